This is an optimization exercise on Yosys and OpenROAD, whose aim is small area, a short achievable clock period and few clock cycles per item, not a production implementation. At most, simulation tests tie the RTL to the original design; equivalence was not proved. The runs stand in the order in which they began. Some may have run side by side, so a run need not build on the results above it, and the first need not be the original design. Not every run is shown, and edits may drop behaviour that the tests do not exercise. No functional check of the RTL was part of runs 2 to 11. Power is estimated from default activity; no workload was simulated.

===== flow/run.sh =====
#!/bin/bash
# synth_recipe.tcl (not shown) runs the flow's synth.tcl, then flattens the netlist and writes it again
# the make line also repeats each setting of config.mk as NAME=value (left out here)
make -C /OpenROAD-flow-scripts/flow DESIGN_CONFIG=/design/flow/config.mk WORK_HOME=/design/flow/orfs CLKGATE_MAP_FILE= SYNTH_SCRIPT=/design/flow/synth_recipe.tcl finish

===== flow/design.v =====
module elrek_tx (
    input  wire         clk,
    input  wire         rst,
    input  wire [30:0]  seed,         
    input  wire         st_valid,
    output wire         st_ready,
    input  wire [3:0]   st_type,
    input  wire [3:0]   st_seq,
    input  wire [511:0] st_payload,
    output reg          tx_valid,
    output reg  [31:0]  tx_data       
);
    localparam [3:0] T_ALIGN = 4'h4;
    reg  [30:0]  scr;
    reg  [527:0] sbuf;       
    reg  [9:0]   sleft;      
    reg  [31:0]  acc;        
    reg  [5:0]   nacc;       
    reg          run_bit;
    reg  [3:0]   run_len;
    assign st_ready = (sleft == 10'd0);
    reg  [511:0] scr_pay;
    reg  [30:0]  scr_next;
    reg  [7:0]   chk;
    reg  [30:0]  s;
    reg          o;
    reg          fb;
    integer      i;
    always @(*) begin
        s = scr;
        for (i = 511; i >= 0; i = i - 1) begin
            o = s[30] ^ s[27];
            s = {s[29:0], o};
            scr_pay[i] = st_payload[i] ^ o;
        end
        if (st_type == T_ALIGN) begin
            scr_pay  = st_payload;
            scr_next = scr;
        end else begin
            scr_next = s;
        end
        chk = 8'hFF;
        for (i = 7; i >= 0; i = i - 1) begin
            fb  = chk[7] ^ (i >= 4 ? st_type[i - 4] : st_seq[i]);
            chk = {chk[6:0], 1'b0} ^ (fb ? 8'h2F : 8'h00);
        end
        for (i = 511; i >= 0; i = i - 1) begin
            fb  = chk[7] ^ scr_pay[i];
            chk = {chk[6:0], 1'b0} ^ (fb ? 8'h2F : 8'h00);
        end
    end
    wire [527:0] line = {st_type, st_seq, chk, scr_pay};
    reg  [31:0]  a;
    reg  [5:0]   n;
    reg          rb;
    reg  [3:0]   rl;
    reg  [5:0]   k;         
    reg          b;
    integer      j;
    always @(*) begin
        a  = acc;
        n  = nacc;
        rb = run_bit;
        rl = run_len;
        k  = 6'd0;
        b  = 1'b0;
        for (j = 0; j < 32; j = j + 1) begin
            if (n < 6'd32) begin
                if (rl == 4'd11) begin
                    b  = ~rb;
                    rb = b;
                    rl = 4'd1;
                    a[31 - n] = b;
                    n  = n + 6'd1;
                end else if ({4'd0, k} < sleft) begin
                    b  = sbuf[527 - k];
                    if (b == rb)
                        rl = rl + 4'd1;
                    else
                        rl = 4'd1;
                    rb = b;
                    a[31 - n] = b;
                    n  = n + 6'd1;
                    k  = k + 6'd1;
                end
            end
        end
    end
    always @(posedge clk) begin
        if (rst) begin
            scr      <= seed;
            sleft    <= 10'd0;
            nacc     <= 6'd0;
            run_bit  <= 1'b0;
            run_len  <= 4'd0;
            tx_valid <= 1'b0;
        end else begin
            run_bit <= rb;
            run_len <= rl;
            if (n == 6'd32) begin
                tx_valid <= 1'b1;
                tx_data  <= a;
                nacc     <= 6'd0;
            end else begin
                tx_valid <= 1'b0;
                acc      <= a;
                nacc     <= n;
            end
            if (st_valid && st_ready) begin
                sbuf  <= line;
                sleft <= 10'd528;
                scr   <= scr_next;
            end else begin
                sbuf  <= sbuf << k;
                sleft <= sleft - {4'd0, k};
            end
        end
    end
endmodule

===== flow/config.mk =====
export PLATFORM = sky130hd
export DESIGN_NAME = elrek_tx
export DESIGN_NICKNAME = elrek_tx
export VERILOG_FILES = /design/flow/design.v
export SDC_FILE = /design/flow/constraint.sdc
export NUM_CORES = 8
export LEC_CHECK = 0
export CAP_MARGIN = 20
export CORE_MARGIN = 2
export CORE_UTILIZATION = 40
export SLEW_MARGIN = 20

===== flow/constraint.sdc =====
create_clock -name core_clock -period 80.0 [get_ports {clk}]
set_input_delay 16.0000 -clock core_clock [delete_from_list [all_inputs] [get_ports {clk}]]
set_output_delay 16.0000 -clock core_clock [all_outputs]
set_load 0.01 [all_outputs]

==> flow_summary.toml, run 1 <==
[worst_setup_path]
criticalPathCategory = "reg -> reg"
start_kind = "flop"
arrival_ns = 76.55
r2r-end = "sbuf[428]"
reg2reg_depth = 289
r2r_slack_ns = 4.06
crit_fanout = 85
path_depth = 289
worst_setup_path_end_kind = "flop"
slowest_delay_ns = 0.95
cpMaxStageDelayCell = "nor4_2"
rr_startpoint = "sleft[6]"
critPathTopFamily = "compound AO/OA/AOI/OAI gates"
crit_buf_inv = 36
critical_path_required_ns = 80.61
crit_top_cell = "ha_1"

[grt]
grt_remaining_overflow = 0
antenna_found_initial = 102
grt_pass1_wl_um = 1480000
grt_pass1_vias = 183000
track_usage = 0.475
grt_max_degree = 212

[route]
dr_total_vias = 202000
routed_via_density = 7.06
antenna_left = 0
drc_errors = 0
drt-initial-drc-count = 33400
wl_per_cell_um = 38.3
dr.pass1.iters = 14
wirelength_um = 1090000

[logic_synthesis]
yosys.area.top_type = "xnor2_1"
synth-compound-area-share = 0.227
synthFlopType = "edfxtp_1"
ys_ff_latch = 645
yosysWarnings = 1
ys_types = 202
synthXorXnorAreaFrac = 0.199
synth_common_cells = "2275 x xnor2_1, 1955 x nor3_1, 1946 x nor2_1"
synth-edff-count = 623
synthAdderAreaFrac = 0.0337
synth_top_area_frac = 0.115
synth-simple-area-share = 0.231
syn_area_um2 = 173000
synth_comb_area_leader = "simple AND/OR/NAND/NOR gates"
post-synth-top-count-cell = "xnor2_1"
synthCells = 22700
syn_avg_cell_area_um2 = 7.62
synthArstFlopShare = 0
synthTopCellsByArea = "xnor2_1 12%, edfxtp_1 11%, mux2i_1 8.9%"
synth_mux_area_frac = 0.132
yosysSeqAreaShare = 0.111

[floorplan]
ioPinCount = 588
core-area_um2 = 431000
rows = 241
die-area_um2 = 438000
initial_core_util = 0.402
chipHeight_um = 662
die_w_um = 662

[clock_network]
htreeDepth = 3
cts_tree = "built"
cts_sinks = 645
cts_buffers = 92
cts_buffer_depth = 4
clkLatencyLatePin_ns = 0.91
path_clk_slew_ns = 0.06
root_buffer = "clkbuf_16"
ctsHoldBuffers = 0

[sta]
fmax_ghz = 0.0132
worstMarginPinSlew_ns = 1.37
finalSetupViolCount = 0
hold_viol = 0
drv_slew = 0
maxSlewHeadroom = 0.0873
finalCriticalPeriod_ns = 75.94
clock-skew-final_ns = 0.0865
rsz0062_at_grt = "false"
min_period_over_period = 0.949
tns_ns = 0

[final_layout]
area_delta_synth_final_pct = 9.54
nNetsFinal = 23700
drive_gt1_frac = 0.112

[worst_hold_path]
min_path_cells = 2
hp-class = "reg -> reg"
timing.hold.worst_endpoint = "sleft[9]"
hold_start = "sleft[9]"

[place]
portBuffers = 587
place_hpwl_um = 836000
globalplace.congestion = 1.13

[run_status]
status = "no timing/DRC/antenna violations"

[run]
drv_cap = 0
flip-flops by register name (all words and copies together) (netlist names):
register	flops
sbuf	528
acc	32
tx_data	32
scr	31
sleft	10
nacc	6
run_len	4
run_bit	1
tx_valid	1
worst register-to-register path, delay by kind of cell (launching register included):
family,cells,cell delay (ns)
compound gates,119,29.26
flops,1,0.37
buf+inv,36,9.44
mux,8,3.17
xor+xnor,18,5.01
simple gates,77,18.37
fa+ha+maj,31,10.05
repair_timing:
action / CTS / global route
setup buffers: 0 / 16
setup endpoints to repair: 0 / 680
gates resized for setup: 0 / 136
per-layer routing:
layer	track usage	share of wire	up-vias	wire length, um
met4	0.418	0.11	36	122000
met3	0.170	0.12	4754	133000
met1	0.544	0.35	96400	387000
li1	-	-	85200	-
met5	0.00222	0.00049	-	541
met2	0.694	0.41	15500	451000
metrics by stage:
step | setup slack (ns) | instances | hold slack (ns) | util | cell area (um2)
floorplan | 11.54 | 22700 | 0.583 | - | 173000
CTS | 0.516 | 28400 | 0.639 | 0.436 | 188000
global route | 0.226 | 28500 | 0.661 | 0.439 | 189000
global placement | 1.55 | 28200 | 0.612 | 0.429 | 185000
detailed placement | 0.913 | 28300 | 0.618 | 0.429 | 185000
finish | 4.06 | 28600 | 0.636 | 0.440 | 190000
kinds of logic after synthesis:
logic type               Yosys count
AND/OR/NAND/NOR                 8110
AO/OA/AOI/OAI                   5949
XOR/XNOR                        3396
buffers and inverters           2200
multiplexers                    1940
flip-flops                       645
adder cells (fa/ha/maj)          466
other                              2
how the worst max path moves through the flow:
stage,from,endpoint,slack [ns]
after global placement,sleft[6],sbuf[183],1.55
after CTS,sleft[6],sbuf[183],0.52
after floorplan,sleft[6],acc[0],11.54
after global routing,sleft[6],sbuf[133],0.23
after detailed placement,sleft[6],sbuf[183],0.91
final,sleft[6],sbuf[428],4.06
cells in the final DEF (no fill, tap or decap), types with 74 or more instances in the layout:
master           instances
nand2_1               1599
a21boi_1               161
a211oi_1               334
nand4_1                184
o2111ai_1               75
clkdlybuf4s50_1        586
xnor2_2                213
xor2_1                 690
nor4_1                 457
o21ai_1                154
xnor3_1                109
buf_4                  885
nor4_2                 110
mux2_2                 125
inv_2                   74
a22oi_1                198
or3_1                  143
nand2b_1                88
a31oi_1                134
xnor2_1               2211
mux4_2                 215
nor3_1                1951
inv_1                  398
or2_2                   81
nand3_1                422
diode_2                146
a21oi_1               1532
and2_1                 147
edfxtp_1               623
mux2i_1               1525
and3_1                 521
ha_1                   465
o211ai_1               181
o21ai_0                892
a21o_1                  80
nor2_1                1933
a21boi_0               268
clkbuf_16               93
o22ai_1                814
o221ai_1               103
area by class of cell:
cell class / count / area (um2)
clock inverter: 54 / 718
multi-input combinational: 19900 / 144000
clock buffer: 109 / 2400
tap: 5710 / 7140
antenna: 146 / 365
timing repair inverter: 2 / 10.0
inverter: 529 / 2070
fill: 44300 / 241000
timing repair buffer: 1524 / 13300
sequential: 645 / 19100
Testbench counts, summed over its fixed seeds: cycles 59,109, items 3,200.
Power of run 1 is left out: the tool's default activity adds up to more than one toggle a clock period on the data nets, which glitch-free logic cannot reach.
==> run 2: changes to the inputs <==
==> flow/design.v (replaced) <==
module elrek_tx (
    input  wire         clk,
    input  wire         rst,
    input  wire [30:0]  seed,
    input  wire         st_valid,
    output wire         st_ready,
    input  wire [3:0]   st_type,
    input  wire [3:0]   st_seq,
    input  wire [511:0] st_payload,
    output reg          tx_valid,
    output reg  [31:0]  tx_data
);
    localparam [3:0] T_ALIGN = 4'h4;
    reg  [511:0] P;          
    reg  [7:0]   tq;         
    reg          ready;
    reg          pfull;      
    reg  [4:0]   rp;         
    reg  [30:0]  scr;
    reg  [62:0]  B;          
    reg  [5:0]   c;          
    reg          lb;         
    reg  [4:0]   h;          
    reg          tkl;        
    reg          pend;       
    reg          fresh;      
    assign st_ready = ready;
    wire align = (tq[7:4] == T_ALIGN);
    reg          o;
    wire cq0 = P[119] ^ P[246] ^ P[373] ^ P[500];
    wire cq1 = P[120] ^ P[247] ^ P[374] ^ P[501];
    wire cq2 = P[121] ^ P[248] ^ P[375] ^ P[502];
    wire cq3 = P[15] ^ P[142] ^ P[269] ^ P[396];
    wire cq4 = P[122] ^ P[249] ^ P[376] ^ P[503];
    wire cq5 = P[72] ^ P[199] ^ P[326] ^ P[453];
    wire cq6 = P[89] ^ P[216] ^ P[343] ^ P[470];
    wire cq7 = P[16] ^ P[143] ^ P[270] ^ P[397];
    wire cq8 = P[123] ^ P[250] ^ P[377] ^ P[504];
    wire cq9 = P[79] ^ P[206] ^ P[333] ^ P[460];
    wire cq10 = P[38] ^ P[165] ^ P[292] ^ P[419];
    wire cq11 = P[73] ^ P[200] ^ P[327] ^ P[454];
    wire cq12 = P[54] ^ P[181] ^ P[308] ^ P[435];
    wire cq13 = P[90] ^ P[217] ^ P[344] ^ P[471];
    wire cq14 = P[17] ^ P[144] ^ P[271] ^ P[398];
    wire cq15 = P[83] ^ P[210] ^ P[337] ^ P[464];
    wire cq16 = P[124] ^ P[251] ^ P[378] ^ P[505];
    wire cq17 = P[112] ^ P[239] ^ P[366] ^ P[493];
    wire cq18 = P[12] ^ P[139] ^ P[266] ^ P[393];
    wire cq19 = P[80] ^ P[207] ^ P[334] ^ P[461];
    wire cq20 = P[64] ^ P[191] ^ P[318] ^ P[445];
    wire cq21 = P[39] ^ P[166] ^ P[293] ^ P[420];
    wire cq22 = P[74] ^ P[201] ^ P[328] ^ P[455];
    wire cq23 = P[0] ^ P[127] ^ P[254] ^ P[381] ^ P[508];
    wire cq24 = P[95] ^ P[222] ^ P[349] ^ P[476];
    wire cq25 = P[55] ^ P[182] ^ P[309] ^ P[436];
    wire cq26 = P[91] ^ P[218] ^ P[345] ^ P[472];
    wire cq27 = P[115] ^ P[242] ^ P[369] ^ P[496];
    wire cq28 = P[18] ^ P[145] ^ P[272] ^ P[399];
    wire cq29 = P[27] ^ P[154] ^ P[281] ^ P[408];
    wire cq30 = P[46] ^ P[173] ^ P[300] ^ P[427];
    wire cq31 = P[84] ^ P[211] ^ P[338] ^ P[465];
    wire cq32 = P[125] ^ P[252] ^ P[379] ^ P[506];
    wire cq33 = P[110] ^ P[237] ^ P[364] ^ P[491];
    wire cq34 = P[25] ^ P[152] ^ P[279] ^ P[406];
    wire cq35 = P[113] ^ P[240] ^ P[367] ^ P[494];
    wire cq36 = P[70] ^ P[197] ^ P[324] ^ P[451];
    wire cq37 = P[13] ^ P[140] ^ P[267] ^ P[394];
    wire cq38 = P[81] ^ P[208] ^ P[335] ^ P[462];
    wire cq39 = P[77] ^ P[204] ^ P[331] ^ P[458];
    wire cq40 = P[59] ^ P[186] ^ P[313] ^ P[440];
    wire cq41 = P[65] ^ P[192] ^ P[319] ^ P[446];
    wire cq42 = P[40] ^ P[167] ^ P[294] ^ P[421];
    wire cq43 = P[3] ^ P[130] ^ P[257] ^ P[384] ^ P[511];
    wire cq44 = P[75] ^ P[202] ^ P[329] ^ P[456];
    wire cq45 = P[108] ^ P[235] ^ P[362] ^ P[489];
    wire cq46 = P[106] ^ P[233] ^ P[360] ^ P[487];
    wire cq47 = P[1] ^ P[128] ^ P[255] ^ P[382] ^ P[509];
    wire cq48 = P[99] ^ P[226] ^ P[353] ^ P[480];
    wire cq49 = P[96] ^ P[223] ^ P[350] ^ P[477];
    wire cq50 = P[56] ^ P[183] ^ P[310] ^ P[437];
    wire cq51 = P[67] ^ P[194] ^ P[321] ^ P[448];
    wire cq52 = P[92] ^ P[219] ^ P[346] ^ P[473];
    wire cq53 = P[61] ^ P[188] ^ P[315] ^ P[442];
    wire cq54 = P[51] ^ P[178] ^ P[305] ^ P[432];
    wire cq55 = P[116] ^ P[243] ^ P[370] ^ P[497];
    wire cq56 = P[19] ^ P[146] ^ P[273] ^ P[400];
    wire cq57 = P[5] ^ P[132] ^ P[259] ^ P[386];
    wire cq58 = P[33] ^ P[160] ^ P[287] ^ P[414];
    wire cq59 = P[28] ^ P[155] ^ P[282] ^ P[409];
    wire cq60 = P[102] ^ P[229] ^ P[356] ^ P[483];
    wire cq61 = P[47] ^ P[174] ^ P[301] ^ P[428];
    wire cq62 = P[85] ^ P[212] ^ P[339] ^ P[466];
    wire cq63 = P[42] ^ P[169] ^ P[296] ^ P[423];
    wire cq64 = P[126] ^ P[253] ^ P[380] ^ P[507];
    wire cq65 = P[63] ^ P[190] ^ P[317] ^ P[444];
    wire cq66 = P[11] ^ P[138] ^ P[265] ^ P[392];
    wire cq67 = P[111] ^ P[238] ^ P[365] ^ P[492];
    wire cq68 = P[45] ^ P[172] ^ P[299] ^ P[426];
    wire cq69 = P[26] ^ P[153] ^ P[280] ^ P[407];
    wire cq70 = P[114] ^ P[241] ^ P[368] ^ P[495];
    wire cq71 = P[94] ^ P[221] ^ P[348] ^ P[475];
    wire cq72 = P[88] ^ P[215] ^ P[342] ^ P[469];
    wire cq73 = P[71] ^ P[198] ^ P[325] ^ P[452];
    wire cq74 = P[14] ^ P[141] ^ P[268] ^ P[395];
    wire cq75 = P[118] ^ P[245] ^ P[372] ^ P[499];
    wire cq76 = P[82] ^ P[209] ^ P[336] ^ P[463];
    wire cq77 = P[53] ^ P[180] ^ P[307] ^ P[434];
    wire cq78 = P[37] ^ P[164] ^ P[291] ^ P[418];
    wire cq79 = P[78] ^ P[205] ^ P[332] ^ P[459];
    wire cq80 = P[50] ^ P[177] ^ P[304] ^ P[431];
    wire cq81 = P[60] ^ P[187] ^ P[314] ^ P[441];
    wire cq82 = P[66] ^ P[193] ^ P[320] ^ P[447];
    wire cq83 = P[98] ^ P[225] ^ P[352] ^ P[479];
    wire cq84 = P[41] ^ P[168] ^ P[295] ^ P[422];
    wire cq85 = P[101] ^ P[228] ^ P[355] ^ P[482];
    wire cq86 = P[32] ^ P[159] ^ P[286] ^ P[413];
    wire cq87 = P[4] ^ P[131] ^ P[258] ^ P[385];
    wire cq88 = P[76] ^ P[203] ^ P[330] ^ P[457];
    wire cq89 = P[69] ^ P[196] ^ P[323] ^ P[450];
    wire cq90 = P[24] ^ P[151] ^ P[278] ^ P[405];
    wire cq91 = P[109] ^ P[236] ^ P[363] ^ P[490];
    wire cq92 = P[105] ^ P[232] ^ P[359] ^ P[486];
    wire cq93 = P[107] ^ P[234] ^ P[361] ^ P[488];
    wire cq94 = P[2] ^ P[129] ^ P[256] ^ P[383] ^ P[510];
    wire cq95 = P[58] ^ P[185] ^ P[312] ^ P[439];
    wire cq96 = P[31] ^ P[158] ^ P[285] ^ P[412];
    wire cq97 = P[100] ^ P[227] ^ P[354] ^ P[481];
    wire cq98 = P[97] ^ P[224] ^ P[351] ^ P[478];
    wire cq99 = P[49] ^ P[176] ^ P[303] ^ P[430];
    wire cq100 = P[57] ^ P[184] ^ P[311] ^ P[438];
    wire cq101 = P[104] ^ P[231] ^ P[358] ^ P[485];
    wire cq102 = P[23] ^ P[150] ^ P[277] ^ P[404];
    wire cq103 = P[68] ^ P[195] ^ P[322] ^ P[449];
    wire cq104 = P[93] ^ P[220] ^ P[347] ^ P[474];
    wire cq105 = P[44] ^ P[171] ^ P[298] ^ P[425];
    wire cq106 = P[10] ^ P[137] ^ P[264] ^ P[391];
    wire cq107 = P[62] ^ P[189] ^ P[316] ^ P[443];
    wire cq108 = P[36] ^ P[163] ^ P[290] ^ P[417];
    wire cq109 = P[52] ^ P[179] ^ P[306] ^ P[433];
    wire cq110 = P[117] ^ P[244] ^ P[371] ^ P[498];
    wire cq111 = P[87] ^ P[214] ^ P[341] ^ P[468];
    wire cq112 = P[20] ^ P[147] ^ P[274] ^ P[401];
    wire cq113 = P[7] ^ P[134] ^ P[261] ^ P[388];
    wire cq114 = P[6] ^ P[133] ^ P[260] ^ P[387];
    wire cq115 = P[8] ^ P[135] ^ P[262] ^ P[389];
    wire cq116 = P[34] ^ P[161] ^ P[288] ^ P[415];
    wire cq117 = P[29] ^ P[156] ^ P[283] ^ P[410];
    wire cq118 = P[21] ^ P[148] ^ P[275] ^ P[402];
    wire cq119 = P[22] ^ P[149] ^ P[276] ^ P[403];
    wire cq120 = P[103] ^ P[230] ^ P[357] ^ P[484];
    wire cq121 = P[48] ^ P[175] ^ P[302] ^ P[429];
    wire cq122 = P[30] ^ P[157] ^ P[284] ^ P[411];
    wire cq123 = P[86] ^ P[213] ^ P[340] ^ P[467];
    wire cq124 = P[35] ^ P[162] ^ P[289] ^ P[416];
    wire cq125 = P[9] ^ P[136] ^ P[263] ^ P[390];
    wire cq126 = P[43] ^ P[170] ^ P[297] ^ P[424];
    wire [7:0] chs;
    wire ch_x0, ch_x1, ch_x2, ch_x3, ch_x4, ch_x5, ch_x6, ch_x7, ch_x8, ch_x9, ch_x10, ch_x11, ch_x12, ch_x13, ch_x14, ch_x15, ch_x16, ch_x17, ch_x18, ch_x19, ch_x20;
    assign ch_x0 = scr[0] ^ scr[24];
    assign ch_x1 = scr[23] ^ scr[8];
    assign ch_x2 = scr[14] ^ scr[30];
    assign ch_x3 = scr[12] ^ scr[2];
    assign ch_x4 = scr[10] ^ scr[7];
    assign ch_x5 = ch_x0 ^ scr[15];
    assign ch_x6 = scr[6] ^ scr[9];
    assign ch_x7 = scr[16] ^ scr[5];
    assign ch_x8 = scr[13] ^ scr[4];
    assign ch_x9 = ch_x4 ^ scr[25];
    assign ch_x10 = ch_x1 ^ scr[26];
    assign ch_x11 = scr[29] ^ scr[3];
    assign ch_x12 = scr[1] ^ scr[28];
    assign ch_x13 = scr[11] ^ scr[13];
    assign ch_x14 = scr[10] ^ scr[19];
    assign ch_x15 = ch_x7 ^ ch_x9;
    assign ch_x16 = ch_x6 ^ scr[27];
    assign ch_x17 = ch_x5 ^ ch_x8;
    assign ch_x18 = ch_x3 ^ scr[23];
    assign ch_x19 = ch_x11 ^ scr[18];
    assign ch_x20 = ch_x10 ^ ch_x3;
    assign chs[0] = ch_x12 ^ ch_x13 ^ ch_x15 ^ ch_x18 ^ scr[0] ^ scr[17] ^ scr[30];
    assign chs[1] = ch_x0 ^ ch_x10 ^ ch_x15 ^ ch_x19 ^ ch_x2 ^ scr[6];
    assign chs[2] = ch_x14 ^ ch_x16 ^ ch_x17 ^ ch_x20 ^ ch_x7;
    assign chs[3] = ch_x16 ^ ch_x18 ^ ch_x2 ^ scr[20] ^ scr[24] ^ scr[3];
    assign chs[4] = ch_x17 ^ ch_x9 ^ scr[21] ^ scr[3];
    assign chs[5] = ch_x2 ^ ch_x20 ^ ch_x4 ^ ch_x8 ^ scr[17] ^ scr[22] ^ scr[28];
    assign chs[6] = ch_x1 ^ ch_x13 ^ ch_x19 ^ ch_x5 ^ scr[14] ^ scr[27] ^ scr[28] ^ scr[5] ^ scr[9];
    assign chs[7] = ch_x12 ^ ch_x14 ^ ch_x2 ^ ch_x5 ^ ch_x6 ^ scr[12] ^ scr[16] ^ scr[25] ^ scr[29] ^ scr[4];
    wire [7:0] chg = chs & {8{~align}};
    wire [7:0] chx;
    wire cp_x0, cp_x1, cp_x2, cp_x3, cp_x4, cp_x5, cp_x6, cp_x7, cp_x8, cp_x9, cp_x10, cp_x11, cp_x12, cp_x13, cp_x14, cp_x15, cp_x16, cp_x17, cp_x18, cp_x19, cp_x20, cp_x21, cp_x22, cp_x23, cp_x24, cp_x25, cp_x26, cp_x27, cp_x28, cp_x29, cp_x30, cp_x31, cp_x32, cp_x33, cp_x34, cp_x35, cp_x36, cp_x37, cp_x38, cp_x39, cp_x40, cp_x41, cp_x42, cp_x43, cp_x44, cp_x45, cp_x46, cp_x47, cp_x48, cp_x49, cp_x50, cp_x51, cp_x52, cp_x53, cp_x54, cp_x55, cp_x56, cp_x57, cp_x58, cp_x59, cp_x60, cp_x61, cp_x62, cp_x63, cp_x64, cp_x65, cp_x66, cp_x67, cp_x68, cp_x69, cp_x70, cp_x71, cp_x72, cp_x73, cp_x74, cp_x75, cp_x76, cp_x77, cp_x78, cp_x79, cp_x80, cp_x81, cp_x82, cp_x83, cp_x84, cp_x85, cp_x86, cp_x87, cp_x88, cp_x89, cp_x90, cp_x91, cp_x92, cp_x93, cp_x94, cp_x95, cp_x96, cp_x97, cp_x98, cp_x99, cp_x100, cp_x101, cp_x102, cp_x103, cp_x104, cp_x105, cp_x106, cp_x107, cp_x108, cp_x109;
    assign cp_x0 = cq125 ^ tq[5];
    assign cp_x1 = cq63 ^ cq95;
    assign cp_x2 = cq124 ^ cq126;
    assign cp_x3 = cq118 ^ cq122;
    assign cp_x4 = cp_x0 ^ cq111;
    assign cp_x5 = cq87 ^ tq[0];
    assign cp_x6 = cq57 ^ tq[1];
    assign cp_x7 = cq115 ^ tq[4];
    assign cp_x8 = cq114 ^ tq[2];
    assign cp_x9 = cq113 ^ tq[3];
    assign cp_x10 = cq106 ^ tq[6];
    assign cp_x11 = cp_x4 ^ cq78;
    assign cp_x12 = cp_x3 ^ cq99;
    assign cp_x13 = cp_x2 ^ cq93;
    assign cp_x14 = cp_x1 ^ cq31;
    assign cp_x15 = cq92 ^ cq94;
    assign cp_x16 = cq90 ^ cq91;
    assign cp_x17 = cq85 ^ cq89;
    assign cp_x18 = cq83 ^ cq86;
    assign cp_x19 = cq77 ^ cq79;
    assign cp_x20 = cq71 ^ cq75;
    assign cp_x21 = cq61 ^ cq62;
    assign cp_x22 = cq58 ^ cq60;
    assign cp_x23 = cq55 ^ cq59;
    assign cp_x24 = cq53 ^ cq54;
    assign cp_x25 = cq46 ^ cq47;
    assign cp_x26 = cq43 ^ cq51;
    assign cp_x27 = cq39 ^ cq45;
    assign cp_x28 = cq29 ^ cq30;
    assign cp_x29 = cq23 ^ cq27;
    assign cp_x30 = cq121 ^ cq123;
    assign cp_x31 = cq119 ^ cq120;
    assign cp_x32 = cq116 ^ cq117;
    assign cp_x33 = cq109 ^ cq110;
    assign cp_x34 = cq105 ^ cq108;
    assign cp_x35 = cq103 ^ cq107;
    assign cp_x36 = cq101 ^ cq102;
    assign cp_x37 = cp_x8 ^ cp_x9;
    assign cp_x38 = cp_x36 ^ cp_x7;
    assign cp_x39 = cp_x30 ^ cp_x31;
    assign cp_x40 = cp_x22 ^ cp_x6;
    assign cp_x41 = cp_x14 ^ cq15;
    assign cp_x42 = cp_x13 ^ cp_x5;
    assign cp_x43 = cp_x12 ^ cp_x35;
    assign cp_x44 = cp_x10 ^ cp_x34;
    assign cp_x45 = cq66 ^ tq[7];
    assign cp_x46 = cp_x44 ^ cq96;
    assign cp_x47 = cp_x43 ^ cq98;
    assign cp_x48 = cp_x42 ^ cq84;
    assign cp_x49 = cp_x41 ^ cq7;
    assign cp_x50 = cp_x40 ^ cq56;
    assign cp_x51 = cp_x39 ^ cq88;
    assign cp_x52 = cp_x38 ^ cq68;
    assign cp_x53 = cp_x37 ^ cq97;
    assign cp_x54 = cp_x33 ^ cq76;
    assign cp_x55 = cp_x32 ^ cq52;
    assign cp_x56 = cp_x29 ^ cq3;
    assign cp_x57 = cp_x28 ^ cq28;
    assign cp_x58 = cp_x27 ^ cq5;
    assign cp_x59 = cp_x26 ^ cq35;
    assign cp_x60 = cp_x25 ^ cq44;
    assign cp_x61 = cp_x24 ^ cq48;
    assign cp_x62 = cp_x23 ^ cq50;
    assign cp_x63 = cp_x21 ^ cp_x60;
    assign cp_x64 = cp_x20 ^ cq67;
    assign cp_x65 = cp_x19 ^ cq73;
    assign cp_x66 = cp_x18 ^ cq82;
    assign cp_x67 = cp_x17 ^ cq81;
    assign cp_x68 = cp_x16 ^ cq74;
    assign cp_x69 = cp_x15 ^ cp_x57;
    assign cp_x70 = cp_x11 ^ cq72;
    assign cp_x71 = cq69 ^ cq70;
    assign cp_x72 = cq65 ^ cq9;
    assign cp_x73 = cq41 ^ cq49;
    assign cp_x74 = cq40 ^ cq42;
    assign cp_x75 = cq38 ^ cq6;
    assign cp_x76 = cq36 ^ cq37;
    assign cp_x77 = cq33 ^ cq34;
    assign cp_x78 = cq25 ^ cq26;
    assign cp_x79 = cq24 ^ cq80;
    assign cp_x80 = cq21 ^ cq22;
    assign cp_x81 = cq18 ^ cq20;
    assign cp_x82 = cq17 ^ cq19;
    assign cp_x83 = cq13 ^ cq14;
    assign cp_x84 = cq104 ^ cq112;
    assign cp_x85 = cq10 ^ cq12;
    assign cp_x86 = cp_x84 ^ cq100;
    assign cp_x87 = cp_x79 ^ cp_x81;
    assign cp_x88 = cp_x70 ^ cp_x85;
    assign cp_x89 = cp_x69 ^ cp_x83;
    assign cp_x90 = cp_x68 ^ cq11;
    assign cp_x91 = cp_x67 ^ cp_x82;
    assign cp_x92 = cp_x64 ^ cp_x66;
    assign cp_x93 = cp_x63 ^ cp_x89;
    assign cp_x94 = cp_x61 ^ cp_x87;
    assign cp_x95 = cp_x59 ^ cp_x73;
    assign cp_x96 = cp_x58 ^ cp_x72;
    assign cp_x97 = cp_x56 ^ cp_x96;
    assign cp_x98 = cp_x55 ^ cp_x80;
    assign cp_x99 = cp_x54 ^ cp_x93;
    assign cp_x100 = cp_x53 ^ cp_x95;
    assign cp_x101 = cp_x52 ^ cp_x71;
    assign cp_x102 = cp_x51 ^ cp_x78;
    assign cp_x103 = cp_x50 ^ cp_x74;
    assign cp_x104 = cp_x49 ^ cp_x75;
    assign cp_x105 = cp_x48 ^ cp_x98;
    assign cp_x106 = cp_x47 ^ cp_x92;
    assign cp_x107 = cp_x46 ^ cp_x86;
    assign cp_x108 = cp_x106 ^ cp_x45;
    assign cp_x109 = cp_x104 ^ cp_x11;
    assign chx[0] = chg[0] ^ cp_x1 ^ cp_x12 ^ cp_x17 ^ cp_x18 ^ cp_x20 ^ cp_x26 ^ cp_x28 ^ cp_x40 ^ cp_x45 ^ cp_x46 ^ cp_x52 ^ cp_x77 ^ cp_x88 ^ cp_x9 ^ cp_x94 ^ cp_x97 ^ cq0 ^ cq119 ^ cq124 ^ cq15 ^ cq17 ^ cq36 ^ cq40 ^ cq46 ^ cq6 ^ cq77 ^ cq90 ^ cq92;
    assign chx[1] = chg[1] ^ cp_x100 ^ cp_x23 ^ cp_x42 ^ cp_x43 ^ cp_x49 ^ cp_x6 ^ cp_x64 ^ cp_x65 ^ cp_x91 ^ cp_x97 ^ cq1 ^ cq101 ^ cq105 ^ cq109 ^ cq11 ^ cq111 ^ cq116 ^ cq120 ^ cq13 ^ cq21 ^ cq25 ^ cq29 ^ cq33 ^ cq37 ^ cq47 ^ cq53 ^ cq61 ^ cq69 ^ cq83 ^ cq91;
    assign chx[2] = chg[2] ^ cp_x10 ^ cp_x108 ^ cp_x109 ^ cp_x25 ^ cp_x5 ^ cp_x56 ^ cp_x59 ^ cp_x62 ^ cp_x8 ^ cp_x90 ^ cq10 ^ cq102 ^ cq110 ^ cq117 ^ cq121 ^ cq126 ^ cq14 ^ cq18 ^ cq19 ^ cq2 ^ cq22 ^ cq26 ^ cq30 ^ cq34 ^ cq39 ^ cq42 ^ cq54 ^ cq58 ^ cq62 ^ cq70 ^ cq79 ^ cq94;
    assign chx[3] = chg[3] ^ cp_x101 ^ cp_x105 ^ cp_x109 ^ cp_x19 ^ cp_x24 ^ cp_x58 ^ cp_x76 ^ cp_x99 ^ cq100 ^ cq103 ^ cq108 ^ cq118 ^ cq12 ^ cq123 ^ cq20 ^ cq23 ^ cq4 ^ cq55 ^ cq60 ^ cq71 ^ cq85 ^ cq86;
    assign chx[4] = chg[4] ^ cp_x102 ^ cp_x103 ^ cp_x13 ^ cp_x41 ^ cp_x44 ^ cp_x65 ^ cp_x88 ^ cp_x90 ^ cp_x99 ^ cq104 ^ cq107 ^ cq122 ^ cq24 ^ cq27 ^ cq41 ^ cq43 ^ cq45 ^ cq59 ^ cq75 ^ cq8 ^ cq89 ^ cq9;
    assign chx[5] = chg[5] ^ cp_x0 ^ cp_x102 ^ cp_x105 ^ cp_x14 ^ cp_x16 ^ cp_x21 ^ cp_x29 ^ cp_x3 ^ cp_x37 ^ cp_x50 ^ cp_x62 ^ cp_x66 ^ cp_x69 ^ cp_x7 ^ cp_x91 ^ cp_x94 ^ cq112 ^ cq16 ^ cq49 ^ cq51;
    assign chx[6] = chg[6] ^ cp_x100 ^ cp_x103 ^ cp_x107 ^ cp_x2 ^ cp_x27 ^ cp_x33 ^ cp_x38 ^ cp_x39 ^ cp_x4 ^ cp_x47 ^ cp_x55 ^ cp_x61 ^ cp_x62 ^ cp_x63 ^ cp_x76 ^ cp_x77 ^ cq32 ^ cq38 ^ cq63;
    assign chx[7] = chg[7] ^ cp_x101 ^ cp_x107 ^ cp_x108 ^ cp_x15 ^ cp_x32 ^ cp_x48 ^ cp_x51 ^ cp_x53 ^ cp_x54 ^ cp_x65 ^ cp_x67 ^ cp_x68 ^ cp_x70 ^ cq64 ^ cq65 ^ cq80 ^ cq95;
    wire [7:0] chk = chx ^ 8'h9C;
    wire [15:0] marker = {tq, chk};
    wire [3:0]  widx = (rp == 5'd0) ? 4'd0 : rp[3:0] - 4'd1;
    reg  [31:0] raw;
    integer     w;
    always @(*) begin
        raw = 32'd0;
        for (w = 0; w < 16; w = w + 1)
            raw = raw | (P[511 - 32*w -: 32] & {32{widx == w}});
    end
    reg  [31:0] ks;
    reg  [30:0] s2;
    integer     m;
    always @(*) begin
        s2 = scr;
        for (m = 31; m >= 0; m = m - 1) begin
            o     = s2[30] ^ s2[27];
            s2    = {s2[29:0], o};
            ks[m] = o;
        end
    end
    wire [31:0] word     = raw ^ (align ? 32'd0 : ks);
    wire [30:0] scr_next = align ? scr : s2;
    wire [65:0] Bx = {B, 3'd0};
    wire [5:0]  a  = c - 6'd29;
    wire [31:0] A  = Bx[a + 31 -: 32];       
    reg  [31:0] L;                           
    reg  [4:0]  hs [0:31];
    reg  [1:0]  T  [0:32];                   
    reg  [31:0] tk;
    reg  [31:0] ow;                          
    reg  [5:0]  u;
    reg         complete;
    reg         e, pl, pt;
    reg  [4:0]  ph;
    integer     j;
    always @(*) begin
        for (j = 0; j < 32; j = j + 1) L[j] = A[31 - j];
        pl = lb; ph = h; pt = tkl;
        T[0] = {1'b0, pend};
        for (j = 0; j < 32; j = j + 1) begin
            e = (L[j] == pl) ^ pt;
            if (j == 0 && fresh) e = 1'b0;
            tk[j]  = e & ph[4] & ~ph[3];
            hs[j]  = {5{e}} & {ph[3:0], ~ph[4]};
            T[j+1] = T[j] + {1'b0, tk[j]};
            pl = L[j]; ph = hs[j]; pt = tk[j];
        end
        for (j = 0; j < 32; j = j + 1) begin
            ow[j] = (j == 0) & pend & ~lb;
            if (T[j] == 2'd0) ow[j] = ow[j] | L[j];
            if (j >= 1) begin
                if (T[j-1] == 2'd1) ow[j] = ow[j] | L[j-1];
                if (T[j-1] == 2'd0) ow[j] = ow[j] | (tk[j-1] & ~L[j-1]);
            end
            if (j >= 2) begin
                if (T[j-2] == 2'd2) ow[j] = ow[j] | L[j-2];
                if (T[j-2] == 2'd1) ow[j] = ow[j] | (tk[j-2] & ~L[j-2]);
            end
            if (j >= 3) begin
                if (T[j-3] == 2'd3) ow[j] = ow[j] | L[j-3];
                if (T[j-3] == 2'd2) ow[j] = ow[j] | (tk[j-3] & ~L[j-3]);
            end
        end
        complete = (c >= 6'd32) ||
                   (c == 6'd31 && T[31] >= 2'd1) ||
                   (c == 6'd30 && T[30] >= 2'd2) ||
                   (c == 6'd29 && T[29] == 2'd3);
        u = 6'd29 + {5'd0, T[29] <= 2'd2} + {5'd0, T[30] <= 2'd1} + {5'd0, T[31] == 2'd0};
    end
    reg         lb_n, tk_n, pd_n;
    reg  [4:0]  h_n;
    always @(*) begin
        case (u[1:0])
            2'd1:    begin lb_n = L[28]; h_n = hs[28]; tk_n = tk[28]; pd_n = (T[28] != 2'd2); end
            2'd2:    begin lb_n = L[29]; h_n = hs[29]; tk_n = tk[29]; pd_n = (T[29] != 2'd1); end
            2'd3:    begin lb_n = L[30]; h_n = hs[30]; tk_n = tk[30]; pd_n = (T[30] != 2'd0); end
            default: begin lb_n = L[31]; h_n = hs[31]; tk_n = tk[31]; pd_n = 1'b1;           end
        endcase
    end
    wire [5:0] c1 = complete ? c - u : c;
    reg  [1:0] n;           
    reg  [4:0] rp_n;
    reg        pfull_n;
    always @(*) begin
        n = 2'd0; rp_n = rp; pfull_n = pfull;
        if (pfull) begin
            if (rp == 5'd0) begin
                if (c1 <= 6'd15) begin
                    n = 2'd3; rp_n = 5'd2;
                end else if (c1 <= 6'd47) begin
                    n = 2'd1; rp_n = 5'd1;
                end
            end else if (c1 <= 6'd31) begin
                n = 2'd2; rp_n = rp + 5'd1;
                if (rp == 5'd16) pfull_n = 1'b0;
            end
        end
    end
    wire [5:0] c_n = c1 + {n[1], n[0] & ~n[1], 4'd0} + {1'b0, n[1] & n[0], 4'd0};
    wire       ok_n = (c_n <= 6'd60);
    always @(posedge clk) begin
        if (ready) begin
            P  <= st_payload;
            tq <= {st_type, st_seq};
        end
        tx_data <= {ow[0], ow[1], ow[2], ow[3], ow[4], ow[5], ow[6], ow[7],
                    ow[8], ow[9], ow[10], ow[11], ow[12], ow[13], ow[14], ow[15],
                    ow[16], ow[17], ow[18], ow[19], ow[20], ow[21], ow[22], ow[23],
                    ow[24], ow[25], ow[26], ow[27], ow[28], ow[29], ow[30], ow[31]};
        case (n)
            2'd1: B <= {B[46:0], marker};
            2'd2: B <= {B[30:0], word};
            2'd3: B <= {B[14:0], marker, word};
            default: ;
        endcase
        if (rst) begin
            scr      <= seed;
            ready    <= 1'b1;
            pfull    <= 1'b0;
            rp       <= 5'd0;
            c        <= 6'd0;
            lb       <= 1'b0;
            h        <= 5'd0;
            tkl      <= 1'b0;
            pend     <= 1'b0;
            fresh    <= 1'b1;
            tx_valid <= 1'b0;
        end else begin
            tx_valid <= complete;
            if (complete) begin
                lb    <= lb_n;
                h     <= h_n;
                tkl   <= tk_n;
                pend  <= tk_n & pd_n;
                fresh <= 1'b0;
            end
            c <= c_n;
            if (n[1]) scr <= scr_next;
            if (ready && st_valid) begin
                pfull <= 1'b1;
                rp    <= 5'd0;
            end else begin
                pfull <= pfull_n;
                rp    <= rp_n;
            end
            ready <= !(ready && st_valid) && (!pfull_n || (rp_n == 5'd16 && ok_n));
        end
    end
endmodule
==> run 2 against run 1 <==
Against the previous run:
- still clean
- first-iteration DRC count down 87%
- sequential share of layout area is 27 points higher
- non-clock buffer count down 883
- via count decreased by 83%
- final area decreased by 72%
- critical path type unchanged
- critical endpoint is now scr[13]
- highest routed layer unchanged
==> flow_summary.toml, run 2 <==
[run_status]
status = "no timing/DRC/antenna violations"

[grt]
antenna_found_initial = 28
track_usage = 0.315
grt_max_degree = 162
grt_pass1_wl_um = 244000
grt_pass1_vias = 33600
grt_remaining_overflow = 0

[floorplan]
die_w_um = 331
initial_core_util = 0.404
die-area_um2 = 109000
chipHeight_um = 331
core-area_um2 = 106000
ioPinCount = 588
rows = 119

[sta]
drv_slew = 0
tns_ns = 0
finalSetupViolCount = 0
hold_viol = 0
rsz0062_at_grt = "false"
min_period_over_period = 0.274
fmax_ghz = 0.0457
worstMarginPinSlew_ns = 1.19
finalCriticalPeriod_ns = 21.90
maxSlewHeadroom = 0.204
holdWs_ns = 0.583
clock-skew-final_ns = 0.0246

[final_layout]
largestRegisters = "P x512, B x63, tx_data x32"
regMostFlops = "P"
area_delta_synth_final_pct = 23.6
nNetsFinal = 4887
layout_common_cells = "760 x xnor2_1, 614 x edfxtp_1, 586 x clkdlybuf4s50_1"
drive_gt1_frac = 0.0865
largest_reg_flops = 512
final_common_cell = "xnor2_1"

[worst_setup_path]
crit_fanout = 62
worst_setup_path_end_kind = "flop"
slowest_delay_ns = 0.76
criticalPathCategory = "reg -> reg"
cpMaxStageDelayCell = "dfxtp_2"
arrival_ns = 22.21
r2r_slack_ns = 58.10
start_kind = "flop"
critical_path_required_ns = 80.31
crit_top_cell = "ha_1"

[logic_synthesis]
syn_area_um2 = 42700
synth_top_area_frac = 0.432
yosys.area.top_type = "edfxtp_1"
yosysSeqAreaShare = 0.458
post-synth-top-count-cell = "xnor2_1"
ys_types = 120
synthArstFlopShare = 0
syn_avg_cell_area_um2 = 11.4
synthFlopType = "edfxtp_1"
ys_ff_latch = 669
synthCells = 3741
synth_common_cells = "763 x xnor2_1, 614 x edfxtp_1, 233 x nor2_1"
synthTopCellsByArea = "edfxtp_1 43%, xnor2_1 16%, a221oi_1 2.9%"
synth-edff-count = 614
yosysWarnings = 3

[clock_network]
cts_sinks = 669
ctsResizeCount = 0
clkLatencyLatePin_ns = 0.68
cts_tree = "built"
ctsHoldBuffers = 0
cts_buffer_depth = 3
postCtsSetupBuffers = 0
cts_buffers = 77
path_clk_slew_ns = 0.06
root_buffer = "clkbuf_16"
htreeDepth = 3

[route]
drc_errors = 0
dr_total_vias = 34500
dr.pass1.iters = 6
wirelength_um = 176000
routed_via_density = 5.99
drt-initial-drc-count = 4415
antenna_left = 0
wl_per_cell_um = 30.6

[run]
drv_cap = 0

[place]
globalplace.congestion = 0.987
place_hpwl_um = 140000
portBuffers = 587

[worst_hold_path]
hp-class = "reg -> reg"
run 2: changes by cell type after synthesis, moves of 524 or more:
cell and delta:
clkbuf_1 -650, o22ai_1 -788, a21oi_1 -1415, nor3_1 -1890, nor4_1 -524, xor2_1 -591, mux2i_1 -1421, xnor2_1 -1512
nand2_1 -1408, o21ai_0 -807, nor2_1 -1713
run 2: stage by stage:
step | utilization | setup slack (ns) | cells | area (um2)
after floorplan | - | 52.24 | 3741 | 42700
after global placement | 0.476 | 58.78 | 5597 | 50200
after detailed placement | 0.476 | 58.41 | 5597 | 50200
after CTS | 0.500 | 58.28 | 5736 | 52700
after global routing | 0.500 | 56.86 | 5748 | 52800
final | 0.500 | 58.10 | 5751 | 52800
run 2: worst max-delay path, delay by kind of cell (launching register included):
| kind | cells | cell delay (ns) |
|---|---|---|
| and+or+nand+nor | 8 | 1.76 |
| DFF | 1 | 0.76 |
| muxes | 2 | 1.00 |
| adders and majority gates | 35 | 13.78 |
| buffers and inverters | 7 | 1.96 |
| xor gates and xnor gates | 2 | 0.21 |
| AOI/OAI and AO/OA | 7 | 1.93 |
run 2: path summary, 6_finish.rpt:
| kind | cells after the start | from | endpoint |
|---|---|---|---|
| worst max-delay path | 61 | c[0] | scr[13] |
| worst min-delay path | 2 | rp[4] | rp[4] |
| worst max register to register | 61 | c[0] | scr[13] |
| worst min register to register | 2 | rp[4] | rp[4] |
run 2: logic make-up (layout without fill, tap and decap cells):
logic type	after synthesis	count (layout)	share of synthesized area
other cells	0	15	0
fa+ha+maj	49	49	0.0145
buf+inv	250	854	0.0244
flops	669	669	0.458
simple gates	813	813	0.0942
xor+xnor	918	918	0.199
mux	196	196	0.0572
compound gates	846	846	0.153
run 2: final cells by class:
class	instances	area (um2)
multi-input combinational	2822	22400
inverter	74	278
clock buffer	94	1990
tap	1391	1740
fill	9546	52800
clock inverter	45	538
antenna	15	37.5
sequential	669	19500
timing repair buffer	641	6290
run 2: routing by layer:
layer  global-route usage  vias up  wire [um]
met5                    0        -        169
met4                0.140       24       8570
met3               0.0662      343      15800
met2                0.514     1892      83000
met1                0.403    16900      68500
li1                     -    15300          -
Power of run 2 is left out for the same reason.
==> run 3: changes to the inputs <==
--- a/flow/design.v
+++ b/flow/design.v
@@ -15,18 +15,14 @@
     reg  [7:0]   tq;         
     reg          ready;
     reg          pfull;      
-    reg  [4:0]   rp;         
+    reg          mk;         
+    reg  [3:0]   wp;         
     reg  [30:0]  scr;
     reg  [62:0]  B;          
     reg  [5:0]   c;          
-    reg          lb;         
-    reg  [4:0]   h;          
-    reg          tkl;        
-    reg          pend;       
     reg          fresh;      
     assign st_ready = ready;
     wire align = (tq[7:4] == T_ALIGN);
-    reg          o;
     wire cq0 = P[119] ^ P[246] ^ P[373] ^ P[500];
     wire cq1 = P[120] ^ P[247] ^ P[374] ^ P[501];
     wire cq2 = P[121] ^ P[248] ^ P[375] ^ P[502];
@@ -308,151 +304,156 @@
     assign chx[7] = chg[7] ^ cp_x101 ^ cp_x107 ^ cp_x108 ^ cp_x15 ^ cp_x32 ^ cp_x48 ^ cp_x51 ^ cp_x53 ^ cp_x54 ^ cp_x65 ^ cp_x67 ^ cp_x68 ^ cp_x70 ^ cq64 ^ cq65 ^ cq80 ^ cq95;
     wire [7:0] chk = chx ^ 8'h9C;
     wire [15:0] marker = {tq, chk};
-    wire [3:0]  widx = (rp == 5'd0) ? 4'd0 : rp[3:0] - 4'd1;
+    reg  [15:0] ws;
     reg  [31:0] raw;
-    integer     w;
+    integer     w, b;
     always @(*) begin
-        raw = 32'd0;
-        for (w = 0; w < 16; w = w + 1)
-            raw = raw | (P[511 - 32*w -: 32] & {32{widx == w}});
+        for (w = 0; w < 16; w = w + 1) ws[w] = (wp == w);
+        for (b = 0; b < 32; b = b + 1) begin
+            raw[b] = 1'b0;
+            for (w = 0; w < 16; w = w + 1)
+                raw[b] = raw[b] | (P[511 - 32*w - 31 + b] & ws[w]);
+        end
     end
-    reg  [31:0] ks;
-    reg  [30:0] s2;
+    reg  [62:0] ksx;         
     integer     m;
     always @(*) begin
-        s2 = scr;
-        for (m = 31; m >= 0; m = m - 1) begin
-            o     = s2[30] ^ s2[27];
-            s2    = {s2[29:0], o};
-            ks[m] = o;
-        end
+        ksx[62:32] = scr;
+        for (m = 31; m >= 0; m = m - 1) ksx[m] = ksx[m + 31] ^ ksx[m + 28];
+    end
+    wire [31:0] word     = raw ^ (ksx[31:0] & {32{~align}});
+    wire [30:0] scr_next = ksx[30:0];
+    wire [62:0] Y = {c[5] ? B[62:32] : B[30:0], B[31:0]};
+    wire [4:0]  a = c[4:0];
+    reg  [38:0] f1;
+    reg  [32:0] f2;
+    reg  [31:0] A;
+    integer     i;
+    always @(*) begin
+        for (i = 0; i < 39; i = i + 1)
+            case (a[4:3])
+                2'd0: f1[i] = Y[i];
+                2'd1: f1[i] = Y[i + 8];
+                2'd2: f1[i] = Y[i + 16];
+                default: f1[i] = Y[i + 24];
+            endcase
+        for (i = 0; i < 33; i = i + 1)
+            case (a[2:1])
+                2'd0: f2[i] = f1[i];
+                2'd1: f2[i] = f1[i + 2];
+                2'd2: f2[i] = f1[i + 4];
+                default: f2[i] = f1[i + 6];
+            endcase
+        for (i = 0; i < 32; i = i + 1)
+            A[i] = a[0] ? f2[i + 1] : f2[i];
     end
-    wire [31:0] word     = raw ^ (align ? 32'd0 : ks);
-    wire [30:0] scr_next = align ? scr : s2;
-    wire [65:0] Bx = {B, 3'd0};
-    wire [5:0]  a  = c - 6'd29;
-    wire [31:0] A  = Bx[a + 31 -: 32];       
-    reg  [31:0] L;                           
-    reg  [4:0]  hs [0:31];
-    reg  [1:0]  T  [0:32];                   
+    reg  [42:0] X;
+    reg  [42:0] d;           
+    reg  [42:0] tkx;         
     reg  [31:0] tk;
-    reg  [31:0] ow;                          
+    reg  [32:0] F1, F2, F3;  
+    reg  [31:0] xs;          
+    reg  [31:0] ow;          
+    reg         pend, rr, rq, tp;
     reg  [5:0]  u;
     reg         complete;
-    reg         e, pl, pt;
-    reg  [4:0]  ph;
-    integer     j;
+    integer     j, k;
     always @(*) begin
-        for (j = 0; j < 32; j = j + 1) L[j] = A[31 - j];
-        pl = lb; ph = h; pt = tkl;
-        T[0] = {1'b0, pend};
+        pend = ~fresh & ((tx_data[10:0] == 11'h7FF) | (tx_data[10:0] == 11'h000));
+        for (j = 0; j < 11; j = j + 1) X[10 - j] = tx_data[j];
+        if (pend) X[10:0] = {~X[10], X[10:1]};
+        for (j = 0; j < 32; j = j + 1) X[11 + j] = A[31 - j];
+        d[0] = 1'b0;
+        for (k = 1; k < 43; k = k + 1) d[k] = (X[k] == X[k-1]);
+        if (fresh) d[11:0] = 12'd0;
+        tkx = 43'd0;
+        for (k = 11; k < 43; k = k + 1) begin
+            rr = &d[k -: 10];                
+            rq = &d[k -: 9];                 
+            tkx[k] = (rr & (d[k-10] ~^ tkx[k-11])) | (tkx[k-10] & ~d[k-9] & rq);
+        end
+        tk = tkx[42:11];
+        F1[0] = pend; F2[0] = 1'b0; F3[0] = 1'b0;
         for (j = 0; j < 32; j = j + 1) begin
-            e = (L[j] == pl) ^ pt;
-            if (j == 0 && fresh) e = 1'b0;
-            tk[j]  = e & ph[4] & ~ph[3];
-            hs[j]  = {5{e}} & {ph[3:0], ~ph[4]};
-            T[j+1] = T[j] + {1'b0, tk[j]};
-            pl = L[j]; ph = hs[j]; pt = tk[j];
+            F1[j+1] = F1[j] | tk[j];
+            F2[j+1] = F2[j] | (tk[j] & F1[j]);
+            F3[j+1] = F3[j] | (tk[j] & F2[j]);
         end
         for (j = 0; j < 32; j = j + 1) begin
-            ow[j] = (j == 0) & pend & ~lb;
-            if (T[j] == 2'd0) ow[j] = ow[j] | L[j];
-            if (j >= 1) begin
-                if (T[j-1] == 2'd1) ow[j] = ow[j] | L[j-1];
-                if (T[j-1] == 2'd0) ow[j] = ow[j] | (tk[j-1] & ~L[j-1]);
-            end
-            if (j >= 2) begin
-                if (T[j-2] == 2'd2) ow[j] = ow[j] | L[j-2];
-                if (T[j-2] == 2'd1) ow[j] = ow[j] | (tk[j-2] & ~L[j-2]);
-            end
-            if (j >= 3) begin
-                if (T[j-3] == 2'd3) ow[j] = ow[j] | L[j-3];
-                if (T[j-3] == 2'd2) ow[j] = ow[j] | (tk[j-3] & ~L[j-3]);
+            xs[j] = X[11 + j];
+            if (j >= 1 && F1[j-1]) begin
+                xs[j] = X[10 + j];
+                if (j >= 2 && F2[j-2]) begin
+                    xs[j] = X[9 + j];
+                    if (j >= 3 && F3[j-3]) xs[j] = X[8 + j];
+                end
             end
         end
-        complete = (c >= 6'd32) ||
-                   (c == 6'd31 && T[31] >= 2'd1) ||
-                   (c == 6'd30 && T[30] >= 2'd2) ||
-                   (c == 6'd29 && T[29] == 2'd3);
-        u = 6'd29 + {5'd0, T[29] <= 2'd2} + {5'd0, T[30] <= 2'd1} + {5'd0, T[31] == 2'd0};
-    end
-    reg         lb_n, tk_n, pd_n;
-    reg  [4:0]  h_n;
-    always @(*) begin
-        case (u[1:0])
-            2'd1:    begin lb_n = L[28]; h_n = hs[28]; tk_n = tk[28]; pd_n = (T[28] != 2'd2); end
-            2'd2:    begin lb_n = L[29]; h_n = hs[29]; tk_n = tk[29]; pd_n = (T[29] != 2'd1); end
-            2'd3:    begin lb_n = L[30]; h_n = hs[30]; tk_n = tk[30]; pd_n = (T[30] != 2'd0); end
-            default: begin lb_n = L[31]; h_n = hs[31]; tk_n = tk[31]; pd_n = 1'b1;           end
-        endcase
-    end
-    wire [5:0] c1 = complete ? c - u : c;
-    reg  [1:0] n;           
-    reg  [4:0] rp_n;
-    reg        pfull_n;
-    always @(*) begin
-        n = 2'd0; rp_n = rp; pfull_n = pfull;
-        if (pfull) begin
-            if (rp == 5'd0) begin
-                if (c1 <= 6'd15) begin
-                    n = 2'd3; rp_n = 5'd2;
-                end else if (c1 <= 6'd47) begin
-                    n = 2'd1; rp_n = 5'd1;
-                end
-            end else if (c1 <= 6'd31) begin
-                n = 2'd2; rp_n = rp + 5'd1;
-                if (rp == 5'd16) pfull_n = 1'b0;
+        for (j = 0; j < 32; j = j + 1) begin
+            if (j == 0)
+                tp = pend;
+            else begin
+                tp = F1[j] & ~F1[j-1];
+                if (j >= 2) tp = tp | (F2[j-1] & ~F2[j-2]);
+                if (j >= 3) tp = tp | (F3[j-2] & ~F3[j-3]);
             end
+            if (j == 0) ow[j] = tp ? X[10] : xs[0];
+            else        ow[j] = tp ? ~xs[j-1] : xs[j];
         end
+        complete = c[5] | (c[4:0] == 5'd31 & F1[31]) | (c[4:0] == 5'd30 & F2[30]) |
+                   (c[4:0] == 5'd29 & F3[29]);
+        u = 6'd29 + {5'd0, ~F3[29]} + {5'd0, ~F2[30]} + {5'd0, ~F1[31]};
     end
-    wire [5:0] c_n = c1 + {n[1], n[0] & ~n[1], 4'd0} + {1'b0, n[1] & n[0], 4'd0};
-    wire       ok_n = (c_n <= 6'd60);
+    wire [5:0] c1   = complete ? c - u : c;
+    wire [5:0] c1e  = c1;
+    wire       n_mw = pfull & mk & (c1e <= 6'd15);              
+    wire       n_m  = pfull & mk & ~n_mw & (c1e <= 6'd47);      
+    wire       n_w  = pfull & ~mk & (c1e <= 6'd31);             
+    wire       take = n_mw | n_w;                               
+    wire       last = take & (wp == 4'd15);
+    wire [5:0] add  = {n_mw | n_w, n_mw | n_m, 4'd0};
+    wire [5:0] c_n  = c1 + add;
+    wire [5:0] c_ne = c1e + add;
+    wire       pfull_n = pfull & ~last;
+    wire [3:0] wp_n = wp + {3'd0, take};
     always @(posedge clk) begin
         if (ready) begin
             P  <= st_payload;
             tq <= {st_type, st_seq};
         end
-        tx_data <= {ow[0], ow[1], ow[2], ow[3], ow[4], ow[5], ow[6], ow[7],
-                    ow[8], ow[9], ow[10], ow[11], ow[12], ow[13], ow[14], ow[15],
-                    ow[16], ow[17], ow[18], ow[19], ow[20], ow[21], ow[22], ow[23],
-                    ow[24], ow[25], ow[26], ow[27], ow[28], ow[29], ow[30], ow[31]};
-        case (n)
-            2'd1: B <= {B[46:0], marker};
-            2'd2: B <= {B[30:0], word};
-            2'd3: B <= {B[14:0], marker, word};
-            default: ;
-        endcase
+        if (complete && !rst)
+            tx_data <= {ow[0], ow[1], ow[2], ow[3], ow[4], ow[5], ow[6], ow[7],
+                        ow[8], ow[9], ow[10], ow[11], ow[12], ow[13], ow[14], ow[15],
+                        ow[16], ow[17], ow[18], ow[19], ow[20], ow[21], ow[22], ow[23],
+                        ow[24], ow[25], ow[26], ow[27], ow[28], ow[29], ow[30], ow[31]};
+        if (n_m)  B <= {B[46:0], marker};
+        if (n_w)  B <= {B[30:0], word};
+        if (n_mw) B <= {B[14:0], marker, word};
         if (rst) begin
             scr      <= seed;
             ready    <= 1'b1;
             pfull    <= 1'b0;
-            rp       <= 5'd0;
+            mk       <= 1'b0;
+            wp       <= 4'd0;
             c        <= 6'd0;
-            lb       <= 1'b0;
-            h        <= 5'd0;
-            tkl      <= 1'b0;
-            pend     <= 1'b0;
             fresh    <= 1'b1;
             tx_valid <= 1'b0;
         end else begin
             tx_valid <= complete;
-            if (complete) begin
-                lb    <= lb_n;
-                h     <= h_n;
-                tkl   <= tk_n;
-                pend  <= tk_n & pd_n;
-                fresh <= 1'b0;
-            end
+            if (complete) fresh <= 1'b0;
             c <= c_n;
-            if (n[1]) scr <= scr_next;
+            if (take) scr <= align ? scr : scr_next;
             if (ready && st_valid) begin
                 pfull <= 1'b1;
-                rp    <= 5'd0;
+                mk    <= 1'b1;
+                wp    <= 4'd0;
             end else begin
                 pfull <= pfull_n;
-                rp    <= rp_n;
+                mk    <= mk & ~(n_m | n_mw);
+                wp    <= wp_n;
             end
-            ready <= !(ready && st_valid) && (!pfull_n || (rp_n == 5'd16 && ok_n));
+            ready <= !(ready && st_valid) &&
+                     (!pfull_n || (!mk && wp_n == 4'd15 && c_ne <= 6'd60));
         end
     end
 endmodule
==> run 3 against run 2 <==
Against the previous run:
- first-iteration DRC count up 2.8%
- worst hold slack worse by 0.0034 ns
- worst setup slack better by 4.0 ns
- die area down 5.9%
- sequential share of layout area up 2.4 points
- synthesized cell count down 11%
- register-to-register slack better by 8.7 ns
- via count down 9.2%
- wire length down 8.1%
- cell count down 8.7%
- clock skew down 0.0030 ns
- global-route usage down 0.63 points
- highest routed layer unchanged
==> flow_summary.toml, run 3 <==
[worst_setup_path]
crit_buf_inv = 1
rr_startpoint = "c[4]"
crit_fanout = 8
worst_setup_path_end_kind = "output port"
criticalPathCategory = "reg -> out"
reg2reg_depth = 40
r2r-end = "ready"
path_cells = "clkdlybuf4s50_1"
start_kind = "flop"
critPathTopFamily = "buffers and inverters"
critical_path_required_ns = 64.00
r2r_slack_ns = 66.83
arrival_ns = 1.87
slowest_delay_ns = 0.62
cpMaxStageDelayCell = "clkdlybuf4s50_1"

[clock_network]
postCtsSetupBuffers = 0
htreeDepth = 3
cts_tree = "built"
clkLatencyLatePin_ns = 0.67
ctsHoldBuffers = 0
root_buffer = "clkbuf_16"
ctsResizeCount = 0
cts_buffer_depth = 3
cts_buffers = 77
path_clk_slew_ns = 0.05
cts_sinks = 661

[route]
drc_errors = 0
dr.pass1.iters = 8
routed_via_density = 5.95
dr_total_vias = 31300
antenna_left = 0
wl_per_cell_um = 30.8
drt-initial-drc-count = 4539
wirelength_um = 162000

[logic_synthesis]
syn_avg_cell_area_um2 = 12.1
syn_area_um2 = 40100
yosys.area.top_type = "edfxtp_1"
synth_top_area_frac = 0.483
post-synth-top-count-cell = "xnor2_1"
synthCells = 3318
ys_ff_latch = 661
synthArstFlopShare = 0
ys_types = 117
synth_common_cells = "717 x xnor2_1, 646 x edfxtp_1, 151 x a221oi_1"
synth-edff-count = 646
yosysSeqAreaShare = 0.491
synthFlopType = "edfxtp_1"
yosysWarnings = 7
synthTopCellsByArea = "edfxtp_1 48%, xnor2_1 16%, a221oi_1 3.3%"

[floorplan]
core-area_um2 = 99700
rows = 116
die_w_um = 321
die-area_um2 = 103000
initial_core_util = 0.402
chipHeight_um = 321
ioPinCount = 588

[final_layout]
final_common_cell = "xnor2_1"
area_delta_synth_final_pct = 24.6
regMostFlops = "P"
register_area_um2 = 19700
nNetsFinal = 4468
largest_reg_flops = 512
largestRegisters = "P x512, B x63, tx_data x32"
layout_common_cells = "717 x xnor2_1, 646 x edfxtp_1, 586 x clkdlybuf4s50_1"
utilization = 0.501
drive_gt1_frac = 0.0943
stdcell_area_um2 = 50000
multi_input_area_um2 = 19600
fillers = 8804

[sta]
clock-skew-final_ns = 0.0216
drv_slew = 0
hold_viol = 0
tns_ns = 0
worstMarginPinSlew_ns = 1.07
min_period_over_period = 0.223
rsz0062_at_grt = "false"
maxSlewHeadroom = 0.286
fmax_ghz = 0.0560
finalSetupViolCount = 0
finalCriticalPeriod_ns = 17.87

[pwr]
power_density_nw_per_um2 = 38.4
p_int_w = 0.00113
swShare = 0.411
seqPwrFrac = 0.258
peakVddDrop_v = 0.000117
p_switching_w = 0.000791
leakagePower_nw = 17.4
pwr-share-comb = 0.557
clockPowerShare = 0.185

[run_status]
status = "no timing/DRC/antenna violations"

[worst_hold_path]
min_path_cells = 2
timing.hold.worst_endpoint = "mk"
hold_start = "mk"
hp-class = "reg -> reg"

[grt]
grt_pass1_wl_um = 227000
antenna_found_initial = 19
track_usage = 0.309
grt_remaining_overflow = 0
grt_max_degree = 91
grt_pass1_vias = 30900

[place]
portBuffers = 587
place_hpwl_um = 127000
globalplace.congestion = 0.944
place_area_um2 = 47400

[run]
drv_cap = 0
## run 3: cell count changes in the layout (fill, tap and decap cells not counted), sizes merged, moves of 32 or more
cell,before,now
xor2,130,92
xnor2,776,717
dfxtp,55,15
and3,47,15
nor2,235,140
edfxtp,614,646
mux2,54,111
nand2,202,150
## run 3: per-stage QoR
step                      setup WS, ns  hold WS, ns  power (W)  cells
after floorplan                  52.21        0.505    0.00125   3318
after global placement           62.42        0.559    0.00155   5099
after detailed placement         62.42        0.569    0.00156   5099
after CTS                        62.10        0.575    0.00191   5242
after global routing             62.08        0.617    0.00201   5248
final                            62.13        0.580    0.00192   5253
## run 3: layout make-up
class                      instances  share of cell area
sequential                       661               0.394
inverter                          76             0.00581
tap                             1298              0.0325
clock inverter                    45              0.0101
timing repair buffer             636               0.125
antenna                           11            0.000551
multi-input combinational       2428               0.392
clock buffer                      98              0.0401
## run 3: cells by family (layout without fill, tap and decap cells)
kind of cell    after synthesis  in the layout  share of synthesized area
compound gates              738            738                      0.143
xor+xnor                    818            818                      0.182
fa+ha+maj                    37             37                     0.0117
buf+inv                     229            855                     0.0241
flops                       661            661                      0.491
mux                         261            261                     0.0757
other cells                   0             11                          0
simple gates                574            574                     0.0725
## run 3: worst max path at each step
stage               cells past startpoint          to  slack (ns)  startpoint
floorplan                               0    st_ready       52.21       ready
global placement                        4     scr[23]       62.42         rst
detailed placement                      4     scr[16]       62.42         rst
CTS                                     1  tx_data[0]       62.10  tx_data[0]
global route                            1  tx_data[0]       62.08  tx_data[0]
finish                                  1  tx_data[0]       62.13  tx_data[0]
## run 3: power groups by stage
stage               combinational, W  sequential (W)  clock [W]
floorplan                   0.000754        0.000500          0
global placement             0.00105        0.000501          0
detailed placement           0.00105        0.000502          0
CTS                          0.00106        0.000495   0.000360
global route                 0.00114        0.000499   0.000374
finish                       0.00107        0.000496   0.000356
## run 3: layer usage
| layer | share of wire | global-route usage | vias up | wire length (um) |
|---|---|---|---|---|
| met1 | 0.39 | 0.389 | 15400 | 62700 |
| met5 | 0.00063 | 0 | - | 102 |
| met4 | 0.039 | 0.112 | 14 | 6270 |
| li1 | - | - | 13800 | - |
| met2 | 0.49 | 0.527 | 1772 | 79100 |
| met3 | 0.084 | 0.0587 | 292 | 13600 |
==> run 4: changes to the inputs <==
==> flow/flow/run.sh (new file) <==
#!/bin/bash
set -euo pipefail
export BUFFER_PORTS_ARGS="-buffer_cell sky130_fd_sc_hd__buf_1"
bash standard.sh > standard.log 2>&1
==> flow/standard.sh (new file) <==
#!/bin/bash
# synth_recipe.tcl (not shown) runs the flow's synth.tcl, then flattens the netlist and writes it again
# the make line also repeats each setting of config.mk as NAME=value (left out here)
make -C /OpenROAD-flow-scripts/flow DESIGN_CONFIG=/design/flow/config.mk WORK_HOME=/design/flow/orfs CLKGATE_MAP_FILE= SYNTH_SCRIPT=/design/flow/synth_recipe.tcl "${@:-finish}"
removed: flow/run.sh
==> run 4 against run 3 <==
Against the previous run:
- sequential power barely moved
- total power fell by 1.6%
- via count fell by 0.58%
- worst setup slack improved by 0.22 ns
- non-clock buffer count fell by 1
- first-iteration DRC count fell by 14%
- synthesized cell count did not move
- critical endpoint is now st_ready
- largest cell class unchanged
- largest power group unchanged
==> flow_summary.toml, run 4 <==
[logic_synthesis]
ys_ff_latch = 661
synthArstFlopShare = 0
synthTopCellsByArea = "edfxtp_1 48%, xnor2_1 16%, a221oi_1 3.3%"
synth_common_cells = "717 x xnor2_1, 646 x edfxtp_1, 151 x a221oi_1"
synth_top_area_frac = 0.483
synth-edff-count = 646
yosysSeqAreaShare = 0.491
syn_area_um2 = 40100
yosys.area.top_type = "edfxtp_1"
post-synth-top-count-cell = "xnor2_1"
syn_avg_cell_area_um2 = 12.1
synthCells = 3318
yosysWarnings = 7
ys_types = 117
synthFlopType = "edfxtp_1"

[final_layout]
regMostFlops = "P"
layout_common_cells = "717 x xnor2_1, 646 x edfxtp_1, 586 x buf_1"
drive_gt1_frac = 0.0978
nNetsFinal = 4464
largest_reg_flops = 512
largestRegisters = "P x512, B x63, tx_data x32"
area_delta_synth_final_pct = 15.5
fillers = 9231
final_common_cell = "xnor2_1"

[route]
wl_per_cell_um = 29.9
dr_wl_met3_um = 13700
met2WireLength_um = 75300
routed_via_density = 5.93
maxUsedRoutingLayer = "met5"
drt-initial-drc-count = 3902
wirelength_um = 157000
antenna_left = 0
met1_length_um = 60900
dr_total_vias = 31100
dr.pass1.iters = 7
drc_errors = 0

[clock_network]
cts_buffers = 74
ctsHoldBuffers = 0
postCtsSetupBuffers = 0
root_buffer = "clkbuf_16"
cts_buffer_depth = 3
cts_tree = "built"
path_clk_slew_ns = 0.06
cts_sinks = 661
ctsResizeCount = 0
htreeDepth = 3
clkLatencyLatePin_ns = 0.67

[worst_setup_path]
crit_fanout = 33
critPathTopFamily = "flip-flops"
cpMaxStageDelayCell = "dfxtp_4"
crit_buf_inv = 1
arrival_ns = 1.65
critical_path_required_ns = 64.00
worst_setup_path_end_kind = "output port"
start_kind = "flop"
criticalPathCategory = "reg -> out"
slowest_delay_ns = 0.74
path_cells = "buf_1"

[place]
portBuffers = 587
globalplace.congestion = 0.949
place_hpwl_um = 122000

[sta]
finalSetupViolCount = 0
tns_ns = 0
holdWs_ns = 0.569
finalCriticalPeriod_ns = 17.65
fmax_ghz = 0.0567
hold_viol = 0
clock-skew-final_ns = 0.0248
worstMarginPinSlew_ns = 1.11
min_period_over_period = 0.221
rsz0062_at_grt = "false"
maxSlewHeadroom = 0.260
drv_slew = 0

[grt]
grt_remaining_overflow = 0
grt_pass1_wl_um = 219000
track_usage = 0.298
grt_pass1_vias = 30400
antenna_found_initial = 22
grt_max_degree = 83

[floorplan]
die-area_um2 = 103000
ioPinCount = 588
die_w_um = 321
initial_core_util = 0.402
rows = 116
core-area_um2 = 99700
chipHeight_um = 321

[pwr]
pwr-share-comb = 0.547
p_switching_w = 0.000774
seqPwrFrac = 0.262
swShare = 0.409
peakVddDrop_v = 0.0000953
p_int_w = 0.00112
clockPowerShare = 0.191
power_density_nw_per_um2 = 40.8
leakagePower_nw = 15.8

[run_status]
status = "no timing/DRC/antenna violations"

[run]
drv_cap = 0

[worst_hold_path]
hp-class = "reg -> reg"
[run 4: layer usage]
layer | up-vias | global-route usage
met5 | - | 0
met2 | 1697 | 0.498
met3 | 296 | 0.0566
li1 | 13800 | -
met1 | 15300 | 0.380
met4 | 18 | 0.122
[run 4: kinds of logic after synthesis]
kind of cell	count (synthesis)	synth area share
compound gates	738	0.143
xor+xnor	818	0.182
buf+inv	229	0.0241
fa+ha+maj	37	0.0117
flops	661	0.491
simple gates	574	0.0725
mux	261	0.0757
[run 4: through the flow]
| step | instances | total power [W] | worst slack, ns | area (um2) | util |
|---|---|---|---|---|---|
| 6_report | 5244 | 0.00189 | 62.35 | 46300 | 0.465 |
| 5_1_grt | 5238 | 0.00198 | 62.30 | 46300 | 0.465 |
| 4_1_cts | 5235 | 0.00188 | 62.33 | 46300 | 0.464 |
| 3_5_place_dp | 5098 | 0.00152 | 62.43 | 43800 | 0.439 |
| 3_3_place_gp | 5098 | 0.00151 | 62.42 | 43800 | 0.439 |
| 2_1_floorplan | 3318 | 0.00125 | 52.21 | 40100 | - |
[run 4: layout make-up]
cell class	instances	area [um2]	area share
flip-flops and latches	661	19700	0.425
multi-input cells	2428	19600	0.423
repair buffers	635	2560	0.0554
clock buffers	80	1870	0.0404
well taps	1298	1620	0.0350
clock inverters	57	664	0.0143
inverters	76	290	0.00626
diodes	9	22.5	0.000486
[run 4: worst paths after layout]
kind	startpoint	endpoint	slack, ns	depth (start not counted)
setup / recovery	ready	st_ready	62.35	1
hold / removal	mk	mk	0.57	2
setup reg to reg	c[3]	ready	66.90	42
hold reg to reg	mk	mk	0.57	2
[run 4: power groups by stage]
stage | clock, W | combinational (W) | sequential, W
CTS | 0.000365 | 0.00102 | 0.000496
global placement | 0 | 0.00101 | 0.000502
detailed placement | 0 | 0.00102 | 0.000503
floorplan | 0 | 0.000754 | 0.000500
finish | 0.000361 | 0.00103 | 0.000496
global route | 0.000379 | 0.00110 | 0.000500
==> run 5: changes to the inputs <==
--- a/flow/config.mk
+++ b/flow/config.mk
@@ -7,5 +7,7 @@
 export LEC_CHECK = 0
 export CAP_MARGIN = 20
 export CORE_MARGIN = 2
-export CORE_UTILIZATION = 40
+export CORE_UTILIZATION = 55
+export CTS_BUF_LIST = sky130_fd_sc_hd__clkbuf_8
+export CTS_CLUSTER_SIZE = 30
 export SLEW_MARGIN = 20
==> run 5 against run 4 <==
Against the previous run:
- still clean
- final area is 1.7% lower
- worst setup slack improved by 0.052 ns
- fmax is 0.29% higher
- global-route usage grew 9.4 points
- area after synthesis unchanged
- sequential power barely moved
- flip-flop and latch count is the same
- sequential share of layout area rose by 0.74 points
- clock skew grew 0.045 ns
- largest cell class unchanged
- largest power group unchanged
==> flow_summary.toml, run 5 <==
[logic_synthesis]
yosysSeqAreaShare = 0.491
synthCells = 3318
syn_avg_cell_area_um2 = 12.1
yosysWarnings = 7
synthFlopType = "edfxtp_1"
synthTopCellsByArea = "edfxtp_1 48%, xnor2_1 16%, a221oi_1 3.3%"
ys_ff_latch = 661
yosys.area.top_type = "edfxtp_1"
synth_common_cells = "717 x xnor2_1, 646 x edfxtp_1, 151 x a221oi_1"
post-synth-top-count-cell = "xnor2_1"
synthArstFlopShare = 0
synth-edff-count = 646
ys_types = 117
syn_area_um2 = 40100
synth_top_area_frac = 0.483

[final_layout]
fillers = 5883
regMostFlops = "P"
area_delta_synth_final_pct = 13.5
layout_common_cells = "717 x xnor2_1, 646 x edfxtp_1, 586 x buf_1"
largest_reg_flops = 512
stdcell_area_um2 = 45500
drive_gt1_frac = 0.100
nNetsFinal = 4496
final_common_cell = "xnor2_1"
largestRegisters = "P x512, B x63, tx_data x32"

[grt]
grt_pass1_wl_um = 213000
antenna_found_initial = 41
track_usage = 0.393
grt_max_degree = 92
grt_remaining_overflow = 0
grt_pass1_vias = 31500

[floorplan]
die_w_um = 274
initial_core_util = 0.553
die-area_um2 = 75100
core-area_um2 = 72600
chipHeight_um = 274
rows = 99
ioPinCount = 588

[place]
place_area_um2 = 43300
portBuffers = 587
globalplace.congestion = 0.985
place_hpwl_um = 115000

[worst_setup_path]
cp-endpoint = "tx_data[5]"
r2r-end = "ready"
cpMaxStageDelayCell = "edfxtp_1"
start_kind = "flop"
path_depth = 1
critPathTopFamily = "flip-flops"
slowest_delay_ns = 0.66
arrival_ns = 1.60
criticalPathCategory = "reg -> out"
rr_startpoint = "c[3]"
worst_setup_path_end_kind = "output port"
crit_buf_inv = 1
crit_fanout = 9
r2r_slack_ns = 66.60
path_cells = "buf_1"
cp-startpoint = "tx_data[5]"
critical_path_required_ns = 64.00
reg2reg_depth = 39

[worst_hold_path]
hp-class = "reg -> reg"

[clock_network]
htreeDepth = 3
cts_tree = "built"
root_buffer = "clkbuf_8"
cts_buffer_depth = 3
ctsResizeCount = 0
clkLatencyLatePin_ns = 0.78
cts_sinks = 661
postCtsSetupBuffers = 0
ctsHoldBuffers = 0
cts_buffers = 108
path_clk_slew_ns = 0.07

[sta]
maxSlewHeadroom = 0.270
holdWs_ns = 0.585
finalSetupViolCount = 0
drv_slew = 0
finalCriticalPeriod_ns = 17.60
tns_ns = 0
rsz0062_at_grt = "false"
clock-skew-final_ns = 0.0701
min_period_over_period = 0.220
hold_viol = 0
fmax_ghz = 0.0568
worstMarginPinSlew_ns = 1.08

[route]
dr_total_vias = 31900
drc_errors = 0
drt-initial-drc-count = 4073
routed_via_density = 6.39
wl_per_cell_um = 30.2
wirelength_um = 151000
dr.pass1.iters = 8
antenna_left = 0

[run]
drv_cap = 0

[run_status]
status = "no timing/DRC/antenna violations"

[pwr]
leakagePower_nw = 15.8
power_density_nw_per_um2 = 41.1
peakVddDrop_v = 0.0000892
run 5: cell types whose count changed in the layout (fill, tap and decap cells not counted), moves of 9 or more:
cell,before,now
diode_2,9,35
clkbuf_16,74,0
clkbuf_8,0,114
inv_1,66,102
clkinv_1,11,24
clkinvlp_4,10,1
run 5: routing by layer:
layer  track usage  share of wire  vias up
met5             0        0.00056        -
met3        0.0793          0.090      407
met2         0.666           0.49     2004
met1         0.470           0.36    15600
met4         0.213          0.056       14
li1              -              -    13900
run 5: power breakdown:
part	switching [W]	internal (W)
combinational	0.000634	0.000453
clock	0.000144	0.000149
sequential	0.0000379	0.000455
total	0.000816	0.00106
run 5: cell families after synthesis:
group	Yosys count	synth area share
AO/OA/AOI/OAI	738	0.143
XOR/XNOR	818	0.182
adder cells (fa/ha/maj)	37	0.0117
buffers and inverters	229	0.0241
flip-flops	661	0.491
multiplexers	261	0.0757
AND/OR/NAND/NOR	574	0.0725
run 5: cell type report:
cell class              count  area [um2]  area share
diodes                     35        87.6     0.00192
clock buffers             114        1570      0.0345
clock inverters            84         537      0.0118
inverters                  76         290     0.00637
multi-input cells        2428       19600       0.430
flip-flops and latches    661       19700       0.433
well taps                 959        1200      0.0263
repair buffers            633        2560      0.0563
run 5: metrics by stage:
step,total power [W],instances,util,worst slack [ns]
after floorplan,0.00125,3318,-,52.21
after global placement,0.00156,4755,0.597,62.05
after detailed placement,0.00157,4755,0.597,61.95
after CTS,0.00186,4953,0.626,62.36
after global routing,0.00195,4988,0.627,62.35
final,0.00187,4990,0.627,62.40
run 5: worst min path at each step:
stage | startpoint | end | slack, ns | cells after the start
after floorplan | mk | mk | 0.51 | 2
after global placement | mk | mk | 0.54 | 2
after detailed placement | mk | mk | 0.57 | 2
after CTS | mk | mk | 0.58 | 2
after global routing | mk | mk | 0.61 | 2
final | mk | mk | 0.58 | 2
run 5: worst reg2reg max path, delay by kind of cell, from the launching register on:
kind | cells | cell delay, ns
fa+ha+maj | 7 | 2.01
xor+xnor | 1 | 0.46
compound gates | 11 | 4.36
flops | 1 | 0.46
buf+inv | 7 | 2.03
mux | 1 | 0.30
simple gates | 12 | 3.73
## Run 6: large edit since run 5, in outline
flow/design.v: 459 -> 3110 lines; modules unchanged: 0
  elrek_tx: edited, 459 -> 3089 lines, shown in part
  c_inv: new, 1 line
  c_nand2: new, 1 line
  c_nor2: new, 1 line
  c_and2: new, 1 line
  c_or2: new, 1 line
  c_or3: new, 1 line
  c_and3: new, 1 line
  c_and3b: new, 1 line
  c_nand3: new, 1 line
  c_nor2b: new, 1 line
  c_nor4: new, 1 line
  c_a21o: new, 1 line
  c_xor2: new, 1 line
  c_xnor2: new, 1 line
  c_mux2: new, 1 line
  c_mux4: new, 3 lines
  c_a222oi: new, 3 lines
==> module elrek_tx as of run 6, first 96 of 3089 lines <==
module elrek_tx (
    input  wire         clk,
    input  wire         rst,
    input  wire [30:0]  seed,
    input  wire         st_valid,
    output wire         st_ready,
    input  wire [3:0]   st_type,
    input  wire [3:0]   st_seq,
    input  wire [511:0] st_payload,
    output reg          tx_valid,
    output reg  [31:0]  tx_data
);
    localparam [3:0] T_ALIGN = 4'h4;
    reg  [511:0] P;          
    reg  [7:0]   tq;         
    reg          ready;
    reg          pfull;      
    reg          mk;         
    reg  [3:0]   wp;         
    reg  [30:0]  scr;
    reg  [62:0]  B;          
    reg  [5:0]   c;          
    reg          fresh;      
    reg  [10:0]  hist;       
    assign st_ready = ready;
    wire align = (tq[7:4] == T_ALIGN);
    reg  [15:0] ws;
    integer     w;
    always @(*)
        for (w = 0; w < 16; w = w + 1) ws[w] = (wp == w);
    wire x1;
    wire x2;
    wire x3;
    wire x4;
    wire x5;
    wire x6;
    wire x7;
    wire x8;
    wire x9;
    wire x10;
    wire x11;
    wire x12;
    wire x13;
    wire x14;
    wire x15;
    wire x16;
    wire x17;
    wire x18;
    wire x19;
    wire x20;
    wire x21;
    wire x22;
    wire x23;
    wire x24;
    wire x25;
    wire x26;
    wire x27;
    wire x28;
    wire x29;
    wire x30;
    wire x31;
    wire x32;
    wire x33;
    wire x34;
    wire x35;
    wire x36;
    wire x37;
    wire x38;
    wire x39;
    wire x40;
    wire x41;
    wire x42;
    wire x43;
    wire x44;
    wire x45;
    wire x46;
    wire x47;
    wire x48;
    wire x49;
    wire x50;
    wire x51;
    wire x52;
    wire x53;
    wire x54;
    wire x55;
    wire x56;
    wire x57;
    wire x58;
    wire x59;
    wire x60;
    wire x61;
    wire x62;
    wire x63;
    wire x64;
    wire x65;
    wire x66;
==> module c_inv as of run 6 <==
module c_inv   (input a, output y);                   assign y = ~a;            endmodule
==> module c_nand2 as of run 6 <==
module c_nand2 (input a, input b, output y);          assign y = ~(a & b);      endmodule
==> module c_nor2 as of run 6 <==
module c_nor2  (input a, input b, output y);          assign y = ~(a | b);      endmodule
==> module c_and2 as of run 6 <==
module c_and2  (input a, input b, output y);          assign y = a & b;         endmodule
==> module c_or2 as of run 6 <==
module c_or2   (input a, input b, output y);          assign y = a | b;         endmodule
==> module c_or3 as of run 6 <==
module c_or3   (input a, input b, input c, output y); assign y = a | b | c;     endmodule
==> module c_and3 as of run 6 <==
module c_and3  (input a, input b, input c, output y); assign y = a & b & c;     endmodule
==> module c_and3b as of run 6 <==
module c_and3b (input an, input b, input c, output y); assign y = ~an & b & c;  endmodule
==> module c_nand3 as of run 6 <==
module c_nand3 (input a, input b, input c, output y); assign y = ~(a & b & c);  endmodule
==> module c_nor2b as of run 6 <==
module c_nor2b (input a, input bn, output y);         assign y = ~a & bn;       endmodule
==> module c_nor4 as of run 6 <==
module c_nor4  (input a, input b, input c, input d, output y); assign y = ~(a | b | c | d); endmodule
==> module c_a21o as of run 6 <==
module c_a21o  (input a1, input a2, input b1, output y); assign y = (a1 & a2) | b1; endmodule
==> module c_xor2 as of run 6 <==
module c_xor2  (input a, input b, output y);          assign y = a ^ b;         endmodule
==> module c_xnor2 as of run 6 <==
module c_xnor2 (input a, input b, output y);          assign y = ~(a ^ b);      endmodule
==> module c_mux2 as of run 6 <==
module c_mux2  (input a, input b, input s, output y); assign y = s ? b : a;     endmodule
==> module c_mux4 as of run 6 <==
module c_mux4  (input a0, input a1, input a2, input a3, input s0, input s1, output y);
    assign y = s1 ? (s0 ? a3 : a2) : (s0 ? a1 : a0);
endmodule
==> module c_a222oi as of run 6 <==
module c_a222oi (input a1, input a2, input b1, input b2, input c1, input c2, output y);
    assign y = ~((a1 & a2) | (b1 & b2) | (c1 & c2));
endmodule
==> flow/flow/run.sh (replaced) <==
#!/bin/bash
# The standard layout (standard.sh), with two ORFS settings changed:
#  - ABC_LOAD_IN_FF=1: ABC sizes the small one-gate modules of the datapath
#    for a light load instead of upsizing them;
#  - port buffers use the smallest buffer cell (buf_1) rather than the delay
#    cell that buffer_ports picks by default.
# Each ORFS step keeps its own log under orfs/logs; make's output goes to
# standard.log.
set -euo pipefail
bash standard.sh ABC_LOAD_IN_FF=1 \
    "BUFFER_PORTS_ARGS=-buffer_cell sky130_fd_sc_hd__buf_1" \
    finish > standard.log 2>&1
--- a/flow/config.mk
+++ b/flow/config.mk
@@ -11,3 +11,4 @@
 export CTS_BUF_LIST = sky130_fd_sc_hd__clkbuf_8
 export CTS_CLUSTER_SIZE = 30
 export SLEW_MARGIN = 20
+export SYNTH_HIERARCHICAL = 1
==> run 6 against run 5 <==
Against the previous run:
- still clean on timing, DRC and antenna
- cell count fell by 12%
- count of clock-buffer cells in the layout did not move
- register-to-register slack lost 4.0 ns
- sequential power about the same
- first-iteration DRC count decreased by 6.8%
- wire length decreased by 12%
- largest power group unchanged
==> flow_summary.toml, run 6 <==
[logic_synthesis]
synthArstFlopShare = 0
post-synth-top-count-cell = "xor2_1"
synth-edff-count = 614
synthFlopType = "edfxtp_1"
syn_avg_cell_area_um2 = 14.0
yosysSeqAreaShare = 0.524
synth_top_area_frac = 0.493
ys_types = 56
yosysWarnings = 7
synthCells = 2679
syn_area_um2 = 37400
synthTopCellsByArea = "edfxtp_1 49%, xor2_1 21%, mux2_1 4.7%"
synth_common_cells = "903 x xor2_1, 614 x edfxtp_1, 160 x a222oi_1"
ys_ff_latch = 672
yosys.area.top_type = "edfxtp_1"

[route]
routed_via_density = 6.18
wl_per_cell_um = 30.1
drt-initial-drc-count = 3794
dr.pass1.iters = 14
antenna_left = 0
drc_errors = 0
wirelength_um = 132000
dr_total_vias = 27100

[final_layout]
largest_reg_flops = 512
area_delta_synth_final_pct = 15.4
final_common_cell = "xor2_1"
utilization = 0.642
drive_gt1_frac = 0.0949
layout_common_cells = "903 x xor2_1, 614 x edfxtp_1, 586 x buf_1"
fillers = 5417
largestRegisters = "P x512, B x63, tx_data x32"
nNetsFinal = 3957
regMostFlops = "P"
finalNonFillerCells = 4386

[worst_hold_path]
timing.hold.worst_endpoint = "fresh"
min_path_cells = 1
hold_start = "fresh"
hp-class = "reg -> reg"

[grt]
grt_remaining_overflow = 0
grt_max_degree = 84
grt_pass1_wl_um = 184000
grt_pass1_vias = 27100
antenna_found_initial = 36
track_usage = 0.369

[sta]
rsz0062_at_grt = "false"
finalCriticalPeriod_ns = 17.39
fmax_ghz = 0.0575
min_period_over_period = 0.217
tns_ns = 0
fin_ws_ns = 62.61
holdWs_ns = 0.457
worstMarginPinSlew_ns = 1.12
hold_viol = 0
finalSetupViolCount = 0
drv_slew = 0
clock-skew-final_ns = 0.0627
maxSlewHeadroom = 0.248

[worst_setup_path]
critical_path_required_ns = 80.66
crit_top_cell = "or2_0"
arrival_ns = 18.05
start_kind = "flop"
crit_fanout = 36
slowest_delay_ns = 0.53
r2r-end = "ready"
criticalPathCategory = "reg -> reg"
cpMaxStageDelayCell = "mux4_2"
reg2reg_depth = 59
r2r_slack_ns = 62.61
rr_startpoint = "c[5]"
worst_setup_path_end_kind = "flop"

[clock_network]
cts_tree = "built"
postCtsSetupBuffers = 0
clkLatencyLatePin_ns = 0.79
path_clk_slew_ns = 0.07
cts_sinks = 672
cts_buffer_depth = 3
root_buffer = "clkbuf_8"
ctsHoldBuffers = 0
ctsResizeCount = 0
htreeDepth = 3
cts_buffers = 110

[run]
drv_cap = 0

[floorplan]
rows = 95
chipHeight_um = 265
die-area_um2 = 70200
core-area_um2 = 67300
die_w_um = 265
initial_core_util = 0.556
ioPinCount = 588

[pwr]
power_density_nw_per_um2 = 41.5
peakVddDrop_v = 0.0000532
leakagePower_nw = 16.7

[place]
globalplace.congestion = 0.924
portBuffers = 587
place_inst = 4153
place_hpwl_um = 100000
place_ws_ns = 62.34

[run_status]
status = "no timing/DRC/antenna violations"
## run 6: per-layer routing
metal / vias up / GRT usage / share of wire
li1: 11700 / - / -
met1: 13300 / 0.463 / 0.36
met2: 1776 / 0.621 / 0.49
met3: 338 / 0.0712 / 0.097
met4: 6 / 0.169 / 0.049
met5: - / 0 / 0.00034
## run 6: through the flow
stage	power (W)	area (um2)
final	0.00179	43200
after global routing	0.00187	43200
after CTS	0.00177	43100
after detailed placement	0.00148	41000
after global placement	0.00148	41000
after floorplan	0.00117	37400
## run 6: critical path: cells and delay by family (launching register included)
| family | cells | cell delay (ns) |
|---|---|---|
| DFF | 1 | 0.31 |
| and+or+nand+nor | 39 | 11.17 |
| xor gates and xnor gates | 3 | 0.48 |
| buffers and inverters | 3 | 0.60 |
| adders and majority gates | 7 | 2.01 |
| AOI/OAI and AO/OA | 3 | 0.81 |
| muxes | 4 | 1.86 |
## run 6: worst max-delay path by stage
stage	from	endpoint	slack (ns)	cells after the start
floorplan	ready	st_ready	52.23	0
global placement	rst	scr[25]	62.37	4
detailed placement	rst	scr[27]	62.34	4
CTS	ready	st_ready	62.61	1
global route	c[5]	ready	61.58	61
finish	c[5]	ready	62.61	59
## run 6: cell families after synthesis
kind of cell	share of synthesized area
AO/OA/AOI/OAI	0.0585
adder cells (fa/ha/maj)	0.00408
XOR/XNOR	0.213
other	0.000100
multiplexers	0.117
flip-flops	0.524
buffers and inverters	0.00471
AND/OR/NAND/NOR	0.0787
## run 6: area by class of cell
cell class	count	area, um2	area share
antenna	35	87.6	0.00203
clock buffer	114	1570	0.0363
clock inverter	84	490	0.0114
inverter	7	26.3	0.000608
multi-input combinational	1976	17800	0.412
sequential	672	19600	0.454
tap	873	1090	0.0253
timing repair buffer	625	2500	0.0579
## run 6: per-module statistics from Yosys, one instance, submodules excluded, excerpt
| module | copies in the design | cells inside | flops+latches | area (um2) |
|---|---|---|---|---|
| c_a21o | 29 | 1 | 0 | 7.51 |
| c_and3 | 1 | 1 | 0 | 6.26 |
| c_and3b | 72 | 1 | 0 | 8.76 |
| c_nand3 | 64 | 1 | 0 | 5.00 |
| c_nor2b | 71 | 1 | 0 | 6.26 |
| c_nor4 | 36 | 1 | 0 | 6.26 |
| c_xnor2 | 4 | 1 | 0 | 8.76 |
| c_xor2 | 902 | 1 | 0 | 8.76 |
| elrek_tx | 1 | 978 | 672 | 22000 |
## run 6: power by group
part	internal (W)	switching [W]
Sequential	0.000458	0.0000342
Combinational	0.000367	0.000647
Clock	0.000140	0.000146
==> run 7: changes to the inputs <==
--- a/flow/design.v
+++ b/flow/design.v
@@ -22,7 +22,8 @@
     reg  [5:0]   c;          
     reg          fresh;      
     reg  [10:0]  hist;       
-    assign st_ready = ready;
+    reg          ready_o;    
+    assign st_ready = ready_o;
     wire align = (tq[7:4] == T_ALIGN);
     reg  [15:0] ws;
     integer     w;
@@ -1088,24 +1089,29 @@
     wire t1032;
     wire t1033;
     wire t1034;
-    wire t1035;
-    wire t1036;
-    wire t1037;
-    wire t1038;
-    wire t1039;
-    wire t1040;
-    wire t1041;
-    wire t1042;
-    wire t1043;
-    wire t1044;
-    wire t1045;
-    wire t1046;
-    wire t1047;
-    wire t1048;
-    wire t1049;
-    wire t1050;
-    wire t1051;
-    wire t1052;
+    wire ba;
+    wire bb;
+    wire bc;
+    wire bc9;
+    wire b30;
+    wire o1035;
+    wire o1036;
+    wire o1037;
+    wire o1038;
+    wire o1039;
+    wire o1040;
+    wire o1041;
+    wire o1042;
+    wire o1043;
+    wire o1044;
+    wire o1045;
+    wire o1046;
+    wire o1047;
+    wire o1048;
+    wire o1049;
+    wire o1050;
+    wire o1051;
+    wire o1052;
     wire t1053;
     wire t1054;
     wire t1055;
@@ -1150,6 +1156,24 @@
     wire t1094;
     wire t1095;
     wire t1096;
+    wire t1097;
+    wire t1098;
+    wire t1099;
+    wire t1100;
+    wire t1101;
+    wire t1102;
+    wire t1103;
+    wire t1104;
+    wire t1105;
+    wire t1106;
+    wire t1107;
+    wire t1108;
+    wire t1109;
+    wire t1110;
+    wire t1111;
+    wire t1112;
+    wire t1113;
+    wire t1114;
     c_xor2 u2 (P[119], P[246], x1);
     c_xor2 u3 (P[373], P[500], x2);
     c_xor2 u4 (x1, x2, x3);
@@ -2803,38 +2827,61 @@
     c_a21o u1655 (tk[40], F2[29], F3[29], F3[30]);
     c_a21o u1656 (tk[41], F2[30], F3[30], F3[31]);
     c_a21o u1657 (tk[42], F2[31], F3[31], F3[32]);
+    c_or3 u1658 (tk[11], tk[12], tk[13], o1035);
+    c_or3 u1659 (tk[14], tk[15], tk[16], o1036);
+    c_or2 u1660 (tk[17], tk[18], o1037);
+    c_or2 u1661 (tk[19], tk[20], o1038);
+    c_or2 u1662 (o1035, o1036, o1039);
+    c_or2 u1663 (o1037, o1038, o1040);
+    c_or2 u1664 (o1039, o1040, o1041);
+    assign ba = o1041;
+    c_or3 u1666 (tk[21], tk[22], tk[23], o1042);
+    c_or3 u1667 (tk[24], tk[25], tk[26], o1043);
+    c_or2 u1668 (tk[27], tk[28], o1044);
+    c_or2 u1669 (tk[29], tk[30], o1045);
+    c_or2 u1670 (o1042, o1043, o1046);
+    c_or2 u1671 (o1044, o1045, o1047);
+    c_or2 u1672 (o1046, o1047, o1048);
+    assign bb = o1048;
+    c_or3 u1674 (tk[31], tk[32], tk[33], o1049);
+    c_or3 u1675 (tk[34], tk[35], tk[36], o1050);
+    c_or3 u1676 (tk[37], tk[38], tk[39], o1051);
+    c_or3 u1677 (o1049, o1050, o1051, o1052);
+    assign bc9 = o1052;
+    c_or2 u1679 (bc9, tk[40], bc);
+    assign b30 = tk[41];
     assign y1[0] = A[31];
-    c_mux2 u1659 (A[30], A[31], F1[1], y1[1]);
-    c_mux2 u1660 (A[29], A[30], F1[2], y1[2]);
-    c_mux2 u1661 (A[28], A[29], F1[3], y1[3]);
-    c_mux2 u1662 (A[27], A[28], F1[4], y1[4]);
-    c_mux2 u1663 (A[26], A[27], F1[5], y1[5]);
-    c_mux2 u1664 (A[25], A[26], F1[6], y1[6]);
-    c_mux2 u1665 (A[24], A[25], F1[7], y1[7]);
-    c_mux2 u1666 (A[23], A[24], F1[8], y1[8]);
-    c_mux2 u1667 (A[22], A[23], F1[9], y1[9]);
-    c_mux2 u1668 (A[21], A[22], F1[10], y1[10]);
-    c_mux2 u1669 (A[20], A[21], F1[11], y1[11]);
-    c_mux2 u1670 (A[19], A[20], F1[12], y1[12]);
-    c_mux2 u1671 (A[18], A[19], F1[13], y1[13]);
-    c_mux2 u1672 (A[17], A[18], F1[14], y1[14]);
-    c_mux2 u1673 (A[16], A[17], F1[15], y1[15]);
-    c_mux2 u1674 (A[15], A[16], F1[16], y1[16]);
-    c_mux2 u1675 (A[14], A[15], F1[17], y1[17]);
-    c_mux2 u1676 (A[13], A[14], F1[18], y1[18]);
-    c_mux2 u1677 (A[12], A[13], F1[19], y1[19]);
-    c_mux2 u1678 (A[11], A[12], F1[20], y1[20]);
-    c_mux2 u1679 (A[10], A[11], F1[21], y1[21]);
-    c_mux2 u1680 (A[9], A[10], F1[22], y1[22]);
-    c_mux2 u1681 (A[8], A[9], F1[23], y1[23]);
-    c_mux2 u1682 (A[7], A[8], F1[24], y1[24]);
-    c_mux2 u1683 (A[6], A[7], F1[25], y1[25]);
-    c_mux2 u1684 (A[5], A[6], F1[26], y1[26]);
-    c_mux2 u1685 (A[4], A[5], F1[27], y1[27]);
-    c_mux2 u1686 (A[3], A[4], F1[28], y1[28]);
-    c_mux2 u1687 (A[2], A[3], F1[29], y1[29]);
-    c_mux2 u1688 (A[1], A[2], F1[30], y1[30]);
-    c_mux2 u1689 (A[0], A[1], F1[31], y1[31]);
+    c_mux2 u1682 (A[30], A[31], F1[1], y1[1]);
+    c_mux2 u1683 (A[29], A[30], F1[2], y1[2]);
+    c_mux2 u1684 (A[28], A[29], F1[3], y1[3]);
+    c_mux2 u1685 (A[27], A[28], F1[4], y1[4]);
+    c_mux2 u1686 (A[26], A[27], F1[5], y1[5]);
+    c_mux2 u1687 (A[25], A[26], F1[6], y1[6]);
+    c_mux2 u1688 (A[24], A[25], F1[7], y1[7]);
+    c_mux2 u1689 (A[23], A[24], F1[8], y1[8]);
+    c_mux2 u1690 (A[22], A[23], F1[9], y1[9]);
+    c_mux2 u1691 (A[21], A[22], F1[10], y1[10]);
+    c_mux2 u1692 (A[20], A[21], F1[11], y1[11]);
+    c_mux2 u1693 (A[19], A[20], F1[12], y1[12]);
+    c_mux2 u1694 (A[18], A[19], F1[13], y1[13]);
+    c_mux2 u1695 (A[17], A[18], F1[14], y1[14]);
+    c_mux2 u1696 (A[16], A[17], F1[15], y1[15]);
+    c_mux2 u1697 (A[15], A[16], F1[16], y1[16]);
+    c_mux2 u1698 (A[14], A[15], F1[17], y1[17]);
+    c_mux2 u1699 (A[13], A[14], F1[18], y1[18]);
+    c_mux2 u1700 (A[12], A[13], F1[19], y1[19]);
+    c_mux2 u1701 (A[11], A[12], F1[20], y1[20]);
+    c_mux2 u1702 (A[10], A[11], F1[21], y1[21]);
+    c_mux2 u1703 (A[9], A[10], F1[22], y1[22]);
+    c_mux2 u1704 (A[8], A[9], F1[23], y1[23]);
+    c_mux2 u1705 (A[7], A[8], F1[24], y1[24]);
+    c_mux2 u1706 (A[6], A[7], F1[25], y1[25]);
+    c_mux2 u1707 (A[5], A[6], F1[26], y1[26]);
+    c_mux2 u1708 (A[4], A[5], F1[27], y1[27]);
+    c_mux2 u1709 (A[3], A[4], F1[28], y1[28]);
+    c_mux2 u1710 (A[2], A[3], F1[29], y1[29]);
+    c_mux2 u1711 (A[1], A[2], F1[30], y1[30]);
+    c_mux2 u1712 (A[0], A[1], F1[31], y1[31]);
     assign y2[0] = y1[0];
     assign y2[1] = y1[1];
     assign y2[2] = y1[2];
@@ -2846,27 +2893,27 @@
     assign y2[8] = y1[8];
     assign y2[9] = y1[9];
     assign y2[10] = y1[10];
-    c_mux2 u1701 (y1[11], y1[10], F2[10], y2[11]);
-    c_mux2 u1702 (y1[12], y1[11], F2[11], y2[12]);
-    c_mux2 u1703 (y1[13], y1[12], F2[12], y2[13]);
-    c_mux2 u1704 (y1[14], y1[13], F2[13], y2[14]);
-    c_mux2 u1705 (y1[15], y1[14], F2[14], y2[15]);
-    c_mux2 u1706 (y1[16], y1[15], F2[15], y2[16]);
-    c_mux2 u1707 (y1[17], y1[16], F2[16], y2[17]);
-    c_mux2 u1708 (y1[18], y1[17], F2[17], y2[18]);
-    c_mux2 u1709 (y1[19], y1[18], F2[18], y2[19]);
-    c_mux2 u1710 (y1[20], y1[19], F2[19], y2[20]);
-    c_mux2 u1711 (y1[21], y1[20], F2[20], y2[21]);
-    c_mux2 u1712 (y1[22], y1[21], F2[21], y2[22]);
-    c_mux2 u1713 (y1[23], y1[22], F2[22], y2[23]);
-    c_mux2 u1714 (y1[24], y1[23], F2[23], y2[24]);
-    c_mux2 u1715 (y1[25], y1[24], F2[24], y2[25]);
-    c_mux2 u1716 (y1[26], y1[25], F2[25], y2[26]);
-    c_mux2 u1717 (y1[27], y1[26], F2[26], y2[27]);
-    c_mux2 u1718 (y1[28], y1[27], F2[27], y2[28]);
-    c_mux2 u1719 (y1[29], y1[28], F2[28], y2[29]);
-    c_mux2 u1720 (y1[30], y1[29], F2[29], y2[30]);
-    c_mux2 u1721 (y1[31], y1[30], F2[30], y2[31]);
+    c_mux2 u1724 (y1[11], y1[10], F2[10], y2[11]);
+    c_mux2 u1725 (y1[12], y1[11], F2[11], y2[12]);
+    c_mux2 u1726 (y1[13], y1[12], F2[12], y2[13]);
+    c_mux2 u1727 (y1[14], y1[13], F2[13], y2[14]);
+    c_mux2 u1728 (y1[15], y1[14], F2[14], y2[15]);
+    c_mux2 u1729 (y1[16], y1[15], F2[15], y2[16]);
+    c_mux2 u1730 (y1[17], y1[16], F2[16], y2[17]);
+    c_mux2 u1731 (y1[18], y1[17], F2[17], y2[18]);
+    c_mux2 u1732 (y1[19], y1[18], F2[18], y2[19]);
+    c_mux2 u1733 (y1[20], y1[19], F2[19], y2[20]);
+    c_mux2 u1734 (y1[21], y1[20], F2[20], y2[21]);
+    c_mux2 u1735 (y1[22], y1[21], F2[21], y2[22]);
+    c_mux2 u1736 (y1[23], y1[22], F2[22], y2[23]);
+    c_mux2 u1737 (y1[24], y1[23], F2[23], y2[24]);
+    c_mux2 u1738 (y1[25], y1[24], F2[24], y2[25]);
+    c_mux2 u1739 (y1[26], y1[25], F2[25], y2[26]);
+    c_mux2 u1740 (y1[27], y1[26], F2[26], y2[27]);
+    c_mux2 u1741 (y1[28], y1[27], F2[27], y2[28]);
+    c_mux2 u1742 (y1[29], y1[28], F2[28], y2[29]);
+    c_mux2 u1743 (y1[30], y1[29], F2[29], y2[30]);
+    c_mux2 u1744 (y1[31], y1[30], F2[30], y2[31]);
     assign y3[0] = y2[0];
     assign y3[1] = y2[1];
     assign y3[2] = y2[2];
@@ -2889,147 +2936,150 @@
     assign y3[19] = y2[19];
     assign y3[20] = y2[20];
     assign y3[21] = y2[21];
-    c_mux2 u1744 (y2[22], y2[21], F3[20], y3[22]);
-    c_mux2 u1745 (y2[23], y2[22], F3[21], y3[23]);
-    c_mux2 u1746 (y2[24], y2[23], F3[22], y3[24]);
-    c_mux2 u1747 (y2[25], y2[24], F3[23], y3[25]);
-    c_mux2 u1748 (y2[26], y2[25], F3[24], y3[26]);
-    c_mux2 u1749 (y2[27], y2[26], F3[25], y3[27]);
-    c_mux2 u1750 (y2[28], y2[27], F3[26], y3[28]);
-    c_mux2 u1751 (y2[29], y2[28], F3[27], y3[29]);
-    c_mux2 u1752 (y2[30], y2[29], F3[28], y3[30]);
-    c_mux2 u1753 (y2[31], y2[30], F3[29], y3[31]);
-    c_nor2b u1754 (F1[0], tk[11], t1035);
-    assign tp[1] = t1035;
-    c_xor2 u1756 (y3[1], tp[1], ow[1]);
-    c_nor2b u1757 (F1[1], tk[12], t1036);
-    assign tp[2] = t1036;
-    c_xor2 u1759 (y3[2], tp[2], ow[2]);
-    c_nor2b u1760 (F1[2], tk[13], t1037);
-    assign tp[3] = t1037;
-    c_xor2 u1762 (y3[3], tp[3], ow[3]);
-    c_nor2b u1763 (F1[3], tk[14], t1038);
-    assign tp[4] = t1038;
-    c_xor2 u1765 (y3[4], tp[4], ow[4]);
-    c_nor2b u1766 (F1[4], tk[15], t1039);
-    assign tp[5] = t1039;
-    c_xor2 u1768 (y3[5], tp[5], ow[5]);
-    c_nor2b u1769 (F1[5], tk[16], t1040);
-    assign tp[6] = t1040;
-    c_xor2 u1771 (y3[6], tp[6], ow[6]);
-    c_nor2b u1772 (F1[6], tk[17], t1041);
-    assign tp[7] = t1041;
-    c_xor2 u1774 (y3[7], tp[7], ow[7]);
-    c_nor2b u1775 (F1[7], tk[18], t1042);
-    assign tp[8] = t1042;
-    c_xor2 u1777 (y3[8], tp[8], ow[8]);
-    c_nor2b u1778 (F1[8], tk[19], t1043);
-    assign tp[9] = t1043;
-    c_xor2 u1780 (y3[9], tp[9], ow[9]);
-    c_nor2b u1781 (F1[9], tk[20], t1044);
-    assign tp[10] = t1044;
-    c_xor2 u1783 (y3[10], tp[10], ow[10]);
-    c_nor2b u1784 (F1[10], tk[21], t1045);
-    c_and3b u1785 (F2[9], tk[20], F1[9], t1046);
-    c_or2 u1786 (t1045, t1046, tp[11]);
-    c_xor2 u1787 (y3[11], tp[11], ow[11]);
-    c_nor2b u1788 (F1[11], tk[22], t1047);
-    c_and3b u1789 (F2[10], tk[21], F1[10], t1048);
-    c_or2 u1790 (t1047, t1048, tp[12]);
-    c_xor2 u1791 (y3[12], tp[12], ow[12]);
-    c_nor2b u1792 (F1[12], tk[23], t1049);
-    c_and3b u1793 (F2[11], tk[22], F1[11], t1050);
-    c_or2 u1794 (t1049, t1050, tp[13]);
-    c_xor2 u1795 (y3[13], tp[13], ow[13]);
-    c_nor2b u1796 (F1[13], tk[24], t1051);
-    c_and3b u1797 (F2[12], tk[23], F1[12], t1052);
-    c_or2 u1798 (t1051, t1052, tp[14]);
-    c_xor2 u1799 (y3[14], tp[14], ow[14]);
-    c_nor2b u1800 (F1[14], tk[25], t1053);
-    c_and3b u1801 (F2[13], tk[24], F1[13], t1054);
-    c_or2 u1802 (t1053, t1054, tp[15]);
-    c_xor2 u1803 (y3[15], tp[15], ow[15]);
-    c_nor2b u1804 (F1[15], tk[26], t1055);
-    c_and3b u1805 (F2[14], tk[25], F1[14], t1056);
-    c_or2 u1806 (t1055, t1056, tp[16]);
-    c_xor2 u1807 (y3[16], tp[16], ow[16]);
-    c_nor2b u1808 (F1[16], tk[27], t1057);
-    c_and3b u1809 (F2[15], tk[26], F1[15], t1058);
-    c_or2 u1810 (t1057, t1058, tp[17]);
-    c_xor2 u1811 (y3[17], tp[17], ow[17]);
-    c_nor2b u1812 (F1[17], tk[28], t1059);
-    c_and3b u1813 (F2[16], tk[27], F1[16], t1060);
-    c_or2 u1814 (t1059, t1060, tp[18]);
-    c_xor2 u1815 (y3[18], tp[18], ow[18]);
-    c_nor2b u1816 (F1[18], tk[29], t1061);
-    c_and3b u1817 (F2[17], tk[28], F1[17], t1062);
-    c_or2 u1818 (t1061, t1062, tp[19]);
-    c_xor2 u1819 (y3[19], tp[19], ow[19]);
-    c_nor2b u1820 (F1[19], tk[30], t1063);
-    c_and3b u1821 (F2[18], tk[29], F1[18], t1064);
-    c_or2 u1822 (t1063, t1064, tp[20]);
-    c_xor2 u1823 (y3[20], tp[20], ow[20]);
-    c_nor2b u1824 (F1[20], tk[31], t1065);
-    c_and3b u1825 (F2[19], tk[30], F1[19], t1066);
-    c_or2 u1826 (t1065, t1066, tp[21]);
-    c_xor2 u1827 (y3[21], tp[21], ow[21]);
-    c_nor2b u1828 (F1[21], tk[32], t1067);
-    c_and3b u1829 (F2[20], tk[31], F1[20], t1068);
-    c_and3b u1830 (F3[19], tk[30], F2[19], t1069);
-    c_or3 u1831 (t1067, t1068, t1069, tp[22]);
-    c_xor2 u1832 (y3[22], tp[22], ow[22]);
-    c_nor2b u1833 (F1[22], tk[33], t1070);
-    c_and3b u1834 (F2[21], tk[32], F1[21], t1071);
-    c_and3b u1835 (F3[20], tk[31], F2[20], t1072);
-    c_or3 u1836 (t1070, t1071, t1072, tp[23]);
-    c_xor2 u1837 (y3[23], tp[23], ow[23]);
-    c_nor2b u1838 (F1[23], tk[34], t1073);
-    c_and3b u1839 (F2[22], tk[33], F1[22], t1074);
-    c_and3b u1840 (F3[21], tk[32], F2[21], t1075);
-    c_or3 u1841 (t1073, t1074, t1075, tp[24]);
-    c_xor2 u1842 (y3[24], tp[24], ow[24]);
-    c_nor2b u1843 (F1[24], tk[35], t1076);
-    c_and3b u1844 (F2[23], tk[34], F1[23], t1077);
-    c_and3b u1845 (F3[22], tk[33], F2[22], t1078);
-    c_or3 u1846 (t1076, t1077, t1078, tp[25]);
-    c_xor2 u1847 (y3[25], tp[25], ow[25]);
-    c_nor2b u1848 (F1[25], tk[36], t1079);
-    c_and3b u1849 (F2[24], tk[35], F1[24], t1080);
-    c_and3b u1850 (F3[23], tk[34], F2[23], t1081);
-    c_or3 u1851 (t1079, t1080, t1081, tp[26]);
-    c_xor2 u1852 (y3[26], tp[26], ow[26]);
-    c_nor2b u1853 (F1[26], tk[37], t1082);
-    c_and3b u1854 (F2[25], tk[36], F1[25], t1083);
-    c_and3b u1855 (F3[24], tk[35], F2[24], t1084);
-    c_or3 u1856 (t1082, t1083, t1084, tp[27]);
-    c_xor2 u1857 (y3[27], tp[27], ow[27]);
-    c_nor2b u1858 (F1[27], tk[38], t1085);
-    c_and3b u1859 (F2[26], tk[37], F1[26], t1086);
-    c_and3b u1860 (F3[25], tk[36], F2[25], t1087);
-    c_or3 u1861 (t1085, t1086, t1087, tp[28]);
-    c_xor2 u1862 (y3[28], tp[28], ow[28]);
-    c_nor2b u1863 (F1[28], tk[39], t1088);
-    c_and3b u1864 (F2[27], tk[38], F1[27], t1089);
-    c_and3b u1865 (F3[26], tk[37], F2[26], t1090);
-    c_or3 u1866 (t1088, t1089, t1090, tp[29]);
-    c_xor2 u1867 (y3[29], tp[29], ow[29]);
-    c_nor2b u1868 (F1[29], tk[40], t1091);
-    c_and3b u1869 (F2[28], tk[39], F1[28], t1092);
-    c_and3b u1870 (F3[27], tk[38], F2[27], t1093);
-    c_or3 u1871 (t1091, t1092, t1093, tp[30]);
-    c_xor2 u1872 (y3[30], tp[30], ow[30]);
-    c_nor2b u1873 (F1[30], tk[41], t1094);
-    c_and3b u1874 (F2[29], tk[40], F1[29], t1095);
-    c_and3b u1875 (F3[28], tk[39], F2[28], t1096);
-    c_or3 u1876 (t1094, t1095, t1096, tp[31]);
-    c_xor2 u1877 (y3[31], tp[31], ow[31]);
+    c_mux2 u1767 (y2[22], y2[21], F3[20], y3[22]);
+    c_mux2 u1768 (y2[23], y2[22], F3[21], y3[23]);
+    c_mux2 u1769 (y2[24], y2[23], F3[22], y3[24]);
+    c_mux2 u1770 (y2[25], y2[24], F3[23], y3[25]);
+    c_mux2 u1771 (y2[26], y2[25], F3[24], y3[26]);
+    c_mux2 u1772 (y2[27], y2[26], F3[25], y3[27]);
+    c_mux2 u1773 (y2[28], y2[27], F3[26], y3[28]);
+    c_mux2 u1774 (y2[29], y2[28], F3[27], y3[29]);
+    c_mux2 u1775 (y2[30], y2[29], F3[28], y3[30]);
+    c_mux2 u1776 (y2[31], y2[30], F3[29], y3[31]);
+    c_nor2b u1777 (F1[0], tk[11], t1053);
+    assign tp[1] = t1053;
+    c_xor2 u1779 (y3[1], tp[1], ow[1]);
+    c_nor2b u1780 (F1[1], tk[12], t1054);
+    assign tp[2] = t1054;
+    c_xor2 u1782 (y3[2], tp[2], ow[2]);
+    c_nor2b u1783 (F1[2], tk[13], t1055);
+    assign tp[3] = t1055;
+    c_xor2 u1785 (y3[3], tp[3], ow[3]);
+    c_nor2b u1786 (F1[3], tk[14], t1056);
+    assign tp[4] = t1056;
+    c_xor2 u1788 (y3[4], tp[4], ow[4]);
+    c_nor2b u1789 (F1[4], tk[15], t1057);
+    assign tp[5] = t1057;
+    c_xor2 u1791 (y3[5], tp[5], ow[5]);
+    c_nor2b u1792 (F1[5], tk[16], t1058);
+    assign tp[6] = t1058;
+    c_xor2 u1794 (y3[6], tp[6], ow[6]);
+    c_nor2b u1795 (F1[6], tk[17], t1059);
+    assign tp[7] = t1059;
+    c_xor2 u1797 (y3[7], tp[7], ow[7]);
+    c_nor2b u1798 (F1[7], tk[18], t1060);
+    assign tp[8] = t1060;
+    c_xor2 u1800 (y3[8], tp[8], ow[8]);
+    c_nor2b u1801 (F1[8], tk[19], t1061);
+    assign tp[9] = t1061;
+    c_xor2 u1803 (y3[9], tp[9], ow[9]);
+    c_nor2b u1804 (F1[9], tk[20], t1062);
+    assign tp[10] = t1062;
+    c_xor2 u1806 (y3[10], tp[10], ow[10]);
+    c_nor2b u1807 (F1[10], tk[21], t1063);
+    c_and3b u1808 (F2[9], tk[20], F1[9], t1064);
+    c_or2 u1809 (t1063, t1064, tp[11]);
+    c_xor2 u1810 (y3[11], tp[11], ow[11]);
+    c_nor2b u1811 (F1[11], tk[22], t1065);
+    c_and3b u1812 (F2[10], tk[21], F1[10], t1066);
+    c_or2 u1813 (t1065, t1066, tp[12]);
+    c_xor2 u1814 (y3[12], tp[12], ow[12]);
+    c_nor2b u1815 (F1[12], tk[23], t1067);
+    c_and3b u1816 (F2[11], tk[22], F1[11], t1068);
+    c_or2 u1817 (t1067, t1068, tp[13]);
+    c_xor2 u1818 (y3[13], tp[13], ow[13]);
+    c_nor2b u1819 (F1[13], tk[24], t1069);
+    c_and3b u1820 (F2[12], tk[23], F1[12], t1070);
+    c_or2 u1821 (t1069, t1070, tp[14]);
+    c_xor2 u1822 (y3[14], tp[14], ow[14]);
+    c_nor2b u1823 (F1[14], tk[25], t1071);
+    c_and3b u1824 (F2[13], tk[24], F1[13], t1072);
+    c_or2 u1825 (t1071, t1072, tp[15]);
+    c_xor2 u1826 (y3[15], tp[15], ow[15]);
+    c_nor2b u1827 (F1[15], tk[26], t1073);
+    c_and3b u1828 (F2[14], tk[25], F1[14], t1074);
+    c_or2 u1829 (t1073, t1074, tp[16]);
+    c_xor2 u1830 (y3[16], tp[16], ow[16]);
+    c_nor2b u1831 (F1[16], tk[27], t1075);
+    c_and3b u1832 (F2[15], tk[26], F1[15], t1076);
+    c_or2 u1833 (t1075, t1076, tp[17]);
+    c_xor2 u1834 (y3[17], tp[17], ow[17]);
+    c_nor2b u1835 (F1[17], tk[28], t1077);
+    c_and3b u1836 (F2[16], tk[27], F1[16], t1078);
+    c_or2 u1837 (t1077, t1078, tp[18]);
+    c_xor2 u1838 (y3[18], tp[18], ow[18]);
+    c_nor2b u1839 (F1[18], tk[29], t1079);
+    c_and3b u1840 (F2[17], tk[28], F1[17], t1080);
+    c_or2 u1841 (t1079, t1080, tp[19]);
+    c_xor2 u1842 (y3[19], tp[19], ow[19]);
+    c_nor2b u1843 (F1[19], tk[30], t1081);
+    c_and3b u1844 (F2[18], tk[29], F1[18], t1082);
+    c_or2 u1845 (t1081, t1082, tp[20]);
+    c_xor2 u1846 (y3[20], tp[20], ow[20]);
+    c_nor2b u1847 (F1[20], tk[31], t1083);
+    c_and3b u1848 (F2[19], tk[30], F1[19], t1084);
+    c_or2 u1849 (t1083, t1084, tp[21]);
+    c_xor2 u1850 (y3[21], tp[21], ow[21]);
+    c_nor2b u1851 (F1[21], tk[32], t1085);
+    c_and3b u1852 (F2[20], tk[31], F1[20], t1086);
+    c_and3b u1853 (F3[19], tk[30], F2[19], t1087);
+    c_or3 u1854 (t1085, t1086, t1087, tp[22]);
+    c_xor2 u1855 (y3[22], tp[22], ow[22]);
+    c_nor2b u1856 (F1[22], tk[33], t1088);
+    c_and3b u1857 (F2[21], tk[32], F1[21], t1089);
+    c_and3b u1858 (F3[20], tk[31], F2[20], t1090);
+    c_or3 u1859 (t1088, t1089, t1090, tp[23]);
+    c_xor2 u1860 (y3[23], tp[23], ow[23]);
+    c_nor2b u1861 (F1[23], tk[34], t1091);
+    c_and3b u1862 (F2[22], tk[33], F1[22], t1092);
+    c_and3b u1863 (F3[21], tk[32], F2[21], t1093);
+    c_or3 u1864 (t1091, t1092, t1093, tp[24]);
+    c_xor2 u1865 (y3[24], tp[24], ow[24]);
+    c_nor2b u1866 (F1[24], tk[35], t1094);
+    c_and3b u1867 (F2[23], tk[34], F1[23], t1095);
+    c_and3b u1868 (F3[22], tk[33], F2[22], t1096);
+    c_or3 u1869 (t1094, t1095, t1096, tp[25]);
+    c_xor2 u1870 (y3[25], tp[25], ow[25]);
+    c_nor2b u1871 (F1[25], tk[36], t1097);
+    c_and3b u1872 (F2[24], tk[35], F1[24], t1098);
+    c_and3b u1873 (F3[23], tk[34], F2[23], t1099);
+    c_or3 u1874 (t1097, t1098, t1099, tp[26]);
+    c_xor2 u1875 (y3[26], tp[26], ow[26]);
+    c_nor2b u1876 (F1[26], tk[37], t1100);
+    c_and3b u1877 (F2[25], tk[36], F1[25], t1101);
+    c_and3b u1878 (F3[24], tk[35], F2[24], t1102);
+    c_or3 u1879 (t1100, t1101, t1102, tp[27]);
+    c_xor2 u1880 (y3[27], tp[27], ow[27]);
+    c_nor2b u1881 (F1[27], tk[38], t1103);
+    c_and3b u1882 (F2[26], tk[37], F1[26], t1104);
+    c_and3b u1883 (F3[25], tk[36], F2[25], t1105);
+    c_or3 u1884 (t1103, t1104, t1105, tp[28]);
+    c_xor2 u1885 (y3[28], tp[28], ow[28]);
+    c_nor2b u1886 (F1[28], tk[39], t1106);
+    c_and3b u1887 (F2[27], tk[38], F1[27], t1107);
+    c_and3b u1888 (F3[26], tk[37], F2[26], t1108);
+    c_or3 u1889 (t1106, t1107, t1108, tp[29]);
+    c_xor2 u1890 (y3[29], tp[29], ow[29]);
+    c_nor2b u1891 (F1[29], tk[40], t1109);
+    c_and3b u1892 (F2[28], tk[39], F1[28], t1110);
+    c_and3b u1893 (F3[27], tk[38], F2[27], t1111);
+    c_or3 u1894 (t1109, t1110, t1111, tp[30]);
+    c_xor2 u1895 (y3[30], tp[30], ow[30]);
+    c_nor2b u1896 (F1[30], tk[41], t1112);
+    c_and3b u1897 (F2[29], tk[40], F1[29], t1113);
+    c_and3b u1898 (F3[28], tk[39], F2[28], t1114);
+    c_or3 u1899 (t1112, t1113, t1114, tp[31]);
+    c_xor2 u1900 (y3[31], tp[31], ow[31]);
     assign tp[0] = pend;
-    c_inv u1879 (hist[0], hn0);
-    c_mux2 u1880 (A[31], hn0, pend, ow[0]);
+    c_inv u1902 (hist[0], hn0);
+    c_mux2 u1903 (A[31], hn0, pend, ow[0]);
     wire [15:0] marker = {tq, chk};
-    wire        complete = c[5] | (c[4:0] == 5'd31 & F1[31]) | (c[4:0] == 5'd30 & F2[30]) |
-                           (c[4:0] == 5'd29 & F3[29]);
-    wire [5:0]  u = 6'd29 + {5'd0, ~F3[29]} + {5'd0, ~F2[30]} + {5'd0, ~F1[31]};
+    wire        g1 = pend | ba | bb | bc | b30;
+    wire        g2 = (pend & (ba | bb | bc)) | (ba & (bb | bc)) | (bb & bc);
+    wire        g3 = (pend & ((ba & bb) | (ba & bc9) | (bb & bc9))) | (ba & bb & bc9);
+    wire        complete = c[5] | (c[4:0] == 5'd31 & g1) | (c[4:0] == 5'd30 & g2) |
+                           (c[4:0] == 5'd29 & g3);
+    wire [5:0]  u = 6'd29 + {5'd0, ~g3} + {5'd0, ~g2} + {5'd0, ~g1};
     wire [30:0] scr_next = ks[30:0];
     wire [5:0] c1   = complete ? c - u : c;
     wire [5:0] c1e  = c1;
@@ -3062,6 +3112,7 @@
         if (rst) begin
             scr      <= seed;
             ready    <= 1'b1;
+            ready_o  <= 1'b1;
             pfull    <= 1'b0;
             mk       <= 1'b0;
             wp       <= 4'd0;
@@ -3082,6 +3133,8 @@
                 mk    <= mk & ~(n_m | n_mw);
                 wp    <= wp_n;
             end
+            ready_o <= !(ready && st_valid) &&
+                     (!pfull_n || (!mk && wp_n == 4'd15 && c_ne <= 6'd60));
             ready <= !(ready && st_valid) &&
                      (!pfull_n || (!mk && wp_n == 4'd15 && c_ne <= 6'd60));
         end
==> flow/flow/run.sh (replaced) <==
#!/bin/bash
set -euo pipefail
bash standard.sh ABC_LOAD_IN_FF=1 \
    "BUFFER_PORTS_ARGS=-buffer_cell sky130_fd_sc_hd__buf_1" \
    "CTS_ARGS=-sink_clustering_enable -repair_clock_nets -sink_clustering_size 20 -sink_clustering_max_diameter 100 -buf_list sky130_fd_sc_hd__clkbuf_16 -dont_use_dummy_load" \
    finish > standard.log 2>&1
==> run 7 against run 6 <==
Against the previous run:
- sequential power about the same
- largest cell class unchanged
- wire length down 0.29%
- total power down 6.0%
==> flow_summary.toml, run 7 <==
[route]
drt-initial-drc-count = 3783
dr_wl_met3_um = 12700
dr_total_vias = 26700
wl_per_cell_um = 30.8
met2WireLength_um = 65300
wirelength_um = 132000
drc_errors = 0
antenna_left = 0
routed_via_density = 6.25
met1_length_um = 47700
dr.pass1.iters = 10
maxUsedRoutingLayer = "met5"

[worst_setup_path]
path_depth = 1
crit_buf_inv = 1
criticalPathCategory = "reg -> out"
worst_setup_path_end_kind = "output port"
critical_path_required_ns = 64.00
arrival_ns = 1.35
r2r-end = "hist[0]"
r2r_slack_ns = 65.17
start_kind = "flop"
critPathTopFamily = "flip-flops"
path_cells = "buf_1"
rr_startpoint = "c[5]"
slowest_delay_ns = 0.56
crit_fanout = 14
cpMaxStageDelayCell = "dfxtp_4"
reg2reg_depth = 47

[logic_synthesis]
yosysWarnings = 7
synthFlopType = "edfxtp_1"
synth_top_area_frac = 0.489
synthCells = 2702
synthTopCellsByArea = "edfxtp_1 49%, xor2_1 21%, mux2_1 5.3%"
synth-edff-count = 614
synthArstFlopShare = 0
yosys.area.top_type = "edfxtp_1"
yosysSeqAreaShare = 0.520
ys_types = 50
syn_avg_cell_area_um2 = 14.0
post-synth-top-count-cell = "xor2_1"
synth_common_cells = "904 x xor2_1, 614 x edfxtp_1, 177 x mux2_1"
syn_area_um2 = 37700
ys_ff_latch = 672

[clock_network]
htreeDepth = 2
cts_tree = "built"
ctsResizeCount = 0
cts_sinks = 672
clkLatencyLatePin_ns = 0.63
ctsHoldBuffers = 0
cts_buffer_depth = 3
root_buffer = "clkbuf_16"
cts_buffers = 43
path_clk_slew_ns = 0.08
postCtsSetupBuffers = 0

[place]
place_hpwl_um = 100000
globalplace.congestion = 0.958
portBuffers = 587

[worst_hold_path]
hp-class = "reg -> reg"
hold_start = "fresh"
min_path_cells = 1
timing.hold.worst_endpoint = "fresh"

[final_layout]
area_delta_synth_final_pct = 12.7
largestRegisters = "P x512, B x63, tx_data x32"
regMostFlops = "P"
largest_reg_flops = 512
nNetsFinal = 3912
layout_common_cells = "904 x xor2_1, 614 x edfxtp_1, 586 x buf_1"
drive_gt1_frac = 0.0828
final_common_cell = "xor2_1"

[pwr]
leakagePower_nw = 15.9
power_density_nw_per_um2 = 39.6
peakVddDrop_v = 0.0000779
finalPower_w = 0.00168

[grt]
grt_pass1_vias = 26500
grt_pass1_wl_um = 182000
track_usage = 0.363
grt_max_degree = 181
grt_remaining_overflow = 0
antenna_found_initial = 42

[sta]
maxSlewHeadroom = 0.158
clock-skew-final_ns = 0.0623
hold_viol = 0
tns_ns = 0
min_period_over_period = 0.217
drv_slew = 0
finalCriticalPeriod_ns = 17.35
worstMarginPinSlew_ns = 1.26
rsz0062_at_grt = "false"
finalSetupViolCount = 0
fmax_ghz = 0.0576

[floorplan]
ioPinCount = 588
rows = 96
core-area_um2 = 68200
chipHeight_um = 266
die-area_um2 = 70700
initial_core_util = 0.553
die_w_um = 266

[run_status]
status = "no timing/DRC/antenna violations"

[run]
drv_cap = 0
==> run 7: metrics by stage <==
step            util  cells  area (um2)  hold WS [ns]  setup WS [ns]
2_1_floorplan      -   2703       37700         0.419          52.23
3_3_place_gp   0.606   4184       41300         0.430          62.02
3_5_place_dp   0.606   4184       41300         0.438          62.32
4_1_cts        0.622   4227       42400         0.451          62.63
5_1_grt        0.623   4264       42500         0.481          62.61
6_report       0.623   4269       42500         0.450          62.65
==> run 7: cell families (layout without fill, tap and decap cells) <==
kind of cell | Yosys count | in the layout | synth area share
AOI/OAI and AO/OA | 222 | 222 | 0.0544
DFF | 672 | 672 | 0.520
other | 1 | 44 | 0.0000994
buffers and inverters | 33 | 675 | 0.00415
and+or+nand+nor | 505 | 505 | 0.0811
muxes | 345 | 345 | 0.124
adders and majority gates | 13 | 13 | 0.00458
xor gates and xnor gates | 911 | 911 | 0.212
==> run 7: layout make-up <==
type	count	area, um2
Antenna cell	42	105
Clock buffer	43	1080
Fill cell	5339	25700
Sequential cell	672	19600
Inverter	10	37.5
Tap cell	882	1100
Timing Repair Buffer	622	2490
Multi-Input combinational cell	1998	18100
==> run 7: per-module statistics from Yosys, one instance, submodules excluded, excerpt <==
module,flops+latches,cells inside
c_nor2,0,1
c_and2,0,1
c_nand3,0,1
c_mux4,0,1
c_nor2b,0,1
c_xnor2,0,1
c_or3,0,1
==> run 7: worst max path at each step <==
stage / from / to
after global placement: rst / scr[26]
after floorplan: ready / st_ready
final: ready / st_ready
after CTS: ready / st_ready
after global routing: ready / st_ready
after detailed placement: rst / scr[24]
==> run 7: power by group <==
part	internal (W)	switching, W
registers	0.000457	0.0000340
clock network	0.0000953	0.000115
logic	0.000374	0.000609
==> run 7: routing by layer <==
layer	global-route usage	up-vias
li1	-	11600
met1	0.449	13200
met2	0.615	1639
met3	0.0748	303
met4	0.163	6
met5	0	-
==> run 8: changes to the inputs <==
==> flow/flow/run.sh (replaced) <==
#!/bin/bash
set -euo pipefail
bash standard.sh ABC_LOAD_IN_FF=1 \
    "BUFFER_PORTS_ARGS=-buffer_cell sky130_fd_sc_hd__buf_1" \
    "CTS_ARGS=-sink_clustering_enable -repair_clock_nets -sink_clustering_size 14 -sink_clustering_max_diameter 60 -buf_list sky130_fd_sc_hd__clkbuf_8 -dont_use_dummy_load" \
    finish > standard.log 2>&1
==> run 8 against run 7 <==
Against the previous run:
- still clean on timing, DRC and antenna
- clock skew increased by 0.035 ns
- area after synthesis unchanged
- final area decreased by 0.36%
- register-to-register slack got worse by 0.03 ns
- worst setup slack got worse by 0.073 ns
- die area unchanged
- critical endpoint unchanged
- largest cell class unchanged
==> flow_summary.toml, run 8 <==
[run_status]
status = "no timing/DRC/antenna violations"

[final_layout]
layout_common_cells = "904 x xor2_1, 614 x edfxtp_1, 586 x buf_1"
drive_gt1_frac = 0.0896
area_delta_synth_final_pct = 12.3
regMostFlops = "P"
largestRegisters = "P x512, B x63, tx_data x32"
largest_reg_flops = 512
nNetsFinal = 3937
finalNonFillerCells = 4288
final_common_cell = "xor2_1"

[run]
drv_cap = 0

[route]
wirelength_um = 132000
drt-initial-drc-count = 3741
wl_per_cell_um = 30.8
dr_total_vias = 27000
routed_via_density = 6.29
drc_errors = 0
antenna_left = 0
dr.pass1.iters = 9

[sta]
drv_slew = 0
min_period_over_period = 0.218
rsz0062_at_grt = "false"
clock-skew-final_ns = 0.0978
hold_viol = 0
fmax_ghz = 0.0574
fin_ws_ns = 62.57
tns_ns = 0
worstMarginPinSlew_ns = 1.32
maxSlewHeadroom = 0.120
finalCriticalPeriod_ns = 17.43
finalSetupViolCount = 0

[worst_setup_path]
start_kind = "flop"
worst_setup_path_end_kind = "output port"
reg2reg_depth = 47
rr_startpoint = "c[5]"
r2r_slack_ns = 65.14
cpMaxStageDelayCell = "dfxtp_4"
crit_fanout = 14
criticalPathCategory = "reg -> out"
path_cells = "buf_1"
crit_buf_inv = 1
critPathTopFamily = "flip-flops"
critical_path_required_ns = 64.00
arrival_ns = 1.43
slowest_delay_ns = 0.55
r2r-end = "hist[0]"

[logic_synthesis]
ys_types = 50
synth_top_area_frac = 0.489
synthCells = 2702
synth_common_cells = "904 x xor2_1, 614 x edfxtp_1, 177 x mux2_1"
yosysWarnings = 7
ys_ff_latch = 672
synthTopCellsByArea = "edfxtp_1 49%, xor2_1 21%, mux2_1 5.3%"
synthFlopType = "edfxtp_1"
synth-edff-count = 614
synthArstFlopShare = 0
syn_avg_cell_area_um2 = 14.0
yosysSeqAreaShare = 0.520
syn_area_um2 = 37700
post-synth-top-count-cell = "xor2_1"
yosys.area.top_type = "edfxtp_1"

[clock_network]
cts_buffer_depth = 3
cts_tree = "built"
path_clk_slew_ns = 0.08
root_buffer = "clkbuf_8"
cts_sinks = 672
cts_buffers = 68
ctsResizeCount = 0
htreeDepth = 3
ctsHoldBuffers = 0
clkLatencyLatePin_ns = 0.67
postCtsSetupBuffers = 0

[place]
place_ws_ns = 62.32
place_inst = 4184
globalplace.congestion = 0.958
place_hpwl_um = 100000
portBuffers = 587

[pwr]
power_density_nw_per_um2 = 39.3
peakVddDrop_v = 0.0000758
leakagePower_nw = 15.9
finalPower_w = 0.00166

[floorplan]
core-area_um2 = 68200
die-area_um2 = 70700
ioPinCount = 588
rows = 96
chipHeight_um = 266
die_w_um = 266
initial_core_util = 0.553

[grt]
grt_pass1_wl_um = 183000
grt_pass1_vias = 26800
grt_max_degree = 181
grt_remaining_overflow = 0
track_usage = 0.364
antenna_found_initial = 42

[worst_hold_path]
min_path_cells = 1
timing.hold.worst_endpoint = "fresh"
hold_start = "fresh"
hp-class = "reg -> reg"
run 8: cell counts after synthesis:
No cell type changed its count.
run 8: where the power goes:
| group | total [W] | internal, W | switching (W) |
|---|---|---|---|
| Clock | 0.000191 | 0.0000759 | 0.000115 |
| Combinational | 0.000980 | 0.000374 | 0.000606 |
| Sequential | 0.000491 | 0.000457 | 0.0000342 |
| Total | 0.00166 | 0.000907 | 0.000756 |
run 8: logic make-up after synthesis:
| kind of cell | synth area share |
|---|---|
| AO/OA/AOI/OAI | 0.0544 |
| multiplexers | 0.124 |
| flip-flops | 0.520 |
| XOR/XNOR | 0.212 |
| buffers and inverters | 0.00415 |
| AND/OR/NAND/NOR | 0.0811 |
| adder cells (fa/ha/maj) | 0.00458 |
| other | 0.0000994 |
run 8: how the worst max path moves through the flow:
stage,start,endpoint,slack [ns],cells after the start
after detailed placement,rst,scr[24],62.32,3
after CTS,ready,st_ready,62.51,1
after global routing,ready,st_ready,62.52,1
after global placement,rst,scr[26],62.02,3
final,ready,st_ready,62.57,1
after floorplan,ready,st_ready,52.23,0
run 8: metal layers:
metal  global-route usage  wire length [um]  vias to the layer above
met2                0.614             64800                     1661
met5                    0                96                        -
met3               0.0744             12500                      341
met4                0.175              6480                       14
li1                     -                 -                    11600
met1                0.449             48100                    13400
run 8: area by class of cell:
cell class / count / area [um2]
clock buffers: 68 / 936
repair buffers: 622 / 2490
inverters: 10 / 37.5
diodes: 36 / 90.1
flip-flops and latches: 672 / 19600
well taps: 882 / 1100
fillers: 5392 / 25900
multi-input cells: 1998 / 18100
run 8: per-stage QoR:
| stage | cell area (um2) | utilization | hold slack (ns) |
|---|---|---|---|
| 6_report | 42400 | 0.621 | 0.448 |
| 5_1_grt | 42400 | 0.621 | 0.480 |
| 4_1_cts | 42300 | 0.620 | 0.450 |
| 3_5_place_dp | 41300 | 0.606 | 0.438 |
| 3_3_place_gp | 41300 | 0.606 | 0.430 |
| 2_1_floorplan | 37700 | - | 0.419 |
run 8: modules after synthesis, one instance, submodules excluded, a selection:
module | copies in the design | flops+latches | cell area, um2 | cells
c_xnor2 | 4 | 0 | 8.76 | 1
c_nor2 | 1 | 0 | 3.75 | 1
c_nor4 | 36 | 0 | 6.26 | 1
c_mux4 | 72 | 0 | 22.5 | 1
c_and3 | 1 | 0 | 6.26 | 1
c_xor2 | 902 | 0 | 8.76 | 1
c_nand2 | 32 | 0 | 3.75 | 1
c_nand3 | 64 | 0 | 5.00 | 1
--- run 9: outline of the changes from run 8 ---
flow/design.v: 3163 -> 3201 lines; modules unchanged: 17
  elrek_tx: edited, 3142 -> 3180 lines, shown in part
==> module elrek_tx, changes in run 9, first 62 of 1482 lines <==
@@ -14,17 +14,25 @@
     reg  [511:0] P;          
     reg  [7:0]   tq;         
     reg          ready;
+    reg          ready_o;    
     reg          pfull;      
     reg          mk;         
     reg  [3:0]   wp;         
     reg  [30:0]  scr;
-    reg  [62:0]  B;          
+    reg  [15:0]  H;          
+    reg          hv;         
+    reg  [33:0]  B;          
     reg  [5:0]   c;          
     reg          fresh;      
     reg  [10:0]  hist;       
-    reg          ready_o;    
     assign st_ready = ready_o;
     wire align = (tq[7:4] == T_ALIGN);
+    wire [15:0] marker;
+    wire       k1 = hv & mk;
+    wire       k2 = ~hv & mk;
+    wire       k4 = ~hv & ~mk;
+    wire [1:0] hs = c[5] ? 2'd3 : (~pfull | ~k2) ? (k4 ? 2'd2 : 2'd1) : 2'd0;
+    wire [1:0] ls = c[5] ? 2'd3 : k1 ? 2'd0 : k4 ? 2'd2 : 2'd1;
     reg  [15:0] ws;
     integer     w;
     always @(*)
@@ -1025,7 +1033,8 @@
     wire r987;
     wire r988;
     wire r989;
-    wire [62:0] Y;
+    wire [31:0] X32;
+    wire [62:0] Yf;
     wire [38:0] f1;
     wire [32:0] f2;
     wire [31:0] A;
@@ -2315,216 +2324,248 @@
     c_xor2 u1141 (raw[30], ksg[30], word[30]);
     c_nor2b u1142 (align, ks[31], ksg[31]);
     c_xor2 u1143 (raw[31], ksg[31], word[31]);
-    assign Y[0] = B[0];
-    assign Y[1] = B[1];
-    assign Y[2] = B[2];
-    assign Y[3] = B[3];
-    assign Y[4] = B[4];
-    assign Y[5] = B[5];
-    assign Y[6] = B[6];
-    assign Y[7] = B[7];
-    assign Y[8] = B[8];
-    assign Y[9] = B[9];
-    assign Y[10] = B[10];
-    assign Y[11] = B[11];
-    assign Y[12] = B[12];
-    assign Y[13] = B[13];
-    assign Y[14] = B[14];
-    assign Y[15] = B[15];
-    assign Y[16] = B[16];
-    assign Y[17] = B[17];
-    assign Y[18] = B[18];
-    assign Y[19] = B[19];
==> flow/flow/run.sh (replaced) <==
#!/bin/bash
set -euo pipefail
bash standard.sh ABC_LOAD_IN_FF=1 \
    "BUFFER_PORTS_ARGS=-buffer_cell sky130_fd_sc_hd__buf_1" \
    "CTS_ARGS=-sink_clustering_enable -repair_clock_nets -sink_clustering_size 24 -sink_clustering_max_diameter 120 -buf_list sky130_fd_sc_hd__clkbuf_16 -dont_use_dummy_load" \
    finish > standard.log 2>&1
==> run 9 against run 8 <==
Against the previous run:
- sequential share of layout area fell by 0.080 points
- cell count down 2.9%
- largest cell class unchanged
- count of clock-buffer cells in the layout shrank 37
- critical path type unchanged
- highest routed layer unchanged
- worst setup slack got worse by 0.31 ns
- non-clock buffer count rose by 8
- still clean
- area after synthesis is 1.5% lower
- critical path depth stayed put
- wire length rose by 1.1%
==> flow_summary.toml, run 9 <==
[logic_synthesis]
synth_top_area_frac = 0.486
yosysSeqAreaShare = 0.518
ys_ff_latch = 660
synthCells = 2619
synth_common_cells = "904 x xor2_1, 601 x edfxtp_1, 160 x a222oi_1"
synthFlopType = "edfxtp_1"
synthTopCellsByArea = "edfxtp_1 49%, xor2_1 21%, mux4_2 6.3%"
synthArstFlopShare = 0
yosysWarnings = 7
syn_area_um2 = 37100
yosys.area.top_type = "edfxtp_1"
synth-edff-count = 601
ys_types = 53
post-synth-top-count-cell = "xor2_1"
syn_avg_cell_area_um2 = 14.2

[sta]
tns_ns = 0
maxSlewHeadroom = 0.236
finalSetupViolCount = 0
drv_slew = 0
clock-skew-final_ns = 0.0344
holdWs_ns = 0.460
finalCriticalPeriod_ns = 17.74
fmax_ghz = 0.0564
min_period_over_period = 0.222
hold_viol = 0
rsz0062_at_grt = "false"
worstMarginPinSlew_ns = 1.15

[floorplan]
chipHeight_um = 264
initial_core_util = 0.554
ioPinCount = 588
rows = 95
die-area_um2 = 69600
core-area_um2 = 67000
die_w_um = 264

[final_layout]
largestRegisters = "P x512, B x34, tx_data x32"
regMostFlops = "P"
final_common_cell = "xor2_1"
area_delta_synth_final_pct = 12.1
nNetsFinal = 3836
drive_gt1_frac = 0.0833
largest_reg_flops = 512
stdcell_area_um2 = 41600
layout_common_cells = "904 x xor2_1, 601 x edfxtp_1, 586 x buf_1"

[grt]
track_usage = 0.374
grt_pass1_wl_um = 187000
grt_max_degree = 88
grt_pass1_vias = 26800
grt_remaining_overflow = 0
antenna_found_initial = 37

[place]
portBuffers = 587
place_hpwl_um = 103000
globalplace.congestion = 0.955
place_area_um2 = 40800

[route]
routed_via_density = 6.36
wirelength_um = 134000
drt-initial-drc-count = 3684
antenna_left = 0
wl_per_cell_um = 32.1
dr_total_vias = 26500
drc_errors = 0
dr.pass1.iters = 9

[run]
drv_cap = 0

[worst_setup_path]
critPathTopFamily = "flip-flops"
crit_fanout = 43
crit_buf_inv = 1
worst_setup_path_end_kind = "output port"
cpMaxStageDelayCell = "dfxtp_4"
path_cells = "buf_1"
critical_path_required_ns = 64.00
criticalPathCategory = "reg -> out"
rr_startpoint = "wp[0]"
start_kind = "flop"
arrival_ns = 1.73
cp-startpoint = "ready"
r2r_slack_ns = 62.65
slowest_delay_ns = 0.73

[clock_network]
htreeDepth = 1
path_clk_slew_ns = 0.10
root_buffer = "clkbuf_16"
clkLatencyLatePin_ns = 0.65
cts_buffer_depth = 3
cts_buffers = 31
cts_tree = "built"
ctsResizeCount = 0
ctsHoldBuffers = 0
postCtsSetupBuffers = 0
cts_sinks = 660

[worst_hold_path]
hp-class = "reg -> reg"
hold_start = "fresh"

[run_status]
status = "no timing/DRC/antenna violations"
run 9: changes by cell type after synthesis, moves of 7 or more:
| cell | previous run | this run |
|---|---|---|
| a21oi_1 | 13 | 5 |
| edfxtp_1 | 614 | 601 |
| nor2_1 | 18 | 29 |
| mux2_2 | 96 | 59 |
| mux2_1 | 177 | 124 |
| nand2b_1 | 4 | 21 |
| nand3b_1 | 7 | 0 |
| nand2_1 | 70 | 38 |
| mux4_2 | 72 | 104 |
| mux2i_1 | 0 | 13 |
run 9: final cells by class:
cell class / count / area (um2)
antenna: 25 / 62.6
clock buffer: 31 / 776
fill: 5370 / 25400
inverter: 15 / 56.3
multi-input combinational: 1928 / 17900
sequential: 660 / 19200
tap: 873 / 1090
timing repair buffer: 630 / 2530
run 9: Yosys stat by module, one instance, submodules excluded, a selection:
module / area (um2) / cells
c_mux4: 22.5 / 1
c_xor2: 8.76 / 1
c_and3b: 8.76 / 1
c_a21o: 7.51 / 1
c_nor2: 3.75 / 1
c_mux2: 11.3 / 1
c_and2: 6.26 / 1
c_or2: 6.26 / 1
c_nand3: 5.00 / 1
c_inv: 3.75 / 1
c_a222oi: 10.0 / 1
c_xnor2: 8.76 / 1
c_nor4: 6.26 / 1
c_nor2b: 6.26 / 1
run 9: layer usage:
| layer | vias to the layer above | wire [um] | GRT usage |
|---|---|---|---|
| met5 | - | 145 | 0 |
| met4 | 22 | 5830 | 0.149 |
| met3 | 283 | 12500 | 0.0707 |
| met2 | 1600 | 66600 | 0.646 |
| met1 | 13300 | 48400 | 0.467 |
| li1 | 11300 | - | - |
run 9: kinds of logic after synthesis:
family,Yosys count,share of synthesized area
compound gates,214,0.0547
xor+xnor,910,0.215
fa+ha+maj,17,0.00610
buf+inv,32,0.00445
flops,660,0.518
mux,300,0.122
other cells,1,0.000101
simple gates,485,0.0803
run 9: final timing paths:
| check | to | cells past startpoint |
|---|---|---|
| max reg2reg | hist[0] | 54 |
| min | fresh | 1 |
| max | st_ready | 1 |
| min reg2reg | fresh | 1 |
run 9: stage by stage:
step,util,instances,worst slack [ns]
2_1_floorplan,-,2620,52.22
6_report,0.621,4162,62.27
3_5_place_dp,0.608,4106,62.32
4_1_cts,0.620,4137,62.21
5_1_grt,0.621,4161,61.90
3_3_place_gp,0.608,4106,62.37
Power of run 9 is left out: the tool's default activity adds up to more than one toggle a clock period on the data nets, which glitch-free logic cannot reach.
==> run 10: changes to the inputs <==
==> flow/flow/run.sh (replaced) <==
#!/bin/bash
set -euo pipefail
bash standard.sh ABC_LOAD_IN_FF=1 \
    "BUFFER_PORTS_ARGS=-buffer_cell sky130_fd_sc_hd__buf_1" \
    "CTS_ARGS=-sink_clustering_enable -repair_clock_nets -sink_clustering_size 20 -sink_clustering_max_diameter 100 -buf_list sky130_fd_sc_hd__clkbuf_16 -dont_use_dummy_load" \
    finish > standard.log 2>&1
==> run 10 against run 9 <==
Against the previous run:
- still clean
- global-route usage rose by 0.19 points
- worst hold slack got worse by 0.0022 ns
- final area rose by 0.67%
- cell count rose by 0.34%
- flip-flop and latch count did not move
- wire length barely moved
- fmax rose by 0.20%
- clock skew rose by 0.030 ns
- via count rose by 0.54%
- register-to-register slack improved by 0.06 ns
- first-iteration DRC count rose by 3.3%
- sequential share of layout area fell by 0.31 points
==> flow_summary.toml, run 10 <==
[run_status]
status = "no timing/DRC/antenna violations"

[clock_network]
root_buffer = "clkbuf_16"
ctsHoldBuffers = 0
cts_sinks = 660
cts_tree = "built"
cts_buffer_depth = 3
path_clk_slew_ns = 0.09
clkLatencyLatePin_ns = 0.62
postCtsSetupBuffers = 0
htreeDepth = 2
ctsResizeCount = 0
cts_buffers = 41

[sta]
maxSlewHeadroom = 0.273
tns_ns = 0
finalCriticalPeriod_ns = 17.70
holdWs_ns = 0.458
rsz0062_at_grt = "false"
drv_slew = 0
hold_viol = 0
finalSetupViolCount = 0
clock-skew-final_ns = 0.0647
fmax_ghz = 0.0565
min_period_over_period = 0.221
worstMarginPinSlew_ns = 1.09

[logic_synthesis]
yosys.area.top_type = "edfxtp_1"
synthFlopType = "edfxtp_1"
synth-edff-count = 601
ys_types = 53
synth_top_area_frac = 0.486
synthCells = 2619
yosysWarnings = 7
post-synth-top-count-cell = "xor2_1"
yosysSeqAreaShare = 0.518
synthTopCellsByArea = "edfxtp_1 49%, xor2_1 21%, mux4_2 6.3%"
ys_ff_latch = 660
synthArstFlopShare = 0
synth_common_cells = "904 x xor2_1, 601 x edfxtp_1, 160 x a222oi_1"
syn_avg_cell_area_um2 = 14.2
syn_area_um2 = 37100

[place]
place_hpwl_um = 103000
globalplace.congestion = 0.955
place_inst = 4106
place_area_um2 = 40800
portBuffers = 587

[worst_hold_path]
min_path_cells = 1
hp-class = "reg -> reg"
hold_start = "fresh"
timing.hold.worst_endpoint = "fresh"

[final_layout]
nNetsFinal = 3847
largestRegisters = "P x512, B x34, tx_data x32"
drive_gt1_frac = 0.0864
final_common_cell = "xor2_1"
layout_common_cells = "904 x xor2_1, 601 x edfxtp_1, 586 x buf_1"
regMostFlops = "P"
finalNonFillerCells = 4176
area_delta_synth_final_pct = 12.8
fillers = 5329
largest_reg_flops = 512
stdcell_area_um2 = 41900

[worst_setup_path]
critical_path_required_ns = 64.00
worst_setup_path_end_kind = "output port"
slowest_delay_ns = 0.72
r2r-end = "hist[0]"
arrival_ns = 1.70
cpMaxStageDelayCell = "dfxtp_4"
start_kind = "flop"
r2r_slack_ns = 62.71
criticalPathCategory = "reg -> out"
crit_fanout = 43
critPathTopFamily = "flip-flops"
path_cells = "buf_1"
rr_startpoint = "wp[3]"
crit_buf_inv = 1
reg2reg_depth = 54

[grt]
antenna_found_initial = 35
grt_remaining_overflow = 0
track_usage = 0.376
grt_max_degree = 88
grt_pass1_vias = 26800
grt_pass1_wl_um = 187000

[route]
antenna_left = 0
dr_total_vias = 26600
dr.pass1.iters = 9
wirelength_um = 134000
drt-initial-drc-count = 3804
wl_per_cell_um = 32.0
drc_errors = 0
routed_via_density = 6.38

[floorplan]
die-area_um2 = 69600
chipHeight_um = 264
ioPinCount = 588
core-area_um2 = 67000
initial_core_util = 0.554
die_w_um = 264
rows = 95

[run]
drv_cap = 0
## run 10: cell type report
class,count,area [um2],share of cell area
diodes,28,70.1,0.00167
clock buffers,41,1030,0.0245
inverters,15,56.3,0.00134
multi-input cells,1928,17900,0.427
flip-flops and latches,660,19200,0.459
well taps,873,1090,0.0261
repair buffers,631,2550,0.0608
## run 10: modules after synthesis, one instance, submodules excluded, a selection
module    area, um2  times used  cells inside  flip-flops and latches
elrek_tx      21200           1           896                     660
c_mux4         22.5         104             1                       0
c_mux2         11.3         118             1                       0
c_a222oi       10.0         160             1                       0
c_xor2         8.76         902             1                       0
c_a21o         7.51          29             1                       0
c_nor2b        6.26          71             1                       0
c_or2          6.26          87             1                       0
c_and2         6.26          23             1                       0
c_or3          6.26          18             1                       0
c_nor2         3.75           1             1                       0
c_inv          3.75           1             1                       0
c_nand2        3.75          32             1                       0
## run 10: through the flow
| stage | utilization | worst slack, ns |
|---|---|---|
| after floorplan | - | 52.22 |
| after global placement | 0.608 | 62.37 |
| after detailed placement | 0.608 | 62.32 |
| after CTS | 0.624 | 62.25 |
| after global routing | 0.625 | 61.92 |
| final | 0.625 | 62.30 |
## run 10: cells by family after synthesis
| kind of cell | after synthesis | synth area share |
|---|---|---|
| AOI/OAI and AO/OA | 214 | 0.0547 |
| xor gates and xnor gates | 910 | 0.215 |
| adders and majority gates | 17 | 0.00610 |
| buffers and inverters | 32 | 0.00445 |
| DFF | 660 | 0.518 |
| muxes | 300 | 0.122 |
| other | 1 | 0.000101 |
| and+or+nand+nor | 485 | 0.0803 |
## run 10: how the worst max path moves through the flow
stage,slack (ns),cells past startpoint,from,endpoint
floorplan,52.22,0,ready,st_ready
global placement,62.37,4,rst,scr[21]
detailed placement,62.32,4,rst,scr[21]
CTS,62.25,1,ready,st_ready
global route,61.92,54,wp[0],hist[0]
finish,62.30,1,ready,st_ready
## run 10: layer usage
| layer | global-route usage | routed length [um] | up-vias |
|---|---|---|---|
| met4 | 0.165 | 6260 | 16 |
| li1 | - | - | 11300 |
| met2 | 0.641 | 66300 | 1648 |
| met5 | 0 | 97 | - |
| met1 | 0.471 | 48500 | 13300 |
| met3 | 0.0685 | 12400 | 301 |
## run 10: worst reg2reg max path, delay by kind of cell (launching register included)
kind | cells | cell delay (ns)
simple gates | 40 | 12.30
mux | 8 | 3.06
buf+inv | 1 | 0.30
compound gates | 1 | 0.11
xor+xnor | 4 | 0.81
flops | 1 | 0.66
Power of run 10 is left out for the same reason.
==> run 11: too many edits to list; what changed since run 10 <==
flow/design.v: 3201 -> 3175 lines; modules unchanged: 17
  elrek_tx: edited, 3180 -> 3154 lines, shown in part
==> module elrek_tx, changes in run 11, first 110 of 3261 lines <==
@@ -422,8 +422,7 @@
     wire x383;
     wire x384;
     wire x385;
-    wire [7:0] chs;
-    wire [7:0] chg;
+    wire [30:0] sg;
     wire [7:0] chk;
     wire p386;
     wire p387;
@@ -447,42 +446,42 @@
     wire p405;
     wire p406;
     wire p407;
-    wire x408;
-    wire x409;
-    wire x410;
-    wire x411;
-    wire x412;
-    wire x413;
-    wire x414;
-    wire x415;
-    wire x416;
-    wire x417;
-    wire x418;
-    wire x419;
-    wire x420;
-    wire x421;
-    wire x422;
-    wire x423;
-    wire x424;
-    wire x425;
-    wire x426;
-    wire x427;
-    wire x428;
-    wire x429;
-    wire x430;
-    wire x431;
-    wire x432;
-    wire x433;
-    wire x434;
-    wire x435;
-    wire x436;
-    wire x437;
-    wire x438;
-    wire x439;
-    wire x440;
-    wire x441;
-    wire x442;
-    wire x443;
+    wire p408;
+    wire p409;
+    wire p410;
+    wire p411;
+    wire p412;
+    wire p413;
+    wire p414;
+    wire p415;
+    wire p416;
+    wire p417;
+    wire p418;
+    wire p419;
+    wire p420;
+    wire p421;
+    wire p422;
+    wire p423;
+    wire p424;
+    wire p425;
+    wire p426;
+    wire p427;
+    wire p428;
+    wire p429;
+    wire p430;
+    wire p431;
+    wire p432;
+    wire p433;
+    wire p434;
+    wire p435;
+    wire p436;
+    wire p437;
+    wire p438;
+    wire p439;
+    wire p440;
+    wire p441;
+    wire p442;
+    wire p443;
     wire p444;
     wire p445;
     wire p446;
@@ -566,36 +565,36 @@
     wire p524;
     wire p525;
     wire p526;
-    wire p527;
-    wire p528;
-    wire p529;
-    wire p530;
-    wire p531;
-    wire p532;
-    wire p533;
-    wire p534;
-    wire p535;
-    wire p536;
-    wire p537;
-    wire p538;
-    wire p539;
-    wire p540;
-    wire p541;
-    wire p542;
-    wire p543;
==> flow/flow/run.sh (replaced) <==
#!/bin/bash
# The standard layout (standard.sh), with these ORFS settings changed:
#  - ABC_LOAD_IN_FF=1: ABC sizes the small one-gate modules of the datapath
#    for a light load instead of upsizing them;
#  - port buffers use the smallest buffer cell (buf_1) rather than the delay
#    cell that buffer_ports picks by default;
#  - clock tree: clkbuf_16 buffers, sinks clustered in groups of up to 24
#    within 120 um, no dummy loads.
# Each ORFS step keeps its own log under orfs/logs; make's output goes to
# standard.log.
set -euo pipefail
bash standard.sh ABC_LOAD_IN_FF=1 \
    "BUFFER_PORTS_ARGS=-buffer_cell sky130_fd_sc_hd__buf_1" \
    "CTS_ARGS=-sink_clustering_enable -repair_clock_nets -sink_clustering_size 24 -sink_clustering_max_diameter 120 -buf_list sky130_fd_sc_hd__clkbuf_16 -dont_use_dummy_load" \
    finish > standard.log 2>&1
==> run 11 against run 10 <==
Against the previous run:
- critical path type is now in -> reg
- synthesized cell count decreased by 0.73%
- non-clock buffer count fell by 8
- wire length is 3.0% lower
- worst hold slack improved by 0.065 ns
- critical endpoint is now scr[7]
- critical path depth up 4
- worst setup slack improved by 0.26 ns
- utilization shrank 0.43 points
- die area shrank 0.50%
- area after synthesis decreased by 0.51%
- sequential share of layout area is 0.79 points higher
- register-to-register slack better by 3.0 ns
==> flow_summary.toml, run 11 <==
[logic_synthesis]
synthFlopType = "edfxtp_1"
syn_avg_cell_area_um2 = 14.2
synthTopCellsByArea = "edfxtp_1 50%, xor2_1 21%, mux4_2 6.3%"
yosys.area.top_type = "edfxtp_1"
post-synth-top-count-cell = "xor2_1"
ys_types = 51
syn_area_um2 = 37000
synth-edff-count = 612
yosysSeqAreaShare = 0.524
ys_ff_latch = 661
synthArstFlopShare = 0
synth_common_cells = "869 x xor2_1, 612 x edfxtp_1, 160 x a222oi_1"
synthCells = 2600
synth_top_area_frac = 0.497
yosysWarnings = 7

[clock_network]
clkLatencyLatePin_ns = 0.61
ctsHoldBuffers = 0
cts_tree = "built"
ctsResizeCount = 0
cts_sinks = 661
cts_buffers = 34
path_clk_slew_ns = 0.10
htreeDepth = 2
cts_buffer_depth = 3
postCtsSetupBuffers = 0
root_buffer = "clkbuf_16"

[grt]
grt_max_degree = 175
antenna_found_initial = 24
grt_remaining_overflow = 0
track_usage = 0.366
grt_pass1_wl_um = 182000
grt_pass1_vias = 26000

[place]
place_ws_ns = 62.00
place_hpwl_um = 101000
portBuffers = 587
globalplace.congestion = 1.00

[floorplan]
core-area_um2 = 66800
chipHeight_um = 263
ioPinCount = 588
die_w_um = 263
rows = 95
initial_core_util = 0.553
die-area_um2 = 69300

[worst_setup_path]
start_kind = "input pin"
critical_path_required_ns = 80.18
arrival_ns = 17.62
worst_setup_path_end_kind = "flop"
cpMaxStageDelayCell = "buf_4"
slowest_delay_ns = 0.49
crit_top_cell = "buf_4"
crit_fanout = 43
path_cells = "clkbuf_2 -> buf_4 -> clkinv_1 -> o21ai_2 -> buf_4"
crit_buf_inv = 4
critPathTopFamily = "buffers and inverters"
criticalPathCategory = "in -> reg"

[sta]
hold_viol = 0
maxSlewHeadroom = 0.233
fin_ws_ns = 62.56
worstMarginPinSlew_ns = 1.15
tns_ns = 0
rsz0062_at_grt = "false"
drv_slew = 0
fmax_ghz = 0.0573
min_period_over_period = 0.218
finalSetupViolCount = 0
clock-skew-final_ns = 0.0747
finalCriticalPeriod_ns = 17.44

[route]
routed_via_density = 6.37
drc_errors = 0
wl_per_cell_um = 31.4
dr_total_vias = 26300
dr.pass1.iters = 10
antenna_left = 0
drt-initial-drc-count = 4400
wirelength_um = 130000

[final_layout]
nNetsFinal = 3814
layout_common_cells = "869 x xor2_1, 612 x edfxtp_1, 586 x buf_1"
largestRegisters = "P x512, B x34, tx_data x32"
area_delta_synth_final_pct = 12.2
drive_gt1_frac = 0.0830
final_common_cell = "xor2_1"
regMostFlops = "P"
largest_reg_flops = 512

[run]
drv_cap = 0

[run_status]
status = "no timing/DRC/antenna violations"

[worst_hold_path]
hp-class = "reg -> reg"
[run 11: Yosys stat by module (local to each module, per instance), a selection]
module   cells  cell area [um2]
c_xor2       1             8.76
c_inv        1             3.75
c_xnor2      1             8.76
c_mux4       1             22.5
c_or3        1             6.26
c_and3       1             6.26
c_mux2       1             11.3
c_and3b      1             8.76
c_nand2      1             3.75
[run 11: final timing paths]
check	end	startpoint	slack [ns]	depth (start not counted)
worst min register to register	mk	mk	0.52	2
worst max register to register	hist[0]	tq[5]	65.75	41
worst max-delay path	scr[7]	rst	62.56	5
worst min-delay path	mk	mk	0.52	2
[run 11: cells by family (layout without fill, tap and decap cells)]
kind of cell | count (synthesis) | count (layout) | share of synthesized area
adder cells (fa/ha/maj) | 19 | 19 | 0.00647
other | 1 | 18 | 0.000101
buffers and inverters | 32 | 673 | 0.00372
multiplexers | 292 | 292 | 0.121
flip-flops | 661 | 661 | 0.524
AO/OA/AOI/OAI | 211 | 211 | 0.0537
XOR/XNOR | 875 | 875 | 0.207
AND/OR/NAND/NOR | 509 | 509 | 0.0842
[run 11: area by class of cell]
cell class / count / area, um2
clock buffers: 34 / 851
inverters: 16 / 60.1
diodes: 16 / 40.0
multi-input cells: 1908 / 17600
repair buffers: 623 / 2490
fillers: 5272 / 25300
flip-flops and latches: 661 / 19400
well taps: 873 / 1090
[run 11: per-layer routing]
layer / vias up / track usage / part of all wire
met5: - / 0 / 0.00067
met4: 14 / 0.131 / 0.041
met3: 277 / 0.0767 / 0.11
met2: 1744 / 0.586 / 0.46
met1: 13100 / 0.499 / 0.39
li1: 11200 / - / -
[run 11: worst reg2reg max path, delay by kind of cell, from the launching register on]
kind | cells | cell delay (ns)
AND/OR/NAND/NOR | 19 | 6.14
XOR/XNOR | 13 | 3.37
multiplexers | 8 | 3.31
buffers and inverters | 1 | 0.64
flip-flops | 1 | 0.59
[run 11: through the flow]
step           cells   util  hold slack, ns  instance area, um2
4_1_cts         4115  0.620           0.523               41400
3_3_place_gp    4081  0.608           0.488               40600
2_1_floorplan   2601      -           0.470               37000
5_1_grt         4129  0.621           0.566               41500
3_5_place_dp    4081  0.608           0.508               40600
6_report        4131  0.621           0.523               41500
Power of run 11 is left out for the same reason.
## Run 12: large edit since run 11, in outline
flow/design.v: 3175 -> 3142 lines; modules unchanged: 17
  elrek_tx: edited, 3154 -> 3121 lines, shown in part
==> module elrek_tx, changes in run 12, first 45 of 1454 lines <==
@@ -747,7 +747,6 @@
     wire x706;
     wire [31:0] raw;
     wire [31:0] ks;
-    wire [31:0] ksg;
     wire [31:0] word;
     wire r707;
     wire r708;
@@ -2196,134 +2195,102 @@
     c_nand3 u1033 (r955, r956, r957, r961);
     c_nand3 u1034 (r958, r959, r960, r962);
     c_or2 u1035 (r961, r962, raw[31]);
-    c_xor2 u1036 (scr[30], scr[27], ks[31]);
-    c_xor2 u1037 (scr[29], scr[26], ks[30]);
-    c_xor2 u1038 (scr[28], scr[25], ks[29]);
-    c_xor2 u1039 (scr[27], scr[24], ks[28]);
-    c_xor2 u1040 (scr[26], scr[23], ks[27]);
-    c_xor2 u1041 (scr[25], scr[22], ks[26]);
-    c_xor2 u1042 (scr[24], scr[21], ks[25]);
-    c_xor2 u1043 (scr[23], scr[20], ks[24]);
-    c_xor2 u1044 (scr[22], scr[19], ks[23]);
-    c_xor2 u1045 (scr[21], scr[18], ks[22]);
-    c_xor2 u1046 (scr[20], scr[17], ks[21]);
-    c_xor2 u1047 (scr[19], scr[16], ks[20]);
-    c_xor2 u1048 (scr[18], scr[15], ks[19]);
-    c_xor2 u1049 (scr[17], scr[14], ks[18]);
-    c_xor2 u1050 (scr[16], scr[13], ks[17]);
-    c_xor2 u1051 (scr[15], scr[12], ks[16]);
-    c_xor2 u1052 (scr[14], scr[11], ks[15]);
-    c_xor2 u1053 (scr[13], scr[10], ks[14]);
-    c_xor2 u1054 (scr[12], scr[9], ks[13]);
-    c_xor2 u1055 (scr[11], scr[8], ks[12]);
-    c_xor2 u1056 (scr[10], scr[7], ks[11]);
-    c_xor2 u1057 (scr[9], scr[6], ks[10]);
-    c_xor2 u1058 (scr[8], scr[5], ks[9]);
-    c_xor2 u1059 (scr[7], scr[4], ks[8]);
-    c_xor2 u1060 (scr[6], scr[3], ks[7]);
-    c_xor2 u1061 (scr[5], scr[2], ks[6]);
-    c_xor2 u1062 (scr[4], scr[1], ks[5]);
-    c_xor2 u1063 (scr[3], scr[0], ks[4]);
-    c_xor2 u1064 (scr[2], ks[31], ks[3]);
-    c_xor2 u1065 (scr[1], ks[30], ks[2]);
-    c_xor2 u1066 (scr[0], ks[29], ks[1]);
+    c_xor2 u1036 (sg[30], sg[27], ks[31]);
+    c_xor2 u1037 (sg[29], sg[26], ks[30]);
--- a/flow/flow/run.sh
+++ b/flow/flow/run.sh
@@ -9,7 +9,7 @@
 # Each ORFS step keeps its own log under orfs/logs; make's output goes to
 # standard.log.
 set -euo pipefail
-bash standard.sh ABC_LOAD_IN_FF=1 \
+bash standard.sh ABC_LOAD_IN_FF=1 SETUP_SLACK_MARGIN=63.3 SKIP_GATE_CLONING=1 \
     "BUFFER_PORTS_ARGS=-buffer_cell sky130_fd_sc_hd__buf_1" \
     "CTS_ARGS=-sink_clustering_enable -repair_clock_nets -sink_clustering_size 24 -sink_clustering_max_diameter 120 -buf_list sky130_fd_sc_hd__clkbuf_16 -dont_use_dummy_load" \
     finish > standard.log 2>&1
==> run 12 against run 11 <==
Against the previous run:
- still clean on timing, DRC and antenna
- die area fell by 0.59%
- first-iteration DRC count shrank 3.2%
- count of clock-buffer cells in the layout unchanged
- worst setup slack better by 0.39 ns
- worst hold slack better by 0.043 ns
- critical path depth shrank 4
- final area shrank 0.17%
- via count increased by 0.15%
- critical path type is now reg -> out
==> flow_summary.toml, run 12 <==
[run_status]
status = "no timing/DRC/antenna violations"

[route]
antenna_left = 0
dr.pass1.iters = 14
routed_via_density = 6.45
dr_total_vias = 26400
drt-initial-drc-count = 4259
drc_errors = 0
wl_per_cell_um = 31.8
wirelength_um = 130000

[worst_setup_path]
criticalPathCategory = "reg -> out"
r2r-end = "hist[0]"
path_cells = "buf_2"
slowest_delay_ns = 0.32
critical_path_required_ns = 64.00
arrival_ns = 1.05
cp-endpoint = "tx_data[1]"
cpMaxStageDelayCell = "dfxtp_1"
start_kind = "flop"
critPathTopFamily = "flip-flops"
rr_startpoint = "tq[6]"
reg2reg_depth = 42
path_depth = 1
r2r_slack_ns = 65.68
cp-startpoint = "tx_data[1]"
crit_fanout = 1
worst_setup_path_end_kind = "output port"
crit_buf_inv = 1

[sta]
fmax_ghz = 0.0586
maxSlewHeadroom = 0.220
rsz0062_at_grt = "true"
min_period_over_period = 0.213
worstMarginPinSlew_ns = 1.17
finalSetupViolCount = 0
hold_viol = 0
drv_slew = 0
finalCriticalPeriod_ns = 17.05
tns_ns = 0
clock-skew-final_ns = 0.0902

[floorplan]
chipHeight_um = 262
die-area_um2 = 68900
initial_core_util = 0.557
rows = 94
ioPinCount = 588
die_w_um = 262
core-area_um2 = 66000

[clock_network]
clkLatencyLatePin_ns = 0.62
ctsHoldBuffers = 0
path_clk_slew_ns = 0.09
cts_buffers = 34
htreeDepth = 2
cts_buffer_depth = 3
cts_sinks = 661
root_buffer = "clkbuf_16"
cts_tree = "built"

[grt]
antenna_found_initial = 30
grt_pass1_vias = 25900
grt_max_degree = 200
grt_pass1_wl_um = 182000
grt_remaining_overflow = 0
track_usage = 0.367

[logic_synthesis]
synth-edff-count = 612
synthCells = 2559
yosys.area.top_type = "edfxtp_1"
yosysWarnings = 7
synth_common_cells = "870 x xor2_1, 612 x edfxtp_1, 160 x a222oi_1"
ys_ff_latch = 661
yosysSeqAreaShare = 0.527
syn_avg_cell_area_um2 = 14.4
ys_types = 58
synthTopCellsByArea = "edfxtp_1 50%, xor2_1 21%, mux4_2 6.4%"
syn_area_um2 = 36700
synth_top_area_frac = 0.500
post-synth-top-count-cell = "xor2_1"
synthFlopType = "edfxtp_1"
synthArstFlopShare = 0

[place]
place_hpwl_um = 100000
portBuffers = 587
globalplace.congestion = 0.970

[final_layout]
regMostFlops = "P"
fillers = 5188
largestRegisters = "P x512, B x34, tx_data x32"
largest_reg_flops = 512
layout_common_cells = "870 x xor2_1, 612 x edfxtp_1, 552 x buf_1"
area_delta_synth_final_pct = 12.7
final_common_cell = "xor2_1"
drive_gt1_frac = 0.100
nNetsFinal = 3776

[run]
drv_cap = 0

[worst_hold_path]
hp-class = "reg -> reg"
==> run 12: kinds of logic (layout without fill, tap and decap cells) <==
group | Yosys count | in the layout | synth area share
flops | 661 | 661 | 0.527
simple gates | 469 | 469 | 0.0791
buf+inv | 29 | 673 | 0.00324
xor+xnor | 876 | 876 | 0.209
mux | 288 | 288 | 0.120
compound gates | 218 | 218 | 0.0556
fa+ha+maj | 17 | 17 | 0.00593
other cells | 1 | 22 | 0.000102
==> run 12: per-stage QoR <==
stage	cell area (um2)	std cells	setup slack (ns)	util	hold slack [ns]
6_report	41400	4088	62.95	0.628	0.566
3_5_place_dp	40400	4034	62.43	0.612	0.540
2_1_floorplan	36800	2560	62.05	-	0.469
5_1_grt	41400	4085	62.92	0.627	0.595
3_3_place_gp	40400	4034	62.45	0.612	0.503
4_1_cts	41300	4068	62.91	0.626	0.562
==> run 12: how the worst min path moves through the flow <==
stage          start  end  cells past startpoint
6_report          mk   mk                      2
5_1_grt           mk   mk                      2
4_1_cts           mk   mk                      2
3_5_place_dp      mk   mk                      2
3_3_place_gp      mk   mk                      2
2_1_floorplan     mk   mk                      2
==> run 12: Yosys stat by module (local to each module, per instance), a selection <==
| module | cells inside | copies in the design | flops+latches |
|---|---|---|---|
| c_mux2 | 1 | 118 | 0 |
| c_inv | 1 | 1 | 0 |
| c_a21o | 1 | 27 | 0 |
| c_and3 | 1 | 1 | 0 |
| c_and3b | 1 | 72 | 0 |
| c_or3 | 1 | 19 | 0 |
| c_mux4 | 1 | 104 | 0 |
==> run 12: what timing repair did <==
action	in CTS	in global routing
cloned	0	0
setup endpoints to repair	65	65
setup buffers	0	0
gates resized for setup	39	10
==> run 12: area by class of cell <==
class	instances	area, um2	area share
sequential	661	19400	0.468
multi-input combinational	1870	17400	0.420
inverter	14	55.1	0.00133
antenna	20	50.0	0.00121
tap	864	1080	0.0261
clock buffer	34	851	0.0205
timing repair buffer	625	2590	0.0627
==> run 12: metal layers <==
metal  part of all wire  vias to the layer above  GRT usage
met5             0.0011                        -          0
met4              0.040                       22      0.129
met3               0.12                      311     0.0807
met2               0.46                     1874      0.582
met1               0.38                    13100      0.503
li1                   -                    11100          -
==> run 12: worst min-delay path, stage by stage (launching register included) <==
cell     delay (ns)
dfxtp_1        0.37
nand2_1        0.09
a21oi_1        0.07
Testbench counts for the RTL of run 12, summed over its fixed seeds: cycles 52,836, items 3,200.
Power of run 12 is left out for the same reason.
==> run 13: changes to the inputs <==
--- a/flow/flow/run.sh
+++ b/flow/flow/run.sh
@@ -9,7 +9,7 @@
 # Each ORFS step keeps its own log under orfs/logs; make's output goes to
 # standard.log.
 set -euo pipefail
-bash standard.sh ABC_LOAD_IN_FF=1 SETUP_SLACK_MARGIN=63.3 SKIP_GATE_CLONING=1 \
+bash standard.sh ABC_LOAD_IN_FF=1 \
     "BUFFER_PORTS_ARGS=-buffer_cell sky130_fd_sc_hd__buf_1" \
     "CTS_ARGS=-sink_clustering_enable -repair_clock_nets -sink_clustering_size 24 -sink_clustering_max_diameter 120 -buf_list sky130_fd_sc_hd__clkbuf_16 -dont_use_dummy_load" \
     finish > standard.log 2>&1
==> run 13 against run 12 <==
Against the previous run:
- final area is 0.21% lower
- count of clock-buffer cells in the layout unchanged
- still clean on timing, DRC and antenna
- wire length up 1.6%
- highest routed layer unchanged
- fmax fell by 0.68%
- global-route usage rose by 0.88 points
- register-to-register slack worse by 0.17 ns
==> flow_summary.toml, run 13 <==
[run_status]
status = "no timing/DRC/antenna violations"

[worst_hold_path]
hp-class = "reg -> reg"

[grt]
grt_pass1_wl_um = 186000
grt_max_degree = 191
grt_remaining_overflow = 0
antenna_found_initial = 32
grt_pass1_vias = 26100
track_usage = 0.376

[logic_synthesis]
ys_ff_latch = 661
yosysWarnings = 7
yosysSeqAreaShare = 0.527
synth-edff-count = 612
synth_top_area_frac = 0.500
synth_common_cells = "870 x xor2_1, 612 x edfxtp_1, 160 x a222oi_1"
ys_types = 58
synthArstFlopShare = 0
synthTopCellsByArea = "edfxtp_1 50%, xor2_1 21%, mux4_2 6.4%"
yosys.area.top_type = "edfxtp_1"
post-synth-top-count-cell = "xor2_1"
syn_area_um2 = 36700
synthFlopType = "edfxtp_1"
synthCells = 2559
syn_avg_cell_area_um2 = 14.4

[worst_setup_path]
worst_setup_path_end_kind = "flop"
criticalPathCategory = "in -> reg"
cpMaxStageDelayCell = "buf_4"
crit_fanout = 42
crit_buf_inv = 4
arrival_ns = 17.36
path_cells = "clkbuf_2 -> buf_4 -> inv_1 -> o21ai_2 -> buf_4"
slowest_delay_ns = 0.47
crit_top_cell = "buf_4"
critPathTopFamily = "buffers and inverters"
start_kind = "input pin"
critical_path_required_ns = 80.20

[sta]
hold_viol = 0
clock-skew-final_ns = 0.0753
min_period_over_period = 0.215
drv_slew = 0
finalCriticalPeriod_ns = 17.17
fmax_ghz = 0.0582
worstMarginPinSlew_ns = 1.07
rsz0062_at_grt = "false"
maxSlewHeadroom = 0.287
tns_ns = 0
finalSetupViolCount = 0

[floorplan]
die-area_um2 = 68900
initial_core_util = 0.557
core-area_um2 = 66000
rows = 94
chipHeight_um = 262
die_w_um = 262
ioPinCount = 588

[clock_network]
cts_sinks = 661
postCtsSetupBuffers = 0
cts_tree = "built"
path_clk_slew_ns = 0.09
ctsResizeCount = 0
clkLatencyLatePin_ns = 0.62
htreeDepth = 2
ctsHoldBuffers = 0
root_buffer = "clkbuf_16"
cts_buffers = 34
cts_buffer_depth = 3

[route]
antenna_left = 0
drc_errors = 0
wl_per_cell_um = 32.2
dr.pass1.iters = 8
dr_total_vias = 26400
drt-initial-drc-count = 4332
routed_via_density = 6.44
wirelength_um = 132000

[final_layout]
drive_gt1_frac = 0.0883
nNetsFinal = 3777
largestRegisters = "P x512, B x34, tx_data x32"
regMostFlops = "P"
largest_reg_flops = 512
final_common_cell = "xor2_1"
layout_common_cells = "870 x xor2_1, 612 x edfxtp_1, 586 x buf_1"
finalNonFillerCells = 4090
area_delta_synth_final_pct = 12.5

[place]
globalplace.congestion = 0.996
portBuffers = 587
place_inst = 4034
place_hpwl_um = 101000

[run]
drv_cap = 0
==> run 13: cell counts after synthesis <==
No cell type changed its count.
==> run 13: through the flow <==
| stage | setup WS, ns | util | area [um2] | hold WS [ns] |
|---|---|---|---|---|
| 2_1_floorplan | 61.84 | - | 36700 | 0.470 |
| 3_3_place_gp | 62.28 | 0.612 | 40400 | 0.494 |
| 3_5_place_dp | 62.27 | 0.612 | 40400 | 0.520 |
| 4_1_cts | 62.87 | 0.625 | 41200 | 0.532 |
| 5_1_grt | 62.74 | 0.626 | 41300 | 0.568 |
| 6_report | 62.83 | 0.626 | 41300 | 0.539 |
==> run 13: worst register-to-register path: cells and delay by family, from the launching register on <==
kind / cells / cell delay (ns)
and+or+nand+nor: 19 / 5.90
xor gates and xnor gates: 14 / 4.15
muxes: 8 / 3.24
DFF: 1 / 0.61
buffers and inverters: 1 / 0.29
==> run 13: modules after synthesis, one instance, submodules excluded, excerpt <==
module / area (um2) / times used / cells inside / flip-flops and latches
c_and3: 6.26 / 1 / 1 / 0
c_inv: 3.75 / 1 / 1 / 0
c_mux4: 22.5 / 104 / 1 / 0
c_nor2b: 6.26 / 62 / 1 / 0
c_mux2: 11.3 / 118 / 1 / 0
c_nor2: 3.75 / 1 / 1 / 0
c_nand3: 5.00 / 64 / 1 / 0
elrek_tx: 21100 / 1 / 878 / 661
==> run 13: path summary, 6_finish.rpt <==
kind                            start  endpoint  slack, ns  cells after the start
worst max-delay path              rst   scr[24]      62.83                      5
worst min-delay path               mk        mk       0.54                      2
worst max register to register  tq[5]   hist[2]      65.51                     42
worst min register to register     mk        mk       0.54                      2
==> run 13: cell families after synthesis <==
logic type               Yosys count  synth area share
AO/OA/AOI/OAI                    218            0.0556
buffers and inverters             29           0.00324
adder cells (fa/ha/maj)           17           0.00593
AND/OR/NAND/NOR                  469            0.0791
multiplexers                     288             0.120
other                              1          0.000102
flip-flops                       661             0.527
XOR/XNOR                         876             0.209
==> run 13: cell type report <==
type	count	area (um2)
tap	864	1080
multi-input combinational	1870	17400
sequential	661	19400
clock buffer	34	851
fill	5140	24700
inverter	14	52.6
antenna	21	52.6
timing repair buffer	626	2530
==> run 13: routing by layer <==
layer	GRT usage	vias up	routed length, um
met5	0	-	184
met3	0.0886	290	15700
met1	0.515	13100	50700
met4	0.137	28	5270
li1	-	11100	-
met2	0.589	1842	60000
Power of run 13 is left out for the same reason.
==> run 14: changes to the inputs <==
--- a/flow/flow/run.sh
+++ b/flow/flow/run.sh
@@ -9,7 +9,7 @@
 # Each ORFS step keeps its own log under orfs/logs; make's output goes to
 # standard.log.
 set -euo pipefail
-bash standard.sh ABC_LOAD_IN_FF=1 \
+bash standard.sh ABC_LOAD_IN_FF=1 SETUP_SLACK_MARGIN=63.6 SKIP_GATE_CLONING=1 MATCH_CELL_FOOTPRINT=0 \
     "BUFFER_PORTS_ARGS=-buffer_cell sky130_fd_sc_hd__buf_1" \
     "CTS_ARGS=-sink_clustering_enable -repair_clock_nets -sink_clustering_size 24 -sink_clustering_max_diameter 120 -buf_list sky130_fd_sc_hd__clkbuf_16 -dont_use_dummy_load" \
     finish > standard.log 2>&1
==> run 14 against run 13 <==
Against the previous run:
- worst setup slack better by 0.073 ns
- sequential share of layout area down 0.22 points
- fmax up 0.43%
==> flow_summary.toml, run 14 <==
[logic_synthesis]
synth_common_cells = "870 x xor2_1, 612 x edfxtp_1, 160 x a222oi_1"
synthArstFlopShare = 0
yosysSeqAreaShare = 0.527
syn_area_um2 = 36700
ys_types = 58
yosys.area.top_type = "edfxtp_1"
synthFlopType = "edfxtp_1"
syn_avg_cell_area_um2 = 14.4
synth_top_area_frac = 0.500
ys_ff_latch = 661
synthCells = 2559
post-synth-top-count-cell = "xor2_1"
yosysWarnings = 7
synth-edff-count = 612
synthTopCellsByArea = "edfxtp_1 50%, xor2_1 21%, mux4_2 6.4%"

[sta]
finalSetupViolCount = 0
drv_slew = 0
min_period_over_period = 0.214
fmax_ghz = 0.0585
hold_viol = 0
clock-skew-final_ns = 0.0427
tns_ns = 0
maxSlewHeadroom = 0.315
worstMarginPinSlew_ns = 1.02
rsz0062_at_grt = "true"
finalCriticalPeriod_ns = 17.10

[final_layout]
largest_reg_flops = 512
largestRegisters = "P x512, B x34, tx_data x32"
drive_gt1_frac = 0.105
final_common_cell = "xor2_1"
regMostFlops = "P"
nNetsFinal = 3782
area_delta_synth_final_pct = 13.1
layout_common_cells = "870 x xor2_1, 612 x edfxtp_1, 552 x buf_1"

[grt]
track_usage = 0.370
grt_pass1_vias = 26100
grt_max_degree = 96
grt_remaining_overflow = 0
antenna_found_initial = 34
grt_pass1_wl_um = 183000

[floorplan]
rows = 94
die-area_um2 = 68900
chipHeight_um = 262
die_w_um = 262
ioPinCount = 588
core-area_um2 = 66000
initial_core_util = 0.557

[clock_network]
cts_buffers = 31
root_buffer = "clkbuf_16"
ctsHoldBuffers = 0
cts_tree = "built"
clkLatencyLatePin_ns = 0.66
htreeDepth = 1
cts_buffer_depth = 3
cts_sinks = 661
path_clk_slew_ns = 0.10

[route]
dr.pass1.iters = 10
drt-initial-drc-count = 4423
wl_per_cell_um = 31.9
routed_via_density = 6.38
dr_total_vias = 26100
wirelength_um = 131000
drc_errors = 0
antenna_left = 0

[place]
globalplace.congestion = 0.977
portBuffers = 587
place_hpwl_um = 101000

[worst_setup_path]
worst_setup_path_end_kind = "output port"
crit_fanout = 2
start_kind = "flop"
path_cells = "buf_6"
crit_buf_inv = 1
cpMaxStageDelayCell = "dfxtp_2"
arrival_ns = 1.10
critical_path_required_ns = 64.00
criticalPathCategory = "reg -> out"
critPathTopFamily = "flip-flops"
slowest_delay_ns = 0.34

[run_status]
status = "no timing/DRC/antenna violations"

[worst_hold_path]
hp-class = "reg -> reg"

[run]
drv_cap = 0
==> run 14: changes by cell type in the layout (fill, tap and decap cells not counted), sizes merged <==
cell and change:
buf +9, clkbuf -4, diode +2
==> run 14: cells by family after synthesis <==
logic type / Yosys count / share of synthesized area
xor gates and xnor gates: 876 / 0.209
DFF: 661 / 0.527
and+or+nand+nor: 469 / 0.0791
muxes: 288 / 0.120
AOI/OAI and AO/OA: 218 / 0.0556
buffers and inverters: 29 / 0.00324
adders and majority gates: 17 / 0.00593
other: 1 / 0.000102
==> run 14: per-layer routing <==
metal | share of wire | vias up | GRT usage
li1 | - | 11100 | -
met1 | 0.39 | 13000 | 0.510
met2 | 0.46 | 1727 | 0.596
met3 | 0.11 | 271 | 0.0679
met4 | 0.040 | 16 | 0.121
met5 | 0.00080 | - | 0
==> run 14: cell type report <==
| class | count | area [um2] |
|---|---|---|
| multi-input combinational | 1870 | 17400 |
| clock buffer | 31 | 776 |
| tap | 864 | 1080 |
| sequential | 661 | 19400 |
| inverter | 14 | 55.1 |
| fill | 5096 | 24400 |
| timing repair buffer | 634 | 2800 |
| antenna | 23 | 57.6 |
==> run 14: worst min-delay path, cell delays in order (launching register included) <==
cell	delay [ns]
dfxtp_1	0.36
nand2_1	0.07
mux2i_1	0.06
==> run 14: repair_timing <==
item                                    4_1_cts  5_1_grt
endpoints found under the setup margin       97       62
setup buffers                                 3        6
resized for setup                            89       24
pin swaps                                     0        0
==> run 14: path summary, 6_finish.rpt <==
path                            startpoint  endpoint  slack (ns)  cells after the start
worst min register to register        c[2]      c[2]        0.54                      2
worst max-delay path               ready_o  st_ready       62.90                      1
worst min-delay path                  c[2]      c[2]        0.54                      2
worst max register to register      P[411]   hist[1]       65.58                     40
==> run 14: through the flow <==
step	util	hold slack [ns]	worst slack [ns]	area (um2)	std cells
after floorplan	-	0.469	62.10	36800	2560
after global placement	0.612	0.502	62.46	40400	4033
after detailed placement	0.612	0.510	62.42	40400	4033
after CTS	0.626	0.525	62.87	41300	4067
after global routing	0.629	0.559	62.88	41500	4092
final	0.630	0.535	62.90	41500	4097
==> run 14: per-module statistics from Yosys, one instance, submodules excluded, excerpt <==
module / copies in the design / cell area [um2] / cells / flip-flops and latches
c_and2: 21 / 6.26 / 1 / 0
c_nor4: 36 / 6.26 / 1 / 0
c_or3: 19 / 6.26 / 1 / 0
c_nand2: 32 / 3.75 / 1 / 0
c_a21o: 27 / 7.51 / 1 / 0
c_and3b: 72 / 8.76 / 1 / 0
c_xnor2: 4 / 8.76 / 1 / 0
c_xor2: 867 / 8.76 / 1 / 0
elrek_tx: 1 / 21100 / 878 / 661
c_nor2: 1 / 3.75 / 1 / 0
c_nor2b: 62 / 6.26 / 1 / 0
c_mux2: 118 / 11.3 / 1 / 0
c_nand3: 64 / 5.00 / 1 / 0
c_inv: 1 / 3.75 / 1 / 0
Power of run 14 is left out for the same reason.
==> run 15: changes to the inputs <==
--- a/flow/flow/run.sh
+++ b/flow/flow/run.sh
@@ -9,7 +9,7 @@
 # Each ORFS step keeps its own log under orfs/logs; make's output goes to
 # standard.log.
 set -euo pipefail
-bash standard.sh ABC_LOAD_IN_FF=1 SETUP_SLACK_MARGIN=63.6 SKIP_GATE_CLONING=1 MATCH_CELL_FOOTPRINT=0 \
+bash standard.sh ABC_LOAD_IN_FF=1 SETUP_SLACK_MARGIN=63.3 SKIP_GATE_CLONING=1 MATCH_CELL_FOOTPRINT=0 \
     "BUFFER_PORTS_ARGS=-buffer_cell sky130_fd_sc_hd__buf_1" \
     "CTS_ARGS=-sink_clustering_enable -repair_clock_nets -sink_clustering_size 24 -sink_clustering_max_diameter 120 -buf_list sky130_fd_sc_hd__clkbuf_16 -dont_use_dummy_load" \
     finish > standard.log 2>&1
==> run 15 against run 14 <==
Against the previous run:
- synthesized cell count unchanged
- area after synthesis unchanged
- sequential share of layout area up 0.087 points
- register-to-register slack about the same
- flip-flop and latch count unchanged
- critical path type unchanged
- critical endpoint is now tx_data[5]
- highest routed layer unchanged
==> flow_summary.toml, run 15 <==
[sta]
worstMarginPinSlew_ns = 1.04
rsz0062_at_grt = "true"
tns_ns = 0
finalSetupViolCount = 0
min_period_over_period = 0.213
maxSlewHeadroom = 0.305
fmax_ghz = 0.0587
finalCriticalPeriod_ns = 17.03
drv_slew = 0
hold_viol = 0
clock-skew-final_ns = 0.0464

[route]
antenna_left = 0
drt-initial-drc-count = 4247
wl_per_cell_um = 31.8
dr_total_vias = 26100
routed_via_density = 6.39
dr.pass1.iters = 12
wirelength_um = 130000
drc_errors = 0

[logic_synthesis]
ys_types = 58
synthTopCellsByArea = "edfxtp_1 50%, xor2_1 21%, mux4_2 6.4%"
synth-edff-count = 612
yosysSeqAreaShare = 0.527
synth_top_area_frac = 0.500
synthArstFlopShare = 0
syn_area_um2 = 36700
synth_common_cells = "870 x xor2_1, 612 x edfxtp_1, 160 x a222oi_1"
yosys.area.top_type = "edfxtp_1"
post-synth-top-count-cell = "xor2_1"
yosysWarnings = 7
synthFlopType = "edfxtp_1"
ys_ff_latch = 661
syn_avg_cell_area_um2 = 14.4
synthCells = 2559

[run]
drv_cap = 0

[worst_setup_path]
worst_setup_path_end_kind = "output port"
crit_buf_inv = 1
cpMaxStageDelayCell = "dfxtp_2"
critical_path_required_ns = 64.00
slowest_delay_ns = 0.33
r2r_slack_ns = 65.59
criticalPathCategory = "reg -> out"
arrival_ns = 1.03
critPathTopFamily = "flip-flops"
path_cells = "buf_6"
crit_fanout = 1
start_kind = "flop"

[final_layout]
layout_common_cells = "870 x xor2_1, 612 x edfxtp_1, 552 x buf_1"
largestRegisters = "P x512, B x34, tx_data x32"
utilization = 0.628
regMostFlops = "P"
nNetsFinal = 3777
area_delta_synth_final_pct = 12.9
drive_gt1_frac = 0.103
finalNonFillerCells = 4080
final_common_cell = "xor2_1"
largest_reg_flops = 512
stdcell_area_um2 = 41500

[grt]
gr-max-usage-layer = "met2"
grt_remaining_overflow = 0
track_usage = 0.368
antenna_found_initial = 20
groute.layer.met1.usage = 0.507
grt_pass1_vias = 25900
grt_pass1_wl_um = 182000
use_met3 = 0.0719
use_met2 = 0.587
grt_max_degree = 186

[clock_network]
root_buffer = "clkbuf_16"
htreeDepth = 2
path_clk_slew_ns = 0.09
cts_buffers = 34
clkLatencyLatePin_ns = 0.59
cts_buffer_depth = 3
cts_tree = "built"
postCtsSetupBuffers = 0
cts_sinks = 661

[place]
place_inst = 4034
portBuffers = 587
place_hpwl_um = 99600
place_area_um2 = 40400
globalplace.congestion = 0.989

[floorplan]
die-area_um2 = 68900
rows = 94
initial_core_util = 0.557
ioPinCount = 588
die_w_um = 262
chipHeight_um = 262
core-area_um2 = 66000

[run_status]
status = "no timing/DRC/antenna violations"

[worst_hold_path]
hp-class = "reg -> reg"
run 15: cell counts after synthesis:
No cell type changed its count.
run 15: layer usage:
| metal | vias to the layer above | part of all wire |
|---|---|---|
| li1 | 11100 | - |
| met1 | 13000 | 0.39 |
| met2 | 1718 | 0.47 |
| met3 | 235 | 0.11 |
| met4 | 18 | 0.034 |
| met5 | - | 0.00093 |
run 15: area by class of cell:
cell class	instances	area [um2]
antenna	11	27.5
clock buffer	34	851
tap	864	1080
inverter	14	55.1
timing repair buffer	626	2670
multi-input combinational	1870	17400
fill	5178	24500
sequential	661	19400
run 15: tightest hold or removal path, delay by kind of cell, from the launching register on:
| family | cells | cell delay (ns) |
|---|---|---|
| mux | 1 | 0.06 |
| simple gates | 1 | 0.07 |
| flops | 1 | 0.36 |
run 15: kinds of logic after synthesis:
group,Yosys count,share of synthesized area
simple gates,469,0.0791
fa+ha+maj,17,0.00593
flops,661,0.527
compound gates,218,0.0556
mux,288,0.120
other cells,1,0.000102
buf+inv,29,0.00324
xor+xnor,876,0.209
run 15: through the flow:
step                      hold WS (ns)  worst slack, ns
final                            0.532            62.97
after global routing             0.564            62.94
after CTS                        0.530            62.95
after detailed placement         0.515            62.40
after global placement           0.509            62.45
after floorplan                  0.469            62.10
run 15: worst paths after layout:
path | startpoint | cells after the start | endpoint
setup / recovery | tx_data[5] | 1 | tx_data[5]
hold / removal | c[2] | 2 | c[2]
setup reg to reg | tq[6] | 42 | hist[0]
hold reg to reg | c[2] | 2 | c[2]
run 15: modules after synthesis (local to each module, per instance), excerpt:
module | copies in the design | flip-flops and latches | cells | area [um2]
c_inv | 1 | 0 | 1 | 3.75
c_or3 | 19 | 0 | 1 | 6.26
c_mux4 | 104 | 0 | 1 | 22.5
c_and3b | 72 | 0 | 1 | 8.76
c_a222oi | 160 | 0 | 1 | 10.0
c_nand2 | 32 | 0 | 1 | 3.75
elrek_tx | 1 | 661 | 878 | 21100
c_nor4 | 36 | 0 | 1 | 6.26
c_xor2 | 867 | 0 | 1 | 8.76
run 15: repair_timing:
| item | in CTS | in global routing |
|---|---|---|
| hold endpoints to repair | 0 | 0 |
| hold buffers | 0 | 0 |
| setup endpoints to repair | 65 | 65 |
| resized for setup | 75 | 23 |
| pin swaps | 0 | 0 |
Power of run 15 is left out for the same reason.
==> run 16: changes to the inputs <==
==> flow/flow/run.sh (replaced) <==
#!/bin/bash
# The standard layout (standard.sh), with these ORFS settings changed:
#  - ABC_LOAD_IN_FF=1: ABC sizes the small one-gate modules of the datapath
#    for a light load instead of upsizing them;
#  - port buffers use the smallest buffer cell (buf_1) rather than the delay
#    cell that buffer_ports picks by default;
#  - clock tree: clkbuf_16 buffers, sinks clustered in groups of up to 24
#    within 120 um, no dummy loads;
#  - repair_timing aims at a setup slack of 63.3 ns (the clock is 80 ns, the
#    I/O delays 16 ns each), without cloning gates.
# Each ORFS step keeps its own log under orfs/logs; make's output goes to
# standard.log.
set -euo pipefail
bash standard.sh ABC_LOAD_IN_FF=1 SETUP_SLACK_MARGIN=63.3 SKIP_GATE_CLONING=1 \
    "BUFFER_PORTS_ARGS=-buffer_cell sky130_fd_sc_hd__buf_1" \
    "CTS_ARGS=-sink_clustering_enable -repair_clock_nets -sink_clustering_size 24 -sink_clustering_max_diameter 120 -buf_list sky130_fd_sc_hd__clkbuf_16 -dont_use_dummy_load" \
    finish > standard.log 2>&1
--- a/flow/config.mk
+++ b/flow/config.mk
@@ -8,7 +8,5 @@
 export CAP_MARGIN = 20
 export CORE_MARGIN = 2
 export CORE_UTILIZATION = 55
-export CTS_BUF_LIST = sky130_fd_sc_hd__clkbuf_8
-export CTS_CLUSTER_SIZE = 30
 export SLEW_MARGIN = 20
 export SYNTH_HIERARCHICAL = 1
==> run 16 against run 15 <==
Against the previous run:
- critical path depth is the same
- critical endpoint is now tx_data[1]
- die area is the same
- still clean
- wire length grew 0.14%
- sequential share of layout area is essentially flat
- largest cell class unchanged
==> flow_summary.toml, run 16 <==
[run_status]
status = "no timing/DRC/antenna violations"

[route]
met2WireLength_um = 59800
maxUsedRoutingLayer = "met5"
drc_errors = 0
wirelength_um = 130000
antenna_left = 0
dr_wl_met3_um = 15000
routed_via_density = 6.45
drt-initial-drc-count = 4259
met1_length_um = 49600
dr_total_vias = 26400
dr.pass1.iters = 14
wl_per_cell_um = 31.8

[floorplan]
die-area_um2 = 68900
initial_core_util = 0.557
ioPinCount = 588
die_w_um = 262
rows = 94
chipHeight_um = 262
core-area_um2 = 66000

[worst_setup_path]
criticalPathCategory = "reg -> out"
critPathTopFamily = "flip-flops"
start_kind = "flop"
crit_fanout = 1
crit_buf_inv = 1
cpMaxStageDelayCell = "dfxtp_1"
arrival_ns = 1.05
worst_setup_path_end_kind = "output port"
slowest_delay_ns = 0.32
reg2reg_depth = 42
path_depth = 1
path_cells = "buf_2"
critical_path_required_ns = 64.00

[grt]
grt_pass1_wl_um = 182000
antenna_found_initial = 30
grt_remaining_overflow = 0
track_usage = 0.367
grt_max_degree = 200
grt_pass1_vias = 25900

[logic_synthesis]
synthCells = 2559
ys_types = 58
ys_ff_latch = 661
synth_top_area_frac = 0.500
synthFlopType = "edfxtp_1"
synth-edff-count = 612
post-synth-top-count-cell = "xor2_1"
synthArstFlopShare = 0
syn_avg_cell_area_um2 = 14.4
synthTopCellsByArea = "edfxtp_1 50%, xor2_1 21%, mux4_2 6.4%"
syn_area_um2 = 36700
yosys.area.top_type = "edfxtp_1"
yosysWarnings = 7
synth_common_cells = "870 x xor2_1, 612 x edfxtp_1, 160 x a222oi_1"
yosysSeqAreaShare = 0.527

[clock_network]
htreeDepth = 2
ctsHoldBuffers = 0
root_buffer = "clkbuf_16"
cts_tree = "built"
cts_sinks = 661
cts_buffer_depth = 3
clkLatencyLatePin_ns = 0.62
cts_buffers = 34
path_clk_slew_ns = 0.09

[worst_hold_path]
hp-class = "reg -> reg"
min_path_cells = 2

[place]
place_hpwl_um = 100000
portBuffers = 587
globalplace.congestion = 0.970

[sta]
hold_viol = 0
fmax_ghz = 0.0586
maxSlewHeadroom = 0.220
min_period_over_period = 0.213
finalSetupViolCount = 0
clock-skew-final_ns = 0.0902
worstMarginPinSlew_ns = 1.17
drv_slew = 0
tns_ns = 0
rsz0062_at_grt = "true"
finalCriticalPeriod_ns = 17.05

[final_layout]
largestRegisters = "P x512, B x34, tx_data x32"
layout_common_cells = "870 x xor2_1, 612 x edfxtp_1, 552 x buf_1"
drive_gt1_frac = 0.100
area_delta_synth_final_pct = 12.7
largest_reg_flops = 512
regMostFlops = "P"
nNetsFinal = 3776
final_common_cell = "xor2_1"

[run]
drv_cap = 0
run 16: cell counts after synthesis:
No cell type changed its count.
run 16: repair_timing:
| item | 4_1_cts | 5_1_grt |
|---|---|---|
| gates resized for setup | 39 | 10 |
| setup buffers | 0 | 0 |
| endpoints found under the setup margin | 65 | 65 |
run 16: kinds of logic (layout without fill, tap and decap cells):
kind of cell,after synthesis,count (layout),share of synthesized area
buffers and inverters,29,673,0.00324
adder cells (fa/ha/maj),17,17,0.00593
XOR/XNOR,876,876,0.209
other,1,22,0.000102
flip-flops,661,661,0.527
AND/OR/NAND/NOR,469,469,0.0791
multiplexers,288,288,0.120
AO/OA/AOI/OAI,218,218,0.0556
run 16: path summary, 6_finish.rpt:
path | start | to | slack, ns
hold reg to reg | mk | mk | 0.57
setup / recovery | tx_data[1] | tx_data[1] | 62.95
setup reg to reg | tq[6] | hist[0] | 65.68
hold / removal | mk | mk | 0.57
run 16: worst min-delay path: cells and delay by family (launching register included):
kind	cells	cell delay, ns
flops	1	0.37
compound gates	1	0.07
simple gates	1	0.09
run 16: cell type report:
class                           instances  area [um2]
Clock buffer                           34         851
Tap cell                              864        1080
Fill cell                            5188       24600
Multi-Input combinational cell       1870       17400
Inverter                               14        55.1
Antenna cell                           20        50.0
Sequential cell                       661       19400
Timing Repair Buffer                  625        2590
run 16: per-stage QoR:
step	util	hold WS, ns	area, um2	setup slack [ns]	instances
after floorplan	-	0.469	36800	62.05	2560
after global placement	0.612	0.503	40400	62.45	4034
after detailed placement	0.612	0.540	40400	62.43	4034
after CTS	0.626	0.562	41300	62.91	4068
after global routing	0.627	0.595	41400	62.92	4085
final	0.628	0.566	41400	62.95	4088
run 16: modules after synthesis (local to each module, per instance), excerpt:
module,cell area [um2],cells,copies in the design,flip-flops and latches
c_or3,6.26,1,19,0
c_nor2,3.75,1,1,0
c_nand2,3.75,1,32,0
c_and3b,8.76,1,72,0
c_mux2,11.3,1,118,0
c_and3,6.26,1,1,0
c_mux4,22.5,1,104,0
c_and2,6.26,1,21,0
c_nor4,6.26,1,36,0
run 16: metal layers:
| layer | global-route usage | vias up |
|---|---|---|
| met5 | 0 | - |
| met4 | 0.129 | 22 |
| met1 | 0.503 | 13100 |
| li1 | - | 11100 |
| met2 | 0.582 | 1874 |
| met3 | 0.0807 | 311 |
Power of run 16 is left out for the same reason.
==> run 17: changes to the inputs <==
--- a/flow/config.mk
+++ b/flow/config.mk
@@ -7,6 +7,6 @@
 export LEC_CHECK = 0
 export CAP_MARGIN = 20
 export CORE_MARGIN = 2
-export CORE_UTILIZATION = 55
+export CORE_UTILIZATION = 70
 export SLEW_MARGIN = 20
 export SYNTH_HIERARCHICAL = 1
==> run 17 against run 16 <==
Against the previous run:
- still clean
- non-clock buffer count up 1
- final area is 0.51% lower
- critical path depth unchanged
- utilization grew 17 points
- count of clock-buffer cells in the layout fell by 3
- flip-flop and latch count unchanged
- critical path type unchanged
==> flow_summary.toml, run 17 <==
[grt]
grt_pass1_vias = 27200
track_usage = 0.467
grt_pass1_wl_um = 181000
antenna_found_initial = 28
grt_remaining_overflow = 0
grt_max_degree = 92

[clock_network]
root_buffer = "clkbuf_16"
ctsHoldBuffers = 0
postCtsSetupBuffers = 0
cts_tree = "built"
clkLatencyLatePin_ns = 0.68
cts_sinks = 661
path_clk_slew_ns = 0.10
htreeDepth = 1
cts_buffers = 31
cts_buffer_depth = 3

[worst_setup_path]
critical_path_required_ns = 64.00
criticalPathCategory = "reg -> out"
start_kind = "flop"
crit_buf_inv = 1
critPathTopFamily = "flip-flops"
path_cells = "buf_2"
worst_setup_path_end_kind = "output port"
arrival_ns = 1.13
slowest_delay_ns = 0.33
cpMaxStageDelayCell = "dfxtp_1"
crit_fanout = 1

[route]
drt-initial-drc-count = 5108
antenna_left = 0
routed_via_density = 7.10
wl_per_cell_um = 32.7
wirelength_um = 128000
dr_total_vias = 27800
dr.pass1.iters = 13
drc_errors = 0

[sta]
rsz0062_at_grt = "true"
clock-skew-final_ns = 0.0782
finalCriticalPeriod_ns = 17.13
worstMarginPinSlew_ns = 1.14
tns_ns = 0
drv_slew = 0
min_period_over_period = 0.214
hold_viol = 0
maxSlewHeadroom = 0.240
fmax_ghz = 0.0584
finalSetupViolCount = 0

[final_layout]
regMostFlops = "P"
nNetsFinal = 3774
fillers = 2855
layout_common_cells = "870 x xor2_1, 612 x edfxtp_1, 552 x buf_1"
register_area_um2 = 19400
multi_input_area_um2 = 17400
largestRegisters = "P x512, B x34, tx_data x32"
final_common_cell = "xor2_1"
drive_gt1_frac = 0.102
largest_reg_flops = 512
area_delta_synth_final_pct = 12.1

[floorplan]
rows = 83
core-area_um2 = 51600
initial_core_util = 0.712
ioPinCount = 588
chipHeight_um = 233
die_w_um = 233
die-area_um2 = 54300

[logic_synthesis]
ys_ff_latch = 661
synthCells = 2559
yosys.area.top_type = "edfxtp_1"
synth_top_area_frac = 0.500
syn_area_um2 = 36700
yosysSeqAreaShare = 0.527
post-synth-top-count-cell = "xor2_1"
syn_avg_cell_area_um2 = 14.4
synthFlopType = "edfxtp_1"
ys_types = 58
synthTopCellsByArea = "edfxtp_1 50%, xor2_1 21%, mux4_2 6.4%"
synth-edff-count = 612
synth_common_cells = "870 x xor2_1, 612 x edfxtp_1, 160 x a222oi_1"
yosysWarnings = 7
synthArstFlopShare = 0

[run]
drv_cap = 0

[worst_hold_path]
hp-class = "reg -> reg"

[place]
place_hpwl_um = 96500
portBuffers = 587
globalplace.congestion = 1.08

[run_status]
status = "no timing/DRC/antenna violations"
run 17: cell counts after synthesis:
No cell type changed its count.
run 17: logic make-up after synthesis:
family | after synthesis | share of synthesized area
adder cells (fa/ha/maj) | 17 | 0.00593
AND/OR/NAND/NOR | 469 | 0.0791
AO/OA/AOI/OAI | 218 | 0.0556
multiplexers | 288 | 0.120
XOR/XNOR | 876 | 0.209
buffers and inverters | 29 | 0.00324
other | 1 | 0.000102
flip-flops | 661 | 0.527
run 17: per-layer routing:
metal / part of all wire / routed length, um / GRT usage / vias up
li1: - / - / - / 11100
met1: 0.32 / 40800 / 0.598 / 13100
met2: 0.44 / 56800 / 0.715 / 2850
met3: 0.16 / 20100 / 0.137 / 670
met4: 0.079 / 10200 / 0.266 / 6
met5: 0.00034 / 43 / 0 / -
run 17: path summary, 6_finish.rpt:
check | from | end | slack (ns) | depth (start not counted)
worst max-delay path | tx_data[2] | tx_data[2] | 62.87 | 1
worst min-delay path | mk | mk | 0.55 | 2
worst min register to register | mk | mk | 0.55 | 2
worst max register to register | tq[5] | hist[0] | 65.20 | 42
run 17: final cells by class:
cell class | count | area share
antenna | 30 | 0.00182
multi-input combinational | 1870 | 0.422
tap | 680 | 0.0207
sequential | 661 | 0.470
clock buffer | 31 | 0.0188
timing repair buffer | 626 | 0.0648
inverter | 14 | 0.00134
run 17: modules after synthesis, one instance, submodules excluded, a selection:
| module | copies in the design | flops+latches | cell area, um2 |
|---|---|---|---|
| elrek_tx | 1 | 661 | 21100 |
| c_mux4 | 104 | 0 | 22.5 |
| c_a222oi | 160 | 0 | 10.0 |
| c_a21o | 27 | 0 | 7.51 |
| c_or2 | 92 | 0 | 6.26 |
| c_nor4 | 36 | 0 | 6.26 |
| c_and2 | 21 | 0 | 6.26 |
| c_and3 | 1 | 0 | 6.26 |
| c_inv | 1 | 0 | 3.75 |
run 17: through the flow:
stage                     instances  hold WS (ns)  instance area [um2]   util  setup WS (ns)
after floorplan                2560         0.469                36800      -          62.05
after global placement         3849         0.488                40100  0.778          62.50
after global routing           3903         0.556                41200  0.798          62.87
after CTS                      3880         0.535                41000  0.794          62.88
final                          3912         0.554                41200  0.798          62.87
after detailed placement       3849         0.522                40100  0.778          62.43
run 17: what timing repair did:
item / 4_1_cts / 5_1_grt
endpoints found under the setup margin: 65 / 59
gates resized for setup: 42 / 23
pin swaps: 0 / 0
Power of run 17 is left out for the same reason.
==> run 18: changes to the inputs <==
--- a/flow/flow/run.sh
+++ b/flow/flow/run.sh
@@ -13,5 +13,5 @@
 set -euo pipefail
 bash standard.sh ABC_LOAD_IN_FF=1 SETUP_SLACK_MARGIN=63.3 SKIP_GATE_CLONING=1 \
     "BUFFER_PORTS_ARGS=-buffer_cell sky130_fd_sc_hd__buf_1" \
-    "CTS_ARGS=-sink_clustering_enable -repair_clock_nets -sink_clustering_size 24 -sink_clustering_max_diameter 120 -buf_list sky130_fd_sc_hd__clkbuf_16 -dont_use_dummy_load" \
+    "CTS_ARGS=-sink_clustering_enable -repair_clock_nets -sink_clustering_size 30 -sink_clustering_max_diameter 80 -buf_list sky130_fd_sc_hd__clkbuf_16 -dont_use_dummy_load" \
     finish > standard.log 2>&1
--- a/flow/config.mk
+++ b/flow/config.mk
@@ -7,6 +7,6 @@
 export LEC_CHECK = 0
 export CAP_MARGIN = 20
 export CORE_MARGIN = 2
-export CORE_UTILIZATION = 70
+export CORE_UTILIZATION = 55
 export SLEW_MARGIN = 20
 export SYNTH_HIERARCHICAL = 1
==> run 18 against run 17 <==
Against the previous run:
- count of clock-buffer cells in the layout increased by 5
- via count fell by 5.6%
- first-iteration DRC count shrank 16%
- global-route usage down 10 points
- flip-flop and latch count is the same
- fmax increased by 0.48%
- clock skew rose by 0.0013 ns
- register-to-register slack gained 0.51 ns
- worst hold slack better by 0.0077 ns
- largest cell class unchanged
==> flow_summary.toml, run 18 <==
[clock_network]
cts_sinks = 661
htreeDepth = 2
clkLatencyLatePin_ns = 0.61
cts_buffer_depth = 3
cts_tree = "built"
path_clk_slew_ns = 0.10
ctsHoldBuffers = 0
cts_buffers = 36
root_buffer = "clkbuf_16"

[logic_synthesis]
synthTopCellsByArea = "edfxtp_1 50%, xor2_1 21%, mux4_2 6.4%"
ys_ff_latch = 661
synth-edff-count = 612
yosysSeqAreaShare = 0.527
synth_common_cells = "870 x xor2_1, 612 x edfxtp_1, 160 x a222oi_1"
yosysWarnings = 7
synthArstFlopShare = 0
ys_types = 58
synthCells = 2559
synthFlopType = "edfxtp_1"
post-synth-top-count-cell = "xor2_1"
yosys.area.top_type = "edfxtp_1"
syn_avg_cell_area_um2 = 14.4
synth_top_area_frac = 0.500
syn_area_um2 = 36700

[worst_setup_path]
path_depth = 1
path_cells = "buf_2"
crit_fanout = 1
critical_path_required_ns = 64.00
reg2reg_depth = 42
criticalPathCategory = "reg -> out"
crit_buf_inv = 1
critPathTopFamily = "flip-flops"
arrival_ns = 1.05
cpMaxStageDelayCell = "dfxtp_1"
worst_setup_path_end_kind = "output port"
start_kind = "flop"
slowest_delay_ns = 0.32

[grt]
grt_pass1_wl_um = 181000
grt_max_degree = 200
antenna_found_initial = 23
track_usage = 0.366
grt_pass1_vias = 25800
grt_remaining_overflow = 0

[sta]
fin_ws_ns = 62.95
finalCriticalPeriod_ns = 17.05
min_period_over_period = 0.213
tns_ns = 0
fmax_ghz = 0.0587
clock-skew-final_ns = 0.0795
maxSlewHeadroom = 0.263
finalSetupViolCount = 0
drv_slew = 0
hold_viol = 0
worstMarginPinSlew_ns = 1.10
rsz0062_at_grt = "true"

[run_status]
status = "no timing/DRC/antenna violations"

[final_layout]
nNetsFinal = 3778
regMostFlops = "P"
drive_gt1_frac = 0.101
finalNonFillerCells = 4089
area_delta_synth_final_pct = 12.9
largest_reg_flops = 512
layout_common_cells = "870 x xor2_1, 612 x edfxtp_1, 552 x buf_1"
largestRegisters = "P x512, B x34, tx_data x32"
final_common_cell = "xor2_1"
fillers = 5185

[place]
globalplace.congestion = 0.970
place_inst = 4034
place_hpwl_um = 100000
portBuffers = 587
place_ws_ns = 62.43

[route]
dr_total_vias = 26200
antenna_left = 0
wirelength_um = 129000
wl_per_cell_um = 31.6
dr.pass1.iters = 9
routed_via_density = 6.41
drt-initial-drc-count = 4272
drc_errors = 0

[worst_hold_path]
hp-class = "reg -> reg"
min_path_cells = 2

[floorplan]
chipHeight_um = 262
ioPinCount = 588
die-area_um2 = 68900
die_w_um = 262
initial_core_util = 0.557
rows = 94
core-area_um2 = 66000

[run]
drv_cap = 0
-- run 18: final cells by class --
type / count / area (um2) / share of cell area
Antenna cell: 19 / 47.5 / 0.00115
Clock buffer: 36 / 901 / 0.0217
Inverter: 14 / 55.1 / 0.00133
Multi-Input combinational cell: 1870 / 17400 / 0.420
Sequential cell: 661 / 19400 / 0.467
Tap cell: 864 / 1080 / 0.0261
Timing Repair Buffer: 625 / 2600 / 0.0626
-- run 18: per-module statistics from Yosys, one instance, submodules excluded, excerpt --
| module | flops+latches | cells | copies in the design |
|---|---|---|---|
| elrek_tx | 661 | 878 | 1 |
| c_mux4 | 0 | 1 | 104 |
| c_mux2 | 0 | 1 | 118 |
| c_a222oi | 0 | 1 | 160 |
| c_xor2 | 0 | 1 | 867 |
| c_a21o | 0 | 1 | 27 |
| c_or2 | 0 | 1 | 92 |
| c_and3 | 0 | 1 | 1 |
| c_nor2b | 0 | 1 | 62 |
| c_or3 | 0 | 1 | 19 |
| c_and2 | 0 | 1 | 21 |
| c_nor4 | 0 | 1 | 36 |
| c_nand3 | 0 | 1 | 64 |
| c_inv | 0 | 1 | 1 |
| c_nand2 | 0 | 1 | 32 |
| c_nor2 | 0 | 1 | 1 |
-- run 18: worst paths after layout --
kind,to,slack [ns],startpoint
max reg2reg,hist[0],65.71,tq[6]
max,tx_data[5],62.95,tx_data[5]
min reg2reg,mk,0.56,mk
min,mk,0.56,mk
-- run 18: per-layer routing --
metal | track usage | vias up | wire length (um)
li1 | - | 11100 | -
met1 | 0.502 | 13000 | 50300
met2 | 0.582 | 1843 | 59400
met3 | 0.0813 | 269 | 14600
met4 | 0.121 | 16 | 4760
met5 | 0 | - | 110
-- run 18: cells by family (layout without fill, tap and decap cells) --
family / Yosys count / after routing / share of synthesized area
AO/OA/AOI/OAI: 218 / 218 / 0.0556
XOR/XNOR: 876 / 876 / 0.209
adder cells (fa/ha/maj): 17 / 17 / 0.00593
buffers and inverters: 29 / 675 / 0.00324
flip-flops: 661 / 661 / 0.527
multiplexers: 288 / 288 / 0.120
other: 1 / 21 / 0.000102
AND/OR/NAND/NOR: 469 / 469 / 0.0791
-- run 18: timing repair --
item,CTS,global route
endpoints found under the setup margin,65,65
setup buffers,0,0
pin swaps,0,0
gates resized for setup,38,12
-- run 18: stage by stage --
step	hold slack, ns	utilization	area, um2
floorplan	0.469	-	36800
global placement	0.503	0.612	40400
detailed placement	0.540	0.612	40400
CTS	0.562	0.627	41400
global route	0.595	0.628	41400
finish	0.562	0.628	41500
Power of run 18 is left out for the same reason.
==> run 19: changes to the inputs <==
--- a/flow/design.v
+++ b/flow/design.v
@@ -1009,14 +1009,14 @@
     wire [38:0] f1;
     wire [32:0] f2;
     wire [31:0] A;
-    wire [42:0] e;
-    wire [42:0] ep;
-    wire [42:0] q;
-    wire [42:0] rq;
-    wire [42:0] tk;
-    wire [32:0] F1;
-    wire [32:0] F2;
-    wire [32:0] F3;
+    wire [41:0] e;
+    wire [41:0] ep;
+    wire [41:0] q;
+    wire [41:0] rq;
+    wire [41:0] tk;
+    wire [31:0] F1;
+    wire [31:0] F2;
+    wire [31:0] F3;
     wire [31:0] y1;
     wire [31:0] y2;
     wire [31:0] y3;
@@ -1067,13 +1067,13 @@
     wire t1003;
     wire t1004;
     wire t1005;
-    wire t1006;
-    wire t1007;
     wire ba;
     wire bb;
     wire bc;
     wire bc9;
     wire b30;
+    wire o1006;
+    wire o1007;
     wire o1008;
     wire o1009;
     wire o1010;
@@ -1090,8 +1090,6 @@
     wire o1021;
     wire o1022;
     wire o1023;
-    wire o1024;
-    wire o1025;
     wire c11;
     wire c12;
     wire c13;
@@ -1100,6 +1098,8 @@
     wire c23;
     wire c32;
     wire c33;
+    wire t1024;
+    wire t1025;
     wire t1026;
     wire t1027;
     wire t1028;
@@ -1160,8 +1160,6 @@
     wire t1083;
     wire t1084;
     wire t1085;
-    wire t1086;
-    wire t1087;
     c_xor2 u2 (P[119], P[246], x1);
     c_xor2 u3 (P[373], P[500], x2);
     c_xor2 u4 (x1, x2, x3);
@@ -2500,20 +2498,19 @@
     c_xor2 u1341 (A[3], A[4], e[39]);
     c_xor2 u1342 (A[2], A[3], e[40]);
     c_xor2 u1343 (A[1], A[2], e[41]);
-    c_xor2 u1344 (A[0], A[1], e[42]);
     assign ep[0] = e[0];
-    c_or2 u1346 (e[1], fresh, ep[1]);
-    c_or2 u1347 (e[2], fresh, ep[2]);
-    c_or2 u1348 (e[3], fresh, ep[3]);
-    c_or2 u1349 (e[4], fresh, ep[4]);
-    c_or2 u1350 (e[5], fresh, ep[5]);
-    c_or2 u1351 (e[6], fresh, ep[6]);
-    c_or2 u1352 (e[7], fresh, ep[7]);
-    c_or2 u1353 (e[8], fresh, ep[8]);
-    c_or2 u1354 (e[9], fresh, ep[9]);
-    c_or3 u1355 (e[10], pend, fresh, ep[10]);
-    c_xor2 u1356 (e[11], pend, t963);
-    c_or2 u1357 (t963, fresh, ep[11]);
+    c_or2 u1345 (e[1], fresh, ep[1]);
+    c_or2 u1346 (e[2], fresh, ep[2]);
+    c_or2 u1347 (e[3], fresh, ep[3]);
+    c_or2 u1348 (e[4], fresh, ep[4]);
+    c_or2 u1349 (e[5], fresh, ep[5]);
+    c_or2 u1350 (e[6], fresh, ep[6]);
+    c_or2 u1351 (e[7], fresh, ep[7]);
+    c_or2 u1352 (e[8], fresh, ep[8]);
+    c_or2 u1353 (e[9], fresh, ep[9]);
+    c_or3 u1354 (e[10], pend, fresh, ep[10]);
+    c_xor2 u1355 (e[11], pend, t963);
+    c_or2 u1356 (t963, fresh, ep[11]);
     assign ep[12] = e[12];
     assign ep[13] = e[13];
     assign ep[14] = e[14];
@@ -2544,80 +2541,75 @@
     assign ep[39] = e[39];
     assign ep[40] = e[40];
     assign ep[41] = e[41];
-    assign ep[42] = e[42];
-    c_nor4 u1389 (ep[4], ep[3], ep[2], ep[1], q[4]);
-    c_nor4 u1390 (ep[5], ep[4], ep[3], ep[2], q[5]);
-    c_nor4 u1391 (ep[6], ep[5], ep[4], ep[3], q[6]);
-    c_nor4 u1392 (ep[7], ep[6], ep[5], ep[4], q[7]);
-    c_nor4 u1393 (ep[8], ep[7], ep[6], ep[5], q[8]);
-    c_nor4 u1394 (ep[9], ep[8], ep[7], ep[6], q[9]);
-    c_nor4 u1395 (ep[10], ep[9], ep[8], ep[7], q[10]);
-    c_nor4 u1396 (ep[11], ep[10], ep[9], ep[8], q[11]);
-    c_nor4 u1397 (ep[12], ep[11], ep[10], ep[9], q[12]);
-    c_nor4 u1398 (ep[13], ep[12], ep[11], ep[10], q[13]);
-    c_nor4 u1399 (ep[14], ep[13], ep[12], ep[11], q[14]);
-    c_nor4 u1400 (ep[15], ep[14], ep[13], ep[12], q[15]);
-    c_nor4 u1401 (ep[16], ep[15], ep[14], ep[13], q[16]);
-    c_nor4 u1402 (ep[17], ep[16], ep[15], ep[14], q[17]);
-    c_nor4 u1403 (ep[18], ep[17], ep[16], ep[15], q[18]);
-    c_nor4 u1404 (ep[19], ep[18], ep[17], ep[16], q[19]);
-    c_nor4 u1405 (ep[20], ep[19], ep[18], ep[17], q[20]);
-    c_nor4 u1406 (ep[21], ep[20], ep[19], ep[18], q[21]);
-    c_nor4 u1407 (ep[22], ep[21], ep[20], ep[19], q[22]);
-    c_nor4 u1408 (ep[23], ep[22], ep[21], ep[20], q[23]);
-    c_nor4 u1409 (ep[24], ep[23], ep[22], ep[21], q[24]);
-    c_nor4 u1410 (ep[25], ep[24], ep[23], ep[22], q[25]);
-    c_nor4 u1411 (ep[26], ep[25], ep[24], ep[23], q[26]);
-    c_nor4 u1412 (ep[27], ep[26], ep[25], ep[24], q[27]);
-    c_nor4 u1413 (ep[28], ep[27], ep[26], ep[25], q[28]);
-    c_nor4 u1414 (ep[29], ep[28], ep[27], ep[26], q[29]);
-    c_nor4 u1415 (ep[30], ep[29], ep[28], ep[27], q[30]);
-    c_nor4 u1416 (ep[31], ep[30], ep[29], ep[28], q[31]);
-    c_nor4 u1417 (ep[32], ep[31], ep[30], ep[29], q[32]);
-    c_nor4 u1418 (ep[33], ep[32], ep[31], ep[30], q[33]);
-    c_nor4 u1419 (ep[34], ep[33], ep[32], ep[31], q[34]);
-    c_nor4 u1420 (ep[35], ep[34], ep[33], ep[32], q[35]);
-    c_nor4 u1421 (ep[36], ep[35], ep[34], ep[33], q[36]);
-    c_nor4 u1422 (ep[37], ep[36], ep[35], ep[34], q[37]);
-    c_nor4 u1423 (ep[38], ep[37], ep[36], ep[35], q[38]);
-    c_nor4 u1424 (ep[39], ep[38], ep[37], ep[36], q[39]);
-    c_nor4 u1425 (ep[40], ep[39], ep[38], ep[37], q[40]);
-    c_nor4 u1426 (ep[41], ep[40], ep[39], ep[38], q[41]);
-    c_nor4 u1427 (ep[42], ep[41], ep[40], ep[39], q[42]);
-    c_nor2 u1428 (ep[9], e[10], t964);
-    c_and3 u1429 (q[4], q[8], t964, pend);
-    c_and3b u1430 (ep[3], q[11], q[7], rq[11]);
-    c_and3b u1431 (ep[4], q[12], q[8], rq[12]);
-    c_and3b u1432 (ep[5], q[13], q[9], rq[13]);
-    c_and3b u1433 (ep[6], q[14], q[10], rq[14]);
-    c_and3b u1434 (ep[7], q[15], q[11], rq[15]);
-    c_and3b u1435 (ep[8], q[16], q[12], rq[16]);
-    c_and3b u1436 (ep[9], q[17], q[13], rq[17]);
-    c_and3b u1437 (ep[10], q[18], q[14], rq[18]);
-    c_and3b u1438 (ep[11], q[19], q[15], rq[19]);
-    c_and3b u1439 (ep[12], q[20], q[16], rq[20]);
-    c_and3b u1440 (ep[13], q[21], q[17], rq[21]);
-    c_and3b u1441 (ep[14], q[22], q[18], rq[22]);
-    c_and3b u1442 (ep[15], q[23], q[19], rq[23]);
-    c_and3b u1443 (ep[16], q[24], q[20], rq[24]);
-    c_and3b u1444 (ep[17], q[25], q[21], rq[25]);
-    c_and3b u1445 (ep[18], q[26], q[22], rq[26]);
-    c_and3b u1446 (ep[19], q[27], q[23], rq[27]);
-    c_and3b u1447 (ep[20], q[28], q[24], rq[28]);
-    c_and3b u1448 (ep[21], q[29], q[25], rq[29]);
-    c_and3b u1449 (ep[22], q[30], q[26], rq[30]);
-    c_and3b u1450 (ep[23], q[31], q[27], rq[31]);
-    c_and3b u1451 (ep[24], q[32], q[28], rq[32]);
-    c_and3b u1452 (ep[25], q[33], q[29], rq[33]);
-    c_and3b u1453 (ep[26], q[34], q[30], rq[34]);
-    c_and3b u1454 (ep[27], q[35], q[31], rq[35]);
-    c_and3b u1455 (ep[28], q[36], q[32], rq[36]);
-    c_and3b u1456 (ep[29], q[37], q[33], rq[37]);
-    c_and3b u1457 (ep[30], q[38], q[34], rq[38]);
-    c_and3b u1458 (ep[31], q[39], q[35], rq[39]);
-    c_and3b u1459 (ep[32], q[40], q[36], rq[40]);
-    c_and3b u1460 (ep[33], q[41], q[37], rq[41]);
-    c_and3b u1461 (ep[34], q[42], q[38], rq[42]);
+    c_nor4 u1387 (ep[4], ep[3], ep[2], ep[1], q[4]);
+    c_nor4 u1388 (ep[7], ep[6], ep[5], ep[4], q[7]);
+    c_nor4 u1389 (ep[8], ep[7], ep[6], ep[5], q[8]);
+    c_nor4 u1390 (ep[9], ep[8], ep[7], ep[6], q[9]);
+    c_nor4 u1391 (ep[10], ep[9], ep[8], ep[7], q[10]);
+    c_nor4 u1392 (ep[11], ep[10], ep[9], ep[8], q[11]);
+    c_nor4 u1393 (ep[12], ep[11], ep[10], ep[9], q[12]);
+    c_nor4 u1394 (ep[13], ep[12], ep[11], ep[10], q[13]);
+    c_nor4 u1395 (ep[14], ep[13], ep[12], ep[11], q[14]);
+    c_nor4 u1396 (ep[15], ep[14], ep[13], ep[12], q[15]);
+    c_nor4 u1397 (ep[16], ep[15], ep[14], ep[13], q[16]);
+    c_nor4 u1398 (ep[17], ep[16], ep[15], ep[14], q[17]);
+    c_nor4 u1399 (ep[18], ep[17], ep[16], ep[15], q[18]);
+    c_nor4 u1400 (ep[19], ep[18], ep[17], ep[16], q[19]);
+    c_nor4 u1401 (ep[20], ep[19], ep[18], ep[17], q[20]);
+    c_nor4 u1402 (ep[21], ep[20], ep[19], ep[18], q[21]);
+    c_nor4 u1403 (ep[22], ep[21], ep[20], ep[19], q[22]);
+    c_nor4 u1404 (ep[23], ep[22], ep[21], ep[20], q[23]);
+    c_nor4 u1405 (ep[24], ep[23], ep[22], ep[21], q[24]);
+    c_nor4 u1406 (ep[25], ep[24], ep[23], ep[22], q[25]);
+    c_nor4 u1407 (ep[26], ep[25], ep[24], ep[23], q[26]);
+    c_nor4 u1408 (ep[27], ep[26], ep[25], ep[24], q[27]);
+    c_nor4 u1409 (ep[28], ep[27], ep[26], ep[25], q[28]);
+    c_nor4 u1410 (ep[29], ep[28], ep[27], ep[26], q[29]);
+    c_nor4 u1411 (ep[30], ep[29], ep[28], ep[27], q[30]);
+    c_nor4 u1412 (ep[31], ep[30], ep[29], ep[28], q[31]);
+    c_nor4 u1413 (ep[32], ep[31], ep[30], ep[29], q[32]);
+    c_nor4 u1414 (ep[33], ep[32], ep[31], ep[30], q[33]);
+    c_nor4 u1415 (ep[34], ep[33], ep[32], ep[31], q[34]);
+    c_nor4 u1416 (ep[35], ep[34], ep[33], ep[32], q[35]);
+    c_nor4 u1417 (ep[36], ep[35], ep[34], ep[33], q[36]);
+    c_nor4 u1418 (ep[37], ep[36], ep[35], ep[34], q[37]);
+    c_nor4 u1419 (ep[38], ep[37], ep[36], ep[35], q[38]);
+    c_nor4 u1420 (ep[39], ep[38], ep[37], ep[36], q[39]);
+    c_nor4 u1421 (ep[40], ep[39], ep[38], ep[37], q[40]);
+    c_nor4 u1422 (ep[41], ep[40], ep[39], ep[38], q[41]);
+    c_nor2 u1423 (ep[9], e[10], t964);
+    c_and3 u1424 (q[4], q[8], t964, pend);
+    c_and3b u1425 (ep[3], q[11], q[7], rq[11]);
+    c_and3b u1426 (ep[4], q[12], q[8], rq[12]);
+    c_and3b u1427 (ep[5], q[13], q[9], rq[13]);
+    c_and3b u1428 (ep[6], q[14], q[10], rq[14]);
+    c_and3b u1429 (ep[7], q[15], q[11], rq[15]);
+    c_and3b u1430 (ep[8], q[16], q[12], rq[16]);
+    c_and3b u1431 (ep[9], q[17], q[13], rq[17]);
+    c_and3b u1432 (ep[10], q[18], q[14], rq[18]);
+    c_and3b u1433 (ep[11], q[19], q[15], rq[19]);
+    c_and3b u1434 (ep[12], q[20], q[16], rq[20]);
+    c_and3b u1435 (ep[13], q[21], q[17], rq[21]);
+    c_and3b u1436 (ep[14], q[22], q[18], rq[22]);
+    c_and3b u1437 (ep[15], q[23], q[19], rq[23]);
+    c_and3b u1438 (ep[16], q[24], q[20], rq[24]);
+    c_and3b u1439 (ep[17], q[25], q[21], rq[25]);
+    c_and3b u1440 (ep[18], q[26], q[22], rq[26]);
+    c_and3b u1441 (ep[19], q[27], q[23], rq[27]);
+    c_and3b u1442 (ep[20], q[28], q[24], rq[28]);
+    c_and3b u1443 (ep[21], q[29], q[25], rq[29]);
+    c_and3b u1444 (ep[22], q[30], q[26], rq[30]);
+    c_and3b u1445 (ep[23], q[31], q[27], rq[31]);
+    c_and3b u1446 (ep[24], q[32], q[28], rq[32]);
+    c_and3b u1447 (ep[25], q[33], q[29], rq[33]);
+    c_and3b u1448 (ep[26], q[34], q[30], rq[34]);
+    c_and3b u1449 (ep[27], q[35], q[31], rq[35]);
+    c_and3b u1450 (ep[28], q[36], q[32], rq[36]);
+    c_and3b u1451 (ep[29], q[37], q[33], rq[37]);
+    c_and3b u1452 (ep[30], q[38], q[34], rq[38]);
+    c_and3b u1453 (ep[31], q[39], q[35], rq[39]);
+    c_and3b u1454 (ep[32], q[40], q[36], rq[40]);
+    c_and3b u1455 (ep[33], q[41], q[37], rq[41]);
     assign tk[0] = 1'b0;
     assign tk[1] = 1'b0;
     assign tk[2] = 1'b0;
@@ -2629,103 +2621,100 @@
     assign tk[8] = 1'b0;
     assign tk[9] = 1'b0;
     assign tk[10] = 1'b0;
-    c_and3b u1473 (ep[2], rq[11], ep[1], tk[11]);
-    c_and3b u1474 (ep[3], rq[12], ep[2], tk[12]);
-    c_and3b u1475 (ep[4], rq[13], ep[3], tk[13]);
-    c_and3b u1476 (ep[5], rq[14], ep[4], tk[14]);
-    c_and3b u1477 (ep[6], rq[15], ep[5], tk[15]);
-    c_and3b u1478 (ep[7], rq[16], ep[6], tk[16]);
-    c_and3b u1479 (ep[8], rq[17], ep[7], tk[17]);
-    c_and3b u1480 (ep[9], rq[18], ep[8], tk[18]);
-    c_and3b u1481 (ep[10], rq[19], ep[9], tk[19]);
-    c_and3b u1482 (ep[11], rq[20], ep[10], tk[20]);
-    c_mux2 u1483 (ep[11], tk[11], ep[12], t965);
-    c_and2 u1484 (rq[21], t965, tk[21]);
-    c_xor2 u1485 (ep[12], tk[11], t966);
-    c_mux2 u1486 (t966, tk[12], ep[13], t967);
-    c_and2 u1487 (rq[22], t967, tk[22]);
-    c_xor2 u1488 (ep[13], tk[12], t968);
-    c_mux2 u1489 (t968, tk[13], ep[14], t969);
-    c_and2 u1490 (rq[23], t969, tk[23]);
-    c_xor2 u1491 (ep[14], tk[13], t970);
-    c_mux2 u1492 (t970, tk[14], ep[15], t971);
-    c_and2 u1493 (rq[24], t971, tk[24]);
-    c_xor2 u1494 (ep[15], tk[14], t972);
-    c_mux2 u1495 (t972, tk[15], ep[16], t973);
-    c_and2 u1496 (rq[25], t973, tk[25]);
-    c_xor2 u1497 (ep[16], tk[15], t974);
-    c_mux2 u1498 (t974, tk[16], ep[17], t975);
-    c_and2 u1499 (rq[26], t975, tk[26]);
-    c_xor2 u1500 (ep[17], tk[16], t976);
-    c_mux2 u1501 (t976, tk[17], ep[18], t977);
-    c_and2 u1502 (rq[27], t977, tk[27]);
-    c_xor2 u1503 (ep[18], tk[17], t978);
-    c_mux2 u1504 (t978, tk[18], ep[19], t979);
-    c_and2 u1505 (rq[28], t979, tk[28]);
-    c_xor2 u1506 (ep[19], tk[18], t980);
-    c_mux2 u1507 (t980, tk[19], ep[20], t981);
-    c_and2 u1508 (rq[29], t981, tk[29]);
-    c_xor2 u1509 (ep[20], tk[19], t982);
-    c_mux2 u1510 (t982, tk[20], ep[21], t983);
-    c_and2 u1511 (rq[30], t983, tk[30]);
-    c_xor2 u1512 (ep[21], tk[20], t984);
-    c_mux2 u1513 (t984, tk[21], ep[22], t985);
-    c_and2 u1514 (rq[31], t985, tk[31]);
-    c_xor2 u1515 (ep[22], tk[21], t986);
-    c_mux2 u1516 (t986, tk[22], ep[23], t987);
-    c_and2 u1517 (rq[32], t987, tk[32]);
-    c_xor2 u1518 (ep[23], tk[22], t988);
-    c_mux2 u1519 (t988, tk[23], ep[24], t989);
-    c_and2 u1520 (rq[33], t989, tk[33]);
-    c_xor2 u1521 (ep[24], tk[23], t990);
-    c_mux2 u1522 (t990, tk[24], ep[25], t991);
-    c_and2 u1523 (rq[34], t991, tk[34]);
-    c_xor2 u1524 (ep[25], tk[24], t992);
-    c_mux2 u1525 (t992, tk[25], ep[26], t993);
-    c_and2 u1526 (rq[35], t993, tk[35]);
-    c_xor2 u1527 (ep[26], tk[25], t994);
-    c_mux2 u1528 (t994, tk[26], ep[27], t995);
-    c_and2 u1529 (rq[36], t995, tk[36]);
-    c_xor2 u1530 (ep[27], tk[26], t996);
-    c_mux2 u1531 (t996, tk[27], ep[28], t997);
-    c_and2 u1532 (rq[37], t997, tk[37]);
-    c_xor2 u1533 (ep[28], tk[27], t998);
-    c_mux2 u1534 (t998, tk[28], ep[29], t999);
-    c_and2 u1535 (rq[38], t999, tk[38]);
-    c_xor2 u1536 (ep[29], tk[28], t1000);
-    c_mux2 u1537 (t1000, tk[29], ep[30], t1001);
-    c_and2 u1538 (rq[39], t1001, tk[39]);
-    c_xor2 u1539 (ep[30], tk[29], t1002);
-    c_mux2 u1540 (t1002, tk[30], ep[31], t1003);
-    c_and2 u1541 (rq[40], t1003, tk[40]);
-    c_xor2 u1542 (ep[31], tk[30], t1004);
-    c_mux2 u1543 (t1004, tk[31], ep[32], t1005);
-    c_and2 u1544 (rq[41], t1005, tk[41]);
-    c_xor2 u1545 (ep[32], tk[31], t1006);
-    c_mux2 u1546 (t1006, tk[32], ep[33], t1007);
-    c_and2 u1547 (rq[42], t1007, tk[42]);
-    c_or3 u1548 (tk[11], tk[12], tk[13], o1008);
-    c_or3 u1549 (tk[14], tk[15], tk[16], o1009);
-    c_or2 u1550 (tk[17], tk[18], o1010);
-    c_or2 u1551 (tk[19], tk[20], o1011);
-    c_or2 u1552 (o1008, o1009, o1012);
-    c_or2 u1553 (o1010, o1011, o1013);
-    c_or2 u1554 (o1012, o1013, o1014);
-    assign ba = o1014;
-    c_or3 u1556 (tk[21], tk[22], tk[23], o1015);
-    c_or3 u1557 (tk[24], tk[25], tk[26], o1016);
-    c_or2 u1558 (tk[27], tk[28], o1017);
-    c_or2 u1559 (tk[29], tk[30], o1018);
-    c_or2 u1560 (o1015, o1016, o1019);
-    c_or2 u1561 (o1017, o1018, o1020);
-    c_or2 u1562 (o1019, o1020, o1021);
-    assign bb = o1021;
-    c_or3 u1564 (tk[31], tk[32], tk[33], o1022);
-    c_or3 u1565 (tk[34], tk[35], tk[36], o1023);
-    c_or3 u1566 (tk[37], tk[38], tk[39], o1024);
-    c_or3 u1567 (o1022, o1023, o1024, o1025);
-    assign bc9 = o1025;
-    c_or2 u1569 (bc9, tk[40], bc);
+    c_and3b u1467 (ep[2], rq[11], ep[1], tk[11]);
+    c_and3b u1468 (ep[3], rq[12], ep[2], tk[12]);
+    c_and3b u1469 (ep[4], rq[13], ep[3], tk[13]);
+    c_and3b u1470 (ep[5], rq[14], ep[4], tk[14]);
+    c_and3b u1471 (ep[6], rq[15], ep[5], tk[15]);
+    c_and3b u1472 (ep[7], rq[16], ep[6], tk[16]);
+    c_and3b u1473 (ep[8], rq[17], ep[7], tk[17]);
+    c_and3b u1474 (ep[9], rq[18], ep[8], tk[18]);
+    c_and3b u1475 (ep[10], rq[19], ep[9], tk[19]);
+    c_and3b u1476 (ep[11], rq[20], ep[10], tk[20]);
+    c_mux2 u1477 (ep[11], tk[11], ep[12], t965);
+    c_and2 u1478 (rq[21], t965, tk[21]);
+    c_xor2 u1479 (ep[12], tk[11], t966);
+    c_mux2 u1480 (t966, tk[12], ep[13], t967);
+    c_and2 u1481 (rq[22], t967, tk[22]);
+    c_xor2 u1482 (ep[13], tk[12], t968);
+    c_mux2 u1483 (t968, tk[13], ep[14], t969);
+    c_and2 u1484 (rq[23], t969, tk[23]);
+    c_xor2 u1485 (ep[14], tk[13], t970);
+    c_mux2 u1486 (t970, tk[14], ep[15], t971);
+    c_and2 u1487 (rq[24], t971, tk[24]);
+    c_xor2 u1488 (ep[15], tk[14], t972);
+    c_mux2 u1489 (t972, tk[15], ep[16], t973);
+    c_and2 u1490 (rq[25], t973, tk[25]);
+    c_xor2 u1491 (ep[16], tk[15], t974);
+    c_mux2 u1492 (t974, tk[16], ep[17], t975);
+    c_and2 u1493 (rq[26], t975, tk[26]);
+    c_xor2 u1494 (ep[17], tk[16], t976);
+    c_mux2 u1495 (t976, tk[17], ep[18], t977);
+    c_and2 u1496 (rq[27], t977, tk[27]);
+    c_xor2 u1497 (ep[18], tk[17], t978);
+    c_mux2 u1498 (t978, tk[18], ep[19], t979);
+    c_and2 u1499 (rq[28], t979, tk[28]);
+    c_xor2 u1500 (ep[19], tk[18], t980);
+    c_mux2 u1501 (t980, tk[19], ep[20], t981);
+    c_and2 u1502 (rq[29], t981, tk[29]);
+    c_xor2 u1503 (ep[20], tk[19], t982);
+    c_mux2 u1504 (t982, tk[20], ep[21], t983);
+    c_and2 u1505 (rq[30], t983, tk[30]);
+    c_xor2 u1506 (ep[21], tk[20], t984);
+    c_mux2 u1507 (t984, tk[21], ep[22], t985);
+    c_and2 u1508 (rq[31], t985, tk[31]);
+    c_xor2 u1509 (ep[22], tk[21], t986);
+    c_mux2 u1510 (t986, tk[22], ep[23], t987);
+    c_and2 u1511 (rq[32], t987, tk[32]);
+    c_xor2 u1512 (ep[23], tk[22], t988);
+    c_mux2 u1513 (t988, tk[23], ep[24], t989);
+    c_and2 u1514 (rq[33], t989, tk[33]);
+    c_xor2 u1515 (ep[24], tk[23], t990);
+    c_mux2 u1516 (t990, tk[24], ep[25], t991);
+    c_and2 u1517 (rq[34], t991, tk[34]);
+    c_xor2 u1518 (ep[25], tk[24], t992);
+    c_mux2 u1519 (t992, tk[25], ep[26], t993);
+    c_and2 u1520 (rq[35], t993, tk[35]);
+    c_xor2 u1521 (ep[26], tk[25], t994);
+    c_mux2 u1522 (t994, tk[26], ep[27], t995);
+    c_and2 u1523 (rq[36], t995, tk[36]);
+    c_xor2 u1524 (ep[27], tk[26], t996);
+    c_mux2 u1525 (t996, tk[27], ep[28], t997);
+    c_and2 u1526 (rq[37], t997, tk[37]);
+    c_xor2 u1527 (ep[28], tk[27], t998);
+    c_mux2 u1528 (t998, tk[28], ep[29], t999);
+    c_and2 u1529 (rq[38], t999, tk[38]);
+    c_xor2 u1530 (ep[29], tk[28], t1000);
+    c_mux2 u1531 (t1000, tk[29], ep[30], t1001);
+    c_and2 u1532 (rq[39], t1001, tk[39]);
+    c_xor2 u1533 (ep[30], tk[29], t1002);
+    c_mux2 u1534 (t1002, tk[30], ep[31], t1003);
+    c_and2 u1535 (rq[40], t1003, tk[40]);
+    c_xor2 u1536 (ep[31], tk[30], t1004);
+    c_mux2 u1537 (t1004, tk[31], ep[32], t1005);
+    c_and2 u1538 (rq[41], t1005, tk[41]);
+    c_or3 u1539 (tk[11], tk[12], tk[13], o1006);
+    c_or3 u1540 (tk[14], tk[15], tk[16], o1007);
+    c_or2 u1541 (tk[17], tk[18], o1008);
+    c_or2 u1542 (tk[19], tk[20], o1009);
+    c_or2 u1543 (o1006, o1007, o1010);
+    c_or2 u1544 (o1008, o1009, o1011);
+    c_or2 u1545 (o1010, o1011, o1012);
+    assign ba = o1012;
+    c_or3 u1547 (tk[21], tk[22], tk[23], o1013);
+    c_or3 u1548 (tk[24], tk[25], tk[26], o1014);
+    c_or2 u1549 (tk[27], tk[28], o1015);
+    c_or2 u1550 (tk[29], tk[30], o1016);
+    c_or2 u1551 (o1013, o1014, o1017);
+    c_or2 u1552 (o1015, o1016, o1018);
+    c_or2 u1553 (o1017, o1018, o1019);
+    assign bb = o1019;
+    c_or3 u1555 (tk[31], tk[32], tk[33], o1020);
+    c_or3 u1556 (tk[34], tk[35], tk[36], o1021);
+    c_or3 u1557 (tk[37], tk[38], tk[39], o1022);
+    c_or3 u1558 (o1020, o1021, o1022, o1023);
+    assign bc9 = o1023;
+    c_or2 u1560 (bc9, tk[40], bc);
     assign b30 = tk[41];
     assign c11 = pend | ba;
     assign c12 = pend | ba | bb;
@@ -2736,38 +2725,37 @@
     assign c32 = pend & ba & bb;
     assign c33 = (pend & ((ba & bb) | (ba & bc) | (bb & bc))) | (ba & bb & bc);
     assign F1[0] = pend;
-    c_or2 u1580 (F1[0], tk[11], F1[1]);
-    c_or2 u1581 (F1[1], tk[12], F1[2]);
-    c_or2 u1582 (F1[2], tk[13], F1[3]);
-    c_or2 u1583 (F1[3], tk[14], F1[4]);
-    c_or2 u1584 (F1[4], tk[15], F1[5]);
-    c_or2 u1585 (F1[5], tk[16], F1[6]);
-    c_or2 u1586 (F1[6], tk[17], F1[7]);
-    c_or2 u1587 (F1[7], tk[18], F1[8]);
-    c_or2 u1588 (F1[8], tk[19], F1[9]);
+    c_or2 u1571 (F1[0], tk[11], F1[1]);
+    c_or2 u1572 (F1[1], tk[12], F1[2]);
+    c_or2 u1573 (F1[2], tk[13], F1[3]);
+    c_or2 u1574 (F1[3], tk[14], F1[4]);
+    c_or2 u1575 (F1[4], tk[15], F1[5]);
+    c_or2 u1576 (F1[5], tk[16], F1[6]);
+    c_or2 u1577 (F1[6], tk[17], F1[7]);
+    c_or2 u1578 (F1[7], tk[18], F1[8]);
+    c_or2 u1579 (F1[8], tk[19], F1[9]);
     assign F1[10] = c11;
-    c_or2 u1590 (F1[10], tk[21], F1[11]);
-    c_or2 u1591 (F1[11], tk[22], F1[12]);
-    c_or2 u1592 (F1[12], tk[23], F1[13]);
-    c_or2 u1593 (F1[13], tk[24], F1[14]);
-    c_or2 u1594 (F1[14], tk[25], F1[15]);
-    c_or2 u1595 (F1[15], tk[26], F1[16]);
-    c_or2 u1596 (F1[16], tk[27], F1[17]);
-    c_or2 u1597 (F1[17], tk[28], F1[18]);
-    c_or2 u1598 (F1[18], tk[29], F1[19]);
+    c_or2 u1581 (F1[10], tk[21], F1[11]);
+    c_or2 u1582 (F1[11], tk[22], F1[12]);
+    c_or2 u1583 (F1[12], tk[23], F1[13]);
+    c_or2 u1584 (F1[13], tk[24], F1[14]);
+    c_or2 u1585 (F1[14], tk[25], F1[15]);
+    c_or2 u1586 (F1[15], tk[26], F1[16]);
+    c_or2 u1587 (F1[16], tk[27], F1[17]);
+    c_or2 u1588 (F1[17], tk[28], F1[18]);
+    c_or2 u1589 (F1[18], tk[29], F1[19]);
     assign F1[20] = c12;
-    c_or2 u1600 (F1[20], tk[31], F1[21]);
-    c_or2 u1601 (F1[21], tk[32], F1[22]);
-    c_or2 u1602 (F1[22], tk[33], F1[23]);
-    c_or2 u1603 (F1[23], tk[34], F1[24]);
-    c_or2 u1604 (F1[24], tk[35], F1[25]);
-    c_or2 u1605 (F1[25], tk[36], F1[26]);
-    c_or2 u1606 (F1[26], tk[37], F1[27]);
-    c_or2 u1607 (F1[27], tk[38], F1[28]);
-    c_or2 u1608 (F1[28], tk[39], F1[29]);
+    c_or2 u1591 (F1[20], tk[31], F1[21]);
+    c_or2 u1592 (F1[21], tk[32], F1[22]);
+    c_or2 u1593 (F1[22], tk[33], F1[23]);
+    c_or2 u1594 (F1[23], tk[34], F1[24]);
+    c_or2 u1595 (F1[24], tk[35], F1[25]);
+    c_or2 u1596 (F1[25], tk[36], F1[26]);
+    c_or2 u1597 (F1[26], tk[37], F1[27]);
+    c_or2 u1598 (F1[27], tk[38], F1[28]);
+    c_or2 u1599 (F1[28], tk[39], F1[29]);
     assign F1[30] = c13;
-    c_or2 u1610 (F1[30], tk[41], F1[31]);
-    c_or2 u1611 (F1[31], tk[42], F1[32]);
+    c_or2 u1601 (F1[30], tk[41], F1[31]);
     assign F2[0] = 1'b0;
     assign F2[1] = 1'b0;
     assign F2[2] = 1'b0;
@@ -2779,28 +2767,26 @@
     assign F2[8] = 1'b0;
     assign F2[9] = 1'b0;
     assign F2[10] = c21;
-    c_a21o u1623 (tk[21], F1[10], F2[10], F2[11]);
-    c_a21o u1624 (tk[22], F1[11], F2[11], F2[12]);
-    c_a21o u1625 (tk[23], F1[12], F2[12], F2[13]);
-    c_a21o u1626 (tk[24], F1[13], F2[13], F2[14]);
-    c_a21o u1627 (tk[25], F1[14], F2[14], F2[15]);
-    c_a21o u1628 (tk[26], F1[15], F2[15], F2[16]);
-    c_a21o u1629 (tk[27], F1[16], F2[16], F2[17]);
-    c_a21o u1630 (tk[28], F1[17], F2[17], F2[18]);
-    c_a21o u1631 (tk[29], F1[18], F2[18], F2[19]);
+    c_a21o u1613 (tk[21], F1[10], F2[10], F2[11]);
+    c_a21o u1614 (tk[22], F1[11], F2[11], F2[12]);
+    c_a21o u1615 (tk[23], F1[12], F2[12], F2[13]);
+    c_a21o u1616 (tk[24], F1[13], F2[13], F2[14]);
+    c_a21o u1617 (tk[25], F1[14], F2[14], F2[15]);
+    c_a21o u1618 (tk[26], F1[15], F2[15], F2[16]);
+    c_a21o u1619 (tk[27], F1[16], F2[16], F2[17]);
+    c_a21o u1620 (tk[28], F1[17], F2[17], F2[18]);
+    c_a21o u1621 (tk[29], F1[18], F2[18], F2[19]);
     assign F2[20] = c22;
-    c_a21o u1633 (tk[31], F1[20], F2[20], F2[21]);
-    c_a21o u1634 (tk[32], F1[21], F2[21], F2[22]);
-    c_a21o u1635 (tk[33], F1[22], F2[22], F2[23]);
-    c_a21o u1636 (tk[34], F1[23], F2[23], F2[24]);
-    c_a21o u1637 (tk[35], F1[24], F2[24], F2[25]);
-    c_a21o u1638 (tk[36], F1[25], F2[25], F2[26]);
-    c_a21o u1639 (tk[37], F1[26], F2[26], F2[27]);
-    c_a21o u1640 (tk[38], F1[27], F2[27], F2[28]);
-    c_a21o u1641 (tk[39], F1[28], F2[28], F2[29]);
+    c_a21o u1623 (tk[31], F1[20], F2[20], F2[21]);
+    c_a21o u1624 (tk[32], F1[21], F2[21], F2[22]);
+    c_a21o u1625 (tk[33], F1[22], F2[22], F2[23]);
+    c_a21o u1626 (tk[34], F1[23], F2[23], F2[24]);
+    c_a21o u1627 (tk[35], F1[24], F2[24], F2[25]);
+    c_a21o u1628 (tk[36], F1[25], F2[25], F2[26]);
+    c_a21o u1629 (tk[37], F1[26], F2[26], F2[27]);
+    c_a21o u1630 (tk[38], F1[27], F2[27], F2[28]);
+    c_a21o u1631 (tk[39], F1[28], F2[28], F2[29]);
     assign F2[30] = c23;
-    c_a21o u1643 (tk[41], F1[30], F2[30], F2[31]);
-    c_a21o u1644 (tk[42], F1[31], F2[31], F2[32]);
     assign F3[0] = 1'b0;
     assign F3[1] = 1'b0;
     assign F3[2] = 1'b0;
@@ -2822,50 +2808,48 @@
     assign F3[18] = 1'b0;
     assign F3[19] = 1'b0;
     assign F3[20] = c32;
-    c_a21o u1666 (tk[31], F2[20], F3[20], F3[21]);
-    c_a21o u1667 (tk[32], F2[21], F3[21], F3[22]);
-    c_a21o u1668 (tk[33], F2[22], F3[22], F3[23]);
-    c_a21o u1669 (tk[34], F2[23], F3[23], F3[24]);
-    c_a21o u1670 (tk[35], F2[24], F3[24], F3[25]);
-    c_a21o u1671 (tk[36], F2[25], F3[25], F3[26]);
-    c_a21o u1672 (tk[37], F2[26], F3[26], F3[27]);
-    c_a21o u1673 (tk[38], F2[27], F3[27], F3[28]);
-    c_a21o u1674 (tk[39], F2[28], F3[28], F3[29]);
+    c_a21o u1654 (tk[31], F2[20], F3[20], F3[21]);
+    c_a21o u1655 (tk[32], F2[21], F3[21], F3[22]);
+    c_a21o u1656 (tk[33], F2[22], F3[22], F3[23]);
+    c_a21o u1657 (tk[34], F2[23], F3[23], F3[24]);
+    c_a21o u1658 (tk[35], F2[24], F3[24], F3[25]);
+    c_a21o u1659 (tk[36], F2[25], F3[25], F3[26]);
+    c_a21o u1660 (tk[37], F2[26], F3[26], F3[27]);
+    c_a21o u1661 (tk[38], F2[27], F3[27], F3[28]);
+    c_a21o u1662 (tk[39], F2[28], F3[28], F3[29]);
     assign F3[30] = c33;
-    c_a21o u1676 (tk[41], F2[30], F3[30], F3[31]);
-    c_a21o u1677 (tk[42], F2[31], F3[31], F3[32]);
     assign y1[0] = A[31];
-    c_mux2 u1679 (A[30], A[31], F1[1], y1[1]);
-    c_mux2 u1680 (A[29], A[30], F1[2], y1[2]);
-    c_mux2 u1681 (A[28], A[29], F1[3], y1[3]);
-    c_mux2 u1682 (A[27], A[28], F1[4], y1[4]);
-    c_mux2 u1683 (A[26], A[27], F1[5], y1[5]);
-    c_mux2 u1684 (A[25], A[26], F1[6], y1[6]);
-    c_mux2 u1685 (A[24], A[25], F1[7], y1[7]);
-    c_mux2 u1686 (A[23], A[24], F1[8], y1[8]);
-    c_mux2 u1687 (A[22], A[23], F1[9], y1[9]);
-    c_mux2 u1688 (A[21], A[22], F1[10], y1[10]);
-    c_mux2 u1689 (A[20], A[21], F1[11], y1[11]);
-    c_mux2 u1690 (A[19], A[20], F1[12], y1[12]);
-    c_mux2 u1691 (A[18], A[19], F1[13], y1[13]);
-    c_mux2 u1692 (A[17], A[18], F1[14], y1[14]);
-    c_mux2 u1693 (A[16], A[17], F1[15], y1[15]);
-    c_mux2 u1694 (A[15], A[16], F1[16], y1[16]);
-    c_mux2 u1695 (A[14], A[15], F1[17], y1[17]);
-    c_mux2 u1696 (A[13], A[14], F1[18], y1[18]);
-    c_mux2 u1697 (A[12], A[13], F1[19], y1[19]);
-    c_mux2 u1698 (A[11], A[12], F1[20], y1[20]);
-    c_mux2 u1699 (A[10], A[11], F1[21], y1[21]);
-    c_mux2 u1700 (A[9], A[10], F1[22], y1[22]);
-    c_mux2 u1701 (A[8], A[9], F1[23], y1[23]);
-    c_mux2 u1702 (A[7], A[8], F1[24], y1[24]);
-    c_mux2 u1703 (A[6], A[7], F1[25], y1[25]);
-    c_mux2 u1704 (A[5], A[6], F1[26], y1[26]);
-    c_mux2 u1705 (A[4], A[5], F1[27], y1[27]);
-    c_mux2 u1706 (A[3], A[4], F1[28], y1[28]);
-    c_mux2 u1707 (A[2], A[3], F1[29], y1[29]);
-    c_mux2 u1708 (A[1], A[2], F1[30], y1[30]);
-    c_mux2 u1709 (A[0], A[1], F1[31], y1[31]);
+    c_mux2 u1665 (A[30], A[31], F1[1], y1[1]);
+    c_mux2 u1666 (A[29], A[30], F1[2], y1[2]);
+    c_mux2 u1667 (A[28], A[29], F1[3], y1[3]);
+    c_mux2 u1668 (A[27], A[28], F1[4], y1[4]);
+    c_mux2 u1669 (A[26], A[27], F1[5], y1[5]);
+    c_mux2 u1670 (A[25], A[26], F1[6], y1[6]);
+    c_mux2 u1671 (A[24], A[25], F1[7], y1[7]);
+    c_mux2 u1672 (A[23], A[24], F1[8], y1[8]);
+    c_mux2 u1673 (A[22], A[23], F1[9], y1[9]);
+    c_mux2 u1674 (A[21], A[22], F1[10], y1[10]);
+    c_mux2 u1675 (A[20], A[21], F1[11], y1[11]);
+    c_mux2 u1676 (A[19], A[20], F1[12], y1[12]);
+    c_mux2 u1677 (A[18], A[19], F1[13], y1[13]);
+    c_mux2 u1678 (A[17], A[18], F1[14], y1[14]);
+    c_mux2 u1679 (A[16], A[17], F1[15], y1[15]);
+    c_mux2 u1680 (A[15], A[16], F1[16], y1[16]);
+    c_mux2 u1681 (A[14], A[15], F1[17], y1[17]);
+    c_mux2 u1682 (A[13], A[14], F1[18], y1[18]);
+    c_mux2 u1683 (A[12], A[13], F1[19], y1[19]);
+    c_mux2 u1684 (A[11], A[12], F1[20], y1[20]);
+    c_mux2 u1685 (A[10], A[11], F1[21], y1[21]);
+    c_mux2 u1686 (A[9], A[10], F1[22], y1[22]);
+    c_mux2 u1687 (A[8], A[9], F1[23], y1[23]);
+    c_mux2 u1688 (A[7], A[8], F1[24], y1[24]);
+    c_mux2 u1689 (A[6], A[7], F1[25], y1[25]);
+    c_mux2 u1690 (A[5], A[6], F1[26], y1[26]);
+    c_mux2 u1691 (A[4], A[5], F1[27], y1[27]);
+    c_mux2 u1692 (A[3], A[4], F1[28], y1[28]);
+    c_mux2 u1693 (A[2], A[3], F1[29], y1[29]);
+    c_mux2 u1694 (A[1], A[2], F1[30], y1[30]);
+    c_mux2 u1695 (A[0], A[1], F1[31], y1[31]);
     assign y2[0] = y1[0];
     assign y2[1] = y1[1];
     assign y2[2] = y1[2];
@@ -2877,27 +2861,27 @@
     assign y2[8] = y1[8];
     assign y2[9] = y1[9];
     assign y2[10] = y1[10];
-    c_mux2 u1721 (y1[11], y1[10], F2[10], y2[11]);
-    c_mux2 u1722 (y1[12], y1[11], F2[11], y2[12]);
-    c_mux2 u1723 (y1[13], y1[12], F2[12], y2[13]);
-    c_mux2 u1724 (y1[14], y1[13], F2[13], y2[14]);
-    c_mux2 u1725 (y1[15], y1[14], F2[14], y2[15]);
-    c_mux2 u1726 (y1[16], y1[15], F2[15], y2[16]);
-    c_mux2 u1727 (y1[17], y1[16], F2[16], y2[17]);
-    c_mux2 u1728 (y1[18], y1[17], F2[17], y2[18]);
-    c_mux2 u1729 (y1[19], y1[18], F2[18], y2[19]);
-    c_mux2 u1730 (y1[20], y1[19], F2[19], y2[20]);
-    c_mux2 u1731 (y1[21], y1[20], F2[20], y2[21]);
-    c_mux2 u1732 (y1[22], y1[21], F2[21], y2[22]);
-    c_mux2 u1733 (y1[23], y1[22], F2[22], y2[23]);
-    c_mux2 u1734 (y1[24], y1[23], F2[23], y2[24]);
-    c_mux2 u1735 (y1[25], y1[24], F2[24], y2[25]);
-    c_mux2 u1736 (y1[26], y1[25], F2[25], y2[26]);
-    c_mux2 u1737 (y1[27], y1[26], F2[26], y2[27]);
-    c_mux2 u1738 (y1[28], y1[27], F2[27], y2[28]);
-    c_mux2 u1739 (y1[29], y1[28], F2[28], y2[29]);
-    c_mux2 u1740 (y1[30], y1[29], F2[29], y2[30]);
-    c_mux2 u1741 (y1[31], y1[30], F2[30], y2[31]);
+    c_mux2 u1707 (y1[11], y1[10], F2[10], y2[11]);
+    c_mux2 u1708 (y1[12], y1[11], F2[11], y2[12]);
+    c_mux2 u1709 (y1[13], y1[12], F2[12], y2[13]);
+    c_mux2 u1710 (y1[14], y1[13], F2[13], y2[14]);
+    c_mux2 u1711 (y1[15], y1[14], F2[14], y2[15]);
+    c_mux2 u1712 (y1[16], y1[15], F2[15], y2[16]);
+    c_mux2 u1713 (y1[17], y1[16], F2[16], y2[17]);
+    c_mux2 u1714 (y1[18], y1[17], F2[17], y2[18]);
+    c_mux2 u1715 (y1[19], y1[18], F2[18], y2[19]);
+    c_mux2 u1716 (y1[20], y1[19], F2[19], y2[20]);
+    c_mux2 u1717 (y1[21], y1[20], F2[20], y2[21]);
+    c_mux2 u1718 (y1[22], y1[21], F2[21], y2[22]);
+    c_mux2 u1719 (y1[23], y1[22], F2[22], y2[23]);
+    c_mux2 u1720 (y1[24], y1[23], F2[23], y2[24]);
+    c_mux2 u1721 (y1[25], y1[24], F2[24], y2[25]);
+    c_mux2 u1722 (y1[26], y1[25], F2[25], y2[26]);
+    c_mux2 u1723 (y1[27], y1[26], F2[26], y2[27]);
+    c_mux2 u1724 (y1[28], y1[27], F2[27], y2[28]);
+    c_mux2 u1725 (y1[29], y1[28], F2[28], y2[29]);
+    c_mux2 u1726 (y1[30], y1[29], F2[29], y2[30]);
+    c_mux2 u1727 (y1[31], y1[30], F2[30], y2[31]);
     assign y3[0] = y2[0];
     assign y3[1] = y2[1];
     assign y3[2] = y2[2];
@@ -2920,143 +2904,143 @@
     assign y3[19] = y2[19];
     assign y3[20] = y2[20];
     assign y3[21] = y2[21];
-    c_mux2 u1764 (y2[22], y2[21], F3[20], y3[22]);
-    c_mux2 u1765 (y2[23], y2[22], F3[21], y3[23]);
-    c_mux2 u1766 (y2[24], y2[23], F3[22], y3[24]);
-    c_mux2 u1767 (y2[25], y2[24], F3[23], y3[25]);
-    c_mux2 u1768 (y2[26], y2[25], F3[24], y3[26]);
-    c_mux2 u1769 (y2[27], y2[26], F3[25], y3[27]);
-    c_mux2 u1770 (y2[28], y2[27], F3[26], y3[28]);
-    c_mux2 u1771 (y2[29], y2[28], F3[27], y3[29]);
-    c_mux2 u1772 (y2[30], y2[29], F3[28], y3[30]);
-    c_mux2 u1773 (y2[31], y2[30], F3[29], y3[31]);
-    c_nor2b u1774 (F1[0], tk[11], t1026);
-    assign tp[1] = t1026;
-    c_xor2 u1776 (y3[1], tp[1], ow[1]);
-    c_nor2b u1777 (F1[1], tk[12], t1027);
-    assign tp[2] = t1027;
-    c_xor2 u1779 (y3[2], tp[2], ow[2]);
-    c_nor2b u1780 (F1[2], tk[13], t1028);
-    assign tp[3] = t1028;
-    c_xor2 u1782 (y3[3], tp[3], ow[3]);
-    c_nor2b u1783 (F1[3], tk[14], t1029);
-    assign tp[4] = t1029;
-    c_xor2 u1785 (y3[4], tp[4], ow[4]);
-    c_nor2b u1786 (F1[4], tk[15], t1030);
-    assign tp[5] = t1030;
-    c_xor2 u1788 (y3[5], tp[5], ow[5]);
-    c_nor2b u1789 (F1[5], tk[16], t1031);
-    assign tp[6] = t1031;
-    c_xor2 u1791 (y3[6], tp[6], ow[6]);
-    c_nor2b u1792 (F1[6], tk[17], t1032);
-    assign tp[7] = t1032;
-    c_xor2 u1794 (y3[7], tp[7], ow[7]);
-    c_nor2b u1795 (F1[7], tk[18], t1033);
-    assign tp[8] = t1033;
-    c_xor2 u1797 (y3[8], tp[8], ow[8]);
-    c_nor2b u1798 (F1[8], tk[19], t1034);
-    assign tp[9] = t1034;
-    c_xor2 u1800 (y3[9], tp[9], ow[9]);
-    c_nor2b u1801 (F1[9], tk[20], t1035);
-    assign tp[10] = t1035;
-    c_xor2 u1803 (y3[10], tp[10], ow[10]);
-    c_nor2b u1804 (F1[10], tk[21], t1036);
-    c_and3b u1805 (F2[9], tk[20], F1[9], t1037);
-    c_or2 u1806 (t1036, t1037, tp[11]);
-    c_xor2 u1807 (y3[11], tp[11], ow[11]);
-    c_nor2b u1808 (F1[11], tk[22], t1038);
-    c_and3b u1809 (F2[10], tk[21], F1[10], t1039);
-    c_or2 u1810 (t1038, t1039, tp[12]);
-    c_xor2 u1811 (y3[12], tp[12], ow[12]);
-    c_nor2b u1812 (F1[12], tk[23], t1040);
-    c_and3b u1813 (F2[11], tk[22], F1[11], t1041);
-    c_or2 u1814 (t1040, t1041, tp[13]);
-    c_xor2 u1815 (y3[13], tp[13], ow[13]);
-    c_nor2b u1816 (F1[13], tk[24], t1042);
-    c_and3b u1817 (F2[12], tk[23], F1[12], t1043);
-    c_or2 u1818 (t1042, t1043, tp[14]);
-    c_xor2 u1819 (y3[14], tp[14], ow[14]);
-    c_nor2b u1820 (F1[14], tk[25], t1044);
-    c_and3b u1821 (F2[13], tk[24], F1[13], t1045);
-    c_or2 u1822 (t1044, t1045, tp[15]);
-    c_xor2 u1823 (y3[15], tp[15], ow[15]);
-    c_nor2b u1824 (F1[15], tk[26], t1046);
-    c_and3b u1825 (F2[14], tk[25], F1[14], t1047);
-    c_or2 u1826 (t1046, t1047, tp[16]);
-    c_xor2 u1827 (y3[16], tp[16], ow[16]);
-    c_nor2b u1828 (F1[16], tk[27], t1048);
-    c_and3b u1829 (F2[15], tk[26], F1[15], t1049);
-    c_or2 u1830 (t1048, t1049, tp[17]);
-    c_xor2 u1831 (y3[17], tp[17], ow[17]);
-    c_nor2b u1832 (F1[17], tk[28], t1050);
-    c_and3b u1833 (F2[16], tk[27], F1[16], t1051);
-    c_or2 u1834 (t1050, t1051, tp[18]);
-    c_xor2 u1835 (y3[18], tp[18], ow[18]);
-    c_nor2b u1836 (F1[18], tk[29], t1052);
-    c_and3b u1837 (F2[17], tk[28], F1[17], t1053);
-    c_or2 u1838 (t1052, t1053, tp[19]);
-    c_xor2 u1839 (y3[19], tp[19], ow[19]);
-    c_nor2b u1840 (F1[19], tk[30], t1054);
-    c_and3b u1841 (F2[18], tk[29], F1[18], t1055);
-    c_or2 u1842 (t1054, t1055, tp[20]);
-    c_xor2 u1843 (y3[20], tp[20], ow[20]);
-    c_nor2b u1844 (F1[20], tk[31], t1056);
-    c_and3b u1845 (F2[19], tk[30], F1[19], t1057);
-    c_or2 u1846 (t1056, t1057, tp[21]);
-    c_xor2 u1847 (y3[21], tp[21], ow[21]);
-    c_nor2b u1848 (F1[21], tk[32], t1058);
-    c_and3b u1849 (F2[20], tk[31], F1[20], t1059);
-    c_and3b u1850 (F3[19], tk[30], F2[19], t1060);
-    c_or3 u1851 (t1058, t1059, t1060, tp[22]);
-    c_xor2 u1852 (y3[22], tp[22], ow[22]);
-    c_nor2b u1853 (F1[22], tk[33], t1061);
-    c_and3b u1854 (F2[21], tk[32], F1[21], t1062);
-    c_and3b u1855 (F3[20], tk[31], F2[20], t1063);
-    c_or3 u1856 (t1061, t1062, t1063, tp[23]);
-    c_xor2 u1857 (y3[23], tp[23], ow[23]);
-    c_nor2b u1858 (F1[23], tk[34], t1064);
-    c_and3b u1859 (F2[22], tk[33], F1[22], t1065);
-    c_and3b u1860 (F3[21], tk[32], F2[21], t1066);
-    c_or3 u1861 (t1064, t1065, t1066, tp[24]);
-    c_xor2 u1862 (y3[24], tp[24], ow[24]);
-    c_nor2b u1863 (F1[24], tk[35], t1067);
-    c_and3b u1864 (F2[23], tk[34], F1[23], t1068);
-    c_and3b u1865 (F3[22], tk[33], F2[22], t1069);
-    c_or3 u1866 (t1067, t1068, t1069, tp[25]);
-    c_xor2 u1867 (y3[25], tp[25], ow[25]);
-    c_nor2b u1868 (F1[25], tk[36], t1070);
-    c_and3b u1869 (F2[24], tk[35], F1[24], t1071);
-    c_and3b u1870 (F3[23], tk[34], F2[23], t1072);
-    c_or3 u1871 (t1070, t1071, t1072, tp[26]);
-    c_xor2 u1872 (y3[26], tp[26], ow[26]);
-    c_nor2b u1873 (F1[26], tk[37], t1073);
-    c_and3b u1874 (F2[25], tk[36], F1[25], t1074);
-    c_and3b u1875 (F3[24], tk[35], F2[24], t1075);
-    c_or3 u1876 (t1073, t1074, t1075, tp[27]);
-    c_xor2 u1877 (y3[27], tp[27], ow[27]);
-    c_nor2b u1878 (F1[27], tk[38], t1076);
-    c_and3b u1879 (F2[26], tk[37], F1[26], t1077);
-    c_and3b u1880 (F3[25], tk[36], F2[25], t1078);
-    c_or3 u1881 (t1076, t1077, t1078, tp[28]);
-    c_xor2 u1882 (y3[28], tp[28], ow[28]);
-    c_nor2b u1883 (F1[28], tk[39], t1079);
-    c_and3b u1884 (F2[27], tk[38], F1[27], t1080);
-    c_and3b u1885 (F3[26], tk[37], F2[26], t1081);
-    c_or3 u1886 (t1079, t1080, t1081, tp[29]);
-    c_xor2 u1887 (y3[29], tp[29], ow[29]);
-    c_nor2b u1888 (F1[29], tk[40], t1082);
-    c_and3b u1889 (F2[28], tk[39], F1[28], t1083);
-    c_and3b u1890 (F3[27], tk[38], F2[27], t1084);
-    c_or3 u1891 (t1082, t1083, t1084, tp[30]);
-    c_xor2 u1892 (y3[30], tp[30], ow[30]);
-    c_nor2b u1893 (F1[30], tk[41], t1085);
-    c_and3b u1894 (F2[29], tk[40], F1[29], t1086);
-    c_and3b u1895 (F3[28], tk[39], F2[28], t1087);
-    c_or3 u1896 (t1085, t1086, t1087, tp[31]);
-    c_xor2 u1897 (y3[31], tp[31], ow[31]);
+    c_mux2 u1750 (y2[22], y2[21], F3[20], y3[22]);
+    c_mux2 u1751 (y2[23], y2[22], F3[21], y3[23]);
+    c_mux2 u1752 (y2[24], y2[23], F3[22], y3[24]);
+    c_mux2 u1753 (y2[25], y2[24], F3[23], y3[25]);
+    c_mux2 u1754 (y2[26], y2[25], F3[24], y3[26]);
+    c_mux2 u1755 (y2[27], y2[26], F3[25], y3[27]);
+    c_mux2 u1756 (y2[28], y2[27], F3[26], y3[28]);
+    c_mux2 u1757 (y2[29], y2[28], F3[27], y3[29]);
+    c_mux2 u1758 (y2[30], y2[29], F3[28], y3[30]);
+    c_mux2 u1759 (y2[31], y2[30], F3[29], y3[31]);
+    c_nor2b u1760 (F1[0], tk[11], t1024);
+    assign tp[1] = t1024;
+    c_xor2 u1762 (y3[1], tp[1], ow[1]);
+    c_nor2b u1763 (F1[1], tk[12], t1025);
+    assign tp[2] = t1025;
+    c_xor2 u1765 (y3[2], tp[2], ow[2]);
+    c_nor2b u1766 (F1[2], tk[13], t1026);
+    assign tp[3] = t1026;
+    c_xor2 u1768 (y3[3], tp[3], ow[3]);
+    c_nor2b u1769 (F1[3], tk[14], t1027);
+    assign tp[4] = t1027;
+    c_xor2 u1771 (y3[4], tp[4], ow[4]);
+    c_nor2b u1772 (F1[4], tk[15], t1028);
+    assign tp[5] = t1028;
+    c_xor2 u1774 (y3[5], tp[5], ow[5]);
+    c_nor2b u1775 (F1[5], tk[16], t1029);
+    assign tp[6] = t1029;
+    c_xor2 u1777 (y3[6], tp[6], ow[6]);
+    c_nor2b u1778 (F1[6], tk[17], t1030);
+    assign tp[7] = t1030;
+    c_xor2 u1780 (y3[7], tp[7], ow[7]);
+    c_nor2b u1781 (F1[7], tk[18], t1031);
+    assign tp[8] = t1031;
+    c_xor2 u1783 (y3[8], tp[8], ow[8]);
+    c_nor2b u1784 (F1[8], tk[19], t1032);
+    assign tp[9] = t1032;
+    c_xor2 u1786 (y3[9], tp[9], ow[9]);
+    c_nor2b u1787 (F1[9], tk[20], t1033);
+    assign tp[10] = t1033;
+    c_xor2 u1789 (y3[10], tp[10], ow[10]);
+    c_nor2b u1790 (F1[10], tk[21], t1034);
+    c_and3b u1791 (F2[9], tk[20], F1[9], t1035);
+    c_or2 u1792 (t1034, t1035, tp[11]);
+    c_xor2 u1793 (y3[11], tp[11], ow[11]);
+    c_nor2b u1794 (F1[11], tk[22], t1036);
+    c_and3b u1795 (F2[10], tk[21], F1[10], t1037);
+    c_or2 u1796 (t1036, t1037, tp[12]);
+    c_xor2 u1797 (y3[12], tp[12], ow[12]);
+    c_nor2b u1798 (F1[12], tk[23], t1038);
+    c_and3b u1799 (F2[11], tk[22], F1[11], t1039);
+    c_or2 u1800 (t1038, t1039, tp[13]);
+    c_xor2 u1801 (y3[13], tp[13], ow[13]);
+    c_nor2b u1802 (F1[13], tk[24], t1040);
+    c_and3b u1803 (F2[12], tk[23], F1[12], t1041);
+    c_or2 u1804 (t1040, t1041, tp[14]);
+    c_xor2 u1805 (y3[14], tp[14], ow[14]);
+    c_nor2b u1806 (F1[14], tk[25], t1042);
+    c_and3b u1807 (F2[13], tk[24], F1[13], t1043);
+    c_or2 u1808 (t1042, t1043, tp[15]);
+    c_xor2 u1809 (y3[15], tp[15], ow[15]);
+    c_nor2b u1810 (F1[15], tk[26], t1044);
+    c_and3b u1811 (F2[14], tk[25], F1[14], t1045);
+    c_or2 u1812 (t1044, t1045, tp[16]);
+    c_xor2 u1813 (y3[16], tp[16], ow[16]);
+    c_nor2b u1814 (F1[16], tk[27], t1046);
+    c_and3b u1815 (F2[15], tk[26], F1[15], t1047);
+    c_or2 u1816 (t1046, t1047, tp[17]);
+    c_xor2 u1817 (y3[17], tp[17], ow[17]);
+    c_nor2b u1818 (F1[17], tk[28], t1048);
+    c_and3b u1819 (F2[16], tk[27], F1[16], t1049);
+    c_or2 u1820 (t1048, t1049, tp[18]);
+    c_xor2 u1821 (y3[18], tp[18], ow[18]);
+    c_nor2b u1822 (F1[18], tk[29], t1050);
+    c_and3b u1823 (F2[17], tk[28], F1[17], t1051);
+    c_or2 u1824 (t1050, t1051, tp[19]);
+    c_xor2 u1825 (y3[19], tp[19], ow[19]);
+    c_nor2b u1826 (F1[19], tk[30], t1052);
+    c_and3b u1827 (F2[18], tk[29], F1[18], t1053);
+    c_or2 u1828 (t1052, t1053, tp[20]);
+    c_xor2 u1829 (y3[20], tp[20], ow[20]);
+    c_nor2b u1830 (F1[20], tk[31], t1054);
+    c_and3b u1831 (F2[19], tk[30], F1[19], t1055);
+    c_or2 u1832 (t1054, t1055, tp[21]);
+    c_xor2 u1833 (y3[21], tp[21], ow[21]);
+    c_nor2b u1834 (F1[21], tk[32], t1056);
+    c_and3b u1835 (F2[20], tk[31], F1[20], t1057);
+    c_and3b u1836 (F3[19], tk[30], F2[19], t1058);
+    c_or3 u1837 (t1056, t1057, t1058, tp[22]);
+    c_xor2 u1838 (y3[22], tp[22], ow[22]);
+    c_nor2b u1839 (F1[22], tk[33], t1059);
+    c_and3b u1840 (F2[21], tk[32], F1[21], t1060);
+    c_and3b u1841 (F3[20], tk[31], F2[20], t1061);
+    c_or3 u1842 (t1059, t1060, t1061, tp[23]);
+    c_xor2 u1843 (y3[23], tp[23], ow[23]);
+    c_nor2b u1844 (F1[23], tk[34], t1062);
+    c_and3b u1845 (F2[22], tk[33], F1[22], t1063);
+    c_and3b u1846 (F3[21], tk[32], F2[21], t1064);
+    c_or3 u1847 (t1062, t1063, t1064, tp[24]);
+    c_xor2 u1848 (y3[24], tp[24], ow[24]);
+    c_nor2b u1849 (F1[24], tk[35], t1065);
+    c_and3b u1850 (F2[23], tk[34], F1[23], t1066);
+    c_and3b u1851 (F3[22], tk[33], F2[22], t1067);
+    c_or3 u1852 (t1065, t1066, t1067, tp[25]);
+    c_xor2 u1853 (y3[25], tp[25], ow[25]);
+    c_nor2b u1854 (F1[25], tk[36], t1068);
+    c_and3b u1855 (F2[24], tk[35], F1[24], t1069);
+    c_and3b u1856 (F3[23], tk[34], F2[23], t1070);
+    c_or3 u1857 (t1068, t1069, t1070, tp[26]);
+    c_xor2 u1858 (y3[26], tp[26], ow[26]);
+    c_nor2b u1859 (F1[26], tk[37], t1071);
+    c_and3b u1860 (F2[25], tk[36], F1[25], t1072);
+    c_and3b u1861 (F3[24], tk[35], F2[24], t1073);
+    c_or3 u1862 (t1071, t1072, t1073, tp[27]);
+    c_xor2 u1863 (y3[27], tp[27], ow[27]);
+    c_nor2b u1864 (F1[27], tk[38], t1074);
+    c_and3b u1865 (F2[26], tk[37], F1[26], t1075);
+    c_and3b u1866 (F3[25], tk[36], F2[25], t1076);
+    c_or3 u1867 (t1074, t1075, t1076, tp[28]);
+    c_xor2 u1868 (y3[28], tp[28], ow[28]);
+    c_nor2b u1869 (F1[28], tk[39], t1077);
+    c_and3b u1870 (F2[27], tk[38], F1[27], t1078);
+    c_and3b u1871 (F3[26], tk[37], F2[26], t1079);
+    c_or3 u1872 (t1077, t1078, t1079, tp[29]);
+    c_xor2 u1873 (y3[29], tp[29], ow[29]);
+    c_nor2b u1874 (F1[29], tk[40], t1080);
+    c_and3b u1875 (F2[28], tk[39], F1[28], t1081);
+    c_and3b u1876 (F3[27], tk[38], F2[27], t1082);
+    c_or3 u1877 (t1080, t1081, t1082, tp[30]);
+    c_xor2 u1878 (y3[30], tp[30], ow[30]);
+    c_nor2b u1879 (F1[30], tk[41], t1083);
+    c_and3b u1880 (F2[29], tk[40], F1[29], t1084);
+    c_and3b u1881 (F3[28], tk[39], F2[28], t1085);
+    c_or3 u1882 (t1083, t1084, t1085, tp[31]);
+    c_xor2 u1883 (y3[31], tp[31], ow[31]);
     assign tp[0] = pend;
-    c_inv u1899 (hist[0], hn0);
-    c_mux2 u1900 (A[31], hn0, pend, ow[0]);
+    c_inv u1885 (hist[0], hn0);
+    c_mux2 u1886 (A[31], hn0, pend, ow[0]);
     wire [30:0] scr_next = ks[30:0];
     assign marker = {tq, chk};
     wire       take  = (pfull | hv) & ~c[5];          
--- a/flow/flow/run.sh
+++ b/flow/flow/run.sh
@@ -13,5 +13,5 @@
 set -euo pipefail
 bash standard.sh ABC_LOAD_IN_FF=1 SETUP_SLACK_MARGIN=63.3 SKIP_GATE_CLONING=1 \
     "BUFFER_PORTS_ARGS=-buffer_cell sky130_fd_sc_hd__buf_1" \
-    "CTS_ARGS=-sink_clustering_enable -repair_clock_nets -sink_clustering_size 30 -sink_clustering_max_diameter 80 -buf_list sky130_fd_sc_hd__clkbuf_16 -dont_use_dummy_load" \
+    "CTS_ARGS=-sink_clustering_enable -repair_clock_nets -sink_clustering_size 24 -sink_clustering_max_diameter 120 -buf_list sky130_fd_sc_hd__clkbuf_16 -dont_use_dummy_load" \
     finish > standard.log 2>&1
==> run 19 against run 18 <==
Against the previous run:
- clock skew is 0.020 ns higher
- worst hold slack worse by 0.020 ns
- non-clock buffer count unchanged
- worst setup slack got worse by 0.0019 ns
- wire length up 1.6%
- still clean
- via count up 0.63%
- cell count up 0.17%
- critical path depth unchanged
- highest routed layer unchanged
- sequential share of layout area about the same
- count of clock-buffer cells in the layout shrank 2
- flip-flop and latch count is the same
- register-to-register slack improved by 0.06 ns
==> flow_summary.toml, run 19 <==
[run_status]
status = "no timing/DRC/antenna violations"

[route]
wl_per_cell_um = 32.0
dr_total_vias = 26400
drc_errors = 0
wirelength_um = 131000
routed_via_density = 6.44
antenna_left = 0
dr.pass1.iters = 10
drt-initial-drc-count = 3975

[logic_synthesis]
post-synth-top-count-cell = "xor2_1"
synth-edff-count = 612
ys_types = 54
yosysWarnings = 7
ys_ff_latch = 661
synth_common_cells = "869 x xor2_1, 612 x edfxtp_1, 160 x a222oi_1"
synthCells = 2568
yosysSeqAreaShare = 0.526
synthFlopType = "edfxtp_1"
synthTopCellsByArea = "edfxtp_1 50%, xor2_1 21%, mux4_2 6.4%"
synth_top_area_frac = 0.500
syn_avg_cell_area_um2 = 14.3
syn_area_um2 = 36800
synthArstFlopShare = 0
yosys.area.top_type = "edfxtp_1"

[sta]
fin_ws_ns = 62.95
min_period_over_period = 0.213
maxSlewHeadroom = 0.318
finalCriticalPeriod_ns = 17.05
drv_slew = 0
hold_viol = 0
rsz0062_at_grt = "true"
clock-skew-final_ns = 0.0991
worstMarginPinSlew_ns = 1.02
tns_ns = 0
finalSetupViolCount = 0
fmax_ghz = 0.0587

[grt]
track_usage = 0.372
grt_pass1_vias = 26400
use_met2 = 0.591
gr-max-usage-layer = "met2"
grt_max_degree = 211
groute.layer.met1.usage = 0.497
use_met3 = 0.0896
antenna_found_initial = 24
grt_remaining_overflow = 0
grt_pass1_wl_um = 185000

[worst_setup_path]
critPathTopFamily = "flip-flops"
slowest_delay_ns = 0.31
worst_setup_path_end_kind = "output port"
cpMaxStageDelayCell = "dfxtp_1"
start_kind = "flop"
path_cells = "buf_2"
criticalPathCategory = "reg -> out"
crit_fanout = 1
critical_path_required_ns = 64.00
arrival_ns = 1.05
crit_buf_inv = 1

[clock_network]
cts_buffer_depth = 3
root_buffer = "clkbuf_16"
cts_tree = "built"
path_clk_slew_ns = 0.10
cts_sinks = 661
htreeDepth = 2
cts_buffers = 34
ctsHoldBuffers = 0
clkLatencyLatePin_ns = 0.62

[floorplan]
rows = 94
chipHeight_um = 263
die_w_um = 263
ioPinCount = 588
core-area_um2 = 66000
initial_core_util = 0.557
die-area_um2 = 69000

[place]
place_hpwl_um = 102000
globalplace.congestion = 1.01
place_ws_ns = 62.34
portBuffers = 587

[final_layout]
largestRegisters = "P x512, B x34, tx_data x32"
largest_reg_flops = 512
regMostFlops = "P"
area_delta_synth_final_pct = 12.6
layout_common_cells = "869 x xor2_1, 612 x edfxtp_1, 552 x buf_1"
fillers = 5208
nNetsFinal = 3783
final_common_cell = "xor2_1"
drive_gt1_frac = 0.0993

[run]
drv_cap = 0

[worst_hold_path]
hp-class = "reg -> reg"
## run 19: cell count changes after synthesis, sizes merged, moves of 2 or more
cell | previous run | this run
o21ai | 7 | 5
nor2 | 18 | 24
nor3b | 4 | 0
or2b | 0 | 2
a2bb2oi | 0 | 2
nand3b | 0 | 2
and3 | 4 | 2
clkbuf | 9 | 11
nor4 | 37 | 40
## run 19: kinds of logic after synthesis
family,Yosys count,share of synthesized area
other,1,0.000102
adders and majority gates,17,0.00595
muxes,288,0.120
and+or+nand+nor,473,0.0790
xor gates and xnor gates,876,0.209
AOI/OAI and AO/OA,222,0.0555
buffers and inverters,30,0.00449
DFF,661,0.526
## run 19: modules after synthesis, one instance, submodules excluded, a selection
module | copies in the design | flip-flops and latches | cell area [um2]
c_a222oi | 160 | 0 | 10.0
c_and3b | 72 | 0 | 8.76
c_a21o | 27 | 0 | 7.51
c_or3 | 19 | 0 | 6.26
c_nor2b | 62 | 0 | 6.26
c_or2 | 92 | 0 | 6.26
c_nand3 | 64 | 0 | 5.00
## run 19: layout make-up
| cell class | instances | area, um2 | area share |
|---|---|---|---|
| flip-flops and latches | 661 | 19400 | 0.468 |
| multi-input cells | 1878 | 17400 | 0.419 |
| repair buffers | 625 | 2640 | 0.0638 |
| well taps | 864 | 1080 | 0.0261 |
| clock buffers | 34 | 851 | 0.0205 |
| diodes | 21 | 52.6 | 0.00127 |
| inverters | 13 | 48.8 | 0.00118 |
## run 19: path summary, 6_finish.rpt
path	start	end	slack, ns	depth (start not counted)
setup / recovery	tx_data[6]	tx_data[6]	62.95	1
hold / removal	mk	mk	0.54	2
setup reg to reg	P[243]	hist[0]	65.77	40
hold reg to reg	mk	mk	0.54	2
## run 19: per-stage QoR
| stage | hold slack [ns] | util | std cells | instance area (um2) |
|---|---|---|---|---|
| 6_report | 0.542 | 0.628 | 4096 | 41400 |
| 3_5_place_dp | 0.524 | 0.612 | 4039 | 40400 |
| 5_1_grt | 0.578 | 0.628 | 4091 | 41400 |
| 2_1_floorplan | 0.468 | - | 2569 | 36800 |
| 3_3_place_gp | 0.496 | 0.611 | 4038 | 40300 |
| 4_1_cts | 0.540 | 0.626 | 4073 | 41300 |
## run 19: layer usage
metal / up-vias / wire (um)
met5: - / 103
met2: 1779 / 60500
met3: 287 / 14900
met4: 14 / 5440
li1: 11100 / -
met1: 13200 / 50200
## run 19: timing repair
item,in CTS,in global routing
setup buffers,0,1
pin swaps,0,0
setup endpoints to repair,65,38
resized for setup,45,10
Testbench counts for the RTL of run 19, summed over its fixed seeds: cycles 52,836, items 3,200.
Power of run 19 is left out for the same reason.
==> run 20: changes to the inputs <==
--- a/flow/config.mk
+++ b/flow/config.mk
@@ -5,8 +5,8 @@
 export SDC_FILE = /design/flow/constraint.sdc
 export NUM_CORES = 8
 export LEC_CHECK = 0
-export CAP_MARGIN = 20
+export CAP_MARGIN = 5
 export CORE_MARGIN = 2
 export CORE_UTILIZATION = 55
-export SLEW_MARGIN = 20
+export SLEW_MARGIN = 5
 export SYNTH_HIERARCHICAL = 1
==> run 20 against run 19 <==
Against the previous run:
- still clean on timing, DRC and antenna
- final area hardly changed
- die area unchanged
- utilization is essentially flat
- register-to-register slack worse by 0.02 ns
- synthesized cell count stayed put
- worst setup slack better by 0.026 ns
- worst hold slack lost 0.0038 ns
- largest cell class unchanged
- highest routed layer unchanged
==> flow_summary.toml, run 20 <==
[logic_synthesis]
synthCells = 2568
post-synth-top-count-cell = "xor2_1"
synth_common_cells = "869 x xor2_1, 612 x edfxtp_1, 160 x a222oi_1"
yosysSeqAreaShare = 0.526
syn_area_um2 = 36800
synthTopCellsByArea = "edfxtp_1 50%, xor2_1 21%, mux4_2 6.4%"
ys_ff_latch = 661
ys_types = 54
syn_avg_cell_area_um2 = 14.3
synth-edff-count = 612
synthFlopType = "edfxtp_1"
yosys.area.top_type = "edfxtp_1"
synth_top_area_frac = 0.500
synthArstFlopShare = 0
yosysWarnings = 7

[final_layout]
register_area_um2 = 19400
nNetsFinal = 3781
fillers = 5140
largestRegisters = "P x512, B x34, tx_data x32"
final_common_cell = "xor2_1"
regMostFlops = "P"
layout_common_cells = "869 x xor2_1, 612 x edfxtp_1, 552 x buf_1"
drive_gt1_frac = 0.101
multi_input_area_um2 = 17400
area_delta_synth_final_pct = 12.6
largest_reg_flops = 512
finalNonFillerCells = 4088

[floorplan]
ioPinCount = 588
initial_core_util = 0.557
rows = 94
chipHeight_um = 263
core-area_um2 = 66000
die_w_um = 263
die-area_um2 = 69000

[worst_hold_path]
min_path_cells = 2
hold_start = "mk"
timing.hold.worst_endpoint = "mk"
hp-class = "reg -> reg"

[route]
drc_errors = 0
routed_via_density = 6.46
dr.pass1.iters = 13
drt-initial-drc-count = 4158
wl_per_cell_um = 32.0
antenna_left = 0
wirelength_um = 131000
dr_total_vias = 26400

[worst_setup_path]
cpMaxStageDelayCell = "dfxtp_2"
critPathTopFamily = "flip-flops"
r2r-end = "hist[1]"
arrival_ns = 1.02
start_kind = "flop"
crit_buf_inv = 1
reg2reg_depth = 40
crit_fanout = 2
cp-startpoint = "ready_o"
rr_startpoint = "P[497]"
criticalPathCategory = "reg -> out"
r2r_slack_ns = 65.75
critical_path_required_ns = 64.00
slowest_delay_ns = 0.34
worst_setup_path_end_kind = "output port"
path_cells = "buf_6"

[clock_network]
cts_buffer_depth = 3
ctsHoldBuffers = 0
htreeDepth = 2
cts_tree = "built"
cts_buffers = 34
root_buffer = "clkbuf_16"
clkLatencyLatePin_ns = 0.62
path_clk_slew_ns = 0.09
cts_sinks = 661

[grt]
antenna_found_initial = 22
grt_pass1_wl_um = 185000
grt_pass1_vias = 26200
grt_remaining_overflow = 0
grt_max_degree = 211
track_usage = 0.373

[place]
place_inst = 4038
place_ws_ns = 62.34
portBuffers = 587
place_hpwl_um = 102000
globalplace.congestion = 1.01

[sta]
maxSlewHeadroom = 0.0675
drv_slew = 0
finalCriticalPeriod_ns = 17.02
finalSetupViolCount = 0
worstMarginPinSlew_ns = 1.40
clock-skew-final_ns = 0.104
fin_ws_ns = 62.98
hold_viol = 0
tns_ns = 0
min_period_over_period = 0.213
rsz0062_at_grt = "true"
fmax_ghz = 0.0587

[run_status]
status = "no timing/DRC/antenna violations"

[run]
drv_cap = 0
-- run 20: cell counts after synthesis --
Identical to the previous run, type by type.
-- run 20: kinds of logic after synthesis --
kind of cell / synth area share
xor+xnor: 0.209
simple gates: 0.0790
fa+ha+maj: 0.00595
mux: 0.120
flops: 0.526
other cells: 0.000102
buf+inv: 0.00449
compound gates: 0.0555
-- run 20: area by class of cell --
class | instances | share of cell area
repair buffers | 623 | 0.0637
inverters | 13 | 0.00118
multi-input cells | 1878 | 0.420
flip-flops and latches | 661 | 0.468
diodes | 15 | 0.000906
well taps | 864 | 0.0261
clock buffers | 34 | 0.0205
-- run 20: worst reg2reg max path, delay by kind of cell, from the launching register on --
kind	cells	cell delay, ns
simple gates	17	5.33
flops	1	0.42
mux	8	3.32
xor+xnor	15	4.94
-- run 20: per-module statistics from Yosys (local to each module, per instance), excerpt --
module,cells,flops+latches
c_and3,1,0
c_a222oi,1,0
c_and3b,1,0
c_nand2,1,0
c_xnor2,1,0
c_or2,1,0
c_a21o,1,0
c_nor2b,1,0
c_nand3,1,0
c_mux2,1,0
c_and2,1,0
c_or3,1,0
c_nor2,1,0
c_inv,1,0
c_nor4,1,0
elrek_tx,887,661
-- run 20: worst max-delay path by stage --
stage,end,slack [ns],cells past startpoint
final,st_ready,62.98,1
after global routing,st_ready,62.95,1
after CTS,st_ready,62.96,1
after detailed placement,scr[11],62.34,4
after global placement,scr[11],62.38,4
after floorplan,scr[0],62.47,3
-- run 20: routing by layer --
layer | part of all wire | track usage
met1 | 0.39 | 0.505
met2 | 0.46 | 0.591
met3 | 0.11 | 0.0819
met4 | 0.042 | 0.142
met5 | 0.00081 | 0
-- run 20: metrics by stage --
| stage | util | hold WS (ns) | instance area [um2] |
|---|---|---|---|
| after floorplan | - | 0.468 | 36800 |
| after global placement | 0.611 | 0.496 | 40300 |
| after detailed placement | 0.611 | 0.522 | 40300 |
| after CTS | 0.626 | 0.536 | 41300 |
| after global routing | 0.628 | 0.554 | 41400 |
| final | 0.628 | 0.538 | 41400 |
-- run 20: timing repair --
item / in CTS / in global routing
gates resized for setup: 46 / 21
endpoints found under the setup margin: 65 / 59
setup buffers: 1 / 0
Power of run 20 is left out for the same reason.
==> run 21: changes to the inputs <==
--- a/flow/config.mk
+++ b/flow/config.mk
@@ -5,8 +5,9 @@
 export SDC_FILE = /design/flow/constraint.sdc
 export NUM_CORES = 8
 export LEC_CHECK = 0
-export CAP_MARGIN = 5
+export CAP_MARGIN = 20
 export CORE_MARGIN = 2
 export CORE_UTILIZATION = 55
-export SLEW_MARGIN = 5
+export GPL_TIMING_DRIVEN = 0
+export SLEW_MARGIN = 20
 export SYNTH_HIERARCHICAL = 1
==> run 21 against run 20 <==
Against the previous run:
- worst setup slack worse by 0.027 ns
- critical endpoint is now tx_data[6]
- clock skew is 0.011 ns lower
- via count hardly changed
- cell count is 1.4% higher
- still clean
- count of clock-buffer cells in the layout stayed put
==> flow_summary.toml, run 21 <==
[run_status]
status = "no timing/DRC/antenna violations"

[worst_setup_path]
critPathTopFamily = "flip-flops"
crit_fanout = 1
worst_setup_path_end_kind = "output port"
arrival_ns = 1.05
crit_buf_inv = 1
slowest_delay_ns = 0.30
critical_path_required_ns = 64.00
criticalPathCategory = "reg -> out"
start_kind = "flop"
path_cells = "buf_2"
cpMaxStageDelayCell = "dfxtp_1"

[logic_synthesis]
synthTopCellsByArea = "edfxtp_1 50%, xor2_1 21%, mux4_2 6.4%"
ys_ff_latch = 661
synthArstFlopShare = 0
synthFlopType = "edfxtp_1"
ys_types = 54
yosys.area.top_type = "edfxtp_1"
synth_top_area_frac = 0.500
syn_area_um2 = 36800
yosysWarnings = 7
synth-edff-count = 612
synth_common_cells = "869 x xor2_1, 612 x edfxtp_1, 160 x a222oi_1"
post-synth-top-count-cell = "xor2_1"
synthCells = 2568
yosysSeqAreaShare = 0.526
syn_avg_cell_area_um2 = 14.3

[final_layout]
drive_gt1_frac = 0.112
area_delta_synth_final_pct = 15.1
largestRegisters = "P x512, B x34, tx_data x32"
regMostFlops = "P"
final_common_cell = "xor2_1"
largest_reg_flops = 512
fillers = 5079
nNetsFinal = 3832
layout_common_cells = "869 x xor2_1, 612 x edfxtp_1, 552 x buf_1"
finalNonFillerCells = 4147
stdcell_area_um2 = 42300

[route]
dr_total_vias = 26400
drc_errors = 0
antenna_left = 0
wirelength_um = 131000
wl_per_cell_um = 31.5
routed_via_density = 6.36
dr.pass1.iters = 10
drt-initial-drc-count = 4100

[floorplan]
initial_core_util = 0.557
rows = 94
chipHeight_um = 263
die_w_um = 263
ioPinCount = 588
core-area_um2 = 66000
die-area_um2 = 69000

[sta]
hold_viol = 0
maxSlewHeadroom = 0.341
tns_ns = 0
finalCriticalPeriod_ns = 17.05
finalSetupViolCount = 0
drv_slew = 0
rsz0062_at_grt = "true"
clock-skew-final_ns = 0.0930
worstMarginPinSlew_ns = 0.985
min_period_over_period = 0.213
fmax_ghz = 0.0587

[place]
globalplace.congestion = 0.981
place_inst = 4089
portBuffers = 586
place_area_um2 = 41300
place_hpwl_um = 107000

[clock_network]
cts_buffers = 34
clkLatencyLatePin_ns = 0.63
cts_buffer_depth = 3
htreeDepth = 2
cts_sinks = 661
cts_tree = "built"
root_buffer = "clkbuf_16"
ctsHoldBuffers = 0
path_clk_slew_ns = 0.10

[grt]
grt_max_degree = 63
use_met2 = 0.600
use_met3 = 0.0732
grt_pass1_vias = 26100
gr-max-usage-layer = "met2"
grt_pass1_wl_um = 184000
antenna_found_initial = 28
track_usage = 0.371
groute.layer.met1.usage = 0.501
grt_remaining_overflow = 0

[run]
drv_cap = 0

[worst_hold_path]
hp-class = "reg -> reg"
## run 21: cell counts after synthesis
No cell type changed its count.
## run 21: cells by family (layout without fill, tap and decap cells)
| logic type | Yosys count | after routing | synth area share |
|---|---|---|---|
| DFF | 661 | 661 | 0.526 |
| xor gates and xnor gates | 876 | 876 | 0.209 |
| other | 1 | 25 | 0.000102 |
| AOI/OAI and AO/OA | 222 | 222 | 0.0555 |
| muxes | 288 | 288 | 0.120 |
| and+or+nand+nor | 473 | 473 | 0.0790 |
| adders and majority gates | 17 | 17 | 0.00595 |
| buffers and inverters | 30 | 721 | 0.00449 |
## run 21: timing repair
action / 4_1_cts / 5_1_grt
setup endpoints to repair: 34 / 34
gates resized for setup: 40 / 8
setup buffers: 0 / 1
cloned: 0 / 0
## run 21: path summary, 6_finish.rpt
kind	startpoint	endpoint	slack, ns	depth (start not counted)
worst min register to register	mk	mk	0.55	2
worst min-delay path	mk	mk	0.55	2
worst max-delay path	tx_data[6]	tx_data[6]	62.95	1
worst max register to register	tq[7]	hist[0]	65.34	44
## run 21: final cells by class
class                      instances  area, um2  area share
clock buffer                      34        851      0.0201
multi-input combinational       1878      17400       0.411
antenna                           23       57.6     0.00136
buffer                            17        139     0.00328
inverter                          13       48.8     0.00115
timing repair buffer             657       3380      0.0798
tap                              864       1080      0.0255
sequential                       661      19400       0.458
## run 21: Yosys stat by module (local to each module, per instance), a selection
module | flip-flops and latches | cells inside
c_xnor2 | 0 | 1
c_and3 | 0 | 1
c_a222oi | 0 | 1
c_nor2 | 0 | 1
c_or3 | 0 | 1
c_inv | 0 | 1
c_nand2 | 0 | 1
elrek_tx | 661 | 887
## run 21: layer usage
layer / part of all wire / vias to the layer above
li1: - / 11200
met1: 0.38 / 13200
met2: 0.47 / 1704
met3: 0.11 / 267
met4: 0.041 / 12
met5: 0.00070 / -
## run 21: metrics by stage
step	setup WS (ns)	utilization	hold slack (ns)
final	62.95	0.641	0.546
after global placement	60.86	0.608	0.496
after detailed placement	62.85	0.626	0.526
after floorplan	62.47	-	0.468
after global routing	62.92	0.641	0.590
after CTS	62.93	0.640	0.548
Power of run 21 is left out for the same reason.
==> run 22: changes to the inputs <==
--- a/flow/design.v
+++ b/flow/design.v
@@ -18,7 +18,7 @@
     reg          pfull;      
     reg          mk;         
     reg  [3:0]   wp;         
-    reg  [30:0]  scr;
+    reg  [30:0]  scrn;       
     reg  [15:0]  H;          
     reg          hv;         
     reg  [33:0]  B;          
@@ -1023,7 +1023,6 @@
     wire [31:0] tp;
     wire [31:0] ow;
     wire pend;
-    wire hn0;
     wire t963;
     wire t964;
     wire t965;
@@ -1545,37 +1544,37 @@
     c_xor2 u384 (P[43], P[170], x383);
     c_xor2 u385 (P[297], P[424], x384);
     c_xor2 u386 (x383, x384, x385);
-    c_nor2b u387 (align, scr[0], sg[0]);
-    c_nor2b u388 (align, scr[1], sg[1]);
-    c_nor2b u389 (align, scr[2], sg[2]);
-    c_nor2b u390 (align, scr[3], sg[3]);
-    c_nor2b u391 (align, scr[4], sg[4]);
-    c_nor2b u392 (align, scr[5], sg[5]);
-    c_nor2b u393 (align, scr[6], sg[6]);
-    c_nor2b u394 (align, scr[7], sg[7]);
-    c_nor2b u395 (align, scr[8], sg[8]);
-    c_nor2b u396 (align, scr[9], sg[9]);
-    c_nor2b u397 (align, scr[10], sg[10]);
-    c_nor2b u398 (align, scr[11], sg[11]);
-    c_nor2b u399 (align, scr[12], sg[12]);
-    c_nor2b u400 (align, scr[13], sg[13]);
-    c_nor2b u401 (align, scr[14], sg[14]);
-    c_nor2b u402 (align, scr[15], sg[15]);
-    c_nor2b u403 (align, scr[16], sg[16]);
-    c_nor2b u404 (align, scr[17], sg[17]);
-    c_nor2b u405 (align, scr[18], sg[18]);
-    c_nor2b u406 (align, scr[19], sg[19]);
-    c_nor2b u407 (align, scr[20], sg[20]);
-    c_nor2b u408 (align, scr[21], sg[21]);
-    c_nor2b u409 (align, scr[22], sg[22]);
-    c_nor2b u410 (align, scr[23], sg[23]);
-    c_nor2b u411 (align, scr[24], sg[24]);
-    c_nor2b u412 (align, scr[25], sg[25]);
-    c_nor2b u413 (align, scr[26], sg[26]);
-    c_nor2b u414 (align, scr[27], sg[27]);
-    c_nor2b u415 (align, scr[28], sg[28]);
-    c_nor2b u416 (align, scr[29], sg[29]);
-    c_nor2b u417 (align, scr[30], sg[30]);
+    c_nor2 u387 (scrn[0], align, sg[0]);
+    c_nor2 u388 (scrn[1], align, sg[1]);
+    c_nor2 u389 (scrn[2], align, sg[2]);
+    c_nor2 u390 (scrn[3], align, sg[3]);
+    c_nor2 u391 (scrn[4], align, sg[4]);
+    c_nor2 u392 (scrn[5], align, sg[5]);
+    c_nor2 u393 (scrn[6], align, sg[6]);
+    c_nor2 u394 (scrn[7], align, sg[7]);
+    c_nor2 u395 (scrn[8], align, sg[8]);
+    c_nor2 u396 (scrn[9], align, sg[9]);
+    c_nor2 u397 (scrn[10], align, sg[10]);
+    c_nor2 u398 (scrn[11], align, sg[11]);
+    c_nor2 u399 (scrn[12], align, sg[12]);
+    c_nor2 u400 (scrn[13], align, sg[13]);
+    c_nor2 u401 (scrn[14], align, sg[14]);
+    c_nor2 u402 (scrn[15], align, sg[15]);
+    c_nor2 u403 (scrn[16], align, sg[16]);
+    c_nor2 u404 (scrn[17], align, sg[17]);
+    c_nor2 u405 (scrn[18], align, sg[18]);
+    c_nor2 u406 (scrn[19], align, sg[19]);
+    c_nor2 u407 (scrn[20], align, sg[20]);
+    c_nor2 u408 (scrn[21], align, sg[21]);
+    c_nor2 u409 (scrn[22], align, sg[22]);
+    c_nor2 u410 (scrn[23], align, sg[23]);
+    c_nor2 u411 (scrn[24], align, sg[24]);
+    c_nor2 u412 (scrn[25], align, sg[25]);
+    c_nor2 u413 (scrn[26], align, sg[26]);
+    c_nor2 u414 (scrn[27], align, sg[27]);
+    c_nor2 u415 (scrn[28], align, sg[28]);
+    c_nor2 u416 (scrn[29], align, sg[29]);
+    c_nor2 u417 (scrn[30], align, sg[30]);
     c_xor2 u418 (tq[5], x382, p386);
     c_xor2 u419 (x379, x385, p387);
     c_xor2 u420 (x361, x373, p388);
@@ -1913,7 +1912,7 @@
     c_nand2 u753 (ws[15], P[0], r712);
     c_nand3 u754 (r707, r708, r709, r713);
     c_nand3 u755 (r710, r711, r712, r714);
-    c_or2 u756 (r713, r714, raw[0]);
+    c_nor2 u756 (r713, r714, raw[0]);
     c_a222oi u757 (ws[0], P[481], ws[1], P[449], ws[2], P[417], r715);
     c_a222oi u758 (ws[3], P[385], ws[4], P[353], ws[5], P[321], r716);
     c_a222oi u759 (ws[6], P[289], ws[7], P[257], ws[8], P[225], r717);
@@ -1922,7 +1921,7 @@
     c_nand2 u762 (ws[15], P[1], r720);
     c_nand3 u763 (r715, r716, r717, r721);
     c_nand3 u764 (r718, r719, r720, r722);
-    c_or2 u765 (r721, r722, raw[1]);
+    c_nor2 u765 (r721, r722, raw[1]);
     c_a222oi u766 (ws[0], P[482], ws[1], P[450], ws[2], P[418], r723);
     c_a222oi u767 (ws[3], P[386], ws[4], P[354], ws[5], P[322], r724);
     c_a222oi u768 (ws[6], P[290], ws[7], P[258], ws[8], P[226], r725);
@@ -1931,7 +1930,7 @@
     c_nand2 u771 (ws[15], P[2], r728);
     c_nand3 u772 (r723, r724, r725, r729);
     c_nand3 u773 (r726, r727, r728, r730);
-    c_or2 u774 (r729, r730, raw[2]);
+    c_nor2 u774 (r729, r730, raw[2]);
     c_a222oi u775 (ws[0], P[483], ws[1], P[451], ws[2], P[419], r731);
     c_a222oi u776 (ws[3], P[387], ws[4], P[355], ws[5], P[323], r732);
     c_a222oi u777 (ws[6], P[291], ws[7], P[259], ws[8], P[227], r733);
@@ -1940,7 +1939,7 @@
     c_nand2 u780 (ws[15], P[3], r736);
     c_nand3 u781 (r731, r732, r733, r737);
     c_nand3 u782 (r734, r735, r736, r738);
-    c_or2 u783 (r737, r738, raw[3]);
+    c_nor2 u783 (r737, r738, raw[3]);
     c_a222oi u784 (ws[0], P[484], ws[1], P[452], ws[2], P[420], r739);
     c_a222oi u785 (ws[3], P[388], ws[4], P[356], ws[5], P[324], r740);
     c_a222oi u786 (ws[6], P[292], ws[7], P[260], ws[8], P[228], r741);
@@ -1949,7 +1948,7 @@
     c_nand2 u789 (ws[15], P[4], r744);
     c_nand3 u790 (r739, r740, r741, r745);
     c_nand3 u791 (r742, r743, r744, r746);
-    c_or2 u792 (r745, r746, raw[4]);
+    c_nor2 u792 (r745, r746, raw[4]);
     c_a222oi u793 (ws[0], P[485], ws[1], P[453], ws[2], P[421], r747);
     c_a222oi u794 (ws[3], P[389], ws[4], P[357], ws[5], P[325], r748);
     c_a222oi u795 (ws[6], P[293], ws[7], P[261], ws[8], P[229], r749);
@@ -1958,7 +1957,7 @@
     c_nand2 u798 (ws[15], P[5], r752);
     c_nand3 u799 (r747, r748, r749, r753);
     c_nand3 u800 (r750, r751, r752, r754);
-    c_or2 u801 (r753, r754, raw[5]);
+    c_nor2 u801 (r753, r754, raw[5]);
     c_a222oi u802 (ws[0], P[486], ws[1], P[454], ws[2], P[422], r755);
     c_a222oi u803 (ws[3], P[390], ws[4], P[358], ws[5], P[326], r756);
     c_a222oi u804 (ws[6], P[294], ws[7], P[262], ws[8], P[230], r757);
@@ -1967,7 +1966,7 @@
     c_nand2 u807 (ws[15], P[6], r760);
     c_nand3 u808 (r755, r756, r757, r761);
     c_nand3 u809 (r758, r759, r760, r762);
-    c_or2 u810 (r761, r762, raw[6]);
+    c_nor2 u810 (r761, r762, raw[6]);
     c_a222oi u811 (ws[0], P[487], ws[1], P[455], ws[2], P[423], r763);
     c_a222oi u812 (ws[3], P[391], ws[4], P[359], ws[5], P[327], r764);
     c_a222oi u813 (ws[6], P[295], ws[7], P[263], ws[8], P[231], r765);
@@ -1976,7 +1975,7 @@
     c_nand2 u816 (ws[15], P[7], r768);
     c_nand3 u817 (r763, r764, r765, r769);
     c_nand3 u818 (r766, r767, r768, r770);
-    c_or2 u819 (r769, r770, raw[7]);
+    c_nor2 u819 (r769, r770, raw[7]);
     c_a222oi u820 (ws[0], P[488], ws[1], P[456], ws[2], P[424], r771);
     c_a222oi u821 (ws[3], P[392], ws[4], P[360], ws[5], P[328], r772);
     c_a222oi u822 (ws[6], P[296], ws[7], P[264], ws[8], P[232], r773);
@@ -1985,7 +1984,7 @@
     c_nand2 u825 (ws[15], P[8], r776);
     c_nand3 u826 (r771, r772, r773, r777);
     c_nand3 u827 (r774, r775, r776, r778);
-    c_or2 u828 (r777, r778, raw[8]);
+    c_nor2 u828 (r777, r778, raw[8]);
     c_a222oi u829 (ws[0], P[489], ws[1], P[457], ws[2], P[425], r779);
     c_a222oi u830 (ws[3], P[393], ws[4], P[361], ws[5], P[329], r780);
     c_a222oi u831 (ws[6], P[297], ws[7], P[265], ws[8], P[233], r781);
@@ -1994,7 +1993,7 @@
     c_nand2 u834 (ws[15], P[9], r784);
     c_nand3 u835 (r779, r780, r781, r785);
     c_nand3 u836 (r782, r783, r784, r786);
-    c_or2 u837 (r785, r786, raw[9]);
+    c_nor2 u837 (r785, r786, raw[9]);
     c_a222oi u838 (ws[0], P[490], ws[1], P[458], ws[2], P[426], r787);
     c_a222oi u839 (ws[3], P[394], ws[4], P[362], ws[5], P[330], r788);
     c_a222oi u840 (ws[6], P[298], ws[7], P[266], ws[8], P[234], r789);
@@ -2003,7 +2002,7 @@
     c_nand2 u843 (ws[15], P[10], r792);
     c_nand3 u844 (r787, r788, r789, r793);
     c_nand3 u845 (r790, r791, r792, r794);
-    c_or2 u846 (r793, r794, raw[10]);
+    c_nor2 u846 (r793, r794, raw[10]);
     c_a222oi u847 (ws[0], P[491], ws[1], P[459], ws[2], P[427], r795);
     c_a222oi u848 (ws[3], P[395], ws[4], P[363], ws[5], P[331], r796);
     c_a222oi u849 (ws[6], P[299], ws[7], P[267], ws[8], P[235], r797);
@@ -2012,7 +2011,7 @@
     c_nand2 u852 (ws[15], P[11], r800);
     c_nand3 u853 (r795, r796, r797, r801);
     c_nand3 u854 (r798, r799, r800, r802);
-    c_or2 u855 (r801, r802, raw[11]);
+    c_nor2 u855 (r801, r802, raw[11]);
     c_a222oi u856 (ws[0], P[492], ws[1], P[460], ws[2], P[428], r803);
     c_a222oi u857 (ws[3], P[396], ws[4], P[364], ws[5], P[332], r804);
     c_a222oi u858 (ws[6], P[300], ws[7], P[268], ws[8], P[236], r805);
@@ -2021,7 +2020,7 @@
     c_nand2 u861 (ws[15], P[12], r808);
     c_nand3 u862 (r803, r804, r805, r809);
     c_nand3 u863 (r806, r807, r808, r810);
-    c_or2 u864 (r809, r810, raw[12]);
+    c_nor2 u864 (r809, r810, raw[12]);
     c_a222oi u865 (ws[0], P[493], ws[1], P[461], ws[2], P[429], r811);
     c_a222oi u866 (ws[3], P[397], ws[4], P[365], ws[5], P[333], r812);
     c_a222oi u867 (ws[6], P[301], ws[7], P[269], ws[8], P[237], r813);
@@ -2030,7 +2029,7 @@
     c_nand2 u870 (ws[15], P[13], r816);
     c_nand3 u871 (r811, r812, r813, r817);
     c_nand3 u872 (r814, r815, r816, r818);
-    c_or2 u873 (r817, r818, raw[13]);
+    c_nor2 u873 (r817, r818, raw[13]);
     c_a222oi u874 (ws[0], P[494], ws[1], P[462], ws[2], P[430], r819);
     c_a222oi u875 (ws[3], P[398], ws[4], P[366], ws[5], P[334], r820);
     c_a222oi u876 (ws[6], P[302], ws[7], P[270], ws[8], P[238], r821);
@@ -2039,7 +2038,7 @@
     c_nand2 u879 (ws[15], P[14], r824);
     c_nand3 u880 (r819, r820, r821, r825);
     c_nand3 u881 (r822, r823, r824, r826);
-    c_or2 u882 (r825, r826, raw[14]);
+    c_nor2 u882 (r825, r826, raw[14]);
     c_a222oi u883 (ws[0], P[495], ws[1], P[463], ws[2], P[431], r827);
     c_a222oi u884 (ws[3], P[399], ws[4], P[367], ws[5], P[335], r828);
     c_a222oi u885 (ws[6], P[303], ws[7], P[271], ws[8], P[239], r829);
@@ -2048,7 +2047,7 @@
     c_nand2 u888 (ws[15], P[15], r832);
     c_nand3 u889 (r827, r828, r829, r833);
     c_nand3 u890 (r830, r831, r832, r834);
-    c_or2 u891 (r833, r834, raw[15]);
+    c_nor2 u891 (r833, r834, raw[15]);
     c_a222oi u892 (ws[0], P[496], ws[1], P[464], ws[2], P[432], r835);
     c_a222oi u893 (ws[3], P[400], ws[4], P[368], ws[5], P[336], r836);
     c_a222oi u894 (ws[6], P[304], ws[7], P[272], ws[8], P[240], r837);
@@ -2057,7 +2056,7 @@
     c_nand2 u897 (ws[15], P[16], r840);
     c_nand3 u898 (r835, r836, r837, r841);
     c_nand3 u899 (r838, r839, r840, r842);
-    c_or2 u900 (r841, r842, raw[16]);
+    c_nor2 u900 (r841, r842, raw[16]);
     c_a222oi u901 (ws[0], P[497], ws[1], P[465], ws[2], P[433], r843);
     c_a222oi u902 (ws[3], P[401], ws[4], P[369], ws[5], P[337], r844);
     c_a222oi u903 (ws[6], P[305], ws[7], P[273], ws[8], P[241], r845);
@@ -2066,7 +2065,7 @@
     c_nand2 u906 (ws[15], P[17], r848);
     c_nand3 u907 (r843, r844, r845, r849);
     c_nand3 u908 (r846, r847, r848, r850);
-    c_or2 u909 (r849, r850, raw[17]);
+    c_nor2 u909 (r849, r850, raw[17]);
     c_a222oi u910 (ws[0], P[498], ws[1], P[466], ws[2], P[434], r851);
     c_a222oi u911 (ws[3], P[402], ws[4], P[370], ws[5], P[338], r852);
     c_a222oi u912 (ws[6], P[306], ws[7], P[274], ws[8], P[242], r853);
@@ -2075,7 +2074,7 @@
     c_nand2 u915 (ws[15], P[18], r856);
     c_nand3 u916 (r851, r852, r853, r857);
     c_nand3 u917 (r854, r855, r856, r858);
-    c_or2 u918 (r857, r858, raw[18]);
+    c_nor2 u918 (r857, r858, raw[18]);
     c_a222oi u919 (ws[0], P[499], ws[1], P[467], ws[2], P[435], r859);
     c_a222oi u920 (ws[3], P[403], ws[4], P[371], ws[5], P[339], r860);
     c_a222oi u921 (ws[6], P[307], ws[7], P[275], ws[8], P[243], r861);
@@ -2084,7 +2083,7 @@
     c_nand2 u924 (ws[15], P[19], r864);
     c_nand3 u925 (r859, r860, r861, r865);
     c_nand3 u926 (r862, r863, r864, r866);
-    c_or2 u927 (r865, r866, raw[19]);
+    c_nor2 u927 (r865, r866, raw[19]);
     c_a222oi u928 (ws[0], P[500], ws[1], P[468], ws[2], P[436], r867);
     c_a222oi u929 (ws[3], P[404], ws[4], P[372], ws[5], P[340], r868);
     c_a222oi u930 (ws[6], P[308], ws[7], P[276], ws[8], P[244], r869);
@@ -2093,7 +2092,7 @@
     c_nand2 u933 (ws[15], P[20], r872);
     c_nand3 u934 (r867, r868, r869, r873);
     c_nand3 u935 (r870, r871, r872, r874);
-    c_or2 u936 (r873, r874, raw[20]);
+    c_nor2 u936 (r873, r874, raw[20]);
     c_a222oi u937 (ws[0], P[501], ws[1], P[469], ws[2], P[437], r875);
     c_a222oi u938 (ws[3], P[405], ws[4], P[373], ws[5], P[341], r876);
     c_a222oi u939 (ws[6], P[309], ws[7], P[277], ws[8], P[245], r877);
@@ -2102,7 +2101,7 @@
     c_nand2 u942 (ws[15], P[21], r880);
     c_nand3 u943 (r875, r876, r877, r881);
     c_nand3 u944 (r878, r879, r880, r882);
-    c_or2 u945 (r881, r882, raw[21]);
+    c_nor2 u945 (r881, r882, raw[21]);
     c_a222oi u946 (ws[0], P[502], ws[1], P[470], ws[2], P[438], r883);
     c_a222oi u947 (ws[3], P[406], ws[4], P[374], ws[5], P[342], r884);
     c_a222oi u948 (ws[6], P[310], ws[7], P[278], ws[8], P[246], r885);
@@ -2111,7 +2110,7 @@
     c_nand2 u951 (ws[15], P[22], r888);
     c_nand3 u952 (r883, r884, r885, r889);
     c_nand3 u953 (r886, r887, r888, r890);
-    c_or2 u954 (r889, r890, raw[22]);
+    c_nor2 u954 (r889, r890, raw[22]);
     c_a222oi u955 (ws[0], P[503], ws[1], P[471], ws[2], P[439], r891);
     c_a222oi u956 (ws[3], P[407], ws[4], P[375], ws[5], P[343], r892);
     c_a222oi u957 (ws[6], P[311], ws[7], P[279], ws[8], P[247], r893);
@@ -2120,7 +2119,7 @@
     c_nand2 u960 (ws[15], P[23], r896);
     c_nand3 u961 (r891, r892, r893, r897);
     c_nand3 u962 (r894, r895, r896, r898);
-    c_or2 u963 (r897, r898, raw[23]);
+    c_nor2 u963 (r897, r898, raw[23]);
     c_a222oi u964 (ws[0], P[504], ws[1], P[472], ws[2], P[440], r899);
     c_a222oi u965 (ws[3], P[408], ws[4], P[376], ws[5], P[344], r900);
     c_a222oi u966 (ws[6], P[312], ws[7], P[280], ws[8], P[248], r901);
@@ -2129,7 +2128,7 @@
     c_nand2 u969 (ws[15], P[24], r904);
     c_nand3 u970 (r899, r900, r901, r905);
     c_nand3 u971 (r902, r903, r904, r906);
-    c_or2 u972 (r905, r906, raw[24]);
+    c_nor2 u972 (r905, r906, raw[24]);
     c_a222oi u973 (ws[0], P[505], ws[1], P[473], ws[2], P[441], r907);
     c_a222oi u974 (ws[3], P[409], ws[4], P[377], ws[5], P[345], r908);
     c_a222oi u975 (ws[6], P[313], ws[7], P[281], ws[8], P[249], r909);
@@ -2138,7 +2137,7 @@
     c_nand2 u978 (ws[15], P[25], r912);
     c_nand3 u979 (r907, r908, r909, r913);
     c_nand3 u980 (r910, r911, r912, r914);
-    c_or2 u981 (r913, r914, raw[25]);
+    c_nor2 u981 (r913, r914, raw[25]);
     c_a222oi u982 (ws[0], P[506], ws[1], P[474], ws[2], P[442], r915);
     c_a222oi u983 (ws[3], P[410], ws[4], P[378], ws[5], P[346], r916);
     c_a222oi u984 (ws[6], P[314], ws[7], P[282], ws[8], P[250], r917);
@@ -2147,7 +2146,7 @@
     c_nand2 u987 (ws[15], P[26], r920);
     c_nand3 u988 (r915, r916, r917, r921);
     c_nand3 u989 (r918, r919, r920, r922);
-    c_or2 u990 (r921, r922, raw[26]);
+    c_nor2 u990 (r921, r922, raw[26]);
     c_a222oi u991 (ws[0], P[507], ws[1], P[475], ws[2], P[443], r923);
     c_a222oi u992 (ws[3], P[411], ws[4], P[379], ws[5], P[347], r924);
     c_a222oi u993 (ws[6], P[315], ws[7], P[283], ws[8], P[251], r925);
@@ -2156,7 +2155,7 @@
     c_nand2 u996 (ws[15], P[27], r928);
     c_nand3 u997 (r923, r924, r925, r929);
     c_nand3 u998 (r926, r927, r928, r930);
-    c_or2 u999 (r929, r930, raw[27]);
+    c_nor2 u999 (r929, r930, raw[27]);
     c_a222oi u1000 (ws[0], P[508], ws[1], P[476], ws[2], P[444], r931);
     c_a222oi u1001 (ws[3], P[412], ws[4], P[380], ws[5], P[348], r932);
     c_a222oi u1002 (ws[6], P[316], ws[7], P[284], ws[8], P[252], r933);
@@ -2165,7 +2164,7 @@
     c_nand2 u1005 (ws[15], P[28], r936);
     c_nand3 u1006 (r931, r932, r933, r937);
     c_nand3 u1007 (r934, r935, r936, r938);
-    c_or2 u1008 (r937, r938, raw[28]);
+    c_nor2 u1008 (r937, r938, raw[28]);
     c_a222oi u1009 (ws[0], P[509], ws[1], P[477], ws[2], P[445], r939);
     c_a222oi u1010 (ws[3], P[413], ws[4], P[381], ws[5], P[349], r940);
     c_a222oi u1011 (ws[6], P[317], ws[7], P[285], ws[8], P[253], r941);
@@ -2174,7 +2173,7 @@
     c_nand2 u1014 (ws[15], P[29], r944);
     c_nand3 u1015 (r939, r940, r941, r945);
     c_nand3 u1016 (r942, r943, r944, r946);
-    c_or2 u1017 (r945, r946, raw[29]);
+    c_nor2 u1017 (r945, r946, raw[29]);
     c_a222oi u1018 (ws[0], P[510], ws[1], P[478], ws[2], P[446], r947);
     c_a222oi u1019 (ws[3], P[414], ws[4], P[382], ws[5], P[350], r948);
     c_a222oi u1020 (ws[6], P[318], ws[7], P[286], ws[8], P[254], r949);
@@ -2183,7 +2182,7 @@
     c_nand2 u1023 (ws[15], P[30], r952);
     c_nand3 u1024 (r947, r948, r949, r953);
     c_nand3 u1025 (r950, r951, r952, r954);
-    c_or2 u1026 (r953, r954, raw[30]);
+    c_nor2 u1026 (r953, r954, raw[30]);
     c_a222oi u1027 (ws[0], P[511], ws[1], P[479], ws[2], P[447], r955);
     c_a222oi u1028 (ws[3], P[415], ws[4], P[383], ws[5], P[351], r956);
     c_a222oi u1029 (ws[6], P[319], ws[7], P[287], ws[8], P[255], r957);
@@ -2192,7 +2191,7 @@
     c_nand2 u1032 (ws[15], P[31], r960);
     c_nand3 u1033 (r955, r956, r957, r961);
     c_nand3 u1034 (r958, r959, r960, r962);
-    c_or2 u1035 (r961, r962, raw[31]);
+    c_nor2 u1035 (r961, r962, raw[31]);
     c_xor2 u1036 (sg[30], sg[27], ks[31]);
     c_xor2 u1037 (sg[29], sg[26], ks[30]);
     c_xor2 u1038 (sg[28], sg[25], ks[29]);
@@ -2225,38 +2224,38 @@
     c_xor2 u1065 (sg[1], ks[30], ks[2]);
     c_xor2 u1066 (sg[0], ks[29], ks[1]);
     c_xor2 u1067 (ks[31], ks[28], ks[0]);
-    c_xor2 u1068 (raw[0], ks[0], word[0]);
-    c_xor2 u1069 (raw[1], ks[1], word[1]);
-    c_xor2 u1070 (raw[2], ks[2], word[2]);
-    c_xor2 u1071 (raw[3], ks[3], word[3]);
-    c_xor2 u1072 (raw[4], ks[4], word[4]);
-    c_xor2 u1073 (raw[5], ks[5], word[5]);
-    c_xor2 u1074 (raw[6], ks[6], word[6]);
-    c_xor2 u1075 (raw[7], ks[7], word[7]);
-    c_xor2 u1076 (raw[8], ks[8], word[8]);
-    c_xor2 u1077 (raw[9], ks[9], word[9]);
-    c_xor2 u1078 (raw[10], ks[10], word[10]);
-    c_xor2 u1079 (raw[11], ks[11], word[11]);
-    c_xor2 u1080 (raw[12], ks[12], word[12]);
-    c_xor2 u1081 (raw[13], ks[13], word[13]);
-    c_xor2 u1082 (raw[14], ks[14], word[14]);
-    c_xor2 u1083 (raw[15], ks[15], word[15]);
-    c_xor2 u1084 (raw[16], ks[16], word[16]);
-    c_xor2 u1085 (raw[17], ks[17], word[17]);
-    c_xor2 u1086 (raw[18], ks[18], word[18]);
-    c_xor2 u1087 (raw[19], ks[19], word[19]);
-    c_xor2 u1088 (raw[20], ks[20], word[20]);
-    c_xor2 u1089 (raw[21], ks[21], word[21]);
-    c_xor2 u1090 (raw[22], ks[22], word[22]);
-    c_xor2 u1091 (raw[23], ks[23], word[23]);
-    c_xor2 u1092 (raw[24], ks[24], word[24]);
-    c_xor2 u1093 (raw[25], ks[25], word[25]);
-    c_xor2 u1094 (raw[26], ks[26], word[26]);
-    c_xor2 u1095 (raw[27], ks[27], word[27]);
-    c_xor2 u1096 (raw[28], ks[28], word[28]);
-    c_xor2 u1097 (raw[29], ks[29], word[29]);
-    c_xor2 u1098 (raw[30], ks[30], word[30]);
-    c_xor2 u1099 (raw[31], ks[31], word[31]);
+    c_xnor2 u1068 (raw[0], ks[0], word[0]);
+    c_xnor2 u1069 (raw[1], ks[1], word[1]);
+    c_xnor2 u1070 (raw[2], ks[2], word[2]);
+    c_xnor2 u1071 (raw[3], ks[3], word[3]);
+    c_xnor2 u1072 (raw[4], ks[4], word[4]);
+    c_xnor2 u1073 (raw[5], ks[5], word[5]);
+    c_xnor2 u1074 (raw[6], ks[6], word[6]);
+    c_xnor2 u1075 (raw[7], ks[7], word[7]);
+    c_xnor2 u1076 (raw[8], ks[8], word[8]);
+    c_xnor2 u1077 (raw[9], ks[9], word[9]);
+    c_xnor2 u1078 (raw[10], ks[10], word[10]);
+    c_xnor2 u1079 (raw[11], ks[11], word[11]);
+    c_xnor2 u1080 (raw[12], ks[12], word[12]);
+    c_xnor2 u1081 (raw[13], ks[13], word[13]);
+    c_xnor2 u1082 (raw[14], ks[14], word[14]);
+    c_xnor2 u1083 (raw[15], ks[15], word[15]);
+    c_xnor2 u1084 (raw[16], ks[16], word[16]);
+    c_xnor2 u1085 (raw[17], ks[17], word[17]);
+    c_xnor2 u1086 (raw[18], ks[18], word[18]);
+    c_xnor2 u1087 (raw[19], ks[19], word[19]);
+    c_xnor2 u1088 (raw[20], ks[20], word[20]);
+    c_xnor2 u1089 (raw[21], ks[21], word[21]);
+    c_xnor2 u1090 (raw[22], ks[22], word[22]);
+    c_xnor2 u1091 (raw[23], ks[23], word[23]);
+    c_xnor2 u1092 (raw[24], ks[24], word[24]);
+    c_xnor2 u1093 (raw[25], ks[25], word[25]);
+    c_xnor2 u1094 (raw[26], ks[26], word[26]);
+    c_xnor2 u1095 (raw[27], ks[27], word[27]);
+    c_xnor2 u1096 (raw[28], ks[28], word[28]);
+    c_xnor2 u1097 (raw[29], ks[29], word[29]);
+    c_xnor2 u1098 (raw[30], ks[30], word[30]);
+    c_xnor2 u1099 (raw[31], ks[31], word[31]);
     c_mux4 u1101 (marker[0], H[0], word[16], B[16], hs[0], hs[1], X32[16]);
     c_mux4 u1102 (marker[0], word[16], word[0], B[0], ls[0], ls[1], X32[0]);
     c_mux4 u1103 (marker[1], H[1], word[17], B[17], hs[0], hs[1], X32[17]);
@@ -2424,38 +2423,38 @@
     c_mux4 u1266 (f1[30], f1[32], f1[34], f1[36], c[1], c[2], f2[30]);
     c_mux4 u1267 (f1[31], f1[33], f1[35], f1[37], c[1], c[2], f2[31]);
     c_mux4 u1268 (f1[32], f1[34], f1[36], f1[38], c[1], c[2], f2[32]);
-    c_mux2 u1269 (f2[0], f2[1], c[0], A[0]);
-    c_mux2 u1270 (f2[1], f2[2], c[0], A[1]);
-    c_mux2 u1271 (f2[2], f2[3], c[0], A[2]);
-    c_mux2 u1272 (f2[3], f2[4], c[0], A[3]);
-    c_mux2 u1273 (f2[4], f2[5], c[0], A[4]);
-    c_mux2 u1274 (f2[5], f2[6], c[0], A[5]);
-    c_mux2 u1275 (f2[6], f2[7], c[0], A[6]);
-    c_mux2 u1276 (f2[7], f2[8], c[0], A[7]);
-    c_mux2 u1277 (f2[8], f2[9], c[0], A[8]);
-    c_mux2 u1278 (f2[9], f2[10], c[0], A[9]);
-    c_mux2 u1279 (f2[10], f2[11], c[0], A[10]);
-    c_mux2 u1280 (f2[11], f2[12], c[0], A[11]);
-    c_mux2 u1281 (f2[12], f2[13], c[0], A[12]);
-    c_mux2 u1282 (f2[13], f2[14], c[0], A[13]);
-    c_mux2 u1283 (f2[14], f2[15], c[0], A[14]);
-    c_mux2 u1284 (f2[15], f2[16], c[0], A[15]);
-    c_mux2 u1285 (f2[16], f2[17], c[0], A[16]);
-    c_mux2 u1286 (f2[17], f2[18], c[0], A[17]);
-    c_mux2 u1287 (f2[18], f2[19], c[0], A[18]);
-    c_mux2 u1288 (f2[19], f2[20], c[0], A[19]);
-    c_mux2 u1289 (f2[20], f2[21], c[0], A[20]);
-    c_mux2 u1290 (f2[21], f2[22], c[0], A[21]);
-    c_mux2 u1291 (f2[22], f2[23], c[0], A[22]);
-    c_mux2 u1292 (f2[23], f2[24], c[0], A[23]);
-    c_mux2 u1293 (f2[24], f2[25], c[0], A[24]);
-    c_mux2 u1294 (f2[25], f2[26], c[0], A[25]);
-    c_mux2 u1295 (f2[26], f2[27], c[0], A[26]);
-    c_mux2 u1296 (f2[27], f2[28], c[0], A[27]);
-    c_mux2 u1297 (f2[28], f2[29], c[0], A[28]);
-    c_mux2 u1298 (f2[29], f2[30], c[0], A[29]);
-    c_mux2 u1299 (f2[30], f2[31], c[0], A[30]);
-    c_mux2 u1300 (f2[31], f2[32], c[0], A[31]);
+    c_mux2i u1269 (f2[0], f2[1], c[0], A[0]);
+    c_mux2i u1270 (f2[1], f2[2], c[0], A[1]);
+    c_mux2i u1271 (f2[2], f2[3], c[0], A[2]);
+    c_mux2i u1272 (f2[3], f2[4], c[0], A[3]);
+    c_mux2i u1273 (f2[4], f2[5], c[0], A[4]);
+    c_mux2i u1274 (f2[5], f2[6], c[0], A[5]);
+    c_mux2i u1275 (f2[6], f2[7], c[0], A[6]);
+    c_mux2i u1276 (f2[7], f2[8], c[0], A[7]);
+    c_mux2i u1277 (f2[8], f2[9], c[0], A[8]);
+    c_mux2i u1278 (f2[9], f2[10], c[0], A[9]);
+    c_mux2i u1279 (f2[10], f2[11], c[0], A[10]);
+    c_mux2i u1280 (f2[11], f2[12], c[0], A[11]);
+    c_mux2i u1281 (f2[12], f2[13], c[0], A[12]);
+    c_mux2i u1282 (f2[13], f2[14], c[0], A[13]);
+    c_mux2i u1283 (f2[14], f2[15], c[0], A[14]);
+    c_mux2i u1284 (f2[15], f2[16], c[0], A[15]);
+    c_mux2i u1285 (f2[16], f2[17], c[0], A[16]);
+    c_mux2i u1286 (f2[17], f2[18], c[0], A[17]);
+    c_mux2i u1287 (f2[18], f2[19], c[0], A[18]);
+    c_mux2i u1288 (f2[19], f2[20], c[0], A[19]);
+    c_mux2i u1289 (f2[20], f2[21], c[0], A[20]);
+    c_mux2i u1290 (f2[21], f2[22], c[0], A[21]);
+    c_mux2i u1291 (f2[22], f2[23], c[0], A[22]);
+    c_mux2i u1292 (f2[23], f2[24], c[0], A[23]);
+    c_mux2i u1293 (f2[24], f2[25], c[0], A[24]);
+    c_mux2i u1294 (f2[25], f2[26], c[0], A[25]);
+    c_mux2i u1295 (f2[26], f2[27], c[0], A[26]);
+    c_mux2i u1296 (f2[27], f2[28], c[0], A[27]);
+    c_mux2i u1297 (f2[28], f2[29], c[0], A[28]);
+    c_mux2i u1298 (f2[29], f2[30], c[0], A[29]);
+    c_mux2i u1299 (f2[30], f2[31], c[0], A[30]);
+    c_mux2i u1300 (f2[31], f2[32], c[0], A[31]);
     assign e[0] = 1'b1;
     c_xor2 u1303 (hist[9], hist[10], e[1]);
     c_xor2 u1304 (hist[8], hist[9], e[2]);
@@ -2467,7 +2466,7 @@
     c_xor2 u1310 (hist[2], hist[3], e[8]);
     c_xor2 u1311 (hist[1], hist[2], e[9]);
     c_xor2 u1312 (hist[0], hist[1], e[10]);
-    c_xor2 u1313 (A[31], hist[0], e[11]);
+    c_xnor2 u1313 (A[31], hist[0], e[11]);
     c_xor2 u1314 (A[30], A[31], e[12]);
     c_xor2 u1315 (A[29], A[30], e[13]);
     c_xor2 u1316 (A[28], A[29], e[14]);
@@ -2579,37 +2578,37 @@
     c_nor4 u1422 (ep[41], ep[40], ep[39], ep[38], q[41]);
     c_nor2 u1423 (ep[9], e[10], t964);
     c_and3 u1424 (q[4], q[8], t964, pend);
-    c_and3b u1425 (ep[3], q[11], q[7], rq[11]);
-    c_and3b u1426 (ep[4], q[12], q[8], rq[12]);
-    c_and3b u1427 (ep[5], q[13], q[9], rq[13]);
-    c_and3b u1428 (ep[6], q[14], q[10], rq[14]);
-    c_and3b u1429 (ep[7], q[15], q[11], rq[15]);
-    c_and3b u1430 (ep[8], q[16], q[12], rq[16]);
-    c_and3b u1431 (ep[9], q[17], q[13], rq[17]);
-    c_and3b u1432 (ep[10], q[18], q[14], rq[18]);
-    c_and3b u1433 (ep[11], q[19], q[15], rq[19]);
-    c_and3b u1434 (ep[12], q[20], q[16], rq[20]);
-    c_and3b u1435 (ep[13], q[21], q[17], rq[21]);
-    c_and3b u1436 (ep[14], q[22], q[18], rq[22]);
-    c_and3b u1437 (ep[15], q[23], q[19], rq[23]);
-    c_and3b u1438 (ep[16], q[24], q[20], rq[24]);
-    c_and3b u1439 (ep[17], q[25], q[21], rq[25]);
-    c_and3b u1440 (ep[18], q[26], q[22], rq[26]);
-    c_and3b u1441 (ep[19], q[27], q[23], rq[27]);
-    c_and3b u1442 (ep[20], q[28], q[24], rq[28]);
-    c_and3b u1443 (ep[21], q[29], q[25], rq[29]);
-    c_and3b u1444 (ep[22], q[30], q[26], rq[30]);
-    c_and3b u1445 (ep[23], q[31], q[27], rq[31]);
-    c_and3b u1446 (ep[24], q[32], q[28], rq[32]);
-    c_and3b u1447 (ep[25], q[33], q[29], rq[33]);
-    c_and3b u1448 (ep[26], q[34], q[30], rq[34]);
-    c_and3b u1449 (ep[27], q[35], q[31], rq[35]);
-    c_and3b u1450 (ep[28], q[36], q[32], rq[36]);
-    c_and3b u1451 (ep[29], q[37], q[33], rq[37]);
-    c_and3b u1452 (ep[30], q[38], q[34], rq[38]);
-    c_and3b u1453 (ep[31], q[39], q[35], rq[39]);
-    c_and3b u1454 (ep[32], q[40], q[36], rq[40]);
-    c_and3b u1455 (ep[33], q[41], q[37], rq[41]);
+    c_nand3b u1425 (ep[3], q[11], q[7], rq[11]);
+    c_nand3b u1426 (ep[4], q[12], q[8], rq[12]);
+    c_nand3b u1427 (ep[5], q[13], q[9], rq[13]);
+    c_nand3b u1428 (ep[6], q[14], q[10], rq[14]);
+    c_nand3b u1429 (ep[7], q[15], q[11], rq[15]);
+    c_nand3b u1430 (ep[8], q[16], q[12], rq[16]);
+    c_nand3b u1431 (ep[9], q[17], q[13], rq[17]);
+    c_nand3b u1432 (ep[10], q[18], q[14], rq[18]);
+    c_nand3b u1433 (ep[11], q[19], q[15], rq[19]);
+    c_nand3b u1434 (ep[12], q[20], q[16], rq[20]);
+    c_nand3b u1435 (ep[13], q[21], q[17], rq[21]);
+    c_nand3b u1436 (ep[14], q[22], q[18], rq[22]);
+    c_nand3b u1437 (ep[15], q[23], q[19], rq[23]);
+    c_nand3b u1438 (ep[16], q[24], q[20], rq[24]);
+    c_nand3b u1439 (ep[17], q[25], q[21], rq[25]);
+    c_nand3b u1440 (ep[18], q[26], q[22], rq[26]);
+    c_nand3b u1441 (ep[19], q[27], q[23], rq[27]);
+    c_nand3b u1442 (ep[20], q[28], q[24], rq[28]);
+    c_nand3b u1443 (ep[21], q[29], q[25], rq[29]);
+    c_nand3b u1444 (ep[22], q[30], q[26], rq[30]);
+    c_nand3b u1445 (ep[23], q[31], q[27], rq[31]);
+    c_nand3b u1446 (ep[24], q[32], q[28], rq[32]);
+    c_nand3b u1447 (ep[25], q[33], q[29], rq[33]);
+    c_nand3b u1448 (ep[26], q[34], q[30], rq[34]);
+    c_nand3b u1449 (ep[27], q[35], q[31], rq[35]);
+    c_nand3b u1450 (ep[28], q[36], q[32], rq[36]);
+    c_nand3b u1451 (ep[29], q[37], q[33], rq[37]);
+    c_nand3b u1452 (ep[30], q[38], q[34], rq[38]);
+    c_nand3b u1453 (ep[31], q[39], q[35], rq[39]);
+    c_nand3b u1454 (ep[32], q[40], q[36], rq[40]);
+    c_nand3b u1455 (ep[33], q[41], q[37], rq[41]);
     assign tk[0] = 1'b0;
     assign tk[1] = 1'b0;
     assign tk[2] = 1'b0;
@@ -2621,78 +2620,78 @@
     assign tk[8] = 1'b0;
     assign tk[9] = 1'b0;
     assign tk[10] = 1'b0;
-    c_and3b u1467 (ep[2], rq[11], ep[1], tk[11]);
-    c_and3b u1468 (ep[3], rq[12], ep[2], tk[12]);
-    c_and3b u1469 (ep[4], rq[13], ep[3], tk[13]);
-    c_and3b u1470 (ep[5], rq[14], ep[4], tk[14]);
-    c_and3b u1471 (ep[6], rq[15], ep[5], tk[15]);
-    c_and3b u1472 (ep[7], rq[16], ep[6], tk[16]);
-    c_and3b u1473 (ep[8], rq[17], ep[7], tk[17]);
-    c_and3b u1474 (ep[9], rq[18], ep[8], tk[18]);
-    c_and3b u1475 (ep[10], rq[19], ep[9], tk[19]);
-    c_and3b u1476 (ep[11], rq[20], ep[10], tk[20]);
-    c_mux2 u1477 (ep[11], tk[11], ep[12], t965);
-    c_and2 u1478 (rq[21], t965, tk[21]);
+    c_nor3b u1467 (rq[11], ep[2], ep[1], tk[11]);
+    c_nor3b u1468 (rq[12], ep[3], ep[2], tk[12]);
+    c_nor3b u1469 (rq[13], ep[4], ep[3], tk[13]);
+    c_nor3b u1470 (rq[14], ep[5], ep[4], tk[14]);
+    c_nor3b u1471 (rq[15], ep[6], ep[5], tk[15]);
+    c_nor3b u1472 (rq[16], ep[7], ep[6], tk[16]);
+    c_nor3b u1473 (rq[17], ep[8], ep[7], tk[17]);
+    c_nor3b u1474 (rq[18], ep[9], ep[8], tk[18]);
+    c_nor3b u1475 (rq[19], ep[10], ep[9], tk[19]);
+    c_nor3b u1476 (rq[20], ep[11], ep[10], tk[20]);
+    c_mux2i u1477 (ep[11], tk[11], ep[12], t965);
+    c_nor2 u1478 (rq[21], t965, tk[21]);
     c_xor2 u1479 (ep[12], tk[11], t966);
-    c_mux2 u1480 (t966, tk[12], ep[13], t967);
-    c_and2 u1481 (rq[22], t967, tk[22]);
+    c_mux2i u1480 (t966, tk[12], ep[13], t967);
+    c_nor2 u1481 (rq[22], t967, tk[22]);
     c_xor2 u1482 (ep[13], tk[12], t968);
-    c_mux2 u1483 (t968, tk[13], ep[14], t969);
-    c_and2 u1484 (rq[23], t969, tk[23]);
+    c_mux2i u1483 (t968, tk[13], ep[14], t969);
+    c_nor2 u1484 (rq[23], t969, tk[23]);
     c_xor2 u1485 (ep[14], tk[13], t970);
-    c_mux2 u1486 (t970, tk[14], ep[15], t971);
-    c_and2 u1487 (rq[24], t971, tk[24]);
+    c_mux2i u1486 (t970, tk[14], ep[15], t971);
+    c_nor2 u1487 (rq[24], t971, tk[24]);
     c_xor2 u1488 (ep[15], tk[14], t972);
-    c_mux2 u1489 (t972, tk[15], ep[16], t973);
-    c_and2 u1490 (rq[25], t973, tk[25]);
+    c_mux2i u1489 (t972, tk[15], ep[16], t973);
+    c_nor2 u1490 (rq[25], t973, tk[25]);
     c_xor2 u1491 (ep[16], tk[15], t974);
-    c_mux2 u1492 (t974, tk[16], ep[17], t975);
-    c_and2 u1493 (rq[26], t975, tk[26]);
+    c_mux2i u1492 (t974, tk[16], ep[17], t975);
+    c_nor2 u1493 (rq[26], t975, tk[26]);
     c_xor2 u1494 (ep[17], tk[16], t976);
-    c_mux2 u1495 (t976, tk[17], ep[18], t977);
-    c_and2 u1496 (rq[27], t977, tk[27]);
+    c_mux2i u1495 (t976, tk[17], ep[18], t977);
+    c_nor2 u1496 (rq[27], t977, tk[27]);
     c_xor2 u1497 (ep[18], tk[17], t978);
-    c_mux2 u1498 (t978, tk[18], ep[19], t979);
-    c_and2 u1499 (rq[28], t979, tk[28]);
+    c_mux2i u1498 (t978, tk[18], ep[19], t979);
+    c_nor2 u1499 (rq[28], t979, tk[28]);
     c_xor2 u1500 (ep[19], tk[18], t980);
-    c_mux2 u1501 (t980, tk[19], ep[20], t981);
-    c_and2 u1502 (rq[29], t981, tk[29]);
+    c_mux2i u1501 (t980, tk[19], ep[20], t981);
+    c_nor2 u1502 (rq[29], t981, tk[29]);
     c_xor2 u1503 (ep[20], tk[19], t982);
-    c_mux2 u1504 (t982, tk[20], ep[21], t983);
-    c_and2 u1505 (rq[30], t983, tk[30]);
+    c_mux2i u1504 (t982, tk[20], ep[21], t983);
+    c_nor2 u1505 (rq[30], t983, tk[30]);
     c_xor2 u1506 (ep[21], tk[20], t984);
-    c_mux2 u1507 (t984, tk[21], ep[22], t985);
-    c_and2 u1508 (rq[31], t985, tk[31]);
+    c_mux2i u1507 (t984, tk[21], ep[22], t985);
+    c_nor2 u1508 (rq[31], t985, tk[31]);
     c_xor2 u1509 (ep[22], tk[21], t986);
-    c_mux2 u1510 (t986, tk[22], ep[23], t987);
-    c_and2 u1511 (rq[32], t987, tk[32]);
+    c_mux2i u1510 (t986, tk[22], ep[23], t987);
+    c_nor2 u1511 (rq[32], t987, tk[32]);
     c_xor2 u1512 (ep[23], tk[22], t988);
-    c_mux2 u1513 (t988, tk[23], ep[24], t989);
-    c_and2 u1514 (rq[33], t989, tk[33]);
+    c_mux2i u1513 (t988, tk[23], ep[24], t989);
+    c_nor2 u1514 (rq[33], t989, tk[33]);
     c_xor2 u1515 (ep[24], tk[23], t990);
-    c_mux2 u1516 (t990, tk[24], ep[25], t991);
-    c_and2 u1517 (rq[34], t991, tk[34]);
+    c_mux2i u1516 (t990, tk[24], ep[25], t991);
+    c_nor2 u1517 (rq[34], t991, tk[34]);
     c_xor2 u1518 (ep[25], tk[24], t992);
-    c_mux2 u1519 (t992, tk[25], ep[26], t993);
-    c_and2 u1520 (rq[35], t993, tk[35]);
+    c_mux2i u1519 (t992, tk[25], ep[26], t993);
+    c_nor2 u1520 (rq[35], t993, tk[35]);
     c_xor2 u1521 (ep[26], tk[25], t994);
-    c_mux2 u1522 (t994, tk[26], ep[27], t995);
-    c_and2 u1523 (rq[36], t995, tk[36]);
+    c_mux2i u1522 (t994, tk[26], ep[27], t995);
+    c_nor2 u1523 (rq[36], t995, tk[36]);
     c_xor2 u1524 (ep[27], tk[26], t996);
-    c_mux2 u1525 (t996, tk[27], ep[28], t997);
-    c_and2 u1526 (rq[37], t997, tk[37]);
+    c_mux2i u1525 (t996, tk[27], ep[28], t997);
+    c_nor2 u1526 (rq[37], t997, tk[37]);
     c_xor2 u1527 (ep[28], tk[27], t998);
-    c_mux2 u1528 (t998, tk[28], ep[29], t999);
-    c_and2 u1529 (rq[38], t999, tk[38]);
+    c_mux2i u1528 (t998, tk[28], ep[29], t999);
+    c_nor2 u1529 (rq[38], t999, tk[38]);
     c_xor2 u1530 (ep[29], tk[28], t1000);
-    c_mux2 u1531 (t1000, tk[29], ep[30], t1001);
-    c_and2 u1532 (rq[39], t1001, tk[39]);
+    c_mux2i u1531 (t1000, tk[29], ep[30], t1001);
+    c_nor2 u1532 (rq[39], t1001, tk[39]);
     c_xor2 u1533 (ep[30], tk[29], t1002);
-    c_mux2 u1534 (t1002, tk[30], ep[31], t1003);
-    c_and2 u1535 (rq[40], t1003, tk[40]);
+    c_mux2i u1534 (t1002, tk[30], ep[31], t1003);
+    c_nor2 u1535 (rq[40], t1003, tk[40]);
     c_xor2 u1536 (ep[31], tk[30], t1004);
-    c_mux2 u1537 (t1004, tk[31], ep[32], t1005);
-    c_and2 u1538 (rq[41], t1005, tk[41]);
+    c_mux2i u1537 (t1004, tk[31], ep[32], t1005);
+    c_nor2 u1538 (rq[41], t1005, tk[41]);
     c_or3 u1539 (tk[11], tk[12], tk[13], o1006);
     c_or3 u1540 (tk[14], tk[15], tk[16], o1007);
     c_or2 u1541 (tk[17], tk[18], o1008);
@@ -2819,37 +2818,37 @@
     c_a21o u1662 (tk[39], F2[28], F3[28], F3[29]);
     assign F3[30] = c33;
     assign y1[0] = A[31];
-    c_mux2 u1665 (A[30], A[31], F1[1], y1[1]);
-    c_mux2 u1666 (A[29], A[30], F1[2], y1[2]);
-    c_mux2 u1667 (A[28], A[29], F1[3], y1[3]);
-    c_mux2 u1668 (A[27], A[28], F1[4], y1[4]);
-    c_mux2 u1669 (A[26], A[27], F1[5], y1[5]);
-    c_mux2 u1670 (A[25], A[26], F1[6], y1[6]);
-    c_mux2 u1671 (A[24], A[25], F1[7], y1[7]);
-    c_mux2 u1672 (A[23], A[24], F1[8], y1[8]);
-    c_mux2 u1673 (A[22], A[23], F1[9], y1[9]);
-    c_mux2 u1674 (A[21], A[22], F1[10], y1[10]);
-    c_mux2 u1675 (A[20], A[21], F1[11], y1[11]);
-    c_mux2 u1676 (A[19], A[20], F1[12], y1[12]);
-    c_mux2 u1677 (A[18], A[19], F1[13], y1[13]);
-    c_mux2 u1678 (A[17], A[18], F1[14], y1[14]);
-    c_mux2 u1679 (A[16], A[17], F1[15], y1[15]);
-    c_mux2 u1680 (A[15], A[16], F1[16], y1[16]);
-    c_mux2 u1681 (A[14], A[15], F1[17], y1[17]);
-    c_mux2 u1682 (A[13], A[14], F1[18], y1[18]);
-    c_mux2 u1683 (A[12], A[13], F1[19], y1[19]);
-    c_mux2 u1684 (A[11], A[12], F1[20], y1[20]);
-    c_mux2 u1685 (A[10], A[11], F1[21], y1[21]);
-    c_mux2 u1686 (A[9], A[10], F1[22], y1[22]);
-    c_mux2 u1687 (A[8], A[9], F1[23], y1[23]);
-    c_mux2 u1688 (A[7], A[8], F1[24], y1[24]);
-    c_mux2 u1689 (A[6], A[7], F1[25], y1[25]);
-    c_mux2 u1690 (A[5], A[6], F1[26], y1[26]);
-    c_mux2 u1691 (A[4], A[5], F1[27], y1[27]);
-    c_mux2 u1692 (A[3], A[4], F1[28], y1[28]);
-    c_mux2 u1693 (A[2], A[3], F1[29], y1[29]);
-    c_mux2 u1694 (A[1], A[2], F1[30], y1[30]);
-    c_mux2 u1695 (A[0], A[1], F1[31], y1[31]);
+    c_mux2i u1665 (A[30], A[31], F1[1], y1[1]);
+    c_mux2i u1666 (A[29], A[30], F1[2], y1[2]);
+    c_mux2i u1667 (A[28], A[29], F1[3], y1[3]);
+    c_mux2i u1668 (A[27], A[28], F1[4], y1[4]);
+    c_mux2i u1669 (A[26], A[27], F1[5], y1[5]);
+    c_mux2i u1670 (A[25], A[26], F1[6], y1[6]);
+    c_mux2i u1671 (A[24], A[25], F1[7], y1[7]);
+    c_mux2i u1672 (A[23], A[24], F1[8], y1[8]);
+    c_mux2i u1673 (A[22], A[23], F1[9], y1[9]);
+    c_mux2i u1674 (A[21], A[22], F1[10], y1[10]);
+    c_mux2i u1675 (A[20], A[21], F1[11], y1[11]);
+    c_mux2i u1676 (A[19], A[20], F1[12], y1[12]);
+    c_mux2i u1677 (A[18], A[19], F1[13], y1[13]);
+    c_mux2i u1678 (A[17], A[18], F1[14], y1[14]);
+    c_mux2i u1679 (A[16], A[17], F1[15], y1[15]);
+    c_mux2i u1680 (A[15], A[16], F1[16], y1[16]);
+    c_mux2i u1681 (A[14], A[15], F1[17], y1[17]);
+    c_mux2i u1682 (A[13], A[14], F1[18], y1[18]);
+    c_mux2i u1683 (A[12], A[13], F1[19], y1[19]);
+    c_mux2i u1684 (A[11], A[12], F1[20], y1[20]);
+    c_mux2i u1685 (A[10], A[11], F1[21], y1[21]);
+    c_mux2i u1686 (A[9], A[10], F1[22], y1[22]);
+    c_mux2i u1687 (A[8], A[9], F1[23], y1[23]);
+    c_mux2i u1688 (A[7], A[8], F1[24], y1[24]);
+    c_mux2i u1689 (A[6], A[7], F1[25], y1[25]);
+    c_mux2i u1690 (A[5], A[6], F1[26], y1[26]);
+    c_mux2i u1691 (A[4], A[5], F1[27], y1[27]);
+    c_mux2i u1692 (A[3], A[4], F1[28], y1[28]);
+    c_mux2i u1693 (A[2], A[3], F1[29], y1[29]);
+    c_mux2i u1694 (A[1], A[2], F1[30], y1[30]);
+    c_mux2i u1695 (A[0], A[1], F1[31], y1[31]);
     assign y2[0] = y1[0];
     assign y2[1] = y1[1];
     assign y2[2] = y1[2];
@@ -2861,27 +2860,27 @@
     assign y2[8] = y1[8];
     assign y2[9] = y1[9];
     assign y2[10] = y1[10];
-    c_mux2 u1707 (y1[11], y1[10], F2[10], y2[11]);
-    c_mux2 u1708 (y1[12], y1[11], F2[11], y2[12]);
-    c_mux2 u1709 (y1[13], y1[12], F2[12], y2[13]);
-    c_mux2 u1710 (y1[14], y1[13], F2[13], y2[14]);
-    c_mux2 u1711 (y1[15], y1[14], F2[14], y2[15]);
-    c_mux2 u1712 (y1[16], y1[15], F2[15], y2[16]);
-    c_mux2 u1713 (y1[17], y1[16], F2[16], y2[17]);
-    c_mux2 u1714 (y1[18], y1[17], F2[17], y2[18]);
-    c_mux2 u1715 (y1[19], y1[18], F2[18], y2[19]);
-    c_mux2 u1716 (y1[20], y1[19], F2[19], y2[20]);
-    c_mux2 u1717 (y1[21], y1[20], F2[20], y2[21]);
-    c_mux2 u1718 (y1[22], y1[21], F2[21], y2[22]);
-    c_mux2 u1719 (y1[23], y1[22], F2[22], y2[23]);
-    c_mux2 u1720 (y1[24], y1[23], F2[23], y2[24]);
-    c_mux2 u1721 (y1[25], y1[24], F2[24], y2[25]);
-    c_mux2 u1722 (y1[26], y1[25], F2[25], y2[26]);
-    c_mux2 u1723 (y1[27], y1[26], F2[26], y2[27]);
-    c_mux2 u1724 (y1[28], y1[27], F2[27], y2[28]);
-    c_mux2 u1725 (y1[29], y1[28], F2[28], y2[29]);
-    c_mux2 u1726 (y1[30], y1[29], F2[29], y2[30]);
-    c_mux2 u1727 (y1[31], y1[30], F2[30], y2[31]);
+    c_mux2i u1707 (y1[11], y1[10], F2[10], y2[11]);
+    c_mux2i u1708 (y1[12], y1[11], F2[11], y2[12]);
+    c_mux2i u1709 (y1[13], y1[12], F2[12], y2[13]);
+    c_mux2i u1710 (y1[14], y1[13], F2[13], y2[14]);
+    c_mux2i u1711 (y1[15], y1[14], F2[14], y2[15]);
+    c_mux2i u1712 (y1[16], y1[15], F2[15], y2[16]);
+    c_mux2i u1713 (y1[17], y1[16], F2[16], y2[17]);
+    c_mux2i u1714 (y1[18], y1[17], F2[17], y2[18]);
+    c_mux2i u1715 (y1[19], y1[18], F2[18], y2[19]);
+    c_mux2i u1716 (y1[20], y1[19], F2[19], y2[20]);
+    c_mux2i u1717 (y1[21], y1[20], F2[20], y2[21]);
+    c_mux2i u1718 (y1[22], y1[21], F2[21], y2[22]);
+    c_mux2i u1719 (y1[23], y1[22], F2[22], y2[23]);
+    c_mux2i u1720 (y1[24], y1[23], F2[23], y2[24]);
+    c_mux2i u1721 (y1[25], y1[24], F2[24], y2[25]);
+    c_mux2i u1722 (y1[26], y1[25], F2[25], y2[26]);
+    c_mux2i u1723 (y1[27], y1[26], F2[26], y2[27]);
+    c_mux2i u1724 (y1[28], y1[27], F2[27], y2[28]);
+    c_mux2i u1725 (y1[29], y1[28], F2[28], y2[29]);
+    c_mux2i u1726 (y1[30], y1[29], F2[29], y2[30]);
+    c_mux2i u1727 (y1[31], y1[30], F2[30], y2[31]);
     assign y3[0] = y2[0];
     assign y3[1] = y2[1];
     assign y3[2] = y2[2];
@@ -2904,16 +2903,16 @@
     assign y3[19] = y2[19];
     assign y3[20] = y2[20];
     assign y3[21] = y2[21];
-    c_mux2 u1750 (y2[22], y2[21], F3[20], y3[22]);
-    c_mux2 u1751 (y2[23], y2[22], F3[21], y3[23]);
-    c_mux2 u1752 (y2[24], y2[23], F3[22], y3[24]);
-    c_mux2 u1753 (y2[25], y2[24], F3[23], y3[25]);
-    c_mux2 u1754 (y2[26], y2[25], F3[24], y3[26]);
-    c_mux2 u1755 (y2[27], y2[26], F3[25], y3[27]);
-    c_mux2 u1756 (y2[28], y2[27], F3[26], y3[28]);
-    c_mux2 u1757 (y2[29], y2[28], F3[27], y3[29]);
-    c_mux2 u1758 (y2[30], y2[29], F3[28], y3[30]);
-    c_mux2 u1759 (y2[31], y2[30], F3[29], y3[31]);
+    c_mux2i u1750 (y2[22], y2[21], F3[20], y3[22]);
+    c_mux2i u1751 (y2[23], y2[22], F3[21], y3[23]);
+    c_mux2i u1752 (y2[24], y2[23], F3[22], y3[24]);
+    c_mux2i u1753 (y2[25], y2[24], F3[23], y3[25]);
+    c_mux2i u1754 (y2[26], y2[25], F3[24], y3[26]);
+    c_mux2i u1755 (y2[27], y2[26], F3[25], y3[27]);
+    c_mux2i u1756 (y2[28], y2[27], F3[26], y3[28]);
+    c_mux2i u1757 (y2[29], y2[28], F3[27], y3[29]);
+    c_mux2i u1758 (y2[30], y2[29], F3[28], y3[30]);
+    c_mux2i u1759 (y2[31], y2[30], F3[29], y3[31]);
     c_nor2b u1760 (F1[0], tk[11], t1024);
     assign tp[1] = t1024;
     c_xor2 u1762 (y3[1], tp[1], ow[1]);
@@ -2946,101 +2945,100 @@
     c_xor2 u1789 (y3[10], tp[10], ow[10]);
     c_nor2b u1790 (F1[10], tk[21], t1034);
     c_and3b u1791 (F2[9], tk[20], F1[9], t1035);
-    c_or2 u1792 (t1034, t1035, tp[11]);
+    c_nor2 u1792 (t1034, t1035, tp[11]);
     c_xor2 u1793 (y3[11], tp[11], ow[11]);
     c_nor2b u1794 (F1[11], tk[22], t1036);
     c_and3b u1795 (F2[10], tk[21], F1[10], t1037);
-    c_or2 u1796 (t1036, t1037, tp[12]);
+    c_nor2 u1796 (t1036, t1037, tp[12]);
     c_xor2 u1797 (y3[12], tp[12], ow[12]);
     c_nor2b u1798 (F1[12], tk[23], t1038);
     c_and3b u1799 (F2[11], tk[22], F1[11], t1039);
-    c_or2 u1800 (t1038, t1039, tp[13]);
+    c_nor2 u1800 (t1038, t1039, tp[13]);
     c_xor2 u1801 (y3[13], tp[13], ow[13]);
     c_nor2b u1802 (F1[13], tk[24], t1040);
     c_and3b u1803 (F2[12], tk[23], F1[12], t1041);
-    c_or2 u1804 (t1040, t1041, tp[14]);
+    c_nor2 u1804 (t1040, t1041, tp[14]);
     c_xor2 u1805 (y3[14], tp[14], ow[14]);
     c_nor2b u1806 (F1[14], tk[25], t1042);
     c_and3b u1807 (F2[13], tk[24], F1[13], t1043);
-    c_or2 u1808 (t1042, t1043, tp[15]);
+    c_nor2 u1808 (t1042, t1043, tp[15]);
     c_xor2 u1809 (y3[15], tp[15], ow[15]);
     c_nor2b u1810 (F1[15], tk[26], t1044);
     c_and3b u1811 (F2[14], tk[25], F1[14], t1045);
-    c_or2 u1812 (t1044, t1045, tp[16]);
+    c_nor2 u1812 (t1044, t1045, tp[16]);
     c_xor2 u1813 (y3[16], tp[16], ow[16]);
     c_nor2b u1814 (F1[16], tk[27], t1046);
     c_and3b u1815 (F2[15], tk[26], F1[15], t1047);
-    c_or2 u1816 (t1046, t1047, tp[17]);
+    c_nor2 u1816 (t1046, t1047, tp[17]);
     c_xor2 u1817 (y3[17], tp[17], ow[17]);
     c_nor2b u1818 (F1[17], tk[28], t1048);
     c_and3b u1819 (F2[16], tk[27], F1[16], t1049);
-    c_or2 u1820 (t1048, t1049, tp[18]);
+    c_nor2 u1820 (t1048, t1049, tp[18]);
     c_xor2 u1821 (y3[18], tp[18], ow[18]);
     c_nor2b u1822 (F1[18], tk[29], t1050);
     c_and3b u1823 (F2[17], tk[28], F1[17], t1051);
-    c_or2 u1824 (t1050, t1051, tp[19]);
+    c_nor2 u1824 (t1050, t1051, tp[19]);
     c_xor2 u1825 (y3[19], tp[19], ow[19]);
     c_nor2b u1826 (F1[19], tk[30], t1052);
     c_and3b u1827 (F2[18], tk[29], F1[18], t1053);
-    c_or2 u1828 (t1052, t1053, tp[20]);
+    c_nor2 u1828 (t1052, t1053, tp[20]);
     c_xor2 u1829 (y3[20], tp[20], ow[20]);
     c_nor2b u1830 (F1[20], tk[31], t1054);
     c_and3b u1831 (F2[19], tk[30], F1[19], t1055);
-    c_or2 u1832 (t1054, t1055, tp[21]);
+    c_nor2 u1832 (t1054, t1055, tp[21]);
     c_xor2 u1833 (y3[21], tp[21], ow[21]);
     c_nor2b u1834 (F1[21], tk[32], t1056);
     c_and3b u1835 (F2[20], tk[31], F1[20], t1057);
     c_and3b u1836 (F3[19], tk[30], F2[19], t1058);
-    c_or3 u1837 (t1056, t1057, t1058, tp[22]);
-    c_xor2 u1838 (y3[22], tp[22], ow[22]);
+    c_nor3 u1837 (t1056, t1057, t1058, tp[22]);
+    c_xnor2 u1838 (y3[22], tp[22], ow[22]);
     c_nor2b u1839 (F1[22], tk[33], t1059);
     c_and3b u1840 (F2[21], tk[32], F1[21], t1060);
     c_and3b u1841 (F3[20], tk[31], F2[20], t1061);
-    c_or3 u1842 (t1059, t1060, t1061, tp[23]);
-    c_xor2 u1843 (y3[23], tp[23], ow[23]);
+    c_nor3 u1842 (t1059, t1060, t1061, tp[23]);
+    c_xnor2 u1843 (y3[23], tp[23], ow[23]);
     c_nor2b u1844 (F1[23], tk[34], t1062);
     c_and3b u1845 (F2[22], tk[33], F1[22], t1063);
     c_and3b u1846 (F3[21], tk[32], F2[21], t1064);
-    c_or3 u1847 (t1062, t1063, t1064, tp[24]);
-    c_xor2 u1848 (y3[24], tp[24], ow[24]);
+    c_nor3 u1847 (t1062, t1063, t1064, tp[24]);
+    c_xnor2 u1848 (y3[24], tp[24], ow[24]);
     c_nor2b u1849 (F1[24], tk[35], t1065);
     c_and3b u1850 (F2[23], tk[34], F1[23], t1066);
     c_and3b u1851 (F3[22], tk[33], F2[22], t1067);
-    c_or3 u1852 (t1065, t1066, t1067, tp[25]);
-    c_xor2 u1853 (y3[25], tp[25], ow[25]);
+    c_nor3 u1852 (t1065, t1066, t1067, tp[25]);
+    c_xnor2 u1853 (y3[25], tp[25], ow[25]);
     c_nor2b u1854 (F1[25], tk[36], t1068);
     c_and3b u1855 (F2[24], tk[35], F1[24], t1069);
     c_and3b u1856 (F3[23], tk[34], F2[23], t1070);
-    c_or3 u1857 (t1068, t1069, t1070, tp[26]);
-    c_xor2 u1858 (y3[26], tp[26], ow[26]);
+    c_nor3 u1857 (t1068, t1069, t1070, tp[26]);
+    c_xnor2 u1858 (y3[26], tp[26], ow[26]);
     c_nor2b u1859 (F1[26], tk[37], t1071);
     c_and3b u1860 (F2[25], tk[36], F1[25], t1072);
     c_and3b u1861 (F3[24], tk[35], F2[24], t1073);
-    c_or3 u1862 (t1071, t1072, t1073, tp[27]);
-    c_xor2 u1863 (y3[27], tp[27], ow[27]);
+    c_nor3 u1862 (t1071, t1072, t1073, tp[27]);
+    c_xnor2 u1863 (y3[27], tp[27], ow[27]);
     c_nor2b u1864 (F1[27], tk[38], t1074);
     c_and3b u1865 (F2[26], tk[37], F1[26], t1075);
     c_and3b u1866 (F3[25], tk[36], F2[25], t1076);
-    c_or3 u1867 (t1074, t1075, t1076, tp[28]);
-    c_xor2 u1868 (y3[28], tp[28], ow[28]);
+    c_nor3 u1867 (t1074, t1075, t1076, tp[28]);
+    c_xnor2 u1868 (y3[28], tp[28], ow[28]);
     c_nor2b u1869 (F1[28], tk[39], t1077);
     c_and3b u1870 (F2[27], tk[38], F1[27], t1078);
     c_and3b u1871 (F3[26], tk[37], F2[26], t1079);
-    c_or3 u1872 (t1077, t1078, t1079, tp[29]);
-    c_xor2 u1873 (y3[29], tp[29], ow[29]);
+    c_nor3 u1872 (t1077, t1078, t1079, tp[29]);
+    c_xnor2 u1873 (y3[29], tp[29], ow[29]);
     c_nor2b u1874 (F1[29], tk[40], t1080);
     c_and3b u1875 (F2[28], tk[39], F1[28], t1081);
     c_and3b u1876 (F3[27], tk[38], F2[27], t1082);
-    c_or3 u1877 (t1080, t1081, t1082, tp[30]);
-    c_xor2 u1878 (y3[30], tp[30], ow[30]);
+    c_nor3 u1877 (t1080, t1081, t1082, tp[30]);
+    c_xnor2 u1878 (y3[30], tp[30], ow[30]);
     c_nor2b u1879 (F1[30], tk[41], t1083);
     c_and3b u1880 (F2[29], tk[40], F1[29], t1084);
     c_and3b u1881 (F3[28], tk[39], F2[28], t1085);
-    c_or3 u1882 (t1083, t1084, t1085, tp[31]);
-    c_xor2 u1883 (y3[31], tp[31], ow[31]);
+    c_nor3 u1882 (t1083, t1084, t1085, tp[31]);
+    c_xnor2 u1883 (y3[31], tp[31], ow[31]);
     assign tp[0] = pend;
-    c_inv u1885 (hist[0], hn0);
-    c_mux2 u1886 (A[31], hn0, pend, ow[0]);
+    c_mux2i u1885 (A[31], hist[0], pend, ow[0]);
     wire [30:0] scr_next = ks[30:0];
     assign marker = {tq, chk};
     wire       take  = (pfull | hv) & ~c[5];          
@@ -3073,7 +3071,7 @@
         if (wtake & ~k4)
             H <= word[15:0];
         if (rst) begin
-            scr      <= seed;
+            scrn     <= ~seed;
             ready    <= 1'b1;
             ready_o  <= 1'b1;
             pfull    <= 1'b0;
@@ -3087,7 +3085,7 @@
             tx_valid <= complete;
             if (complete) fresh <= 1'b0;
             c <= c_n;
-            if (wtake & ~align) scr <= scr_next;
+            if (wtake & ~align) scrn <= ~scr_next;
             if (take) hv <= pfull & ~k1 & ~k4;
             if (ready && st_valid) begin
                 pfull <= 1'b1;
@@ -3124,3 +3122,7 @@
 module c_a222oi (input a1, input a2, input b1, input b2, input c1, input c2, output y);
     assign y = ~((a1 & a2) | (b1 & b2) | (c1 & c2));
 endmodule
+module c_mux2i (input a, input b, input s, output y); assign y = ~(s ? b : a);  endmodule
+module c_nand3b (input an, input b, input c, output y); assign y = ~(~an & b & c); endmodule
+module c_nor3b (input a, input b, input cn, output y); assign y = ~(a | b | ~cn); endmodule
+module c_nor3  (input a, input b, input c, output y); assign y = ~(a | b | c);  endmodule
--- a/flow/config.mk
+++ b/flow/config.mk
@@ -8,6 +8,5 @@
 export CAP_MARGIN = 20
 export CORE_MARGIN = 2
 export CORE_UTILIZATION = 55
-export GPL_TIMING_DRIVEN = 0
 export SLEW_MARGIN = 20
 export SYNTH_HIERARCHICAL = 1
==> run 22 against run 21 <==
Against the previous run:
- still clean
- utilization fell by 1.6 points
- sequential share of layout area is 1.5 points higher
- count of clock-buffer cells in the layout did not move
- synthesized cell count about the same
- area after synthesis shrank 1.3%
- global-route usage is 0.53 points lower
- flip-flop and latch count stayed put
- die area is 1.3% lower
- via count shrank 1.4%
- wire length down 2.6%
==> flow_summary.toml, run 22 <==
[run_status]
status = "no timing/DRC/antenna violations"

[worst_setup_path]
crit_fanout = 1
crit_buf_inv = 1
worst_setup_path_end_kind = "output port"
arrival_ns = 1.02
slowest_delay_ns = 0.34
start_kind = "flop"
cpMaxStageDelayCell = "dfxtp_2"
critPathTopFamily = "flip-flops"
path_cells = "buf_6"
critical_path_required_ns = 64.00
criticalPathCategory = "reg -> out"

[final_layout]
nNetsFinal = 3776
regMostFlops = "P"
drive_gt1_frac = 0.0905
largest_reg_flops = 512
layout_common_cells = "826 x xor2_1, 612 x edfxtp_1, 552 x buf_1"
area_delta_synth_final_pct = 12.8
stdcell_area_um2 = 40900
final_common_cell = "xor2_1"
largestRegisters = "P x512, B x34, tx_data x32"

[sta]
maxSlewHeadroom = 0.236
rsz0062_at_grt = "true"
finalCriticalPeriod_ns = 17.02
fmax_ghz = 0.0588
finalSetupViolCount = 0
min_period_over_period = 0.213
worstMarginPinSlew_ns = 1.14
drv_slew = 0
clock-skew-final_ns = 0.0699
hold_viol = 0
tns_ns = 0
holdWs_ns = 0.553

[floorplan]
die_w_um = 261
chipHeight_um = 261
die-area_um2 = 68000
core-area_um2 = 65500
ioPinCount = 588
initial_core_util = 0.554
rows = 94

[logic_synthesis]
yosysWarnings = 7
synthCells = 2567
ys_ff_latch = 661
synthArstFlopShare = 0
syn_avg_cell_area_um2 = 14.1
synthTopCellsByArea = "edfxtp_1 51%, xor2_1 20%, mux4_2 6.5%"
synth_common_cells = "826 x xor2_1, 612 x edfxtp_1, 160 x a222oi_1"
synthFlopType = "edfxtp_1"
synth-edff-count = 612
ys_types = 54
syn_area_um2 = 36300
synth_top_area_frac = 0.506
post-synth-top-count-cell = "xor2_1"
yosysSeqAreaShare = 0.533
yosys.area.top_type = "edfxtp_1"

[grt]
grt_max_degree = 153
antenna_found_initial = 37
grt_pass1_vias = 25900
grt_pass1_wl_um = 176000
track_usage = 0.365
grt_remaining_overflow = 0

[clock_network]
path_clk_slew_ns = 0.10
cts_buffers = 34
cts_tree = "built"
root_buffer = "clkbuf_16"
cts_buffer_depth = 3
ctsHoldBuffers = 0
clkLatencyLatePin_ns = 0.60
htreeDepth = 2
cts_sinks = 661
postCtsSetupBuffers = 0

[place]
place_area_um2 = 39800
place_hpwl_um = 98000
portBuffers = 587
globalplace.congestion = 0.940

[route]
wl_per_cell_um = 31.0
drt-initial-drc-count = 3766
antenna_left = 0
dr.pass1.iters = 13
dr_total_vias = 26000
wirelength_um = 127000
routed_via_density = 6.34
drc_errors = 0

[run]
drv_cap = 0

[worst_hold_path]
hp-class = "reg -> reg"
==> run 22: cell count changes after synthesis, sizes merged, moves of 21 or more <==
cell    before  now
and2        25    4
and3b       73   32
mux2       183   36
mux2i        1  148
nand3b       2   33
nor2        24  119
nor2b       63   32
or2         97   54
xnor2        7   50
xor2       869  826
==> run 22: Yosys stat by module (local to each module, per instance), excerpt <==
module | flops+latches | cell area [um2]
c_nor3 | 0 | 5.00
c_and3 | 0 | 6.26
c_nand3 | 0 | 5.00
c_a21o | 0 | 7.51
c_xnor2 | 0 | 8.76
elrek_tx | 661 | 21100
==> run 22: final cells by class <==
cell class                 instances  area, um2
timing repair buffer             619       2600
antenna                           35       87.6
tap                              864       1080
fill                            5202      24600
clock buffer                      34        851
sequential                       661      19400
inverter                          12       45.0
multi-input combinational       1878      16900
==> run 22: kinds of logic (layout without fill, tap and decap cells) <==
logic type | count (synthesis) | after routing | synth area share
mux | 288 | 288 | 0.117
fa+ha+maj | 17 | 17 | 0.00603
compound gates | 222 | 222 | 0.0562
buf+inv | 29 | 665 | 0.00434
simple gates | 473 | 473 | 0.0718
xor+xnor | 876 | 876 | 0.211
flops | 661 | 661 | 0.533
other cells | 1 | 37 | 0.000103
==> run 22: path summary, 6_finish.rpt <==
| kind | from | endpoint | slack [ns] | cells after the start |
|---|---|---|---|---|
| max | tx_data[21] | tx_data[21] | 62.98 | 1 |
| min | hv | hv | 0.55 | 2 |
| max reg2reg | tq[6] | hist[1] | 66.17 | 42 |
| min reg2reg | hv | hv | 0.55 | 2 |
==> run 22: per-layer routing <==
metal / track usage / vias up / wire (um)
met4: 0.174 / 8 / 6300
li1: - / 11100 / -
met5: 0 / - / 56
met3: 0.0642 / 302 / 11000
met2: 0.637 / 1495 / 65100
met1: 0.439 / 13100 / 44900
==> run 22: timing repair <==
action | 4_1_cts | 5_1_grt
setup endpoints to repair | 34 | 35
gates cloned | 0 | 0
resized for setup | 44 | 21
==> run 22: worst min-delay path: stages (launching register included) <==
cell	delay, ns
dfxtp_1	0.35
a21oi_1	0.13
nor2_1	0.04
==> run 22: stage by stage <==
| step | worst slack, ns | util | instances |
|---|---|---|---|
| after global placement | 62.75 | 0.608 | 4034 |
| after floorplan | 62.50 | - | 2568 |
| after global routing | 62.95 | 0.625 | 4095 |
| after detailed placement | 62.71 | 0.608 | 4034 |
| final | 62.98 | 0.625 | 4103 |
| after CTS | 62.95 | 0.623 | 4068 |
Testbench counts for the RTL of run 22, summed over its fixed seeds: cycles 52,836, items 3,200.
Power of run 22 is left out for the same reason.
==> run 23: changes to the inputs <==
--- a/flow/flow/run.sh
+++ b/flow/flow/run.sh
@@ -11,7 +11,7 @@
 # Each ORFS step keeps its own log under orfs/logs; make's output goes to
 # standard.log.
 set -euo pipefail
-bash standard.sh ABC_LOAD_IN_FF=1 SETUP_SLACK_MARGIN=63.3 SKIP_GATE_CLONING=1 \
+bash standard.sh ABC_LOAD_IN_FF=1 SETUP_SLACK_MARGIN=63.5 SKIP_GATE_CLONING=1 MATCH_CELL_FOOTPRINT=0 \
     "BUFFER_PORTS_ARGS=-buffer_cell sky130_fd_sc_hd__buf_1" \
     "CTS_ARGS=-sink_clustering_enable -repair_clock_nets -sink_clustering_size 24 -sink_clustering_max_diameter 120 -buf_list sky130_fd_sc_hd__clkbuf_16 -dont_use_dummy_load" \
     finish > standard.log 2>&1
==> run 23 against run 22 <==
Against the previous run:
- synthesized cell count is the same
- fmax is essentially flat
- utilization grew 0.23 points
- critical path depth is the same
==> flow_summary.toml, run 23 <==
[route]
antenna_left = 0
dr_total_vias = 26100
drt-initial-drc-count = 3975
wirelength_um = 128000
dr.pass1.iters = 10
drc_errors = 0
routed_via_density = 6.36
wl_per_cell_um = 31.2

[clock_network]
cts_tree = "built"
root_buffer = "clkbuf_16"
cts_sinks = 661
cts_buffer_depth = 3
cts_buffers = 34
path_clk_slew_ns = 0.11
clkLatencyLatePin_ns = 0.60
htreeDepth = 2

[sta]
fin_ws_ns = 62.97
fmax_ghz = 0.0587
hold_viol = 0
tns_ns = 0
worstMarginPinSlew_ns = 1.14
rsz0062_at_grt = "true"
clock-skew-final_ns = 0.0596
finalCriticalPeriod_ns = 17.03
maxSlewHeadroom = 0.242
finalSetupViolCount = 0
min_period_over_period = 0.213
drv_slew = 0

[grt]
grt_pass1_vias = 25800
track_usage = 0.368
grt_remaining_overflow = 0
grt_pass1_wl_um = 177000
grt_max_degree = 190
antenna_found_initial = 31

[worst_setup_path]
start_kind = "flop"
worst_setup_path_end_kind = "output port"
arrival_ns = 1.03
criticalPathCategory = "reg -> out"
reg2reg_depth = 43
rr_startpoint = "tq[6]"
r2r-end = "hist[2]"
crit_buf_inv = 1
critical_path_required_ns = 64.00
critPathTopFamily = "flip-flops"
r2r_slack_ns = 66.36
slowest_delay_ns = 0.33
cpMaxStageDelayCell = "dfxtp_1"
crit_fanout = 1
path_cells = "buf_2"

[final_layout]
area_delta_synth_final_pct = 13.3
finalNonFillerCells = 4110
largest_reg_flops = 512
final_common_cell = "xor2_1"
regMostFlops = "P"
largestRegisters = "P x512, B x34, tx_data x32"
drive_gt1_frac = 0.0941
nNetsFinal = 3791
layout_common_cells = "826 x xor2_1, 612 x edfxtp_1, 552 x buf_1"

[place]
place_inst = 4040
portBuffers = 587
place_ws_ns = 62.27
globalplace.congestion = 0.985
place_hpwl_um = 100000

[floorplan]
rows = 94
core-area_um2 = 65500
initial_core_util = 0.554
ioPinCount = 588
die_w_um = 261
die-area_um2 = 68000
chipHeight_um = 261

[logic_synthesis]
ys_ff_latch = 661
syn_avg_cell_area_um2 = 14.1
synth-edff-count = 612
synthArstFlopShare = 0
synthCells = 2567
yosysSeqAreaShare = 0.533
synth_common_cells = "826 x xor2_1, 612 x edfxtp_1, 160 x a222oi_1"
synthFlopType = "edfxtp_1"
yosys.area.top_type = "edfxtp_1"
synthTopCellsByArea = "edfxtp_1 51%, xor2_1 20%, mux4_2 6.5%"
post-synth-top-count-cell = "xor2_1"
ys_types = 54
synth_top_area_frac = 0.506
yosysWarnings = 7
syn_area_um2 = 36300

[run_status]
status = "no timing/DRC/antenna violations"

[worst_hold_path]
hold_start = "mk"
min_path_cells = 2
hp-class = "reg -> reg"
timing.hold.worst_endpoint = "mk"

[run]
drv_cap = 0
run 23: cell counts after synthesis:
No cell type changed its count.
run 23: Yosys stat by module (local to each module, per instance), excerpt:
module	flip-flops and latches	cell area, um2	cells	copies in the design
c_and3b	0	8.76	1	31
c_nor2b	0	6.26	1	31
c_a222oi	0	10.0	1	160
c_nand3b	0	7.51	1	31
c_nor3b	0	7.51	1	10
c_and3	0	6.26	1	1
run 23: worst max-delay path by stage:
| stage | start | slack, ns | cells after the start | end |
|---|---|---|---|---|
| 6_report | tx_data[0] | 62.97 | 1 | tx_data[0] |
| 3_5_place_dp | rst | 62.27 | 4 | scrn[11] |
| 5_1_grt | tx_data[0] | 62.94 | 1 | tx_data[0] |
| 2_1_floorplan | rst | 62.52 | 3 | scrn[0] |
| 3_3_place_gp | rst | 62.31 | 4 | scrn[10] |
| 4_1_cts | tx_data[0] | 62.95 | 1 | tx_data[0] |
run 23: routing by layer:
layer,GRT usage,vias to the layer above,share of wire
met4,0.147,8,0.043
met1,0.467,13100,0.36
met5,0,-,0.00040
li1,-,11200,-
met2,0.631,1620,0.50
met3,0.0594,261,0.091
run 23: metrics by stage:
step                      instance area [um2]  utilization  hold WS, ns
after floorplan                         36300            -        0.467
after global placement                  39900        0.609        0.502
after detailed placement                39900        0.609        0.524
after CTS                               40900        0.625        0.545
after global routing                    41100        0.627        0.576
final                                   41100        0.627        0.552
run 23: cells by family (layout without fill, tap and decap cells):
family,count (synthesis),count (layout),share of synthesized area
other cells,1,29,0.000103
simple gates,473,473,0.0718
mux,288,288,0.117
compound gates,222,222,0.0562
xor+xnor,876,876,0.211
fa+ha+maj,17,17,0.00603
buf+inv,29,680,0.00434
flops,661,661,0.533
run 23: cell type report:
type / instances / area [um2]
fillers: 5136 / 24400
flip-flops and latches: 661 / 19400
multi-input cells: 1878 / 16900
repair buffers: 634 / 2770
well taps: 864 / 1080
clock buffers: 34 / 851
diodes: 27 / 67.6
inverters: 12 / 45.0
run 23: timing repair:
item / CTS / global route
hold buffers: 0 / 0
setup endpoints to repair: 97 / 60
pin swaps: 0 / 0
gates resized for setup: 88 / 14
setup buffers: 5 / 4
Power of run 23 is left out for the same reason.
==> run 24: changes to the inputs <==
--- a/flow/flow/run.sh
+++ b/flow/flow/run.sh
@@ -11,7 +11,7 @@
 # Each ORFS step keeps its own log under orfs/logs; make's output goes to
 # standard.log.
 set -euo pipefail
-bash standard.sh ABC_LOAD_IN_FF=1 SETUP_SLACK_MARGIN=63.5 SKIP_GATE_CLONING=1 MATCH_CELL_FOOTPRINT=0 \
+bash standard.sh ABC_LOAD_IN_FF=1 SETUP_SLACK_MARGIN=63.3 SKIP_GATE_CLONING=1 \
     "BUFFER_PORTS_ARGS=-buffer_cell sky130_fd_sc_hd__buf_1" \
     "CTS_ARGS=-sink_clustering_enable -repair_clock_nets -sink_clustering_size 24 -sink_clustering_max_diameter 120 -buf_list sky130_fd_sc_hd__clkbuf_16 -dont_use_dummy_load" \
     finish > standard.log 2>&1
--- a/flow/config.mk
+++ b/flow/config.mk
@@ -8,5 +8,6 @@
 export CAP_MARGIN = 20
 export CORE_MARGIN = 2
 export CORE_UTILIZATION = 55
+export PLACE_DENSITY = 0.75
 export SLEW_MARGIN = 20
 export SYNTH_HIERARCHICAL = 1
==> run 24 against run 23 <==
Against the previous run:
- global-route usage down 1.1 points
- cell count about the same
- utilization down 0.24 points
- clock skew is 0.033 ns lower
- count of clock-buffer cells in the layout down 3
- sequential share of layout area increased by 0.18 points
- largest cell class unchanged
- highest routed layer unchanged
==> flow_summary.toml, run 24 <==
[logic_synthesis]
yosys.area.top_type = "edfxtp_1"
synthTopCellsByArea = "edfxtp_1 51%, xor2_1 20%, mux4_2 6.5%"
syn_area_um2 = 36300
yosysWarnings = 7
synth_common_cells = "826 x xor2_1, 612 x edfxtp_1, 160 x a222oi_1"
ys_ff_latch = 661
synthFlopType = "edfxtp_1"
synthCells = 2567
synth-edff-count = 612
synthArstFlopShare = 0
syn_avg_cell_area_um2 = 14.1
ys_types = 54
post-synth-top-count-cell = "xor2_1"
yosysSeqAreaShare = 0.533
synth_top_area_frac = 0.506

[worst_setup_path]
rr_startpoint = "tq[6]"
r2r-end = "hist[1]"
path_cells = "buf_2"
critical_path_required_ns = 64.00
crit_fanout = 1
worst_setup_path_end_kind = "output port"
r2r_slack_ns = 66.10
path_depth = 1
criticalPathCategory = "reg -> out"
critPathTopFamily = "flip-flops"
start_kind = "flop"
slowest_delay_ns = 0.34
arrival_ns = 1.11
cpMaxStageDelayCell = "dfxtp_1"
crit_buf_inv = 1
reg2reg_depth = 42

[grt]
grt_pass1_wl_um = 174000
grt_max_degree = 92
groute.layer.met1.usage = 0.436
gr-max-usage-layer = "met2"
antenna_found_initial = 28
grt_pass1_vias = 26400
grt_remaining_overflow = 0
use_met2 = 0.618
track_usage = 0.357
use_met3 = 0.0565

[route]
wirelength_um = 125000
dr.pass1.iters = 12
antenna_left = 0
drc_errors = 0
routed_via_density = 6.39
drt-initial-drc-count = 4246
wl_per_cell_um = 30.4
dr_total_vias = 26300

[clock_network]
cts_buffer_depth = 3
htreeDepth = 1
cts_tree = "built"
ctsHoldBuffers = 0
path_clk_slew_ns = 0.11
cts_buffers = 31
cts_sinks = 661
clkLatencyLatePin_ns = 0.65
root_buffer = "clkbuf_16"

[sta]
fmax_ghz = 0.0585
min_period_over_period = 0.214
maxSlewHeadroom = 0.255
hold_viol = 0
rsz0062_at_grt = "true"
worstMarginPinSlew_ns = 1.12
finalCriticalPeriod_ns = 17.11
finalSetupViolCount = 0
drv_slew = 0
tns_ns = 0
clock-skew-final_ns = 0.0262

[floorplan]
ioPinCount = 588
die_w_um = 261
die-area_um2 = 68000
initial_core_util = 0.554
core-area_um2 = 65500
rows = 94
chipHeight_um = 261

[worst_hold_path]
timing.hold.worst_endpoint = "mk"
hp-class = "reg -> reg"
min_path_cells = 2
hold_start = "mk"

[run_status]
status = "no timing/DRC/antenna violations"

[final_layout]
regMostFlops = "P"
drive_gt1_frac = 0.0918
fillers = 5131
stdcell_area_um2 = 40900
nNetsFinal = 3786
largest_reg_flops = 512
area_delta_synth_final_pct = 12.8
layout_common_cells = "826 x xor2_1, 612 x edfxtp_1, 552 x buf_1"
largestRegisters = "P x512, B x34, tx_data x32"
finalNonFillerCells = 4111
final_common_cell = "xor2_1"

[place]
place_inst = 4044
place_hpwl_um = 97900
place_area_um2 = 39900
portBuffers = 587
globalplace.congestion = 0.969

[run]
drv_cap = 0
==> run 24: cell types whose count changed in the layout (fill, tap and decap cells not counted), sizes merged <==
cell	previous run	this run
clkbuf	35	32
diode	27	33
buf	633	631
==> run 24: timing repair <==
item                                    in CTS  in global routing
gates resized for setup                     47                 12
endpoints found under the setup margin      65                 65
setup buffers                                0                  1
==> run 24: stage by stage <==
step	utilization	hold WS [ns]	worst slack (ns)
after floorplan	-	0.468	62.50
after global placement	0.609	0.509	62.36
after detailed placement	0.609	0.517	62.33
after CTS	0.622	0.533	62.87
after global routing	0.625	0.572	62.87
final	0.625	0.534	62.89
==> run 24: worst max-delay path by stage <==
stage                     slack (ns)          end        start
after floorplan                62.50      scrn[0]          rst
after global placement         62.36     scrn[10]          rst
after detailed placement       62.33     scrn[10]          rst
after CTS                      62.87     st_ready      ready_o
after global routing           62.87  tx_data[15]  tx_data[15]
final                          62.89  tx_data[15]  tx_data[15]
==> run 24: kinds of logic (layout without fill, tap and decap cells) <==
family / count (synthesis) / in the layout / synth area share
xor gates and xnor gates: 876 / 876 / 0.211
DFF: 661 / 661 / 0.533
and+or+nand+nor: 473 / 473 / 0.0718
muxes: 288 / 288 / 0.117
AOI/OAI and AO/OA: 222 / 222 / 0.0562
buffers and inverters: 29 / 675 / 0.00434
adders and majority gates: 17 / 17 / 0.00603
other: 1 / 35 / 0.000103
==> run 24: layout make-up <==
cell class | instances | area [um2] | area share
Timing Repair Buffer | 632 | 2690 | 0.0657
Clock buffer | 31 | 776 | 0.0189
Inverter | 12 | 45.0 | 0.00110
Sequential cell | 661 | 19400 | 0.473
Multi-Input combinational cell | 1878 | 16900 | 0.412
Tap cell | 864 | 1080 | 0.0264
Antenna cell | 33 | 82.6 | 0.00202
==> run 24: layer usage <==
| metal | routed length, um | share of wire |
|---|---|---|
| met4 | 7030 | 0.056 |
| met2 | 62400 | 0.50 |
| met3 | 12900 | 0.10 |
| met1 | 42400 | 0.34 |
| met5 | 49 | 0.00039 |
==> run 24: per-module statistics from Yosys, one instance, submodules excluded, a selection <==
module,flip-flops and latches,cells
c_a222oi,0,1
c_nor3,0,1
c_mux2i,0,1
c_or3,0,1
c_nand3,0,1
c_nor4,0,1
c_nor2b,0,1
c_or2,0,1
c_mux2,0,1
c_nand2,0,1
c_xor2,0,1
==> run 24: tightest hold or removal path, cell delays in order (launching register included) <==
cell	delay [ns]
dfxtp_1	0.37
nand2_1	0.07
a21oi_1	0.06
Power of run 24 is left out for the same reason.
==> run 25: changes to the inputs <==
--- a/flow/flow/run.sh
+++ b/flow/flow/run.sh
@@ -13,5 +13,5 @@
 set -euo pipefail
 bash standard.sh ABC_LOAD_IN_FF=1 SETUP_SLACK_MARGIN=63.3 SKIP_GATE_CLONING=1 \
     "BUFFER_PORTS_ARGS=-buffer_cell sky130_fd_sc_hd__buf_1" \
-    "CTS_ARGS=-sink_clustering_enable -repair_clock_nets -sink_clustering_size 24 -sink_clustering_max_diameter 120 -buf_list sky130_fd_sc_hd__clkbuf_16 -dont_use_dummy_load" \
+    "CTS_ARGS=-sink_clustering_enable -repair_clock_nets -sink_clustering_size 16 -sink_clustering_max_diameter 90 -buf_list {sky130_fd_sc_hd__clkbuf_8 sky130_fd_sc_hd__clkbuf_16} -dont_use_dummy_load" \
     finish > standard.log 2>&1
--- a/flow/config.mk
+++ b/flow/config.mk
@@ -8,6 +8,5 @@
 export CAP_MARGIN = 20
 export CORE_MARGIN = 2
 export CORE_UTILIZATION = 55
-export PLACE_DENSITY = 0.75
 export SLEW_MARGIN = 20
 export SYNTH_HIERARCHICAL = 1
==> run 25 against run 24 <==
Against the previous run:
- area after synthesis is the same
- critical path depth unchanged
- still clean on timing, DRC and antenna
- wire length grew 2.5%
- sequential share of layout area fell by 0.44 points
- critical endpoint is now tx_data[21]
==> flow_summary.toml, run 25 <==
[run_status]
status = "no timing/DRC/antenna violations"

[clock_network]
path_clk_slew_ns = 0.07
cts_tree = "built"
cts_buffers = 49
clkLatencyLatePin_ns = 0.63
htreeDepth = 2
ctsHoldBuffers = 0
cts_buffer_depth = 3
cts_sinks = 661
root_buffer = "clkbuf_16"

[grt]
grt_pass1_vias = 26100
grt_max_degree = 153
grt_remaining_overflow = 0
track_usage = 0.366
antenna_found_initial = 35
grt_pass1_wl_um = 177000

[sta]
finalSetupViolCount = 0
worstMarginPinSlew_ns = 1.15
rsz0062_at_grt = "true"
maxSlewHeadroom = 0.234
clock-skew-final_ns = 0.0733
holdWs_ns = 0.548
finalCriticalPeriod_ns = 17.04
tns_ns = 0
drv_slew = 0
fmax_ghz = 0.0587
hold_viol = 0
min_period_over_period = 0.213

[final_layout]
largest_reg_flops = 512
area_delta_synth_final_pct = 13.9
regMostFlops = "P"
drive_gt1_frac = 0.0953
largestRegisters = "P x512, B x34, tx_data x32"
nNetsFinal = 3793
final_common_cell = "xor2_1"
finalNonFillerCells = 4119
fillers = 5143
multi_input_area_um2 = 16900
register_area_um2 = 19400
stdcell_area_um2 = 41300
layout_common_cells = "826 x xor2_1, 612 x edfxtp_1, 552 x buf_1"

[place]
place_inst = 4034
portBuffers = 587
place_hpwl_um = 98000
globalplace.congestion = 0.940
place_area_um2 = 39800

[logic_synthesis]
synthArstFlopShare = 0
yosys.area.top_type = "edfxtp_1"
syn_avg_cell_area_um2 = 14.1
synthTopCellsByArea = "edfxtp_1 51%, xor2_1 20%, mux4_2 6.5%"
synthFlopType = "edfxtp_1"
yosysWarnings = 7
post-synth-top-count-cell = "xor2_1"
yosysSeqAreaShare = 0.533
synthCells = 2567
ys_types = 54
synth-edff-count = 612
synth_top_area_frac = 0.506
ys_ff_latch = 661
synth_common_cells = "826 x xor2_1, 612 x edfxtp_1, 160 x a222oi_1"
syn_area_um2 = 36300

[worst_setup_path]
crit_fanout = 1
start_kind = "flop"
worst_setup_path_end_kind = "output port"
critPathTopFamily = "flip-flops"
arrival_ns = 1.04
r2r_slack_ns = 66.15
slowest_delay_ns = 0.33
crit_buf_inv = 1
criticalPathCategory = "reg -> out"
path_cells = "buf_6"
critical_path_required_ns = 64.00
cpMaxStageDelayCell = "dfxtp_2"

[route]
dr_total_vias = 26200
drt-initial-drc-count = 3905
routed_via_density = 6.35
wirelength_um = 128000
dr.pass1.iters = 10
antenna_left = 0
wl_per_cell_um = 31.1
drc_errors = 0

[floorplan]
die-area_um2 = 68000
core-area_um2 = 65500
die_w_um = 261
ioPinCount = 588
initial_core_util = 0.554
rows = 94
chipHeight_um = 261

[worst_hold_path]
hp-class = "reg -> reg"

[run]
drv_cap = 0
## run 25: cell counts after synthesis
Identical to the previous run, type by type.
## run 25: worst min-delay path: cells and delay by family (launching register included)
| family | cells | cell delay (ns) |
|---|---|---|
| compound gates | 1 | 0.13 |
| flops | 1 | 0.34 |
| simple gates | 1 | 0.04 |
## run 25: area by class of cell
class	count	share of cell area
diodes	34	0.00206
clock buffers	49	0.0297
inverters	12	0.00109
multi-input cells	1878	0.409
flip-flops and latches	661	0.469
well taps	864	0.0262
repair buffers	621	0.0632
## run 25: cell families (layout without fill, tap and decap cells)
kind of cell	count (synthesis)	count (layout)	share of synthesized area
mux	288	288	0.117
buf+inv	29	682	0.00434
simple gates	473	473	0.0718
fa+ha+maj	17	17	0.00603
other cells	1	36	0.000103
flops	661	661	0.533
compound gates	222	222	0.0562
xor+xnor	876	876	0.211
## run 25: stage by stage
| step | util | worst slack [ns] |
|---|---|---|
| 6_report | 0.631 | 62.96 |
| 5_1_grt | 0.631 | 62.93 |
| 4_1_cts | 0.628 | 62.93 |
| 3_5_place_dp | 0.608 | 62.71 |
| 3_3_place_gp | 0.608 | 62.75 |
| 2_1_floorplan | - | 62.50 |
## run 25: per-module statistics from Yosys, one instance, submodules excluded, excerpt
| module | flip-flops and latches | area [um2] |
|---|---|---|
| c_and3b | 0 | 8.76 |
| c_mux2i | 0 | 10.0 |
| c_xor2 | 0 | 8.76 |
| c_or3 | 0 | 6.26 |
| c_mux2 | 0 | 11.3 |
| c_nor2b | 0 | 6.26 |
| c_nor4 | 0 | 6.26 |
| c_nand3 | 0 | 5.00 |
| c_or2 | 0 | 6.26 |
| c_nand2 | 0 | 3.75 |
| c_mux4 | 0 | 22.5 |
| c_a222oi | 0 | 10.0 |
## run 25: layer usage
metal  up-vias  global-route usage  routed length [um]
li1      11200                   -                   -
met5         -                   0                  36
met4         6               0.175                6560
met3       317              0.0618               11400
met2      1558               0.639               65200
met1     13100               0.442               44800
## run 25: timing repair
item,CTS,global route
setup buffers,1,1
endpoints found under the setup margin,34,35
pin swaps,0,0
gates resized for setup,44,21
hold endpoints to repair,0,0
## run 25: worst paths after layout
kind                    start          end  depth (start not counted)
setup / recovery  tx_data[21]  tx_data[21]                          1
hold / removal             hv           hv                          2
setup reg to reg        tq[6]      hist[1]                         42
hold reg to reg            hv           hv                          2
Power of run 25 is left out for the same reason.
==> run 26: changes to the inputs <==
--- a/flow/flow/run.sh
+++ b/flow/flow/run.sh
@@ -13,5 +13,5 @@
 set -euo pipefail
 bash standard.sh ABC_LOAD_IN_FF=1 SETUP_SLACK_MARGIN=63.3 SKIP_GATE_CLONING=1 \
     "BUFFER_PORTS_ARGS=-buffer_cell sky130_fd_sc_hd__buf_1" \
-    "CTS_ARGS=-sink_clustering_enable -repair_clock_nets -sink_clustering_size 16 -sink_clustering_max_diameter 90 -buf_list {sky130_fd_sc_hd__clkbuf_8 sky130_fd_sc_hd__clkbuf_16} -dont_use_dummy_load" \
+    "CTS_ARGS=-sink_clustering_enable -repair_clock_nets -sink_clustering_size 26 -sink_clustering_max_diameter 110 -buf_list sky130_fd_sc_hd__clkbuf_16 -dont_use_dummy_load" \
     finish > standard.log 2>&1
==> run 26 against run 25 <==
Against the previous run:
- final area decreased by 1.2%
- synthesized cell count did not move
- fmax is 0.38% lower
- die area is the same
- worst hold slack better by 0.0035 ns
- non-clock buffer count fell by 2
- utilization is 0.73 points lower
- global-route usage down 0.28 points
- register-to-register slack worse by 0.03 ns
- critical path type unchanged
- critical endpoint unchanged
- largest cell class unchanged
- highest routed layer unchanged
==> flow_summary.toml, run 26 <==
[grt]
grt_pass1_vias = 25900
track_usage = 0.364
grt_remaining_overflow = 0
grt_max_degree = 153
grt_pass1_wl_um = 176000
antenna_found_initial = 34

[logic_synthesis]
yosysSeqAreaShare = 0.533
post-synth-top-count-cell = "xor2_1"
synthTopCellsByArea = "edfxtp_1 51%, xor2_1 20%, mux4_2 6.5%"
yosys.area.top_type = "edfxtp_1"
ys_ff_latch = 661
syn_avg_cell_area_um2 = 14.1
synthCells = 2567
synthFlopType = "edfxtp_1"
synth-edff-count = 612
synth_top_area_frac = 0.506
syn_area_um2 = 36300
yosysWarnings = 7
synth_common_cells = "826 x xor2_1, 612 x edfxtp_1, 160 x a222oi_1"
ys_types = 54
synthArstFlopShare = 0

[worst_setup_path]
path_cells = "buf_6"
rr_startpoint = "tq[6]"
slowest_delay_ns = 0.34
cp-startpoint = "tx_data[21]"
arrival_ns = 1.10
cpMaxStageDelayCell = "dfxtp_2"
r2r_slack_ns = 66.12
r2r-end = "hist[1]"
start_kind = "flop"
critical_path_required_ns = 64.00
path_depth = 1
worst_setup_path_end_kind = "output port"
reg2reg_depth = 42
crit_buf_inv = 1
crit_fanout = 1
criticalPathCategory = "reg -> out"
critPathTopFamily = "flip-flops"

[floorplan]
ioPinCount = 588
core-area_um2 = 65500
initial_core_util = 0.554
chipHeight_um = 261
die-area_um2 = 68000
die_w_um = 261
rows = 94

[sta]
drv_slew = 0
finalCriticalPeriod_ns = 17.10
min_period_over_period = 0.214
maxSlewHeadroom = 0.250
rsz0062_at_grt = "true"
clock-skew-final_ns = 0.0560
finalSetupViolCount = 0
fmax_ghz = 0.0585
hold_viol = 0
worstMarginPinSlew_ns = 1.12
tns_ns = 0

[clock_network]
ctsHoldBuffers = 0
cts_buffer_depth = 3
root_buffer = "clkbuf_16"
cts_buffers = 31
postCtsSetupBuffers = 0
htreeDepth = 1
cts_sinks = 661
clkLatencyLatePin_ns = 0.65
cts_tree = "built"
path_clk_slew_ns = 0.10

[route]
routed_via_density = 6.34
drt-initial-drc-count = 3820
drc_errors = 0
antenna_left = 0
wl_per_cell_um = 31.1
dr_total_vias = 26000
dr.pass1.iters = 9
wirelength_um = 127000

[worst_hold_path]
hp-class = "reg -> reg"
timing.hold.worst_endpoint = "hv"
hold_start = "hv"
min_path_cells = 2

[final_layout]
fillers = 5215
drive_gt1_frac = 0.0897
regMostFlops = "P"
area_delta_synth_final_pct = 12.6
largest_reg_flops = 512
layout_common_cells = "826 x xor2_1, 612 x edfxtp_1, 552 x buf_1"
final_common_cell = "xor2_1"
nNetsFinal = 3773
largestRegisters = "P x512, B x34, tx_data x32"

[place]
globalplace.congestion = 0.940
place_hpwl_um = 98000
portBuffers = 587

[run]
drv_cap = 0

[run_status]
status = "no timing/DRC/antenna violations"
==> run 26: routing by layer <==
layer  part of all wire  vias to the layer above  track usage
met2               0.51                     1539        0.641
met3              0.087                      267       0.0503
met5            0.00050                        -            0
met4              0.046                       10        0.160
met1               0.35                    13000        0.446
li1                   -                    11100            -
==> run 26: modules after synthesis (local to each module, per instance), a selection <==
| module | flops+latches | cells inside | cell area (um2) | copies in the design |
|---|---|---|---|---|
| c_a21o | 0 | 1 | 7.51 | 27 |
| c_and3b | 0 | 1 | 8.76 | 31 |
| c_mux2 | 0 | 1 | 11.3 | 2 |
| c_mux2i | 0 | 1 | 10.0 | 116 |
| c_nand2 | 0 | 1 | 3.75 | 32 |
| c_nor2b | 0 | 1 | 6.26 | 31 |
| c_nor3b | 0 | 1 | 7.51 | 10 |
| c_nor4 | 0 | 1 | 6.26 | 36 |
| c_or2 | 0 | 1 | 6.26 | 49 |
| c_or3 | 0 | 1 | 6.26 | 9 |
| c_xnor2 | 0 | 1 | 8.76 | 47 |
| c_xor2 | 0 | 1 | 8.76 | 824 |
| elrek_tx | 661 | 887 | 21100 | 1 |
==> run 26: cell type report <==
class                           count  area [um2]  share of cell area
Antenna cell                       31        77.6             0.00190
Clock buffer                       31         776              0.0190
Inverter                           12        45.0             0.00110
Multi-Input combinational cell   1878       16900               0.414
Sequential cell                   661       19400               0.474
Tap cell                          864        1080              0.0265
Timing Repair Buffer              619        2590              0.0635
==> run 26: worst max-delay path by stage <==
stage | end
final | tx_data[21]
after CTS | tx_data[21]
after floorplan | scrn[0]
after global placement | scrn[14]
after global routing | tx_data[22]
after detailed placement | scrn[14]
==> run 26: what timing repair did <==
action | 4_1_cts | 5_1_grt
pin swaps | 0 | 0
endpoints found under the setup margin | 34 | 34
gates resized for setup | 44 | 20
==> run 26: cells by family after synthesis <==
family	after synthesis	synth area share
buf+inv	29	0.00434
simple gates	473	0.0718
xor+xnor	876	0.211
mux	288	0.117
other cells	1	0.000103
compound gates	222	0.0562
fa+ha+maj	17	0.00603
flops	661	0.533
==> run 26: worst register-to-register path: cells and delay by family (launching register included) <==
family	cells	cell delay, ns
flip-flops	1	0.53
multiplexers	8	2.75
XOR/XNOR	14	3.45
buffers and inverters	1	0.26
AND/OR/NAND/NOR	19	6.58
==> run 26: per-stage QoR <==
step | setup slack (ns) | hold WS, ns | instances | area [um2] | util
2_1_floorplan | 62.50 | 0.468 | 2568 | 36300 | -
3_3_place_gp | 62.75 | 0.509 | 4034 | 39800 | 0.608
3_5_place_dp | 62.71 | 0.532 | 4034 | 39800 | 0.608
4_1_cts | 62.86 | 0.549 | 4065 | 40700 | 0.621
5_1_grt | 62.87 | 0.586 | 4089 | 40800 | 0.623
6_report | 62.90 | 0.552 | 4096 | 40900 | 0.624
Power of run 26 is left out for the same reason.
==> run 27: too many edits to list; what changed since run 26 <==
flow/design.v: 3128 -> 3091 lines; modules unchanged: 21
  elrek_tx: edited, 3103 -> 3066 lines, shown in part
==> module elrek_tx, changes in run 27, first 107 of 2882 lines <==
@@ -424,6 +424,7 @@
     wire x385;
     wire [30:0] sg;
     wire [7:0] chk;
+    wire [7:0] chz;
     wire p386;
     wire p387;
     wire p388;
@@ -564,7 +565,7 @@
     wire p523;
     wire p524;
     wire p525;
-    wire p526;
+    wire x526;
     wire x527;
     wire x528;
     wire x529;
@@ -722,32 +723,32 @@
     wire x681;
     wire x682;
     wire x683;
-    wire x684;
-    wire x685;
-    wire x686;
-    wire x687;
-    wire x688;
-    wire x689;
-    wire x690;
-    wire x691;
-    wire x692;
-    wire x693;
-    wire x694;
-    wire x695;
-    wire x696;
-    wire x697;
-    wire x698;
-    wire x699;
-    wire x700;
-    wire x701;
-    wire x702;
-    wire x703;
-    wire x704;
-    wire x705;
-    wire x706;
     wire [31:0] raw;
     wire [31:0] ks;
     wire [31:0] word;
+    wire r684;
+    wire r685;
+    wire r686;
+    wire r687;
+    wire r688;
+    wire r689;
+    wire r690;
+    wire r691;
+    wire r692;
+    wire r693;
+    wire r694;
+    wire r695;
+    wire r696;
+    wire r697;
+    wire r698;
+    wire r699;
+    wire r700;
+    wire r701;
+    wire r702;
+    wire r703;
+    wire r704;
+    wire r705;
+    wire r706;
     wire r707;
     wire r708;
     wire r709;
@@ -981,29 +982,6 @@
     wire r937;
     wire r938;
     wire r939;
-    wire r940;
-    wire r941;
-    wire r942;
-    wire r943;
-    wire r944;
-    wire r945;
-    wire r946;
-    wire r947;
-    wire r948;
-    wire r949;
-    wire r950;
-    wire r951;
-    wire r952;
-    wire r953;
-    wire r954;
-    wire r955;
-    wire r956;
-    wire r957;
-    wire r958;
-    wire r959;
-    wire r960;
-    wire r961;
-    wire r962;
     wire [31:0] X32;
     wire [62:0] Yf;
     wire [38:0] f1;
@@ -1023,6 +1001,29 @@
     wire [31:0] tp;
     wire [31:0] ow;
     wire pend;
--- a/flow/flow/run.sh
+++ b/flow/flow/run.sh
@@ -13,5 +13,5 @@
 set -euo pipefail
 bash standard.sh ABC_LOAD_IN_FF=1 SETUP_SLACK_MARGIN=63.3 SKIP_GATE_CLONING=1 \
     "BUFFER_PORTS_ARGS=-buffer_cell sky130_fd_sc_hd__buf_1" \
-    "CTS_ARGS=-sink_clustering_enable -repair_clock_nets -sink_clustering_size 26 -sink_clustering_max_diameter 110 -buf_list sky130_fd_sc_hd__clkbuf_16 -dont_use_dummy_load" \
+    "CTS_ARGS=-sink_clustering_enable -repair_clock_nets -sink_clustering_size 24 -sink_clustering_max_diameter 120 -buf_list sky130_fd_sc_hd__clkbuf_16 -dont_use_dummy_load" \
     finish > standard.log 2>&1
==> run 27 against run 26 <==
Against the previous run:
- via count decreased by 0.52%
- worst setup slack improved by 0.059 ns
- utilization up 0.66 points
- synthesized cell count is 0.66% lower
- final area fell by 0.38%
- sequential share of layout area is 0.18 points higher
- clock skew up 0.035 ns
==> flow_summary.toml, run 27 <==
[run_status]
status = "no timing/DRC/antenna violations"

[sta]
hold_viol = 0
holdWs_ns = 0.543
maxSlewHeadroom = 0.234
tns_ns = 0
finalSetupViolCount = 0
fmax_ghz = 0.0587
drv_slew = 0
rsz0062_at_grt = "true"
worstMarginPinSlew_ns = 1.15
min_period_over_period = 0.213
clock-skew-final_ns = 0.0910
finalCriticalPeriod_ns = 17.04

[route]
dr.pass1.iters = 10
routed_via_density = 6.36
drt-initial-drc-count = 4017
drc_errors = 0
wl_per_cell_um = 31.7
dr_total_vias = 25800
antenna_left = 0
wirelength_um = 129000

[logic_synthesis]
yosysWarnings = 7
syn_area_um2 = 36100
synthCells = 2550
ys_types = 54
synth_top_area_frac = 0.510
synth-edff-count = 612
synthXorXnorAreaFrac = 0.208
synthAdderAreaFrac = 0.00607
yosys.area.top_type = "edfxtp_1"
syn_avg_cell_area_um2 = 14.1
synthTopCellsByArea = "edfxtp_1 51%, xor2_1 20%, mux4_2 6.5%"
synth-simple-area-share = 0.0701
ys_ff_latch = 661
synth-compound-area-share = 0.0566
synth_mux_area_frac = 0.117
post-synth-top-count-cell = "xor2_1"
synthFlopType = "edfxtp_1"
synth_comb_area_leader = "XOR/XNOR gates"
synth_common_cells = "809 x xor2_1, 612 x edfxtp_1, 160 x a222oi_1"
synthArstFlopShare = 0
yosysSeqAreaShare = 0.537

[grt]
track_usage = 0.373
grt_pass1_vias = 25700
grt_max_degree = 178
grt_pass1_wl_um = 178000
antenna_found_initial = 21
grt_remaining_overflow = 0

[floorplan]
rows = 93
ioPinCount = 588
initial_core_util = 0.558
core-area_um2 = 64600
die-area_um2 = 67600
chipHeight_um = 260
die_w_um = 260

[final_layout]
largest_reg_flops = 512
largestRegisters = "P x512, B x34, tx_data x32"
layout_common_cells = "809 x xor2_1, 612 x edfxtp_1, 552 x buf_1"
drive_gt1_frac = 0.0924
final_common_cell = "xor2_1"
fillers = 5129
area_delta_synth_final_pct = 12.9
nNetsFinal = 3763
regMostFlops = "P"

[worst_setup_path]
cp-startpoint = "ready_o"
cp-endpoint = "st_ready"
cpMaxStageDelayCell = "dfxtp_2"
path_depth = 1
critPathTopFamily = "flip-flops"
criticalPathCategory = "reg -> out"
critical_path_required_ns = 64.00
path_cells = "buf_6"
crit_fanout = 2
r2r_slack_ns = 64.62
crit_buf_inv = 1
worst_setup_path_end_kind = "output port"
slowest_delay_ns = 0.34
r2r-end = "hist[1]"
start_kind = "flop"
reg2reg_depth = 48
arrival_ns = 1.04
rr_startpoint = "tq[6]"

[place]
place_hpwl_um = 99300
globalplace.congestion = 0.944
portBuffers = 587

[run]
drv_cap = 0

[clock_network]
ctsHoldBuffers = 0
cts_tree = "built"
cts_buffers = 34
cts_buffer_depth = 3
clkLatencyLatePin_ns = 0.61
htreeDepth = 2
path_clk_slew_ns = 0.10
root_buffer = "clkbuf_16"
cts_sinks = 661

[worst_hold_path]
hp-class = "reg -> reg"
==> run 27: cell types whose count changed in the layout (fill, tap and decap cells not counted), sizes merged <==
cell	previous run	this run
inv	12	13
clkbuf	32	35
xnor2	50	49
diode	31	16
and3b	32	1
nor2b	32	63
xor2	826	809
buf	618	622
==> run 27: worst min path at each step <==
stage,start,to,slack [ns],depth (start not counted)
5_1_grt,mk,mk,0.55,2
2_1_floorplan,mk,mk,0.47,2
4_1_cts,mk,mk,0.55,2
3_3_place_gp,mk,mk,0.50,2
6_report,mk,mk,0.54,2
3_5_place_dp,mk,mk,0.52,2
==> run 27: layout make-up <==
cell class	count	area [um2]	area share
Tap cell	855	1070	0.0263
Inverter	13	48.8	0.00120
Antenna cell	16	40.0	0.000984
Clock buffer	34	851	0.0209
Sequential cell	661	19400	0.476
Timing Repair Buffer	623	2640	0.0650
Multi-Input combinational cell	1860	16700	0.409
==> run 27: kinds of logic after synthesis <==
kind of cell / Yosys count
flops: 661
xor+xnor: 858
other cells: 1
fa+ha+maj: 17
buf+inv: 30
compound gates: 222
mux: 288
simple gates: 473
==> run 27: per-module statistics from Yosys, one instance, submodules excluded, a selection <==
| module | cells | flip-flops and latches | copies in the design | area (um2) |
|---|---|---|---|---|
| c_xor2 | 1 | 0 | 807 | 8.76 |
| c_nor2b | 1 | 0 | 62 | 6.26 |
| c_mux2 | 1 | 0 | 2 | 11.3 |
| c_inv | 1 | 0 | 1 | 3.75 |
| c_nor4 | 1 | 0 | 36 | 6.26 |
| c_nor3 | 1 | 0 | 10 | 5.00 |
| c_xnor2 | 1 | 0 | 46 | 8.76 |
| c_nand3b | 1 | 0 | 31 | 7.51 |
| c_or3 | 1 | 0 | 9 | 6.26 |
| c_nand2 | 1 | 0 | 32 | 3.75 |
| c_nor3b | 1 | 0 | 10 | 7.51 |
| c_mux2i | 1 | 0 | 116 | 10.0 |
| c_nor2 | 1 | 0 | 96 | 3.75 |
| c_or2 | 1 | 0 | 49 | 6.26 |
| c_nand3 | 1 | 0 | 64 | 5.00 |
==> run 27: routing by layer <==
metal	vias up	GRT usage	share of wire
met1	12900	0.476	0.37
met3	282	0.0668	0.093
met5	-	0	0.00071
met4	14	0.152	0.044
li1	11000	-	-
met2	1582	0.630	0.49
==> run 27: metrics by stage <==
stage	worst slack [ns]	std cells	cell area, um2	utilization
after global placement	62.33	4010	39600	0.614
after global routing	62.95	4060	40700	0.630
after detailed placement	62.29	4010	39600	0.614
final	62.96	4062	40700	0.630
after floorplan	62.50	2551	36100	-
after CTS	62.96	4045	40600	0.629
==> run 27: what timing repair did <==
action                                  in CTS  in global routing
resized for setup                           52                 19
setup buffers                                1                  1
endpoints found under the setup margin      65                 44
Testbench counts for the RTL of run 27, summed over its fixed seeds: cycles 52,836, items 3,200.
Power of run 27 is left out for the same reason.
==> run 28: changes to the inputs <==
--- a/flow/flow/run.sh
+++ b/flow/flow/run.sh
@@ -13,5 +13,5 @@
 set -euo pipefail
 bash standard.sh ABC_LOAD_IN_FF=1 SETUP_SLACK_MARGIN=63.3 SKIP_GATE_CLONING=1 \
     "BUFFER_PORTS_ARGS=-buffer_cell sky130_fd_sc_hd__buf_1" \
-    "CTS_ARGS=-sink_clustering_enable -repair_clock_nets -sink_clustering_size 24 -sink_clustering_max_diameter 120 -buf_list sky130_fd_sc_hd__clkbuf_16 -dont_use_dummy_load" \
+    "CTS_ARGS=-sink_clustering_enable -repair_clock_nets -sink_clustering_size 28 -sink_clustering_max_diameter 100 -buf_list sky130_fd_sc_hd__clkbuf_16 -dont_use_dummy_load" \
     finish > standard.log 2>&1
==> run 28 against run 27 <==
Against the previous run:
- wire length barely moved
- worst setup slack got worse by 0.071 ns
- highest routed layer unchanged
- synthesized cell count did not move
- count of clock-buffer cells in the layout down 3
==> flow_summary.toml, run 28 <==
[run_status]
status = "no timing/DRC/antenna violations"

[clock_network]
root_buffer = "clkbuf_16"
cts_buffers = 31
ctsHoldBuffers = 0
htreeDepth = 1
clkLatencyLatePin_ns = 0.66
path_clk_slew_ns = 0.10
cts_buffer_depth = 3
cts_sinks = 661
cts_tree = "built"

[logic_synthesis]
ys_types = 54
yosys.area.top_type = "edfxtp_1"
yosysSeqAreaShare = 0.537
synth_top_area_frac = 0.510
synthCells = 2550
yosysWarnings = 7
ys_ff_latch = 661
syn_avg_cell_area_um2 = 14.1
synth-edff-count = 612
synthFlopType = "edfxtp_1"
synthTopCellsByArea = "edfxtp_1 51%, xor2_1 20%, mux4_2 6.5%"
synth_common_cells = "809 x xor2_1, 612 x edfxtp_1, 160 x a222oi_1"
post-synth-top-count-cell = "xor2_1"
syn_area_um2 = 36100
synthArstFlopShare = 0

[place]
globalplace.congestion = 0.944
place_hpwl_um = 99300
portBuffers = 587

[final_layout]
largestRegisters = "P x512, B x34, tx_data x32"
nNetsFinal = 3760
area_delta_synth_final_pct = 12.7
largest_reg_flops = 512
fillers = 5150
regMostFlops = "P"
final_common_cell = "xor2_1"
layout_common_cells = "809 x xor2_1, 612 x edfxtp_1, 552 x buf_1"
drive_gt1_frac = 0.0916

[floorplan]
initial_core_util = 0.558
rows = 93
ioPinCount = 588
core-area_um2 = 64600
chipHeight_um = 260
die_w_um = 260
die-area_um2 = 67600

[sta]
rsz0062_at_grt = "true"
hold_viol = 0
drv_slew = 0
clock-skew-final_ns = 0.0619
finalCriticalPeriod_ns = 17.11
maxSlewHeadroom = 0.242
min_period_over_period = 0.214
worstMarginPinSlew_ns = 1.14
fmax_ghz = 0.0584
finalSetupViolCount = 0
tns_ns = 0

[worst_setup_path]
critical_path_required_ns = 64.00
critPathTopFamily = "flip-flops"
crit_buf_inv = 1
arrival_ns = 1.11
cpMaxStageDelayCell = "dfxtp_2"
start_kind = "flop"
crit_fanout = 2
worst_setup_path_end_kind = "output port"
path_cells = "buf_6"
criticalPathCategory = "reg -> out"
slowest_delay_ns = 0.34

[route]
antenna_left = 0
dr_total_vias = 25900
routed_via_density = 6.38
dr.pass1.iters = 9
wirelength_um = 129000
wl_per_cell_um = 31.7
drc_errors = 0
drt-initial-drc-count = 3909

[grt]
grt_pass1_vias = 25600
grt_pass1_wl_um = 178000
grt_remaining_overflow = 0
antenna_found_initial = 21
grt_max_degree = 178
track_usage = 0.372

[run]
drv_cap = 0

[worst_hold_path]
hp-class = "reg -> reg"
## run 28: cell count changes in the layout (fill, tap and decap cells not counted)
cell	previous run	this run
diode_2	16	15
clkbuf_16	34	31
buf_2	19	18
buf_6	15	16
## run 28: worst register-to-register path: cells and delay by family, from the launching register on
family                    cells  cell delay [ns]
and+or+nand+nor              19             6.15
xor gates and xnor gates     20             5.31
muxes                         8             2.71
DFF                           1             0.57
buffers and inverters         1             0.26
## run 28: routing by layer
layer,share of wire,up-vias,GRT usage
met3,0.092,308,0.0590
met5,0.00058,-,0
met2,0.50,1630,0.634
li1,-,11000,-
met4,0.043,12,0.135
met1,0.37,12900,0.480
## run 28: repair_timing
| item | 4_1_cts | 5_1_grt |
|---|---|---|
| setup endpoints to repair | 65 | 38 |
| gates resized for setup | 52 | 20 |
| pin swaps | 0 | 0 |
| setup buffers | 1 | 1 |
## run 28: final timing paths
path / end / slack, ns / depth (start not counted) / startpoint
hold / removal: mk / 0.54 / 2 / mk
setup reg to reg: hist[1] / 64.74 / 48 / tq[6]
setup / recovery: st_ready / 62.89 / 1 / ready_o
hold reg to reg: mk / 0.54 / 2 / mk
## run 28: final cells by class
type                    count  area [um2]  area share
well taps                 855        1070      0.0263
repair buffers            623        2650      0.0652
diodes                     15        37.5    0.000924
clock buffers              31         776      0.0191
multi-input cells        1860       16700       0.410
inverters                  13        48.8     0.00120
flip-flops and latches    661       19400       0.477
## run 28: modules after synthesis (local to each module, per instance), a selection
module,copies in the design,flip-flops and latches,cells
c_a222oi,160,0,1
c_nor3b,10,0,1
c_xor2,807,0,1
c_mux4,104,0,1
c_or2,49,0,1
c_mux2,2,0,1
c_nand3,64,0,1
c_nand3b,31,0,1
c_nor3,10,0,1
c_or3,9,0,1
## run 28: cell families after synthesis
logic type                 share of synthesized area
and+or+nand+nor                               0.0701
AOI/OAI and AO/OA                             0.0566
DFF                                            0.537
buffers and inverters                        0.00448
muxes                                          0.117
adders and majority gates                    0.00607
xor gates and xnor gates                       0.208
other                                       0.000104
## run 28: through the flow
step                hold WS [ns]  area, um2  utilization  setup slack, ns  instances
CTS                        0.547      40500        0.627            62.86       4042
floorplan                  0.468      36100            -            62.50       2551
detailed placement         0.517      39600        0.614            62.29       4010
global placement           0.495      39600        0.614            62.33       4010
global route               0.554      40600        0.629            62.85       4057
finish                     0.539      40600        0.629            62.89       4058
Power of run 28 is left out for the same reason.
==> run 29: changes to the inputs <==
--- a/flow/flow/run.sh
+++ b/flow/flow/run.sh
@@ -13,5 +13,5 @@
 set -euo pipefail
 bash standard.sh ABC_LOAD_IN_FF=1 SETUP_SLACK_MARGIN=63.3 SKIP_GATE_CLONING=1 \
     "BUFFER_PORTS_ARGS=-buffer_cell sky130_fd_sc_hd__buf_1" \
-    "CTS_ARGS=-sink_clustering_enable -repair_clock_nets -sink_clustering_size 28 -sink_clustering_max_diameter 100 -buf_list sky130_fd_sc_hd__clkbuf_16 -dont_use_dummy_load" \
+    "CTS_ARGS=-sink_clustering_enable -repair_clock_nets -sink_clustering_size 32 -sink_clustering_max_diameter 90 -buf_list sky130_fd_sc_hd__clkbuf_16 -dont_use_dummy_load" \
     finish > standard.log 2>&1
==> run 29 against run 28 <==
Against the previous run:
- count of clock-buffer cells in the layout down 1
- via count hardly changed
- global-route usage barely moved
- sequential share of layout area barely moved
- die area unchanged
- first-iteration DRC count is 4.2% higher
- critical path type unchanged
- largest cell class unchanged
- cell count is 0.12% higher
- register-to-register slack hardly changed
==> flow_summary.toml, run 29 <==
[sta]
drv_slew = 0
maxSlewHeadroom = 0.230
finalCriticalPeriod_ns = 17.09
fmax_ghz = 0.0585
worstMarginPinSlew_ns = 1.15
rsz0062_at_grt = "true"
clock-skew-final_ns = 0.0835
tns_ns = 0
min_period_over_period = 0.214
hold_viol = 0
finalSetupViolCount = 0

[logic_synthesis]
synthCells = 2550
synthXorXnorAreaFrac = 0.208
synthFlopType = "edfxtp_1"
post-synth-top-count-cell = "xor2_1"
synth-simple-area-share = 0.0701
synthArstFlopShare = 0
synthTopCellsByArea = "edfxtp_1 51%, xor2_1 20%, mux4_2 6.5%"
ys_types = 54
synth-edff-count = 612
yosysSeqAreaShare = 0.537
syn_area_um2 = 36100
synth_mux_area_frac = 0.117
syn_avg_cell_area_um2 = 14.1
ys_ff_latch = 661
synth_top_area_frac = 0.510
yosysWarnings = 7
synth-compound-area-share = 0.0566
synth_comb_area_leader = "XOR/XNOR gates"
synthAdderAreaFrac = 0.00607
synth_common_cells = "809 x xor2_1, 612 x edfxtp_1, 160 x a222oi_1"
yosys.area.top_type = "edfxtp_1"

[worst_setup_path]
path_cells = "buf_6"
rr_startpoint = "tq[6]"
r2r_slack_ns = 64.74
cp-startpoint = "ready_o"
cpMaxStageDelayCell = "dfxtp_2"
critical_path_required_ns = 64.00
critPathTopFamily = "flip-flops"
reg2reg_depth = 48
arrival_ns = 1.09
worst_setup_path_end_kind = "output port"
slowest_delay_ns = 0.34
crit_buf_inv = 1
criticalPathCategory = "reg -> out"
crit_fanout = 2
r2r-end = "hist[1]"
cp-endpoint = "st_ready"
start_kind = "flop"
path_depth = 1

[final_layout]
final_common_cell = "xor2_1"
largest_reg_flops = 512
fillers = 5147
drive_gt1_frac = 0.0913
largestRegisters = "P x512, B x34, tx_data x32"
area_delta_synth_final_pct = 12.7
stdcell_area_um2 = 40600
layout_common_cells = "809 x xor2_1, 612 x edfxtp_1, 552 x buf_1"
nNetsFinal = 3759
regMostFlops = "P"

[clock_network]
cts_buffers = 30
cts_buffer_depth = 3
cts_sinks = 661
path_clk_slew_ns = 0.10
cts_tree = "built"
ctsHoldBuffers = 0
htreeDepth = 1
root_buffer = "clkbuf_16"
clkLatencyLatePin_ns = 0.68

[run_status]
status = "no timing/DRC/antenna violations"

[floorplan]
die_w_um = 260
die-area_um2 = 67600
core-area_um2 = 64600
chipHeight_um = 260
ioPinCount = 588
rows = 93
initial_core_util = 0.558

[grt]
antenna_found_initial = 25
grt_max_degree = 178
grt_pass1_wl_um = 178000
grt_remaining_overflow = 0
track_usage = 0.371
grt_pass1_vias = 25700

[route]
routed_via_density = 6.37
antenna_left = 0
wl_per_cell_um = 31.6
drt-initial-drc-count = 4072
dr_total_vias = 25900
dr.pass1.iters = 10
drc_errors = 0
wirelength_um = 128000

[place]
place_area_um2 = 39600
place_hpwl_um = 99300
globalplace.congestion = 0.944
portBuffers = 587

[run]
drv_cap = 0

[worst_hold_path]
hp-class = "reg -> reg"
hold_start = "mk"
## run 29: cell counts after synthesis
No cell type changed its count.
## run 29: metrics by stage
step	instances	hold WS [ns]	util	worst slack [ns]
after floorplan	2551	0.468	-	62.50
after global placement	4010	0.495	0.614	62.33
after detailed placement	4010	0.517	0.614	62.29
after CTS	4041	0.546	0.627	62.88
after global routing	4061	0.553	0.629	62.87
final	4063	0.539	0.629	62.91
## run 29: layout make-up
type,count,area (um2),area share
antenna,21,52.6,0.00129
clock buffer,30,751,0.0185
inverter,13,48.8,0.00120
multi-input combinational,1860,16700,0.410
sequential,661,19400,0.477
tap,855,1070,0.0263
timing repair buffer,623,2650,0.0652
## run 29: kinds of logic (layout without fill, tap and decap cells)
| family | after synthesis | count (layout) |
|---|---|---|
| adder cells (fa/ha/maj) | 17 | 17 |
| AO/OA/AOI/OAI | 222 | 222 |
| XOR/XNOR | 858 | 858 |
| buffers and inverters | 30 | 666 |
| multiplexers | 288 | 288 |
| other | 1 | 23 |
| AND/OR/NAND/NOR | 473 | 473 |
| flip-flops | 661 | 661 |
## run 29: worst min-delay path by stage
stage               cells past startpoint  end
CTS                                     2   mk
global route                            2   mk
finish                                  2   mk
detailed placement                      2   mk
global placement                        2   mk
floorplan                               2   mk
## run 29: per-module statistics from Yosys (local to each module, per instance), a selection
module,cells inside,cell area [um2],copies in the design,flops+latches
c_nand3b,1,7.51,31,0
c_nor3,1,5.00,10,0
c_nor3b,1,7.51,10,0
c_a222oi,1,10.0,160,0
c_or2,1,6.26,49,0
c_xor2,1,8.76,807,0
elrek_tx,887,21100,1,661
c_mux2i,1,10.0,116,0
c_xnor2,1,8.76,46,0
c_or3,1,6.26,9,0
c_nand2,1,3.75,32,0
c_nor2,1,3.75,96,0
c_nand3,1,5.00,64,0
c_inv,1,3.75,1,0
c_nor4,1,6.26,36,0
## run 29: worst register-to-register path, delay by kind of cell, from the launching register on
kind	cells	cell delay (ns)
buf+inv	1	0.26
mux	8	2.70
xor+xnor	20	5.31
simple gates	19	6.16
flops	1	0.57
## run 29: metal layers
layer / vias up / part of all wire / GRT usage
met1: 13000 / 0.37 / 0.478
met2: 1627 / 0.50 / 0.629
met4: 8 / 0.039 / 0.145
met5: - / 0.00041 / 0
li1: 11000 / - / -
met3: 244 / 0.096 / 0.0617
## run 29: repair_timing
| item | CTS | global route |
|---|---|---|
| resized for setup | 51 | 21 |
| setup endpoints to repair | 65 | 39 |
| cloned | 0 | 0 |
| pin swaps | 0 | 0 |
| setup buffers | 1 | 1 |
Power of run 29 is left out for the same reason.
==> run 30: changes to the inputs <==
--- a/flow/flow/run.sh
+++ b/flow/flow/run.sh
@@ -13,5 +13,5 @@
 set -euo pipefail
 bash standard.sh ABC_LOAD_IN_FF=1 SETUP_SLACK_MARGIN=63.3 SKIP_GATE_CLONING=1 \
     "BUFFER_PORTS_ARGS=-buffer_cell sky130_fd_sc_hd__buf_1" \
-    "CTS_ARGS=-sink_clustering_enable -repair_clock_nets -sink_clustering_size 32 -sink_clustering_max_diameter 90 -buf_list sky130_fd_sc_hd__clkbuf_16 -dont_use_dummy_load" \
+    "CTS_ARGS=-sink_clustering_enable -repair_clock_nets -sink_clustering_size 24 -sink_clustering_max_diameter 120 -buf_list sky130_fd_sc_hd__clkbuf_16 -dont_use_dummy_load" \
     finish > standard.log 2>&1
--- a/flow/config.mk
+++ b/flow/config.mk
@@ -7,6 +7,6 @@
 export LEC_CHECK = 0
 export CAP_MARGIN = 20
 export CORE_MARGIN = 2
-export CORE_UTILIZATION = 55
+export CORE_UTILIZATION = 45
 export SLEW_MARGIN = 20
 export SYNTH_HIERARCHICAL = 1
==> run 30 against run 29 <==
Against the previous run:
- still clean
- synthesized cell count is the same
- count of clock-buffer cells in the layout grew 4
- cell count grew 5.2%
- wire length grew 3.2%
- critical path depth is the same
- worst hold slack lost 0.0062 ns
- first-iteration DRC count shrank 19%
- area after synthesis is the same
- utilization shrank 11 points
==> flow_summary.toml, run 30 <==
[worst_setup_path]
arrival_ns = 1.03
criticalPathCategory = "reg -> out"
r2r_slack_ns = 64.15
worst_setup_path_end_kind = "output port"
rr_startpoint = "tq[6]"
reg2reg_depth = 48
critical_path_required_ns = 64.00
r2r-end = "hist[2]"
path_depth = 1
cp-endpoint = "tx_valid"
path_cells = "buf_2"
cp-startpoint = "tx_valid"
slowest_delay_ns = 0.33
crit_buf_inv = 1
cpMaxStageDelayCell = "dfxtp_1"
start_kind = "flop"
critPathTopFamily = "flip-flops"
crit_fanout = 1

[final_layout]
drive_gt1_frac = 0.0926
utilization = 0.518
largest_reg_flops = 512
regMostFlops = "P"
final_common_cell = "xor2_1"
layout_common_cells = "809 x xor2_1, 612 x edfxtp_1, 552 x buf_1"
nNetsFinal = 3770
fillers = 7007
area_delta_synth_final_pct = 13.7
largestRegisters = "P x512, B x34, tx_data x32"

[logic_synthesis]
syn_area_um2 = 36100
synthFlopType = "edfxtp_1"
synthArstFlopShare = 0
yosysWarnings = 7
synthTopCellsByArea = "edfxtp_1 51%, xor2_1 20%, mux4_2 6.5%"
synthCells = 2550
yosysSeqAreaShare = 0.537
synth-edff-count = 612
post-synth-top-count-cell = "xor2_1"
syn_avg_cell_area_um2 = 14.1
yosys.area.top_type = "edfxtp_1"
synth_top_area_frac = 0.510
ys_types = 54
ys_ff_latch = 661
synth_common_cells = "809 x xor2_1, 612 x edfxtp_1, 160 x a222oi_1"

[sta]
finalSetupViolCount = 0
drv_slew = 0
tns_ns = 0
rsz0062_at_grt = "true"
min_period_over_period = 0.213
holdWs_ns = 0.533
fmax_ghz = 0.0587
clock-skew-final_ns = 0.0744
finalCriticalPeriod_ns = 17.03
fin_ws_ns = 62.97
hold_viol = 0
worstMarginPinSlew_ns = 1.10
maxSlewHeadroom = 0.263

[clock_network]
root_buffer = "clkbuf_16"
cts_tree = "built"
cts_buffer_depth = 3
htreeDepth = 2
clkLatencyLatePin_ns = 0.61
cts_buffers = 34
cts_sinks = 661
path_clk_slew_ns = 0.11

[run]
drv_cap = 0

[floorplan]
ioPinCount = 588
initial_core_util = 0.456
core-area_um2 = 79100
die-area_um2 = 82400
die_w_um = 287
chipHeight_um = 287
rows = 103

[route]
met2WireLength_um = 67000
dr_wl_met3_um = 11500
dr_total_vias = 25700
met1_length_um = 49100
drc_errors = 0
drt-initial-drc-count = 3292
wirelength_um = 132000
routed_via_density = 6.02
wl_per_cell_um = 31.0
dr.pass1.iters = 10
maxUsedRoutingLayer = "met5"
antenna_left = 0

[place]
place_hpwl_um = 103000
portBuffers = 587
globalplace.congestion = 0.963
place_ws_ns = 62.27

[grt]
grt_remaining_overflow = 0
grt_pass1_vias = 26000
track_usage = 0.314
antenna_found_initial = 24
grt_max_degree = 166
grt_pass1_wl_um = 183000

[worst_hold_path]
hold_start = "mk"
hp-class = "reg -> reg"

[run_status]
status = "no timing/DRC/antenna violations"
==> run 30: worst min path at each step <==
stage	to	slack [ns]	depth (start not counted)
2_1_floorplan	mk	0.47	2
3_3_place_gp	mk	0.50	2
3_5_place_dp	mk	0.51	2
4_1_cts	mk	0.53	2
5_1_grt	mk	0.54	2
6_report	mk	0.53	2
==> run 30: worst min-delay path: stages, from the launching register on <==
cell	delay, ns
dfxtp_1	0.36
nand2_1	0.08
a21oi_1	0.06
==> run 30: what timing repair did <==
item,4_1_cts,5_1_grt
resized for setup,53,9
hold buffers,0,0
setup buffers,1,0
endpoints found under the setup margin,65,64
==> run 30: cells by family (layout without fill, tap and decap cells) <==
group | after synthesis | count (layout) | synth area share
XOR/XNOR | 858 | 858 | 0.208
multiplexers | 288 | 288 | 0.117
AO/OA/AOI/OAI | 222 | 222 | 0.0566
adder cells (fa/ha/maj) | 17 | 17 | 0.00607
AND/OR/NAND/NOR | 473 | 473 | 0.0701
buffers and inverters | 30 | 677 | 0.00448
flip-flops | 661 | 661 | 0.537
other | 1 | 28 | 0.000104
==> run 30: Yosys stat by module (local to each module, per instance), excerpt <==
| module | cells inside | cell area, um2 | copies in the design |
|---|---|---|---|
| c_mux2 | 1 | 11.3 | 2 |
| c_nor2 | 1 | 3.75 | 96 |
| c_nor3b | 1 | 7.51 | 10 |
| c_or2 | 1 | 6.26 | 49 |
| c_xnor2 | 1 | 8.76 | 46 |
| elrek_tx | 887 | 21100 | 1 |
==> run 30: through the flow <==
step                instance area, um2  instances
finish                           41000       4274
global route                     41000       4268
CTS                              40900       4248
detailed placement               39900       4213
global placement                 39900       4212
floorplan                        36100       2551
==> run 30: cell type report <==
type	count	area (um2)	share of cell area
Sequential cell	661	19400	0.473
Multi-Input combinational cell	1860	16700	0.406
Timing Repair Buffer	630	2670	0.0652
Tap cell	1050	1310	0.0320
Clock buffer	34	851	0.0208
Antenna cell	26	65.1	0.00159
Inverter	13	48.8	0.00119
==> run 30: per-layer routing <==
metal / up-vias / GRT usage
li1: 11100 / -
met1: 13000 / 0.390
met2: 1461 / 0.549
met3: 227 / 0.0525
met4: 6 / 0.115
met5: - / 0
Power of run 30 is left out for the same reason.
==> run 31: changes to the inputs <==
--- a/flow/config.mk
+++ b/flow/config.mk
@@ -7,6 +7,6 @@
 export LEC_CHECK = 0
 export CAP_MARGIN = 20
 export CORE_MARGIN = 2
-export CORE_UTILIZATION = 45
+export CORE_UTILIZATION = 62
 export SLEW_MARGIN = 20
 export SYNTH_HIERARCHICAL = 1
==> run 31 against run 30 <==
Against the previous run:
- still clean on timing, DRC and antenna
- wire length fell by 6.4%
- via count rose by 2.0%
- synthesized cell count did not move
- area after synthesis did not move
- sequential share of layout area rose by 0.51 points
- critical path depth did not move
- utilization rose by 19 points
- flip-flop and latch count did not move
- fmax fell by 0.33%
- worst hold slack improved by 0.0033 ns
- die area fell by 27%
- worst setup slack got worse by 0.057 ns
- critical path type unchanged
- critical endpoint is now st_ready
- largest cell class unchanged
==> flow_summary.toml, run 31 <==
[run]
drv_cap = 0

[logic_synthesis]
post-synth-top-count-cell = "xor2_1"
synthFlopType = "edfxtp_1"
synthArstFlopShare = 0
yosysWarnings = 7
synthTopCellsByArea = "edfxtp_1 51%, xor2_1 20%, mux4_2 6.5%"
synth-edff-count = 612
syn_area_um2 = 36100
ys_ff_latch = 661
yosysSeqAreaShare = 0.537
synthCells = 2550
yosys.area.top_type = "edfxtp_1"
synth_top_area_frac = 0.510
ys_types = 54
synth_common_cells = "809 x xor2_1, 612 x edfxtp_1, 160 x a222oi_1"
syn_avg_cell_area_um2 = 14.1

[sta]
finalCriticalPeriod_ns = 17.08
hold_viol = 0
min_period_over_period = 0.214
clock-skew-final_ns = 0.0702
fmax_ghz = 0.0585
rsz0062_at_grt = "true"
worstMarginPinSlew_ns = 1.24
maxSlewHeadroom = 0.174
tns_ns = 0
finalSetupViolCount = 0
drv_slew = 0

[floorplan]
core-area_um2 = 57600
initial_core_util = 0.626
die-area_um2 = 60100
rows = 88
chipHeight_um = 245
die_w_um = 245
ioPinCount = 588

[worst_hold_path]
hp-class = "reg -> reg"

[route]
dr.pass1.iters = 10
routed_via_density = 6.59
wl_per_cell_um = 31.1
maxUsedRoutingLayer = "met5"
dr_wl_met3_um = 14100
met1_length_um = 42400
met2WireLength_um = 59100
drt-initial-drc-count = 4173
wirelength_um = 124000
drc_errors = 0
dr_total_vias = 26200
antenna_left = 0

[final_layout]
utilization = 0.705
largestRegisters = "P x512, B x34, tx_data x32"
fillers = 4090
stdcell_area_um2 = 40600
layout_common_cells = "809 x xor2_1, 612 x edfxtp_1, 552 x buf_1"
drive_gt1_frac = 0.0916
final_common_cell = "xor2_1"
nNetsFinal = 3760
finalNonFillerCells = 3981
regMostFlops = "P"
area_delta_synth_final_pct = 12.5
largest_reg_flops = 512

[grt]
grt_pass1_wl_um = 173000
antenna_found_initial = 29
grt_pass1_vias = 26100
grt_remaining_overflow = 0
track_usage = 0.405
grt_max_degree = 194

[worst_setup_path]
crit_buf_inv = 1
slowest_delay_ns = 0.34
criticalPathCategory = "reg -> out"
crit_fanout = 2
cpMaxStageDelayCell = "dfxtp_2"
start_kind = "flop"
critPathTopFamily = "flip-flops"
arrival_ns = 1.08
worst_setup_path_end_kind = "output port"
critical_path_required_ns = 64.00
path_cells = "buf_6"

[clock_network]
cts_tree = "built"
cts_buffers = 31
postCtsSetupBuffers = 0
htreeDepth = 1
path_clk_slew_ns = 0.10
clkLatencyLatePin_ns = 0.67
ctsResizeCount = 55
ctsHoldBuffers = 0
cts_buffer_depth = 3
cts_sinks = 661
root_buffer = "clkbuf_16"

[place]
place_hpwl_um = 94400
globalplace.congestion = 0.993
place_area_um2 = 39500
portBuffers = 587
place_inst = 3922

[run_status]
status = "no timing/DRC/antenna violations"
-- run 31: cell types whose count changed in the layout (fill, tap and decap cells not counted), moves of 2 or more --
cell	delta
buf_2	-6
buf_4	-6
dfxtp_2	+6
diode_2	+2
clkbuf_16	-3
buf_6	+5
dfxtp_1	-6
-- run 31: final timing paths --
kind,startpoint,end,slack (ns),cells after the start
setup reg to reg,tq[6],hist[0],64.69,48
hold / removal,mk,mk,0.54,2
hold reg to reg,mk,mk,0.54,2
setup / recovery,ready_o,st_ready,62.92,1
-- run 31: logic make-up (layout without fill, tap and decap cells) --
family | Yosys count | after routing | synth area share
xor gates and xnor gates | 858 | 858 | 0.208
DFF | 661 | 661 | 0.537
and+or+nand+nor | 473 | 473 | 0.0701
muxes | 288 | 288 | 0.117
AOI/OAI and AO/OA | 222 | 222 | 0.0566
buffers and inverters | 30 | 667 | 0.00448
adders and majority gates | 17 | 17 | 0.00607
other | 1 | 30 | 0.000104
-- run 31: worst min-delay path, stage by stage, from the launching register on --
cell,delay [ns]
dfxtp_1,0.37
nand2_1,0.07
a21oi_1,0.06
-- run 31: metrics by stage --
| step | setup slack, ns | hold WS [ns] |
|---|---|---|
| 2_1_floorplan | 62.50 | 0.468 |
| 3_3_place_gp | 62.22 | 0.493 |
| 3_5_place_dp | 62.19 | 0.514 |
| 4_1_cts | 62.90 | 0.528 |
| 5_1_grt | 62.90 | 0.561 |
| 6_report | 62.92 | 0.536 |
-- run 31: layer usage --
| metal | GRT usage | vias up |
|---|---|---|
| met5 | 0 | - |
| met4 | 0.236 | 2 |
| met3 | 0.0768 | 412 |
| met2 | 0.657 | 1992 |
| met1 | 0.511 | 12800 |
| li1 | - | 11000 |
-- run 31: area by class of cell --
cell class / count / area [um2] / share of cell area
inverter: 13 / 48.8 / 0.00120
multi-input combinational: 1860 / 16700 / 0.411
sequential: 661 / 19400 / 0.478
clock buffer: 31 / 776 / 0.0191
timing repair buffer: 623 / 2650 / 0.0653
tap: 765 / 957 / 0.0236
antenna: 28 / 70.1 / 0.00173
-- run 31: Yosys stat by module, one instance, submodules excluded, excerpt --
| module | flip-flops and latches | cell area (um2) | cells |
|---|---|---|---|
| c_a222oi | 0 | 10.0 | 1 |
| c_and3 | 0 | 6.26 | 1 |
| c_inv | 0 | 3.75 | 1 |
| c_mux2i | 0 | 10.0 | 1 |
| c_nand2 | 0 | 3.75 | 1 |
| c_nand3b | 0 | 7.51 | 1 |
| c_nor2 | 0 | 3.75 | 1 |
| c_nor3 | 0 | 5.00 | 1 |
| c_nor4 | 0 | 6.26 | 1 |
| c_or2 | 0 | 6.26 | 1 |
| c_xnor2 | 0 | 8.76 | 1 |
| c_xor2 | 0 | 8.76 | 1 |
| elrek_tx | 661 | 21100 | 887 |
Power of run 31 is left out for the same reason.

[afterwards: timing with drivers on the ports]
The flow's constraints put no driver on any port. The routed layouts listed below were extracted and timed again, unchanged, in two steps. Step 1 assumes that a clkbuf_16 drives the clock port and a buf_2 every other input. Step 2 also shifts input and output timing later by t, the mid clock arrival at the registers, as if the neighbouring blocks saw the same clock. a / b / c = no drivers / after step 1 / after step 2; a / b = the first two.
run | t (ns) | slack for setup (ns) | worst data-port slew with drivers (ns)
run 1 | 0.982 | 4.061 / 4.061 / 4.061 | 0.13
run 2 | 0.743 | 58.100 / 58.100 / 58.100 | 0.21
run 3 | 0.732 | 62.130 / 62.056 / 62.421 | 0.19
run 4 | 0.726 | 62.351 / 62.276 / 62.384 | 0.22
run 5 | 0.808 | 62.403 / 62.335 / 62.327 | 0.12
run 6 | 0.826 | 62.612 / 62.588 / 62.293 | 0.16
run 7 | 0.660 | 62.646 / 62.579 / 62.305 | 0.12
run 8 | 0.714 | 62.573 / 62.505 / 62.322 | 0.13
run 9 | 0.699 | 62.265 / 62.200 / 62.307 | 0.15
run 10 | 0.658 | 62.301 / 62.233 / 62.292 | 0.16
run 11 | 0.635 | 62.561 / 62.600 / 61.966 | 0.14
run 12 | 0.641 | 62.948 / 62.878 / 62.777 | 0.10
run 13 | 0.647 | 62.831 / 62.851 / 62.222 | 0.12
run 14 | 0.710 | 62.904 / 62.832 / 62.839 | 0.14
run 15 | 0.639 | 62.972 / 62.903 / 62.774 | 0.15
run 16 | 0.641 | 62.948 / 62.878 / 62.777 | 0.10
run 17 | 0.706 | 62.872 / 62.805 / 62.696 | 0.17
run 18 | 0.644 | 62.954 / 62.884 / 62.778 | 0.11
run 19 | 0.637 | 62.952 / 62.886 / 62.758 | 0.11
run 20 | 0.635 | 62.978 / 62.911 / 62.756 | 0.12
run 21 | 0.642 | 62.951 / 62.886 / 62.773 | 0.21
run 22 | 0.637 | 62.981 / 62.911 / 62.711 | 0.13
run 23 | 0.641 | 62.968 / 62.899 / 62.953 | 0.22
run 24 | 0.710 | 62.893 / 62.820 / 62.734 | 0.13
run 25 | 0.665 | 62.963 / 62.894 / 62.688 | 0.13
run 26 | 0.697 | 62.899 / 62.828 / 62.697 | 0.12
run 27 | 0.637 | 62.958 / 62.888 / 62.732 | 0.14
run 28 | 0.699 | 62.887 / 62.818 / 62.703 | 0.14
run 29 | 0.695 | 62.913 / 62.845 / 62.683 | 0.13
run 30 | 0.649 | 62.973 / 62.900 / 62.776 | 0.15
run 31 | 0.700 | 62.916 / 62.853 / 62.669 | 0.12
After both steps every run listed still meets setup and hold. For run 13, which loses most, drivers alone change the setup slack by +0.020 ns; drivers and shift together by -0.609 ns.
